Background: an optimization exercise with open tools, aiming at small area, a short achievable clock period and few clock cycles per item. Do not read the settings as production practice.
At most, simulation tests tie the RTL to the original design; equivalence was not proved.
Runs are listed by start time; runs that overlapped did not see each other's results, and the first one shown may already differ from the original design.
Some runs may be left out. An edit can pass the tests and still lose a function that they never use.
The RTL of runs 2, 3, 6 to 8, 14, 18, 19, 22 and 24 to 26 was laid out without a check of its function.
Power figures rest on the tool's default switching activity, not on a simulated workload.

File: design.v
module gate_fit (
    input  wire         clk,
    input  wire         rst,
    input  wire         in_valid,
    output wire         in_ready,
    input  wire [31:0]  n,
    input  wire [79:0]  t1,
    input  wire [111:0] t2,
    output reg          out_valid,
    output reg  [63:0]  p,
    output reg  [63:0]  a,
    output reg  [63:0]  f
);
    localparam W = 256;
    localparam [18:0] F_MUL = 19'd390625;
    localparam [1:0] S_IDLE = 2'd0,
                     S_LOAD = 2'd1,
                     S_RUN  = 2'd2,
                     S_DONE = 2'd3;
    localparam [1:0] I_ZERO  = 2'd0,
                     I_ACC   = 2'd1,
                     I_SHL21 = 2'd2;
    reg [1:0]   state;
    reg [4:0]   step;
    reg [7:0]   cnt;
    reg [31:0]  r_n;
    reg [79:0]  r_t1;
    reg [111:0] r_t2;
    reg [63:0]  r_k1;
    reg [63:0]  r_n2;
    reg [127:0] r_den;
    reg [159:0] r_nd;
    reg [151:0] r_num;
    reg [W-1:0] acc;       
    reg [W-1:0] mcand;     
    reg [127:0] mplier;    
    reg [64:0]  quo;       
    reg         e_sub;     
    reg         e_div;     
    assign in_ready = (state == S_IDLE);
    reg [1:0]   op_init;
    reg [W-1:0] op_mcand;
    reg [127:0] op_mplier;
    reg [7:0]   op_cnt;
    reg         op_sub;
    reg         op_div;
    reg         op_last;
    always @(*) begin
        op_init   = I_ZERO;
        op_mcand  = {W{1'b0}};
        op_mplier = 128'd0;
        op_cnt    = 8'd1;
        op_sub    = 1'b0;
        op_div    = 1'b0;
        op_last   = 1'b0;
        case (step)
            5'd0: begin op_mcand = {{(W-32){1'b0}}, r_n};   op_mplier = {96'd0, r_n - 32'd1};  op_cnt = 8'd32; end
            5'd1: begin op_mcand = {{(W-32){1'b0}}, r_n};   op_mplier = {96'd0, r_n};          op_cnt = 8'd32; end
            5'd2: begin op_mcand = {{(W-64){1'b0}}, r_n2};  op_mplier = {64'd0, r_n2 - 64'd1}; op_cnt = 8'd64; end
            5'd3: begin op_mcand = {{(W-128){1'b0}}, r_den}; op_mplier = {96'd0, r_n};         op_cnt = 8'd32; end
            5'd4: begin op_mcand = {{(W-112){1'b0}}, r_t2}; op_mplier = {96'd0, r_n};          op_cnt = 8'd32; end
            5'd5: begin op_init = I_ACC; op_sub = 1'b1;
                        op_mcand = {{(W-80){1'b0}}, r_t1};  op_mplier = {64'd0, r_k1};         op_cnt = 8'd64; end
            5'd6: begin op_mcand = acc;                     op_mplier = 128'd12;               op_cnt = 8'd4;  end
            5'd7: begin op_mcand = {{(W-128){1'b0}}, r_den}; op_mplier = {48'd0, r_t1};        op_cnt = 8'd80; end
            5'd8: begin op_init = I_ACC; op_sub = 1'b1;
                        op_mcand = {{(W-152){1'b0}}, r_num}; op_mplier = {64'd0, r_k1};        op_cnt = 8'd64; end
            5'd9: begin op_init = I_SHL21;
                        op_mcand = {{(W-160){1'b0}}, r_nd}; op_mplier = 128'd1; end
            5'd10: begin op_init = I_ACC;
                        op_mcand = {{(W-224){1'b0}}, r_nd, 64'd0}; op_mplier = 128'd1; end
            5'd11: begin op_init = I_ACC; op_div = 1'b1; op_sub = 1'b1;
                        op_mcand = {{(W-225){1'b0}}, r_nd, 65'd0}; op_cnt = 8'd65; end
            5'd12: begin op_mcand = {{(W-173){1'b0}}, r_num, 21'd0}; op_mplier = 128'd1; end
            5'd13: begin op_init = I_ACC;
                        op_mcand = {{(W-128){1'b0}}, r_den}; op_mplier = 128'd1; end
            5'd14: begin op_init = I_ACC; op_div = 1'b1; op_sub = 1'b1;
                        op_mcand = {{(W-193){1'b0}}, r_den, 65'd0}; op_cnt = 8'd65; end
            5'd15: begin op_mcand = {{(W-175){1'b0}}, r_den, 47'd0}; op_mplier = {109'd0, F_MUL}; op_cnt = 8'd19; end
            5'd16: begin op_init = I_ACC;
                        op_mcand = {{(W-152){1'b0}}, r_num}; op_mplier = 128'd1; end
            5'd17: begin op_init = I_ACC; op_div = 1'b1; op_sub = 1'b1; op_last = 1'b1;
                        op_mcand = {{(W-217){1'b0}}, r_num, 65'd0}; op_cnt = 8'd65; end
            default: ;
        endcase
    end
    wire [W-1:0] addend = e_div ? mcand : (mplier[0] ? mcand : {W{1'b0}});
    wire [W:0]   sum    = e_sub ? ({1'b0, acc} + {1'b0, ~addend} + {{W{1'b0}}, 1'b1})
                                : ({1'b0, acc} + {1'b0, addend});
    wire         no_borrow = sum[W];    
    always @(posedge clk) begin
        if (rst) begin
            state     <= S_IDLE;
            step      <= 5'd0;
            cnt       <= 8'd0;
            out_valid <= 1'b0;
        end else begin
            out_valid <= 1'b0;
            case (state)
                S_IDLE: begin
                    if (in_valid) begin
                        r_n  <= n;
                        r_t1 <= t1;
                        r_t2 <= t2;
                        step <= 5'd0;
                        if (n < 32'd2) begin
                            p     <= 64'd0;
                            a     <= 64'd0;
                            f     <= 64'd0;
                            state <= S_DONE;
                        end else begin
                            state <= S_LOAD;
                        end
                    end
                end
                S_LOAD: begin
                    case (op_init)
                        I_ZERO:  acc <= {W{1'b0}};
                        I_SHL21: acc <= {acc[W-22:0], 21'd0};
                        default: ;
                    endcase
                    mcand  <= op_mcand;
                    mplier <= op_mplier;
                    cnt    <= op_cnt;
                    e_sub  <= op_sub;
                    e_div  <= op_div;
                    quo    <= 65'd0;
                    state  <= S_RUN;
                end
                S_RUN: begin
                    if (e_div) begin
                        if (no_borrow)
                            acc <= sum[W-1:0];
                        quo   <= {quo[63:0], no_borrow};
                        mcand <= {1'b0, mcand[W-1:1]};
                    end else begin
                        acc    <= sum[W-1:0];
                        mcand  <= {mcand[W-2:0], 1'b0};
                        mplier <= {1'b0, mplier[127:1]};
                    end
                    cnt <= cnt - 8'd1;
                    if (cnt == 8'd1) begin
                        state <= S_LOAD;
                        step  <= step + 5'd1;
                        case (step)
                            5'd0: r_k1  <= sum[64:1];
                            5'd1: r_n2  <= sum[63:0];
                            5'd2: r_den <= sum[127:0];
                            5'd3: r_nd  <= sum[159:0];
                            5'd6: r_num <= sum[151:0];
                            5'd11: a <= {~quo[62], quo[61:0], no_borrow};
                            5'd14: p <= {quo[62:0], no_borrow};
                            5'd17: begin
                                if (r_num == 152'd0)
                                    f <= 64'd0;
                                else if (quo[63])
                                    f <= {64{1'b1}};
                                else
                                    f <= {quo[62:0], no_borrow};
                            end
                            default: ;
                        endcase
                        if (op_last)
                            state <= S_DONE;
                    end
                end
                S_DONE: begin
                    out_valid <= 1'b1;
                    state     <= S_IDLE;
                end
                default: state <= S_IDLE;
            endcase
        end
    end
endmodule
File: run.sh
#!/bin/bash
# synth_recipe.tcl (not shown) runs the flow's synth.tcl, then flattens the netlist and writes it again
# the make line also repeats each setting of config.mk as NAME=value (left out here)
make -C /OpenROAD-flow-scripts/flow DESIGN_CONFIG=/design/flow/config.mk WORK_HOME=/design/flow/orfs CLKGATE_MAP_FILE= SYNTH_SCRIPT=/design/flow/synth_recipe.tcl finish
File: config.mk
export PLATFORM = sky130hd
export DESIGN_NAME = gate_fit
export DESIGN_NICKNAME = gate_fit
export VERILOG_FILES = /design/flow/design.v
export SDC_FILE = /design/flow/constraint.sdc
export NUM_CORES = 8
export LEC_CHECK = 0
export CAP_MARGIN = 20
export CORE_MARGIN = 2
export CORE_UTILIZATION = 25
export PLACE_DENSITY = 0.45
export SLEW_MARGIN = 20
File: constraint.sdc
create_clock -name core_clock -period 10.0 [get_ports {clk}]
set_input_delay 2.0000 -clock core_clock [delete_from_list [all_inputs] [get_ports {clk}]]
set_output_delay 2.0000 -clock core_clock [all_outputs]
set_load 0.01 [all_outputs]
==> impl_metrics.py, run 1 <==
metrics = {
    "grt": {
        "antenna_found_initial": 97,
        "grt_overflow": 0,
        "grt_max_degree": 152,
        "grt_pass1_wl_um": 1050000,
        "gr-usage-all-layers_pct": 32.6,
        "grt_pass1_vias": 112070,
    },
    "setup_path": {
        "crit_type": "register to register",
        "crit_required_ns": 10.67,
        "end_kind": "register",
        "slowest_delay_ns": 0.90,
        "crit_top_cell": "nor3_1",
        "worst_ep_arrival_time_ns": 9.47,
        "startpoint_type": "register",
        "crit_path_cell_trace": "or2_4 -> buf_12 -> buf_4 -> and2_1 -> ha_1 -> nand4_1 -> nand2b_1 -> nor3_1 -> nand4_1 -> or4_1 -> nor4_2 -> nand4_1 -> nor2_1 -> nor2_1 -> nor3_1 -> nor3_1 -> nor3_1 -> a21oi_1 -> xnor2_1 -> a221o_1",
        "crit_slowest_cell": "nor4_2",
        "cp_max_fo": 49,
    },
    "job": {
        "max_cap_violations": 0,
    },
    "final_layout": {
        "synthToLayoutAreaGrowth_pct": 16.5,
        "fill_cells": 49289,
        "fin_nets": 13472,
        "multi_input_area_um2": 62100,
        "ff_latch_area_um2": 49600,
        "drive_gt1_share_pct": 6.95,
        "fin_area_um2": 136000,
    },
    "placement": {
        "dp_hpwl_um": 649000,
        "place_congestion": 1.08,
        "place_area_um2": 129000,
        "portBuffers": 420,
    },
    "timing": {
        "skew_ns": 0.134,
        "whs_ns": 0.493,
        "finalHoldViolCount": 0,
        "tightest_slew_ns": 1.38,
        "post-route-period-util_pct": 88.0,
        "period_needed_ns": 8.80,
        "relSlewSlack_pct": 6.94,
        "rsz0062_at_grt": "no",
        "timing.setup.tns_ns": 0,
        "max_freq_ghz": 0.114,
        "final_max_slew_viol_count": 0,
        "finalSetupViolCount": 0,
    },
    "die": {
        "die_h_um": 686,
        "rows": 250,
        "core_area_um2": 463000,
        "initial_core_util_pct": 25.1,
        "ios": 421,
        "die_x_um": 686,
        "die_area_um2": 471000,
    },
    "logic_synthesis": {
        "synthCells": 12511,
        "synth_edf_count": 1642,
        "synth_area_um2": 116000,
        "synth-seq-cells": 1658,
        "ys_types": 110,
        "seq_area_frac_synth_pct": 42.7,
        "ys.flop_type": "edfxtp_1",
        "synthArstFlopShare_pct": 0,
        "syn_avg_cell_area_um2": 9.29,
        "yosysWarningCount": 1,
    },
    "route": {
        "postRouteAntennaNets": 0,
        "vias_per_cell": 6.25,
        "first_pass_iters": 15,
        "wl_um": 805000,
        "drt_iter0_drc": 19524,
        "vias": 119381,
        "wire_per_inst_um": 42.2,
        "drc": 0,
    },
    "clock_tree": {
        "cts_max_level": 4,
        "cts.sinks": 1658,
        "cts_buffer_depth": 4,
        "cts_buffers": 203,
        "clock_tree.root_cell": "clkbuf_16",
        "cts_setup_buffers": 0,
        "cts_hold_buf": 0,
        "cts_resized": 0,
        "tritoncts": "done",
        "path_clk_slew_ns": 0.06,
        "clk-insertion-delay-late_ns": 0.99,
    },
    "power_and_ir_drop": {
        "ir_worst_vdd_mv": 0.204,
        "p_leak_uw": 0.0454,
        "total_power_uw": 41100,
        "p_per_area_nw_per_um2": 303,
    },
    "outcome": {
        "status": "timing/DRC/antenna clean",
    },
    "worst_hold_path": {
        "hp-class": "register to register",
    },
}
path summary, 6_finish.rpt:
| path | start | endpoint | slack [ns] | cells after the start |
|---|---|---|---|---|
| setup reg to reg | e_div$_DFFE_PP_ | acc[253]$_DFFE_PP_ | 1.20 | 20 |
| hold / removal | mplier[50]$_DFFE_PP_ | mplier[49]$_DFFE_PP_ | 0.49 | 2 |
| setup / recovery | e_div$_DFFE_PP_ | acc[253]$_DFFE_PP_ | 1.20 | 20 |
| hold reg to reg | mplier[50]$_DFFE_PP_ | mplier[49]$_DFFE_PP_ | 0.49 | 2 |
cells in the final DEF (no fill, tap or decap), drive strengths merged, types with 322 or more instances in the layout:
master / n
a21oi: 1186
and2: 458
buf: 354
clkdlybuf4s50: 420
edfxtp: 1642
ha: 528
inv: 622
nand2: 1046
nor2: 808
nor4: 322
o21ai: 788
per-layer routing:
| layer | share of wire, % | GRT usage, % | wire length, um | vias up |
|---|---|---|---|---|
| li1 | - | - | - | 48709 |
| met1 | 38 | 40.2 | 307000 | 61016 |
| met2 | 43 | 49.7 | 348000 | 7750 |
| met3 | 9.7 | 7.93 | 78400 | 1876 |
| met4 | 8.9 | 24.0 | 72000 | 30 |
| met5 | 0.024 | 0 | 195 | - |
layout make-up:
type,instances,share of cell area (%)
multi-input cells,9460,45.8
well taps,6174,5.70
flip-flops and latches,1658,36.6
inverters,616,1.72
clock inverters,125,0.874
clock buffers,241,3.88
diodes,46,0.0850
repair buffers,776,5.27
Yosys cell counts, types with 81 or more instances:
master	instances	area, um2
a211oi_1	83	623
nor3_1	255	1280
clkbuf_1	651	2440
a22o_1	250	2190
a221oi_1	152	1330
o22ai_1	225	1410
nor2_1	807	3030
o21bai_1	211	1580
mux2i_1	283	2830
ha_1	528	6610
nand2_1	1045	3920
a22oi_1	317	2380
and2_1	457	2860
inv_1	612	2300
a222oi_1	271	2710
buf_1	81	304
o21ai_0	772	3860
nor4_1	318	1990
and3_1	115	719
a21oi_1	1185	5930
nor2b_1	87	544
edfxtp_1	1642	49300
a31oi_1	89	557
o31ai_1	197	1480
nand3_1	218	1090
o21a_1	141	1060
a21o_1	136	1020
nand4_1	297	1860
xnor2_1	261	2290
cell families after synthesis:
logic type,Yosys count,synth area share [%]
xor+xnor,316,2.38
buf+inv,1393,4.55
compound gates,4470,25.8
fa+ha+maj,530,5.72
simple gates,3858,16.4
mux,286,2.47
flops,1658,42.7
flip-flops by register name, summed over array words and instances (netlist names), 80 cells and up:
name and count:
r_t1 80, mplier 80, r_num 152, r_den 128, r_t2 112, r_nd 160, mcand 256, acc 256
power by group:
part	total [uW]	leakage [uW]	switching (uW)	internal [uW]
Sequential	11500	0.0153	1670	9850
Combinational	22100	0.0270	16500	5590
Clock	7470	0.00314	3320	4160
critical path: cells and delay by family (launching register included):
family,cells,cell delay (ns)
and+or+nand+nor,14,6.14
buffers and inverters,2,0.73
AOI/OAI and AO/OA,2,0.52
adders and majority gates,1,0.48
DFF,1,0.36
xor gates and xnor gates,1,0.18
through the flow:
stage                     util [%]  setup slack [ns]  std cells
after floorplan                  -             0.631      12511
after global placement        27.8             0.586      18680
after detailed placement      27.8              1.56      18682
after CTS                     29.2              1.50      19048
after global routing          29.2              1.07      19056
final                         29.2              1.20      19096
Testbench counts, summed over its fixed seeds: cycles 123,464, items 192.
==> run 2, diff against run 1 <==
==> design.v (replaced) <==
module gate_fit (
    input  wire         clk,
    input  wire         rst,
    input  wire         in_valid,
    output wire         in_ready,
    input  wire [31:0]  n,
    input  wire [79:0]  t1,
    input  wire [111:0] t2,
    output reg          out_valid,
    output wire [63:0]  p,
    output wire [63:0]  a,
    output wire [63:0]  f
);
    reg        a_busy;           
    reg [5:0]  ca;               
    reg        b_busy;           
    reg [6:0]  cb;               
    wire a_done   = a_busy & (ca == 6'd59);
    wire b_free   = ~b_busy | (cb == 7'd65);
    wire handoff  = a_done & b_free;
    assign in_ready = ~a_busy | handoff;
    wire accept   = in_valid & in_ready;
    always @(posedge clk) begin
        if (rst) begin
            a_busy    <= 1'b0;
            ca        <= 6'd0;
            b_busy    <= 1'b0;
            cb        <= 7'd0;
            out_valid <= 1'b0;
        end else begin
            if (accept) begin
                a_busy <= 1'b1;
                ca     <= 6'd0;
            end else if (handoff) begin
                a_busy <= 1'b0;
            end else if (a_busy && !a_done) begin
                ca <= ca + 6'd1;
            end
            if (handoff) begin
                b_busy <= 1'b1;
                cb     <= 7'd0;
            end else if (b_busy) begin
                if (cb == 7'd65)
                    b_busy <= 1'b0;
                cb <= cb + 7'd1;
            end
            out_valid <= b_busy & (cb == 7'd64);
        end
    end
    reg [31:0]  n_fix;           
    reg [31:0]  n_rot;           
    reg [33:0]  n_bth;           
    reg         bth_prev;        
    reg         brw_m;           
    reg         brw_d;           
    reg [35:0]  acc0;            
    reg [33:0]  low0;
    reg [65:0]  acc1;            
    reg [31:0]  low1;
    reg [104:0] acc_m;           
    reg [104:0] t1sh;            
    reg [107:0] acc_x;           
    reg [115:0] xf;              
    wire [64:0]  e_val = {acc0[30:0], low0};
    wire [62:0]  c2    = e_val[64:1];
    wire [96:0]  d_val = {acc1[64:0], low1};
    wire bit_n   = n_rot[0];
    wire bit_nm  = bit_n ^ brw_m;            
    wire bit_d0  = n_rot[15];                
    wire bit_nd  = bit_d0 ^ brw_d;           
    wire b1 = n_bth[1], b0 = n_bth[0];
    wire bth_neg = b1 & ~(b0 & bth_prev);
    wire bth_two = (b1 & ~b0 & ~bth_prev) | (~b1 & b0 & bth_prev);
    wire bth_one = b0 ^ bth_prev;
    wire [35:0] nmul = bth_two ? {3'b0, n_fix, 1'b0} : (bth_one ? {4'b0, n_fix} : 36'd0);
    wire [35:0] acc0_sum = acc0 + (bth_neg ? ~nmul : nmul) + {35'd0, bth_neg};
    wire [65:0] acc1_sum = acc1 + (bit_nd ? {1'b0, e_val} : 66'd0);
    wire [104:0] m_op  = (ca == 6'd32) ? {acc_m[103:0], 1'b0} : ~(t1sh & {105{bit_nm}});
    wire         m_ci  = (ca != 6'd32);
    wire [104:0] acc_m_sum = acc_m + m_op + {104'd0, m_ci};
    wire [107:0] w_val = {1'b0, c2, 1'b0, c2[62:20]};
    wire [107:0] x_op  = (ca == 6'd32) ? w_val :
                         (ca == 6'd33) ? ~{3'b0, acc_m} :
                         {3'b0, t1sh & {105{bit_n}}};
    wire         x_ci  = (ca == 6'd33);
    wire [107:0] acc_x_sum = acc_x + x_op + {107'd0, x_ci};
    wire [115:0] xf_op  = (ca == 6'd58) ? {57'd0, acc_m[104:46]} : {xf[113:0], 2'b0};
    wire [115:0] xf_sum = xf + xf_op;
    always @(posedge clk) begin
        if (accept) begin
            n_fix    <= n;
            n_rot    <= n;
            n_bth    <= {2'b0, n};
            bth_prev <= 1'b0;
            brw_m    <= 1'b1;
            brw_d    <= 1'b1;
            acc0     <= {4'b0, n};
            acc1     <= 66'd0;
            acc_m    <= {t2[103:0], 1'b0};
            t1sh     <= {32'd0, t1[72:0]};
            acc_x    <= {35'd0, t1[72:0]};
        end else if (a_busy) begin
            if (ca < 6'd49)
                n_rot <= {n_rot[0], n_rot[31:1]};
            if (ca < 6'd17) begin
                n_bth    <= {2'b0, n_bth[33:2]};
                bth_prev <= n_bth[1];
                acc0     <= {{2{acc0_sum[35]}}, acc0_sum[35:2]};
                low0     <= {acc0_sum[1:0], low0[33:2]};
            end
            if (ca < 6'd32) begin
                brw_m <= brw_m & ~bit_n;
                t1sh  <= {t1sh[103:0], 1'b0};
            end
            if (ca < 6'd33)
                acc_m <= acc_m_sum;
            if (ca < 6'd34)
                acc_x <= acc_x_sum;
            if (ca >= 6'd17 && ca < 6'd49) begin
                brw_d <= brw_d & ~bit_d0;
                acc1  <= {1'b0, acc1_sum[65:1]};
                low1  <= {acc1_sum[0], low1[31:1]};
            end
            if (ca == 6'd49)
                xf <= {19'd0, d_val};
            else if (ca >= 6'd50 && ca < 6'd59)
                xf <= xf_sum;
        end
    end
    wire nlt2 = (n_fix[31:1] == 31'd0);
    wire mz   = (acc_m == 105'd0);
    reg        z_all;            
    reg        z_f;              
    reg        ovf;              
    reg [95:0]  dp;
    reg [96:0]  rp;
    reg [61:0]  lp;
    reg         qp;
    wire [96:0] sp  = {rp[95:0], lp[61]} + (qp ? ~{1'b0, dp} : {1'b0, dp}) + {96'd0, qp};
    wire        qp_raw = ~sp[96];
    reg [65:0]  da;
    reg [66:0]  ra;
    reg [63:0]  la;
    reg         qa;
    wire [66:0] sa  = {ra[65:0], la[63]} + (qa ? ~{1'b0, da} : {1'b0, da}) + {66'd0, qa};
    wire        qa_raw = ~sa[66];
    reg [105:0] df;
    reg [106:0] rf;
    reg [64:0]  lf;
    reg         qf;
    wire [106:0] sf = {rf[105:0], lf[64]} + (qf ? ~{1'b0, df} : {1'b0, df}) + {106'd0, qf};
    wire        qf_raw = ~sf[106];
    wire qp_bit = qp_raw & ~z_all;
    wire qa_bit = z_all ? (cb == 7'd0) : qa_raw;
    wire qf_bit = (qf_raw | (ovf & (cb != 7'd0))) & ~z_f;
    always @(posedge clk) begin
        if (handoff) begin
            z_all <= nlt2;
            z_f   <= nlt2 | mz;
            ovf   <= 1'b0;
            dp    <= d_val[95:0];
            rp    <= {32'd0, acc_m[104:40]};
            lp    <= {acc_m[39:0], 22'd0};
            qp    <= 1'b1;
            da    <= {e_val, 1'b0};
            ra    <= {2'b0, acc_x[107:43]};
            la    <= {acc_x[42:0], e_val[20:0]};
            qa    <= 1'b1;
            df    <= {acc_m, 1'b0};
            rf    <= {10'd0, xf[115:19]};
            lf    <= {xf[18:0], acc_m[45:0]};
            qf    <= 1'b1;
        end else if (b_busy) begin
            if (cb < 7'd62) begin
                rp <= sp;
                lp <= {lp[60:0], qp_bit};
                qp <= qp_raw;
            end else if (cb == 7'd62) begin
                lp <= {1'b0, lp[61:1]} + {61'd0, lp[0]};
            end
            if (cb < 7'd64) begin
                ra <= sa;
                la <= {la[62:0], qa_bit};
                qa <= qa_raw;
            end
            if (cb < 7'd65) begin
                rf <= sf;
                lf <= {lf[63:0], qf_bit};
                qf <= qf_raw;
                if (cb == 7'd0)
                    ovf <= qf_raw;
            end
        end
    end
    assign p = {2'b0, lp};
    assign a = {~la[63], la[62:0]};
    assign f = lf[63:0];
endmodule
--- a/config.mk
+++ b/config.mk
@@ -8,5 +8,5 @@
 export CAP_MARGIN = 20
 export CORE_MARGIN = 2
-export CORE_UTILIZATION = 25
-export PLACE_DENSITY = 0.45
+export CORE_UTILIZATION = 50
+export PLACE_DENSITY = 0.65
 export SLEW_MARGIN = 20
==> run 2 against run 1 <==
Net effect: die area fell by 55%; core utilization rose by 27 points; maximum frequency rose by 13%; cell count fell by 24%; register-to-register slack improved by 0.98 ns; sequential share of layout area fell by 0.62 points; global-route usage rose by 3.9 points; routed wire length fell by 51%; worst hold slack got worse by 0.030 ns; critical path type unchanged; largest cell class unchanged.
==> impl_metrics.py, run 2 <==
metrics = {
    "clock_tree": {
        "path_clk_slew_ns": 0.06,
        "cts_hold_buf": 0,
        "tritoncts": "done",
        "cts_resized": 0,
        "clk-insertion-delay-late_ns": 0.85,
        "cts.sinks": 1445,
        "clock_tree.root_cell": "clkbuf_16",
        "cts_max_level": 4,
        "cts_buffers": 168,
        "cts_buffer_depth": 3,
        "cts_setup_buffers": 0,
    },
    "timing": {
        "whs_ns": 0.463,
        "skew_ns": 0.0426,
        "max_freq_ghz": 0.128,
        "period_needed_ns": 7.82,
        "post-route-period-util_pct": 78.2,
        "relSlewSlack_pct": 22.0,
        "final_max_slew_viol_count": 0,
        "rsz0062_at_grt": "no",
        "tightest_slew_ns": 1.17,
        "timing.setup.tns_ns": 0,
        "finalHoldViolCount": 0,
        "finalSetupViolCount": 0,
    },
    "power_and_ir_drop": {
        "switching_share_pct": 38.6,
        "p_int_uw": 14200,
        "p_per_area_nw_per_um2": 202,
        "switching_power_uw": 8900,
        "p_leak_uw": 0.0459,
        "ir_worst_vdd_mv": 0.245,
        "total_power_uw": 23100,
        "clkPwrFrac_pct": 28.0,
        "seq_power_share_pct": 34.8,
        "p_comb_share_pct": 37.3,
    },
    "die": {
        "die_area_um2": 210000,
        "die_x_um": 459,
        "core_area_um2": 205000,
        "initial_core_util_pct": 50.4,
        "rows": 166,
        "ios": 421,
        "die_h_um": 459,
    },
    "logic_synthesis": {
        "ys_types": 98,
        "synth-seq-cells": 1445,
        "syn_avg_cell_area_um2": 8.83,
        "synth.most_common_cell": "nand2_1",
        "synthArstFlopShare_pct": 0,
        "synth_area_um2": 103000,
        "synth_top_cell_area_share_pct": 35.6,
        "synth_edf_count": 1224,
        "seq_area_frac_synth_pct": 39.9,
        "yosysTopAreaCell": "edfxtp_1",
        "synthCells": 11707,
        "synth_commonest_cells": "nand2_1 (1739), a21oi_1 (1316), edfxtp_1 (1224)",
        "ys.flop_type": "edfxtp_1",
        "synth_area_leaders": "edfxtp_1 (36%), ha_1 (8.5%), a21oi_1 (6.4%), nand2_1 (6.3%), xor2_1 (4.9%)",
        "yosysWarningCount": 1,
    },
    "placement": {
        "place_congestion": 0.996,
        "dp_hpwl_um": 305000,
        "portBuffers": 403,
    },
    "final_layout": {
        "fill_cells": 18555,
        "top_register": "xf",
        "synthToLayoutAreaGrowth_pct": 10.7,
        "drive_gt1_share_pct": 4.95,
        "largest_register_ffs": 116,
        "mostFrequentLayoutCells": "nand2_1 (1731), a21oi_1 (1314), edfxtp_1 (1224)",
        "fin_nets": 12592,
        "top_regs": "xf: 116 flops, acc_x: 108 flops, rf: 106 flops",
        "layout_commonest_cell": "nand2_1",
    },
    "setup_path": {
        "startpoint_type": "register",
        "worst_ep_arrival_time_ns": 8.35,
        "end_kind": "register",
        "reg2reg_depth": 23,
        "r2r_slack_ns": 2.18,
        "reg2reg_from": "ca[0]$_SDFFE_PP0P_",
        "crit_type": "register to register",
        "rr_endpoint": "acc_x[61]$_DFFE_PP_",
        "crit_required_ns": 10.53,
        "cp_max_fo": 89,
    },
    "route": {
        "wire_per_inst_um": 27.4,
        "vias": 91540,
        "vias_per_cell": 6.32,
        "wl_um": 397000,
        "wl_met1_um": 166000,
        "drc": 0,
        "routed.top_layer": "met5",
        "met2WireLength_um": 173000,
        "wl_met3_um": 34000,
        "first_pass_iters": 6,
        "drt_iter0_drc": 11490,
        "postRouteAntennaNets": 0,
    },
    "grt": {
        "gr-usage-all-layers_pct": 36.6,
        "grt_max_degree": 157,
        "grt_pass1_wl_um": 574000,
        "antenna_found_initial": 54,
        "grt_overflow": 0,
        "grt_pass1_vias": 86319,
    },
    "worst_hold_path": {
        "whs_endpoint": "rf[103]$_SDFFE_PP0P_",
        "min_from": "rf[103]$_SDFFE_PP0P_",
        "min_path_cells": 2,
        "hp-class": "register to register",
    },
    "outcome": {
        "status": "timing/DRC/antenna clean",
    },
    "job": {
        "max_cap_violations": 0,
    },
}
## run 2: power groups by stage
stage	Sequential [uW]	Combinational, uW	Clock, uW
2_1_floorplan	7650	5880	0
3_3_place_gp	8090	8280	0
3_5_place_dp	8100	8340	0
4_1_cts	7980	8400	6500
5_1_grt	8020	9320	6710
6_report	8020	8600	6450
## run 2: worst max path at each step
stage | start | end | slack, ns
2_1_floorplan | ca[2]$_SDFFE_PP0P_ | da[10]$_DFFE_PP_ | 4.09
3_3_place_gp | ca[1]$_SDFFE_PP0P_ | acc_m[104]$_DFFE_PP_ | 2.40
3_5_place_dp | ca[1]$_SDFFE_PP0P_ | acc_m[104]$_DFFE_PP_ | 2.37
4_1_cts | ca[1]$_SDFFE_PP0P_ | acc_m[104]$_DFFE_PP_ | 2.34
5_1_grt | ca[1]$_SDFFE_PP0P_ | acc_m[102]$_DFFE_PP_ | 1.91
6_report | ca[0]$_SDFFE_PP0P_ | acc_x[61]$_DFFE_PP_ | 2.18
## run 2: area by class of cell
cell class                 instances  area [um2]  share of cell area (%)
antenna                           17        42.5                  0.0372
clock buffer                     208        4450                    3.89
clock inverter                    97        1190                    1.04
inverter                         224         861                   0.752
multi-input combinational       9245       58000                    50.7
sequential                      1445       41200                    36.0
tap                             2688        3360                    2.94
timing repair buffer             567        5350                    4.67
## run 2: metrics by stage
| step | instance area (um2) | worst slack, ns | utilization, % | std cells |
|---|---|---|---|---|
| floorplan | 103000 | 4.09 | - | 11708 |
| global placement | 109000 | 2.40 | 53.0 | 14168 |
| detailed placement | 109000 | 2.37 | 53.0 | 14169 |
| CTS | 114000 | 2.34 | 55.8 | 14474 |
| global route | 114000 | 1.91 | 55.8 | 14479 |
| finish | 114000 | 2.18 | 55.8 | 14491 |
## run 2: cell families after synthesis
| kind of cell | Yosys count | synth area share [%] |
|---|---|---|
| fa+ha+maj | 714 | 8.72 |
| mux | 73 | 0.781 |
| compound gates | 3683 | 21.6 |
| xor+xnor | 994 | 8.43 |
| buf+inv | 1018 | 4.18 |
| flops | 1445 | 39.9 |
| simple gates | 3779 | 16.4 |
| other cells | 1 | 0.00363 |
## run 2: critical path, stage by stage (launching register included)
cell,delay [ns]
dfxtp_1,0.33
inv_1,0.14
ha_1,0.27
nand2_1,0.20
nor2_1,0.22
nand2_4,0.53
nand2_4,0.79
a21oi_1,0.08
a211oi_1,0.75
ha_1,0.47
a21o_1,0.21
o21bai_1,0.18
a2111oi_0,0.50
o21ai_0,0.16
a31oi_1,0.52
o221a_2,0.43
nor2_1,0.13
nor2_1,0.23
o31ai_1,0.14
a21oi_1,0.38
o21ai_0,0.23
a211oi_1,0.29
xor2_1,0.16
o21ai_0,0.08
## run 2: metal layers
metal,vias to the layer above,global-route usage [%]
met5,-,0
met4,14,18.3
met3,787,5.82
met2,4143,55.9
met1,44255,50.2
li1,42341,-
==> run 3, diff against run 2 <==
==> design.v (replaced) <==
module bk_add #(parameter W = 8) (
    input  wire [W-1:0] a,
    input  wire [W-1:0] b,
    input  wire         ci,
    output wire [W-1:0] s
);
    localparam L = $clog2(W);
    wire [W-1:0] p0 = a ^ b;
    wire [W-1:0] g0 = a & b;
    wire [W-1:0] gl [0:2*L];
    wire [W-1:0] pl [0:2*L];
    assign gl[0] = {g0[W-1:1], g0[0] | (p0[0] & ci)};
    assign pl[0] = p0;
    genvar lv, i;
    generate
        for (lv = 0; lv < L; lv = lv + 1) begin : up
            for (i = 0; i < W; i = i + 1) begin : bx
                if ((i % (2 << lv)) == ((2 << lv) - 1) && i >= (1 << lv)) begin : op
                    assign gl[lv+1][i] = gl[lv][i] | (pl[lv][i] & gl[lv][i-(1<<lv)]);
                    assign pl[lv+1][i] = pl[lv][i] & pl[lv][i-(1<<lv)];
                end else begin : pass
                    assign gl[lv+1][i] = gl[lv][i];
                    assign pl[lv+1][i] = pl[lv][i];
                end
            end
        end
        for (lv = L - 2; lv >= 0; lv = lv - 1) begin : dn
            for (i = 0; i < W; i = i + 1) begin : bx
                if ((i % (2 << lv)) == ((3 << lv) - 1) % (2 << lv) && i >= (3 << lv) - 1) begin : op
                    assign gl[2*L-1-lv][i] = gl[2*L-2-lv][i] | (pl[2*L-2-lv][i] & gl[2*L-2-lv][i-(1<<lv)]);
                    assign pl[2*L-1-lv][i] = pl[2*L-2-lv][i] & pl[2*L-2-lv][i-(1<<lv)];
                end else begin : pass
                    assign gl[2*L-1-lv][i] = gl[2*L-2-lv][i];
                    assign pl[2*L-1-lv][i] = pl[2*L-2-lv][i];
                end
            end
        end
    endgenerate
    wire [W-1:0] gc = gl[2*L-1];
    assign s = p0 ^ {gc[W-2:0], ci};
endmodule
module gate_fit (
    input  wire         clk,
    input  wire         rst,
    input  wire         in_valid,
    output wire         in_ready,
    input  wire [31:0]  n,
    input  wire [79:0]  t1,
    input  wire [111:0] t2,
    output reg          out_valid,
    output wire [63:0]  p,
    output wire [63:0]  a,
    output wire [63:0]  f
);
    reg        a_busy;           
    reg [5:0]  ca;               
    reg        a_done;           
    reg        b_busy;           
    reg [6:0]  cb;               
    reg        b_last;           
    wire b_free   = ~b_busy | b_last;
    wire handoff  = a_done & b_free;
    assign in_ready = ~a_busy | handoff;
    wire accept   = in_valid & in_ready;
    wire [5:0] ca_n = accept ? 6'd0 : ((a_busy & ~a_done) ? ca + 6'd1 : ca);
    wire [6:0] cb_n = handoff ? 7'd0 : (b_busy ? cb + 7'd1 : cb);
    reg fa_m;      
    reg fa_32;     
    reg fa_33;     
    reg fa_b;      
    reg fa_16;     
    reg fa_d;      
    reg fa_49;     
    reg fa_5;      
    reg fa_58;     
    reg fb_0;      
    reg fb_1;      
    reg fb_inc;    
    always @(posedge clk) begin
        if (rst) begin
            a_busy    <= 1'b0;
            ca        <= 6'd59;
            a_done    <= 1'b0;
            b_busy    <= 1'b0;
            cb        <= 7'd65;
            b_last    <= 1'b0;
            out_valid <= 1'b0;
            fa_m <= 1'b0; fa_32 <= 1'b0; fa_33 <= 1'b0; fa_b <= 1'b0;
            fa_16 <= 1'b0; fa_d <= 1'b0; fa_49 <= 1'b0; fa_5 <= 1'b0; fa_58 <= 1'b0;
            fb_0 <= 1'b0; fb_1 <= 1'b0; fb_inc <= 1'b0;
        end else begin
            if (accept)
                a_busy <= 1'b1;
            else if (handoff)
                a_busy <= 1'b0;
            ca     <= ca_n;
            a_done <= (accept | a_busy) & ~(handoff & ~accept) & (ca_n == 6'd59);
            if (handoff)
                b_busy <= 1'b1;
            else if (b_last)
                b_busy <= 1'b0;
            cb     <= cb_n;
            b_last <= (handoff | b_busy) & (cb_n == 7'd65);
            out_valid <= b_busy & ~handoff & (cb_n == 7'd65);
            fa_m  <= (ca_n < 6'd32);
            fa_32 <= (ca_n == 6'd32);
            fa_33 <= (ca_n == 6'd33);
            fa_b  <= (ca_n < 6'd17);
            fa_16 <= (ca_n == 6'd16);
            fa_d  <= (ca_n >= 6'd17) && (ca_n < 6'd49);
            fa_49 <= (ca_n == 6'd49);
            fa_5  <= (ca_n >= 6'd50) && (ca_n < 6'd58);
            fa_58 <= (ca_n == 6'd58);
            fb_0   <= (cb_n == 7'd0);
            fb_1   <= (cb_n == 7'd1);
            fb_inc <= (cb_n == 7'd64);
        end
    end
    reg [31:0]  n_fix;           
    reg [31:0]  n_rot;           
    reg [33:0]  n_bth;           
    reg         bth_prev;        
    reg         brw_m;           
    reg         brw_d;           
    reg [35:0]  acc0;            
    reg [33:0]  low0;
    reg [65:0]  acc1;            
    reg [31:0]  low1;
    reg [104:0] acc_m;           
    reg [104:0] t1sh;            
    reg [107:0] acc_x;           
    reg [115:0] xf;              
    wire [64:0]  e_val = {acc0[30:0], low0};
    wire [62:0]  c2    = e_val[64:1];
    wire [96:0]  d_val = {acc1[64:0], low1};
    wire bit_n   = n_rot[0];
    wire bit_nm  = bit_n ^ brw_m;            
    wire bit_d0  = n_rot[15];                
    wire bit_nd  = bit_d0 ^ brw_d;           
    wire b1 = n_bth[1], b0 = n_bth[0];
    wire bth_neg = b1 & ~(b0 & bth_prev);
    wire bth_two = (b1 & ~b0 & ~bth_prev) | (~b1 & b0 & bth_prev);
    wire bth_one = b0 ^ bth_prev;
    wire [35:0] nmul = bth_two ? {3'b0, n_fix, 1'b0} : (bth_one ? {4'b0, n_fix} : 36'd0);
    wire [35:0] acc0_sum;
    bk_add #(36) u_add0 (.a(acc0), .b(nmul ^ {36{bth_neg}}), .ci(bth_neg), .s(acc0_sum));
    wire [65:0] acc1_sum;
    bk_add #(66) u_add1 (.a(acc1), .b({1'b0, e_val} & {66{bit_nd}}), .ci(1'b0), .s(acc1_sum));
    wire [104:0] m_op = ({105{fa_m}} & ~(t1sh & {105{bit_nm}})) |
                        ({105{fa_32}} & {acc_m[103:0], 1'b0});
    wire [104:0] acc_m_sum;
    bk_add #(105) u_addm (.a(acc_m), .b(m_op), .ci(fa_m), .s(acc_m_sum));
    wire [107:0] w_val = {1'b0, c2, 1'b0, c2[62:20]};
    wire [107:0] x_op  = ({108{fa_m}}  & {3'b0, t1sh & {105{bit_n}}}) |
                         ({108{fa_32}} & w_val) |
                         ({108{fa_33}} & ~{3'b0, acc_m});
    wire [107:0] acc_x_sum;
    bk_add #(108) u_addx (.a(acc_x), .b(x_op), .ci(fa_33), .s(acc_x_sum));
    wire [115:0] xf_op = ({116{fa_5}}  & {xf[113:0], 2'b0}) |
                         ({116{fa_58}} & {57'd0, acc_m[104:46]});
    wire [115:0] xf_sum;
    bk_add #(116) u_addf (.a(xf), .b(xf_op), .ci(1'b0), .s(xf_sum));
    always @(posedge clk) begin
        n_rot    <= accept ? n : {n_rot[0], n_rot[31:1]};
        n_bth    <= accept ? {2'b0, n} : {2'b0, n_bth[33:2]};
        bth_prev <= accept ? 1'b0 : n_bth[1];
        brw_m    <= accept ? 1'b1 : (brw_m & ~bit_n);
        brw_d    <= fa_16 ? 1'b1 : (brw_d & ~bit_d0);
        t1sh     <= accept ? {32'd0, t1[72:0]} : {t1sh[103:0], 1'b0};
        acc_m    <= accept ? {t2[103:0], 1'b0} : acc_m_sum;
        acc_x    <= accept ? {35'd0, t1[72:0]} : acc_x_sum;
        xf       <= fa_49 ? {19'd0, d_val} : xf_sum;
        if (accept)
            n_fix <= n;
        if (accept) begin
            acc0 <= {4'b0, n};
        end else if (fa_b) begin
            acc0 <= {{2{acc0_sum[35]}}, acc0_sum[35:2]};
            low0 <= {acc0_sum[1:0], low0[33:2]};
        end
        if (accept) begin
            acc1 <= 66'd0;
        end else if (fa_d) begin
            acc1 <= {1'b0, acc1_sum[65:1]};
            low1 <= {acc1_sum[0], low1[31:1]};
        end
    end
    wire nlt2 = (n_fix[31:1] == 31'd0);
    wire mz   = (acc_m == 105'd0);
    reg        z_all;            
    reg        z_f;              
    reg        ovf;              
    reg [95:0]  dp;
    reg [96:0]  rp;
    reg [63:0]  lp;
    reg         qp;
    wire [96:0] sp;
    bk_add #(97) u_divp (.a({rp[95:0], lp[63]}), .b({1'b0, dp} ^ {97{qp}}), .ci(qp), .s(sp));
    wire        qp_raw = ~sp[96];
    wire [63:0] lp_inc;
    bk_add #(64) u_incp (.a({1'b0, lp[63:1]}), .b(64'd0), .ci(lp[0]), .s(lp_inc));
    reg [65:0]  da;
    reg [66:0]  ra;
    reg [64:0]  la;
    reg         qa;
    wire [66:0] sa;
    bk_add #(67) u_diva (.a({ra[65:0], la[64]}), .b({1'b0, da} ^ {67{qa}}), .ci(qa), .s(sa));
    wire        qa_raw = ~sa[66];
    reg [105:0] df;
    reg [106:0] rf;
    reg [64:0]  lf;
    reg         qf;
    wire [106:0] sf;
    bk_add #(107) u_divf (.a({rf[105:0], lf[64]}), .b({1'b0, df} ^ {107{qf}}), .ci(qf), .s(sf));
    wire        qf_raw = ~sf[106];
    wire qp_bit = qp_raw & ~z_all;
    wire qa_bit = z_all ? fb_1 : qa_raw;
    wire qf_bit = (qf_raw | (ovf & ~fb_0)) & ~z_f;
    always @(posedge clk) begin
        if (handoff) begin
            z_all <= nlt2;
            z_f   <= nlt2 | mz;
            dp    <= d_val[95:0];
            da    <= {e_val, 1'b0};
            df    <= {acc_m, 1'b0};
        end
        ovf <= fb_0 ? qf_raw : ovf;
        rp <= handoff ? {34'd0, acc_m[104:42]} : sp;
        lp <= handoff ? {acc_m[41:0], 22'd0} : (fb_inc ? lp_inc : {lp[62:0], qp_bit});
        qp <= handoff | qp_raw;
        ra <= handoff ? {3'b0, acc_x[107:44]} : sa;
        la <= handoff ? {acc_x[43:0], e_val[20:0]} : {la[63:0], qa_bit};
        qa <= handoff | qa_raw;
        rf <= handoff ? {10'd0, xf[115:19]} : sf;
        lf <= handoff ? {xf[18:0], acc_m[45:0]} : {lf[63:0], qf_bit};
        qf <= handoff | qf_raw;
    end
    assign p = lp;
    assign a = {~la[63], la[62:0]};
    assign f = lf[63:0];
endmodule
--- a/config.mk
+++ b/config.mk
@@ -10,3 +10,4 @@
 export CORE_UTILIZATION = 50
 export PLACE_DENSITY = 0.65
+export SETUP_SLACK_MARGIN = 5
 export SLEW_MARGIN = 20
==> run 3 against run 2 <==
Net effect: global-route usage decreased by 5.9 points; sequential cell count increased by 17; first-iteration DRC count decreased by 47%; combinational power increased by 98%; die area decreased by 18%; clock power decreased by 2%; synthesized area decreased by 18%; largest power group unchanged; critical path type unchanged; synthesized cell count decreased by 24%; cell area decreased by 15%.
==> impl_metrics.py, run 3 <==
metrics = {
    "outcome": {
        "status": "timing/DRC/antenna clean",
    },
    "clock_tree": {
        "cts_max_level": 4,
        "cts_buffer_depth": 3,
        "clock_tree.root_cell": "clkbuf_16",
        "path_clk_slew_ns": 0.07,
        "tritoncts": "done",
        "cts_buffers": 163,
        "cts.sinks": 1462,
        "clk-insertion-delay-late_ns": 0.83,
    },
    "die": {
        "die_h_um": 415,
        "die_area_um2": 172000,
        "core_area_um2": 168000,
        "initial_core_util_pct": 50.4,
        "ios": 421,
        "rows": 150,
        "die_x_um": 415,
    },
    "power_and_ir_drop": {
        "ir_worst_vdd_mv": 0.225,
        "switching_power_uw": 14400,
        "p_int_uw": 19400,
        "total_power_uw": 33800,
        "p_leak_uw": 0.0439,
        "switching_share_pct": 42.6,
        "p_comb_share_pct": 50.2,
        "seq_power_share_pct": 31.0,
        "clkPwrFrac_pct": 18.8,
        "p_per_area_nw_per_um2": 348,
    },
    "job": {
        "max_cap_violations": 0,
    },
    "setup_path": {
        "cp_max_fo": 16,
        "crit_path_cell_trace": "buf_4 -> buf_4 -> and2_4 -> nand2_1 -> o211ai_1 -> ha_1 -> inv_1 -> a211oi_1 -> o21ai_1 -> o211ai_1 -> o2111ai_4 -> a2111oi_4 -> buf_6 -> o21ai_4 -> o31ai_4 -> a41oi_4 -> o21ai_2 -> a41oi_2 -> fa_2 -> xnor2_2 -> xnor2_1 -> nor2_1",
        "startpoint_type": "register",
        "crit_slowest_cell": "fa_2",
        "crit_required_ns": 10.68,
        "worst_ep_arrival_time_ns": 5.59,
        "slowest_delay_ns": 0.44,
        "end_kind": "register",
        "crit_type": "register to register",
    },
    "logic_synthesis": {
        "synth-seq-cells": 1462,
        "synth.most_common_cell": "nand2_1",
        "synth_top_cell_area_share_pct": 25.2,
        "ys_types": 81,
        "synthCells": 8927,
        "synth_commonest_cells": "nand2_1 (1284), dfxtp_1 (1063), ha_1 (718)",
        "yosysTopAreaCell": "dfxtp_1",
        "synth_area_leaders": "dfxtp_1 (25%), edfxtp_1 (14%), ha_1 (11%), fa_1 (8.3%), nand2_1 (5.7%)",
        "seq_area_frac_synth_pct": 39.4,
        "synthArstFlopShare_pct": 0,
        "ys.flop_type": "dfxtp_1",
        "yosysWarningCount": 10,
        "synth_area_um2": 84500,
        "synth_edf_count": 399,
        "syn_avg_cell_area_um2": 9.47,
    },
    "route": {
        "wire_per_inst_um": 23.4,
        "drt_iter0_drc": 6073,
        "first_pass_iters": 6,
        "postRouteAntennaNets": 0,
        "drc": 0,
        "wl_um": 270000,
        "vias": 66258,
        "vias_per_cell": 5.73,
    },
    "grt": {
        "gr-usage-all-layers_pct": 30.7,
        "grt_max_degree": 211,
        "grt_pass1_wl_um": 402000,
        "antenna_found_initial": 32,
        "grt_pass1_vias": 65475,
        "grt_overflow": 0,
    },
    "timing": {
        "post-route-period-util_pct": 49.1,
        "relSlewSlack_pct": 25.0,
        "finalHoldViolCount": 0,
        "final_max_slew_viol_count": 0,
        "rsz0062_at_grt": "yes",
        "setup_ws_ns": 5.09,
        "max_freq_ghz": 0.204,
        "tightest_slew_ns": 1.12,
        "skew_ns": 0.0369,
        "finalSetupViolCount": 0,
        "timing.setup.tns_ns": 0,
        "period_needed_ns": 4.91,
    },
    "final_layout": {
        "stdcell_count": 11554,
        "fin_nets": 10494,
        "mostFrequentLayoutCells": "nand2_1 (1278), dfxtp_1 (1045), ha_1 (715)",
        "largest_register_ffs": 116,
        "layout_commonest_cell": "nand2_1",
        "top_register": "xf",
        "top_regs": "xf: 116 flops, acc_x: 108 flops, rf: 106 flops",
        "drive_gt1_share_pct": 6.41,
        "synthToLayoutAreaGrowth_pct": 15.0,
    },
    "placement": {
        "dp_cells": 11175,
        "place_congestion": 0.959,
        "place_ws_ns": 3.40,
        "dp_hpwl_um": 199000,
        "portBuffers": 405,
    },
    "worst_hold_path": {
        "hp-class": "register to register",
    },
}
## run 3: changes by cell type after synthesis, moves of 300 or more
cell,delta
dfxtp_1,+842
o21ai_0,-516
fa_1,+342
a21oi_1,-674
clkbuf_1,-300
inv_1,+449
nand2_1,-455
edfxtp_1,-825
## run 3: kinds of logic after synthesis
kind of cell | synth area share, %
compound gates | 14.2
flops | 39.4
xor+xnor | 7.16
fa+ha+maj | 19.0
simple gates | 13.3
buf+inv | 5.69
mux | 1.33
## run 3: cell type report
cell class | instances | area [um2]
Clock buffer | 232 | 4670
Inverter | 675 | 2580
Multi-Input combinational cell | 6314 | 47000
Antenna cell | 10 | 25.0
Timing Repair Buffer | 580 | 5920
Sequential cell | 1462 | 33300
Fill cell | 14496 | 70400
Timing Repair inverter | 1 | 8.76
Clock inverter | 76 | 940
Tap cell | 2204 | 2760
## run 3: power groups by stage
stage | clock [uW] | combinational [uW] | sequential [uW]
after floorplan | 0 | 11600 | 9640
after global placement | 0 | 15700 | 10600
after detailed placement | 0 | 16300 | 10600
after CTS | 6410 | 16700 | 10400
after global routing | 6650 | 19000 | 10700
final | 6350 | 17000 | 10500
## run 3: worst paths after layout
kind,slack [ns],depth (start not counted),to,from
worst min register to register,0.42,1,brw_d$_SDFF_PP1_,fa_16$_SDFF_PP0_
worst max-delay path,5.09,22,acc_x[107]$_SDFF_PP0_,n_rot[0]$_DFF_P_
worst max register to register,5.09,22,acc_x[107]$_SDFF_PP0_,n_rot[0]$_DFF_P_
worst min-delay path,0.42,1,brw_d$_SDFF_PP1_,fa_16$_SDFF_PP0_
## run 3: layer usage
layer	GRT usage (%)	routed length (um)	vias up
li1	-	-	30851
met1	41.2	112000	32367
met2	47.4	119000	2485
met3	5.74	23200	545
met4	15.4	15300	10
met5	0	113	-
## run 3: stage by stage
stage	area (um2)	utilization [%]	hold slack, ns
floorplan	84500	-	0.389
global placement	90100	53.7	0.403
detailed placement	90100	53.7	0.406
CTS	96400	57.5	0.419
global route	97200	58.0	0.434
finish	97200	58.0	0.418
## run 3: repair_timing
action	in CTS	in global routing
setup buffers	21	27
pin swaps	10	28
cloned	5	7
hold buffers	0	0
gates resized for setup	77	78
endpoints found under the setup margin	312	97
## run 3: critical path: cells and delay by family (launching register included)
family / cells / cell delay, ns
xor+xnor: 2 / 0.28
simple gates: 3 / 0.38
fa+ha+maj: 2 / 0.80
flops: 1 / 0.37
buf+inv: 4 / 0.56
compound gates: 11 / 2.33
==> run 4, diff against run 3 <==
--- a/design.v
+++ b/design.v
@@ -5,5 +5,6 @@
     output wire [W-1:0] s
 );
-    localparam L = $clog2(W);
+    localparam L = (W <= 2) ? 1 : (W <= 4) ? 2 : (W <= 8) ? 3 : (W <= 16) ? 4 :
+                   (W <= 32) ? 5 : (W <= 64) ? 6 : (W <= 128) ? 7 : 8;
     wire [W-1:0] p0 = a ^ b;
     wire [W-1:0] g0 = a & b;
==> run 4 against run 3 <==
Net effect: via count is the same; largest power group unchanged; count of clock-buffer cells in the layout unchanged; worst hold slack is the same; critical endpoint unchanged; sequential power is essentially flat; clock power barely moved.
==> impl_metrics.py, run 4 <==
metrics = {
    "timing": {
        "period_needed_ns": 4.91,
        "post-route-period-util_pct": 49.1,
        "timing.setup.tns_ns": 0,
        "finalSetupViolCount": 0,
        "rsz0062_at_grt": "yes",
        "max_freq_ghz": 0.204,
        "tightest_slew_ns": 1.12,
        "finalHoldViolCount": 0,
        "final_max_slew_viol_count": 0,
        "whs_ns": 0.418,
        "relSlewSlack_pct": 25.0,
        "skew_ns": 0.0369,
    },
    "logic_synthesis": {
        "ys.flop_type": "dfxtp_1",
        "syn_avg_cell_area_um2": 9.47,
        "synth_top_cell_area_share_pct": 25.2,
        "synth_area_leaders": "dfxtp_1 (25%), edfxtp_1 (14%), ha_1 (11%), fa_1 (8.3%), nand2_1 (5.7%)",
        "ys_types": 81,
        "synthArstFlopShare_pct": 0,
        "synthCells": 8927,
        "seq_area_frac_synth_pct": 39.4,
        "synth_edf_count": 399,
        "synth.most_common_cell": "nand2_1",
        "synth_area_um2": 84500,
        "synth_commonest_cells": "nand2_1 (1284), dfxtp_1 (1063), ha_1 (718)",
        "yosysWarningCount": 10,
        "yosysTopAreaCell": "dfxtp_1",
        "synth-seq-cells": 1462,
    },
    "clock_tree": {
        "tritoncts": "done",
        "clk-insertion-delay-late_ns": 0.83,
        "cts_buffers": 163,
        "cts.sinks": 1462,
        "cts_max_level": 4,
        "path_clk_slew_ns": 0.07,
        "cts_buffer_depth": 3,
        "clock_tree.root_cell": "clkbuf_16",
        "cts_hold_buf": 0,
    },
    "setup_path": {
        "reg2reg_depth": 22,
        "cp_max_fo": 16,
        "crit_path_cell_trace": "buf_4 -> buf_4 -> and2_4 -> nand2_1 -> o211ai_1 -> ha_1 -> inv_1 -> a211oi_1 -> o21ai_1 -> o211ai_1 -> o2111ai_4 -> a2111oi_4 -> buf_6 -> o21ai_4 -> o31ai_4 -> a41oi_4 -> o21ai_2 -> a41oi_2 -> fa_2 -> xnor2_2 -> xnor2_1 -> nor2_1",
        "crit_required_ns": 10.68,
        "reg2reg_from": "n_rot[0]$_DFF_P_",
        "slowest_delay_ns": 0.44,
        "r2r_slack_ns": 5.09,
        "crit_slowest_cell": "fa_2",
        "crit_buf_inv": 4,
        "worst_ep_arrival_time_ns": 5.59,
        "crit_type": "register to register",
        "end_kind": "register",
        "crit_family": "compound AO/OA/AOI/OAI gates",
        "rr_endpoint": "acc_x[107]$_SDFF_PP0_",
        "startpoint_type": "register",
    },
    "final_layout": {
        "drive_gt1_share_pct": 6.41,
        "fill_cells": 14496,
        "largest_register_ffs": 116,
        "synthToLayoutAreaGrowth_pct": 15.0,
        "fin_util_pct": 58.0,
        "stdcell_count": 11554,
        "top_regs": "xf: 116 flops, acc_x: 108 flops, rf: 106 flops",
        "mostFrequentLayoutCells": "nand2_1 (1278), dfxtp_1 (1045), ha_1 (715)",
        "top_register": "xf",
        "fin_nets": 10494,
        "layout_commonest_cell": "nand2_1",
    },
    "worst_hold_path": {
        "min_from": "fa_16$_SDFF_PP0_",
        "hp-class": "register to register",
        "whs_endpoint": "brw_d$_SDFF_PP1_",
        "min_path_cells": 1,
    },
    "grt": {
        "grt_max_degree": 211,
        "gr-usage-all-layers_pct": 30.7,
        "grt_pass1_vias": 65475,
        "grt_pass1_wl_um": 402000,
        "grt_overflow": 0,
        "antenna_found_initial": 32,
    },
    "power_and_ir_drop": {
        "p_per_area_nw_per_um2": 348,
        "total_power_uw": 33800,
        "ir_worst_vdd_mv": 0.225,
        "p_leak_uw": 0.0439,
    },
    "placement": {
        "dp_cells": 11175,
        "dp_hpwl_um": 199000,
        "portBuffers": 405,
        "place_congestion": 0.959,
    },
    "route": {
        "first_pass_iters": 6,
        "vias": 66258,
        "routed.top_layer": "met5",
        "met2WireLength_um": 119000,
        "wl_um": 270000,
        "postRouteAntennaNets": 0,
        "drc": 0,
        "wire_per_inst_um": 23.4,
        "wl_met1_um": 112000,
        "wl_met3_um": 23200,
        "drt_iter0_drc": 6073,
        "vias_per_cell": 5.73,
    },
    "die": {
        "core_area_um2": 168000,
        "die_area_um2": 172000,
        "rows": 150,
        "initial_core_util_pct": 50.4,
        "ios": 421,
        "die_h_um": 415,
        "die_x_um": 415,
    },
    "job": {
        "max_cap_violations": 0,
    },
    "outcome": {
        "status": "timing/DRC/antenna clean",
    },
}
-- run 4: cell families after synthesis --
family          Yosys count  synth area share [%]
flops                  1462                  39.4
mux                     109                  1.33
simple gates           2543                  13.3
xor+xnor                691                  7.16
buf+inv                1154                  5.69
compound gates         1898                  14.2
fa+ha+maj              1070                  19.0
-- run 4: worst max path at each step --
stage	end	cells after the start	slack [ns]	from
3_3_place_gp	acc_x[107]$_SDFF_PP0_	19	3.44	fa_32$_SDFF_PP0_
3_5_place_dp	acc_x[107]$_SDFF_PP0_	19	3.40	fa_32$_SDFF_PP0_
2_1_floorplan	acc_x[107]$_SDFF_PP0_	25	5.04	fa_m$_SDFF_PP0_
5_1_grt	acc0[32]$_SDFFE_PP0P_	20	4.91	n_bth[0]$_DFF_P_
6_report	acc_x[107]$_SDFF_PP0_	22	5.09	n_rot[0]$_DFF_P_
4_1_cts	acc_x[107]$_SDFF_PP0_	21	4.83	fa_33$_SDFF_PP0_
-- run 4: cell type report --
| cell class | count | area [um2] | area share [%] |
|---|---|---|---|
| antenna | 10 | 25.0 | 0.0257 |
| clock buffer | 232 | 4670 | 4.80 |
| clock inverter | 76 | 940 | 0.967 |
| inverter | 675 | 2580 | 2.66 |
| multi-input combinational | 6314 | 47000 | 48.4 |
| sequential | 1462 | 33300 | 34.3 |
| tap | 2204 | 2760 | 2.84 |
| timing repair buffer | 580 | 5920 | 6.09 |
| timing repair inverter | 1 | 8.76 | 0.00901 |
-- run 4: through the flow --
step           worst slack [ns]  cell area [um2]
3_5_place_dp               3.40            90100
2_1_floorplan              5.04            84500
3_3_place_gp               3.44            90100
4_1_cts                    4.83            96400
5_1_grt                    4.91            97200
6_report                   5.09            97200
-- run 4: power breakdown --
group	switching, uW	internal [uW]	total, uW
Combinational	9660	7340	17000
Sequential	2150	8340	10500
Clock	2620	3730	6350
-- run 4: worst register-to-register path, delay by kind of cell, from the launching register on --
family | cells | cell delay [ns]
xor gates and xnor gates | 2 | 0.28
DFF | 1 | 0.37
AOI/OAI and AO/OA | 11 | 2.34
and+or+nand+nor | 3 | 0.39
buffers and inverters | 4 | 0.56
adders and majority gates | 2 | 0.80
-- run 4: what timing repair did --
item	in CTS	in global routing
cloned	5	7
pin swaps	10	28
endpoints found under the hold margin	0	0
setup endpoints to repair	312	97
setup buffers	21	27
resized for setup	77	78
-- run 4: layer usage --
metal,vias up,track usage (%)
met5,-,0
met4,10,15.4
met3,545,5.74
met2,2485,47.4
met1,32367,41.2
li1,30851,-
Testbench counts for the RTL of run 4, summed over its fixed seeds: cycles 13,160, items 192.
==> run 5, diff against run 4 <==
--- a/config.mk
+++ b/config.mk
@@ -9,4 +9,6 @@
 export CORE_MARGIN = 2
 export CORE_UTILIZATION = 50
+export CTS_BUF_LIST = sky130_fd_sc_hd__clkbuf_8
+export CTS_CLUSTER_SIZE = 30
 export PLACE_DENSITY = 0.65
 export SETUP_SLACK_MARGIN = 5
==> run 5 against run 4 <==
Net effect: global-route usage increased by 0.16 points; critical path depth shrank 4; core utilization fell by 0.21 points; cell area fell by 0.37%; synthesized area stayed put; worst hold slack worse by 0.0017 ns; critical path type unchanged.
==> impl_metrics.py, run 5 <==
metrics = {
    "timing": {
        "period_needed_ns": 4.92,
        "final_max_slew_viol_count": 0,
        "timing.setup.tns_ns": 0,
        "skew_ns": 0.0621,
        "finalHoldViolCount": 0,
        "post-route-period-util_pct": 49.2,
        "relSlewSlack_pct": 29.2,
        "rsz0062_at_grt": "yes",
        "tightest_slew_ns": 1.06,
        "finalSetupViolCount": 0,
        "max_freq_ghz": 0.203,
    },
    "setup_path": {
        "cp_max_fo": 7,
        "cp-endpoint": "acc_x[107]$_SDFF_PP0_",
        "worst_ep_arrival_time_ns": 5.82,
        "end_kind": "register",
        "crit_slowest_cell": "dfxtp_1",
        "r2r_slack_ns": 5.08,
        "crit_type": "register to register",
        "reg2reg_depth": 18,
        "startpoint_type": "register",
        "crit_family": "compound AO/OA/AOI/OAI gates",
        "crit_buf_inv": 1,
        "slowest_delay_ns": 0.84,
        "crit_required_ns": 10.90,
        "crit_path_cell_trace": "o211ai_1 -> ha_1 -> o21ai_0 -> a211oi_1 -> o21ai_1 -> o211ai_1 -> o2111ai_4 -> a2111oi_4 -> buf_6 -> o21ai_4 -> o31ai_4 -> a41oi_2 -> o21ai_2 -> a41oi_2 -> fa_2 -> xnor2_2 -> xnor2_1 -> nor2_1",
        "startpoint": "acc_m[6]$_DFF_P_",
        "rr_endpoint": "acc_x[107]$_SDFF_PP0_",
        "reg2reg_from": "acc_m[6]$_DFF_P_",
        "path_depth": 18,
    },
    "logic_synthesis": {
        "synth.most_common_cell": "nand2_1",
        "synth_area_leaders": "dfxtp_1 (25%), edfxtp_1 (14%), ha_1 (11%), fa_1 (8.3%), nand2_1 (5.7%)",
        "synth_edf_count": 399,
        "yosysTopAreaCell": "dfxtp_1",
        "ys.flop_type": "dfxtp_1",
        "seq_area_frac_synth_pct": 39.4,
        "synthArstFlopShare_pct": 0,
        "synth_area_um2": 84500,
        "syn_avg_cell_area_um2": 9.47,
        "yosysWarningCount": 10,
        "synth_top_cell_area_share_pct": 25.2,
        "synthCells": 8927,
        "synth_commonest_cells": "nand2_1 (1284), dfxtp_1 (1063), ha_1 (718)",
        "synth-seq-cells": 1462,
        "ys_types": 81,
    },
    "final_layout": {
        "largest_register_ffs": 116,
        "drive_gt1_share_pct": 7.43,
        "ff_latch_area_um2": 33300,
        "layout_commonest_cell": "nand2_1",
        "top_register": "xf",
        "fill_cells": 14609,
        "mostFrequentLayoutCells": "nand2_1 (1281), dfxtp_1 (1048), inv_1 (747)",
        "top_regs": "xf: 116 flops, acc_x: 108 flops, rf: 106 flops",
        "fin_nets": 10601,
        "multi_input_area_um2": 47000,
        "synthToLayoutAreaGrowth_pct": 14.6,
        "fin_area_um2": 96900,
    },
    "placement": {
        "place_congestion": 0.959,
        "place_area_um2": 90100,
        "dp_hpwl_um": 199000,
        "portBuffers": 405,
    },
    "route": {
        "postRouteAntennaNets": 0,
        "wire_per_inst_um": 23.1,
        "first_pass_iters": 6,
        "drc": 0,
        "drt_iter0_drc": 5937,
        "wl_um": 271000,
        "vias": 66935,
        "vias_per_cell": 5.72,
    },
    "clock_tree": {
        "cts.sinks": 1462,
        "path_clk_slew_ns": 0.06,
        "cts_buffers": 275,
        "cts_buffer_depth": 4,
        "tritoncts": "done",
        "cts_max_level": 5,
        "cts_hold_buf": 0,
        "clock_tree.root_cell": "clkbuf_8",
        "clk-insertion-delay-late_ns": 1.04,
    },
    "worst_hold_path": {
        "min_from": "n_rot[19]$_DFF_P_",
        "hp-class": "register to register",
    },
    "power_and_ir_drop": {
        "ir_worst_vdd_mv": 0.196,
        "p_per_area_nw_per_um2": 344,
        "p_leak_uw": 0.0442,
    },
    "grt": {
        "grt_overflow": 0,
        "antenna_found_initial": 27,
        "gr-usage-all-layers_pct": 30.8,
        "grt_max_degree": 211,
        "grt_pass1_wl_um": 404000,
        "grt_pass1_vias": 66360,
    },
    "outcome": {
        "status": "timing/DRC/antenna clean",
    },
    "die": {
        "ios": 421,
        "die_area_um2": 172000,
        "initial_core_util_pct": 50.4,
        "core_area_um2": 168000,
        "rows": 150,
        "die_x_um": 415,
        "die_h_um": 415,
    },
    "job": {
        "max_cap_violations": 0,
    },
}
run 5: cell counts after synthesis:
Identical to the previous run, type by type.
run 5: per-stage QoR:
stage	cells	power (uW)	utilization (%)	hold WS [ns]	setup slack, ns
finish	11709	33300	57.8	0.416	5.08
CTS	11669	33000	57.3	0.417	4.83
detailed placement	11175	26900	53.7	0.406	3.40
global placement	11175	26300	53.7	0.403	3.44
floorplan	8927	21300	-	0.389	5.04
global route	11699	35800	57.8	0.430	4.92
run 5: logic make-up (layout without fill, tap and decap cells):
logic type	count (synthesis)	count (layout)	synth area share, %
simple gates	2543	2545	13.3
compound gates	1898	1898	14.2
flops	1462	1462	39.4
buf+inv	1154	1719	5.69
fa+ha+maj	1070	1070	19.0
xor+xnor	691	691	7.16
mux	109	109	1.33
other cells	0	11	0
run 5: worst reg2reg max path, cell delays in order (launching register included):
cell       delay [ns]
dfxtp_1          0.84
o211ai_1         0.29
ha_1             0.35
o21ai_0          0.11
a211oi_1         0.24
o21ai_1          0.10
o211ai_1         0.24
o2111ai_4        0.26
a2111oi_4        0.36
buf_6            0.18
o21ai_4          0.11
o31ai_4          0.30
a41oi_2          0.23
o21ai_2          0.24
a41oi_2          0.17
fa_2             0.44
xnor2_2          0.15
xnor2_1          0.14
nor2_1           0.05
run 5: final cells by class:
| cell class | instances | area share (%) |
|---|---|---|
| flip-flops and latches | 1462 | 34.4 |
| repair buffers | 576 | 6.08 |
| multi-input cells | 6313 | 48.5 |
| repair inverters | 1 | 0.00904 |
| clock buffers | 327 | 4.65 |
| well taps | 2204 | 2.85 |
| diodes | 11 | 0.0284 |
| clock inverters | 140 | 0.809 |
| inverters | 675 | 2.66 |
run 5: routing by layer:
| layer | global-route usage, % | part of all wire (%) |
|---|---|---|
| met1 | 41.1 | 41 |
| met4 | 15.7 | 5.7 |
| met2 | 47.5 | 44 |
| met3 | 6.33 | 8.9 |
| met5 | 0 | 0.0048 |
run 5: worst min-delay path by stage:
stage,endpoint,slack (ns),depth (start not counted)
2_1_floorplan,brw_d$_SDFF_PP1_,0.39,1
3_3_place_gp,n_rot[12]$_DFF_P_,0.40,2
3_5_place_dp,brw_d$_SDFF_PP1_,0.41,1
4_1_cts,lf[28]$_DFF_P_,0.42,2
5_1_grt,lf[28]$_DFF_P_,0.43,2
6_report,n_rot[18]$_DFF_P_,0.42,2
run 5: what timing repair did:
| item | CTS | global route |
|---|---|---|
| setup buffers | 22 | 22 |
| gates resized for setup | 77 | 77 |
| pin swaps | 12 | 31 |
| endpoints found under the setup margin | 317 | 104 |
| gates cloned | 5 | 5 |
run 5: where the power goes:
part | switching (uW) | internal (uW)
clock | 2630 | 3160
combinational | 9670 | 7370
sequential | 2150 | 8340
total | 14400 | 18900
==> run 6, diff against run 5 <==
--- a/design.v
+++ b/design.v
@@ -66,7 +66,9 @@
     wire [5:0] ca_n = accept ? 6'd0 : ((a_busy & ~a_done) ? ca + 6'd1 : ca);
     wire [6:0] cb_n = handoff ? 7'd0 : (b_busy ? cb + 7'd1 : cb);
+    reg fa_0;      
     reg fa_m;      
     reg fa_32;     
     reg fa_33;     
+    reg fa_34;     
     reg fa_b;      
     reg fa_16;     
@@ -87,5 +89,5 @@
             b_last    <= 1'b0;
             out_valid <= 1'b0;
-            fa_m <= 1'b0; fa_32 <= 1'b0; fa_33 <= 1'b0; fa_b <= 1'b0;
+            fa_0 <= 1'b0; fa_m <= 1'b0; fa_32 <= 1'b0; fa_33 <= 1'b0; fa_34 <= 1'b0; fa_b <= 1'b0;
             fa_16 <= 1'b0; fa_d <= 1'b0; fa_49 <= 1'b0; fa_5 <= 1'b0; fa_58 <= 1'b0;
             fb_0 <= 1'b0; fb_1 <= 1'b0; fb_inc <= 1'b0;
@@ -104,7 +106,9 @@
             b_last <= (handoff | b_busy) & (cb_n == 7'd65);
             out_valid <= b_busy & ~handoff & (cb_n == 7'd65);
+            fa_0  <= (ca_n == 6'd0);
             fa_m  <= (ca_n < 6'd32);
             fa_32 <= (ca_n == 6'd32);
             fa_33 <= (ca_n == 6'd33);
+            fa_34 <= (ca_n == 6'd34);
             fa_b  <= (ca_n < 6'd17);
             fa_16 <= (ca_n == 6'd16);
@@ -149,17 +153,15 @@
     bk_add #(66) u_add1 (.a(acc1), .b({1'b0, e_val} & {66{bit_nd}}), .ci(1'b0), .s(acc1_sum));
     wire [104:0] m_op = ({105{fa_m}} & ~(t1sh & {105{bit_nm}})) |
-                        ({105{fa_32}} & {acc_m[103:0], 1'b0});
+                        ({105{fa_33}} & {acc_m[103:0], 1'b0});
     wire [104:0] acc_m_sum;
     bk_add #(105) u_addm (.a(acc_m), .b(m_op), .ci(fa_m), .s(acc_m_sum));
     wire [107:0] w_val = {1'b0, c2, 1'b0, c2[62:20]};
-    wire [107:0] x_op  = ({108{fa_m}}  & {3'b0, t1sh & {105{bit_n}}}) |
-                         ({108{fa_32}} & w_val) |
-                         ({108{fa_33}} & ~{3'b0, acc_m});
-    wire [107:0] acc_x_sum;
-    bk_add #(108) u_addx (.a(acc_x), .b(x_op), .ci(fa_33), .s(acc_x_sum));
-    wire [115:0] xf_op = ({116{fa_5}}  & {xf[113:0], 2'b0}) |
+    wire [115:0] xf_op = ({116{fa_0}}  & {10'd0, t1sh, 1'b0}) |
+                         ({116{fa_32}} & ~{9'd0, acc_m, 2'b0}) |
+                         ({116{fa_33}} & {8'd0, w_val}) |
+                         ({116{fa_5}}  & {xf[113:0], 2'b0}) |
                          ({116{fa_58}} & {57'd0, acc_m[104:46]});
     wire [115:0] xf_sum;
-    bk_add #(116) u_addf (.a(xf), .b(xf_op), .ci(1'b0), .s(xf_sum));
+    bk_add #(116) u_addf (.a(xf), .b(xf_op), .ci(fa_32), .s(xf_sum));
     always @(posedge clk) begin
         n_rot    <= accept ? n : {n_rot[0], n_rot[31:1]};
@@ -170,6 +172,7 @@
         t1sh     <= accept ? {32'd0, t1[72:0]} : {t1sh[103:0], 1'b0};
         acc_m    <= accept ? {t2[103:0], 1'b0} : acc_m_sum;
-        acc_x    <= accept ? {35'd0, t1[72:0]} : acc_x_sum;
-        xf       <= fa_49 ? {19'd0, d_val} : xf_sum;
+        xf       <= accept ? {10'd0, t2[104:0], 1'b0} : (fa_49 ? {19'd0, d_val} : xf_sum);
+        if (fa_34)
+            acc_x <= xf[107:0];
         if (accept)
             n_fix <= n;
--- a/config.mk
+++ b/config.mk
@@ -9,6 +9,4 @@
 export CORE_MARGIN = 2
 export CORE_UTILIZATION = 50
-export CTS_BUF_LIST = sky130_fd_sc_hd__clkbuf_8
-export CTS_CLUSTER_SIZE = 30
 export PLACE_DENSITY = 0.65
 export SETUP_SLACK_MARGIN = 5
==> run 6 against run 5 <==
Net effect: largest cell class unchanged; sequential share of layout area rose by 2.0 points; routed wire length rose by 5.1%; largest power group unchanged; still clean on timing, DRC and antenna; cell count fell by 5.6%.
==> impl_metrics.py, run 6 <==
metrics = {
    "final_layout": {
        "fin_util_pct": 59.0,
        "largest_register_ffs": 116,
        "stdcell_count": 11054,
        "drive_gt1_share_pct": 8.31,
        "top_regs": "xf: 116 flops, acc_x: 108 flops, rf: 106 flops",
        "synthToLayoutAreaGrowth_pct": 17.0,
        "top_register": "xf",
        "fill_cells": 13876,
        "mostFrequentLayoutCells": "nand2_1 (1234), dfxtp_1 (939), a21oi_1 (640)",
        "layout_commonest_cell": "nand2_1",
        "fin_nets": 9880,
        "fin_area_um2": 94800,
    },
    "grt": {
        "grt_pass1_vias": 62285,
        "grt_max_degree": 155,
        "antenna_found_initial": 31,
        "grt_pass1_wl_um": 407000,
        "grt_overflow": 0,
        "gr-usage-all-layers_pct": 33.4,
    },
    "logic_synthesis": {
        "yosysWarningCount": 9,
        "synthArstFlopShare_pct": 0,
        "synth.most_common_cell": "nand2_1",
        "synth-compound-area-share_pct": 14.3,
        "synth_area_leaders": "dfxtp_1 (24%), edfxtp_1 (19%), ha_1 (9.5%), fa_1 (7.3%), nand2_1 (5.8%)",
        "yosysTopAreaCell": "dfxtp_1",
        "synth_area_um2": 81000,
        "synth-xor-area-share_pct": 6.89,
        "synth_top_cell_area_share_pct": 23.7,
        "seq_area_frac_synth_pct": 42.5,
        "synth_commonest_cells": "nand2_1 (1258), dfxtp_1 (957), a21oi_1 (657)",
        "synth_comb_area_leader": "adder cells",
        "synth-seq-cells": 1464,
        "synth_edf_count": 507,
        "syn_avg_cell_area_um2": 9.64,
        "ys_types": 83,
        "synthCells": 8400,
        "synth_mux_area_share_pct": 1.17,
        "synth-simple-area-share_pct": 13.0,
        "synthAdderAreaFrac_pct": 16.8,
        "ys.flop_type": "dfxtp_1",
    },
    "die": {
        "die_area_um2": 165000,
        "die_x_um": 406,
        "ios": 421,
        "core_area_um2": 161000,
        "die_h_um": 406,
        "initial_core_util_pct": 50.4,
        "rows": 147,
    },
    "setup_path": {
        "crit_slowest_cell": "fa_2",
        "worst_ep_arrival_time_ns": 5.65,
        "crit_buf_inv": 4,
        "rr_endpoint": "xf[92]$_DFF_P_",
        "reg2reg_from": "fa_32$_SDFF_PP0_",
        "crit_path_cell_trace": "buf_12 -> clkinv_16 -> buf_16 -> o21ai_0 -> a221o_1 -> ha_4 -> and4_4 -> nand4_1 -> or3_4 -> or4_4 -> o21ai_4 -> buf_12 -> nor2_4 -> o31ai_4 -> a21o_1 -> a21oi_2 -> o21a_1 -> fa_2 -> nor2_1 -> a21oi_1 -> o21ai_0",
        "crit_type": "register to register",
        "slowest_delay_ns": 0.52,
        "startpoint_type": "register",
        "crit_family": "compound AO/OA/AOI/OAI gates",
        "reg2reg_depth": 21,
        "r2r_slack_ns": 5.03,
        "cp_max_fo": 9,
        "end_kind": "register",
        "crit_required_ns": 10.67,
    },
    "timing": {
        "skew_ns": 0.0440,
        "max_freq_ghz": 0.201,
        "post-route-period-util_pct": 49.7,
        "tightest_slew_ns": 1.11,
        "final_max_slew_viol_count": 0,
        "relSlewSlack_pct": 26.1,
        "period_needed_ns": 4.97,
        "finalHoldViolCount": 0,
        "finalSetupViolCount": 0,
        "rsz0062_at_grt": "yes",
        "timing.setup.tns_ns": 0,
    },
    "clock_tree": {
        "clock_tree.root_cell": "clkbuf_16",
        "clk-insertion-delay-late_ns": 0.84,
        "path_clk_slew_ns": 0.06,
        "cts_buffers": 163,
        "cts_buffer_depth": 3,
        "cts_hold_buf": 0,
        "cts.sinks": 1464,
        "cts_max_level": 4,
        "tritoncts": "done",
    },
    "route": {
        "vias_per_cell": 5.88,
        "first_pass_iters": 6,
        "wl_um": 285000,
        "drc": 0,
        "postRouteAntennaNets": 0,
        "drt_iter0_drc": 7115,
        "vias": 64968,
        "wire_per_inst_um": 25.8,
    },
    "placement": {
        "portBuffers": 406,
        "place_congestion": 0.964,
        "place_area_um2": 86400,
        "dp_cells": 10599,
        "dp_hpwl_um": 209000,
    },
    "worst_hold_path": {
        "min_path_cells": 2,
        "hp-class": "register to register",
        "whs_endpoint": "n_bth[8]$_DFF_P_",
        "min_from": "n_bth[10]$_DFF_P_",
    },
    "power_and_ir_drop": {
        "p_leak_uw": 0.0414,
        "p_per_area_nw_per_um2": 351,
        "ir_worst_vdd_mv": 0.218,
    },
    "outcome": {
        "status": "timing/DRC/antenna clean",
    },
    "job": {
        "max_cap_violations": 0,
    },
}
[run 6: cell types whose count changed after synthesis, moves of 34 or more]
cell,previous run,this run
o21ai_1,47,11
inv_1,670,555
nor2_1,634,600
edfxtp_1,399,507
fa_1,352,297
xor2_1,498,456
dfxtp_1,1063,957
a22o_1,159,102
a21o_1,281,234
ha_1,718,614
and2_1,111,53
a22oi_1,5,100
[run 6: how the worst max path moves through the flow]
stage,startpoint,end,slack [ns],depth (start not counted)
final,fa_32$_SDFF_PP0_,xf[92]$_DFF_P_,5.03,21
after detailed placement,fa_32$_SDFF_PP0_,xf[93]$_DFF_P_,3.00,21
after CTS,fa_32$_SDFF_PP0_,xf[115]$_SDFF_PP0_,5.00,21
after global placement,fa_32$_SDFF_PP0_,xf[93]$_DFF_P_,3.03,21
after global routing,fa_32$_SDFF_PP0_,xf[92]$_DFF_P_,4.93,21
after floorplan,n_rot[0]$_DFF_P_,acc_m[63]$_DFF_P_,5.06,23
[run 6: cell families (layout without fill, tap and decap cells)]
group,count (synthesis),after routing
AND/OR/NAND/NOR,2416,2416
AO/OA/AOI/OAI,1839,1840
flip-flops,1464,1464
buffers and inverters,1038,1520
adder cells (fa/ha/maj),911,911
XOR/XNOR,637,637
multiplexers,95,95
other,0,11
[run 6: through the flow]
stage	hold slack, ns	worst slack, ns	power, uW
after floorplan	0.389	5.06	20700
after global placement	0.403	3.03	25700
after detailed placement	0.406	3.00	26100
after CTS	0.421	5.00	32600
after global routing	0.433	4.93	35600
final	0.419	5.03	33300
[run 6: timing repair]
| action | in CTS | in global routing |
|---|---|---|
| gates resized for setup | 150 | 154 |
| setup endpoints to repair | 350 | 135 |
| setup buffers | 30 | 87 |
| pin swaps | 26 | 85 |
| gates cloned | 6 | 14 |
[run 6: worst reg2reg max path, stage by stage (launching register included)]
cell and delay [ns]:
dfxtp_4 0.37, buf_12 0.16, clkinv_16 0.10, buf_16 0.15, o21ai_0 0.09, a221o_1 0.36
ha_4 0.31, and4_4 0.26, nand4_1 0.20, or3_4 0.47, or4_4 0.44, o21ai_4 0.16
buf_12 0.17, nor2_4 0.07, o31ai_4 0.31, a21o_1 0.17, a21oi_2 0.07, o21a_1 0.19
fa_2 0.52, nor2_1 0.04, a21oi_1 0.13, o21ai_0 0.08
[run 6: layout make-up]
cell class | instances | area (um2) | area share [%]
Timing Repair inverter | 4 | 40.0 | 0.0423
Timing Repair Buffer | 651 | 6740 | 7.11
Sequential cell | 1464 | 34400 | 36.3
Clock buffer | 232 | 4600 | 4.86
Multi-Input combinational cell | 5899 | 43300 | 45.7
Antenna cell | 11 | 27.5 | 0.0290
Clock inverter | 74 | 779 | 0.823
Inverter | 559 | 2150 | 2.27
Tap cell | 2160 | 2700 | 2.85
[run 6: metal layers]
layer	GRT usage (%)	part of all wire, %	up-vias	wire (um)
met5	0	0.033	-	95
met4	16.8	5.7	16	16400
met3	6.65	9.9	679	28200
met2	49.7	43	3167	122000
met1	46.4	41	31640	118000
li1	-	-	29466	-
[run 6: report_power, final]
group / leakage [uW] / internal, uW / switching [uW]
Combinational: 0.0261 / 7250 / 9400
Sequential: 0.0127 / 8270 / 2270
Clock: 0.00259 / 3430 / 2660
==> run 7, diff against run 6 <==
--- a/design.v
+++ b/design.v
@@ -9,15 +9,15 @@
     wire [W-1:0] p0 = a ^ b;
     wire [W-1:0] g0 = a & b;
-    wire [W-1:0] gl [0:2*L];
-    wire [W-1:0] pl [0:2*L];
+    wire [W-1:0] gl [0:L];
+    wire [W-1:0] pl [0:L];
     assign gl[0] = {g0[W-1:1], g0[0] | (p0[0] & ci)};
     assign pl[0] = p0;
     genvar lv, i;
     generate
-        for (lv = 0; lv < L; lv = lv + 1) begin : up
+        for (lv = 0; lv < L; lv = lv + 1) begin : lvl
             for (i = 0; i < W; i = i + 1) begin : bx
-                if ((i % (2 << lv)) == ((2 << lv) - 1) && i >= (1 << lv)) begin : op
-                    assign gl[lv+1][i] = gl[lv][i] | (pl[lv][i] & gl[lv][i-(1<<lv)]);
-                    assign pl[lv+1][i] = pl[lv][i] & pl[lv][i-(1<<lv)];
+                if (((i >> lv) & 1) == 1) begin : op
+                    assign gl[lv+1][i] = gl[lv][i] | (pl[lv][i] & gl[lv][((i >> lv) << lv) - 1]);
+                    assign pl[lv+1][i] = pl[lv][i] & pl[lv][((i >> lv) << lv) - 1];
                 end else begin : pass
                     assign gl[lv+1][i] = gl[lv][i];
@@ -26,17 +26,6 @@
             end
         end
-        for (lv = L - 2; lv >= 0; lv = lv - 1) begin : dn
-            for (i = 0; i < W; i = i + 1) begin : bx
-                if ((i % (2 << lv)) == ((3 << lv) - 1) % (2 << lv) && i >= (3 << lv) - 1) begin : op
-                    assign gl[2*L-1-lv][i] = gl[2*L-2-lv][i] | (pl[2*L-2-lv][i] & gl[2*L-2-lv][i-(1<<lv)]);
-                    assign pl[2*L-1-lv][i] = pl[2*L-2-lv][i] & pl[2*L-2-lv][i-(1<<lv)];
-                end else begin : pass
-                    assign gl[2*L-1-lv][i] = gl[2*L-2-lv][i];
-                    assign pl[2*L-1-lv][i] = pl[2*L-2-lv][i];
-                end
-            end
-        end
     endgenerate
-    wire [W-1:0] gc = gl[2*L-1];
+    wire [W-1:0] gc = gl[L];
     assign s = p0 ^ {gc[W-2:0], ci};
 endmodule
==> run 7 against run 6 <==
Net effect: still clean on timing, DRC and antenna; cell count fell by 1.1%; clock skew fell by 0.0022 ns; sequential cell count did not move; synthesized area fell by 2.5%; sequential power barely moved; count of clock-buffer cells in the layout fell by 16; synthesized cell count rose by 0.83%; register-to-register slack improved by 0.04 ns; clock power rose by 3%; critical endpoint is now xf[79]$_DFF_P_; highest routed layer unchanged.
==> impl_metrics.py, run 7 <==
metrics = {
    "final_layout": {
        "layout_commonest_cell": "nand2_1",
        "top_register": "xf",
        "drive_gt1_share_pct": 6.87,
        "synthToLayoutAreaGrowth_pct": 15.7,
        "mostFrequentLayoutCells": "nand2_1 (1377), dfxtp_1 (942), a21oi_1 (624)",
        "top_regs": "xf: 116 flops, acc_x: 108 flops, rf: 106 flops",
        "ff_latch_area_um2": 34400,
        "largest_register_ffs": 116,
        "fin_util_pct": 58.4,
        "multi_input_area_um2": 42100,
        "fill_cells": 13709,
        "fin_nets": 9592,
    },
    "grt": {
        "grt_busiest_layer": "met2",
        "gr-usage-all-layers_pct": 34.3,
        "antenna_found_initial": 47,
        "grt_pass1_wl_um": 411000,
        "grt_max_degree": 197,
        "grt_overflow": 0,
        "use_met1_pct": 46.9,
        "grt_pass1_vias": 62060,
        "use_met3_pct": 8.35,
        "met2_usage_pct": 50.1,
    },
    "setup_path": {
        "cp_max_fo": 43,
        "reg2reg_from": "fa_33$_SDFF_PP0_",
        "crit_type": "register to register",
        "crit_required_ns": 10.72,
        "startpoint": "fa_33$_SDFF_PP0_",
        "startpoint_type": "register",
        "end_kind": "register",
        "worst_ep_arrival_time_ns": 5.66,
    },
    "die": {
        "core_area_um2": 157000,
        "initial_core_util_pct": 50.5,
        "rows": 145,
        "die_h_um": 402,
        "die_x_um": 402,
        "die_area_um2": 161000,
        "ios": 421,
    },
    "logic_synthesis": {
        "syn_avg_cell_area_um2": 9.33,
        "ys.flop_type": "dfxtp_1",
        "synthArstFlopShare_pct": 0,
        "synth_edf_count": 507,
        "synth.most_common_cell": "nand2_1",
        "synth_area_um2": 79000,
        "synth-seq-cells": 1464,
        "ys_types": 90,
        "synth_commonest_cells": "nand2_1 (1382), dfxtp_1 (957), a21oi_1 (636)",
        "synth_top_cell_area_share_pct": 24.3,
        "seq_area_frac_synth_pct": 43.5,
        "synthCells": 8470,
        "yosysWarningCount": 9,
        "synth_area_leaders": "dfxtp_1 (24%), edfxtp_1 (19%), ha_1 (9.3%), nand2_1 (6.6%), xor2_1 (5.5%)",
        "yosysTopAreaCell": "dfxtp_1",
    },
    "route": {
        "vias_per_cell": 6.10,
        "wire_per_inst_um": 26.4,
        "drc": 0,
        "wl_um": 288000,
        "vias": 66682,
        "first_pass_iters": 7,
        "postRouteAntennaNets": 0,
        "drt_iter0_drc": 8041,
    },
    "timing": {
        "max_freq_ghz": 0.203,
        "rsz0062_at_grt": "yes",
        "finalHoldViolCount": 0,
        "final_max_slew_viol_count": 0,
        "tightest_slew_ns": 1.22,
        "post-route-period-util_pct": 49.3,
        "skew_ns": 0.0419,
        "timing.setup.tns_ns": 0,
        "setup_ws_ns": 5.07,
        "period_needed_ns": 4.93,
        "finalSetupViolCount": 0,
        "relSlewSlack_pct": 18.4,
    },
    "clock_tree": {
        "clock_tree.root_cell": "clkbuf_16",
        "clk-insertion-delay-late_ns": 0.80,
        "path_clk_slew_ns": 0.06,
        "cts.sinks": 1464,
        "tritoncts": "done",
        "cts_max_level": 4,
        "cts_buffers": 160,
        "cts_hold_buf": 0,
        "cts_buffer_depth": 3,
    },
    "power_and_ir_drop": {
        "p_per_area_nw_per_um2": 361,
        "p_int_uw": 19000,
        "p_leak_uw": 0.0384,
        "switching_power_uw": 14000,
        "switching_share_pct": 42.4,
        "ir_worst_vdd_mv": 0.202,
        "seq_power_share_pct": 31.4,
        "clkPwrFrac_pct": 19.0,
        "p_comb_share_pct": 49.6,
    },
    "placement": {
        "place_congestion": 0.999,
        "dp_hpwl_um": 210000,
        "portBuffers": 406,
        "place_ws_ns": 3.43,
    },
    "outcome": {
        "status": "timing/DRC/antenna clean",
    },
    "worst_hold_path": {
        "min_from": "n_bth[12]$_DFF_P_",
        "hp-class": "register to register",
    },
    "job": {
        "max_cap_violations": 0,
    },
}
==> run 7: power groups by stage <==
| stage | Combinational (uW) | Clock, uW | Sequential (uW) |
|---|---|---|---|
| after floorplan | 11600 | 0 | 9230 |
| after global placement | 15000 | 0 | 10400 |
| after detailed placement | 15400 | 0 | 10500 |
| after CTS | 15900 | 6310 | 10300 |
| after global routing | 18000 | 6520 | 10400 |
| final | 16400 | 6270 | 10400 |
==> run 7: cell families after synthesis <==
group | count (synthesis) | share of synthesized area, %
compound gates | 2083 | 17.0
mux | 77 | 0.983
flops | 1464 | 43.5
xor+xnor | 770 | 8.54
fa+ha+maj | 638 | 10.6
buf+inv | 698 | 3.92
simple gates | 2740 | 15.5
==> run 7: area by class of cell <==
type | instances | area share (%)
inverters | 202 | 0.891
repair buffers | 589 | 6.57
clock inverters | 78 | 1.01
diodes | 12 | 0.0328
multi-input cells | 6309 | 46.0
clock buffers | 216 | 5.00
flip-flops and latches | 1464 | 37.7
well taps | 2058 | 2.82
repair inverters | 1 | 0.0123
==> run 7: path summary, 6_finish.rpt <==
path                       endpoint  depth (start not counted)  slack [ns]
setup / recovery     xf[79]$_DFF_P_                         18        5.07
hold / removal    n_bth[10]$_DFF_P_                          2        0.42
hold reg to reg   n_bth[10]$_DFF_P_                          2        0.42
setup reg to reg     xf[79]$_DFF_P_                         18        5.07
==> run 7: critical path, stage by stage, from the launching register on <==
cell and delay (ns):
dfxtp_4 0.42, buf_8 0.22, a222oi_1 0.49, o211ai_1 0.21, ha_1 0.31, nor2b_1 0.12, o21a_1 0.15, o21ai_2 0.12
a2111oi_4 0.43, o211ai_1 0.15, buf_4 0.20, a2111oi_2 0.37, buf_4 0.23, nor2_1 0.13, o21ba_2 0.31, o311a_1 0.38
o21a_1 0.20, o31a_1 0.22, o21ai_0 0.13
==> run 7: timing repair <==
action                     4_1_cts  5_1_grt
resized for setup              111       94
gates cloned                     3        6
setup endpoints to repair      293      135
pin swaps                       17       21
setup buffers                   36       25
==> run 7: routing by layer <==
metal  vias to the layer above  routed length (um)
li1                      30512                   -
met1                     32071              118000
met2                      3424              120000
met3                       669               32700
met4                         6               16800
met5                         -                 160
==> run 7: metrics by stage <==
stage / cells / hold slack [ns] / cell area, um2 / total power (uW)
after floorplan: 8470 / 0.389 / 79000 / 20800
after global placement: 10553 / 0.405 / 84300 / 25400
after detailed placement: 10553 / 0.409 / 84300 / 25900
after CTS: 10886 / 0.427 / 90700 / 32500
after global routing: 10923 / 0.443 / 91400 / 35000
final: 10929 / 0.423 / 91400 / 33000
==> run 8, diff against run 7 <==
--- a/design.v
+++ b/design.v
@@ -1,3 +1,3 @@
-module bk_add #(parameter W = 8) (
+module sk_add #(parameter W = 8) (
     input  wire [W-1:0] a,
     input  wire [W-1:0] b,
@@ -122,6 +122,5 @@
     reg [31:0]  low1;
     reg [104:0] acc_m;           
-    reg [104:0] t1sh;            
-    reg [107:0] acc_x;           
+    reg [107:0] t1sh;            
     reg [115:0] xf;              
     wire [64:0]  e_val = {acc0[30:0], low0};
@@ -129,7 +128,6 @@
     wire [96:0]  d_val = {acc1[64:0], low1};
     wire bit_n   = n_rot[0];
-    wire bit_nm  = bit_n ^ brw_m;            
     wire bit_d0  = n_rot[15];                
-    wire bit_nd  = bit_d0 ^ brw_d;           
+    reg  bm_p, bm_n, bd_p, bd_n;
     wire b1 = n_bth[1], b0 = n_bth[0];
     wire bth_neg = b1 & ~(b0 & bth_prev);
@@ -138,13 +136,13 @@
     wire [35:0] nmul = bth_two ? {3'b0, n_fix, 1'b0} : (bth_one ? {4'b0, n_fix} : 36'd0);
     wire [35:0] acc0_sum;
-    bk_add #(36) u_add0 (.a(acc0), .b(nmul ^ {36{bth_neg}}), .ci(bth_neg), .s(acc0_sum));
+    sk_add #(36) u_add0 (.a(acc0), .b(nmul ^ {36{bth_neg}}), .ci(bth_neg), .s(acc0_sum));
     wire [65:0] acc1_sum;
-    bk_add #(66) u_add1 (.a(acc1), .b({1'b0, e_val} & {66{bit_nd}}), .ci(1'b0), .s(acc1_sum));
-    wire [104:0] m_op = ({105{fa_m}} & ~(t1sh & {105{bit_nm}})) |
+    sk_add #(66) u_add1 (.a(acc1), .b({1'b0, e_val[64:32] & {33{~bd_n}}, e_val[31:0] & {32{bd_p}}}), .ci(1'b0), .s(acc1_sum));
+    wire [104:0] m_op = ({105{fa_m}} & ~{t1sh[104:52] & {53{~bm_n}}, t1sh[51:0] & {52{bm_p}}}) |
                         ({105{fa_33}} & {acc_m[103:0], 1'b0});
     wire [104:0] acc_m_sum;
-    bk_add #(105) u_addm (.a(acc_m), .b(m_op), .ci(fa_m), .s(acc_m_sum));
+    sk_add #(105) u_addm (.a(acc_m), .b(m_op), .ci(fa_m), .s(acc_m_sum));
     wire [107:0] w_val = {1'b0, c2, 1'b0, c2[62:20]};
-    wire [115:0] xf_op = ({116{fa_0}}  & {10'd0, t1sh, 1'b0}) |
+    wire [115:0] xf_op = ({116{fa_0}}  & {7'd0, t1sh, 1'b0}) |
                          ({116{fa_32}} & ~{9'd0, acc_m, 2'b0}) |
                          ({116{fa_33}} & {8'd0, w_val}) |
@@ -152,5 +150,5 @@
                          ({116{fa_58}} & {57'd0, acc_m[104:46]});
     wire [115:0] xf_sum;
-    bk_add #(116) u_addf (.a(xf), .b(xf_op), .ci(fa_32), .s(xf_sum));
+    sk_add #(116) u_addf (.a(xf), .b(xf_op), .ci(fa_32), .s(xf_sum));
     always @(posedge clk) begin
         n_rot    <= accept ? n : {n_rot[0], n_rot[31:1]};
@@ -159,9 +157,16 @@
         brw_m    <= accept ? 1'b1 : (brw_m & ~bit_n);
         brw_d    <= fa_16 ? 1'b1 : (brw_d & ~bit_d0);
-        t1sh     <= accept ? {32'd0, t1[72:0]} : {t1sh[103:0], 1'b0};
+        bm_p     <= accept ? ~n[0] : (n_rot[1] ^ (brw_m & ~bit_n));
+        bm_n     <= accept ? n[0] : ~(n_rot[1] ^ (brw_m & ~bit_n));
+        bd_p     <= fa_16 ? ~n_rot[16] : (n_rot[16] ^ (brw_d & ~bit_d0));
+        bd_n     <= fa_16 ? n_rot[16] : ~(n_rot[16] ^ (brw_d & ~bit_d0));
         acc_m    <= accept ? {t2[103:0], 1'b0} : acc_m_sum;
         xf       <= accept ? {10'd0, t2[104:0], 1'b0} : (fa_49 ? {19'd0, d_val} : xf_sum);
-        if (fa_34)
-            acc_x <= xf[107:0];
+        if (accept)
+            t1sh <= {35'd0, t1[72:0]};
+        else if (fa_m)
+            t1sh <= {t1sh[106:0], 1'b0};
+        else if (fa_34)
+            t1sh <= xf[107:0];
         if (accept)
             n_fix <= n;
@@ -189,8 +194,9 @@
     reg         qp;
     wire [96:0] sp;
-    bk_add #(97) u_divp (.a({rp[95:0], lp[63]}), .b({1'b0, dp} ^ {97{qp}}), .ci(qp), .s(sp));
+    wire [96:0] op_p = {{1'b0, dp[95:48]} ^ {49{~rp[96]}}, dp[47:0] ^ {48{qp}}};
+    sk_add #(97) u_divp (.a({rp[95:0], lp[63]}), .b(op_p), .ci(qp), .s(sp));
     wire        qp_raw = ~sp[96];
     wire [63:0] lp_inc;
-    bk_add #(64) u_incp (.a({1'b0, lp[63:1]}), .b(64'd0), .ci(lp[0]), .s(lp_inc));
+    sk_add #(64) u_incp (.a({1'b0, lp[63:1]}), .b(64'd0), .ci(lp[0]), .s(lp_inc));
     reg [65:0]  da;
     reg [66:0]  ra;
@@ -198,5 +204,6 @@
     reg         qa;
     wire [66:0] sa;
-    bk_add #(67) u_diva (.a({ra[65:0], la[64]}), .b({1'b0, da} ^ {67{qa}}), .ci(qa), .s(sa));
+    wire [66:0] op_a = {{1'b0, da[65:33]} ^ {34{~ra[66]}}, da[32:0] ^ {33{qa}}};
+    sk_add #(67) u_diva (.a({ra[65:0], la[64]}), .b(op_a), .ci(qa), .s(sa));
     wire        qa_raw = ~sa[66];
     reg [105:0] df;
@@ -205,5 +212,6 @@
     reg         qf;
     wire [106:0] sf;
-    bk_add #(107) u_divf (.a({rf[105:0], lf[64]}), .b({1'b0, df} ^ {107{qf}}), .ci(qf), .s(sf));
+    wire [106:0] op_f = {{1'b0, df[105:53]} ^ {54{~rf[106]}}, df[52:0] ^ {53{qf}}};
+    sk_add #(107) u_divf (.a({rf[105:0], lf[64]}), .b(op_f), .ci(qf), .s(sf));
     wire        qf_raw = ~sf[106];
     wire qp_bit = qp_raw & ~z_all;
@@ -222,6 +230,6 @@
         lp <= handoff ? {acc_m[41:0], 22'd0} : (fb_inc ? lp_inc : {lp[62:0], qp_bit});
         qp <= handoff | qp_raw;
-        ra <= handoff ? {3'b0, acc_x[107:44]} : sa;
-        la <= handoff ? {acc_x[43:0], e_val[20:0]} : {la[63:0], qa_bit};
+        ra <= handoff ? {3'b0, t1sh[107:44]} : sa;
+        la <= handoff ? {t1sh[43:0], e_val[20:0]} : {la[63:0], qa_bit};
         qa <= handoff | qa_raw;
         rf <= handoff ? {10'd0, xf[115:19]} : sf;
--- a/config.mk
+++ b/config.mk
@@ -9,4 +9,6 @@
 export CORE_MARGIN = 2
 export CORE_UTILIZATION = 50
+export CTS_CLUSTER_DIAMETER = 100
+export CTS_CLUSTER_SIZE = 25
 export PLACE_DENSITY = 0.65
 export SETUP_SLACK_MARGIN = 5
==> run 8 against run 7 <==
Net effect: setup slack worse by 0.11 ns; die area down 1.6%; worst hold slack worse by 0.014 ns; count of clock-buffer cells in the layout down 105; sequential share of layout area down 0.84 points; first-iteration DRC count down 4.2%; clock skew up 0.0035 ns; clock power down 45%; routed wire length up 4.6%.
==> impl_metrics.py, run 8 <==
metrics = {
    "route": {
        "drt_iter0_drc": 7704,
        "vias": 66388,
        "vias_per_cell": 6.18,
        "postRouteAntennaNets": 0,
        "first_pass_iters": 7,
        "wl_um": 301000,
        "drc": 0,
        "wire_per_inst_um": 28.0,
    },
    "clock_tree": {
        "cts_buffers": 67,
        "cts_hold_buf": 0,
        "cts_buffer_depth": 3,
        "cts_max_level": 3,
        "tritoncts": "done",
        "path_clk_slew_ns": 0.12,
        "clock_tree.root_cell": "clkbuf_16",
        "clk-insertion-delay-late_ns": 0.73,
        "cts.sinks": 1366,
    },
    "worst_hold_path": {
        "min_from": "n_bth[18]$_DFF_P_",
        "hp-class": "register to register",
        "min_path_cells": 2,
        "whs_endpoint": "n_bth[16]$_DFF_P_",
    },
    "setup_path": {
        "r2r_slack_ns": 4.96,
        "cp_max_fo": 6,
        "crit_type": "register to register",
        "reg2reg_depth": 15,
        "startpoint_type": "register",
        "reg2reg_from": "acc_m[20]$_DFF_P_",
        "end_kind": "register",
        "worst_ep_arrival_time_ns": 5.71,
        "rr_endpoint": "acc_m[79]$_DFF_P_",
        "crit_required_ns": 10.67,
    },
    "logic_synthesis": {
        "synthCells": 8447,
        "synth_edf_count": 472,
        "synth_area_leaders": "dfxtp_1 (23%), edfxtp_1 (18%), ha_1 (9.5%), nand2_1 (5.8%), xnor2_1 (4.2%)",
        "yosysTopAreaCell": "dfxtp_1",
        "ys.flop_type": "dfxtp_1",
        "synth_top_cell_area_share_pct": 23.0,
        "synth_area_um2": 77700,
        "yosysWarningCount": 9,
        "synth.most_common_cell": "nand2_1",
        "synth_commonest_cells": "nand2_1 (1207), dfxtp_1 (894), a21oi_1 (643)",
        "ys_types": 102,
        "synth-seq-cells": 1366,
        "synthArstFlopShare_pct": 0,
        "seq_area_frac_synth_pct": 41.3,
        "syn_avg_cell_area_um2": 9.20,
    },
    "grt": {
        "grt_overflow": 0,
        "use_met3_pct": 8.70,
        "grt_busiest_layer": "met2",
        "grt_max_degree": 200,
        "gr-usage-all-layers_pct": 36.4,
        "grt_pass1_vias": 61911,
        "met2_usage_pct": 53.7,
        "use_met1_pct": 48.9,
        "grt_pass1_wl_um": 424000,
        "antenna_found_initial": 32,
    },
    "final_layout": {
        "layout_commonest_cell": "nand2_1",
        "top_regs": "xf: 116 flops, t1sh: 108 flops, rf: 107 flops",
        "largest_register_ffs": 116,
        "mostFrequentLayoutCells": "nand2_1 (1201), dfxtp_1 (874), nor2_1 (633)",
        "synthToLayoutAreaGrowth_pct": 12.3,
        "fin_util_pct": 56.6,
        "top_register": "xf",
        "drive_gt1_share_pct": 5.63,
        "fin_area_um2": 87200,
        "fin_nets": 9496,
    },
    "timing": {
        "final_max_slew_viol_count": 0,
        "finalSetupViolCount": 0,
        "period_needed_ns": 5.04,
        "skew_ns": 0.0454,
        "post-route-period-util_pct": 50.4,
        "tightest_slew_ns": 1.19,
        "rsz0062_at_grt": "yes",
        "timing.setup.tns_ns": 0,
        "finalHoldViolCount": 0,
        "relSlewSlack_pct": 20.7,
        "setup_ws_ns": 4.96,
        "max_freq_ghz": 0.198,
    },
    "die": {
        "core_area_um2": 154000,
        "rows": 144,
        "ios": 421,
        "initial_core_util_pct": 50.4,
        "die_x_um": 398,
        "die_h_um": 398,
        "die_area_um2": 159000,
    },
    "placement": {
        "dp_hpwl_um": 221000,
        "portBuffers": 406,
        "place_area_um2": 83100,
        "place_congestion": 1.04,
        "place_ws_ns": 3.16,
    },
    "power_and_ir_drop": {
        "p_per_area_nw_per_um2": 352,
        "ir_worst_vdd_mv": 0.165,
        "p_leak_uw": 0.0360,
    },
    "outcome": {
        "status": "timing/DRC/antenna clean",
    },
    "job": {
        "max_cap_violations": 0,
    },
}
## run 8: cell count changes after synthesis, sizes merged, moves of 31 or more
cell | previous run | this run
edfxtp | 507 | 472
nor2 | 553 | 637
nand2b | 58 | 109
dfxtp | 957 | 894
nor3 | 107 | 138
xnor2 | 273 | 376
mux2i | 72 | 182
xor2 | 497 | 357
o21ai | 402 | 453
nand2 | 1382 | 1207
clkbuf | 312 | 345
## run 8: area by class of cell
type,instances,area [um2]
tap,2044,2560
clock inverter,11,145
sequential,1366,32100
multi-input combinational,6382,43200
inverter,182,711
clock buffer,111,2000
fill,13971,67000
timing repair buffer,634,6480
antenna,19,47.5
## run 8: critical path, stage by stage, from the launching register on
cell and delay, ns:
dfxtp_1 0.90, a22o_1 0.27, ha_1 0.20, nand4_1 0.18, nor3_4 0.33, nor3b_4 0.33
inv_2 0.08, a2111oi_4 0.43, o2111ai_4 0.29, a21oi_1 0.52, a21oi_1 0.26, o21ai_2 0.36
a21o_1 0.21, a21oi_1 0.11, or4_1 0.42, nand3_1 0.08
## run 8: metrics by stage
stage | total power [uW] | instances | hold WS [ns]
after detailed placement | 26300 | 10520 | 0.407
after floorplan | 20700 | 8447 | 0.399
after global routing | 32600 | 10736 | 0.427
final | 30700 | 10749 | 0.410
after CTS | 30000 | 10676 | 0.412
after global placement | 26000 | 10520 | 0.406
## run 8: layer usage
metal | vias up | wire [um]
met2 | 3027 | 127000
li1 | 30285 | -
met3 | 658 | 31200
met4 | 8 | 19900
met1 | 32410 | 123000
met5 | - | 58
## run 8: report_power, final
part	leakage [uW]	switching, uW	total (uW)	internal, uW
Clock	0.00103	2000	3450	1450
Sequential	0.0119	2430	10200	7800
Combinational	0.0231	9670	17100	7390
## run 8: how the worst max path moves through the flow
stage,start,to,cells past startpoint
after CTS,fa_33$_SDFF_PP0_,xf[63]$_DFF_P_,21
final,acc_m[20]$_DFF_P_,acc_m[79]$_DFF_P_,15
after global placement,fa_32$_SDFF_PP0_,xf[115]$_SDFF_PP0_,18
after detailed placement,fa_32$_SDFF_PP0_,xf[115]$_SDFF_PP0_,18
after global routing,fa_33$_SDFF_PP0_,xf[98]$_DFF_P_,19
after floorplan,qp$_DFF_P_,lp[0]$_SDFF_PP0_,18
## run 8: cell families (layout without fill, tap and decap cells)
group,count (synthesis),count (layout),synth area share [%]
other,0,19,0
AO/OA/AOI/OAI,2142,2143,17.8
buffers and inverters,700,938,4.01
multiplexers,182,182,2.34
adder cells (fa/ha/maj),636,636,10.7
flip-flops,1366,1366,41.3
XOR/XNOR,733,733,8.26
AND/OR/NAND/NOR,2688,2688,15.5
## run 8: repair_timing
item	4_1_cts	5_1_grt
pin swaps	15	44
resized for setup	93	92
endpoints found under the setup margin	296	111
cloned	2	10
setup buffers	32	42
==> run 9, diff against run 8 <==
--- a/design.v
+++ b/design.v
@@ -128,6 +128,7 @@
     wire [96:0]  d_val = {acc1[64:0], low1};
     wire bit_n   = n_rot[0];
+    wire bit_nm  = bit_n ^ brw_m;            
     wire bit_d0  = n_rot[15];                
-    reg  bm_p, bm_n, bd_p, bd_n;
+    wire bit_nd  = bit_d0 ^ brw_d;           
     wire b1 = n_bth[1], b0 = n_bth[0];
     wire bth_neg = b1 & ~(b0 & bth_prev);
@@ -138,6 +139,6 @@
     sk_add #(36) u_add0 (.a(acc0), .b(nmul ^ {36{bth_neg}}), .ci(bth_neg), .s(acc0_sum));
     wire [65:0] acc1_sum;
-    sk_add #(66) u_add1 (.a(acc1), .b({1'b0, e_val[64:32] & {33{~bd_n}}, e_val[31:0] & {32{bd_p}}}), .ci(1'b0), .s(acc1_sum));
-    wire [104:0] m_op = ({105{fa_m}} & ~{t1sh[104:52] & {53{~bm_n}}, t1sh[51:0] & {52{bm_p}}}) |
+    sk_add #(66) u_add1 (.a(acc1), .b({1'b0, e_val} & {66{bit_nd}}), .ci(1'b0), .s(acc1_sum));
+    wire [104:0] m_op = ({105{fa_m}} & ~(t1sh[104:0] & {105{bit_nm}})) |
                         ({105{fa_33}} & {acc_m[103:0], 1'b0});
     wire [104:0] acc_m_sum;
@@ -157,8 +158,4 @@
         brw_m    <= accept ? 1'b1 : (brw_m & ~bit_n);
         brw_d    <= fa_16 ? 1'b1 : (brw_d & ~bit_d0);
-        bm_p     <= accept ? ~n[0] : (n_rot[1] ^ (brw_m & ~bit_n));
-        bm_n     <= accept ? n[0] : ~(n_rot[1] ^ (brw_m & ~bit_n));
-        bd_p     <= fa_16 ? ~n_rot[16] : (n_rot[16] ^ (brw_d & ~bit_d0));
-        bd_n     <= fa_16 ? n_rot[16] : ~(n_rot[16] ^ (brw_d & ~bit_d0));
         acc_m    <= accept ? {t2[103:0], 1'b0} : acc_m_sum;
         xf       <= accept ? {10'd0, t2[104:0], 1'b0} : (fa_49 ? {19'd0, d_val} : xf_sum);
@@ -194,6 +191,5 @@
     reg         qp;
     wire [96:0] sp;
-    wire [96:0] op_p = {{1'b0, dp[95:48]} ^ {49{~rp[96]}}, dp[47:0] ^ {48{qp}}};
-    sk_add #(97) u_divp (.a({rp[95:0], lp[63]}), .b(op_p), .ci(qp), .s(sp));
+    sk_add #(97) u_divp (.a({rp[95:0], lp[63]}), .b({1'b0, dp} ^ {97{qp}}), .ci(qp), .s(sp));
     wire        qp_raw = ~sp[96];
     wire [63:0] lp_inc;
@@ -204,6 +200,5 @@
     reg         qa;
     wire [66:0] sa;
-    wire [66:0] op_a = {{1'b0, da[65:33]} ^ {34{~ra[66]}}, da[32:0] ^ {33{qa}}};
-    sk_add #(67) u_diva (.a({ra[65:0], la[64]}), .b(op_a), .ci(qa), .s(sa));
+    sk_add #(67) u_diva (.a({ra[65:0], la[64]}), .b({1'b0, da} ^ {67{qa}}), .ci(qa), .s(sa));
     wire        qa_raw = ~sa[66];
     reg [105:0] df;
@@ -212,6 +207,5 @@
     reg         qf;
     wire [106:0] sf;
-    wire [106:0] op_f = {{1'b0, df[105:53]} ^ {54{~rf[106]}}, df[52:0] ^ {53{qf}}};
-    sk_add #(107) u_divf (.a({rf[105:0], lf[64]}), .b(op_f), .ci(qf), .s(sf));
+    sk_add #(107) u_divf (.a({rf[105:0], lf[64]}), .b({1'b0, df} ^ {107{qf}}), .ci(qf), .s(sf));
     wire        qf_raw = ~sf[106];
     wire qp_bit = qp_raw & ~z_all;
--- a/config.mk
+++ b/config.mk
@@ -6,5 +6,5 @@
 export NUM_CORES = 8
 export LEC_CHECK = 0
-export CAP_MARGIN = 20
+export CAP_MARGIN = 5
 export CORE_MARGIN = 2
 export CORE_UTILIZATION = 50
@@ -13,3 +13,3 @@
 export PLACE_DENSITY = 0.65
 export SETUP_SLACK_MARGIN = 5
-export SLEW_MARGIN = 20
+export SLEW_MARGIN = 5
==> run 9 against run 8 <==
Net effect: now fails the layout checks on slew limit; combinational power about the same; synthesized cell count is essentially flat; cell count grew 0.41%; worst hold slack got worse by 0.0020 ns; sequential cell count decreased by 7; core utilization grew 0.43 points; die area decreased by 0.66%; setup slack got worse by 0.77 ns; sequential share of layout area shrank 0.33 points; global-route usage is 0.18 points higher.
==> impl_metrics.py, run 9 <==
metrics = {
    "final_layout": {
        "drive_gt1_share_pct": 7.10,
        "layout_commonest_cell": "nand2_1",
        "stdcell_count": 10793,
        "top_register": "xf",
        "fin_nets": 9539,
        "top_regs": "xf: 116 flops, t1sh: 108 flops, rf: 106 flops",
        "largest_register_ffs": 116,
        "synthToLayoutAreaGrowth_pct": 13.5,
        "fin_util_pct": 57.0,
        "mostFrequentLayoutCells": "nand2_1 (1232), dfxtp_1 (874), a21oi_1 (676)",
    },
    "timing": {
        "tightest_slew_ns": 1.53,
        "rsz0062_at_grt": "yes",
        "max_freq_ghz": 0.172,
        "period_needed_ns": 5.81,
        "finalSetupViolCount": 0,
        "skew_ns": 0.0384,
        "post-route-period-util_pct": 58.1,
        "setup_ws_ns": 4.19,
        "final_max_slew_viol_count": 1,
        "finalHoldViolCount": 0,
        "timing.setup.tns_ns": 0,
        "relSlewSlack_pct": -2.06,
    },
    "setup_path": {
        "startpoint_type": "register",
        "startpoint": "low0[28]$_DFFE_PP_",
        "rr_endpoint": "xf[80]$_DFF_P_",
        "worst_ep_arrival_time_ns": 6.38,
        "crit_top_cell": "buf_4",
        "crit_family": "compound AO/OA/AOI/OAI gates",
        "cp_max_fo": 4,
        "crit_path_cell_trace": "a222oi_1 -> o211ai_1 -> ha_2 -> or4_4 -> o21a_1 -> o211a_4 -> o2111ai_4 -> buf_12 -> a2111oi_4 -> buf_6 -> buf_4 -> o21ai_4 -> o31ai_4 -> buf_12 -> buf_4 -> a21oi_4 -> buf_4 -> xnor2_1 -> nor2_1 -> a21oi_1 -> a21oi_1",
        "cp-endpoint": "xf[80]$_DFF_P_",
        "slowest_delay_ns": 1.33,
        "reg2reg_depth": 21,
        "end_kind": "register",
        "path_depth": 21,
        "r2r_slack_ns": 4.19,
        "crit_buf_inv": 6,
        "crit_required_ns": 10.57,
        "reg2reg_from": "low0[28]$_DFFE_PP_",
        "crit_type": "register to register",
        "crit_slowest_cell": "a222oi_1",
    },
    "die": {
        "die_area_um2": 157000,
        "rows": 144,
        "die_x_um": 397,
        "initial_core_util_pct": 50.2,
        "die_h_um": 397,
        "ios": 421,
        "core_area_um2": 154000,
    },
    "route": {
        "vias_per_cell": 6.21,
        "vias": 67030,
        "wire_per_inst_um": 27.8,
        "drt_iter0_drc": 7780,
        "wl_um": 300000,
        "drc": 0,
        "first_pass_iters": 9,
        "postRouteAntennaNets": 0,
    },
    "placement": {
        "portBuffers": 406,
        "place_congestion": 1.00,
        "dp_cells": 10522,
        "dp_hpwl_um": 218000,
        "place_ws_ns": 3.28,
    },
    "logic_synthesis": {
        "synth_area_um2": 77200,
        "synthCells": 8445,
        "ys_types": 95,
        "seq_area_frac_synth_pct": 41.4,
        "yosysTopAreaCell": "dfxtp_1",
        "synth_top_cell_area_share_pct": 23.0,
        "synthAdderAreaFrac_pct": 10.8,
        "synth_commonest_cells": "nand2_1 (1240), dfxtp_1 (887), a21oi_1 (721)",
        "synth_comb_area_leader": "compound AO/OA/AOI/OAI gates",
        "synth-simple-area-share_pct": 15.4,
        "yosysWarningCount": 9,
        "synth_edf_count": 472,
        "synth_area_leaders": "dfxtp_1 (23%), edfxtp_1 (18%), ha_1 (9.5%), nand2_1 (6.0%), xor2_1 (5.7%)",
        "ys.flop_type": "dfxtp_1",
        "synthArstFlopShare_pct": 0,
        "syn_avg_cell_area_um2": 9.14,
        "synth-seq-cells": 1359,
        "synth_mux_area_share_pct": 2.41,
        "synth-xor-area-share_pct": 8.66,
        "synth.most_common_cell": "nand2_1",
        "synth-compound-area-share_pct": 17.2,
    },
    "grt": {
        "grt_pass1_wl_um": 425000,
        "grt_pass1_vias": 62510,
        "antenna_found_initial": 67,
        "grt_overflow": 0,
        "grt_max_degree": 183,
        "gr-usage-all-layers_pct": 36.6,
    },
    "clock_tree": {
        "cts_buffer_depth": 3,
        "tritoncts": "done",
        "cts.sinks": 1359,
        "cts_hold_buf": 0,
        "path_clk_slew_ns": 0.10,
        "clk-insertion-delay-late_ns": 0.74,
        "clock_tree.root_cell": "clkbuf_16",
        "cts_max_level": 3,
        "cts_buffers": 67,
    },
    "worst_hold_path": {
        "hp-class": "register to register",
    },
    "power_and_ir_drop": {
        "ir_worst_vdd_mv": 0.202,
        "p_leak_uw": 0.0359,
        "p_per_area_nw_per_um2": 352,
    },
    "outcome": {
        "so_faults": "slew limit",
        "status": "finished with violations",
    },
    "job": {
        "max_cap_violations": 0,
    },
}
[run 9: cell count changes after synthesis, moves of 33 or more]
cell      delta
xor2_1     +147
xnor2_1    -117
a21oi_1     +78
a21o_1      -58
nand2b_1    -45
nor2_1      +34
and2_1      -33
nand2_1     +33
[run 9: layer usage]
layer | track usage [%] | up-vias | wire (um)
met5 | 0 | - | 131
met4 | 18.9 | 26 | 17800
met3 | 7.44 | 671 | 30600
met2 | 54.9 | 3266 | 128000
met1 | 49.8 | 32770 | 123000
li1 | - | 30297 | -
[run 9: report_power, final]
| group | switching, uW | internal (uW) |
|---|---|---|
| Combinational | 9950 | 7490 |
| Sequential | 2230 | 7780 |
| Clock | 2000 | 1410 |
[run 9: through the flow]
step           area [um2]  hold WS (ns)  power, uW
4_1_cts             86300         0.416      30000
5_1_grt             87600         0.446      32700
3_3_place_gp        82600         0.406      25800
2_1_floorplan       77200         0.389      20600
6_report            87600         0.408      30900
3_5_place_dp        82600         0.407      26100
[run 9: timing repair]
item / in CTS / in global routing
gates cloned: 8 / 5
setup endpoints to repair: 252 / 134
gates resized for setup: 172 / 148
setup buffers: 56 / 57
pin swaps: 75 / 123
[run 9: worst min-delay path by stage]
stage | from | end | slack [ns] | depth (start not counted)
2_1_floorplan | fa_16$_SDFF_PP0_ | brw_d$_SDFF_PP1_ | 0.39 | 1
3_3_place_gp | n_bth[23]$_DFF_P_ | n_bth[21]$_DFF_P_ | 0.41 | 2
3_5_place_dp | n_bth[2]$_DFF_P_ | n_bth[0]$_DFF_P_ | 0.41 | 2
4_1_cts | n_bth[3]$_DFF_P_ | n_bth[1]$_DFF_P_ | 0.42 | 2
5_1_grt | n_rot[4]$_DFF_P_ | n_rot[3]$_DFF_P_ | 0.45 | 2
6_report | n_bth[3]$_DFF_P_ | n_bth[1]$_DFF_P_ | 0.41 | 2
[run 9: tightest hold or removal path: stages, from the launching register on]
cell and delay [ns]:
dfxtp_1 0.31, nand2_1 0.05, nand2_1 0.04
[run 9: area by class of cell]
| class | instances | area, um2 |
|---|---|---|
| clock buffer | 109 | 1980 |
| tap | 2044 | 2560 |
| multi-input combinational | 6382 | 43400 |
| clock inverter | 15 | 153 |
| timing repair buffer | 666 | 6750 |
| antenna | 20 | 50.0 |
| inverter | 198 | 768 |
| sequential | 1359 | 32000 |
| fill | 13757 | 66100 |
[run 9: cell families (layout without fill, tap and decap cells)]
| logic type | after synthesis | after routing |
|---|---|---|
| mux | 186 | 186 |
| buf+inv | 707 | 988 |
| flops | 1359 | 1359 |
| fa+ha+maj | 638 | 638 |
| other cells | 0 | 20 |
| simple gates | 2681 | 2682 |
| xor+xnor | 763 | 763 |
| compound gates | 2111 | 2113 |
Testbench counts for the RTL of run 9, summed over its fixed seeds: cycles 13,160, items 192.
==> run 10, diff against run 9 <==
--- a/config.mk
+++ b/config.mk
@@ -6,5 +6,5 @@
 export NUM_CORES = 8
 export LEC_CHECK = 0
-export CAP_MARGIN = 5
+export CAP_MARGIN = 20
 export CORE_MARGIN = 2
 export CORE_UTILIZATION = 50
@@ -13,3 +13,3 @@
 export PLACE_DENSITY = 0.65
 export SETUP_SLACK_MARGIN = 5
-export SLEW_MARGIN = 5
+export SLEW_MARGIN = 20
==> run 10 against run 9 <==
Net effect: clock power down 3%; die area stayed put; the run now finishes clean; count of clock-buffer cells in the layout did not move; highest routed layer unchanged; total power is 0.43% lower; clock skew increased by 0.0012 ns.
==> impl_metrics.py, run 10 <==
metrics = {
    "grt": {
        "gr-usage-all-layers_pct": 36.3,
        "grt_pass1_wl_um": 422000,
        "antenna_found_initial": 68,
        "grt_pass1_vias": 62088,
        "grt_max_degree": 183,
        "grt_overflow": 0,
    },
    "final_layout": {
        "stdcell_count": 10788,
        "mostFrequentLayoutCells": "nand2_1 (1220), dfxtp_1 (871), a21oi_1 (695)",
        "fill_cells": 13717,
        "drive_gt1_share_pct": 6.75,
        "synthToLayoutAreaGrowth_pct": 13.2,
        "layout_commonest_cell": "nand2_1",
        "top_register": "xf",
        "largest_register_ffs": 116,
        "fin_nets": 9528,
        "top_regs": "xf: 116 flops, t1sh: 108 flops, rf: 106 flops",
        "ff_latch_area_um2": 32000,
        "multi_input_area_um2": 43200,
    },
    "clock_tree": {
        "clock_tree.root_cell": "clkbuf_16",
        "cts_buffers": 66,
        "clk-insertion-delay-late_ns": 0.73,
        "cts_hold_buf": 0,
        "cts_max_level": 3,
        "cts_buffer_depth": 3,
        "path_clk_slew_ns": 0.10,
        "cts.sinks": 1359,
        "tritoncts": "done",
    },
    "logic_synthesis": {
        "synth-seq-cells": 1359,
        "syn_avg_cell_area_um2": 9.14,
        "yosysTopAreaCell": "dfxtp_1",
        "synthCells": 8445,
        "ys_types": 95,
        "synthArstFlopShare_pct": 0,
        "synth_area_leaders": "dfxtp_1 (23%), edfxtp_1 (18%), ha_1 (9.5%), nand2_1 (6.0%), xor2_1 (5.7%)",
        "synth_commonest_cells": "nand2_1 (1240), dfxtp_1 (887), a21oi_1 (721)",
        "yosysWarningCount": 9,
        "synth.most_common_cell": "nand2_1",
        "synth_edf_count": 472,
        "seq_area_frac_synth_pct": 41.4,
        "synth_area_um2": 77200,
        "ys.flop_type": "dfxtp_1",
        "synth_top_cell_area_share_pct": 23.0,
    },
    "timing": {
        "finalHoldViolCount": 0,
        "period_needed_ns": 4.99,
        "relSlewSlack_pct": 17.7,
        "skew_ns": 0.0396,
        "finalSetupViolCount": 0,
        "rsz0062_at_grt": "yes",
        "timing.setup.tns_ns": 0,
        "max_freq_ghz": 0.200,
        "post-route-period-util_pct": 49.9,
        "tightest_slew_ns": 1.22,
        "final_max_slew_viol_count": 0,
    },
    "die": {
        "rows": 144,
        "ios": 421,
        "die_x_um": 397,
        "core_area_um2": 154000,
        "initial_core_util_pct": 50.2,
        "die_area_um2": 157000,
        "die_h_um": 397,
    },
    "power_and_ir_drop": {
        "p_per_area_nw_per_um2": 352,
        "ir_worst_vdd_mv": 0.166,
        "total_power_uw": 30700,
        "p_leak_uw": 0.0358,
    },
    "placement": {
        "dp_hpwl_um": 218000,
        "dp_cells": 10523,
        "portBuffers": 406,
        "place_congestion": 1.00,
    },
    "setup_path": {
        "end_kind": "register",
        "crit_type": "register to register",
        "worst_ep_arrival_time_ns": 5.62,
        "cp_max_fo": 4,
        "crit_required_ns": 10.63,
        "startpoint_type": "register",
    },
    "route": {
        "wire_per_inst_um": 27.6,
        "drc": 0,
        "postRouteAntennaNets": 0,
        "vias_per_cell": 6.18,
        "wl_um": 298000,
        "vias": 66672,
        "first_pass_iters": 6,
        "drt_iter0_drc": 7417,
    },
    "job": {
        "max_cap_violations": 0,
    },
    "worst_hold_path": {
        "hp-class": "register to register",
    },
    "outcome": {
        "status": "timing/DRC/antenna clean",
    },
}
run 10: cell counts after synthesis:
Identical to the previous run, type by type.
run 10: worst paths after layout:
kind                 startpoint            endpoint  slack [ns]  cells after the start
max          low0[26]$_DFFE_PP_  xf[114]$_SDFF_PP0_        5.01                     19
min            n_bth[2]$_DFF_P_    n_bth[0]$_DFF_P_        0.41                      2
max reg2reg  low0[26]$_DFFE_PP_  xf[114]$_SDFF_PP0_        5.01                     19
min reg2reg    n_bth[2]$_DFF_P_    n_bth[0]$_DFF_P_        0.41                      2
run 10: routing by layer:
metal / vias up / GRT usage, % / part of all wire [%]
met5: - / 0 / 0.056
met4: 24 / 18.4 / 5.7
met3: 667 / 7.70 / 10
met2: 3205 / 54.6 / 43
met1: 32511 / 49.3 / 41
li1: 30265 / - / -
run 10: power breakdown:
| group | total, uW | internal, uW | switching, uW |
|---|---|---|---|
| clock | 3310 | 1330 | 1980 |
| sequential | 9980 | 7780 | 2200 |
| combinational | 17400 | 7490 | 9950 |
run 10: worst max-delay path, cell delays in order, from the launching register on:
cell       delay (ns)
edfxtp_1         0.57
a222oi_1         0.57
buf_4            0.26
o211ai_1         0.10
ha_2             0.35
o211ai_1         0.10
a21oi_1          0.16
o21a_1           0.21
o211a_4          0.21
o2111ai_4        0.20
a2111oi_4        0.42
buf_6            0.19
o211ai_1         0.10
buf_4            0.21
a2111oi_4        0.44
o2111ai_2        0.15
nand3b_1         0.23
o31ai_2          0.09
or2_1            0.21
a21oi_1          0.11
run 10: area by class of cell:
cell class	count	area share (%)
multi-input cells	6380	49.5
flip-flops and latches	1359	36.6
repair buffers	658	7.70
well taps	2044	2.93
clock buffers	109	2.15
inverters	198	0.894
clock inverters	13	0.162
diodes	27	0.0773
run 10: kinds of logic after synthesis:
family / share of synthesized area (%)
AND/OR/NAND/NOR: 15.4
AO/OA/AOI/OAI: 17.2
flip-flops: 41.4
XOR/XNOR: 8.66
buffers and inverters: 4.06
adder cells (fa/ha/maj): 10.8
multiplexers: 2.41
run 10: stage by stage:
| stage | hold slack (ns) | util [%] | area [um2] | worst slack [ns] |
|---|---|---|---|---|
| final | 0.410 | 56.8 | 87400 | 5.01 |
| after global placement | 0.406 | 53.8 | 82600 | 3.37 |
| after detailed placement | 0.407 | 53.8 | 82700 | 3.31 |
| after CTS | 0.423 | 56.1 | 86200 | 4.67 |
| after floorplan | 0.389 | - | 77200 | 5.08 |
| after global routing | 0.444 | 56.8 | 87300 | 4.90 |
run 10: repair_timing:
item / in CTS / in global routing
pin swaps: 83 / 62
gates cloned: 7 / 6
gates resized for setup: 166 / 131
setup buffers: 55 / 46
endpoints found under the hold margin: 0 / 0
endpoints found under the setup margin: 257 / 124
==> run 11, diff against run 10 <==
--- a/config.mk
+++ b/config.mk
@@ -6,4 +6,5 @@
 export NUM_CORES = 8
 export LEC_CHECK = 0
+export ABC_AREA = 1
 export CAP_MARGIN = 20
 export CORE_MARGIN = 2
==> run 11 against run 10 <==
Net effect: clock power rose by 2%; synthesized cell count up 39%; die area grew 12%; clock skew up 0.0036 ns; first-iteration DRC count grew 43%; sequential power decreased by 1%; cell area up 7.5%; count of clock-buffer cells in the layout is 9 lower; routed wire length increased by 12%.
==> impl_metrics.py, run 11 <==
metrics = {
    "setup_path": {
        "crit_top_cell": "nand2_1",
        "crit_required_ns": 10.61,
        "crit_type": "primary input to register",
        "slowest_delay_ns": 0.66,
        "startpoint_type": "primary input",
        "end_kind": "register",
        "reg2reg_depth": 22,
        "crit_path_cell_trace": "clkdlybuf4s50_1 -> nand2_8 -> inv_8 -> buf_12 -> nor2_4 -> inv_2 -> buf_4 -> nand2_1 -> o21ai_0 -> nand2_1",
        "worst_ep_arrival_time_ns": 5.57,
        "reg2reg_from": "fa_33$_SDFF_PP0_",
        "cp-endpoint": "xf[31]$_DFF_P_",
        "startpoint": "in_valid",
        "rr_endpoint": "xf[65]$_DFF_P_",
        "r2r_slack_ns": 5.09,
        "crit_family": "buffers and inverters",
        "path_depth": 10,
        "cp_max_fo": 94,
        "crit_slowest_cell": "buf_4",
        "crit_buf_inv": 5,
    },
    "worst_hold_path": {
        "hp-class": "register to register",
    },
    "logic_synthesis": {
        "synth-compound-area-share_pct": 14.0,
        "ys.flop_type": "dfxtp_1",
        "yosysWarningCount": 9,
        "synthAdderAreaFrac_pct": 9.68,
        "synth_comb_area_leader": "simple AND/OR/NAND/NOR gates",
        "synth_mux_area_share_pct": 0,
        "synth_area_um2": 86200,
        "synth_top_cell_area_share_pct": 20.6,
        "synth-xor-area-share_pct": 4.37,
        "synth-simple-area-share_pct": 25.9,
        "synth_area_leaders": "dfxtp_1 (21%), edfxtp_1 (16%), nand2_1 (14%), ha_1 (8.5%), inv_1 (5.8%)",
        "synthCells": 11762,
        "synth_commonest_cells": "nand2_1 (3279), inv_1 (1333), dfxtp_1 (887)",
        "synth.most_common_cell": "nand2_1",
        "yosysTopAreaCell": "dfxtp_1",
        "ys_types": 62,
        "synth-seq-cells": 1359,
        "seq_area_frac_synth_pct": 37.0,
        "synthArstFlopShare_pct": 0,
        "syn_avg_cell_area_um2": 7.33,
        "synth_edf_count": 472,
    },
    "power_and_ir_drop": {
        "p_per_area_nw_per_um2": 346,
        "p_comb_share_pct": 59.3,
        "clkPwrFrac_pct": 10.4,
        "switching_share_pct": 50.1,
        "switching_power_uw": 16300,
        "p_leak_uw": 0.0449,
        "p_int_uw": 16200,
        "seq_power_share_pct": 30.3,
        "ir_worst_vdd_mv": 0.219,
    },
    "timing": {
        "timing.setup.tns_ns": 0,
        "setup_ws_ns": 5.04,
        "post-route-period-util_pct": 49.6,
        "skew_ns": 0.0432,
        "finalSetupViolCount": 0,
        "rsz0062_at_grt": "yes",
        "tightest_slew_ns": 1.31,
        "relSlewSlack_pct": 12.7,
        "max_freq_ghz": 0.202,
        "period_needed_ns": 4.96,
        "finalHoldViolCount": 0,
        "final_max_slew_viol_count": 0,
    },
    "clock_tree": {
        "cts_max_level": 3,
        "tritoncts": "done",
        "cts_hold_buf": 0,
        "clk-insertion-delay-late_ns": 0.75,
        "clock_tree.root_cell": "clkbuf_16",
        "cts_buffers": 66,
        "path_clk_slew_ns": 0.11,
        "cts.sinks": 1359,
        "cts_buffer_depth": 3,
    },
    "job": {
        "max_cap_violations": 0,
    },
    "final_layout": {
        "fill_cells": 16471,
        "largest_register_ffs": 116,
        "mostFrequentLayoutCells": "nand2_1 (3270), inv_1 (1328), dfxtp_1 (876)",
        "fin_nets": 12675,
        "top_regs": "xf: 116 flops, t1sh: 108 flops, rf: 106 flops",
        "top_register": "xf",
        "synthToLayoutAreaGrowth_pct": 8.88,
        "drive_gt1_share_pct": 3.15,
        "stdcell_count": 14189,
        "fin_util_pct": 54.7,
        "layout_commonest_cell": "nand2_1",
        "fin_area_um2": 93900,
    },
    "route": {
        "wire_per_inst_um": 23.5,
        "drc": 0,
        "vias_per_cell": 5.85,
        "drt_iter0_drc": 10602,
        "wl_um": 333000,
        "postRouteAntennaNets": 0,
        "vias": 82968,
        "first_pass_iters": 9,
    },
    "outcome": {
        "status": "timing/DRC/antenna clean",
    },
    "grt": {
        "antenna_found_initial": 32,
        "grt_max_degree": 173,
        "grt_pass1_wl_um": 480000,
        "grt_pass1_vias": 75006,
        "gr-usage-all-layers_pct": 36.7,
        "grt_overflow": 0,
    },
    "die": {
        "die_area_um2": 176000,
        "initial_core_util_pct": 50.3,
        "core_area_um2": 172000,
        "die_x_um": 419,
        "ios": 421,
        "die_h_um": 419,
        "rows": 152,
    },
    "placement": {
        "place_congestion": 1.06,
        "place_ws_ns": 3.92,
        "place_area_um2": 91500,
        "dp_cells": 14040,
        "portBuffers": 406,
        "dp_hpwl_um": 254000,
    },
}
run 11: cell types whose count changed in the layout (fill, tap and decap cells not counted), moves of 140 or more:
cell and change:
nand3_1 +739, nor2_1 +183, nand2_1 +2050, xor2_1 -140
xnor2_1 -191, mux2i_1 -185, o21ai_0 +207, inv_1 +1137
run 11: power by group through the flow:
stage	clock [uW]	sequential [uW]	combinational [uW]
4_1_cts	3420	9730	18800
5_1_grt	3590	9920	21600
6_report	3390	9850	19300
3_3_place_gp	0	9850	18100
3_5_place_dp	0	9880	18700
2_1_floorplan	0	8830	13800
run 11: how the worst min path moves through the flow:
stage / startpoint / to / slack (ns) / cells after the start
5_1_grt: n_rot[29]$_DFF_P_ / n_rot[28]$_DFF_P_ / 0.45 / 2
2_1_floorplan: fa_16$_SDFF_PP0_ / brw_d$_SDFF_PP1_ / 0.39 / 1
6_report: n_bth[22]$_DFF_P_ / n_bth[20]$_DFF_P_ / 0.43 / 2
3_3_place_gp: n_bth[5]$_DFF_P_ / n_bth[3]$_DFF_P_ / 0.41 / 2
3_5_place_dp: n_rot[3]$_DFF_P_ / n_rot[2]$_DFF_P_ / 0.41 / 2
4_1_cts: n_rot[3]$_DFF_P_ / n_rot[2]$_DFF_P_ / 0.43 / 2
run 11: area by class of cell:
class,instances,area (um2),area share (%)
Clock inverter,18,199,0.212
Tap cell,2310,2890,3.08
Clock buffer,100,1860,1.98
Inverter,1357,5130,5.46
Multi-Input combinational cell,8497,46600,49.6
Antenna cell,19,47.5,0.0506
Sequential cell,1359,32000,34.0
Timing Repair Buffer,529,5190,5.53
run 11: worst register-to-register path: stages, from the launching register on:
cell	delay [ns]
dfxtp_4	0.46
buf_6	0.31
nand2_1	0.47
o21ai_0	0.17
a21oi_1	0.28
o221ai_1	0.24
ha_1	0.39
nand2_1	0.12
nor2_1	0.16
nand2_1	0.10
nor2_1	0.15
nand2_1	0.07
nand2_1	0.06
buf_4	0.27
a21oi_1	0.21
nand2_2	0.13
buf_12	0.23
inv_1	0.12
fa_1	0.41
xor2_1	0.16
o21ai_0	0.16
nand2_1	0.07
o21ai_0	0.09
run 11: cells by family after synthesis:
logic type	Yosys count
simple gates	5368
compound gates	2060
buf+inv	1907
flops	1359
fa+ha+maj	638
xor+xnor	430
run 11: metal layers:
layer  up-vias  track usage [%]  wire length, um
met4        22             21.1            22100
met5         -                0              157
met2      4279             52.6           136000
met1     39042             50.0           136000
li1      38898                -                -
met3       727             9.00            39100
run 11: repair_timing:
| item | in CTS | in global routing |
|---|---|---|
| endpoints found under the hold margin | 0 | 0 |
| pin swaps | 0 | 3 |
| resized for setup | 23 | 27 |
| endpoints found under the setup margin | 126 | 49 |
| setup buffers | 5 | 6 |
| gates cloned | 0 | 1 |
run 11: metrics by stage:
| step | hold WS [ns] | total power, uW |
|---|---|---|
| 2_1_floorplan | 0.389 | 22600 |
| 3_5_place_dp | 0.410 | 28500 |
| 5_1_grt | 0.450 | 35100 |
| 3_3_place_gp | 0.406 | 28000 |
| 4_1_cts | 0.434 | 32000 |
| 6_report | 0.429 | 32500 |
==> run 12, diff against run 11 <==
==> flow/run.sh (new file) <==
#!/bin/bash
# The standard layout (standard.sh, every step unchanged), except that
# the port buffers that global placement inserts on every input and output are
# the platform's smallest buffer, buf_1, instead of the automatically chosen one.
set -euo pipefail
cd "$(dirname "$0")/.."
bash standard.sh "BUFFER_PORTS_ARGS=-buffer_cell sky130_fd_sc_hd__buf_1" finish > standard_make.log 2>&1
==> standard.sh (new file) <==
#!/bin/bash
# synth_recipe.tcl (not shown) runs the flow's synth.tcl, then flattens the netlist and writes it again
# the make line also repeats each setting of config.mk as NAME=value (left out here)
make -C /OpenROAD-flow-scripts/flow DESIGN_CONFIG=/design/flow/config.mk WORK_HOME=/design/flow/orfs CLKGATE_MAP_FILE= SYNTH_SCRIPT=/design/flow/synth_recipe.tcl "${@:-finish}"
--- a/config.mk
+++ b/config.mk
@@ -6,5 +6,4 @@
 export NUM_CORES = 8
 export LEC_CHECK = 0
-export ABC_AREA = 1
 export CAP_MARGIN = 20
 export CORE_MARGIN = 2
removed: run.sh
==> run 12 against run 11 <==
Net effect: still clean on timing, DRC and antenna; routed wire length decreased by 12%; sequential cell count unchanged; global-route usage decreased by 0.69 points; combinational power decreased by 13%; clock power about the same; register-to-register slack got worse by 0.15 ns; count of clock-buffer cells in the layout increased by 5; clock skew decreased by 0.0025 ns.
==> impl_metrics.py, run 12 <==
metrics = {
    "timing": {
        "relSlewSlack_pct": 18.0,
        "timing.setup.tns_ns": 0,
        "skew_ns": 0.0407,
        "period_needed_ns": 5.06,
        "final_max_slew_viol_count": 0,
        "tightest_slew_ns": 1.23,
        "finalSetupViolCount": 0,
        "max_freq_ghz": 0.198,
        "finalHoldViolCount": 0,
        "rsz0062_at_grt": "yes",
        "setup_ws_ns": 4.94,
        "post-route-period-util_pct": 50.6,
    },
    "clock_tree": {
        "tritoncts": "done",
        "cts_max_level": 3,
        "cts_hold_buf": 0,
        "cts.sinks": 1359,
        "cts_buffer_depth": 3,
        "cts_buffers": 67,
        "clock_tree.root_cell": "clkbuf_16",
        "clk-insertion-delay-late_ns": 0.73,
        "path_clk_slew_ns": 0.10,
    },
    "route": {
        "drt_iter0_drc": 7910,
        "drc": 0,
        "wire_per_inst_um": 27.4,
        "first_pass_iters": 8,
        "postRouteAntennaNets": 0,
        "vias_per_cell": 6.16,
        "wl_um": 295000,
        "vias": 66240,
    },
    "die": {
        "rows": 144,
        "die_x_um": 397,
        "initial_core_util_pct": 50.2,
        "ios": 421,
        "core_area_um2": 154000,
        "die_area_um2": 157000,
        "die_h_um": 397,
    },
    "power_and_ir_drop": {
        "total_power_uw": 30200,
        "p_leak_uw": 0.0346,
        "ir_worst_vdd_mv": 0.209,
        "p_per_area_nw_per_um2": 358,
    },
    "placement": {
        "dp_hpwl_um": 217000,
        "place_ws_ns": 3.01,
        "portBuffers": 406,
        "place_area_um2": 80100,
        "place_congestion": 0.987,
    },
    "worst_hold_path": {
        "min_from": "fa_16$_SDFF_PP0_",
        "hp-class": "register to register",
        "min_path_cells": 1,
    },
    "final_layout": {
        "top_register": "xf",
        "layout_commonest_cell": "nand2_1",
        "fill_cells": 14087,
        "fin_area_um2": 84400,
        "top_regs": "xf: 116 flops, t1sh: 108 flops, rf: 106 flops",
        "fin_util_pct": 54.9,
        "multi_input_area_um2": 43000,
        "ff_latch_area_um2": 32000,
        "synthToLayoutAreaGrowth_pct": 9.37,
        "fin_nets": 9514,
        "largest_register_ffs": 116,
        "mostFrequentLayoutCells": "nand2_1 (1223), dfxtp_1 (872), a21oi_1 (708)",
        "drive_gt1_share_pct": 6.13,
    },
    "grt": {
        "grt_max_degree": 196,
        "grt_pass1_vias": 61876,
        "grt_overflow": 0,
        "antenna_found_initial": 52,
        "gr-usage-all-layers_pct": 36.0,
        "grt_pass1_wl_um": 418000,
    },
    "logic_synthesis": {
        "seq_area_frac_synth_pct": 41.4,
        "ys.flop_type": "dfxtp_1",
        "synthCells": 8445,
        "ys_types": 95,
        "synth_area_leaders": "dfxtp_1 (23%), edfxtp_1 (18%), ha_1 (9.5%), nand2_1 (6.0%), xor2_1 (5.7%)",
        "synth_area_um2": 77200,
        "synth.most_common_cell": "nand2_1",
        "yosysWarningCount": 9,
        "synth_commonest_cells": "nand2_1 (1240), dfxtp_1 (887), a21oi_1 (721)",
        "synthArstFlopShare_pct": 0,
        "synth_top_cell_area_share_pct": 23.0,
        "synth_edf_count": 472,
        "synth-seq-cells": 1359,
        "yosysTopAreaCell": "dfxtp_1",
        "syn_avg_cell_area_um2": 9.14,
    },
    "setup_path": {
        "reg2reg_depth": 18,
        "end_kind": "register",
        "worst_ep_arrival_time_ns": 5.69,
        "startpoint_type": "register",
        "reg2reg_from": "fa_33$_SDFF_PP0_",
        "startpoint": "fa_33$_SDFF_PP0_",
        "cp_max_fo": 7,
        "crit_required_ns": 10.64,
        "crit_type": "register to register",
    },
    "outcome": {
        "status": "timing/DRC/antenna clean",
    },
    "job": {
        "max_cap_violations": 0,
    },
}
==> run 12: cell count changes after synthesis, moves of 64 or more <==
| cell | previous run | this run |
|---|---|---|
| a21o_1 | 45 | 157 |
| a22o_1 | 1 | 106 |
| buf_2 | 64 | 0 |
| inv_1 | 1333 | 194 |
| mux2i_1 | 0 | 185 |
| nand2_1 | 3279 | 1240 |
| nand2b_1 | 0 | 64 |
| nand3_1 | 831 | 94 |
| nor2_1 | 850 | 669 |
| nor2b_1 | 0 | 111 |
| o21a_1 | 16 | 86 |
| o21ai_0 | 634 | 450 |
| xnor2_1 | 66 | 259 |
| xor2_1 | 364 | 504 |
==> run 12: repair_timing <==
action / CTS / global route
pin swaps: 27 / 56
gates resized for setup: 150 / 106
setup buffers: 46 / 38
cloned: 4 / 4
setup endpoints to repair: 293 / 104
==> run 12: worst paths after layout <==
kind,to,slack (ns)
setup / recovery,xf[114]$_SDFF_PP0_,4.94
hold / removal,brw_d$_SDFF_PP1_,0.42
setup reg to reg,xf[114]$_SDFF_PP0_,4.94
hold reg to reg,brw_d$_SDFF_PP1_,0.42
==> run 12: worst max-delay path, cell delays in order, from the launching register on <==
cell and delay (ns):
dfxtp_4 0.42, buf_16 0.18, buf_12 0.14, a222oi_1 0.58
o211ai_1 0.20, ha_1 0.38, nand4_1 0.17, o21ai_1 0.41
o2111ai_4 0.27, a2111oi_4 0.42, buf_6 0.19, o211ai_1 0.10
buf_6 0.19, a2111oi_4 0.45, o2111ai_2 0.17, nand3b_1 0.24
o31ai_2 0.10, or2_1 0.21, a21oi_1 0.12
==> run 12: layer usage <==
metal / track usage (%) / share of wire (%)
met2: 53.4 / 42
met4: 18.2 / 5.8
met1: 49.1 / 41
met5: 0 / 0.041
met3: 7.97 / 11
==> run 12: stage by stage <==
step | hold WS [ns] | std cells
6_report | 0.418 | 10760
4_1_cts | 0.422 | 10703
3_5_place_dp | 0.398 | 10532
3_3_place_gp | 0.397 | 10530
5_1_grt | 0.440 | 10750
2_1_floorplan | 0.389 | 8445
==> run 12: where the power goes <==
part           internal, uW  switching [uW]
logic                  6950            9870
clock network          1370            2000
registers              7780            2200
total                 16100           14100
==> run 12: logic make-up after synthesis <==
kind of cell	after synthesis	share of synthesized area, %
and+or+nand+nor	2681	15.4
AOI/OAI and AO/OA	2111	17.2
DFF	1359	41.4
xor gates and xnor gates	763	8.66
buffers and inverters	707	4.06
adders and majority gates	638	10.8
muxes	186	2.41
==> run 12: layout make-up <==
class                      count  area share [%]
antenna                       15          0.0445
clock buffer                 105            2.27
clock inverter                16           0.185
inverter                     198           0.961
multi-input combinational   6380            50.9
sequential                  1359            37.9
tap                         2044            3.03
timing repair buffer         642            4.71
timing repair inverter         1          0.0104
==> run 13, diff against run 12 <==
==> run.sh (new file) <==
#!/bin/bash
# synth_recipe.tcl (not shown) runs the flow's synth.tcl, then flattens the netlist and writes it again
# the make line also repeats each setting of config.mk as NAME=value (left out here)
make -C /OpenROAD-flow-scripts/flow DESIGN_CONFIG=/design/flow/config.mk WORK_HOME=/design/flow/orfs CLKGATE_MAP_FILE= SYNTH_SCRIPT=/design/flow/synth_recipe.tcl finish
--- a/config.mk
+++ b/config.mk
@@ -8,8 +8,8 @@
 export CAP_MARGIN = 20
 export CORE_MARGIN = 2
-export CORE_UTILIZATION = 50
+export CORE_UTILIZATION = 60
 export CTS_CLUSTER_DIAMETER = 100
 export CTS_CLUSTER_SIZE = 25
-export PLACE_DENSITY = 0.65
+export PLACE_DENSITY = 0.75
 export SETUP_SLACK_MARGIN = 5
 export SLEW_MARGIN = 20
removed: flow/run.sh
removed: standard.sh
==> run 13 against run 12 <==
Net effect: still clean; cell area increased by 2.8%; clock power decreased by 3%; cell count decreased by 3.2%; routed wire length decreased by 0.44%; sequential cell count unchanged; critical path type unchanged.
==> impl_metrics.py, run 13 <==
metrics = {
    "outcome": {
        "status": "timing/DRC/antenna clean",
    },
    "clock_tree": {
        "clk-insertion-delay-late_ns": 0.75,
        "tritoncts": "done",
        "clock_tree.root_cell": "clkbuf_16",
        "cts.sinks": 1359,
        "cts_buffers": 66,
        "cts_buffer_depth": 3,
        "cts_max_level": 3,
        "path_clk_slew_ns": 0.10,
        "cts_hold_buf": 0,
    },
    "grt": {
        "gr-usage-all-layers_pct": 42.7,
        "grt_overflow": 0,
        "grt_pass1_vias": 62424,
        "grt_max_degree": 189,
        "grt_pass1_wl_um": 413000,
        "antenna_found_initial": 46,
    },
    "timing": {
        "tightest_slew_ns": 1.28,
        "rsz0062_at_grt": "yes",
        "max_freq_ghz": 0.195,
        "finalHoldViolCount": 0,
        "period_needed_ns": 5.12,
        "timing.setup.tns_ns": 0,
        "skew_ns": 0.0439,
        "relSlewSlack_pct": 14.0,
        "finalSetupViolCount": 0,
        "final_max_slew_viol_count": 0,
        "post-route-period-util_pct": 51.2,
    },
    "route": {
        "first_pass_iters": 7,
        "wl_um": 293000,
        "postRouteAntennaNets": 0,
        "wire_per_inst_um": 28.1,
        "drt_iter0_drc": 8945,
        "vias_per_cell": 6.52,
        "drc": 0,
        "vias": 67885,
    },
    "setup_path": {
        "reg2reg_depth": 21,
        "r2r_slack_ns": 4.88,
        "slowest_delay_ns": 0.50,
        "crit_type": "register to register",
        "crit_family": "compound AO/OA/AOI/OAI gates",
        "reg2reg_from": "fa_33$_SDFF_PP0_",
        "crit_buf_inv": 5,
        "crit_required_ns": 10.60,
        "rr_endpoint": "xf[113]$_SDFF_PP0_",
        "crit_slowest_cell": "dfxtp_4",
        "worst_ep_arrival_time_ns": 5.72,
        "cp_max_fo": 27,
        "end_kind": "register",
        "startpoint_type": "register",
        "crit_path_cell_trace": "buf_12 -> buf_4 -> nand2_1 -> o2111ai_1 -> ha_1 -> a21oi_1 -> o21a_1 -> o22ai_1 -> nor2_1 -> o221a_2 -> a2111oi_4 -> buf_6 -> o211ai_1 -> buf_6 -> a2111oi_4 -> o2111ai_2 -> nand3b_1 -> buf_4 -> a21oi_2 -> xor2_1 -> nor2_1",
    },
    "logic_synthesis": {
        "synthArstFlopShare_pct": 0,
        "yosysTopAreaCell": "dfxtp_1",
        "synth_commonest_cells": "nand2_1 (1240), dfxtp_1 (887), a21oi_1 (721)",
        "synth.most_common_cell": "nand2_1",
        "synth_edf_count": 472,
        "seq_area_frac_synth_pct": 41.4,
        "ys_types": 95,
        "syn_avg_cell_area_um2": 9.14,
        "synth-seq-cells": 1359,
        "yosysWarningCount": 9,
        "synth_area_leaders": "dfxtp_1 (23%), edfxtp_1 (18%), ha_1 (9.5%), nand2_1 (6.0%), xor2_1 (5.7%)",
        "ys.flop_type": "dfxtp_1",
        "synthCells": 8445,
        "synth_top_cell_area_share_pct": 23.0,
        "synth_area_um2": 77200,
    },
    "power_and_ir_drop": {
        "ir_worst_vdd_mv": 0.245,
        "switching_power_uw": 14200,
        "p_per_area_nw_per_um2": 354,
        "seq_power_share_pct": 32.7,
        "clkPwrFrac_pct": 10.7,
        "p_int_uw": 16500,
        "switching_share_pct": 46.2,
        "p_leak_uw": 0.0357,
        "p_comb_share_pct": 56.7,
    },
    "worst_hold_path": {
        "hp-class": "register to register",
        "min_from": "fa_16$_SDFF_PP0_",
        "min_path_cells": 1,
        "whs_endpoint": "brw_d$_SDFF_PP1_",
    },
    "placement": {
        "portBuffers": 406,
        "place_congestion": 1.02,
        "dp_hpwl_um": 215000,
    },
    "final_layout": {
        "largest_register_ffs": 116,
        "layout_commonest_cell": "nand2_1",
        "drive_gt1_share_pct": 6.59,
        "top_regs": "xf: 116 flops, t1sh: 108 flops, rf: 106 flops",
        "top_register": "xf",
        "mostFrequentLayoutCells": "nand2_1 (1225), dfxtp_1 (870), a21oi_1 (697)",
        "fin_nets": 9527,
        "synthToLayoutAreaGrowth_pct": 12.5,
        "fin_util_pct": 68.1,
    },
    "die": {
        "die_x_um": 363,
        "die_h_um": 363,
        "core_area_um2": 128000,
        "rows": 131,
        "die_area_um2": 132000,
        "initial_core_util_pct": 60.5,
        "ios": 421,
    },
    "job": {
        "max_cap_violations": 0,
    },
}
-- run 13: cell counts after synthesis --
No cell type changed its count.
-- run 13: kinds of logic (layout without fill, tap and decap cells) --
| family | count (synthesis) | after routing | share of synthesized area, % |
|---|---|---|---|
| and+or+nand+nor | 2681 | 2681 | 15.4 |
| AOI/OAI and AO/OA | 2111 | 2112 | 17.2 |
| DFF | 1359 | 1359 | 41.4 |
| xor gates and xnor gates | 763 | 763 | 8.66 |
| buffers and inverters | 707 | 976 | 4.06 |
| adders and majority gates | 638 | 638 | 10.8 |
| muxes | 186 | 186 | 2.41 |
| other | 0 | 42 | 0 |
-- run 13: worst max path at each step --
stage                              from                    end  slack, ns  depth (start not counted)
CTS                  low0[28]$_DFFE_PP_     xf[114]$_SDFF_PP0_       4.74                         20
global placement      n_rot[15]$_DFF_P_  acc1[63]$_SDFFE_PP0P_       3.39                         20
floorplan           bth_prev$_SDFF_PP0_     acc0[31]$_DFFE_PP_       5.08                         20
global route           fa_33$_SDFF_PP0_     xf[115]$_SDFF_PP0_       4.82                         20
detailed placement    n_rot[15]$_DFF_P_  acc1[63]$_SDFFE_PP0P_       3.33                         20
finish                 fa_33$_SDFF_PP0_     xf[113]$_SDFF_PP0_       4.88                         21
-- run 13: per-stage QoR --
| stage | cells | hold WS, ns | power (uW) | worst slack, ns | instance area, um2 |
|---|---|---|---|---|---|
| global route | 10388 | 0.430 | 32500 | 4.82 | 86700 |
| global placement | 10143 | 0.394 | 25600 | 3.39 | 82100 |
| finish | 10419 | 0.418 | 30700 | 4.88 | 86800 |
| detailed placement | 10143 | 0.399 | 26100 | 3.33 | 82200 |
| floorplan | 8445 | 0.389 | 20600 | 5.08 | 77200 |
| CTS | 10341 | 0.422 | 29900 | 4.74 | 85700 |
-- run 13: layout make-up --
cell class	count	area [um2]
Antenna cell	42	105
Clock buffer	105	1840
Clock inverter	16	160
Fill cell	10321	40700
Inverter	198	766
Multi-Input combinational cell	6380	43200
Sequential cell	1359	32000
Tap cell	1662	2080
Timing Repair Buffer	657	6650
-- run 13: metal layers --
metal | wire (um) | GRT usage (%)
met1 | 113000 | 56.0
met2 | 125000 | 63.0
met3 | 36400 | 12.1
met4 | 18800 | 24.6
met5 | 508 | 0
-- run 13: power groups by stage --
stage	Sequential (uW)	Combinational (uW)	Clock, uW
floorplan	8930	11700	0
global placement	10100	15600	0
detailed placement	10100	16000	0
CTS	9930	16700	3260
global route	10100	19000	3440
finish	10000	17400	3270
-- run 13: timing repair --
| action | 4_1_cts | 5_1_grt |
|---|---|---|
| pin swaps | 70 | 51 |
| endpoints found under the setup margin | 273 | 123 |
| gates cloned | 5 | 6 |
| resized for setup | 170 | 122 |
| setup buffers | 72 | 28 |
==> run 14, diff against run 13 <==
==> design.v (replaced) <==
module sk_add #(parameter W = 8) (
    input  wire [W-1:0] a,
    input  wire [W-1:0] b,
    input  wire         ci,
    output wire [W-1:0] s
);
    localparam L = (W <= 2) ? 1 : (W <= 4) ? 2 : (W <= 8) ? 3 : (W <= 16) ? 4 :
                   (W <= 32) ? 5 : (W <= 64) ? 6 : (W <= 128) ? 7 : 8;
    wire [W-1:0] p0 = a ^ b;
    wire [W-1:0] g0 = a & b;
    wire [W-1:0] gl [0:L];
    wire [W-1:0] pl [0:L];
    assign gl[0] = {g0[W-1:1], g0[0] | (p0[0] & ci)};
    assign pl[0] = p0;
    genvar lv, i;
    generate
        for (lv = 0; lv < L; lv = lv + 1) begin : lvl
            for (i = 0; i < W; i = i + 1) begin : bx
                if (((i >> lv) & 1) == 1) begin : op
                    assign gl[lv+1][i] = gl[lv][i] | (pl[lv][i] & gl[lv][((i >> lv) << lv) - 1]);
                    assign pl[lv+1][i] = pl[lv][i] & pl[lv][((i >> lv) << lv) - 1];
                end else begin : pass
                    assign gl[lv+1][i] = gl[lv][i];
                    assign pl[lv+1][i] = pl[lv][i];
                end
            end
        end
    endgenerate
    wire [W-1:0] gc = gl[L];
    assign s = p0 ^ {gc[W-2:0], ci};
endmodule
module gf_div3 (
    input  wire         clk,
    input  wire         rst,
    input  wire         ld,
    input  wire         nlt2,        
    input  wire [95:0]  d_in,        
    input  wire [64:0]  e_in,        
    input  wire [104:0] m3_in,       
    input  wire [107:0] za_in,       
    input  wire [115:0] zf_in,       
    output reg          ov,
    output wire [63:0]  p,
    output wire [63:0]  a,
    output wire [63:0]  f
);
    reg        busy;
    reg [6:0]  cb;
    reg        fb_0, fb_1;
    wire [6:0] cb_n = ld ? 7'd0 : (busy ? cb + 7'd1 : cb);
    always @(posedge clk) begin
        if (rst) begin
            busy   <= 1'b0;
            cb     <= 7'd65;
            ov     <= 1'b0;
            fb_0   <= 1'b0;
            fb_1   <= 1'b0;
        end else begin
            if (ld)
                busy <= 1'b1;
            else if (cb == 7'd65)
                busy <= 1'b0;
            cb     <= cb_n;
            ov     <= busy & ~ld & (cb_n == 7'd65);
            fb_0   <= (cb_n == 7'd0);
            fb_1   <= (cb_n == 7'd1);
        end
    end
    reg        z_all;            
    reg        z_f;              
    reg        ovf;              
    reg [95:0]  dp;
    reg [96:0]  rp;
    reg [64:0]  lp;
    reg         qp;
    wire [96:0] sp;
    sk_add #(97) u_divp (.a({rp[95:0], lp[64]}), .b({1'b0, dp} ^ {97{qp}}), .ci(qp), .s(sp));
    wire        qp_raw = ~sp[96];
    reg [65:0]  da;
    reg [66:0]  ra;
    reg [64:0]  la;
    reg         qa;
    wire [66:0] sa;
    sk_add #(67) u_diva (.a({ra[65:0], la[64]}), .b({1'b0, da} ^ {67{qa}}), .ci(qa), .s(sa));
    wire        qa_raw = ~sa[66];
    reg [105:0] df;
    reg [106:0] rf;
    reg [64:0]  lf;
    reg         qf;
    wire [106:0] sf;
    sk_add #(107) u_divf (.a({rf[105:0], lf[64]}), .b({1'b0, df} ^ {107{qf}}), .ci(qf), .s(sf));
    wire        qf_raw = ~sf[106];
    wire qp_bit = qp_raw & ~z_all;
    wire qa_bit = z_all ? fb_1 : qa_raw;
    wire qf_bit = (qf_raw | (ovf & ~fb_0)) & ~z_f;
    always @(posedge clk) begin
        if (ld) begin
            z_all <= nlt2;
            z_f   <= nlt2 | (m3_in == 105'd0);
            dp    <= d_in;
            da    <= {e_in, 1'b0};
            df    <= {m3_in, 1'b0};
        end
        ovf <= fb_0 ? qf_raw : ovf;
        rp <= ld ? {35'd0, m3_in[104:43]} : sp;
        lp <= ld ? {m3_in[42:0], 22'd0} : {lp[63:0], qp_bit};
        qp <= ld | qp_raw;
        ra <= ld ? {3'b0, za_in[107:44]} : sa;
        la <= ld ? {za_in[43:0], e_in[20:0]} : {la[63:0], qa_bit};
        qa <= ld | qa_raw;
        rf <= ld ? {10'd0, zf_in[115:19]} : sf;
        lf <= ld ? {zf_in[18:0], m3_in[45:0]} : {lf[63:0], qf_bit};
        qf <= ld | qf_raw;
    end
    assign p = lp[63:0];
    assign a = {~la[63], la[62:0]};
    assign f = lf[63:0];
endmodule
module gate_fit (
    input  wire         clk,
    input  wire         rst,
    input  wire         in_valid,
    output wire         in_ready,
    input  wire [31:0]  n,
    input  wire [79:0]  t1,
    input  wire [111:0] t2,
    output wire         out_valid,
    output wire [63:0]  p,
    output wire [63:0]  a,
    output wire [63:0]  f
);
    reg        a1_busy;          
    reg [5:0]  s1;               
    reg        a1_last;          
    reg        a2_busy;          
    reg [4:0]  s2;               
    reg        a2_last;          
    reg        sel;              
    assign in_ready = ~a1_busy | a1_last;
    wire accept  = in_valid & in_ready;
    wire xfer    = a1_busy & a1_last;        
    wire hand    = a2_busy & a2_last;        
    wire [5:0] s1_n = accept ? 6'd0 : (a1_busy ? s1 + 6'd1 : s1);
    wire [4:0] s2_n = xfer ? 5'd0 : (a2_busy ? s2 + 5'd1 : s2);
    reg fa_0;      
    reg fa_m;      
    reg fa_b;      
    reg fa_17;     
    reg fa_32;     
    reg fb_b;      
    reg fb_17;     
    reg fb_5;      
    reg fb_26;     
    always @(posedge clk) begin
        if (rst) begin
            a1_busy <= 1'b0;
            s1      <= 6'd32;
            a1_last <= 1'b0;
            a2_busy <= 1'b0;
            s2      <= 5'd27;
            a2_last <= 1'b0;
            sel     <= 1'b0;
            fa_0 <= 1'b0; fa_m <= 1'b0; fa_b <= 1'b0; fa_17 <= 1'b0; fa_32 <= 1'b0;
            fb_b <= 1'b0; fb_17 <= 1'b0; fb_5 <= 1'b0; fb_26 <= 1'b0;
        end else begin
            if (accept)
                a1_busy <= 1'b1;
            else if (a1_last)
                a1_busy <= 1'b0;
            s1      <= s1_n;
            a1_last <= (accept | (a1_busy & ~a1_last)) & (s1_n == 6'd32);
            if (xfer)
                a2_busy <= 1'b1;
            else if (a2_last)
                a2_busy <= 1'b0;
            s2      <= s2_n;
            a2_last <= (xfer | (a2_busy & ~a2_last)) & (s2_n == 5'd27);
            if (hand)
                sel <= ~sel;
            fa_0  <= accept;
            fa_m  <= (accept | (a1_busy & ~a1_last)) & (s1_n < 6'd32);
            fa_b  <= (accept | (a1_busy & ~a1_last)) & (s1_n < 6'd17);
            fa_17 <= a1_busy & ~a1_last & (s1_n == 6'd17);
            fa_32 <= a1_busy & ~a1_last & (s1_n == 6'd32);
            fb_b  <= (xfer | (a2_busy & ~a2_last)) & (s2_n < 5'd17);
            fb_17 <= a2_busy & ~a2_last & (s2_n == 5'd17);
            fb_5  <= a2_busy & ~a2_last & (s2_n >= 5'd18) & (s2_n < 5'd26);
            fb_26 <= a2_busy & ~a2_last & (s2_n == 5'd26);
        end
    end
    reg [31:0]  n_fix;           
    reg [31:0]  n_rot;           
    reg [33:0]  n_bth;           
    reg         bth_prev;        
    reg         brw_m;           
    reg [35:0]  acc0;            
    reg [33:0]  low0;
    reg [104:0] acc_m;           
    reg [104:0] t1sh;            
    reg [107:0] xa;              
    wire [64:0]  e_val = {acc0[30:0], low0};
    wire [62:0]  c2    = e_val[64:1];
    wire bit_n  = n_rot[0];
    wire bit_nm = bit_n ^ brw_m;             
    wire b1 = n_bth[1], b0 = n_bth[0];
    wire bth_neg = b1 & ~(b0 & bth_prev);
    wire bth_two = (b1 & ~b0 & ~bth_prev) | (~b1 & b0 & bth_prev);
    wire bth_one = b0 ^ bth_prev;
    wire [35:0] nmul = bth_two ? {3'b0, n_fix, 1'b0} : (bth_one ? {4'b0, n_fix} : 36'd0);
    wire [35:0] acc0_sum;
    sk_add #(36) u_add0 (.a(acc0), .b(nmul ^ {36{bth_neg}}), .ci(bth_neg), .s(acc0_sum));
    wire [104:0] m_op = ({105{fa_m}} & ~(t1sh & {105{bit_nm}})) |
                        ({105{fa_32}} & {acc_m[103:0], 1'b0});
    wire [104:0] acc_m_sum;
    sk_add #(105) u_addm (.a(acc_m), .b(m_op), .ci(fa_m), .s(acc_m_sum));
    wire [107:0] w_val = {1'b0, c2, 1'b0, c2[62:20]};
    wire [107:0] xa_op = ({108{fa_0}}  & {2'd0, t1sh, 1'b0}) |
                         ({108{fa_17}} & w_val) |
                         ({108{fa_32}} & ~{1'b0, acc_m, 2'b0});
    wire [107:0] xa_sum;
    sk_add #(108) u_adda (.a(xa), .b(xa_op), .ci(fa_32), .s(xa_sum));
    always @(posedge clk) begin
        n_rot    <= accept ? n : {n_rot[0], n_rot[31:1]};
        n_bth    <= accept ? {2'b0, n} : {2'b0, n_bth[33:2]};
        bth_prev <= accept ? 1'b0 : n_bth[1];
        brw_m    <= accept ? 1'b1 : (brw_m & ~bit_n);
        t1sh     <= accept ? {32'd0, t1[72:0]} : {t1sh[103:0], 1'b0};
        acc_m    <= accept ? {t2[103:0], 1'b0} : acc_m_sum;
        xa       <= accept ? {2'd0, t2[104:0], 1'b0} : xa_sum;
        if (accept)
            n_fix <= n;
        if (accept) begin
            acc0 <= {4'b0, n};
        end else if (fa_b) begin
            acc0 <= {{2{acc0_sum[35]}}, acc0_sum[35:2]};
            low0 <= {acc0_sum[1:0], low0[33:2]};
        end
    end
    reg         nlt2;            
    reg [64:0]  e2;              
    reg [104:0] m3;              
    reg [107:0] za;              
    reg [33:0]  n2;              
    reg         brw_d;           
    reg         bd_prev;         
    reg [67:0]  acc1;            
    reg [33:0]  low1;
    reg [115:0] xf;              
    wire [95:0] d_val = {acc1[61:0], low1};
    wire [1:0] nm1 = n2[1:0] - {1'b0, brw_d};
    wire       brw_o = brw_d & (n2[1:0] == 2'b00);
    wire bd_neg = nm1[1] & ~(nm1[0] & bd_prev);
    wire bd_two = (nm1[1] & ~nm1[0] & ~bd_prev) | (~nm1[1] & nm1[0] & bd_prev);
    wire bd_one = nm1[0] ^ bd_prev;
    wire [67:0] emul = bd_two ? {2'b0, e2, 1'b0} : (bd_one ? {3'b0, e2} : 68'd0);
    wire [67:0] acc1_sum;
    sk_add #(68) u_add1 (.a(acc1), .b(emul ^ {68{bd_neg}}), .ci(bd_neg), .s(acc1_sum));
    wire [115:0] xf_op = ({116{fb_5}}  & {xf[113:0], 2'b0}) |
                         ({116{fb_26}} & {57'd0, m3[104:46]});
    wire [115:0] xf_sum;
    sk_add #(116) u_addf (.a(xf), .b(xf_op), .ci(1'b0), .s(xf_sum));
    always @(posedge clk) begin
        if (xfer) begin
            nlt2 <= (n_fix[31:1] == 31'd0);
            e2   <= e_val;
            m3   <= acc_m_sum;
            za   <= xa_sum;
        end
        n2      <= xfer ? {2'b0, n_fix} : {2'b0, n2[33:2]};
        brw_d   <= xfer ? 1'b1 : brw_o;
        bd_prev <= xfer ? 1'b0 : nm1[1];
        if (xfer) begin
            acc1 <= 68'd0;
        end else if (fb_b) begin
            acc1 <= {{2{acc1_sum[67]}}, acc1_sum[67:2]};
            low1 <= {acc1_sum[1:0], low1[33:2]};
        end
        xf <= fb_17 ? {20'd0, d_val} : xf_sum;
    end
    wire        ov0, ov1;
    wire [63:0] p0, a0, f0, p1, a1, f1;
    gf_div3 u_b0 (.clk(clk), .rst(rst), .ld(hand & ~sel), .nlt2(nlt2), .d_in(d_val),
                  .e_in(e2), .m3_in(m3), .za_in(za), .zf_in(xf),
                  .ov(ov0), .p(p0), .a(a0), .f(f0));
    gf_div3 u_b1 (.clk(clk), .rst(rst), .ld(hand & sel), .nlt2(nlt2), .d_in(d_val),
                  .e_in(e2), .m3_in(m3), .za_in(za), .zf_in(xf),
                  .ov(ov1), .p(p1), .a(a1), .f(f1));
    assign out_valid = ov0 | ov1;
    wire [63:0] pq = ov1 ? p1 : p0;
    sk_add #(64) u_incp (.a({1'b0, pq[63:1]}), .b(64'd0), .ci(pq[0]), .s(p));
    assign a = ov1 ? a1 : a0;
    assign f = ov1 ? f1 : f0;
endmodule
==> flow/run.sh (new file) <==
#!/bin/bash
# The standard layout (standard.sh, every step unchanged), except that
# the port buffers that global placement inserts on every input and output are
# the platform's smallest buffer, buf_1, instead of the automatically chosen one.
set -euo pipefail
cd "$(dirname "$0")/.."
bash standard.sh "BUFFER_PORTS_ARGS=-buffer_cell sky130_fd_sc_hd__buf_1" finish > standard_make.log 2>&1
==> standard.sh (new file) <==
#!/bin/bash
# synth_recipe.tcl (not shown) runs the flow's synth.tcl, then flattens the netlist and writes it again
# the make line also repeats each setting of config.mk as NAME=value (left out here)
make -C /OpenROAD-flow-scripts/flow DESIGN_CONFIG=/design/flow/config.mk WORK_HOME=/design/flow/orfs CLKGATE_MAP_FILE= SYNTH_SCRIPT=/design/flow/synth_recipe.tcl "${@:-finish}"
--- a/config.mk
+++ b/config.mk
@@ -8,8 +8,8 @@
 export CAP_MARGIN = 20
 export CORE_MARGIN = 2
-export CORE_UTILIZATION = 60
+export CORE_UTILIZATION = 50
 export CTS_CLUSTER_DIAMETER = 100
 export CTS_CLUSTER_SIZE = 25
-export PLACE_DENSITY = 0.75
+export PLACE_DENSITY = 0.65
 export SETUP_SLACK_MARGIN = 5
 export SLEW_MARGIN = 20
removed: run.sh
==> run 14 against run 13 <==
Net effect: largest power group unchanged; worst hold slack lost 0.0047 ns; sequential share of layout area up 5.3 points; maximum frequency shrank 19%; combinational power is 48% higher.
==> impl_metrics.py, run 14 <==
metrics = {
    "outcome": {
        "status": "timing/DRC/antenna clean",
    },
    "worst_hold_path": {
        "whs_endpoint": "n2[17]$_DFF_P_",
        "min_from": "n2[19]$_DFF_P_",
        "min_path_cells": 2,
        "hp-class": "register to register",
    },
    "logic_synthesis": {
        "seq_area_frac_synth_pct": 46.2,
        "synth_area_um2": 130000,
        "synthArstFlopShare_pct": 0,
        "ys_types": 110,
        "yosysTopAreaCell": "dfxtp_1",
        "synth_edf_count": 949,
        "synth_top_cell_area_share_pct": 24.3,
        "synth.most_common_cell": "nand2_1",
        "syn_avg_cell_area_um2": 9.71,
        "synthCells": 13402,
        "synth-seq-cells": 2530,
        "synth_commonest_cells": "nand2_1 (2564), dfxtp_1 (1581), ha_1 (968)",
        "ys.flop_type": "dfxtp_1",
        "synth_area_leaders": "dfxtp_1 (24%), edfxtp_1 (22%), ha_1 (9.3%), nand2_1 (7.4%), xor2_1 (6.5%)",
        "yosysWarningCount": 11,
    },
    "grt": {
        "grt_pass1_vias": 96707,
        "antenna_found_initial": 47,
        "gr-usage-all-layers_pct": 29.7,
        "grt_pass1_wl_um": 599000,
        "grt_overflow": 0,
        "grt_max_degree": 208,
    },
    "clock_tree": {
        "cts_max_level": 3,
        "tritoncts": "done",
        "clock_tree.root_cell": "clkbuf_16",
        "cts_hold_buf": 0,
        "cts_buffers": 117,
        "cts.sinks": 2530,
        "clk-insertion-delay-late_ns": 0.87,
        "path_clk_slew_ns": 0.10,
        "cts_buffer_depth": 3,
    },
    "timing": {
        "period_needed_ns": 6.29,
        "rsz0062_at_grt": "yes",
        "finalSetupViolCount": 0,
        "max_freq_ghz": 0.159,
        "relSlewSlack_pct": 16.2,
        "final_max_slew_viol_count": 0,
        "post-route-period-util_pct": 62.9,
        "skew_ns": 0.0660,
        "timing.setup.tns_ns": 0,
        "finalHoldViolCount": 0,
        "tightest_slew_ns": 1.26,
    },
    "final_layout": {
        "ff_latch_area_um2": 60200,
        "largest_register_ffs": 116,
        "fin_util_pct": 55.1,
        "multi_input_area_um2": 68400,
        "fill_cells": 22645,
        "top_regs": "xf: 116 flops, xa: 108 flops, za: 108 flops",
        "drive_gt1_share_pct": 7.52,
        "mostFrequentLayoutCells": "nand2_1 (2544), dfxtp_1 (1562), ha_1 (961)",
        "fin_area_um2": 143000,
        "synthToLayoutAreaGrowth_pct": 9.81,
        "top_register": "xf",
        "stdcell_count": 17208,
        "layout_commonest_cell": "nand2_1",
        "fin_nets": 14955,
    },
    "placement": {
        "place_congestion": 0.943,
        "dp_cells": 16801,
        "portBuffers": 406,
        "dp_hpwl_um": 291000,
        "place_area_um2": 135000,
    },
    "setup_path": {
        "reg2reg_from": "n_rot[0]$_DFF_P_",
        "startpoint_type": "register",
        "rr_endpoint": "acc_m[74]$_DFF_P_",
        "reg2reg_depth": 22,
        "crit_required_ns": 8.00,
        "r2r_slack_ns": 5.06,
        "slowest_delay_ns": 0.41,
        "worst_ep_arrival_time_ns": 4.29,
        "crit_top_cell": "ha_4",
        "end_kind": "output pin",
        "crit_path_cell_trace": "buf_12 -> mux2_4 -> ha_4 -> ha_4 -> inv_4 -> a221oi_4 -> and2b_2 -> nand3_2 -> nor2_4 -> nand4_1 -> or3_4 -> nor3_4 -> and3_4 -> a21oi_1 -> o32ai_2 -> buf_2",
        "crit_slowest_cell": "or3_4",
        "cp_max_fo": 5,
        "crit_type": "register to output pin",
    },
    "power_and_ir_drop": {
        "ir_worst_vdd_mv": 0.188,
        "p_leak_uw": 0.0619,
        "p_per_area_nw_per_um2": 329,
        "total_power_uw": 47000,
    },
    "route": {
        "wl_met3_um": 32100,
        "met2WireLength_um": 181000,
        "drc": 0,
        "vias_per_cell": 5.84,
        "first_pass_iters": 6,
        "routed.top_layer": "met5",
        "wl_um": 407000,
        "postRouteAntennaNets": 0,
        "wire_per_inst_um": 23.7,
        "drt_iter0_drc": 9460,
        "vias": 100434,
        "wl_met1_um": 172000,
    },
    "die": {
        "die_h_um": 514,
        "ios": 421,
        "rows": 187,
        "initial_core_util_pct": 50.2,
        "die_area_um2": 264000,
        "core_area_um2": 259000,
        "die_x_um": 514,
    },
    "job": {
        "max_cap_violations": 0,
    },
}
## run 14: cell types whose count changed after synthesis, moves of 114 or more
| cell | previous run | this run |
|---|---|---|
| xnor2_1 | 259 | 492 |
| dfxtp_1 | 887 | 1581 |
| mux2_2 | 1 | 155 |
| ha_1 | 589 | 968 |
| xor2_1 | 504 | 962 |
| inv_1 | 194 | 308 |
| and2_1 | 34 | 183 |
| nand2_1 | 1240 | 2564 |
| a21o_1 | 157 | 433 |
| a21oi_1 | 721 | 883 |
| buf_4 | 128 | 2 |
| edfxtp_1 | 472 | 949 |
## run 14: metrics by stage
step / hold slack [ns] / setup WS [ns]
after detailed placement: 0.405 / 3.30
final: 0.414 / 3.71
after floorplan: 0.399 / 4.20
after CTS: 0.420 / 3.63
after global placement: 0.401 / 3.34
after global routing: 0.437 / 3.56
## run 14: worst max-delay path, delay by kind of cell, from the launching register on
kind / cells / cell delay [ns]
and+or+nand+nor: 7 / 1.50
AOI/OAI and AO/OA: 3 / 0.65
buffers and inverters: 3 / 0.39
DFF: 1 / 0.38
adders and majority gates: 2 / 0.26
muxes: 1 / 0.21
## run 14: worst max path at each step
| stage | from | end |
|---|---|---|
| after floorplan | u_b1.ov$_SDFF_PP0_ | p[56] |
| after global placement | u_b1.qf$_DFF_P_ | u_b1.ovf$_DFFE_PP_ |
| after detailed placement | u_b1.qf$_DFF_P_ | u_b1.ovf$_DFFE_PP_ |
| after CTS | u_b1.ov$_SDFF_PP0_ | p[56] |
| after global routing | u_b1.ov$_SDFF_PP0_ | p[56] |
| final | u_b1.ov$_SDFF_PP0_ | p[62] |
## run 14: layout make-up
type,count,share of cell area [%]
diodes,21,0.0368
inverters,313,0.852
clock buffers,190,2.32
repair buffers,690,3.45
multi-input cells,10031,47.9
flip-flops and latches,2530,42.1
well taps,3402,2.98
clock inverters,31,0.321
## run 14: report_power, final
group          switching [uW]  internal [uW]
Combinational           14500          11300
Sequential               1550          13700
Clock                    3520           2470
## run 14: cells by family after synthesis
group	share of synthesized area (%)
compound gates	13.8
xor+xnor	9.79
fa+ha+maj	10.5
buf+inv	2.46
flops	46.2
mux	2.05
simple gates	15.2
## run 14: metal layers
layer  vias to the layer above  GRT usage [%]
met2                      3806           46.8
met3                       736           4.38
li1                      47228              -
met4                         2           14.1
met5                         -              0
met1                     48662           40.2
## run 14: what timing repair did
action / 4_1_cts / 5_1_grt
setup buffers: 86 / 56
gates resized for setup: 275 / 175
endpoints found under the setup margin: 681 / 237
pin swaps: 54 / 78
gates cloned: 16 / 6
==> run 15, diff against run 14 <==
--- a/design.v
+++ b/design.v
@@ -47,5 +47,5 @@
     reg        busy;
     reg [6:0]  cb;
-    reg        fb_0, fb_1;
+    reg        fb_0, fb_1, fb_inc;
     wire [6:0] cb_n = ld ? 7'd0 : (busy ? cb + 7'd1 : cb);
     always @(posedge clk) begin
@@ -56,4 +56,5 @@
             fb_0   <= 1'b0;
             fb_1   <= 1'b0;
+            fb_inc <= 1'b0;
         end else begin
             if (ld)
@@ -65,4 +66,5 @@
             fb_0   <= (cb_n == 7'd0);
             fb_1   <= (cb_n == 7'd1);
+            fb_inc <= (cb_n == 7'd64);
         end
     end
@@ -72,9 +74,11 @@
     reg [95:0]  dp;
     reg [96:0]  rp;
-    reg [64:0]  lp;
+    reg [63:0]  lp;
     reg         qp;
     wire [96:0] sp;
-    sk_add #(97) u_divp (.a({rp[95:0], lp[64]}), .b({1'b0, dp} ^ {97{qp}}), .ci(qp), .s(sp));
+    sk_add #(97) u_divp (.a({rp[95:0], lp[63]}), .b({1'b0, dp} ^ {97{qp}}), .ci(qp), .s(sp));
     wire        qp_raw = ~sp[96];
+    wire [63:0] lp_inc;
+    sk_add #(64) u_incp (.a({1'b0, lp[63:1]}), .b(64'd0), .ci(lp[0]), .s(lp_inc));
     reg [65:0]  da;
     reg [66:0]  ra;
@@ -103,6 +107,6 @@
         end
         ovf <= fb_0 ? qf_raw : ovf;
-        rp <= ld ? {35'd0, m3_in[104:43]} : sp;
-        lp <= ld ? {m3_in[42:0], 22'd0} : {lp[63:0], qp_bit};
+        rp <= ld ? {34'd0, m3_in[104:42]} : sp;
+        lp <= ld ? {m3_in[41:0], 22'd0} : (fb_inc ? lp_inc : {lp[62:0], qp_bit});
         qp <= ld | qp_raw;
         ra <= ld ? {3'b0, za_in[107:44]} : sa;
@@ -113,5 +117,5 @@
         qf <= ld | qf_raw;
     end
-    assign p = lp[63:0];
+    assign p = lp;
     assign a = {~la[63], la[62:0]};
     assign f = lf[63:0];
@@ -287,6 +291,5 @@
                   .ov(ov1), .p(p1), .a(a1), .f(f1));
     assign out_valid = ov0 | ov1;
-    wire [63:0] pq = ov1 ? p1 : p0;
-    sk_add #(64) u_incp (.a({1'b0, pq[63:1]}), .b(64'd0), .ci(pq[0]), .s(p));
+    assign p = ov1 ? p1 : p0;
     assign a = ov1 ? a1 : a0;
     assign f = ov1 ? f1 : f0;
==> run.sh (new file) <==
#!/bin/bash
# synth_recipe.tcl (not shown) runs the flow's synth.tcl, then flattens the netlist and writes it again
# the make line also repeats each setting of config.mk as NAME=value (left out here)
make -C /OpenROAD-flow-scripts/flow DESIGN_CONFIG=/design/flow/config.mk WORK_HOME=/design/flow/orfs CLKGATE_MAP_FILE= SYNTH_SCRIPT=/design/flow/synth_recipe.tcl finish
removed: flow/run.sh
removed: standard.sh
==> run 15 against run 14 <==
Net effect: still clean on timing, DRC and antenna; non-clock buffer count is 28 higher; die area is 1.0% higher; clock power hardly changed; sequential cell count stayed put; worst hold slack worse by 0.0032 ns; count of clock-buffer cells in the layout is 6 higher; global-route usage is 0.77 points higher; combinational power is 5% higher; setup slack better by 1.3 ns; cell area is 2.8% higher; synthesized area is 1.0% higher; total power is 3.5% higher; largest power group unchanged; highest routed layer unchanged.
==> impl_metrics.py, run 15 <==
metrics = {
    "outcome": {
        "status": "timing/DRC/antenna clean",
    },
    "setup_path": {
        "end_kind": "register",
        "startpoint": "fa_17$_SDFF_PP0_",
        "crit_required_ns": 10.74,
        "worst_ep_arrival_time_ns": 5.78,
        "cp-endpoint": "xa[105]$_DFF_P_",
        "cp_max_fo": 10,
        "startpoint_type": "register",
        "crit_type": "register to register",
        "rr_endpoint": "xa[105]$_DFF_P_",
        "r2r_slack_ns": 4.97,
        "reg2reg_from": "fa_17$_SDFF_PP0_",
        "reg2reg_depth": 17,
    },
    "clock_tree": {
        "tritoncts": "done",
        "cts_hold_buf": 0,
        "clk-insertion-delay-late_ns": 0.87,
        "cts.sinks": 2530,
        "cts_buffers": 119,
        "clock_tree.root_cell": "clkbuf_16",
        "cts_max_level": 3,
        "path_clk_slew_ns": 0.10,
        "cts_buffer_depth": 3,
    },
    "logic_synthesis": {
        "synthArstFlopShare_pct": 0,
        "synth_edf_count": 949,
        "yosysTopAreaCell": "dfxtp_1",
        "synth_commonest_cells": "nand2_1 (2511), dfxtp_1 (1581), ha_1 (975)",
        "synthCells": 13644,
        "synth-seq-cells": 2530,
        "ys.flop_type": "dfxtp_1",
        "synth_area_leaders": "dfxtp_1 (24%), edfxtp_1 (22%), ha_1 (9.3%), nand2_1 (7.2%), xor2_1 (6.1%)",
        "synth_top_cell_area_share_pct": 24.1,
        "syn_avg_cell_area_um2": 9.63,
        "synth_area_um2": 131000,
        "synth.most_common_cell": "nand2_1",
        "seq_area_frac_synth_pct": 45.8,
        "yosysWarningCount": 11,
        "ys_types": 90,
    },
    "worst_hold_path": {
        "hp-class": "register to register",
        "min_from": "n_rot[18]$_DFF_P_",
    },
    "final_layout": {
        "layout_commonest_cell": "nand2_1",
        "drive_gt1_share_pct": 7.07,
        "top_register": "xf",
        "top_regs": "xf: 116 flops, xa: 108 flops, za: 108 flops",
        "mostFrequentLayoutCells": "nand2_1 (2497), dfxtp_1 (1562), ha_1 (967)",
        "synthToLayoutAreaGrowth_pct": 11.7,
        "largest_register_ffs": 116,
        "fin_nets": 15215,
    },
    "placement": {
        "dp_hpwl_um": 300000,
        "portBuffers": 406,
        "place_congestion": 0.980,
    },
    "power_and_ir_drop": {
        "p_per_area_nw_per_um2": 332,
        "ir_worst_vdd_mv": 0.185,
        "p_leak_uw": 0.0626,
    },
    "timing": {
        "rsz0062_at_grt": "yes",
        "period_needed_ns": 5.03,
        "post-route-period-util_pct": 50.3,
        "max_freq_ghz": 0.199,
        "finalHoldViolCount": 0,
        "skew_ns": 0.0560,
        "whs_ns": 0.411,
        "timing.setup.tns_ns": 0,
        "final_max_slew_viol_count": 0,
        "finalSetupViolCount": 0,
        "tightest_slew_ns": 1.09,
        "relSlewSlack_pct": 27.1,
    },
    "die": {
        "die_area_um2": 267000,
        "core_area_um2": 262000,
        "die_x_um": 517,
        "rows": 188,
        "initial_core_util_pct": 50.2,
        "die_h_um": 517,
        "ios": 421,
    },
    "grt": {
        "gr-usage-all-layers_pct": 30.5,
        "grt_max_degree": 193,
        "grt_overflow": 0,
        "grt_pass1_vias": 98468,
        "grt_pass1_wl_um": 617000,
        "antenna_found_initial": 47,
    },
    "route": {
        "first_pass_iters": 6,
        "wl_um": 423000,
        "vias": 103286,
        "drc": 0,
        "wire_per_inst_um": 24.0,
        "vias_per_cell": 5.88,
        "postRouteAntennaNets": 0,
        "drt_iter0_drc": 9834,
    },
    "job": {
        "max_cap_violations": 0,
    },
}
-- run 15: changes by cell type after synthesis, moves of 30 or more --
cell	delta
nand2_1	-53
a21oi_1	+48
xnor2_1	+30
o21ai_0	+128
nor2_1	+52
clkbuf_1	+39
xor2_1	-50
mux2_2	+44
-- run 15: cell type report --
class,instances,area (um2)
Fill cell,22665,115000
Multi-Input combinational cell,10249,69400
Sequential cell,2530,60200
Timing Repair Buffer,718,7720
Tap cell,3515,4400
Clock buffer,196,3390
Inverter,317,1250
Clock inverter,30,342
Antenna cell,18,45.0
Timing Repair inverter,1,8.76
-- run 15: power breakdown --
part	switching, uW	internal [uW]	leakage, uW
clock	3560	2400	0.00179
combinational	15000	12200	0.0390
sequential	1850	13700	0.0218
-- run 15: timing repair --
action	in CTS	in global routing
cloned	18	5
resized for setup	230	150
pin swaps	40	85
endpoints found under the setup margin	716	146
setup buffers	76	90
-- run 15: worst min-delay path by stage --
stage / end / slack [ns] / depth (start not counted)
2_1_floorplan: n2[0]$_DFF_P_ / 0.40 / 2
3_3_place_gp: e2[0]$_DFFE_PP_ / 0.40 / 0
3_5_place_dp: n2[8]$_DFF_P_ / 0.41 / 2
4_1_cts: u_b0.lf[22]$_DFF_P_ / 0.41 / 2
5_1_grt: n_bth[18]$_DFF_P_ / 0.42 / 2
6_report: n_rot[17]$_DFF_P_ / 0.41 / 2
-- run 15: metrics by stage --
stage	setup WS, ns	util [%]	instances	cell area [um2]	power, uW
2_1_floorplan	5.00	-	13644	131000	34200
3_3_place_gp	2.90	53.1	17139	139000	39600
4_1_cts	5.00	55.5	17460	145000	47800
6_report	4.97	56.1	17574	147000	48700
3_5_place_dp	2.89	53.1	17140	139000	40500
5_1_grt	4.82	56.1	17557	147000	52100
-- run 15: logic make-up after synthesis --
group | after synthesis | synth area share [%]
XOR/XNOR | 1434 | 9.55
flip-flops | 2530 | 45.8
multiplexers | 287 | 2.37
AND/OR/NAND/NOR | 4488 | 14.9
buffers and inverters | 869 | 2.48
adder cells (fa/ha/maj) | 1052 | 10.5
AO/OA/AOI/OAI | 2984 | 14.5
-- run 15: critical path, cell delays in order, from the launching register on --
cell,delay [ns]
dfxtp_4,0.41
buf_4,0.21
nand2_2,0.26
o211ai_1,0.23
ha_1,0.39
nand4_1,0.31
nor4_1,0.29
nand4_1,0.19
a211oi_4,0.44
buf_4,0.20
o2111ai_4,0.27
a211oi_4,0.46
o21a_1,0.23
nor2_4,0.07
o21ai_1,0.33
a21oi_1,0.15
xnor2_1,0.17
mux2_2,0.27
-- run 15: per-layer routing --
layer  wire length (um)  GRT usage (%)
met2             187000           47.6
met3              32700           4.24
met1             178000           41.8
met5                246              0
met4              23900           14.2
Testbench counts for the RTL of run 15, summed over its fixed seeds: cycles 7,096, items 192.
==> run 16, diff against run 15 <==
==> flow/run.sh (new file) <==
#!/bin/bash
# The standard layout (standard.sh, every step unchanged), except that
# the port buffers that global placement inserts on every input and output are
# the platform's smallest buffer, buf_1, instead of the automatically chosen one.
set -euo pipefail
cd "$(dirname "$0")/.."
bash standard.sh "BUFFER_PORTS_ARGS=-buffer_cell sky130_fd_sc_hd__buf_1" finish > standard_make.log 2>&1
==> standard.sh (new file) <==
#!/bin/bash
# synth_recipe.tcl (not shown) runs the flow's synth.tcl, then flattens the netlist and writes it again
# the make line also repeats each setting of config.mk as NAME=value (left out here)
make -C /OpenROAD-flow-scripts/flow DESIGN_CONFIG=/design/flow/config.mk WORK_HOME=/design/flow/orfs CLKGATE_MAP_FILE= SYNTH_SCRIPT=/design/flow/synth_recipe.tcl "${@:-finish}"
removed: run.sh
==> run 16 against run 15 <==
Net effect: sequential power about the same; core utilization decreased by 1.3 points; sequential share of layout area increased by 0.94 points; synthesized cell count unchanged; still clean on timing, DRC and antenna; total power decreased by 2.4%; clock skew increased by 0.057 ns; combinational power decreased by 4%; critical path depth decreased by 13; worst hold slack improved by 0.011 ns.
==> impl_metrics.py, run 16 <==
metrics = {
    "logic_synthesis": {
        "synth_commonest_cells": "nand2_1 (2511), dfxtp_1 (1581), ha_1 (975)",
        "ys_types": 90,
        "yosysTopAreaCell": "dfxtp_1",
        "synth-seq-cells": 2530,
        "synthCells": 13644,
        "synth.most_common_cell": "nand2_1",
        "synth-compound-area-share_pct": 14.5,
        "synth_area_leaders": "dfxtp_1 (24%), edfxtp_1 (22%), ha_1 (9.3%), nand2_1 (7.2%), xor2_1 (6.1%)",
        "synthAdderAreaFrac_pct": 10.5,
        "synth-xor-area-share_pct": 9.55,
        "synth_comb_area_leader": "simple AND/OR/NAND/NOR gates",
        "syn_avg_cell_area_um2": 9.63,
        "yosysWarningCount": 11,
        "synth_area_um2": 131000,
        "synth_edf_count": 949,
        "synth-simple-area-share_pct": 14.9,
        "synth_top_cell_area_share_pct": 24.1,
        "synth_mux_area_share_pct": 2.37,
        "seq_area_frac_synth_pct": 45.8,
        "ys.flop_type": "dfxtp_1",
        "synthArstFlopShare_pct": 0,
    },
    "timing": {
        "timing.setup.tns_ns": 0,
        "relSlewSlack_pct": 24.8,
        "max_freq_ghz": 0.203,
        "period_needed_ns": 4.92,
        "finalSetupViolCount": 0,
        "final_max_slew_viol_count": 0,
        "tightest_slew_ns": 1.13,
        "post-route-period-util_pct": 49.2,
        "finalHoldViolCount": 0,
        "skew_ns": 0.113,
        "rsz0062_at_grt": "yes",
    },
    "placement": {
        "place_area_um2": 137000,
        "portBuffers": 406,
        "place_congestion": 0.955,
        "dp_hpwl_um": 284000,
        "dp_cells": 17149,
    },
    "die": {
        "die_area_um2": 267000,
        "initial_core_util_pct": 50.2,
        "die_x_um": 517,
        "ios": 421,
        "core_area_um2": 262000,
        "die_h_um": 517,
        "rows": 188,
    },
    "clock_tree": {
        "cts_max_level": 3,
        "tritoncts": "done",
        "clock_tree.root_cell": "clkbuf_16",
        "clk-insertion-delay-late_ns": 0.89,
        "cts_hold_buf": 0,
        "path_clk_slew_ns": 0.10,
        "cts.sinks": 2530,
        "cts_buffer_depth": 3,
        "cts_buffers": 116,
    },
    "final_layout": {
        "fin_nets": 15166,
        "synthToLayoutAreaGrowth_pct": 9.18,
        "top_regs": "xf: 116 flops, xa: 108 flops, za: 108 flops",
        "layout_commonest_cell": "nand2_1",
        "stdcell_count": 17515,
        "mostFrequentLayoutCells": "nand2_1 (2497), dfxtp_1 (1560), ha_1 (969)",
        "fin_area_um2": 144000,
        "fill_cells": 23448,
        "top_register": "xf",
        "largest_register_ffs": 116,
        "drive_gt1_share_pct": 6.57,
    },
    "outcome": {
        "status": "timing/DRC/antenna clean",
    },
    "route": {
        "postRouteAntennaNets": 0,
        "wl_um": 397000,
        "vias": 100158,
        "drt_iter0_drc": 9809,
        "first_pass_iters": 6,
        "vias_per_cell": 5.72,
        "drc": 0,
        "wire_per_inst_um": 22.7,
    },
    "worst_hold_path": {
        "whs_endpoint": "n_bth[14]$_DFF_P_",
        "hp-class": "register to register",
        "min_path_cells": 2,
        "min_from": "n_bth[16]$_DFF_P_",
    },
    "setup_path": {
        "rr_endpoint": "m3[89]$_DFFE_PP_",
        "worst_ep_arrival_time_ns": 2.92,
        "r2r_slack_ns": 5.10,
        "crit_required_ns": 8.00,
        "reg2reg_depth": 19,
        "reg2reg_from": "n_rot[0]$_DFF_P_",
        "startpoint_type": "register",
        "cp_max_fo": 45,
        "crit_type": "register to output pin",
        "end_kind": "output pin",
    },
    "job": {
        "max_cap_violations": 0,
    },
    "grt": {
        "grt_max_degree": 203,
        "antenna_found_initial": 38,
        "grt_pass1_wl_um": 579000,
        "gr-usage-all-layers_pct": 28.6,
        "grt_pass1_vias": 92438,
        "grt_overflow": 0,
    },
    "power_and_ir_drop": {
        "ir_worst_vdd_mv": 0.200,
        "p_leak_uw": 0.0611,
        "p_per_area_nw_per_um2": 331,
    },
}
-- run 16: cell counts after synthesis --
No cell type changed its count.
-- run 16: worst max-delay path by stage --
stage               cells after the start          startpoint                    end  slack [ns]
floorplan                              27       n2[0]$_DFF_P_  acc1[63]$_SDFFE_PP0P_        5.00
global placement                       25       n2[0]$_DFF_P_  acc1[63]$_SDFFE_PP0P_        3.04
detailed placement                     25       n2[0]$_DFF_P_  acc1[63]$_SDFFE_PP0P_        2.97
CTS                                    27       n2[0]$_DFF_P_  acc1[63]$_SDFFE_PP0P_        4.99
global route                           27       n2[0]$_DFF_P_  acc1[63]$_SDFFE_PP0P_        4.90
finish                                  4  u_b1.ov$_SDFF_PP0_                  a[48]        5.08
-- run 16: logic make-up after synthesis --
kind of cell / after synthesis
simple gates: 4488
compound gates: 2984
xor+xnor: 1434
flops: 2530
buf+inv: 869
mux: 287
fa+ha+maj: 1052
-- run 16: timing repair --
| item | CTS | global route |
|---|---|---|
| gates cloned | 9 | 10 |
| gates resized for setup | 208 | 168 |
| setup buffers | 56 | 60 |
| pin swaps | 35 | 84 |
| endpoints found under the setup margin | 687 | 158 |
| endpoints found under the hold margin | 0 | 0 |
-- run 16: worst max-delay path, stage by stage, from the launching register on --
cell	delay, ns
dfxtp_4	0.64
buf_8	0.38
buf_8	0.34
mux2_2	0.41
buf_1	0.17
-- run 16: area by class of cell --
cell class | count | area, um2 | area share, %
multi-input cells | 10253 | 69400 | 48.3
flip-flops and latches | 2530 | 60200 | 42.0
repair buffers | 669 | 4520 | 3.15
well taps | 3515 | 4400 | 3.06
clock buffers | 193 | 3350 | 2.34
inverters | 317 | 1270 | 0.888
clock inverters | 24 | 360 | 0.251
diodes | 14 | 35.0 | 0.0244
-- run 16: power breakdown --
group          switching (uW)  total, uW  leakage, uW  internal [uW]
clock network            3490       5920      0.00177           2430
logic                   14600      26100       0.0376          11500
registers                1770      15500       0.0218          13700
total                   19800      47500       0.0611          27700
-- run 16: metal layers --
metal  wire (um)  GRT usage, %  share of wire, %
met1      174000          40.1                44
met2      172000          43.9                43
met3       30600          4.48               7.7
met4       19700          11.9               5.0
met5          67             0             0.017
-- run 16: through the flow --
step / hold slack [ns] / util, % / worst slack (ns) / power [uW]
after floorplan: 0.399 / - / 5.00 / 34200
after global placement: 0.404 / 52.2 / 3.04 / 39700
after detailed placement: 0.405 / 52.2 / 2.97 / 40100
after CTS: 0.423 / 54.3 / 4.99 / 46700
after global routing: 0.439 / 54.8 / 4.90 / 51100
final: 0.422 / 54.8 / 5.08 / 47500
==> run 17, diff against run 16 <==
--- a/config.mk
+++ b/config.mk
@@ -8,8 +8,8 @@
 export CAP_MARGIN = 20
 export CORE_MARGIN = 2
-export CORE_UTILIZATION = 50
+export CORE_UTILIZATION = 45
 export CTS_CLUSTER_DIAMETER = 100
 export CTS_CLUSTER_SIZE = 25
-export PLACE_DENSITY = 0.65
+export PLACE_DENSITY = 0.55
 export SETUP_SLACK_MARGIN = 5
 export SLEW_MARGIN = 20
==> run 17 against run 16 <==
Net effect: critical path depth is 16 higher; synthesized cell count unchanged; global-route usage shrank 0.49 points; largest cell class unchanged; via count up 1.6%; total power rose by 2.6%; cell area is 0.97% higher; worst hold slack improved by 0.0020 ns; largest power group unchanged; critical endpoint is now m3[93]$_DFFE_PP_; setup slack worse by 0.038 ns; maximum frequency decreased by 0.76%; routed wire length up 8.6%; critical path type is now register to register.
==> impl_metrics.py, run 17 <==
metrics = {
    "outcome": {
        "status": "timing/DRC/antenna clean",
    },
    "timing": {
        "timing.setup.tns_ns": 0,
        "skew_ns": 0.0726,
        "finalSetupViolCount": 0,
        "post-route-period-util_pct": 49.6,
        "tightest_slew_ns": 1.18,
        "final_max_slew_viol_count": 0,
        "max_freq_ghz": 0.202,
        "relSlewSlack_pct": 21.3,
        "period_needed_ns": 4.96,
        "finalHoldViolCount": 0,
        "rsz0062_at_grt": "yes",
        "setup_ws_ns": 5.04,
    },
    "final_layout": {
        "top_register": "xf",
        "mostFrequentLayoutCells": "nand2_1 (2496), dfxtp_1 (1561), ha_1 (968)",
        "fin_area_um2": 145000,
        "fin_nets": 15185,
        "synthToLayoutAreaGrowth_pct": 10.2,
        "layout_commonest_cell": "nand2_1",
        "largest_register_ffs": 116,
        "top_regs": "xf: 116 flops, xa: 108 flops, za: 108 flops",
        "drive_gt1_share_pct": 7.05,
    },
    "setup_path": {
        "cp_max_fo": 10,
        "worst_ep_arrival_time_ns": 5.55,
        "crit_required_ns": 10.59,
        "end_kind": "register",
        "crit_type": "register to register",
        "startpoint_type": "register",
    },
    "clock_tree": {
        "cts_buffers": 135,
        "cts_buffer_depth": 4,
        "cts_max_level": 4,
        "cts_hold_buf": 0,
        "clk-insertion-delay-late_ns": 0.90,
        "cts.sinks": 2530,
        "clock_tree.root_cell": "clkbuf_16",
        "path_clk_slew_ns": 0.11,
        "tritoncts": "done",
    },
    "power_and_ir_drop": {
        "ir_worst_vdd_mv": 0.172,
        "total_power_uw": 48700,
        "p_leak_uw": 0.0615,
        "p_per_area_nw_per_um2": 336,
    },
    "logic_synthesis": {
        "ys.flop_type": "dfxtp_1",
        "synth_top_cell_area_share_pct": 24.1,
        "synth-xor-area-share_pct": 9.55,
        "yosysWarningCount": 11,
        "syn_avg_cell_area_um2": 9.63,
        "synth_comb_area_leader": "simple AND/OR/NAND/NOR gates",
        "synthCells": 13644,
        "seq_area_frac_synth_pct": 45.8,
        "synth-simple-area-share_pct": 14.9,
        "ys_types": 90,
        "synth-seq-cells": 2530,
        "synth_area_leaders": "dfxtp_1 (24%), edfxtp_1 (22%), ha_1 (9.3%), nand2_1 (7.2%), xor2_1 (6.1%)",
        "synthArstFlopShare_pct": 0,
        "synth-compound-area-share_pct": 14.5,
        "synth.most_common_cell": "nand2_1",
        "synth_edf_count": 949,
        "yosysTopAreaCell": "dfxtp_1",
        "synth_mux_area_share_pct": 2.37,
        "synth_area_um2": 131000,
        "synth_commonest_cells": "nand2_1 (2511), dfxtp_1 (1581), ha_1 (975)",
        "synthAdderAreaFrac_pct": 10.5,
    },
    "route": {
        "wl_um": 431000,
        "drc": 0,
        "drt_iter0_drc": 9596,
        "vias": 101723,
        "wire_per_inst_um": 24.1,
        "postRouteAntennaNets": 0,
        "vias_per_cell": 5.68,
        "first_pass_iters": 6,
    },
    "grt": {
        "gr-usage-all-layers_pct": 28.1,
        "grt_pass1_vias": 97926,
        "antenna_found_initial": 51,
        "grt_max_degree": 186,
        "grt_overflow": 0,
        "grt_pass1_wl_um": 628000,
    },
    "die": {
        "die_h_um": 544,
        "initial_core_util_pct": 45.2,
        "die_x_um": 544,
        "core_area_um2": 291000,
        "rows": 198,
        "die_area_um2": 296000,
        "ios": 421,
    },
    "job": {
        "max_cap_violations": 0,
    },
    "placement": {
        "dp_hpwl_um": 310000,
        "portBuffers": 406,
        "place_ws_ns": 2.84,
        "place_congestion": 0.942,
        "place_area_um2": 137000,
    },
    "worst_hold_path": {
        "hp-class": "register to register",
    },
}
==> run 17: changes by cell type in the layout (fill, tap and decap cells not counted), moves of 5 or more <==
cell       delta
clkbuf_1     -17
clkbuf_16    +16
a21oi_1      -15
inv_6        +13
a21oi_2      +11
buf_4         -8
xor2_1        -8
xor2_2        +8
buf_16        +5
inv_8         +5
o21ai_1       -5
==> run 17: worst paths after layout <==
path | start | endpoint | slack, ns | depth (start not counted)
worst max-delay path | n_rot[0]$_DFF_P_ | m3[93]$_DFFE_PP_ | 5.04 | 20
worst min-delay path | n2[27]$_DFF_P_ | n2[25]$_DFF_P_ | 0.42 | 2
worst max register to register | n_rot[0]$_DFF_P_ | m3[93]$_DFFE_PP_ | 5.04 | 20
worst min register to register | n2[27]$_DFF_P_ | n2[25]$_DFF_P_ | 0.42 | 2
==> run 17: layout make-up <==
cell class,instances,area [um2]
flip-flops and latches,2530,60200
fillers,27062,146000
repair inverters,2,17.5
repair buffers,666,4640
inverters,317,1260
clock buffers,191,3690
multi-input cells,10254,69600
diodes,13,32.5
clock inverters,50,524
well taps,3900,4880
==> run 17: power by group <==
group / switching, uW / internal, uW / leakage [uW]
Clock: 3740 / 2780 / 0.00204
Combinational: 14900 / 11700 / 0.0376
Sequential: 1840 / 13700 / 0.0218
Total: 20500 / 28200 / 0.0615
==> run 17: logic make-up after synthesis <==
kind of cell / after synthesis
flip-flops: 2530
XOR/XNOR: 1434
buffers and inverters: 869
adder cells (fa/ha/maj): 1052
AND/OR/NAND/NOR: 4488
AO/OA/AOI/OAI: 2984
multiplexers: 287
==> run 17: critical path, stage by stage (launching register included) <==
cell      delay, ns
dfxtp_2        0.34
inv_2          0.11
ha_4           0.27
buf_12         0.15
buf_4          0.14
inv_6          0.16
a21oi_1        0.10
a21o_1         0.16
ha_1           0.33
a21o_1         0.21
a21o_1         0.21
a21oi_2        0.21
o22ai_1        0.13
o21ai_0        0.30
nand3_4        0.20
a221oi_4       0.25
buf_4          0.19
a211oi_1       0.10
o41ai_2        0.34
o21bai_1       0.16
xor2_1         0.55
==> run 17: repair_timing <==
item,CTS,global route
endpoints found under the hold margin,0,0
pin swaps,30,96
setup buffers,54,60
gates cloned,16,9
gates resized for setup,231,174
endpoints found under the setup margin,727,149
==> run 17: stage by stage <==
stage | utilization [%] | hold WS [ns] | std cells
floorplan | - | 0.399 | 13644
global route | 49.8 | 0.447 | 17911
global placement | 47.1 | 0.402 | 17529
CTS | 49.3 | 0.427 | 17840
detailed placement | 47.1 | 0.406 | 17529
finish | 49.8 | 0.424 | 17923
==> run 17: metal layers <==
layer	vias to the layer above	track usage, %	wire length, um
met2	3169	44.4	192000
li1	48285	-	-
met1	49685	39.4	194000
met5	-	0	53
met4	8	10.8	19000
met3	576	2.98	26400
==> run 18, diff against run 17 <==
--- a/design.v
+++ b/design.v
@@ -77,5 +77,6 @@
     reg         qp;
     wire [96:0] sp;
-    sk_add #(97) u_divp (.a({rp[95:0], lp[63]}), .b({1'b0, dp} ^ {97{qp}}), .ci(qp), .s(sp));
+    wire [96:0] op_p = {{1'b0, dp[95:48]} ^ {49{~rp[96]}}, dp[47:0] ^ {48{qp}}};
+    sk_add #(97) u_divp (.a({rp[95:0], lp[63]}), .b(op_p), .ci(qp), .s(sp));
     wire        qp_raw = ~sp[96];
     wire [63:0] lp_inc;
@@ -86,5 +87,6 @@
     reg         qa;
     wire [66:0] sa;
-    sk_add #(67) u_diva (.a({ra[65:0], la[64]}), .b({1'b0, da} ^ {67{qa}}), .ci(qa), .s(sa));
+    wire [66:0] op_a = {{1'b0, da[65:33]} ^ {34{~ra[66]}}, da[32:0] ^ {33{qa}}};
+    sk_add #(67) u_diva (.a({ra[65:0], la[64]}), .b(op_a), .ci(qa), .s(sa));
     wire        qa_raw = ~sa[66];
     reg [105:0] df;
@@ -93,5 +95,6 @@
     reg         qf;
     wire [106:0] sf;
-    sk_add #(107) u_divf (.a({rf[105:0], lf[64]}), .b({1'b0, df} ^ {107{qf}}), .ci(qf), .s(sf));
+    wire [106:0] op_f = {{1'b0, df[105:53]} ^ {54{~rf[106]}}, df[52:0] ^ {53{qf}}};
+    sk_add #(107) u_divf (.a({rf[105:0], lf[64]}), .b(op_f), .ci(qf), .s(sf));
     wire        qf_raw = ~sf[106];
     wire qp_bit = qp_raw & ~z_all;
@@ -206,13 +209,12 @@
     wire [62:0]  c2    = e_val[64:1];
     wire bit_n  = n_rot[0];
-    wire bit_nm = bit_n ^ brw_m;             
-    wire b1 = n_bth[1], b0 = n_bth[0];
-    wire bth_neg = b1 & ~(b0 & bth_prev);
-    wire bth_two = (b1 & ~b0 & ~bth_prev) | (~b1 & b0 & bth_prev);
-    wire bth_one = b0 ^ bth_prev;
+    reg  bm_p, bm_n;
+    reg  bth_neg, bth_two, bth_one;
+    wire [1:0] nb_nx  = accept ? n[1:0] : n_bth[3:2];
+    wire       npr_nx = accept ? 1'b0 : n_bth[1];
     wire [35:0] nmul = bth_two ? {3'b0, n_fix, 1'b0} : (bth_one ? {4'b0, n_fix} : 36'd0);
     wire [35:0] acc0_sum;
     sk_add #(36) u_add0 (.a(acc0), .b(nmul ^ {36{bth_neg}}), .ci(bth_neg), .s(acc0_sum));
-    wire [104:0] m_op = ({105{fa_m}} & ~(t1sh & {105{bit_nm}})) |
+    wire [104:0] m_op = ({105{fa_m}} & ~{t1sh[104:52] & {53{~bm_n}}, t1sh[51:0] & {52{bm_p}}}) |
                         ({105{fa_32}} & {acc_m[103:0], 1'b0});
     wire [104:0] acc_m_sum;
@@ -228,5 +230,10 @@
         n_bth    <= accept ? {2'b0, n} : {2'b0, n_bth[33:2]};
         bth_prev <= accept ? 1'b0 : n_bth[1];
+        bth_neg  <= nb_nx[1] & ~(nb_nx[0] & npr_nx);
+        bth_two  <= (nb_nx[1] & ~nb_nx[0] & ~npr_nx) | (~nb_nx[1] & nb_nx[0] & npr_nx);
+        bth_one  <= nb_nx[0] ^ npr_nx;
         brw_m    <= accept ? 1'b1 : (brw_m & ~bit_n);
+        bm_p     <= accept ? ~n[0] : (n_rot[1] ^ (brw_m & ~bit_n));
+        bm_n     <= accept ? n[0] : ~(n_rot[1] ^ (brw_m & ~bit_n));
         t1sh     <= accept ? {32'd0, t1[72:0]} : {t1sh[103:0], 1'b0};
         acc_m    <= accept ? {t2[103:0], 1'b0} : acc_m_sum;
@@ -254,7 +261,9 @@
     wire [1:0] nm1 = n2[1:0] - {1'b0, brw_d};
     wire       brw_o = brw_d & (n2[1:0] == 2'b00);
-    wire bd_neg = nm1[1] & ~(nm1[0] & bd_prev);
-    wire bd_two = (nm1[1] & ~nm1[0] & ~bd_prev) | (~nm1[1] & nm1[0] & bd_prev);
-    wire bd_one = nm1[0] ^ bd_prev;
+    wire [1:0] n2_nx  = xfer ? n_fix[1:0] : n2[3:2];
+    wire       bw_nx  = xfer ? 1'b1 : brw_o;
+    wire       bp_nx  = xfer ? 1'b0 : nm1[1];
+    wire [1:0] nm1_nx = n2_nx - {1'b0, bw_nx};
+    reg  bd_neg, bd_two, bd_one;
     wire [67:0] emul = bd_two ? {2'b0, e2, 1'b0} : (bd_one ? {3'b0, e2} : 68'd0);
     wire [67:0] acc1_sum;
@@ -274,4 +283,7 @@
         brw_d   <= xfer ? 1'b1 : brw_o;
         bd_prev <= xfer ? 1'b0 : nm1[1];
+        bd_neg  <= nm1_nx[1] & ~(nm1_nx[0] & bp_nx);
+        bd_two  <= (nm1_nx[1] & ~nm1_nx[0] & ~bp_nx) | (~nm1_nx[1] & nm1_nx[0] & bp_nx);
+        bd_one  <= nm1_nx[0] ^ bp_nx;
         if (xfer) begin
             acc1 <= 68'd0;
--- a/config.mk
+++ b/config.mk
@@ -8,8 +8,8 @@
 export CAP_MARGIN = 20
 export CORE_MARGIN = 2
-export CORE_UTILIZATION = 45
+export CORE_UTILIZATION = 50
 export CTS_CLUSTER_DIAMETER = 100
 export CTS_CLUSTER_SIZE = 25
-export PLACE_DENSITY = 0.55
+export PLACE_DENSITY = 0.65
 export SETUP_SLACK_MARGIN = 5
 export SLEW_MARGIN = 20
==> run 18 against run 17 <==
Net effect: sequential share of layout area up 0.70 points; combinational power down 5%; critical path depth down 1; count of clock-buffer cells in the layout up 5; sequential power about the same; maximum frequency down 1.2%; die area down 9.3%; setup slack worse by 0.059 ns; worst hold slack worse by 0.015 ns; sequential cell count up 11; critical path type unchanged; critical endpoint is now za[107]$_DFFE_PP_.
==> impl_metrics.py, run 18 <==
metrics = {
    "logic_synthesis": {
        "yosysTopAreaCell": "dfxtp_1",
        "synth_mux_area_share_pct": 2.32,
        "synth-seq-cells": 2541,
        "yosysWarningCount": 11,
        "synth_area_leaders": "dfxtp_1 (24%), edfxtp_1 (22%), ha_1 (9.2%), nand2_1 (7.0%), xnor2_1 (5.0%)",
        "synth_commonest_cells": "nand2_1 (2456), dfxtp_1 (1592), ha_1 (974)",
        "synthCells": 13743,
        "synth_comb_area_leader": "compound AO/OA/AOI/OAI gates",
        "synth-compound-area-share_pct": 14.9,
        "synth_top_cell_area_share_pct": 24.1,
        "ys_types": 107,
        "synth_area_um2": 132000,
        "seq_area_frac_synth_pct": 45.6,
        "synth-simple-area-share_pct": 14.8,
        "synthArstFlopShare_pct": 0,
        "synth_edf_count": 949,
        "ys.flop_type": "dfxtp_1",
        "synthAdderAreaFrac_pct": 10.4,
        "synth-xor-area-share_pct": 9.41,
        "syn_avg_cell_area_um2": 9.63,
        "synth.most_common_cell": "nand2_1",
    },
    "worst_hold_path": {
        "hp-class": "register to register",
    },
    "timing": {
        "relSlewSlack_pct": 21.2,
        "finalHoldViolCount": 0,
        "post-route-period-util_pct": 50.2,
        "rsz0062_at_grt": "yes",
        "tightest_slew_ns": 1.18,
        "period_needed_ns": 5.02,
        "finalSetupViolCount": 0,
        "timing.setup.tns_ns": 0,
        "max_freq_ghz": 0.199,
        "whs_ns": 0.408,
        "final_max_slew_viol_count": 0,
        "skew_ns": 0.110,
    },
    "clock_tree": {
        "tritoncts": "done",
        "cts_max_level": 3,
        "cts_buffers": 116,
        "cts.sinks": 2541,
        "clk-insertion-delay-late_ns": 0.87,
        "path_clk_slew_ns": 0.10,
        "clock_tree.root_cell": "clkbuf_16",
        "cts_hold_buf": 0,
        "cts_buffer_depth": 3,
    },
    "job": {
        "max_cap_violations": 0,
    },
    "route": {
        "postRouteAntennaNets": 0,
        "vias_per_cell": 5.74,
        "drt_iter0_drc": 9798,
        "vias": 100681,
        "drc": 0,
        "wl_um": 393000,
        "wire_per_inst_um": 22.4,
        "first_pass_iters": 8,
    },
    "grt": {
        "antenna_found_initial": 35,
        "grt_overflow": 0,
        "grt_pass1_wl_um": 579000,
        "gr-usage-all-layers_pct": 28.0,
        "grt_pass1_vias": 92611,
        "grt_max_degree": 193,
    },
    "setup_path": {
        "crit_required_ns": 10.58,
        "startpoint": "fa_17$_SDFF_PP0_",
        "cp_max_fo": 5,
        "cp-endpoint": "za[107]$_DFFE_PP_",
        "crit_type": "register to register",
        "rr_endpoint": "za[107]$_DFFE_PP_",
        "slowest_delay_ns": 0.49,
        "crit_slowest_cell": "a2111oi_4",
        "crit_family": "compound AO/OA/AOI/OAI gates",
        "crit_path_cell_trace": "buf_12 -> nand2_1 -> o211ai_1 -> ha_1 -> nand4_1 -> nor2_2 -> o21ai_0 -> a21o_2 -> a21o_1 -> a2111oi_4 -> buf_4 -> o211ai_4 -> a2111oi_4 -> buf_4 -> o211ai_4 -> a2111oi_4 -> nor2_2 -> o21ai_2 -> xnor2_2",
        "crit_buf_inv": 3,
        "reg2reg_depth": 19,
        "crit_top_cell": "a2111oi_4",
        "worst_ep_arrival_time_ns": 5.60,
        "end_kind": "register",
        "reg2reg_from": "fa_17$_SDFF_PP0_",
        "path_depth": 19,
        "r2r_slack_ns": 4.98,
        "startpoint_type": "register",
    },
    "placement": {
        "dp_cells": 17241,
        "dp_hpwl_um": 286000,
        "place_congestion": 0.942,
        "portBuffers": 406,
    },
    "final_layout": {
        "fin_nets": 15194,
        "top_regs": "xf: 116 flops, xa: 108 flops, za: 108 flops",
        "stdcell_count": 17540,
        "synthToLayoutAreaGrowth_pct": 8.04,
        "largest_register_ffs": 116,
        "layout_commonest_cell": "nand2_1",
        "top_register": "xf",
        "drive_gt1_share_pct": 6.08,
        "mostFrequentLayoutCells": "nand2_1 (2438), dfxtp_1 (1565), ha_1 (972)",
    },
    "die": {
        "core_area_um2": 263000,
        "rows": 188,
        "die_h_um": 519,
        "ios": 421,
        "die_x_um": 519,
        "initial_core_util_pct": 50.3,
        "die_area_um2": 269000,
    },
    "power_and_ir_drop": {
        "total_power_uw": 46900,
        "p_leak_uw": 0.0598,
        "p_per_area_nw_per_um2": 328,
        "ir_worst_vdd_mv": 0.198,
    },
    "outcome": {
        "status": "timing/DRC/antenna clean",
    },
}
## run 18: changes by cell type in the layout (fill, tap and decap cells not counted), moves of 36 or more
cell	change
xnor2_1	+245
xor2_1	-240
nor2_1	+121
and3_1	-100
a22oi_1	+74
nand2_1	-58
inv_1	+41
a21o_1	-40
a22o_1	+39
a21oi_1	-36
## run 18: report_power, final
group	leakage (uW)	total, uW	switching (uW)	internal (uW)
clock	0.00177	5900	3490	2410
combinational	0.0361	25400	14100	11300
sequential	0.0219	15600	1830	13800
## run 18: cell type report
cell class              count  area [um2]
diodes                     11        27.5
clock buffers             196        3410
clock inverters            20         270
fillers                 23946      120000
inverters                 356        1380
multi-input cells       10284       69300
flip-flops and latches   2541       60400
well taps                3515        4400
repair buffers            617        3860
## run 18: layer usage
metal	routed length, um	GRT usage, %	vias up
met5	33	0	-
met4	18600	11.3	4
met3	29600	3.32	521
met2	169000	42.5	3430
met1	175000	40.6	48271
li1	-	-	48455
## run 18: tightest hold or removal path, stage by stage (launching register included)
cell and delay, ns:
dfxtp_1 0.30, nand2_1 0.04, nand2_1 0.04
## run 18: per-stage QoR
stage / utilization [%] / setup WS, ns / instance area [um2]
floorplan: - / 5.25 / 132000
global placement: 52.3 / 3.79 / 137000
detailed placement: 52.3 / 3.75 / 137000
CTS: 54.0 / 5.00 / 142000
global route: 54.4 / 4.91 / 143000
finish: 54.4 / 4.98 / 143000
## run 18: timing repair
item                                    4_1_cts  5_1_grt
endpoints found under the setup margin      587      162
pin swaps                                    14       40
hold endpoints to repair                      0        0
gates resized for setup                      88      118
gates cloned                                  1       10
setup buffers                                29       32
## run 18: cell families (layout without fill, tap and decap cells)
group                    after synthesis  count (layout)
AND/OR/NAND/NOR                     4519            4519
XOR/XNOR                            1421            1421
flip-flops                          2541            2541
buffers and inverters                918            1189
other                                  0              11
multiplexers                         281             281
adder cells (fa/ha/maj)             1051            1051
AO/OA/AOI/OAI                       3012            3012
## run 18: worst min-delay path by stage
| stage | from | end | slack [ns] | cells past startpoint |
|---|---|---|---|---|
| after floorplan | n2[14]$_DFF_P_ | n2[12]$_DFF_P_ | 0.40 | 2 |
| after global routing | n_bth[17]$_DFF_P_ | n_bth[15]$_DFF_P_ | 0.44 | 2 |
| after detailed placement | low0[0]$_DFFE_PP_ | e2[0]$_DFFE_PP_ | 0.40 | 0 |
| final | n_rot[17]$_DFF_P_ | n_rot[16]$_DFF_P_ | 0.41 | 2 |
| after global placement | n_rot[11]$_DFF_P_ | n_rot[10]$_DFF_P_ | 0.40 | 2 |
| after CTS | n2[19]$_DFF_P_ | n2[17]$_DFF_P_ | 0.41 | 2 |
==> run 19, diff against run 18 <==
--- a/design.v
+++ b/design.v
@@ -140,4 +140,5 @@
     reg [5:0]  s1;               
     reg        a1_last;          
+    reg        a1_x;             
     reg        a2_busy;          
     reg [4:0]  s2;               
@@ -146,13 +147,12 @@
     assign in_ready = ~a1_busy | a1_last;
     wire accept  = in_valid & in_ready;
-    wire xfer    = a1_busy & a1_last;        
+    wire xfer    = a1_busy & a1_x;           
     wire hand    = a2_busy & a2_last;        
     wire [5:0] s1_n = accept ? 6'd0 : (a1_busy ? s1 + 6'd1 : s1);
     wire [4:0] s2_n = xfer ? 5'd0 : (a2_busy ? s2 + 5'd1 : s2);
     reg fa_0;      
-    reg fa_m;      
     reg fa_b;      
     reg fa_17;     
-    reg fa_32;     
+    reg fa_18;     
     reg fb_b;      
     reg fb_17;     
@@ -164,9 +164,10 @@
             s1      <= 6'd32;
             a1_last <= 1'b0;
+            a1_x    <= 1'b0;
             a2_busy <= 1'b0;
             s2      <= 5'd27;
             a2_last <= 1'b0;
             sel     <= 1'b0;
-            fa_0 <= 1'b0; fa_m <= 1'b0; fa_b <= 1'b0; fa_17 <= 1'b0; fa_32 <= 1'b0;
+            fa_0 <= 1'b0; fa_b <= 1'b0; fa_17 <= 1'b0; fa_18 <= 1'b0;
             fb_b <= 1'b0; fb_17 <= 1'b0; fb_5 <= 1'b0; fb_26 <= 1'b0;
         end else begin
@@ -177,4 +178,5 @@
             s1      <= s1_n;
             a1_last <= (accept | (a1_busy & ~a1_last)) & (s1_n == 6'd32);
+            a1_x    <= (accept | (a1_busy & ~a1_last)) & (s1_n == 6'd19);
             if (xfer)
                 a2_busy <= 1'b1;
@@ -186,8 +188,7 @@
                 sel <= ~sel;
             fa_0  <= accept;
-            fa_m  <= (accept | (a1_busy & ~a1_last)) & (s1_n < 6'd32);
             fa_b  <= (accept | (a1_busy & ~a1_last)) & (s1_n < 6'd17);
             fa_17 <= a1_busy & ~a1_last & (s1_n == 6'd17);
-            fa_32 <= a1_busy & ~a1_last & (s1_n == 6'd32);
+            fa_18 <= a1_busy & ~a1_last & (s1_n == 6'd18);
             fb_b  <= (xfer | (a2_busy & ~a2_last)) & (s2_n < 5'd17);
             fb_17 <= a2_busy & ~a2_last & (s2_n == 5'd17);
@@ -197,5 +198,6 @@
     end
     reg [31:0]  n_fix;           
-    reg [31:0]  n_rot;           
+    reg [33:0]  n_m;             
+    reg         bm_prev;         
     reg [33:0]  n_bth;           
     reg         bth_prev;        
@@ -208,6 +210,4 @@
     wire [64:0]  e_val = {acc0[30:0], low0};
     wire [62:0]  c2    = e_val[64:1];
-    wire bit_n  = n_rot[0];
-    reg  bm_p, bm_n;
     reg  bth_neg, bth_two, bth_one;
     wire [1:0] nb_nx  = accept ? n[1:0] : n_bth[3:2];
@@ -216,16 +216,28 @@
     wire [35:0] acc0_sum;
     sk_add #(36) u_add0 (.a(acc0), .b(nmul ^ {36{bth_neg}}), .ci(bth_neg), .s(acc0_sum));
-    wire [104:0] m_op = ({105{fa_m}} & ~{t1sh[104:52] & {53{~bm_n}}, t1sh[51:0] & {52{bm_p}}}) |
-                        ({105{fa_32}} & {acc_m[103:0], 1'b0});
+    wire [1:0] mm1   = n_m[1:0] - {1'b0, brw_m};
+    wire       mbw_o = brw_m & (n_m[1:0] == 2'b00);
+    wire [1:0] nm_nx  = accept ? n[1:0] : n_m[3:2];
+    wire       mbw_nx = accept ? 1'b1 : mbw_o;
+    wire       mbp_nx = accept ? 1'b0 : mm1[1];
+    wire [1:0] mm1_nx = nm_nx - {1'b0, mbw_nx};
+    reg  mb_sub, mb_two, mb_one;
+    wire [104:0] t1m = mb_two ? {t1sh[103:0], 1'b0} : (mb_one ? t1sh : 105'd0);
+    wire [104:0] m_op = ({105{fa_b}} & (t1m ^ {105{mb_sub}})) |
+                        ({105{fa_17}} & {acc_m[103:0], 1'b0});
     wire [104:0] acc_m_sum;
-    sk_add #(105) u_addm (.a(acc_m), .b(m_op), .ci(fa_m), .s(acc_m_sum));
+    sk_add #(105) u_addm (.a(acc_m), .b(m_op), .ci(fa_b & mb_sub), .s(acc_m_sum));
     wire [107:0] w_val = {1'b0, c2, 1'b0, c2[62:20]};
     wire [107:0] xa_op = ({108{fa_0}}  & {2'd0, t1sh, 1'b0}) |
-                         ({108{fa_17}} & w_val) |
-                         ({108{fa_32}} & ~{1'b0, acc_m, 2'b0});
+                         ({108{fa_17}} & ~{1'b0, acc_m, 2'b0}) |
+                         ({108{fa_18}} & w_val);
     wire [107:0] xa_sum;
-    sk_add #(108) u_adda (.a(xa), .b(xa_op), .ci(fa_32), .s(xa_sum));
+    sk_add #(108) u_adda (.a(xa), .b(xa_op), .ci(fa_17), .s(xa_sum));
     always @(posedge clk) begin
-        n_rot    <= accept ? n : {n_rot[0], n_rot[31:1]};
+        n_m      <= accept ? {2'b0, n} : {2'b0, n_m[33:2]};
+        bm_prev  <= accept ? 1'b0 : mm1[1];
+        mb_sub   <= ~mm1_nx[1] & (mm1_nx[0] | mbp_nx);
+        mb_two   <= (mm1_nx[1] & ~mm1_nx[0] & ~mbp_nx) | (~mm1_nx[1] & mm1_nx[0] & mbp_nx);
+        mb_one   <= mm1_nx[0] ^ mbp_nx;
         n_bth    <= accept ? {2'b0, n} : {2'b0, n_bth[33:2]};
         bth_prev <= accept ? 1'b0 : n_bth[1];
@@ -233,8 +245,6 @@
         bth_two  <= (nb_nx[1] & ~nb_nx[0] & ~npr_nx) | (~nb_nx[1] & nb_nx[0] & npr_nx);
         bth_one  <= nb_nx[0] ^ npr_nx;
-        brw_m    <= accept ? 1'b1 : (brw_m & ~bit_n);
-        bm_p     <= accept ? ~n[0] : (n_rot[1] ^ (brw_m & ~bit_n));
-        bm_n     <= accept ? n[0] : ~(n_rot[1] ^ (brw_m & ~bit_n));
-        t1sh     <= accept ? {32'd0, t1[72:0]} : {t1sh[103:0], 1'b0};
+        brw_m    <= accept ? 1'b1 : mbw_o;
+        t1sh     <= accept ? {32'd0, t1[72:0]} : {t1sh[102:0], 2'b0};
         acc_m    <= accept ? {t2[103:0], 1'b0} : acc_m_sum;
         xa       <= accept ? {2'd0, t2[104:0], 1'b0} : xa_sum;
@@ -277,6 +287,6 @@
             nlt2 <= (n_fix[31:1] == 31'd0);
             e2   <= e_val;
-            m3   <= acc_m_sum;
-            za   <= xa_sum;
+            m3   <= acc_m;
+            za   <= xa;
         end
         n2      <= xfer ? {2'b0, n_fix} : {2'b0, n2[33:2]};
==> run 19 against run 18 <==
Net effect: sequential cell count is 30 lower; non-clock buffer count grew 29; register-to-register slack worse by 0.08 ns; highest routed layer is now met4; still clean on timing, DRC and antenna; sequential share of layout area down 0.41 points.
==> impl_metrics.py, run 19 <==
metrics = {
    "worst_hold_path": {
        "min_from": "n2[16]$_DFF_P_",
        "hp-class": "register to register",
        "whs_endpoint": "n2[14]$_DFF_P_",
        "min_path_cells": 2,
    },
    "final_layout": {
        "synthToLayoutAreaGrowth_pct": 8.53,
        "ff_latch_area_um2": 59900,
        "fin_nets": 15143,
        "largest_register_ffs": 116,
        "fill_cells": 23534,
        "fin_area_um2": 143000,
        "fin_util_pct": 54.5,
        "top_register": "xf",
        "top_regs": "xf: 116 flops, xa: 108 flops, za: 108 flops",
        "multi_input_area_um2": 69600,
        "mostFrequentLayoutCells": "nand2_1 (2306), dfxtp_1 (1532), ha_1 (970)",
        "drive_gt1_share_pct": 5.94,
        "layout_commonest_cell": "nand2_1",
    },
    "route": {
        "drt_iter0_drc": 8888,
        "vias_per_cell": 5.71,
        "first_pass_iters": 6,
        "postRouteAntennaNets": 0,
        "wl_um": 392000,
        "drc": 0,
        "vias": 99881,
        "wire_per_inst_um": 22.4,
    },
    "setup_path": {
        "crit_required_ns": 10.70,
        "startpoint": "mb_two$_DFF_P_",
        "crit_type": "register to register",
        "cp_max_fo": 33,
        "worst_ep_arrival_time_ns": 5.80,
        "reg2reg_from": "mb_two$_DFF_P_",
        "startpoint_type": "register",
        "r2r_slack_ns": 4.91,
        "end_kind": "register",
        "rr_endpoint": "acc_m[103]$_DFF_P_",
        "reg2reg_depth": 22,
    },
    "timing": {
        "period_needed_ns": 5.09,
        "rsz0062_at_grt": "yes",
        "timing.setup.tns_ns": 0,
        "skew_ns": 0.0526,
        "final_max_slew_viol_count": 0,
        "tightest_slew_ns": 1.15,
        "finalSetupViolCount": 0,
        "max_freq_ghz": 0.196,
        "finalHoldViolCount": 0,
        "relSlewSlack_pct": 23.5,
        "setup_ws_ns": 4.91,
        "post-route-period-util_pct": 50.9,
    },
    "placement": {
        "place_congestion": 0.966,
        "dp_hpwl_um": 283000,
        "portBuffers": 406,
        "place_area_um2": 137000,
        "place_ws_ns": 3.46,
    },
    "logic_synthesis": {
        "synth_area_leaders": "dfxtp_1 (24%), edfxtp_1 (22%), ha_1 (9.3%), nand2_1 (6.6%), xnor2_1 (5.2%)",
        "synth_edf_count": 949,
        "yosysTopAreaCell": "dfxtp_1",
        "yosysWarningCount": 11,
        "ys_types": 98,
        "synthCells": 13689,
        "synth.most_common_cell": "nand2_1",
        "synth_area_um2": 132000,
        "seq_area_frac_synth_pct": 45.3,
        "synth_commonest_cells": "nand2_1 (2318), dfxtp_1 (1562), ha_1 (976)",
        "synthArstFlopShare_pct": 0,
        "synth-seq-cells": 2511,
        "syn_avg_cell_area_um2": 9.63,
        "synth_top_cell_area_share_pct": 23.7,
        "ys.flop_type": "dfxtp_1",
    },
    "die": {
        "initial_core_util_pct": 50.3,
        "die_area_um2": 268000,
        "rows": 188,
        "ios": 421,
        "core_area_um2": 262000,
        "die_x_um": 517,
        "die_h_um": 517,
    },
    "clock_tree": {
        "path_clk_slew_ns": 0.10,
        "clk-insertion-delay-late_ns": 0.86,
        "cts_buffer_depth": 3,
        "tritoncts": "done",
        "cts_buffers": 117,
        "cts_max_level": 3,
        "clock_tree.root_cell": "clkbuf_16",
        "cts_hold_buf": 0,
        "cts.sinks": 2511,
    },
    "grt": {
        "antenna_found_initial": 37,
        "grt_pass1_vias": 92326,
        "grt_overflow": 0,
        "grt_pass1_wl_um": 576000,
        "grt_max_degree": 189,
        "gr-usage-all-layers_pct": 28.4,
    },
    "job": {
        "max_cap_violations": 0,
    },
    "power_and_ir_drop": {
        "p_leak_uw": 0.0591,
        "total_power_uw": 43500,
        "p_per_area_nw_per_um2": 304,
        "ir_worst_vdd_mv": 0.216,
    },
    "outcome": {
        "status": "timing/DRC/antenna clean",
    },
}
[run 19: cell types whose count changed in the layout (fill, tap and decap cells not counted), moves of 38 or more]
| cell | change |
|---|---|
| nor2_1 | -65 |
| a21oi_1 | -41 |
| nand2_1 | -132 |
| a22o_1 | +49 |
| o21ai_0 | +240 |
| inv_1 | -38 |
| a21bo_2 | -51 |
| xor2_1 | +124 |
[run 19: worst max path at each step]
stage / slack [ns] / endpoint
global placement: 3.54 / xa[107]$_SDFF_PP0_
finish: 4.91 / acc_m[103]$_DFF_P_
floorplan: 5.02 / acc_m[103]$_DFF_P_
global route: 4.74 / acc_m[103]$_DFF_P_
detailed placement: 3.46 / xa[107]$_SDFF_PP0_
CTS: 4.99 / acc_m[104]$_DFF_P_
[run 19: cells by family (layout without fill, tap and decap cells)]
| logic type | after synthesis | in the layout | share of synthesized area [%] |
|---|---|---|---|
| AND/OR/NAND/NOR | 4267 | 4268 | 14.1 |
| AO/OA/AOI/OAI | 3104 | 3104 | 14.9 |
| flip-flops | 2511 | 2511 | 45.3 |
| XOR/XNOR | 1578 | 1578 | 10.5 |
| adder cells (fa/ha/maj) | 1053 | 1053 | 10.4 |
| buffers and inverters | 909 | 1185 | 2.59 |
| multiplexers | 267 | 267 | 2.21 |
| other | 0 | 18 | 0 |
[run 19: through the flow]
stage	std cells	hold WS [ns]
final	17499	0.417
after floorplan	13689	0.399
after global placement	17164	0.402
after global routing	17483	0.446
after CTS	17445	0.424
after detailed placement	17164	0.406
[run 19: report_power, final]
part | internal, uW | leakage, uW | total [uW] | switching [uW]
registers | 13200 | 0.0216 | 14800 | 1610
clock network | 2400 | 0.00176 | 5900 | 3500
logic | 10400 | 0.0358 | 22700 | 12300
[run 19: cell type report]
| type | instances | share of cell area (%) |
|---|---|---|
| multi-input cells | 10270 | 48.6 |
| flip-flops and latches | 2511 | 41.8 |
| well taps | 3515 | 3.07 |
| repair buffers | 646 | 2.99 |
| clock buffers | 190 | 2.27 |
| inverters | 316 | 0.861 |
| clock inverters | 32 | 0.301 |
| diodes | 18 | 0.0315 |
| repair inverters | 1 | 0.00612 |
[run 19: what timing repair did]
item | 4_1_cts | 5_1_grt
endpoints found under the hold margin | 0 | 0
resized for setup | 157 | 134
setup buffers | 53 | 32
pin swaps | 34 | 62
setup endpoints to repair | 370 | 124
cloned | 6 | 4
[run 19: metal layers]
metal	vias up	share of wire, %	wire length (um)	track usage, %
met4	0	5.0	19500	12.0
li1	48311	-	-	-
met2	3120	44	173000	44.3
met3	522	7.2	28100	3.65
met5	-	0	0	0
met1	47928	44	172000	39.6
[run 19: worst max-delay path, cell delays in order (launching register included)]
cell	delay, ns
dfxtp_4	0.43
buf_12	0.21
nand2_1	0.07
o21ai_1	0.09
xor2_1	0.08
a22o_1	0.18
ha_1	0.32
o211ai_1	0.29
a21oi_4	0.07
o21ba_4	0.25
a211o_4	0.37
o2111ai_4	0.37
a2111oi_4	0.12
buf_4	0.18
o31ai_4	0.32
a21oi_2	0.13
o311a_1	0.43
a31oi_4	0.24
a211oi_4	0.09
buf_6	0.15
a221oi_2	0.23
xor2_1	0.20
o21ai_1	0.09
==> run 20, diff against run 19 <==
--- a/design.v
+++ b/design.v
@@ -35,4 +35,5 @@
     input  wire         ld,
     input  wire         nlt2,        
+    input  wire         mz,          
     input  wire [95:0]  d_in,        
     input  wire [64:0]  e_in,        
@@ -104,5 +105,5 @@
         if (ld) begin
             z_all <= nlt2;
-            z_f   <= nlt2 | (m3_in == 105'd0);
+            z_f   <= nlt2 | mz;
             dp    <= d_in;
             da    <= {e_in, 1'b0};
@@ -209,5 +210,4 @@
     reg [107:0] xa;              
     wire [64:0]  e_val = {acc0[30:0], low0};
-    wire [62:0]  c2    = e_val[64:1];
     reg  bth_neg, bth_two, bth_one;
     wire [1:0] nb_nx  = accept ? n[1:0] : n_bth[3:2];
@@ -228,4 +228,5 @@
     wire [104:0] acc_m_sum;
     sk_add #(105) u_addm (.a(acc_m), .b(m_op), .ci(fa_b & mb_sub), .s(acc_m_sum));
+    wire [62:0]  c2    = e2[64:1];
     wire [107:0] w_val = {1'b0, c2, 1'b0, c2[62:20]};
     wire [107:0] xa_op = ({108{fa_0}}  & {2'd0, t1sh, 1'b0}) |
@@ -251,14 +252,11 @@
         if (accept)
             n_fix <= n;
-        if (accept) begin
-            acc0 <= {4'b0, n};
-        end else if (fa_b) begin
-            acc0 <= {{2{acc0_sum[35]}}, acc0_sum[35:2]};
-            low0 <= {acc0_sum[1:0], low0[33:2]};
-        end
+        acc0 <= accept ? {4'b0, n} : {{2{acc0_sum[35]}}, acc0_sum[35:2]};
+        low0 <= {acc0_sum[1:0], low0[33:2]};
     end
     reg         nlt2;            
     reg [64:0]  e2;              
     reg [104:0] m3;              
+    reg         m3z;             
     reg [107:0] za;              
     reg [33:0]  n2;              
@@ -284,8 +282,10 @@
     sk_add #(116) u_addf (.a(xf), .b(xf_op), .ci(1'b0), .s(xf_sum));
     always @(posedge clk) begin
+        if (fa_17)
+            e2   <= e_val;
         if (xfer) begin
             nlt2 <= (n_fix[31:1] == 31'd0);
-            e2   <= e_val;
             m3   <= acc_m;
+            m3z  <= (acc_m == 105'd0);
             za   <= xa;
         end
@@ -306,13 +306,13 @@
     wire        ov0, ov1;
     wire [63:0] p0, a0, f0, p1, a1, f1;
-    gf_div3 u_b0 (.clk(clk), .rst(rst), .ld(hand & ~sel), .nlt2(nlt2), .d_in(d_val),
+    gf_div3 u_b0 (.clk(clk), .rst(rst), .ld(hand & ~sel), .nlt2(nlt2), .mz(m3z), .d_in(d_val),
                   .e_in(e2), .m3_in(m3), .za_in(za), .zf_in(xf),
                   .ov(ov0), .p(p0), .a(a0), .f(f0));
-    gf_div3 u_b1 (.clk(clk), .rst(rst), .ld(hand & sel), .nlt2(nlt2), .d_in(d_val),
+    gf_div3 u_b1 (.clk(clk), .rst(rst), .ld(hand & sel), .nlt2(nlt2), .mz(m3z), .d_in(d_val),
                   .e_in(e2), .m3_in(m3), .za_in(za), .zf_in(xf),
                   .ov(ov1), .p(p1), .a(a1), .f(f1));
     assign out_valid = ov0 | ov1;
-    assign p = ov1 ? p1 : p0;
-    assign a = ov1 ? a1 : a0;
-    assign f = ov1 ? f1 : f0;
+    assign p = (p0 & {64{ov0}}) | (p1 & {64{ov1}});
+    assign a = (a0 & {64{ov0}}) | (a1 & {64{ov1}});
+    assign f = (f0 & {64{ov0}}) | (f1 & {64{ov1}});
 endmodule
==> run 20 against run 19 <==
Net effect: routed wire length up 1.7%; count of clock-buffer cells in the layout unchanged; sequential power up 3%; global-route usage up 0.40 points; combinational power down 4%; critical path depth down 6; sequential share of layout area down 0.25 points; synthesized area down 0.50%.
==> impl_metrics.py, run 20 <==
metrics = {
    "power_and_ir_drop": {
        "p_leak_uw": 0.0592,
        "total_power_uw": 43100,
        "p_per_area_nw_per_um2": 302,
        "ir_worst_vdd_mv": 0.175,
    },
    "timing": {
        "finalSetupViolCount": 0,
        "max_freq_ghz": 0.200,
        "rsz0062_at_grt": "no",
        "timing.setup.tns_ns": 0,
        "skew_ns": 0.0631,
        "final_max_slew_viol_count": 0,
        "finalHoldViolCount": 0,
        "period_needed_ns": 4.99,
        "relSlewSlack_pct": 24.3,
        "tightest_slew_ns": 1.14,
        "post-route-period-util_pct": 49.9,
    },
    "route": {
        "vias_per_cell": 5.74,
        "met2WireLength_um": 174000,
        "vias": 100548,
        "drc": 0,
        "wl_met3_um": 29000,
        "drt_iter0_drc": 9835,
        "postRouteAntennaNets": 0,
        "wire_per_inst_um": 22.8,
        "routed.top_layer": "met4",
        "wl_um": 399000,
        "first_pass_iters": 6,
        "wl_met1_um": 177000,
    },
    "placement": {
        "portBuffers": 406,
        "dp_cells": 17123,
        "dp_hpwl_um": 291000,
        "place_congestion": 0.956,
    },
    "logic_synthesis": {
        "synth_area_leaders": "dfxtp_1 (25%), edfxtp_1 (20%), ha_1 (9.3%), nand2_1 (6.6%), xor2_1 (5.3%)",
        "seq_area_frac_synth_pct": 45.1,
        "synth-seq-cells": 2512,
        "ys_types": 113,
        "yosysTopAreaCell": "dfxtp_1",
        "synthArstFlopShare_pct": 0,
        "synth_commonest_cells": "nand2_1 (2319), dfxtp_1 (1628), ha_1 (976)",
        "syn_avg_cell_area_um2": 9.57,
        "synth_area_um2": 131000,
        "synthCells": 13707,
        "ys.flop_type": "dfxtp_1",
        "synth.most_common_cell": "nand2_1",
        "synth_top_cell_area_share_pct": 24.8,
        "synth_edf_count": 884,
        "yosysWarningCount": 11,
    },
    "grt": {
        "grt_pass1_wl_um": 581000,
        "grt_pass1_vias": 92086,
        "grt_max_degree": 184,
        "gr-usage-all-layers_pct": 28.8,
        "grt_overflow": 0,
        "antenna_found_initial": 40,
    },
    "setup_path": {
        "crit_required_ns": 10.76,
        "startpoint_type": "register",
        "slowest_delay_ns": 0.60,
        "end_kind": "register",
        "crit_buf_inv": 0,
        "reg2reg_depth": 16,
        "crit_path_cell_trace": "nand2_1 -> o211ai_1 -> ha_1 -> a21o_1 -> a21o_1 -> a21oi_1 -> o21ai_0 -> o211ai_4 -> a2111oi_4 -> nor3_4 -> o32ai_4 -> a31oi_4 -> o21ai_2 -> o21a_1 -> or3_1 -> and3_1",
        "reg2reg_from": "e2[58]$_DFFE_PP_",
        "worst_ep_arrival_time_ns": 5.75,
        "crit_family": "compound AO/OA/AOI/OAI gates",
        "r2r_slack_ns": 5.01,
        "cp_max_fo": 6,
        "crit_top_cell": "a21o_1",
        "path_depth": 16,
        "crit_slowest_cell": "edfxtp_1",
        "rr_endpoint": "xa[106]$_SDFF_PP0_",
        "crit_type": "register to register",
    },
    "clock_tree": {
        "tritoncts": "done",
        "path_clk_slew_ns": 0.10,
        "clock_tree.root_cell": "clkbuf_16",
        "cts_hold_buf": 0,
        "cts_buffer_depth": 3,
        "cts.sinks": 2512,
        "clk-insertion-delay-late_ns": 0.87,
        "cts_max_level": 3,
        "cts_buffers": 119,
    },
    "worst_hold_path": {
        "min_path_cells": 0,
        "min_from": "low0[3]$_DFF_P_",
        "whs_endpoint": "low0[1]$_DFF_P_",
        "hp-class": "register to register",
    },
    "final_layout": {
        "top_register": "xf",
        "synthToLayoutAreaGrowth_pct": 8.60,
        "layout_commonest_cell": "nand2_1",
        "fin_nets": 15155,
        "fill_cells": 23704,
        "stdcell_count": 17508,
        "drive_gt1_share_pct": 4.91,
        "top_regs": "xf: 116 flops, xa: 108 flops, za: 108 flops",
        "largest_register_ffs": 116,
        "mostFrequentLayoutCells": "nand2_1 (2299), dfxtp_1 (1595), ha_1 (975)",
        "fin_util_pct": 54.5,
    },
    "job": {
        "max_cap_violations": 0,
    },
    "die": {
        "initial_core_util_pct": 50.1,
        "die_area_um2": 266000,
        "die_h_um": 516,
        "die_x_um": 516,
        "core_area_um2": 262000,
        "rows": 188,
        "ios": 421,
    },
    "outcome": {
        "status": "timing/DRC/antenna clean",
    },
}
[run 20: power by group]
part	internal, uW	total [uW]	switching [uW]
Clock	2430	5980	3550
Sequential	13200	15300	2070
Combinational	9960	21800	11800
[run 20: layout make-up]
| type | count | area, um2 | share of cell area [%] |
|---|---|---|---|
| multi-input cells | 10251 | 69300 | 48.6 |
| clock inverters | 37 | 479 | 0.336 |
| flip-flops and latches | 2512 | 59200 | 41.6 |
| repair buffers | 665 | 4440 | 3.11 |
| clock buffers | 190 | 3330 | 2.34 |
| diodes | 12 | 30.0 | 0.0211 |
| well taps | 3515 | 4400 | 3.09 |
| inverters | 325 | 1260 | 0.886 |
| repair inverters | 1 | 16.3 | 0.0114 |
[run 20: timing repair]
item                                    4_1_cts  5_1_grt
endpoints found under the setup margin      587      121
cloned                                        4        9
pin swaps                                    14       49
setup buffers                                44       88
resized for setup                           127      113
[run 20: metal layers]
| layer | vias to the layer above | GRT usage [%] |
|---|---|---|
| li1 | 48404 | - |
| met2 | 3457 | 44.0 |
| met3 | 500 | 3.31 |
| met1 | 48187 | 41.2 |
| met5 | - | 0 |
| met4 | 0 | 11.8 |
[run 20: cell families after synthesis]
| kind of cell | count (synthesis) | share of synthesized area, % |
|---|---|---|
| simple gates | 4242 | 14.2 |
| fa+ha+maj | 1053 | 10.5 |
| buf+inv | 944 | 2.71 |
| mux | 91 | 0.701 |
| compound gates | 3296 | 16.4 |
| flops | 2512 | 45.1 |
| xor+xnor | 1569 | 10.5 |
[run 20: worst max-delay path by stage]
stage / start / to / slack [ns]
3_5_place_dp: fa_17$_SDFF_PP0_ / xa[106]$_SDFF_PP0_ / 3.26
4_1_cts: fa_17$_SDFF_PP0_ / xa[106]$_SDFF_PP0_ / 4.90
3_3_place_gp: fa_17$_SDFF_PP0_ / xa[106]$_SDFF_PP0_ / 3.26
6_report: e2[58]$_DFFE_PP_ / xa[106]$_SDFF_PP0_ / 5.01
5_1_grt: bd_one$_DFF_P_ / acc1[63]$_SDFFE_PP0P_ / 4.95
2_1_floorplan: mb_two$_DFF_P_ / acc_m[94]$_DFF_P_ / 5.02
[run 20: per-stage QoR]
step	instance area (um2)	setup WS, ns	hold slack, ns
floorplan	131000	5.02	0.327
global placement	136000	3.26	0.329
detailed placement	136000	3.26	0.335
CTS	141000	4.90	0.342
global route	142000	4.95	0.350
finish	142000	5.01	0.342
[run 20: worst register-to-register path: cells and delay by family (launching register included)]
kind                       cells  cell delay [ns]
AOI/OAI and AO/OA             11             2.48
adders and majority gates      1             0.43
DFF                            1             0.60
and+or+nand+nor                4             1.38
Testbench counts for the RTL of run 20, summed over its fixed seeds: cycles 6,992, items 192.
==> run 21, diff against run 20 <==
--- a/design.v
+++ b/design.v
@@ -156,8 +156,9 @@
     reg fa_17;     
     reg fa_18;     
+    reg fa_19;     
     reg fb_b;      
-    reg fb_17;     
+    reg fb_16;     
     reg fb_5;      
-    reg fb_26;     
+    reg fb_25;     
     always @(posedge clk) begin
         if (rst) begin
@@ -167,9 +168,9 @@
             a1_x    <= 1'b0;
             a2_busy <= 1'b0;
-            s2      <= 5'd27;
+            s2      <= 5'd26;
             a2_last <= 1'b0;
             sel     <= 1'b0;
-            fa_0 <= 1'b0; fa_b <= 1'b0; fa_17 <= 1'b0; fa_18 <= 1'b0;
-            fb_b <= 1'b0; fb_17 <= 1'b0; fb_5 <= 1'b0; fb_26 <= 1'b0;
+            fa_0 <= 1'b0; fa_b <= 1'b0; fa_17 <= 1'b0; fa_18 <= 1'b0; fa_19 <= 1'b0;
+            fb_b <= 1'b0; fb_16 <= 1'b0; fb_5 <= 1'b0; fb_25 <= 1'b0;
         end else begin
             if (accept)
@@ -179,5 +180,5 @@
             s1      <= s1_n;
             a1_last <= (accept | (a1_busy & ~a1_last)) & (s1_n == 6'd32);
-            a1_x    <= (accept | (a1_busy & ~a1_last)) & (s1_n == 6'd19);
+            a1_x    <= (accept | (a1_busy & ~a1_last)) & (s1_n == 6'd17);
             if (xfer)
                 a2_busy <= 1'b1;
@@ -185,5 +186,5 @@
                 a2_busy <= 1'b0;
             s2      <= s2_n;
-            a2_last <= (xfer | (a2_busy & ~a2_last)) & (s2_n == 5'd27);
+            a2_last <= (xfer | (a2_busy & ~a2_last)) & (s2_n == 5'd26);
             if (hand)
                 sel <= ~sel;
@@ -192,8 +193,9 @@
             fa_17 <= a1_busy & ~a1_last & (s1_n == 6'd17);
             fa_18 <= a1_busy & ~a1_last & (s1_n == 6'd18);
+            fa_19 <= a1_busy & ~a1_last & (s1_n == 6'd19);
             fb_b  <= (xfer | (a2_busy & ~a2_last)) & (s2_n < 5'd17);
-            fb_17 <= a2_busy & ~a2_last & (s2_n == 5'd17);
-            fb_5  <= a2_busy & ~a2_last & (s2_n >= 5'd18) & (s2_n < 5'd26);
-            fb_26 <= a2_busy & ~a2_last & (s2_n == 5'd26);
+            fb_16 <= a2_busy & ~a2_last & (s2_n == 5'd16);
+            fb_5  <= a2_busy & ~a2_last & (s2_n >= 5'd17) & (s2_n < 5'd25);
+            fb_25 <= a2_busy & ~a2_last & (s2_n == 5'd25);
         end
     end
@@ -278,16 +280,18 @@
     sk_add #(68) u_add1 (.a(acc1), .b(emul ^ {68{bd_neg}}), .ci(bd_neg), .s(acc1_sum));
     wire [115:0] xf_op = ({116{fb_5}}  & {xf[113:0], 2'b0}) |
-                         ({116{fb_26}} & {57'd0, m3[104:46]});
+                         ({116{fb_25}} & {57'd0, m3[104:46]});
     wire [115:0] xf_sum;
     sk_add #(116) u_addf (.a(xf), .b(xf_op), .ci(1'b0), .s(xf_sum));
     always @(posedge clk) begin
-        if (fa_17)
-            e2   <= e_val;
         if (xfer) begin
             nlt2 <= (n_fix[31:1] == 31'd0);
+            e2   <= e_val;
+        end
+        if (fa_18) begin
             m3   <= acc_m;
             m3z  <= (acc_m == 105'd0);
-            za   <= xa;
         end
+        if (fa_19)
+            za   <= xa;
         n2      <= xfer ? {2'b0, n_fix} : {2'b0, n2[33:2]};
         brw_d   <= xfer ? 1'b1 : brw_o;
@@ -302,5 +306,5 @@
             low1 <= {acc1_sum[1:0], low1[33:2]};
         end
-        xf <= fb_17 ? {20'd0, d_val} : xf_sum;
+        xf <= fb_16 ? {20'd0, acc1_sum[63:0], low1[33:2]} : xf_sum;
     end
     wire        ov0, ov1;
==> run 21 against run 20 <==
Net effect: still clean on timing, DRC and antenna; total power is 0.82% lower; global-route usage up 1.7 points; combinational power is essentially flat; non-clock buffer count is 27 lower; cell count decreased by 0.95%; worst hold slack worse by 0.0089 ns; clock skew shrank 0.0011 ns; routed wire length rose by 5.4%; maximum frequency up 1.4%; critical path depth grew 3; setup slack improved by 0.069 ns; critical path type unchanged; largest cell class unchanged; largest power group unchanged.
==> impl_metrics.py, run 21 <==
metrics = {
    "final_layout": {
        "layout_commonest_cell": "nand2_1",
        "largest_register_ffs": 116,
        "top_regs": "xf: 116 flops, xa: 108 flops, za: 108 flops",
        "drive_gt1_share_pct": 4.67,
        "mostFrequentLayoutCells": "nand2_1 (2361), dfxtp_1 (1597), ha_1 (975)",
        "stdcell_count": 17342,
        "synthToLayoutAreaGrowth_pct": 8.43,
        "fin_nets": 15103,
        "top_register": "xf",
    },
    "logic_synthesis": {
        "synth_edf_count": 884,
        "synth-seq-cells": 2513,
        "seq_area_frac_synth_pct": 45.3,
        "yosysWarningCount": 11,
        "yosysTopAreaCell": "dfxtp_1",
        "synth_top_cell_area_share_pct": 25.0,
        "synthArstFlopShare_pct": 0,
        "synthCells": 13670,
        "syn_avg_cell_area_um2": 9.54,
        "synth_area_um2": 130000,
        "synth_area_leaders": "dfxtp_1 (25%), edfxtp_1 (20%), ha_1 (9.4%), nand2_1 (6.9%), xor2_1 (5.5%)",
        "synth_commonest_cells": "nand2_1 (2381), dfxtp_1 (1629), ha_1 (976)",
        "synth.most_common_cell": "nand2_1",
        "ys.flop_type": "dfxtp_1",
        "ys_types": 104,
    },
    "setup_path": {
        "crit_required_ns": 10.78,
        "startpoint_type": "register",
        "r2r_slack_ns": 5.08,
        "reg2reg_depth": 19,
        "rr_endpoint": "u_b0.lf[0]$_DFF_P_",
        "crit_type": "register to register",
        "end_kind": "register",
        "worst_ep_arrival_time_ns": 5.70,
        "cp_max_fo": 10,
        "reg2reg_from": "u_b0.qf$_DFF_P_",
    },
    "clock_tree": {
        "cts.sinks": 2513,
        "path_clk_slew_ns": 0.10,
        "cts_buffers": 119,
        "cts_hold_buf": 0,
        "clock_tree.root_cell": "clkbuf_16",
        "cts_max_level": 3,
        "tritoncts": "done",
        "clk-insertion-delay-late_ns": 0.88,
        "cts_buffer_depth": 3,
    },
    "placement": {
        "dp_cells": 16974,
        "portBuffers": 406,
        "place_congestion": 0.953,
        "dp_hpwl_um": 309000,
    },
    "timing": {
        "finalSetupViolCount": 0,
        "max_freq_ghz": 0.203,
        "skew_ns": 0.0619,
        "final_max_slew_viol_count": 0,
        "finalHoldViolCount": 0,
        "post-route-period-util_pct": 49.2,
        "rsz0062_at_grt": "yes",
        "relSlewSlack_pct": 21.5,
        "timing.setup.tns_ns": 0,
        "period_needed_ns": 4.92,
        "tightest_slew_ns": 1.17,
    },
    "outcome": {
        "status": "timing/DRC/antenna clean",
    },
    "route": {
        "drc": 0,
        "drt_iter0_drc": 10588,
        "postRouteAntennaNets": 0,
        "first_pass_iters": 7,
        "wire_per_inst_um": 24.2,
        "wl_um": 420000,
        "vias": 103629,
        "vias_per_cell": 5.98,
    },
    "worst_hold_path": {
        "hp-class": "register to register",
        "whs_endpoint": "low0[9]$_DFF_P_",
        "min_path_cells": 0,
        "min_from": "low0[11]$_DFF_P_",
    },
    "grt": {
        "grt_overflow": 0,
        "grt_pass1_wl_um": 616000,
        "grt_max_degree": 223,
        "grt_pass1_vias": 98322,
        "gr-usage-all-layers_pct": 30.5,
        "antenna_found_initial": 47,
    },
    "job": {
        "max_cap_violations": 0,
    },
    "power_and_ir_drop": {
        "clkPwrFrac_pct": 14.0,
        "switching_power_uw": 17300,
        "seq_power_share_pct": 34.6,
        "switching_share_pct": 40.6,
        "p_leak_uw": 0.0581,
        "p_int_uw": 25400,
        "p_comb_share_pct": 51.4,
        "ir_worst_vdd_mv": 0.185,
        "p_per_area_nw_per_um2": 302,
    },
    "die": {
        "die_x_um": 515,
        "initial_core_util_pct": 50.3,
        "ios": 421,
        "die_h_um": 515,
        "core_area_um2": 259000,
        "die_area_um2": 265000,
        "rows": 187,
    },
}
## run 21: through the flow
step | hold WS (ns) | total power (uW) | setup WS [ns] | cell area [um2] | utilization [%]
2_1_floorplan | 0.327 | 30600 | 5.03 | 130000 | -
3_3_place_gp | 0.334 | 34600 | 3.37 | 135000 | 52.0
3_5_place_dp | 0.333 | 35500 | 3.35 | 135000 | 52.0
4_1_cts | 0.339 | 42100 | 4.98 | 140000 | 54.0
5_1_grt | 0.341 | 45800 | 4.87 | 141000 | 54.5
6_report | 0.333 | 42700 | 5.08 | 141000 | 54.5
## run 21: worst max path at each step
stage	start	endpoint	slack, ns	cells after the start
2_1_floorplan	fa_18$_SDFF_PP0_	xa[106]$_SDFF_PP0_	5.03	19
3_3_place_gp	fa_17$_SDFF_PP0_	xa[106]$_SDFF_PP0_	3.37	18
3_5_place_dp	fa_17$_SDFF_PP0_	xa[106]$_SDFF_PP0_	3.35	18
4_1_cts	fa_17$_SDFF_PP0_	xa[106]$_SDFF_PP0_	4.98	19
5_1_grt	bd_two$_DFF_P_	acc1[63]$_SDFFE_PP0P_	4.87	22
6_report	u_b0.qf$_DFF_P_	u_b0.lf[0]$_DFF_P_	5.08	19
## run 21: layout make-up
cell class / count / area [um2]
fillers: 22885 / 118000
repair buffers: 638 / 4310
well taps: 3402 / 4260
flip-flops and latches: 2513 / 59300
diodes: 14 / 35.0
multi-input cells: 10265 / 68700
inverters: 285 / 1110
clock buffers: 189 / 3360
repair inverters: 1 / 8.76
clock inverters: 35 / 400
## run 21: cells by family (layout without fill, tap and decap cells)
group,count (synthesis),count (layout),synth area share (%)
adder cells (fa/ha/maj),1053,1053,10.5
AND/OR/NAND/NOR,4336,4336,14.5
flip-flops,2513,2513,45.3
XOR/XNOR,1537,1537,10.3
AO/OA/AOI/OAI,3250,3250,16.1
other,0,14,0
multiplexers,89,89,0.688
buffers and inverters,892,1148,2.57
## run 21: what timing repair did
action | 4_1_cts | 5_1_grt
cloned | 5 | 9
setup buffers | 32 | 83
endpoints found under the setup margin | 509 | 112
resized for setup | 144 | 115
pin swaps | 15 | 42
## run 21: power groups by stage
stage	clock [uW]	sequential, uW	combinational, uW
2_1_floorplan	0	13900	16700
3_3_place_gp	0	14900	19700
3_5_place_dp	0	15000	20500
4_1_cts	6060	14700	21300
5_1_grt	6400	14900	24500
6_report	5970	14800	22000
## run 21: critical path, cell delays in order, from the launching register on
cell	delay, ns
dfxtp_4	0.41
buf_12	0.15
clkbuf_16	0.18
xor2_1	0.20
ha_2	0.21
a21oi_2	0.14
o21ai_1	0.10
a221o_2	0.46
a222oi_1	0.44
a21oi_1	0.18
a211o_1	0.36
o21ai_4	0.26
o21ai_4	0.12
a221o_1	0.42
a211o_1	0.35
a21oi_2	0.15
xnor2_1	0.13
buf_4	0.24
a21oi_1	0.07
o31ai_1	0.26
## run 21: per-layer routing
metal / global-route usage [%] / up-vias / routed length [um]
li1: - / 48283 / -
met1: 41.7 / 50371 / 178000
met2: 46.9 / 4188 / 184000
met3: 4.21 / 781 / 32600
met4: 16.0 / 6 / 25400
met5: 0 / - / 47
Testbench counts for the RTL of run 21, summed over its fixed seeds: cycles 6,968, items 192.
==> run 22, diff against run 21 <==
--- a/design.v
+++ b/design.v
@@ -30,5 +30,56 @@
     assign s = p0 ^ {gc[W-2:0], ci};
 endmodule
-module gf_div3 (
+module gf_diva (
+    input  wire         clk,
+    input  wire         rst,
+    input  wire         ld,
+    input  wire         nlt2,        
+    input  wire [64:0]  e_in,        
+    input  wire [107:0] za_in,       
+    output reg          done,
+    output wire [63:0]  q
+);
+    reg        busy;
+    reg [6:0]  cb;
+    reg        fb_1;
+    wire [6:0] cb_n = ld ? 7'd0 : (busy ? cb + 7'd1 : cb);
+    always @(posedge clk) begin
+        if (rst) begin
+            busy <= 1'b0;
+            cb   <= 7'd65;
+            done <= 1'b0;
+            fb_1 <= 1'b0;
+        end else begin
+            if (ld)
+                busy <= 1'b1;
+            else if (cb == 7'd65)
+                busy <= 1'b0;
+            cb   <= cb_n;
+            done <= busy & ~ld & (cb_n == 7'd65);
+            fb_1 <= (cb_n == 7'd1);
+        end
+    end
+    reg         z_all;           
+    reg [65:0]  da;
+    reg [66:0]  ra;
+    reg [64:0]  la;
+    reg         qa;
+    wire [66:0] sa;
+    wire [66:0] op_a = {{1'b0, da[65:33]} ^ {34{~ra[66]}}, da[32:0] ^ {33{qa}}};
+    sk_add #(67) u_diva (.a({ra[65:0], la[64]}), .b(op_a), .ci(qa), .s(sa));
+    wire        qa_raw = ~sa[66];
+    wire        qa_bit = z_all ? fb_1 : qa_raw;
+    always @(posedge clk) begin
+        if (ld) begin
+            z_all <= nlt2;
+            da    <= {e_in, 1'b0};
+        end
+        ra <= ld ? {3'b0, za_in[107:44]} : sa;
+        la <= ld ? {za_in[43:0], e_in[20:0]} : {la[63:0], qa_bit};
+        qa <= ld | qa_raw;
+    end
+    assign q = {~la[63], la[62:0]};
+endmodule
+module gf_div2 (
     input  wire         clk,
     input  wire         rst,
@@ -37,16 +88,13 @@
     input  wire         mz,          
     input  wire [95:0]  d_in,        
-    input  wire [64:0]  e_in,        
     input  wire [104:0] m3_in,       
-    input  wire [107:0] za_in,       
     input  wire [115:0] zf_in,       
     output reg          ov,
     output wire [63:0]  p,
-    output wire [63:0]  a,
     output wire [63:0]  f
 );
     reg        busy;
     reg [6:0]  cb;
-    reg        fb_0, fb_1, fb_inc;
+    reg        fb_0, fb_inc;
     wire [6:0] cb_n = ld ? 7'd0 : (busy ? cb + 7'd1 : cb);
     always @(posedge clk) begin
@@ -56,5 +104,4 @@
             ov     <= 1'b0;
             fb_0   <= 1'b0;
-            fb_1   <= 1'b0;
             fb_inc <= 1'b0;
         end else begin
@@ -66,5 +113,4 @@
             ov     <= busy & ~ld & (cb_n == 7'd65);
             fb_0   <= (cb_n == 7'd0);
-            fb_1   <= (cb_n == 7'd1);
             fb_inc <= (cb_n == 7'd64);
         end
@@ -83,12 +129,4 @@
     wire [63:0] lp_inc;
     sk_add #(64) u_incp (.a({1'b0, lp[63:1]}), .b(64'd0), .ci(lp[0]), .s(lp_inc));
-    reg [65:0]  da;
-    reg [66:0]  ra;
-    reg [64:0]  la;
-    reg         qa;
-    wire [66:0] sa;
-    wire [66:0] op_a = {{1'b0, da[65:33]} ^ {34{~ra[66]}}, da[32:0] ^ {33{qa}}};
-    sk_add #(67) u_diva (.a({ra[65:0], la[64]}), .b(op_a), .ci(qa), .s(sa));
-    wire        qa_raw = ~sa[66];
     reg [105:0] df;
     reg [106:0] rf;
@@ -100,5 +138,4 @@
     wire        qf_raw = ~sf[106];
     wire qp_bit = qp_raw & ~z_all;
-    wire qa_bit = z_all ? fb_1 : qa_raw;
     wire qf_bit = (qf_raw | (ovf & ~fb_0)) & ~z_f;
     always @(posedge clk) begin
@@ -107,5 +144,4 @@
             z_f   <= nlt2 | mz;
             dp    <= d_in;
-            da    <= {e_in, 1'b0};
             df    <= {m3_in, 1'b0};
         end
@@ -114,7 +150,4 @@
         lp <= ld ? {m3_in[41:0], 22'd0} : (fb_inc ? lp_inc : {lp[62:0], qp_bit});
         qp <= ld | qp_raw;
-        ra <= ld ? {3'b0, za_in[107:44]} : sa;
-        la <= ld ? {za_in[43:0], e_in[20:0]} : {la[63:0], qa_bit};
-        qa <= ld | qa_raw;
         rf <= ld ? {10'd0, zf_in[115:19]} : sf;
         lf <= ld ? {zf_in[18:0], m3_in[45:0]} : {lf[63:0], qf_bit};
@@ -122,5 +155,4 @@
     end
     assign p = lp;
-    assign a = {~la[63], la[62:0]};
     assign f = lf[63:0];
 endmodule
@@ -261,5 +293,4 @@
     reg [104:0] m3;              
     reg         m3z;             
-    reg [107:0] za;              
     reg [33:0]  n2;              
     reg         brw_d;           
@@ -292,6 +323,4 @@
             m3z  <= (acc_m == 105'd0);
         end
-        if (fa_19)
-            za   <= xa;
         n2      <= xfer ? {2'b0, n_fix} : {2'b0, n2[33:2]};
         brw_d   <= xfer ? 1'b1 : brw_o;
@@ -308,15 +337,31 @@
         xf <= fb_16 ? {20'd0, acc1_sum[63:0], low1[33:2]} : xf_sum;
     end
+    reg         sel_a;           
+    wire        da0, da1;
+    wire [63:0] qa0, qa1;
+    reg  [63:0] a_hold;          
+    always @(posedge clk) begin
+        if (rst)
+            sel_a <= 1'b0;
+        else if (a1_busy & fa_19)
+            sel_a <= ~sel_a;
+        if (da0)
+            a_hold <= qa0;
+        else if (da1)
+            a_hold <= qa1;
+    end
+    gf_diva u_d0 (.clk(clk), .rst(rst), .ld(a1_busy & fa_19 & ~sel_a), .nlt2(nlt2),
+                  .e_in(e2), .za_in(xa), .done(da0), .q(qa0));
+    gf_diva u_d1 (.clk(clk), .rst(rst), .ld(a1_busy & fa_19 & sel_a), .nlt2(nlt2),
+                  .e_in(e2), .za_in(xa), .done(da1), .q(qa1));
     wire        ov0, ov1;
-    wire [63:0] p0, a0, f0, p1, a1, f1;
-    gf_div3 u_b0 (.clk(clk), .rst(rst), .ld(hand & ~sel), .nlt2(nlt2), .mz(m3z), .d_in(d_val),
-                  .e_in(e2), .m3_in(m3), .za_in(za), .zf_in(xf),
-                  .ov(ov0), .p(p0), .a(a0), .f(f0));
-    gf_div3 u_b1 (.clk(clk), .rst(rst), .ld(hand & sel), .nlt2(nlt2), .mz(m3z), .d_in(d_val),
-                  .e_in(e2), .m3_in(m3), .za_in(za), .zf_in(xf),
-                  .ov(ov1), .p(p1), .a(a1), .f(f1));
+    wire [63:0] p0, f0, p1, f1;
+    gf_div2 u_b0 (.clk(clk), .rst(rst), .ld(hand & ~sel), .nlt2(nlt2), .mz(m3z), .d_in(d_val),
+                  .m3_in(m3), .zf_in(xf), .ov(ov0), .p(p0), .f(f0));
+    gf_div2 u_b1 (.clk(clk), .rst(rst), .ld(hand & sel), .nlt2(nlt2), .mz(m3z), .d_in(d_val),
+                  .m3_in(m3), .zf_in(xf), .ov(ov1), .p(p1), .f(f1));
     assign out_valid = ov0 | ov1;
     assign p = (p0 & {64{ov0}}) | (p1 & {64{ov1}});
-    assign a = (a0 & {64{ov0}}) | (a1 & {64{ov1}});
+    assign a = a_hold;
     assign f = (f0 & {64{ov0}}) | (f1 & {64{ov1}});
 endmodule
==> run 22 against run 21 <==
Net effect: sequential share of layout area down 0.62 points; sequential power is essentially flat; routed wire length down 6.2%; critical path type unchanged; highest routed layer unchanged.
==> impl_metrics.py, run 22 <==
metrics = {
    "outcome": {
        "status": "timing/DRC/antenna clean",
    },
    "die": {
        "core_area_um2": 260000,
        "die_x_um": 515,
        "die_area_um2": 265000,
        "die_h_um": 515,
        "initial_core_util_pct": 50.3,
        "ios": 421,
        "rows": 187,
    },
    "power_and_ir_drop": {
        "total_power_uw": 42200,
        "p_leak_uw": 0.0589,
        "ir_worst_vdd_mv": 0.185,
        "p_per_area_nw_per_um2": 298,
    },
    "final_layout": {
        "layout_commonest_cell": "nand2_1",
        "stdcell_count": 17397,
        "synthToLayoutAreaGrowth_pct": 8.31,
        "top_register": "xf",
        "top_regs": "xf: 116 flops, xa: 108 flops",
        "drive_gt1_share_pct": 5.19,
        "mostFrequentLayoutCells": "nand2_1 (2278), dfxtp_1 (1612), ha_1 (979)",
        "fin_area_um2": 141000,
        "largest_register_ffs": 116,
        "fin_nets": 15165,
    },
    "setup_path": {
        "reg2reg_from": "mb_one$_DFF_P_",
        "startpoint_type": "register",
        "end_kind": "register",
        "worst_ep_arrival_time_ns": 5.90,
        "crit_type": "register to register",
        "rr_endpoint": "acc_m[93]$_DFF_P_",
        "r2r_slack_ns": 4.82,
        "reg2reg_depth": 22,
        "cp_max_fo": 6,
        "crit_required_ns": 10.73,
    },
    "logic_synthesis": {
        "synth_area_leaders": "dfxtp_1 (25%), edfxtp_1 (19%), ha_1 (9.4%), nand2_1 (6.6%), xor2_1 (5.4%)",
        "ys.flop_type": "dfxtp_1",
        "synth_top_cell_area_share_pct": 25.3,
        "synth_comb_area_leader": "compound AO/OA/AOI/OAI gates",
        "synth.most_common_cell": "nand2_1",
        "synthCells": 13722,
        "synth-seq-cells": 2490,
        "synth-compound-area-share_pct": 15.9,
        "synthArstFlopShare_pct": 0,
        "yosysWarningCount": 12,
        "synthAdderAreaFrac_pct": 10.6,
        "seq_area_frac_synth_pct": 44.6,
        "yosysTopAreaCell": "dfxtp_1",
        "synth-simple-area-share_pct": 14.5,
        "synth-xor-area-share_pct": 10.5,
        "synth_mux_area_share_pct": 1.27,
        "ys_types": 106,
        "synth_area_um2": 131000,
        "synth_edf_count": 842,
        "syn_avg_cell_area_um2": 9.52,
        "synth_commonest_cells": "nand2_1 (2294), dfxtp_1 (1648), ha_1 (980)",
    },
    "route": {
        "wire_per_inst_um": 22.6,
        "vias_per_cell": 5.76,
        "wl_um": 394000,
        "drc": 0,
        "first_pass_iters": 8,
        "vias": 100170,
        "drt_iter0_drc": 9547,
        "postRouteAntennaNets": 0,
    },
    "placement": {
        "place_congestion": 0.979,
        "portBuffers": 406,
        "dp_cells": 17015,
        "dp_hpwl_um": 287000,
        "place_area_um2": 135000,
    },
    "grt": {
        "grt_overflow": 0,
        "grt_max_degree": 203,
        "gr-usage-all-layers_pct": 28.6,
        "antenna_found_initial": 23,
        "grt_pass1_wl_um": 577000,
        "grt_pass1_vias": 92414,
    },
    "worst_hold_path": {
        "min_from": "low0[7]$_DFF_P_",
        "whs_endpoint": "low0[5]$_DFF_P_",
        "hp-class": "register to register",
        "min_path_cells": 0,
    },
    "timing": {
        "max_freq_ghz": 0.193,
        "finalHoldViolCount": 0,
        "tightest_slew_ns": 1.26,
        "relSlewSlack_pct": 15.9,
        "skew_ns": 0.0456,
        "rsz0062_at_grt": "yes",
        "post-route-period-util_pct": 51.8,
        "finalSetupViolCount": 0,
        "whs_ns": 0.352,
        "final_max_slew_viol_count": 0,
        "timing.setup.tns_ns": 0,
        "period_needed_ns": 5.18,
    },
    "clock_tree": {
        "tritoncts": "done",
        "clock_tree.root_cell": "clkbuf_16",
        "cts_buffers": 116,
        "cts_hold_buf": 0,
        "cts.sinks": 2490,
        "cts_max_level": 3,
        "path_clk_slew_ns": 0.10,
        "clk-insertion-delay-late_ns": 0.84,
        "cts_buffer_depth": 3,
    },
    "job": {
        "max_cap_violations": 0,
    },
}
-- run 22: changes by cell type after synthesis, moves of 19 or more --
cell / before / now
nand2_1: 2381 / 2294
xnor2_1: 715 / 760
a22o_1: 336 / 282
dfxtp_1: 1629 / 1648
a21oi_1: 776 / 800
nand3_1: 168 / 199
edfxtp_1: 884 / 842
mux2_2: 5 / 68
a21o_1: 334 / 424
o31ai_1: 174 / 146
-- run 22: how the worst max path moves through the flow --
stage                         start  slack [ns]  cells after the start                    end
floorplan            mb_one$_DFF_P_        5.03                     23      acc_m[79]$_DFF_P_
global placement    u_b0.qp$_DFF_P_        3.16                     16  u_b0.lp[0]$_SDFF_PP0_
detailed placement  u_b0.qp$_DFF_P_        3.17                     16  u_b0.lp[0]$_SDFF_PP0_
CTS                  mb_one$_DFF_P_        4.99                     22      acc_m[93]$_DFF_P_
global route         mb_one$_DFF_P_        4.68                     22      acc_m[93]$_DFF_P_
finish               mb_one$_DFF_P_        4.82                     22      acc_m[93]$_DFF_P_
-- run 22: cells by family after synthesis --
kind of cell	Yosys count
xor gates and xnor gates	1566
adders and majority gates	1057
and+or+nand+nor	4307
DFF	2490
buffers and inverters	900
muxes	157
AOI/OAI and AO/OA	3245
-- run 22: metrics by stage --
step,setup WS [ns],util [%]
after global routing,4.68,54.5
after floorplan,5.03,-
after CTS,4.99,53.9
after detailed placement,3.17,52.0
after global placement,3.16,52.0
final,4.82,54.5
-- run 22: worst max-delay path: stages, from the launching register on --
cell and delay [ns]:
dfxtp_4 0.42, buf_16 0.16, nand2_4 0.07, nor2_4 0.12, xor2_1 0.15, nand2_1 0.09, fa_2 0.36, fa_2 0.43
nor2b_2 0.16, o31a_1 0.22, o41a_4 0.18, o211ai_1 0.12, a211o_1 0.36, a21oi_4 0.27, o2111ai_4 0.22, a2111oi_4 0.39
buf_4 0.22, nor2_4 0.04, o31a_1 0.33, o21ai_2 0.20, a21oi_2 0.11, o211a_1 0.22, a311oi_1 0.20
-- run 22: layer usage --
metal / GRT usage [%] / wire length (um)
met1: 39.9 / 172000
met2: 44.4 / 174000
met3: 4.32 / 29600
met4: 11.5 / 18600
met5: 0 / 290
-- run 22: final cells by class --
type	count	area, um2
fillers	23714	118000
multi-input cells	10334	69800
flip-flops and latches	2490	58400
well taps	3402	4260
repair buffers	650	4230
clock buffers	193	3370
inverters	289	1120
clock inverters	26	280
diodes	13	32.5
-- run 22: power breakdown --
part | internal [uW] | switching, uW
clock | 2390 | 3440
combinational | 9870 | 11800
sequential | 12800 | 1870
total | 25100 | 17100
-- run 22: what timing repair did --
action,4_1_cts,5_1_grt
gates cloned,7,7
pin swaps,29,53
setup buffers,65,71
setup endpoints to repair,515,122
resized for setup,136,137
==> run 23, diff against run 22 <==
==> design.v: back to that of run 21 <==
--- a/config.mk
+++ b/config.mk
@@ -11,5 +11,5 @@
 export CTS_CLUSTER_DIAMETER = 100
 export CTS_CLUSTER_SIZE = 25
-export PLACE_DENSITY = 0.65
+export PLACE_DENSITY = 0.7
 export SETUP_SLACK_MARGIN = 5
 export SLEW_MARGIN = 20
==> run 23 against run 22 <==
Net effect: global-route usage grew 0.34 points; core utilization shrank 0.12 points; largest power group unchanged; critical path type unchanged; clock skew grew 0.018 ns; setup slack gained 0.21 ns; register-to-register slack gained 0.21 ns; synthesized cell count shrank 0.38%; still clean on timing, DRC and antenna; sequential cell count grew 23; critical path depth shrank 3; critical endpoint is now u_b1.qf$_DFF_P_; via count grew 1.1%; routed wire length grew 0.90%.
==> impl_metrics.py, run 23 <==
metrics = {
    "setup_path": {
        "cp_max_fo": 6,
        "end_kind": "register",
        "crit_type": "register to register",
        "crit_required_ns": 10.80,
        "worst_ep_arrival_time_ns": 5.77,
        "startpoint_type": "register",
    },
    "clock_tree": {
        "cts.sinks": 2513,
        "cts_max_level": 3,
        "cts_buffers": 117,
        "path_clk_slew_ns": 0.11,
        "clock_tree.root_cell": "clkbuf_16",
        "tritoncts": "done",
        "cts_hold_buf": 0,
        "cts_buffer_depth": 3,
        "clk-insertion-delay-late_ns": 0.87,
    },
    "route": {
        "vias_per_cell": 5.85,
        "drt_iter0_drc": 10155,
        "wire_per_inst_um": 23.0,
        "first_pass_iters": 6,
        "vias": 101229,
        "postRouteAntennaNets": 0,
        "drc": 0,
        "wl_um": 398000,
    },
    "logic_synthesis": {
        "syn_avg_cell_area_um2": 9.54,
        "ys.flop_type": "dfxtp_1",
        "yosysTopAreaCell": "dfxtp_1",
        "seq_area_frac_synth_pct": 45.3,
        "synth_top_cell_area_share_pct": 25.0,
        "synthCells": 13670,
        "synth.most_common_cell": "nand2_1",
        "ys_types": 104,
        "yosysWarningCount": 11,
        "synth_edf_count": 884,
        "synth_area_um2": 130000,
        "synth_area_leaders": "dfxtp_1 (25%), edfxtp_1 (20%), ha_1 (9.4%), nand2_1 (6.9%), xor2_1 (5.5%)",
        "synth-seq-cells": 2513,
        "synth_commonest_cells": "nand2_1 (2381), dfxtp_1 (1629), ha_1 (976)",
        "synthArstFlopShare_pct": 0,
    },
    "grt": {
        "grt_pass1_vias": 92908,
        "gr-usage-all-layers_pct": 28.9,
        "grt_max_degree": 223,
        "grt_pass1_wl_um": 584000,
        "antenna_found_initial": 36,
        "grt_overflow": 0,
    },
    "timing": {
        "relSlewSlack_pct": 23.1,
        "finalHoldViolCount": 0,
        "rsz0062_at_grt": "yes",
        "tightest_slew_ns": 1.15,
        "skew_ns": 0.0637,
        "finalSetupViolCount": 0,
        "final_max_slew_viol_count": 0,
        "post-route-period-util_pct": 49.7,
        "period_needed_ns": 4.97,
        "whs_ns": 0.354,
        "max_freq_ghz": 0.201,
        "timing.setup.tns_ns": 0,
    },
    "placement": {
        "place_congestion": 0.970,
        "place_area_um2": 135000,
        "portBuffers": 406,
        "dp_hpwl_um": 293000,
    },
    "die": {
        "core_area_um2": 259000,
        "rows": 187,
        "die_x_um": 515,
        "die_h_um": 515,
        "ios": 421,
        "die_area_um2": 265000,
        "initial_core_util_pct": 50.3,
    },
    "job": {
        "max_cap_violations": 0,
    },
    "final_layout": {
        "top_register": "xf",
        "largest_register_ffs": 116,
        "fin_nets": 15057,
        "mostFrequentLayoutCells": "nand2_1 (2364), dfxtp_1 (1598), ha_1 (974)",
        "drive_gt1_share_pct": 4.31,
        "layout_commonest_cell": "nand2_1",
        "synthToLayoutAreaGrowth_pct": 8.10,
        "fin_util_pct": 54.4,
        "top_regs": "xf: 116 flops, xa: 108 flops, za: 108 flops",
        "fin_area_um2": 141000,
    },
    "worst_hold_path": {
        "hp-class": "register to register",
    },
    "power_and_ir_drop": {
        "p_leak_uw": 0.0578,
        "ir_worst_vdd_mv": 0.186,
        "p_per_area_nw_per_um2": 299,
        "total_power_uw": 42200,
    },
    "outcome": {
        "status": "timing/DRC/antenna clean",
    },
}
==> run 23: cell types whose count changed after synthesis, sizes merged, moves of 32 or more <==
cell    previous run  this run
mux2              68         5
xnor2            760       716
a22o             282       336
nand3            200       168
edfxtp           842       884
nand2           2295      2381
a21o             424       334
==> run 23: stage by stage <==
| step | setup slack [ns] | instances |
|---|---|---|
| 4_1_cts | 5.00 | 17232 |
| 2_1_floorplan | 5.03 | 13670 |
| 3_5_place_dp | 3.54 | 16966 |
| 5_1_grt | 4.94 | 17289 |
| 3_3_place_gp | 3.54 | 16966 |
| 6_report | 5.03 | 17300 |
==> run 23: timing repair <==
item | in CTS | in global routing
pin swaps | 17 | 36
setup endpoints to repair | 555 | 119
setup buffers | 42 | 42
resized for setup | 159 | 113
cloned | 2 | 8
==> run 23: cells by family after synthesis <==
logic type	Yosys count	share of synthesized area (%)
and+or+nand+nor	4336	14.5
AOI/OAI and AO/OA	3250	16.1
DFF	2513	45.3
xor gates and xnor gates	1537	10.3
adders and majority gates	1053	10.5
buffers and inverters	892	2.57
muxes	89	0.688
==> run 23: layout make-up <==
class                      count  area, um2
sequential                  2513      59300
clock inverter                27        397
timing repair inverter         1       8.76
multi-input combinational  10265      68900
inverter                     285       1110
antenna                       18       45.0
fill                       23260     118000
clock buffer                 195       3260
timing repair buffer         594       3840
tap                         3402       4260
==> run 23: layer usage <==
layer  part of all wire (%)  GRT usage, %
met5                 0.0068             0
met4                    5.6          14.0
met3                    8.3          3.91
met2                     44          44.1
met1                     43          40.4
==> run 23: worst max-delay path, cell delays in order (launching register included) <==
cell and delay (ns):
dfxtp_4 0.43, buf_12 0.15, ha_4 0.13, nor2_2 0.03, fa_2 0.34, nand2b_4 0.15
a21o_4 0.23, a31oi_4 0.28, a31oi_4 0.18, o41a_4 0.56, o31ai_4 0.38, inv_2 0.14
nor3_4 0.19, a31oi_4 0.19, o32ai_4 0.46, a221o_2 0.26, o31a_4 0.23, a21oi_4 0.08
xnor2_2 0.28, nand2b_1 0.15
==> run 23: where the power goes <==
| group | switching [uW] | internal (uW) |
|---|---|---|
| clock | 3520 | 2340 |
| sequential | 1700 | 13000 |
| combinational | 11800 | 9780 |
==> run 23: worst paths after layout <==
kind	from	to	slack, ns	cells after the start
min	low0[5]$_DFF_P_	low0[3]$_DFF_P_	0.35	0
max reg2reg	u_b1.qf$_DFF_P_	u_b1.qf$_DFF_P_	5.03	19
max	u_b1.qf$_DFF_P_	u_b1.qf$_DFF_P_	5.03	19
min reg2reg	low0[5]$_DFF_P_	low0[3]$_DFF_P_	0.35	0
Testbench counts for the RTL of run 23, summed over its fixed seeds: cycles 6,968, items 192.
==> run 24, diff against run 23 <==
==> design.v (replaced) <==
module sk_add #(parameter W = 8) (
    input  wire [W-1:0] a,
    input  wire [W-1:0] b,
    input  wire         ci,
    output wire [W-1:0] s
);
    localparam L = (W <= 2) ? 1 : (W <= 4) ? 2 : (W <= 8) ? 3 : (W <= 16) ? 4 :
                   (W <= 32) ? 5 : (W <= 64) ? 6 : (W <= 128) ? 7 : 8;
    wire [W-1:0] p0 = a ^ b;
    wire [W-1:0] g0 = a & b;
    wire [W-1:0] gl [0:L];
    wire [W-1:0] pl [0:L];
    assign gl[0] = {g0[W-1:1], g0[0] | (p0[0] & ci)};
    assign pl[0] = p0;
    genvar lv, i;
    generate
        for (lv = 0; lv < L; lv = lv + 1) begin : lvl
            for (i = 0; i < W; i = i + 1) begin : bx
                if (((i >> lv) & 1) == 1) begin : op
                    assign gl[lv+1][i] = gl[lv][i] | (pl[lv][i] & gl[lv][((i >> lv) << lv) - 1]);
                    assign pl[lv+1][i] = pl[lv][i] & pl[lv][((i >> lv) << lv) - 1];
                end else begin : pass
                    assign gl[lv+1][i] = gl[lv][i];
                    assign pl[lv+1][i] = pl[lv][i];
                end
            end
        end
    endgenerate
    wire [W-1:0] gc = gl[L];
    assign s = p0 ^ {gc[W-2:0], ci};
endmodule
module gf_div3 (
    input  wire         clk,
    input  wire         rst,
    input  wire         ld,
    input  wire         nlt2,        
    input  wire         mz,          
    input  wire [95:0]  d_in,        
    input  wire [64:0]  e_in,        
    input  wire [104:0] m3_in,       
    input  wire [107:0] za_in,       
    input  wire [115:0] zf_in,       
    output reg          ov,
    output wire [63:0]  p,
    output wire [63:0]  a,
    output wire [63:0]  f
);
    reg        busy;
    reg [6:0]  cb;
    reg        fb_0, fb_1, fb_inc;
    wire [6:0] cb_n = ld ? 7'd0 : (busy ? cb + 7'd1 : cb);
    always @(posedge clk) begin
        if (rst) begin
            busy   <= 1'b0;
            cb     <= 7'd65;
            ov     <= 1'b0;
            fb_0   <= 1'b0;
            fb_1   <= 1'b0;
            fb_inc <= 1'b0;
        end else begin
            if (ld)
                busy <= 1'b1;
            else if (cb == 7'd65)
                busy <= 1'b0;
            cb     <= cb_n;
            ov     <= busy & ~ld & (cb_n == 7'd65);
            fb_0   <= (cb_n == 7'd0);
            fb_1   <= (cb_n == 7'd1);
            fb_inc <= (cb_n == 7'd64);
        end
    end
    reg        z_all;            
    reg        z_f;              
    reg        ovf;              
    reg [95:0]  dp;
    reg [96:0]  rp;
    reg [63:0]  lp;
    reg         qp;
    wire [96:0] sp;
    wire [96:0] op_p = {{1'b0, dp[95:48]} ^ {49{~rp[96]}}, dp[47:0] ^ {48{qp}}};
    sk_add #(97) u_divp (.a({rp[95:0], lp[63]}), .b(op_p), .ci(qp), .s(sp));
    wire        qp_raw = ~sp[96];
    wire [63:0] lp_inc;
    sk_add #(64) u_incp (.a({1'b0, lp[63:1]}), .b(64'd0), .ci(lp[0]), .s(lp_inc));
    reg [65:0]  da;
    reg [66:0]  ra;
    reg [64:0]  la;
    reg         qa;
    wire [66:0] sa;
    wire [66:0] op_a = {{1'b0, da[65:33]} ^ {34{~ra[66]}}, da[32:0] ^ {33{qa}}};
    sk_add #(67) u_diva (.a({ra[65:0], la[64]}), .b(op_a), .ci(qa), .s(sa));
    wire        qa_raw = ~sa[66];
    reg [105:0] df;
    reg [106:0] rf;
    reg [64:0]  lf;
    reg         qf;
    wire [106:0] sf;
    wire [106:0] op_f = {{1'b0, df[105:53]} ^ {54{~rf[106]}}, df[52:0] ^ {53{qf}}};
    sk_add #(107) u_divf (.a({rf[105:0], lf[64]}), .b(op_f), .ci(qf), .s(sf));
    wire        qf_raw = ~sf[106];
    wire qp_bit = qp_raw & ~z_all;
    wire qa_bit = z_all ? fb_1 : qa_raw;
    wire qf_bit = (qf_raw | (ovf & ~fb_0)) & ~z_f;
    always @(posedge clk) begin
        if (ld) begin
            z_all <= nlt2;
            z_f   <= nlt2 | mz;
            dp    <= d_in;
            da    <= {e_in, 1'b0};
            df    <= {m3_in, 1'b0};
        end
        ovf <= fb_0 ? qf_raw : ovf;
        rp <= ld ? {34'd0, m3_in[104:42]} : sp;
        lp <= ld ? {m3_in[41:0], 22'd0} : (fb_inc ? lp_inc : {lp[62:0], qp_bit});
        qp <= ld | qp_raw;
        ra <= ld ? {3'b0, za_in[107:44]} : sa;
        la <= ld ? {za_in[43:0], e_in[20:0]} : {la[63:0], qa_bit};
        qa <= ld | qa_raw;
        rf <= ld ? {10'd0, zf_in[115:19]} : sf;
        lf <= ld ? {zf_in[18:0], m3_in[45:0]} : {lf[63:0], qf_bit};
        qf <= ld | qf_raw;
    end
    assign p = lp;
    assign a = {~la[63], la[62:0]};
    assign f = lf[63:0];
endmodule
module gate_fit (
    input  wire         clk,
    input  wire         rst,
    input  wire         in_valid,
    output wire         in_ready,
    input  wire [31:0]  n,
    input  wire [79:0]  t1,
    input  wire [111:0] t2,
    output wire         out_valid,
    output wire [63:0]  p,
    output wire [63:0]  a,
    output wire [63:0]  f
);
    reg        a_busy;           
    reg [5:0]  s1;               
    reg        a_last;           
    reg        sel;              
    assign in_ready = ~a_busy | a_last;
    wire accept  = in_valid & in_ready;
    wire hand    = a_busy & a_last;          
    wire [5:0] s1_n = accept ? 6'd0 : (a_busy ? s1 + 6'd1 : s1);
    wire       run_n = accept | (a_busy & ~a_last);
    reg fa_0;      
    reg fa_e;      
    reg fa_b;      
    reg fa_11;     
    reg fa_12;     
    reg fa_d;      
    reg fa_17;     
    reg fa_23;     
    reg fa_5;      
    reg fa_32;     
    always @(posedge clk) begin
        if (rst) begin
            a_busy <= 1'b0;
            s1     <= 6'd32;
            a_last <= 1'b0;
            sel    <= 1'b0;
            fa_0 <= 1'b0; fa_e <= 1'b0; fa_b <= 1'b0; fa_11 <= 1'b0; fa_12 <= 1'b0;
            fa_d <= 1'b0; fa_17 <= 1'b0; fa_23 <= 1'b0; fa_5 <= 1'b0; fa_32 <= 1'b0;
        end else begin
            if (accept)
                a_busy <= 1'b1;
            else if (a_last)
                a_busy <= 1'b0;
            s1     <= s1_n;
            a_last <= run_n & (s1_n == 6'd32);
            if (hand)
                sel <= ~sel;
            fa_0  <= accept;
            fa_e  <= run_n & (s1_n < 6'd11);
            fa_b  <= run_n & (s1_n < 6'd17);
            fa_11 <= run_n & (s1_n == 6'd11);
            fa_12 <= run_n & (s1_n == 6'd12);
            fa_d  <= run_n & (s1_n >= 6'd13) & (s1_n < 6'd24);
            fa_17 <= run_n & (s1_n == 6'd17);
            fa_23 <= run_n & (s1_n == 6'd23);
            fa_5  <= run_n & (s1_n >= 6'd24) & (s1_n < 6'd32);
            fa_32 <= run_n & (s1_n == 6'd32);
        end
    end
    reg [31:0]  n_fix;           
    reg [33:0]  n3;              
    reg [32:0]  n_e;             
    reg         e_prev;          
    reg [37:0]  acc0;
    reg [32:0]  low0;
    wire [33:0] n3_in;
    sk_add #(34) u_add3 (.a({2'b0, n}), .b({1'b0, n, 1'b0}), .ci(1'b0), .s(n3_in));
    reg  e_neg, e_m1, e_m2, e_m3, e_m4;
    wire [2:0] ne_nx = accept ? n[2:0] : n_e[5:3];
    wire       ep_nx = accept ? 1'b0 : n_e[2];
    wire [2:0] ev_nx = {1'b0, ne_nx[1], 1'b0} + {2'b0, ne_nx[0]} + {2'b0, ep_nx};   
    wire [2:0] em_nx = ne_nx[2] ? (3'd4 - ev_nx) : ev_nx;                           
    wire [37:0] nmul = ({38{e_m1}} & {6'd0, n_fix}) |
                       ({38{e_m2}} & {5'd0, n_fix, 1'b0}) |
                       ({38{e_m3}} & {4'd0, n3}) |
                       ({38{e_m4}} & {4'd0, n_fix, 2'b0});
    wire [37:0] acc0_sum;
    sk_add #(38) u_add0 (.a(acc0), .b(nmul ^ {38{e_neg}}), .ci(e_neg), .s(acc0_sum));
    wire [64:0] e_val = {acc0[31:0], low0};
    always @(posedge clk) begin
        if (accept) begin
            n_fix <= n;
            n3    <= n3_in;
        end
        n_e    <= accept ? {1'b0, n} : {3'b0, n_e[32:3]};
        e_prev <= accept ? 1'b0 : n_e[2];
        e_neg  <= ne_nx[2] & ~(ne_nx[1] & ne_nx[0] & ep_nx);
        e_m1   <= (em_nx == 3'd1);
        e_m2   <= (em_nx == 3'd2);
        e_m3   <= (em_nx == 3'd3);
        e_m4   <= (em_nx == 3'd4);
        if (accept) begin
            acc0 <= {6'd0, n};
        end else if (fa_e) begin
            acc0 <= {{3{acc0_sum[37]}}, acc0_sum[37:3]};
            low0 <= {acc0_sum[2:0], low0[32:3]};
        end
    end
    reg [33:0]  n_m;             
    reg         brw_m;           
    reg         bm_prev;         
    reg [104:0] acc_m;
    reg [104:0] t1sh;            
    wire [1:0] mm1   = n_m[1:0] - {1'b0, brw_m};
    wire       mbw_o = brw_m & (n_m[1:0] == 2'b00);
    wire [1:0] nm_nx  = accept ? n[1:0] : n_m[3:2];
    wire       mbw_nx = accept ? 1'b1 : mbw_o;
    wire       mbp_nx = accept ? 1'b0 : mm1[1];
    wire [1:0] mm1_nx = nm_nx - {1'b0, mbw_nx};
    reg  mb_sub, mb_two, mb_one;
    wire [104:0] t1m = mb_two ? {t1sh[103:0], 1'b0} : (mb_one ? t1sh : 105'd0);
    wire [104:0] m_op = ({105{fa_b}} & (t1m ^ {105{mb_sub}})) |
                        ({105{fa_17}} & {acc_m[103:0], 1'b0});
    wire [104:0] acc_m_sum;
    sk_add #(105) u_addm (.a(acc_m), .b(m_op), .ci(fa_b & mb_sub), .s(acc_m_sum));
    always @(posedge clk) begin
        n_m     <= accept ? {2'b0, n} : {2'b0, n_m[33:2]};
        brw_m   <= accept ? 1'b1 : mbw_o;
        bm_prev <= accept ? 1'b0 : mm1[1];
        mb_sub  <= ~mm1_nx[1] & (mm1_nx[0] | mbp_nx);
        mb_two  <= (mm1_nx[1] & ~mm1_nx[0] & ~mbp_nx) | (~mm1_nx[1] & mm1_nx[0] & mbp_nx);
        mb_one  <= mm1_nx[0] ^ mbp_nx;
        t1sh    <= accept ? {32'd0, t1[72:0]} : {t1sh[102:0], 2'b0};
        acc_m   <= accept ? {t2[103:0], 1'b0} : acc_m_sum;
    end
    reg [107:0] xa;
    wire [62:0]  c2    = e_val[64:1];
    wire [107:0] w_val = {1'b0, c2, 1'b0, c2[62:20]};
    wire [107:0] xa_op = ({108{fa_0}}  & {2'd0, t1sh, 1'b0}) |
                         ({108{fa_11}} & w_val) |
                         ({108{fa_17}} & ~{1'b0, acc_m, 2'b0});
    wire [107:0] xa_sum;
    sk_add #(108) u_adda (.a(xa), .b(xa_op), .ci(fa_17), .s(xa_sum));
    always @(posedge clk)
        xa <= accept ? {2'd0, t2[104:0], 1'b0} : xa_sum;
    reg [32:0]  n_d;             
    reg         brw_d;           
    reg         d_prev;          
    reg [69:0]  acc1;
    reg [32:0]  low1;
    reg [115:0] xf;              
    wire [2:0] dm1   = n_d[2:0] - {2'b0, brw_d};
    wire       dbw_o = brw_d & (n_d[2:0] == 3'b000);
    wire [2:0] nd_nx  = fa_12 ? n_fix[2:0] : n_d[5:3];
    wire       dbw_nx = fa_12 ? 1'b1 : dbw_o;
    wire       dp_nx  = fa_12 ? 1'b0 : dm1[2];
    wire [2:0] dm1_nx = nd_nx - {2'b0, dbw_nx};
    wire [2:0] dv_nx  = {1'b0, dm1_nx[1], 1'b0} + {2'b0, dm1_nx[0]} + {2'b0, dp_nx};
    wire [2:0] dmg_nx = dm1_nx[2] ? (3'd4 - dv_nx) : dv_nx;
    reg  d_neg, d_m1, d_m2, d_m3, d_m4;
    wire [69:0] emul = ({70{d_m1}} & {5'd0, e_val}) |
                       ({70{d_m2}} & {4'd0, e_val, 1'b0}) |
                       ({70{d_m3}} & {3'd0, xf[66:0]}) |
                       ({70{d_m4}} & {3'd0, e_val, 2'b0});
    wire [69:0] acc1_sum;
    sk_add #(70) u_add1 (.a(acc1), .b(emul ^ {70{d_neg}}), .ci(d_neg), .s(acc1_sum));
    wire [95:0] d_val = {acc1[62:0], low1};
    wire [115:0] xf_op = ({116{fa_12}} & {xf[114:0], 1'b0}) |
                         ({116{fa_5}}  & {xf[113:0], 2'b0}) |
                         ({116{fa_32}} & {57'd0, acc_m[104:46]});
    wire [115:0] xf_sum;
    sk_add #(116) u_addf (.a(xf), .b(xf_op), .ci(1'b0), .s(xf_sum));
    always @(posedge clk) begin
        n_d    <= fa_12 ? {1'b0, n_fix} : {3'b0, n_d[32:3]};
        brw_d  <= fa_12 ? 1'b1 : dbw_o;
        d_prev <= fa_12 ? 1'b0 : dm1[2];
        d_neg  <= dm1_nx[2] & ~(dm1_nx[1] & dm1_nx[0] & dp_nx);
        d_m1   <= (dmg_nx == 3'd1);
        d_m2   <= (dmg_nx == 3'd2);
        d_m3   <= (dmg_nx == 3'd3);
        d_m4   <= (dmg_nx == 3'd4);
        if (fa_12) begin
            acc1 <= 70'd0;
        end else if (fa_d) begin
            acc1 <= {{3{acc1_sum[69]}}, acc1_sum[69:3]};
            low1 <= {acc1_sum[2:0], low1[32:3]};
        end
        xf <= fa_11 ? {51'd0, e_val} :
              fa_23 ? {20'd0, acc1_sum[65:0], low1[32:3]} : xf_sum;
    end
    wire        nlt2 = (n_fix[31:1] == 31'd0);
    wire        m3z  = (acc_m == 105'd0);
    wire        ov0, ov1;
    wire [63:0] p0, a0, f0, p1, a1, f1;
    gf_div3 u_b0 (.clk(clk), .rst(rst), .ld(hand & ~sel), .nlt2(nlt2), .mz(m3z), .d_in(d_val),
                  .e_in(e_val), .m3_in(acc_m), .za_in(xa), .zf_in(xf_sum),
                  .ov(ov0), .p(p0), .a(a0), .f(f0));
    gf_div3 u_b1 (.clk(clk), .rst(rst), .ld(hand & sel), .nlt2(nlt2), .mz(m3z), .d_in(d_val),
                  .e_in(e_val), .m3_in(acc_m), .za_in(xa), .zf_in(xf_sum),
                  .ov(ov1), .p(p1), .a(a1), .f(f1));
    assign out_valid = ov0 | ov1;
    assign p = (p0 & {64{ov0}}) | (p1 & {64{ov1}});
    assign a = (a0 & {64{ov0}}) | (a1 & {64{ov1}});
    assign f = (f0 & {64{ov0}}) | (f1 & {64{ov1}});
endmodule
--- a/config.mk
+++ b/config.mk
@@ -11,5 +11,5 @@
 export CTS_CLUSTER_DIAMETER = 100
 export CTS_CLUSTER_SIZE = 25
-export PLACE_DENSITY = 0.7
+export PLACE_DENSITY = 0.65
 export SETUP_SLACK_MARGIN = 5
 export SLEW_MARGIN = 20
==> run 24 against run 23 <==
Net effect: first-iteration DRC count grew 22%; critical path depth shrank 1; global-route usage grew 2.9 points; clock skew grew 0.011 ns; synthesized area shrank 1.6%; core utilization grew 0.47 points; setup slack lost 0.61 ns; combinational power grew 32%; count of clock-buffer cells in the layout shrank 22; synthesized cell count grew 1.7%; worst hold slack gained 0.069 ns.
==> impl_metrics.py, run 24 <==
metrics = {
    "clock_tree": {
        "cts_max_level": 3,
        "cts_hold_buf": 0,
        "tritoncts": "done",
        "path_clk_slew_ns": 0.11,
        "cts.sinks": 2290,
        "cts_buffers": 113,
        "clock_tree.root_cell": "clkbuf_16",
        "clk-insertion-delay-late_ns": 0.88,
        "cts_buffer_depth": 3,
    },
    "final_layout": {
        "largest_register_ffs": 116,
        "top_register": "xf",
        "fin_nets": 15427,
        "top_regs": "xf: 116 flops, xa: 108 flops",
        "layout_commonest_cell": "nand2_1",
        "mostFrequentLayoutCells": "nand2_1 (2153), dfxtp_1 (1544), ha_1 (1014)",
        "synthToLayoutAreaGrowth_pct": 9.33,
        "drive_gt1_share_pct": 5.97,
    },
    "logic_synthesis": {
        "synth-seq-cells": 2290,
        "seq_area_frac_synth_pct": 41.2,
        "yosysTopAreaCell": "dfxtp_1",
        "syn_avg_cell_area_um2": 9.23,
        "ys.flop_type": "dfxtp_1",
        "synth_edf_count": 701,
        "synth_commonest_cells": "nand2_1 (2163), dfxtp_1 (1589), ha_1 (1015)",
        "synthCells": 13906,
        "ys_types": 92,
        "synth_top_cell_area_share_pct": 24.8,
        "synth_area_leaders": "dfxtp_1 (25%), edfxtp_1 (16%), ha_1 (9.9%), nand2_1 (6.3%), xor2_1 (5.5%)",
        "synth_area_um2": 128000,
        "yosysWarningCount": 12,
        "synthArstFlopShare_pct": 0,
        "synth.most_common_cell": "nand2_1",
    },
    "die": {
        "ios": 421,
        "initial_core_util_pct": 50.1,
        "rows": 186,
        "die_h_um": 511,
        "die_x_um": 511,
        "core_area_um2": 256000,
        "die_area_um2": 261000,
    },
    "route": {
        "wire_per_inst_um": 24.8,
        "postRouteAntennaNets": 0,
        "first_pass_iters": 14,
        "vias": 105705,
        "drc": 0,
        "drt_iter0_drc": 12417,
        "vias_per_cell": 6.00,
        "wl_um": 436000,
    },
    "setup_path": {
        "end_kind": "register",
        "cp_max_fo": 3,
        "crit_required_ns": 10.71,
        "worst_ep_arrival_time_ns": 6.29,
        "startpoint_type": "register",
        "crit_type": "register to register",
    },
    "timing": {
        "final_max_slew_viol_count": 0,
        "finalSetupViolCount": 0,
        "post-route-period-util_pct": 55.8,
        "relSlewSlack_pct": 22.5,
        "finalHoldViolCount": 0,
        "timing.setup.tns_ns": 0,
        "max_freq_ghz": 0.179,
        "skew_ns": 0.0745,
        "period_needed_ns": 5.58,
        "tightest_slew_ns": 1.16,
        "rsz0062_at_grt": "yes",
        "whs_ns": 0.423,
    },
    "placement": {
        "portBuffers": 406,
        "dp_hpwl_um": 318000,
        "place_congestion": 0.984,
    },
    "outcome": {
        "status": "timing/DRC/antenna clean",
    },
    "power_and_ir_drop": {
        "ir_worst_vdd_mv": 0.202,
        "p_per_area_nw_per_um2": 353,
        "p_leak_uw": 0.0591,
        "total_power_uw": 49500,
    },
    "grt": {
        "antenna_found_initial": 49,
        "grt_max_degree": 220,
        "grt_overflow": 0,
        "gr-usage-all-layers_pct": 31.8,
        "grt_pass1_vias": 95396,
        "grt_pass1_wl_um": 625000,
    },
    "worst_hold_path": {
        "hp-class": "register to register",
    },
    "job": {
        "max_cap_violations": 0,
    },
}
## run 24: cell count changes after synthesis, moves of 85 or more
cell      delta
a22o_1      +85
nand2_1    -218
xnor2_1     +86
nor2_1     +105
a21oi_1     +92
inv_1      +115
a221oi_1    +91
edfxtp_1   -183
## run 24: worst paths after layout
path / slack, ns / from / to / depth (start not counted)
min: 0.42 / n_m[9]$_DFF_P_ / n_m[7]$_DFF_P_ / 2
min reg2reg: 0.42 / n_m[9]$_DFF_P_ / n_m[7]$_DFF_P_ / 2
max: 4.42 / low0[0]$_DFFE_PP_ / xf[94]$_SDFF_PP0_ / 18
max reg2reg: 4.42 / low0[0]$_DFFE_PP_ / xf[94]$_SDFF_PP0_ / 18
## run 24: cells by family after synthesis
group / after synthesis / synth area share, %
AND/OR/NAND/NOR: 4117 / 13.9
AO/OA/AOI/OAI: 3572 / 18.2
flip-flops: 2290 / 41.2
XOR/XNOR: 1606 / 11.0
adder cells (fa/ha/maj): 1096 / 11.2
buffers and inverters: 1046 / 3.12
multiplexers: 179 / 1.43
## run 24: worst max-delay path, stage by stage, from the launching register on
cell and delay (ns):
edfxtp_1 0.50, a222oi_1 1.01, xor2_1 0.23, fa_2 0.44, nand3b_1 0.23, a31oi_4 0.27
o41ai_4 0.12, a2111oi_2 0.33, buf_4 0.21, o21ai_4 0.10, o41ai_4 0.28, and3b_2 0.26
nor3_2 0.05, nand3b_1 0.24, a211o_1 0.34, fa_2 0.57, nor2_1 0.05, nand2_1 0.11
o21ai_1 0.08
## run 24: final cells by class
| cell class | count | area (um2) |
|---|---|---|
| Timing Repair Buffer | 732 | 4860 |
| Multi-Input combinational cell | 10570 | 73000 |
| Inverter | 397 | 1540 |
| Clock buffer | 173 | 3220 |
| Sequential cell | 2290 | 53000 |
| Antenna cell | 22 | 55.1 |
| Tap cell | 3384 | 4230 |
| Fill cell | 23247 | 116000 |
| Clock inverter | 37 | 443 |
## run 24: repair_timing
| action | CTS | global route |
|---|---|---|
| gates resized for setup | 238 | 137 |
| setup endpoints to repair | 551 | 288 |
| gates cloned | 2 | 6 |
| pin swaps | 33 | 64 |
| setup buffers | 80 | 54 |
## run 24: per-stage QoR
step	cells	area (um2)	worst slack, ns	util [%]
2_1_floorplan	13906	128000	5.00	-
3_3_place_gp	17231	133000	2.84	52.1
3_5_place_dp	17231	133000	2.85	52.1
4_1_cts	17523	139000	4.67	54.3
5_1_grt	17588	140000	4.31	54.8
6_report	17605	140000	4.42	54.8
## run 24: power breakdown
group	internal (uW)	total [uW]	switching [uW]
Sequential	12600	15200	2590
Combinational	12000	28600	16700
Clock	2350	5690	3340
Total	26900	49500	22600
## run 24: per-layer routing
layer / vias up / track usage (%) / part of all wire [%]
li1: 49616 / - / -
met1: 50726 / 43.8 / 42
met2: 4574 / 47.7 / 42
met3: 783 / 6.76 / 10
met4: 6 / 15.1 / 5.6
met5: - / 0 / 0.037
==> run 25, diff against run 24 <==
--- a/config.mk
+++ b/config.mk
@@ -11,5 +11,5 @@
 export CTS_CLUSTER_DIAMETER = 100
 export CTS_CLUSTER_SIZE = 25
-export PLACE_DENSITY = 0.65
+export PLACE_DENSITY = 0.7
 export SETUP_SLACK_MARGIN = 5
 export SLEW_MARGIN = 20
==> run 25 against run 24 <==
Net effect: still clean on timing, DRC and antenna; clock power fell by 5.4%; core utilization rose by 0.17 points; combinational power barely moved; die area did not move; via count rose by 0.29%; cell area rose by 0.30%; synthesized area did not move; largest cell class unchanged.
==> impl_metrics.py, run 25 <==
metrics = {
    "worst_hold_path": {
        "min_path_cells": 2,
        "hp-class": "register to register",
        "min_from": "n_m[16]$_DFF_P_",
        "whs_endpoint": "n_m[14]$_DFF_P_",
    },
    "clock_tree": {
        "path_clk_slew_ns": 0.10,
        "cts_max_level": 3,
        "cts_buffers": 108,
        "cts_buffer_depth": 3,
        "clock_tree.root_cell": "clkbuf_16",
        "cts_hold_buf": 0,
        "clk-insertion-delay-late_ns": 0.85,
        "cts.sinks": 2290,
        "tritoncts": "done",
    },
    "setup_path": {
        "reg2reg_depth": 18,
        "crit_type": "register to register",
        "reg2reg_from": "d_m3$_DFF_P_",
        "cp_max_fo": 7,
        "crit_required_ns": 10.65,
        "r2r_slack_ns": 4.70,
        "end_kind": "register",
        "worst_ep_arrival_time_ns": 5.96,
        "rr_endpoint": "xf[94]$_SDFF_PP0_",
        "startpoint_type": "register",
    },
    "route": {
        "drt_iter0_drc": 12879,
        "drc": 0,
        "wire_per_inst_um": 24.4,
        "postRouteAntennaNets": 0,
        "vias_per_cell": 6.02,
        "vias": 106012,
        "wl_um": 430000,
        "first_pass_iters": 15,
    },
    "logic_synthesis": {
        "yosysTopAreaCell": "dfxtp_1",
        "seq_area_frac_synth_pct": 41.2,
        "synth_commonest_cells": "nand2_1 (2163), dfxtp_1 (1589), ha_1 (1015)",
        "syn_avg_cell_area_um2": 9.23,
        "synth-xor-area-share_pct": 11.0,
        "synth_area_um2": 128000,
        "synth_comb_area_leader": "compound AO/OA/AOI/OAI gates",
        "synth.most_common_cell": "nand2_1",
        "yosysWarningCount": 12,
        "synthArstFlopShare_pct": 0,
        "ys.flop_type": "dfxtp_1",
        "synth-simple-area-share_pct": 13.9,
        "synthCells": 13906,
        "synth-compound-area-share_pct": 18.2,
        "synth_area_leaders": "dfxtp_1 (25%), edfxtp_1 (16%), ha_1 (9.9%), nand2_1 (6.3%), xor2_1 (5.5%)",
        "ys_types": 92,
        "synth_edf_count": 701,
        "synth_mux_area_share_pct": 1.43,
        "synth-seq-cells": 2290,
        "synthAdderAreaFrac_pct": 11.2,
        "synth_top_cell_area_share_pct": 24.8,
    },
    "placement": {
        "dp_hpwl_um": 313000,
        "dp_cells": 17219,
        "portBuffers": 406,
        "place_congestion": 1.00,
    },
    "timing": {
        "rsz0062_at_grt": "yes",
        "final_max_slew_viol_count": 0,
        "finalHoldViolCount": 0,
        "skew_ns": 0.0762,
        "max_freq_ghz": 0.189,
        "timing.setup.tns_ns": 0,
        "post-route-period-util_pct": 53.0,
        "relSlewSlack_pct": 18.3,
        "finalSetupViolCount": 0,
        "period_needed_ns": 5.30,
        "tightest_slew_ns": 1.22,
    },
    "final_layout": {
        "synthToLayoutAreaGrowth_pct": 9.66,
        "top_register": "xf",
        "layout_commonest_cell": "nand2_1",
        "drive_gt1_share_pct": 6.38,
        "largest_register_ffs": 116,
        "stdcell_count": 17607,
        "fin_nets": 15441,
        "top_regs": "xf: 116 flops, xa: 108 flops",
        "mostFrequentLayoutCells": "nand2_1 (2148), dfxtp_1 (1538), ha_1 (997)",
    },
    "die": {
        "core_area_um2": 256000,
        "die_area_um2": 261000,
        "die_x_um": 511,
        "rows": 186,
        "die_h_um": 511,
        "initial_core_util_pct": 50.1,
        "ios": 421,
    },
    "power_and_ir_drop": {
        "p_per_area_nw_per_um2": 351,
        "ir_worst_vdd_mv": 0.197,
        "p_leak_uw": 0.0591,
    },
    "grt": {
        "antenna_found_initial": 37,
        "grt_max_degree": 195,
        "grt_overflow": 0,
        "grt_pass1_wl_um": 621000,
        "grt_pass1_vias": 96625,
        "gr-usage-all-layers_pct": 31.4,
    },
    "job": {
        "max_cap_violations": 0,
    },
    "outcome": {
        "status": "timing/DRC/antenna clean",
    },
}
## run 25: cell types whose count changed in the layout (fill, tap and decap cells not counted), moves of 11 or more
cell      delta
a221oi_1    -13
clkbuf_1    +11
ha_1        -17
ha_4        +15
## run 25: cell families after synthesis
kind of cell,Yosys count
flip-flops,2290
adder cells (fa/ha/maj),1096
XOR/XNOR,1606
AND/OR/NAND/NOR,4117
buffers and inverters,1046
AO/OA/AOI/OAI,3572
multiplexers,179
## run 25: through the flow
step                instance area [um2]  worst slack (ns)  hold WS, ns  total power, uW  util (%)
finish                           141000              4.70        0.424            49400      55.0
global route                     141000              4.65        0.443            52800      55.0
CTS                              139000              4.67        0.423            48200      54.3
detailed placement               133000              2.85        0.405            42000      52.0
global placement                 133000              2.88        0.405            41500      52.0
floorplan                        128000              5.00        0.399            34300         -
## run 25: what timing repair did
| item | CTS | global route |
|---|---|---|
| setup buffers | 90 | 72 |
| gates cloned | 4 | 6 |
| endpoints found under the setup margin | 555 | 270 |
| resized for setup | 274 | 191 |
| pin swaps | 39 | 92 |
## run 25: layer usage
metal  vias up  track usage (%)  wire, um
met1     50411             41.8    172000
met4        10             17.9     28400
met5         -                0        76
li1      49645                -         -
met3       920             7.15     48500
met2      5026             46.9    181000
## run 25: final cells by class
cell class	instances	area [um2]
Antenna cell	15	37.5
Clock buffer	170	3000
Clock inverter	30	309
Fill cell	22985	115000
Inverter	397	1550
Multi-Input combinational cell	10570	73400
Sequential cell	2290	53000
Tap cell	3384	4230
Timing Repair Buffer	750	5220
Timing Repair inverter	1	11.3
## run 25: report_power, final
group	total (uW)	switching (uW)	internal, uW
Clock	5380	3220	2160
Combinational	28800	16700	12100
Sequential	15200	2660	12600
Total	49400	22600	26900
## run 25: worst max-delay path by stage
stage                      start           endpoint  slack [ns]  depth (start not counted)
6_report            d_m3$_DFF_P_  xf[94]$_SDFF_PP0_        4.70                         18
4_1_cts        low0[0]$_DFFE_PP_  xf[94]$_SDFF_PP0_        4.67                         18
3_3_place_gp    fa_17$_SDFF_PP0_     xa[94]$_DFF_P_        2.88                         17
2_1_floorplan               n[1]   n3[32]$_DFFE_PP_        5.00                         14
3_5_place_dp    fa_17$_SDFF_PP0_     xa[94]$_DFF_P_        2.85                         17
5_1_grt             d_m3$_DFF_P_  xf[94]$_SDFF_PP0_        4.65                         20
## run 25: critical path, cell delays in order (launching register included)
cell and delay (ns):
dfxtp_4 0.43, a222oi_1 0.86, xor2_1 0.21, fa_2 0.41, nand3b_1 0.22, a31oi_4 0.25
o41ai_4 0.12, a2111oi_2 0.38, buf_4 0.22, o21ai_4 0.09, o41ai_4 0.31, and3b_2 0.28
nor3_4 0.05, nand3b_1 0.20, a211o_1 0.31, fa_2 0.55, nor2_1 0.04, nand2_1 0.09
o21ai_1 0.06
==> run 26, diff against run 25 <==
--- a/design.v
+++ b/design.v
@@ -150,4 +150,5 @@
     reg fa_e;      
     reg fa_b;      
+    reg fa_10;     
     reg fa_11;     
     reg fa_12;     
@@ -163,5 +164,5 @@
             a_last <= 1'b0;
             sel    <= 1'b0;
-            fa_0 <= 1'b0; fa_e <= 1'b0; fa_b <= 1'b0; fa_11 <= 1'b0; fa_12 <= 1'b0;
+            fa_0 <= 1'b0; fa_e <= 1'b0; fa_b <= 1'b0; fa_10 <= 1'b0; fa_11 <= 1'b0; fa_12 <= 1'b0;
             fa_d <= 1'b0; fa_17 <= 1'b0; fa_23 <= 1'b0; fa_5 <= 1'b0; fa_32 <= 1'b0;
         end else begin
@@ -177,4 +178,5 @@
             fa_e  <= run_n & (s1_n < 6'd11);
             fa_b  <= run_n & (s1_n < 6'd17);
+            fa_10 <= run_n & (s1_n == 6'd10);
             fa_11 <= run_n & (s1_n == 6'd11);
             fa_12 <= run_n & (s1_n == 6'd12);
@@ -270,7 +272,7 @@
     wire [2:0] dm1   = n_d[2:0] - {2'b0, brw_d};
     wire       dbw_o = brw_d & (n_d[2:0] == 3'b000);
-    wire [2:0] nd_nx  = fa_12 ? n_fix[2:0] : n_d[5:3];
-    wire       dbw_nx = fa_12 ? 1'b1 : dbw_o;
-    wire       dp_nx  = fa_12 ? 1'b0 : dm1[2];
+    wire [2:0] nd_nx  = fa_11 ? n_fix[2:0] : n_d[5:3];
+    wire       dbw_nx = fa_11 ? 1'b1 : dbw_o;
+    wire       dp_nx  = fa_11 ? 1'b0 : dm1[2];
     wire [2:0] dm1_nx = nd_nx - {2'b0, dbw_nx};
     wire [2:0] dv_nx  = {1'b0, dm1_nx[1], 1'b0} + {2'b0, dm1_nx[0]} + {2'b0, dp_nx};
@@ -281,8 +283,10 @@
                        ({70{d_m3}} & {3'd0, xf[66:0]}) |
                        ({70{d_m4}} & {3'd0, e_val, 2'b0});
+    reg  [69:0] emul_r;
+    reg         dneg_r;
     wire [69:0] acc1_sum;
-    sk_add #(70) u_add1 (.a(acc1), .b(emul ^ {70{d_neg}}), .ci(d_neg), .s(acc1_sum));
+    sk_add #(70) u_add1 (.a(acc1), .b(emul_r), .ci(dneg_r), .s(acc1_sum));
     wire [95:0] d_val = {acc1[62:0], low1};
-    wire [115:0] xf_op = ({116{fa_12}} & {xf[114:0], 1'b0}) |
+    wire [115:0] xf_op = ({116{fa_11}} & {xf[114:0], 1'b0}) |
                          ({116{fa_5}}  & {xf[113:0], 2'b0}) |
                          ({116{fa_32}} & {57'd0, acc_m[104:46]});
@@ -290,7 +294,9 @@
     sk_add #(116) u_addf (.a(xf), .b(xf_op), .ci(1'b0), .s(xf_sum));
     always @(posedge clk) begin
-        n_d    <= fa_12 ? {1'b0, n_fix} : {3'b0, n_d[32:3]};
-        brw_d  <= fa_12 ? 1'b1 : dbw_o;
-        d_prev <= fa_12 ? 1'b0 : dm1[2];
+        n_d    <= fa_11 ? {1'b0, n_fix} : {3'b0, n_d[32:3]};
+        brw_d  <= fa_11 ? 1'b1 : dbw_o;
+        d_prev <= fa_11 ? 1'b0 : dm1[2];
+        emul_r <= emul ^ {70{d_neg}};
+        dneg_r <= d_neg;
         d_neg  <= dm1_nx[2] & ~(dm1_nx[1] & dm1_nx[0] & dp_nx);
         d_m1   <= (dmg_nx == 3'd1);
@@ -304,5 +310,5 @@
             low1 <= {acc1_sum[2:0], low1[32:3]};
         end
-        xf <= fa_11 ? {51'd0, e_val} :
+        xf <= fa_10 ? {51'd0, acc0_sum[34:3], acc0_sum[2:0], low0[32:3]} :
               fa_23 ? {20'd0, acc1_sum[65:0], low1[32:3]} : xf_sum;
     end
--- a/config.mk
+++ b/config.mk
@@ -11,5 +11,5 @@
 export CTS_CLUSTER_DIAMETER = 100
 export CTS_CLUSTER_SIZE = 25
-export PLACE_DENSITY = 0.7
+export PLACE_DENSITY = 0.65
 export SETUP_SLACK_MARGIN = 5
 export SLEW_MARGIN = 20
==> run 26 against run 25 <==
Net effect: total power is essentially flat; highest routed layer unchanged; cell area rose by 1.8%; largest cell class unchanged; global-route usage grew 0.85 points; die area grew 0.58%; count of clock-buffer cells in the layout decreased by 2; largest power group unchanged; worst hold slack got worse by 0.0015 ns; critical endpoint is now u_b0.rf[84]$_DFF_P_; clock power up 8.6%; still clean; sequential power is essentially flat.
==> impl_metrics.py, run 26 <==
metrics = {
    "setup_path": {
        "reg2reg_from": "fa_11$_SDFF_PP0_",
        "end_kind": "register",
        "slowest_delay_ns": 0.38,
        "crit_type": "register to register",
        "reg2reg_depth": 25,
        "crit_required_ns": 10.76,
        "worst_ep_arrival_time_ns": 6.03,
        "crit_slowest_cell": "dfxtp_4",
        "r2r_slack_ns": 4.73,
        "cp_max_fo": 7,
        "rr_endpoint": "u_b0.rf[84]$_DFF_P_",
        "startpoint_type": "register",
    },
    "worst_hold_path": {
        "hp-class": "register to register",
        "min_from": "n_e[7]$_DFF_P_",
        "whs_endpoint": "n_e[4]$_DFF_P_",
        "min_path_cells": 2,
    },
    "power_and_ir_drop": {
        "switching_power_uw": 22300,
        "seq_power_share_pct": 31.0,
        "p_leak_uw": 0.0608,
        "ir_worst_vdd_mv": 0.220,
        "p_int_uw": 27100,
        "p_per_area_nw_per_um2": 345,
        "clkPwrFrac_pct": 11.8,
        "p_comb_share_pct": 57.1,
        "switching_share_pct": 45.2,
    },
    "final_layout": {
        "fill_cells": 23204,
        "drive_gt1_share_pct": 7.54,
        "fin_nets": 15491,
        "top_register": "xf",
        "synthToLayoutAreaGrowth_pct": 11.0,
        "top_regs": "xf: 116 flops, xa: 108 flops",
        "mostFrequentLayoutCells": "nand2_1 (2023), dfxtp_1 (1618), ha_1 (1005)",
        "layout_commonest_cell": "nand2_1",
        "largest_register_ffs": 116,
        "fin_util_pct": 55.8,
        "fin_area_um2": 143000,
    },
    "job": {
        "max_cap_violations": 0,
    },
    "grt": {
        "grt_overflow": 0,
        "grt_max_degree": 205,
        "gr-usage-all-layers_pct": 32.3,
        "antenna_found_initial": 46,
        "grt_pass1_vias": 97114,
        "grt_pass1_wl_um": 638000,
    },
    "clock_tree": {
        "cts_buffers": 114,
        "cts.sinks": 2359,
        "cts_buffer_depth": 3,
        "clk-insertion-delay-late_ns": 0.86,
        "clock_tree.root_cell": "clkbuf_16",
        "path_clk_slew_ns": 0.10,
        "cts_hold_buf": 0,
        "cts_max_level": 3,
        "tritoncts": "done",
    },
    "timing": {
        "whs_ns": 0.422,
        "skew_ns": 0.0584,
        "tightest_slew_ns": 1.37,
        "finalHoldViolCount": 0,
        "final_max_slew_viol_count": 0,
        "post-route-period-util_pct": 52.7,
        "finalSetupViolCount": 0,
        "rsz0062_at_grt": "yes",
        "timing.setup.tns_ns": 0,
        "max_freq_ghz": 0.190,
        "period_needed_ns": 5.27,
        "relSlewSlack_pct": 8.51,
        "setup_ws_ns": 4.73,
    },
    "route": {
        "wire_per_inst_um": 25.1,
        "vias_per_cell": 6.00,
        "first_pass_iters": 10,
        "wl_um": 443000,
        "drt_iter0_drc": 11929,
        "postRouteAntennaNets": 0,
        "vias": 106070,
        "drc": 0,
    },
    "outcome": {
        "status": "timing/DRC/antenna clean",
    },
    "placement": {
        "dp_hpwl_um": 321000,
        "place_ws_ns": 3.11,
        "place_congestion": 0.983,
        "place_area_um2": 134000,
        "portBuffers": 406,
    },
    "die": {
        "die_area_um2": 262000,
        "ios": 421,
        "rows": 186,
        "core_area_um2": 257000,
        "initial_core_util_pct": 50.3,
        "die_x_um": 512,
        "die_h_um": 512,
    },
    "logic_synthesis": {
        "synth_area_leaders": "dfxtp_1 (26%), edfxtp_1 (16%), ha_1 (9.8%), nand2_1 (5.9%), xnor2_1 (5.4%)",
        "synth_edf_count": 701,
        "synth_top_cell_area_share_pct": 25.7,
        "ys.flop_type": "dfxtp_1",
        "synthArstFlopShare_pct": 0,
        "seq_area_frac_synth_pct": 42.0,
        "synth.most_common_cell": "nand2_1",
        "synth_commonest_cells": "nand2_1 (2030), dfxtp_1 (1658), ha_1 (1015)",
        "yosysTopAreaCell": "dfxtp_1",
        "synthCells": 13838,
        "synth-seq-cells": 2359,
        "syn_avg_cell_area_um2": 9.33,
        "yosysWarningCount": 12,
        "synth_area_um2": 129000,
        "ys_types": 89,
    },
}
## run 26: timing repair
item                                    CTS  global route
pin swaps                                78           155
gates cloned                             11            10
endpoints found under the setup margin  484           285
resized for setup                       275           292
setup buffers                           123           102
## run 26: cells by family (layout without fill, tap and decap cells)
| group | Yosys count | after routing | synth area share [%] |
|---|---|---|---|
| simple gates | 4002 | 4002 | 13.6 |
| xor+xnor | 1578 | 1578 | 10.7 |
| mux | 152 | 152 | 1.21 |
| flops | 2359 | 2359 | 42.0 |
| compound gates | 3623 | 3623 | 18.3 |
| buf+inv | 1027 | 1450 | 3.01 |
| fa+ha+maj | 1097 | 1097 | 11.1 |
| other cells | 0 | 23 | 0 |
## run 26: critical path, delay by kind of cell (launching register included)
| kind | cells | cell delay, ns |
|---|---|---|
| xor gates and xnor gates | 1 | 0.16 |
| DFF | 1 | 0.38 |
| and+or+nand+nor | 2 | 0.61 |
| buffers and inverters | 8 | 1.16 |
| AOI/OAI and AO/OA | 13 | 2.55 |
| adders and majority gates | 1 | 0.29 |
## run 26: how the worst max path moves through the flow
stage,to,slack (ns),cells after the start,startpoint
6_report,u_b0.rf[84]$_DFF_P_,4.73,25,fa_11$_SDFF_PP0_
2_1_floorplan,u_b0.rp[65]$_SDFF_PP0_,5.00,21,u_b0.qp$_DFF_P_
3_3_place_gp,u_b0.lf[0]$_DFF_P_,3.23,19,u_b0.qf$_DFF_P_
4_1_cts,u_b0.rf[96]$_DFF_P_,4.87,20,fa_32$_SDFF_PP0_
3_5_place_dp,u_b0.lf[0]$_DFF_P_,3.11,19,u_b0.qf$_DFF_P_
5_1_grt,u_b0.rf[84]$_DFF_P_,4.56,25,fa_11$_SDFF_PP0_
## run 26: area by class of cell
type,count,area [um2],share of cell area (%)
Clock inverter,42,561,0.391
Inverter,371,1430,0.994
Clock buffer,168,3170,2.21
Multi-Input combinational cell,10452,73300,51.1
Tap cell,3384,4230,2.95
Sequential cell,2359,54400,37.9
Timing Repair Buffer,869,6250,4.36
Antenna cell,23,57.6,0.0402
## run 26: stage by stage
step / instances / power, uW
6_report: 17668 / 49400
5_1_grt: 17649 / 52600
4_1_cts: 17530 / 48200
3_5_place_dp: 17186 / 41400
3_3_place_gp: 17185 / 41000
2_1_floorplan: 13838 / 33400
## run 26: layer usage
| metal | GRT usage [%] | part of all wire (%) | vias up |
|---|---|---|---|
| li1 | - | - | 49673 |
| met4 | 18.7 | 7.0 | 8 |
| met3 | 5.58 | 9.3 | 908 |
| met1 | 43.7 | 41 | 50882 |
| met5 | 0 | 0.013 | - |
| met2 | 48.5 | 42 | 4599 |
## run 26: power groups by stage
stage / sequential (uW) / clock [uW] / combinational [uW]
final: 15300 / 5840 / 28200
after global routing: 15500 / 6200 / 30900
after CTS: 15200 / 5880 / 27100
after detailed placement: 15500 / 0 / 25800
after global placement: 15500 / 0 / 25500
after floorplan: 14300 / 0 / 19000
==> run 27, diff against run 26 <==
==> design.v (replaced) <==
module sk_add #(parameter W = 8) (
    input  wire [W-1:0] a,
    input  wire [W-1:0] b,
    input  wire         ci,
    output wire [W-1:0] s
);
    localparam L = (W <= 2) ? 1 : (W <= 4) ? 2 : (W <= 8) ? 3 : (W <= 16) ? 4 :
                   (W <= 32) ? 5 : (W <= 64) ? 6 : (W <= 128) ? 7 : 8;
    wire [W-1:0] p0 = a ^ b;
    wire [W-1:0] g0 = a & b;
    wire [W-1:0] gl [0:L];
    wire [W-1:0] pl [0:L];
    assign gl[0] = {g0[W-1:1], g0[0] | (p0[0] & ci)};
    assign pl[0] = p0;
    genvar lv, i;
    generate
        for (lv = 0; lv < L; lv = lv + 1) begin : lvl
            for (i = 0; i < W; i = i + 1) begin : bx
                if (((i >> lv) & 1) == 1) begin : op
                    assign gl[lv+1][i] = gl[lv][i] | (pl[lv][i] & gl[lv][((i >> lv) << lv) - 1]);
                    assign pl[lv+1][i] = pl[lv][i] & pl[lv][((i >> lv) << lv) - 1];
                end else begin : pass
                    assign gl[lv+1][i] = gl[lv][i];
                    assign pl[lv+1][i] = pl[lv][i];
                end
            end
        end
    endgenerate
    wire [W-1:0] gc = gl[L];
    assign s = p0 ^ {gc[W-2:0], ci};
endmodule
module gf_div3 (
    input  wire         clk,
    input  wire         rst,
    input  wire         ld,
    input  wire         nlt2,        
    input  wire         mz,          
    input  wire         sat,         
    input  wire [95:0]  d_in,        
    input  wire [64:0]  e_in,        
    input  wire [104:0] m3_in,       
    input  wire [107:0] za_in,       
    input  wire [115:0] zf_in,       
    output reg          ov,
    output wire [63:0]  p,
    output wire [63:0]  a,
    output wire [63:0]  f
);
    reg        busy;
    reg [6:0]  cb;
    reg        fb_0, fb_inc;
    wire [6:0] cb_n = ld ? 7'd0 : (busy ? cb + 7'd1 : cb);
    always @(posedge clk) begin
        if (rst) begin
            busy   <= 1'b0;
            cb     <= 7'd64;
            ov     <= 1'b0;
            fb_0   <= 1'b0;
            fb_inc <= 1'b0;
        end else begin
            if (ld)
                busy <= 1'b1;
            else if (cb == 7'd64)
                busy <= 1'b0;
            cb     <= cb_n;
            ov     <= busy & ~ld & (cb_n == 7'd64);
            fb_0   <= (cb_n == 7'd0);
            fb_inc <= (cb_n == 7'd63);
        end
    end
    reg        z_all;            
    reg        z_f;              
    reg        ovf;              
    reg [95:0]  dp;
    reg [96:0]  rp;
    reg [62:0]  lp;
    reg         qp;
    wire [96:0] sp;
    wire [96:0] op_p = {{1'b0, dp[95:48]} ^ {49{~rp[96]}}, dp[47:0] ^ {48{qp}}};
    sk_add #(97) u_divp (.a({rp[95:0], lp[62]}), .b(op_p), .ci(qp), .s(sp));
    wire        qp_raw = ~sp[96];
    wire [62:0] lp_inc;
    sk_add #(63) u_incp (.a({1'b0, lp[62:1]}), .b(63'd0), .ci(lp[0]), .s(lp_inc));
    reg [65:0]  da;
    reg [66:0]  ra;
    reg [63:0]  la;
    reg         qa;
    wire [66:0] sa;
    wire [66:0] op_a = {{1'b0, da[65:33]} ^ {34{~ra[66]}}, da[32:0] ^ {33{qa}}};
    sk_add #(67) u_diva (.a({ra[65:0], la[63]}), .b(op_a), .ci(qa), .s(sa));
    wire        qa_raw = ~sa[66];
    reg [105:0] df;
    reg [106:0] rf;
    reg [63:0]  lf;
    reg         qf;
    wire [106:0] sf;
    wire [106:0] op_f = {{1'b0, df[105:53]} ^ {54{~rf[106]}}, df[52:0] ^ {53{qf}}};
    sk_add #(107) u_divf (.a({rf[105:0], lf[63]}), .b(op_f), .ci(qf), .s(sf));
    wire        qf_raw = ~sf[106];
    wire qp_bit = qp_raw & ~z_all;
    wire qa_bit = z_all ? fb_0 : qa_raw;
    wire qf_bit = (qf_raw | ovf) & ~z_f;
    always @(posedge clk) begin
        if (ld) begin
            z_all <= nlt2;
            z_f   <= nlt2 | mz;
            ovf   <= sat;
            dp    <= d_in;
            da    <= {e_in, 1'b0};
            df    <= {m3_in, 1'b0};
        end
        rp <= ld ? {33'd0, m3_in[104:41]} : sp;
        lp <= ld ? {m3_in[40:0], 22'd0} : (fb_inc ? lp_inc : {lp[61:0], qp_bit});
        qp <= ld | qp_raw;
        ra <= ld ? {2'b0, za_in[107:43]} : sa;
        la <= ld ? {za_in[42:0], e_in[20:0]} : {la[62:0], qa_bit};
        qa <= ld | qa_raw;
        rf <= ld ? {9'd0, zf_in[115:18]} : sf;
        lf <= ld ? {zf_in[17:0], m3_in[45:0]} : {lf[62:0], qf_bit};
        qf <= ld | qf_raw;
    end
    assign p = {1'b0, lp};
    assign a = {~la[63], la[62:0]};
    assign f = lf;
endmodule
module gate_fit (
    input  wire         clk,
    input  wire         rst,
    input  wire         in_valid,
    output wire         in_ready,
    input  wire [31:0]  n,
    input  wire [79:0]  t1,
    input  wire [111:0] t2,
    output wire         out_valid,
    output wire [63:0]  p,
    output wire [63:0]  a,
    output wire [63:0]  f
);
    reg        a1_busy;          
    reg [5:0]  s1;               
    reg        a1_last;          
    reg        slot32;           
    reg        a1_x;             
    reg        a2_busy;          
    reg [4:0]  s2;               
    reg        a2_last;          
    reg        sel;              
    assign in_ready = ~a1_busy | a1_last;
    wire accept  = in_valid & in_ready;
    wire xfer    = a1_busy & a1_x;           
    wire hand    = a2_busy & a2_last;        
    wire [5:0] s1_n = accept ? 6'd0 : (a1_busy ? s1 + 6'd1 : s1);
    wire [4:0] s2_n = xfer ? 5'd0 : (a2_busy ? s2 + 5'd1 : s2);
    reg fa_0;      
    reg fa_b;      
    reg fa_17;     
    reg fa_18;     
    reg fa_19;     
    reg fb_b;      
    reg fb_16;     
    reg fb_5;      
    reg fb_25;     
    reg fb_26;     
    always @(posedge clk) begin
        if (rst) begin
            a1_busy <= 1'b0;
            s1      <= 6'd32;
            a1_last <= 1'b0;
            a1_x    <= 1'b0;
            slot32  <= 1'b0;
            a2_busy <= 1'b0;
            s2      <= 5'd26;
            a2_last <= 1'b0;
            sel     <= 1'b0;
            fa_0 <= 1'b0; fa_b <= 1'b0; fa_17 <= 1'b0; fa_18 <= 1'b0; fa_19 <= 1'b0;
            fb_b <= 1'b0; fb_16 <= 1'b0; fb_5 <= 1'b0; fb_25 <= 1'b0; fb_26 <= 1'b0;
        end else begin
            if (accept)
                a1_busy <= 1'b1;
            else if (a1_last)
                a1_busy <= 1'b0;
            s1      <= s1_n;
            if (accept)
                slot32 <= ~slot32;
            a1_last <= (accept | (a1_busy & ~a1_last)) &
                       (s1_n == ((accept ? ~slot32 : slot32) ? 6'd31 : 6'd32));
            a1_x    <= (accept | (a1_busy & ~a1_last)) & (s1_n == 6'd17);
            if (xfer)
                a2_busy <= 1'b1;
            else if (a2_last)
                a2_busy <= 1'b0;
            s2      <= s2_n;
            a2_last <= (xfer | (a2_busy & ~a2_last)) & (s2_n == 5'd26);
            if (hand)
                sel <= ~sel;
            fa_0  <= accept;
            fa_b  <= (accept | (a1_busy & ~a1_last)) & (s1_n < 6'd17);
            fa_17 <= a1_busy & ~a1_last & (s1_n == 6'd17);
            fa_18 <= a1_busy & ~a1_last & (s1_n == 6'd18);
            fa_19 <= a1_busy & ~a1_last & (s1_n == 6'd19);
            fb_b  <= (xfer | (a2_busy & ~a2_last)) & (s2_n < 5'd17);
            fb_16 <= a2_busy & ~a2_last & (s2_n == 5'd16);
            fb_5  <= a2_busy & ~a2_last & (s2_n >= 5'd17) & (s2_n < 5'd25);
            fb_25 <= a2_busy & ~a2_last & (s2_n == 5'd25);
            fb_26 <= a2_busy & ~a2_last & (s2_n == 5'd26);
        end
    end
    reg [31:0]  n_fix;           
    reg [33:0]  n_m;             
    reg         bm_prev;         
    reg [33:0]  n_bth;           
    reg         bth_prev;        
    reg         brw_m;           
    reg [35:0]  acc0;            
    reg [33:0]  low0;
    reg [104:0] acc_m;           
    reg [104:0] t1sh;            
    reg [107:0] xa;              
    wire [64:0]  e_val = {acc0[30:0], low0};
    reg  bth_neg, bth_two, bth_one;
    wire [1:0] nb_nx  = accept ? n[1:0] : n_bth[3:2];
    wire       npr_nx = accept ? 1'b0 : n_bth[1];
    wire [35:0] nmul = bth_two ? {3'b0, n_fix, 1'b0} : (bth_one ? {4'b0, n_fix} : 36'd0);
    wire [35:0] acc0_sum;
    sk_add #(36) u_add0 (.a(acc0), .b(nmul ^ {36{bth_neg}}), .ci(bth_neg), .s(acc0_sum));
    wire [1:0] mm1   = n_m[1:0] - {1'b0, brw_m};
    wire       mbw_o = brw_m & (n_m[1:0] == 2'b00);
    wire [1:0] nm_nx  = accept ? n[1:0] : n_m[3:2];
    wire       mbw_nx = accept ? 1'b1 : mbw_o;
    wire       mbp_nx = accept ? 1'b0 : mm1[1];
    wire [1:0] mm1_nx = nm_nx - {1'b0, mbw_nx};
    reg  mb_sub, mb_two, mb_one;
    wire [104:0] t1m = mb_two ? {t1sh[103:0], 1'b0} : (mb_one ? t1sh : 105'd0);
    wire [104:0] m_op = ({105{fa_b}} & (t1m ^ {105{mb_sub}})) |
                        ({105{fa_17}} & {acc_m[103:0], 1'b0});
    wire [104:0] acc_m_sum;
    sk_add #(105) u_addm (.a(acc_m), .b(m_op), .ci(fa_b & mb_sub), .s(acc_m_sum));
    wire [62:0]  c2    = e2[64:1];
    wire [107:0] w_val = {1'b0, c2, 1'b0, c2[62:20]};
    wire [107:0] xa_op = ({108{fa_0}}  & {2'd0, t1sh, 1'b0}) |
                         ({108{fa_17}} & ~{1'b0, acc_m, 2'b0}) |
                         ({108{fa_18}} & w_val);
    wire [107:0] xa_sum;
    sk_add #(108) u_adda (.a(xa), .b(xa_op), .ci(fa_17), .s(xa_sum));
    always @(posedge clk) begin
        n_m      <= accept ? {2'b0, n} : {2'b0, n_m[33:2]};
        bm_prev  <= accept ? 1'b0 : mm1[1];
        mb_sub   <= ~mm1_nx[1] & (mm1_nx[0] | mbp_nx);
        mb_two   <= (mm1_nx[1] & ~mm1_nx[0] & ~mbp_nx) | (~mm1_nx[1] & mm1_nx[0] & mbp_nx);
        mb_one   <= mm1_nx[0] ^ mbp_nx;
        n_bth    <= accept ? {2'b0, n} : {2'b0, n_bth[33:2]};
        bth_prev <= accept ? 1'b0 : n_bth[1];
        bth_neg  <= nb_nx[1] & ~(nb_nx[0] & npr_nx);
        bth_two  <= (nb_nx[1] & ~nb_nx[0] & ~npr_nx) | (~nb_nx[1] & nb_nx[0] & npr_nx);
        bth_one  <= nb_nx[0] ^ npr_nx;
        brw_m    <= accept ? 1'b1 : mbw_o;
        t1sh     <= accept ? {32'd0, t1[72:0]} : {t1sh[102:0], 2'b0};
        acc_m    <= accept ? {t2[103:0], 1'b0} : acc_m_sum;
        xa       <= accept ? {2'd0, t2[104:0], 1'b0} : xa_sum;
        if (accept)
            n_fix <= n;
        acc0 <= accept ? {4'b0, n} : {{2{acc0_sum[35]}}, acc0_sum[35:2]};
        low0 <= {acc0_sum[1:0], low0[33:2]};
    end
    reg         nlt2;            
    reg [64:0]  e2;              
    reg [104:0] m3;              
    reg         m3z;             
    reg [107:0] za;              
    reg [33:0]  n2;              
    reg         brw_d;           
    reg         bd_prev;         
    reg [67:0]  acc1;            
    reg [33:0]  low1;
    reg [115:0] xf;              
    wire [95:0] d_val = {acc1[61:0], low1};
    wire [1:0] nm1 = n2[1:0] - {1'b0, brw_d};
    wire       brw_o = brw_d & (n2[1:0] == 2'b00);
    wire [1:0] n2_nx  = xfer ? n_fix[1:0] : n2[3:2];
    wire       bw_nx  = xfer ? 1'b1 : brw_o;
    wire       bp_nx  = xfer ? 1'b0 : nm1[1];
    wire [1:0] nm1_nx = n2_nx - {1'b0, bw_nx};
    reg  bd_neg, bd_two, bd_one;
    wire [67:0] emul = bd_two ? {2'b0, e2, 1'b0} : (bd_one ? {3'b0, e2} : 68'd0);
    wire [67:0] acc1_sum;
    sk_add #(68) u_add1 (.a(acc1), .b(emul ^ {68{bd_neg}}), .ci(bd_neg), .s(acc1_sum));
    wire [115:0] xf_op = ({116{fb_5}}  & {xf[113:0], 2'b0}) |
                         ({116{fb_25}} & {57'd0, m3[104:46]}) |
                         ({116{fb_26}} & ~{m3[96:0], 19'd0});
    wire [115:0] xf_sum;
    sk_add #(116) u_addf (.a(xf), .b(xf_op), .ci(fb_26), .s(xf_sum));
    wire xf_c115 = xf_sum[115] ^ xf[115] ^ xf_op[115];
    wire xf_ge   = (xf[115] & xf_op[115]) | (xf_c115 & (xf[115] | xf_op[115]));
    wire sat     = (m3[104:97] == 8'd0) & xf_ge;
    always @(posedge clk) begin
        if (xfer) begin
            nlt2 <= (n_fix[31:1] == 31'd0);
            e2   <= e_val;
        end
        if (fa_18) begin
            m3   <= acc_m;
            m3z  <= (acc_m == 105'd0);
        end
        if (fa_19)
            za   <= xa;
        n2      <= xfer ? {2'b0, n_fix} : {2'b0, n2[33:2]};
        brw_d   <= xfer ? 1'b1 : brw_o;
        bd_prev <= xfer ? 1'b0 : nm1[1];
        bd_neg  <= nm1_nx[1] & ~(nm1_nx[0] & bp_nx);
        bd_two  <= (nm1_nx[1] & ~nm1_nx[0] & ~bp_nx) | (~nm1_nx[1] & nm1_nx[0] & bp_nx);
        bd_one  <= nm1_nx[0] ^ bp_nx;
        if (xfer) begin
            acc1 <= 68'd0;
        end else if (fb_b) begin
            acc1 <= {{2{acc1_sum[67]}}, acc1_sum[67:2]};
            low1 <= {acc1_sum[1:0], low1[33:2]};
        end
        xf <= fb_16 ? {20'd0, acc1_sum[63:0], low1[33:2]} : xf_sum;
    end
    wire        ov0, ov1;
    wire [63:0] p0, a0, f0, p1, a1, f1;
    gf_div3 u_b0 (.clk(clk), .rst(rst), .ld(hand & ~sel), .nlt2(nlt2), .mz(m3z), .sat(sat), .d_in(d_val),
                  .e_in(e2), .m3_in(m3), .za_in(za), .zf_in(xf),
                  .ov(ov0), .p(p0), .a(a0), .f(f0));
    gf_div3 u_b1 (.clk(clk), .rst(rst), .ld(hand & sel), .nlt2(nlt2), .mz(m3z), .sat(sat), .d_in(d_val),
                  .e_in(e2), .m3_in(m3), .za_in(za), .zf_in(xf),
                  .ov(ov1), .p(p1), .a(a1), .f(f1));
    assign out_valid = ov0 | ov1;
    assign p = (p0 & {64{ov0}}) | (p1 & {64{ov1}});
    assign a = (a0 & {64{ov0}}) | (a1 & {64{ov1}});
    assign f = (f0 & {64{ov0}}) | (f1 & {64{ov1}});
endmodule
==> run 27 against run 26 <==
Net effect: sequential cell count increased by 148; routed wire length decreased by 8.1%; still clean on timing, DRC and antenna; critical path type unchanged; core utilization decreased by 1.2 points; register-to-register slack improved by 0.33 ns; die area increased by 1.7%; combinational power decreased by 22%; cell area decreased by 0.31%; setup slack improved by 0.33 ns; via count decreased by 3.1%.
==> impl_metrics.py, run 27 <==
metrics = {
    "logic_synthesis": {
        "synth_commonest_cells": "nand2_1 (2396), dfxtp_1 (1623), o21ai_0 (998)",
        "syn_avg_cell_area_um2": 9.48,
        "synth_area_leaders": "dfxtp_1 (25%), edfxtp_1 (20%), ha_1 (9.3%), nand2_1 (6.8%), xor2_1 (5.2%)",
        "yosysWarningCount": 11,
        "synth_edf_count": 884,
        "synth_area_um2": 131000,
        "synthArstFlopShare_pct": 0,
        "yosysTopAreaCell": "dfxtp_1",
        "synthCells": 13857,
        "synth-seq-cells": 2507,
        "seq_area_frac_synth_pct": 45.0,
        "synth_top_cell_area_share_pct": 24.7,
        "synth.most_common_cell": "nand2_1",
        "ys.flop_type": "dfxtp_1",
        "ys_types": 90,
    },
    "grt": {
        "grt_max_degree": 214,
        "antenna_found_initial": 26,
        "met2_usage_pct": 44.7,
        "grt_pass1_wl_um": 593000,
        "gr-usage-all-layers_pct": 29.3,
        "use_met1_pct": 42.1,
        "use_met3_pct": 3.10,
        "grt_pass1_vias": 94435,
        "grt_overflow": 0,
        "grt_busiest_layer": "met2",
    },
    "final_layout": {
        "largest_register_ffs": 116,
        "mostFrequentLayoutCells": "nand2_1 (2381), dfxtp_1 (1588), ha_1 (975)",
        "layout_commonest_cell": "nand2_1",
        "top_regs": "xf: 116 flops, xa: 108 flops, za: 108 flops",
        "fin_nets": 15336,
        "fill_cells": 23790,
        "drive_gt1_share_pct": 5.25,
        "fin_util_pct": 54.6,
        "synthToLayoutAreaGrowth_pct": 8.81,
        "top_register": "xf",
        "fin_area_um2": 143000,
    },
    "power_and_ir_drop": {
        "p_int_uw": 25500,
        "seq_power_share_pct": 35.3,
        "ir_worst_vdd_mv": 0.222,
        "switching_power_uw": 17600,
        "switching_share_pct": 40.8,
        "clkPwrFrac_pct": 13.4,
        "p_per_area_nw_per_um2": 302,
        "p_leak_uw": 0.0590,
        "p_comb_share_pct": 51.2,
        "total_power_uw": 43200,
    },
    "route": {
        "drc": 0,
        "vias_per_cell": 5.82,
        "vias": 102813,
        "first_pass_iters": 6,
        "wire_per_inst_um": 23.0,
        "drt_iter0_drc": 10321,
        "postRouteAntennaNets": 0,
        "wl_um": 407000,
    },
    "setup_path": {
        "crit_type": "register to register",
        "cp_max_fo": 5,
        "crit_path_cell_trace": "buf_16 -> nor2_4 -> xor2_1 -> nand2_1 -> fa_2 -> fa_2 -> nor2b_4 -> o2111ai_2 -> a21oi_2 -> and3_4 -> o211ai_1 -> buf_4 -> a311oi_4 -> a22oi_2 -> buf_12 -> buf_12 -> nor3_4 -> o2111ai_2 -> nand3_2 -> nand2_4 -> o2111ai_4 -> xnor2_1 -> o21ai_1",
        "startpoint_type": "register",
        "slowest_delay_ns": 0.46,
        "crit_buf_inv": 4,
        "worst_ep_arrival_time_ns": 5.65,
        "crit_required_ns": 10.71,
        "crit_family": "compound AO/OA/AOI/OAI gates",
        "end_kind": "register",
        "crit_slowest_cell": "a311oi_4",
    },
    "timing": {
        "final_max_slew_viol_count": 0,
        "whs_ns": 0.346,
        "finalHoldViolCount": 0,
        "finalSetupViolCount": 0,
        "period_needed_ns": 4.93,
        "max_freq_ghz": 0.203,
        "post-route-period-util_pct": 49.3,
        "skew_ns": 0.0863,
        "tightest_slew_ns": 1.18,
        "relSlewSlack_pct": 21.1,
        "timing.setup.tns_ns": 0,
        "rsz0062_at_grt": "yes",
    },
    "die": {
        "ios": 421,
        "die_h_um": 516,
        "rows": 188,
        "initial_core_util_pct": 50.2,
        "die_area_um2": 267000,
        "core_area_um2": 262000,
        "die_x_um": 516,
    },
    "worst_hold_path": {
        "hp-class": "register to register",
    },
    "placement": {
        "place_congestion": 0.961,
        "place_area_um2": 136000,
        "portBuffers": 405,
        "dp_hpwl_um": 296000,
    },
    "clock_tree": {
        "cts_buffers": 116,
        "cts_max_level": 3,
        "path_clk_slew_ns": 0.10,
        "clk-insertion-delay-late_ns": 0.87,
        "clock_tree.root_cell": "clkbuf_16",
        "cts.sinks": 2507,
        "cts_buffer_depth": 3,
        "tritoncts": "done",
        "cts_hold_buf": 0,
    },
    "job": {
        "max_cap_violations": 0,
    },
    "outcome": {
        "status": "timing/DRC/antenna clean",
    },
}
-- run 27: changes by cell type after synthesis, sizes merged, moves of 43 or more --
cell / before / now
o211ai: 37 / 94
a22o: 427 / 271
a22oi: 93 / 137
edfxtp: 701 / 884
a21o: 439 / 383
a222oi: 61 / 0
nand2: 2030 / 2396
inv: 366 / 309
nor2: 870 / 824
a221oi: 109 / 17
o21ai: 965 / 1008
-- run 27: routing by layer --
layer	wire [um]	share of wire [%]
met1	178000	44
met2	177000	44
met3	31000	7.6
met4	20400	5.0
met5	23	0.0057
-- run 27: what timing repair did --
| action | 4_1_cts | 5_1_grt |
|---|---|---|
| endpoints found under the setup margin | 544 | 159 |
| setup buffers | 56 | 69 |
| gates cloned | 3 | 11 |
| endpoints found under the hold margin | 0 | 0 |
| pin swaps | 29 | 58 |
| resized for setup | 172 | 162 |
-- run 27: power groups by stage --
| stage | clock [uW] | sequential [uW] | combinational, uW |
|---|---|---|---|
| after CTS | 5870 | 15200 | 21700 |
| final | 5790 | 15300 | 22100 |
| after detailed placement | 0 | 15500 | 20900 |
| after global placement | 0 | 15500 | 20600 |
| after global routing | 6210 | 15400 | 24800 |
| after floorplan | 0 | 14200 | 17200 |
-- run 27: kinds of logic (layout without fill, tap and decap cells) --
family | Yosys count | after routing | synth area share, %
and+or+nand+nor | 4288 | 4288 | 14.2
AOI/OAI and AO/OA | 3396 | 3396 | 16.4
DFF | 2507 | 2507 | 45.0
xor gates and xnor gates | 1565 | 1565 | 10.4
adders and majority gates | 1053 | 1053 | 10.5
buffers and inverters | 939 | 1240 | 2.70
muxes | 108 | 108 | 0.830
other | 1 | 8 | 0.00286
-- run 27: final timing paths --
check | from | depth (start not counted) | to | slack (ns)
worst max-delay path | mb_two$_DFF_P_ | 23 | acc_m[104]$_DFF_P_ | 5.07
worst min register to register | low0[3]$_DFF_P_ | 0 | low0[1]$_DFF_P_ | 0.35
worst max register to register | mb_two$_DFF_P_ | 23 | acc_m[104]$_DFF_P_ | 5.07
worst min-delay path | low0[3]$_DFF_P_ | 0 | low0[1]$_DFF_P_ | 0.35
-- run 27: area by class of cell --
type	count	area (um2)	area share, %
antenna	7	17.5	0.0123
clock buffer	190	3280	2.30
clock inverter	30	284	0.199
inverter	311	1220	0.854
multi-input combinational	10411	69700	48.8
sequential	2507	59200	41.4
tap	3515	4400	3.08
timing repair buffer	709	4780	3.35
-- run 27: stage by stage --
stage | setup slack, ns | std cells
final | 5.07 | 17680
after global routing | 4.90 | 17675
after CTS | 4.89 | 17592
after detailed placement | 3.01 | 17313
after global placement | 3.07 | 17313
after floorplan | 5.01 | 13857
Testbench counts for the RTL of run 27, summed over its fixed seeds: cycles 6,864, items 192.

-- re-timing with driven ports --
No port has a modelled driver above. Below, the same layouts with a new extraction and two added sets of constraints. Step 1, drivers: a clkbuf_16 drives clk and a buf_2 each remaining input, both assumed. Step 2 times the ports against the registers' clock, not the clock port: input delays grow and output delays shrink by t, the midpoint of the rising clock arrivals with the driver on. a / b / c = ideal / step 1 / step 2; a / b = the first two.
run | t, ns | slack for setup (ns) | worst setup path at the end | clock arrival spread, ns | worst slew at a driven data input, ns
run 1 | 1.061 | 1.198 / 1.198 / 1.198 | register to register | 0.134 / 0.134 | 0.12
run 2 | 0.918 | 2.183 / 2.183 / 2.183 | register to register | 0.043 / 0.043 | 0.17
run 3 | 0.909 | 5.095 / 5.095 / 4.579 | input to register | 0.040 / 0.041 | 0.08
run 4 | 0.909 | 5.095 / 5.095 / 4.579 | input to register | 0.040 / 0.041 | 0.08
run 5 | 1.103 | 5.078 / 5.078 / 4.640 | input to register | 0.069 / 0.069 | 0.08
run 6 | 0.903 | 5.026 / 5.026 / 4.527 | input to register | 0.045 / 0.045 | 0.12
run 7 | 0.874 | 5.067 / 5.067 / 4.438 | input to register | 0.042 / 0.042 | 0.12
run 8 | 0.804 | 4.960 / 4.960 / 4.312 | input to register | 0.048 / 0.049 | 0.09
run 9 | 0.812 | 4.190 / 4.190 / 4.190 | register to register | 0.046 / 0.046 | 0.16
run 10 | 0.801 | 5.009 / 5.009 / 4.429 | input to register | 0.042 / 0.042 | 0.15
run 11 | 0.823 | 5.045 / 5.048 / 4.225 | input to register | 0.045 / 0.045 | 0.15
run 12 | 0.802 | 4.943 / 4.943 / 4.550 | input to register | 0.049 / 0.049 | 0.17
run 13 | 0.810 | 4.878 / 4.878 / 4.465 | input to register | 0.045 / 0.044 | 0.17
run 14 | 0.952 | 3.712 / 3.600 / 4.551 | register to output | 0.070 / 0.071 | 0.13
run 15 | 0.951 | 4.965 / 4.965 / 4.523 | input to register | 0.057 / 0.058 | 0.12
run 16 | 0.954 | 5.078 / 4.958 / 4.799 | input to register | 0.116 / 0.116 | 0.09
run 17 | 0.966 | 5.040 / 4.997 / 4.920 | input to register | 0.090 / 0.090 | 0.06
run 18 | 0.930 | 4.981 / 4.981 / 4.981 | register to register | 0.111 / 0.111 | 0.14
run 19 | 0.941 | 4.906 / 4.906 / 4.906 | register to register | 0.056 / 0.056 | 0.07
run 20 | 0.959 | 5.007 / 5.007 / 4.693 | input to register | 0.064 / 0.063 | 0.08
run 21 | 0.949 | 5.076 / 4.998 / 4.538 | input to register | 0.068 / 0.068 | 0.16
run 22 | 0.934 | 4.823 / 4.823 / 4.688 | input to register | 0.051 / 0.051 | 0.15
run 23 | 0.953 | 5.029 / 4.946 / 4.600 | input to register | 0.065 / 0.065 | 0.15
run 24 | 0.928 | 4.419 / 4.419 / 4.354 | input to register | 0.087 / 0.087 | 0.05
run 25 | 0.922 | 4.699 / 4.699 / 4.400 | input to register | 0.077 / 0.077 | 0.07
run 26 | 0.945 | 4.733 / 4.733 / 4.362 | input to register | 0.063 / 0.063 | 0.09
run 27 | 0.938 | 5.066 / 4.982 / 5.066 | register to register | 0.093 / 0.093 | 0.06
For run 11, which loses most, drivers alone change the setup slack by +0.003 ns; drivers and shift together by -0.820 ns.
